What follows belongs to an exercise in optimizing a design on an open flow for small area, a short achievable clock period and few clock cycles; a production flow would make more cautious choices.
RTL that was checked went through simulation tests only; none was proved equivalent to the original.
The runs stand in the order in which they began. Some may have run side by side, so a run need not build on the results above it, and the first need not be the original design.
The series may have gaps, and a smaller design here may also do less where the tests do not look.
Function not checked in runs 1, 2, 9 to 12, 14 to 16, 23 and 31: the RTL went through the layout flow alone.
Power is estimated from default activity; no workload was simulated.

$ cat design/flow/run.sh
#!/bin/bash
# synth_recipe.tcl (not shown) runs the flow's synth.tcl, then flattens the netlist and writes it again
# the make line also repeats each setting of config.mk as NAME=value (left out here)
make -C /OpenROAD-flow-scripts/flow DESIGN_CONFIG=/design/flow/config.mk WORK_HOME=/design/flow/orfs CLKGATE_MAP_FILE= SYNTH_SCRIPT=/design/flow/synth_recipe.tcl finish
$ cat design/flow/config.mk
export PLATFORM = sky130hd
export DESIGN_NAME = lay_dpu
export DESIGN_NICKNAME = lay_dpu
export VERILOG_FILES = /design/flow/design.v
export SDC_FILE = /design/flow/constraint.sdc
export NUM_CORES = 8
export LEC_CHECK = 0
export CAP_MARGIN = 20
export CORE_MARGIN = 2
export CORE_UTILIZATION = 30
export PLACE_DENSITY = 0.5
export SLEW_MARGIN = 20
$ cat design/flow/constraint.sdc
create_clock -name core_clock -period 20.0 [get_ports {clk}]
set_input_delay 4.0000 -clock core_clock [delete_from_list [all_inputs] [get_ports {clk}]]
set_output_delay 4.0000 -clock core_clock [all_outputs]
set_load 0.01 [all_outputs]
$ cat design/flow/design.v
module lay_dpu (
    input  wire        clk,
    input  wire        rst,           
    input  wire        cmd_valid,
    output wire        cmd_ready,
    input  wire [5:0]  cmd_op,
    input  wire [1:0]  cmd_acc,       
    input  wire [1:0]  cmd_lanes,     
    input  wire [1:0]  cmd_part,      
    input  wire [2:0]  cmd_t,         
    input  wire        cmd_sat,
    input  wire        cmd_rnd,       
    input  wire        cmd_int,       
    input  wire        cmd_trk,       
    input  wire [23:0] cmd_a,
    input  wire [23:0] cmd_b,
    input  wire [23:0] cmd_c,
    input  wire [23:0] cmd_d,
    input  wire [23:0] cmd_e,
    output reg         rsp_valid,
    output reg  [23:0] rsp_data,
    output reg         rsp_annul,
    output wire [5:0]  rsp_flags,
    output wire [4:0]  rsp_bx
);
    localparam OP_NOP   = 6'd0,  OP_MOV   = 6'd1,  OP_ADD   = 6'd2,
               OP_SUB   = 6'd3,  OP_CMP   = 6'd4,  OP_NEG   = 6'd5,
               OP_ABS   = 6'd6,  OP_MIN   = 6'd7,  OP_MAX   = 6'd8,
               OP_AND   = 6'd9,  OP_OR    = 6'd10, OP_XOR   = 6'd11,
               OP_NOT   = 6'd12, OP_TST   = 6'd13, OP_SHL   = 6'd14,
               OP_SHR   = 6'd15, OP_SHRL  = 6'd16, OP_CLAMP = 6'd17,
               OP_LERP  = 6'd18, OP_TLU   = 6'd19, OP_SCALE = 6'd20,
               OP_SCALEA= 6'd21, OP_STA   = 6'd22, OP_LDA   = 6'd23,
               OP_RDP   = 6'd24, OP_WRP   = 6'd25, OP_CLRA  = 6'd26,
               OP_MPY   = 6'd27, OP_MAC   = 6'd28, OP_MSU   = 6'd29,
               OP_RDF   = 6'd30, OP_WRF   = 6'd31, OP_RDBX  = 6'd32,
               OP_BXCLR = 6'd33;
    localparam FC = 0, FV = 1, FN = 2, FZ = 3, FS = 4, FBV = 5;
    reg        v0, rdy_q;
    reg [1:0]  k0;                    
    reg [5:0]  op0;
    reg [1:0]  n0, ln0, pt0;
    reg [2:0]  t0;
    reg        sat0, rnd0, int0, trk0;
    reg [23:0] a0, b0, c0, d0, e0;
    assign cmd_ready = rdy_q;
    wire in_mul   = (cmd_op == OP_MPY) | (cmd_op == OP_MAC) | (cmd_op == OP_MSU);
    wire in_multi = in_mul & ((cmd_lanes == 2'd1 & ~cmd_acc[0]) |
                              (cmd_lanes == 2'd2 & cmd_acc == 2'd0));
    wire [1:0] klast0 = (ln0 == 2'd1) ? 2'd1 : 2'd3;
    always @(posedge clk) begin
        if (rst) begin
            v0    <= 1'b0;
            rdy_q <= 1'b1;
            k0    <= 2'd0;
        end else if (!rdy_q) begin
            k0    <= k0 + 2'd1;
            rdy_q <= (k0 + 2'd1 == klast0);
        end else begin
            v0    <= cmd_valid;
            k0    <= 2'd0;
            rdy_q <= ~(cmd_valid & in_multi);
        end
    end
    always @(posedge clk) begin
        pt0  <= cmd_part;
        t0   <= cmd_t;
        sat0 <= cmd_sat;
        rnd0 <= cmd_rnd;
        trk0 <= cmd_trk;
        if (rdy_q) begin
            op0  <= cmd_op;
            n0   <= cmd_acc;
            ln0  <= cmd_lanes;
            int0 <= cmd_int;
            a0   <= cmd_a;
            b0   <= cmd_b;
            c0   <= cmd_c;
            d0   <= cmd_d;
            e0   <= cmd_e;
        end else begin
            b0 <= c0;
            c0 <= d0;
            d0 <= e0;
        end
    end
    wire mul_s1   = (op0 == OP_MPY) | (op0 == OP_MAC) | (op0 == OP_MSU);
    wire lok_s1   = (ln0 == 2'd0) | (ln0 == 2'd1 & ~n0[0]) | (ln0 == 2'd2 & n0 == 2'd0);
    wire lerp_s1  = (op0 == OP_LERP);
    wire tlu_s1   = (op0 == OP_TLU);
    wire annul_s1 = (op0 > OP_BXCLR) | (mul_s1 & ~lok_s1) |
                    ((op0 == OP_RDP | op0 == OP_WRP) & pt0 == 2'd3);
    wire [24:0] x_run  = int0 ? {b0[23], b0} : {b0, 1'b0};
    wire [24:0] x_lerp = {a0[23], a0} - {c0[23], c0};
    wire [24:0] x_tlu  = {c0[23], c0} - {b0[23], b0};
    wire [24:0] mx     = lerp_s1 ? x_lerp : (tlu_s1 ? x_tlu : x_run);
    wire [7:0]  tlu_f  = (int0 | a0[23]) ? 8'd0 : a0[14:7];
    wire [23:0] my     = lerp_s1 ? b0 : (tlu_s1 ? {16'd0, tlu_f} : a0);
    wire        mneg   = (op0 == OP_MSU);
    wire [24:0] mye = {my, 1'b0};
    wire [11:0] bneg, bone, btwo;
    genvar gi;
    generate
        for (gi = 0; gi < 12; gi = gi + 1) begin : g_booth
            assign bneg[gi] = mye[2*gi+2] ^ mneg;
            assign bone[gi] = mye[2*gi+1] ^ mye[2*gi];
            assign btwo[gi] = (mye[2*gi+2] & ~mye[2*gi+1] & ~mye[2*gi]) |
                              (~mye[2*gi+2] & mye[2*gi+1] & mye[2*gi]);
        end
    endgenerate
    wire [56:0] ms, mc;
    lay_mul u_mul (.x(mx), .neg(bneg), .one(bone), .two(btwo), .s(ms), .c(mc));
    wire op_negabs = (op0 == OP_NEG) | (op0 == OP_ABS);
    wire as_sub    = ~((op0 == OP_ADD) | (op0 == OP_ABS & ~a0[23]));
    wire [23:0] as_x = op_negabs ? 24'd0 : a0;
    wire [23:0] as_y = (op_negabs ? a0 : b0) ^ {24{as_sub}};
    wire [24:0] as_s = {1'b0, as_x} + {1'b0, as_y} + {24'd0, as_sub};
    wire as_ov  = (as_x[23] == as_y[23]) & (as_s[23] != as_x[23]);
    wire [23:0] as_lim = as_x[23] ? 24'h800000 : 24'h7FFFFF;
    wire [23:0] as_r   = (as_ov & sat0) ? as_lim : as_s[23:0];
    wire a_lt_b = as_s[23] ^ as_ov;            
    wire c_gt_a = $signed(c0) > $signed(a0);
    wire c_lt_b = $signed(c0) < $signed(b0);
    wire [23:0] clamp_r = c_gt_a ? (c_lt_b ? c0 : b0) : (a_lt_b ? a0 : b0);
    reg [23:0] r_s1;
    reg        v_s1, c_s1, s_s1;
    always @* begin
        r_s1 = a0;
        v_s1 = 1'b0;
        c_s1 = 1'b0;
        s_s1 = 1'b0;
        case (op0)
            OP_ADD, OP_SUB, OP_NEG, OP_ABS: begin
                r_s1 = as_r;
                v_s1 = as_ov;
                s_s1 = as_ov & sat0;
                c_s1 = as_s[24] ^ as_sub;
            end
            OP_CMP: begin
                r_s1 = as_s[23:0];
                v_s1 = as_ov;
                c_s1 = ~as_s[24];
            end
            OP_MIN:   r_s1 = a_lt_b ? a0 : b0;
            OP_MAX:   r_s1 = a_lt_b ? b0 : a0;
            OP_AND, OP_TST: r_s1 = a0 & b0;
            OP_OR:    r_s1 = a0 | b0;
            OP_XOR:   r_s1 = a0 ^ b0;
            OP_NOT:   r_s1 = ~a0;
            OP_CLAMP: begin
                r_s1 = clamp_r;
                c_s1 = (clamp_r != c0);
            end
            OP_LERP:  r_s1 = c0;      
            OP_TLU:   r_s1 = b0;      
            default:  r_s1 = a0;
        endcase
    end
    wire [4:0] cnt_s1 = (b0[4:0] > 5'd24) ? 5'd24 : b0[4:0];
    reg        v1, last1, first1, int1, sat1, rnd1, trk1, annul1, mulv1;
    reg        vf1, cf1, sf1;
    reg [5:0]  op1;
    reg [1:0]  tg1, pt1;
    reg [2:0]  t1;
    reg [4:0]  cnt1;
    reg [23:0] a1, r1;
    reg [56:0] ms1, mc1;
    always @(posedge clk) begin
        if (rst) v1 <= 1'b0;
        else     v1 <= v0;
        last1  <= rdy_q;
        first1 <= (k0 == 2'd0);
        op1    <= op0;
        tg1    <= n0 + k0;
        pt1    <= pt0;
        t1     <= t0;
        int1   <= int0;
        sat1   <= sat0;
        rnd1   <= rnd0;
        trk1   <= trk0;
        annul1 <= annul_s1;
        mulv1  <= mul_s1 & lok_s1;
        vf1    <= v_s1;
        cf1    <= c_s1;
        sf1    <= s_s1;
        cnt1   <= cnt_s1;
        a1     <= a0;
        r1     <= r_s1;
        ms1    <= ms;
        mc1    <= mc;
    end
    reg [55:0] acc0, acc1, acc2, acc3;
    reg [5:0]  f_q;
    reg [4:0]  bx_q;
    reg        vacc_q;                
    assign rsp_flags = f_q;
    assign rsp_bx    = bx_q;
    wire o_mac   = (op1 == OP_MAC);
    wire o_msu   = (op1 == OP_MSU);
    wire o_lerp  = (op1 == OP_LERP);
    wire o_tlu   = (op1 == OP_TLU);
    wire o_shl   = (op1 == OP_SHL);
    wire o_shr   = (op1 == OP_SHR);
    wire o_shrl  = (op1 == OP_SHRL);
    wire o_scale = (op1 == OP_SCALE);
    wire o_scla  = (op1 == OP_SCALEA);
    wire bv      = f_q[FBV];
    reg [55:0] acc_t;
    always @* begin
        case (tg1)
            2'd0: acc_t = acc0;
            2'd1: acc_t = acc1;
            2'd2: acc_t = acc2;
            default: acc_t = acc3;
        endcase
    end
    reg [56:0] add_a;
    always @* begin
        if (o_mac | o_msu)  add_a = {acc_t[55], acc_t};
        else if (o_lerp)    add_a = {{10{r1[23]}}, r1, rnd1, 22'd0};
        else if (o_tlu)     add_a = {25'd0, r1, rnd1, 7'd0};
        else                add_a = 57'd0;
    end
    wire [56:0] csa_s = add_a ^ ms1 ^ mc1;
    wire [56:0] csa_c = (add_a & ms1) | (add_a & mc1) | (ms1 & mc1);
    wire [56:0] sum   = csa_s + {csa_c[55:0], 1'b0};
    wire lim_hi = ~sum[56] & (sum[55] | sum[54]);
    wire lim_lo =  sum[56] & ~(sum[55] & sum[54]);
    wire [55:0] mul_w = lim_hi ? {2'b00, {54{1'b1}}} :
                        lim_lo ? {2'b11, {54{1'b0}}} : sum[55:0];
    wire mul_hit = lim_hi | lim_lo;
    wire lerp_ov = ~((&sum[56:46]) | ~(|sum[56:46]));
    wire [23:0] lerp_r = (lerp_ov & sat1) ? (sum[56] ? 24'h800000 : 24'h7FFFFF) : sum[46:23];
    wire [5:0] sh     = {1'b0, bx_q} - {3'b000, t1};      
    wire       sh_neg = sh[5];
    reg  [4:0] shamt;
    always @* begin
        if (o_shl)                shamt = cnt1;
        else if (o_shr | o_shrl)  shamt = 5'd24 - cnt1;
        else if (o_scale)         shamt = sh_neg ? sh[4:0] + 5'd24 : sh[4:0];
        else                      shamt = sh_neg ? sh[4:0] + 5'd8  : sh[4:0];
    end
    wire [63:0] sh_in = o_scla ? {{8{acc_t[55]}}, acc_t} :
                        o_shrl ? {40'd0, a1} : {{40{a1[23]}}, a1};
    wire [63:0] sh_y  = sh_in << shamt;
    wire [23:0] eq24;
    wire [56:0] eq56;
    assign eq24[23] = 1'b1;
    assign eq56[56] = 1'b1;
    genvar gj;
    generate
        for (gj = 22; gj >= 0; gj = gj - 1) begin : g_eq24
            assign eq24[gj] = eq24[gj+1] & (a1[gj] == a1[23]);
        end
        for (gj = 55; gj >= 0; gj = gj - 1) begin : g_eq56
            assign eq56[gj] = eq56[gj+1] & (acc_t[gj] == acc_t[55]);
        end
    endgenerate
    wire ov24 = (shamt == 5'd0) ? 1'b0 :
                (shamt == 5'd24) ? ~(eq24[0] & ~a1[23]) : ~eq24[5'd23 - shamt];
    wire ov56 = ~eq56[6'd54 - {1'b0, shamt}];
    wire [23:0] shl_r = (ov24 & sat1) ? (a1[23] ? 24'h800000 : 24'h7FFFFF) : sh_y[23:0];
    wire [55:0] scla_w = sh_neg ? sh_y[63:8] :
                         ov56 ? (acc_t[55] ? {2'b11, {54{1'b0}}} : {2'b00, {54{1'b1}}}) :
                         sh_y[55:0];
    wire [33:0] sta_v  = {acc_t[55], acc_t[55:23]} + {33'd0, rnd1};    
    wire sta_ovi = ~((&acc_t[55:23]) | ~(|acc_t[55:23]));
    wire sta_ovf = ~((&sta_v[33:24]) | ~(|sta_v[33:24]));
    wire sta_ov  = int1 ? sta_ovi : sta_ovf;
    wire sta_sg  = int1 ? acc_t[55] : sta_v[33];
    wire [23:0] sta_raw = int1 ? acc_t[23:0] : sta_v[24:1];
    wire [23:0] sta_r = (sta_ov & sat1) ? (sta_sg ? 24'h800000 : 24'h7FFFFF) : sta_raw;
    wire [31:0] rsb_d = {sta_r[22:0] ^ {23{sta_r[23]}}, 9'h100};
    wire        rsb_z4 = ~|rsb_d[31:16];
    wire [15:0] rsb_d4 = rsb_z4 ? rsb_d[15:0] : rsb_d[31:16];
    wire        rsb_z3 = ~|rsb_d4[15:8];
    wire [7:0]  rsb_d3 = rsb_z3 ? rsb_d4[7:0] : rsb_d4[15:8];
    wire        rsb_z2 = ~|rsb_d3[7:4];
    wire [3:0]  rsb_d2 = rsb_z2 ? rsb_d3[3:0] : rsb_d3[7:4];
    wire        rsb_z1 = ~|rsb_d2[3:2];
    wire [1:0]  rsb_d1 = rsb_z1 ? rsb_d2[1:0] : rsb_d2[3:2];
    wire        rsb_z0 = ~rsb_d1[1];
    wire [4:0] sta_rsb = {rsb_z4, rsb_z3, rsb_z2, rsb_z1, rsb_z0};
    reg  [23:0] r, zv;
    reg  [5:0]  f_n;
    reg  [4:0]  bx_n;
    reg         zr;                   
    reg         wr_t;                 
    reg  [55:0] acc_w;
    reg  [3:0]  clr;
    reg         vacc_n;
    always @* begin
        r      = r1;
        zr     = 1'b0;
        f_n    = f_q;
        bx_n   = bx_q;
        wr_t   = 1'b0;
        acc_w  = mul_w;
        clr    = 4'd0;
        vacc_n = vacc_q;
        case (op1)
            OP_MOV, OP_MIN, OP_MAX, OP_AND, OP_OR, OP_XOR, OP_NOT: ;
            OP_ADD, OP_SUB: begin
                f_n[FV] = vf1;
                f_n[FC] = cf1;
                if (sf1) f_n[FS] = 1'b1;
            end
            OP_CMP: begin
                zr = 1'b1;
                f_n[FV] = vf1;
                f_n[FC] = cf1;
            end
            OP_NEG, OP_ABS: begin
                f_n[FV] = vf1;
                if (sf1) f_n[FS] = 1'b1;
            end
            OP_TST: zr = 1'b1;
            OP_CLAMP: begin
                f_n[FV] = 1'b0;
                f_n[FC] = cf1;
            end
            OP_SHL: begin
                r = shl_r;
                f_n[FV] = ov24;
                if (ov24 & sat1) f_n[FS] = 1'b1;
                if (cnt1 != 5'd0) f_n[FC] = sh_y[24];
            end
            OP_SHR, OP_SHRL: begin
                r = sh_y[47:24];
                f_n[FV] = 1'b0;
                if (cnt1 != 5'd0) f_n[FC] = sh_y[23];
            end
            OP_LERP: begin
                r = lerp_r;
                f_n[FV] = lerp_ov;
                if (lerp_ov & sat1) f_n[FS] = 1'b1;
            end
            OP_TLU: r = sum[31:8];
            OP_SCALE: begin
                if (!bv) begin
                    r = a1;
                end else if (!sh_neg) begin
                    r = shl_r;
                    f_n[FV] = ov24;
                    if (ov24 & sat1) f_n[FS] = 1'b1;
                end else begin
                    r = sh_y[47:24];
                    f_n[FV] = 1'b0;
                end
            end
            OP_SCALEA: begin
                zr = 1'b1;
                if (bv) begin
                    acc_w = scla_w;
                    wr_t  = 1'b1;
                    f_n[FV] = ~sh_neg & ov56;
                    if (~sh_neg & ov56) f_n[FS] = 1'b1;
                end
            end
            OP_STA: begin
                r = sta_r;
                f_n[FV] = sta_ov;
                if (sta_ov & sat1) f_n[FS] = 1'b1;
                if (trk1) begin
                    if (sta_rsb < bx_q) bx_n = sta_rsb;
                    f_n[FBV] = 1'b1;
                end
            end
            OP_LDA: begin
                zr = 1'b1;
                wr_t = 1'b1;
                acc_w = int1 ? {{32{a1[23]}}, a1} : {{8{a1[23]}}, a1, 24'd0};
            end
            OP_RDP: begin
                case (pt1)
                    2'd0:    r = {{16{acc_t[55]}}, acc_t[55:48]};
                    2'd1:    r = acc_t[47:24];
                    default: r = acc_t[23:0];
                endcase
            end
            OP_WRP: begin
                zr = 1'b1;
                wr_t = 1'b1;
                case (pt1)
                    2'd0:    acc_w = {a1[7:0], acc_t[47:0]};
                    2'd1:    acc_w = {{8{a1[23]}}, a1, 24'd0};
                    default: acc_w = {acc_t[55:24], a1};
                endcase
            end
            OP_CLRA: begin
                zr = 1'b1;
                clr = a1[3:0];
            end
            OP_MPY, OP_MAC, OP_MSU: begin
                zr = 1'b1;
                wr_t = 1'b1;
                vacc_n = (first1 ? 1'b0 : vacc_q) | mul_hit;
                f_n[FV] = vacc_n;
                if (vacc_n) f_n[FS] = 1'b1;
            end
            OP_RDF:  r = {18'd0, f_q};
            OP_WRF: begin
                zr = 1'b1;
                f_n = a1[5:0];
            end
            OP_RDBX: r = {19'd0, bx_q};
            OP_BXCLR: begin
                zr = 1'b1;
                bx_n = 5'd23;
                f_n[FBV] = 1'b0;
            end
            default: zr = 1'b1;      
        endcase
        zv = r;
        case (op1)
            OP_MOV, OP_ADD, OP_SUB, OP_CMP, OP_NEG, OP_ABS, OP_MIN, OP_MAX,
            OP_AND, OP_OR, OP_XOR, OP_NOT, OP_TST, OP_SHL, OP_SHR, OP_SHRL,
            OP_CLAMP, OP_LERP, OP_TLU, OP_STA: begin
                f_n[FZ] = (zv == 24'd0);
                f_n[FN] = zv[23];
            end
            OP_SCALE: if (bv) begin
                f_n[FZ] = (zv == 24'd0);
                f_n[FN] = zv[23];
            end
            OP_SCALEA: if (bv) begin
                f_n[FZ] = (acc_w == 56'd0);
                f_n[FN] = acc_w[55];
            end
            default: ;
        endcase
        if (OP_AND <= op1 && op1 <= OP_TST) f_n[FV] = 1'b0;
        if (zr) r = 24'd0;
        if (annul1) begin
            r    = 24'd0;
            f_n  = f_q;
            bx_n = bx_q;
            wr_t = 1'b0;
            clr  = 4'd0;
        end
    end
    always @(posedge clk) begin
        if (rst) begin
            acc0      <= 56'd0;
            acc1      <= 56'd0;
            acc2      <= 56'd0;
            acc3      <= 56'd0;
            f_q       <= 6'd0;
            bx_q      <= 5'd23;
            rsp_valid <= 1'b0;
        end else begin
            rsp_valid <= v1 & last1;
            if (v1) begin
                if (wr_t && tg1 == 2'd0) acc0 <= acc_w; else if (clr[0]) acc0 <= 56'd0;
                if (wr_t && tg1 == 2'd1) acc1 <= acc_w; else if (clr[1]) acc1 <= 56'd0;
                if (wr_t && tg1 == 2'd2) acc2 <= acc_w; else if (clr[2]) acc2 <= 56'd0;
                if (wr_t && tg1 == 2'd3) acc3 <= acc_w; else if (clr[3]) acc3 <= 56'd0;
                vacc_q <= vacc_n;
                if (last1) begin
                    f_q  <= f_n;
                    bx_q <= bx_n;
                end
            end
        end
        rsp_data  <= r;
        rsp_annul <= annul1;
    end
endmodule
module lay_mul (
    input  wire [24:0] x,
    input  wire [11:0] neg,
    input  wire [11:0] one,
    input  wire [11:0] two,
    output wire [56:0] s,
    output wire [56:0] c
);
    wire pp0_0 = (((one[0] & x[0]) | (two[0] & 1'b0)) ^ neg[0]);
    wire pp0_1 = (((one[0] & x[1]) | (two[0] & x[0])) ^ neg[0]);
    wire pp0_2 = (((one[0] & x[2]) | (two[0] & x[1])) ^ neg[0]);
    wire pp0_3 = (((one[0] & x[3]) | (two[0] & x[2])) ^ neg[0]);
    wire pp0_4 = (((one[0] & x[4]) | (two[0] & x[3])) ^ neg[0]);
    wire pp0_5 = (((one[0] & x[5]) | (two[0] & x[4])) ^ neg[0]);
    wire pp0_6 = (((one[0] & x[6]) | (two[0] & x[5])) ^ neg[0]);
    wire pp0_7 = (((one[0] & x[7]) | (two[0] & x[6])) ^ neg[0]);
    wire pp0_8 = (((one[0] & x[8]) | (two[0] & x[7])) ^ neg[0]);
    wire pp0_9 = (((one[0] & x[9]) | (two[0] & x[8])) ^ neg[0]);
    wire pp0_10 = (((one[0] & x[10]) | (two[0] & x[9])) ^ neg[0]);
    wire pp0_11 = (((one[0] & x[11]) | (two[0] & x[10])) ^ neg[0]);
    wire pp0_12 = (((one[0] & x[12]) | (two[0] & x[11])) ^ neg[0]);
    wire pp0_13 = (((one[0] & x[13]) | (two[0] & x[12])) ^ neg[0]);
    wire pp0_14 = (((one[0] & x[14]) | (two[0] & x[13])) ^ neg[0]);
    wire pp0_15 = (((one[0] & x[15]) | (two[0] & x[14])) ^ neg[0]);
    wire pp0_16 = (((one[0] & x[16]) | (two[0] & x[15])) ^ neg[0]);
    wire pp0_17 = (((one[0] & x[17]) | (two[0] & x[16])) ^ neg[0]);
    wire pp0_18 = (((one[0] & x[18]) | (two[0] & x[17])) ^ neg[0]);
    wire pp0_19 = (((one[0] & x[19]) | (two[0] & x[18])) ^ neg[0]);
    wire pp0_20 = (((one[0] & x[20]) | (two[0] & x[19])) ^ neg[0]);
    wire pp0_21 = (((one[0] & x[21]) | (two[0] & x[20])) ^ neg[0]);
    wire pp0_22 = (((one[0] & x[22]) | (two[0] & x[21])) ^ neg[0]);
    wire pp0_23 = (((one[0] & x[23]) | (two[0] & x[22])) ^ neg[0]);
    wire pp0_24 = (((one[0] & x[24]) | (two[0] & x[23])) ^ neg[0]);
    wire pp0_25 = ~(((one[0] & x[24]) | (two[0] & x[24])) ^ neg[0]);
    wire pp1_0 = (((one[1] & x[0]) | (two[1] & 1'b0)) ^ neg[1]);
    wire pp1_1 = (((one[1] & x[1]) | (two[1] & x[0])) ^ neg[1]);
    wire pp1_2 = (((one[1] & x[2]) | (two[1] & x[1])) ^ neg[1]);
    wire pp1_3 = (((one[1] & x[3]) | (two[1] & x[2])) ^ neg[1]);
    wire pp1_4 = (((one[1] & x[4]) | (two[1] & x[3])) ^ neg[1]);
    wire pp1_5 = (((one[1] & x[5]) | (two[1] & x[4])) ^ neg[1]);
    wire pp1_6 = (((one[1] & x[6]) | (two[1] & x[5])) ^ neg[1]);
    wire pp1_7 = (((one[1] & x[7]) | (two[1] & x[6])) ^ neg[1]);
    wire pp1_8 = (((one[1] & x[8]) | (two[1] & x[7])) ^ neg[1]);
    wire pp1_9 = (((one[1] & x[9]) | (two[1] & x[8])) ^ neg[1]);
    wire pp1_10 = (((one[1] & x[10]) | (two[1] & x[9])) ^ neg[1]);
    wire pp1_11 = (((one[1] & x[11]) | (two[1] & x[10])) ^ neg[1]);
    wire pp1_12 = (((one[1] & x[12]) | (two[1] & x[11])) ^ neg[1]);
    wire pp1_13 = (((one[1] & x[13]) | (two[1] & x[12])) ^ neg[1]);
    wire pp1_14 = (((one[1] & x[14]) | (two[1] & x[13])) ^ neg[1]);
    wire pp1_15 = (((one[1] & x[15]) | (two[1] & x[14])) ^ neg[1]);
    wire pp1_16 = (((one[1] & x[16]) | (two[1] & x[15])) ^ neg[1]);
    wire pp1_17 = (((one[1] & x[17]) | (two[1] & x[16])) ^ neg[1]);
    wire pp1_18 = (((one[1] & x[18]) | (two[1] & x[17])) ^ neg[1]);
    wire pp1_19 = (((one[1] & x[19]) | (two[1] & x[18])) ^ neg[1]);
    wire pp1_20 = (((one[1] & x[20]) | (two[1] & x[19])) ^ neg[1]);
    wire pp1_21 = (((one[1] & x[21]) | (two[1] & x[20])) ^ neg[1]);
    wire pp1_22 = (((one[1] & x[22]) | (two[1] & x[21])) ^ neg[1]);
    wire pp1_23 = (((one[1] & x[23]) | (two[1] & x[22])) ^ neg[1]);
    wire pp1_24 = (((one[1] & x[24]) | (two[1] & x[23])) ^ neg[1]);
    wire pp1_25 = ~(((one[1] & x[24]) | (two[1] & x[24])) ^ neg[1]);
    wire pp2_0 = (((one[2] & x[0]) | (two[2] & 1'b0)) ^ neg[2]);
    wire pp2_1 = (((one[2] & x[1]) | (two[2] & x[0])) ^ neg[2]);
    wire pp2_2 = (((one[2] & x[2]) | (two[2] & x[1])) ^ neg[2]);
    wire pp2_3 = (((one[2] & x[3]) | (two[2] & x[2])) ^ neg[2]);
    wire pp2_4 = (((one[2] & x[4]) | (two[2] & x[3])) ^ neg[2]);
    wire pp2_5 = (((one[2] & x[5]) | (two[2] & x[4])) ^ neg[2]);
    wire pp2_6 = (((one[2] & x[6]) | (two[2] & x[5])) ^ neg[2]);
    wire pp2_7 = (((one[2] & x[7]) | (two[2] & x[6])) ^ neg[2]);
    wire pp2_8 = (((one[2] & x[8]) | (two[2] & x[7])) ^ neg[2]);
    wire pp2_9 = (((one[2] & x[9]) | (two[2] & x[8])) ^ neg[2]);
    wire pp2_10 = (((one[2] & x[10]) | (two[2] & x[9])) ^ neg[2]);
    wire pp2_11 = (((one[2] & x[11]) | (two[2] & x[10])) ^ neg[2]);
    wire pp2_12 = (((one[2] & x[12]) | (two[2] & x[11])) ^ neg[2]);
    wire pp2_13 = (((one[2] & x[13]) | (two[2] & x[12])) ^ neg[2]);
    wire pp2_14 = (((one[2] & x[14]) | (two[2] & x[13])) ^ neg[2]);
    wire pp2_15 = (((one[2] & x[15]) | (two[2] & x[14])) ^ neg[2]);
    wire pp2_16 = (((one[2] & x[16]) | (two[2] & x[15])) ^ neg[2]);
    wire pp2_17 = (((one[2] & x[17]) | (two[2] & x[16])) ^ neg[2]);
    wire pp2_18 = (((one[2] & x[18]) | (two[2] & x[17])) ^ neg[2]);
    wire pp2_19 = (((one[2] & x[19]) | (two[2] & x[18])) ^ neg[2]);
    wire pp2_20 = (((one[2] & x[20]) | (two[2] & x[19])) ^ neg[2]);
    wire pp2_21 = (((one[2] & x[21]) | (two[2] & x[20])) ^ neg[2]);
    wire pp2_22 = (((one[2] & x[22]) | (two[2] & x[21])) ^ neg[2]);
    wire pp2_23 = (((one[2] & x[23]) | (two[2] & x[22])) ^ neg[2]);
    wire pp2_24 = (((one[2] & x[24]) | (two[2] & x[23])) ^ neg[2]);
    wire pp2_25 = ~(((one[2] & x[24]) | (two[2] & x[24])) ^ neg[2]);
    wire pp3_0 = (((one[3] & x[0]) | (two[3] & 1'b0)) ^ neg[3]);
    wire pp3_1 = (((one[3] & x[1]) | (two[3] & x[0])) ^ neg[3]);
    wire pp3_2 = (((one[3] & x[2]) | (two[3] & x[1])) ^ neg[3]);
    wire pp3_3 = (((one[3] & x[3]) | (two[3] & x[2])) ^ neg[3]);
    wire pp3_4 = (((one[3] & x[4]) | (two[3] & x[3])) ^ neg[3]);
    wire pp3_5 = (((one[3] & x[5]) | (two[3] & x[4])) ^ neg[3]);
    wire pp3_6 = (((one[3] & x[6]) | (two[3] & x[5])) ^ neg[3]);
    wire pp3_7 = (((one[3] & x[7]) | (two[3] & x[6])) ^ neg[3]);
    wire pp3_8 = (((one[3] & x[8]) | (two[3] & x[7])) ^ neg[3]);
    wire pp3_9 = (((one[3] & x[9]) | (two[3] & x[8])) ^ neg[3]);
    wire pp3_10 = (((one[3] & x[10]) | (two[3] & x[9])) ^ neg[3]);
    wire pp3_11 = (((one[3] & x[11]) | (two[3] & x[10])) ^ neg[3]);
    wire pp3_12 = (((one[3] & x[12]) | (two[3] & x[11])) ^ neg[3]);
    wire pp3_13 = (((one[3] & x[13]) | (two[3] & x[12])) ^ neg[3]);
    wire pp3_14 = (((one[3] & x[14]) | (two[3] & x[13])) ^ neg[3]);
    wire pp3_15 = (((one[3] & x[15]) | (two[3] & x[14])) ^ neg[3]);
    wire pp3_16 = (((one[3] & x[16]) | (two[3] & x[15])) ^ neg[3]);
    wire pp3_17 = (((one[3] & x[17]) | (two[3] & x[16])) ^ neg[3]);
    wire pp3_18 = (((one[3] & x[18]) | (two[3] & x[17])) ^ neg[3]);
    wire pp3_19 = (((one[3] & x[19]) | (two[3] & x[18])) ^ neg[3]);
    wire pp3_20 = (((one[3] & x[20]) | (two[3] & x[19])) ^ neg[3]);
    wire pp3_21 = (((one[3] & x[21]) | (two[3] & x[20])) ^ neg[3]);
    wire pp3_22 = (((one[3] & x[22]) | (two[3] & x[21])) ^ neg[3]);
    wire pp3_23 = (((one[3] & x[23]) | (two[3] & x[22])) ^ neg[3]);
    wire pp3_24 = (((one[3] & x[24]) | (two[3] & x[23])) ^ neg[3]);
    wire pp3_25 = ~(((one[3] & x[24]) | (two[3] & x[24])) ^ neg[3]);
    wire pp4_0 = (((one[4] & x[0]) | (two[4] & 1'b0)) ^ neg[4]);
    wire pp4_1 = (((one[4] & x[1]) | (two[4] & x[0])) ^ neg[4]);
    wire pp4_2 = (((one[4] & x[2]) | (two[4] & x[1])) ^ neg[4]);
    wire pp4_3 = (((one[4] & x[3]) | (two[4] & x[2])) ^ neg[4]);
    wire pp4_4 = (((one[4] & x[4]) | (two[4] & x[3])) ^ neg[4]);
    wire pp4_5 = (((one[4] & x[5]) | (two[4] & x[4])) ^ neg[4]);
    wire pp4_6 = (((one[4] & x[6]) | (two[4] & x[5])) ^ neg[4]);
    wire pp4_7 = (((one[4] & x[7]) | (two[4] & x[6])) ^ neg[4]);
    wire pp4_8 = (((one[4] & x[8]) | (two[4] & x[7])) ^ neg[4]);
    wire pp4_9 = (((one[4] & x[9]) | (two[4] & x[8])) ^ neg[4]);
    wire pp4_10 = (((one[4] & x[10]) | (two[4] & x[9])) ^ neg[4]);
    wire pp4_11 = (((one[4] & x[11]) | (two[4] & x[10])) ^ neg[4]);
    wire pp4_12 = (((one[4] & x[12]) | (two[4] & x[11])) ^ neg[4]);
    wire pp4_13 = (((one[4] & x[13]) | (two[4] & x[12])) ^ neg[4]);
    wire pp4_14 = (((one[4] & x[14]) | (two[4] & x[13])) ^ neg[4]);
    wire pp4_15 = (((one[4] & x[15]) | (two[4] & x[14])) ^ neg[4]);
    wire pp4_16 = (((one[4] & x[16]) | (two[4] & x[15])) ^ neg[4]);
    wire pp4_17 = (((one[4] & x[17]) | (two[4] & x[16])) ^ neg[4]);
    wire pp4_18 = (((one[4] & x[18]) | (two[4] & x[17])) ^ neg[4]);
    wire pp4_19 = (((one[4] & x[19]) | (two[4] & x[18])) ^ neg[4]);
    wire pp4_20 = (((one[4] & x[20]) | (two[4] & x[19])) ^ neg[4]);
    wire pp4_21 = (((one[4] & x[21]) | (two[4] & x[20])) ^ neg[4]);
    wire pp4_22 = (((one[4] & x[22]) | (two[4] & x[21])) ^ neg[4]);
    wire pp4_23 = (((one[4] & x[23]) | (two[4] & x[22])) ^ neg[4]);
    wire pp4_24 = (((one[4] & x[24]) | (two[4] & x[23])) ^ neg[4]);
    wire pp4_25 = ~(((one[4] & x[24]) | (two[4] & x[24])) ^ neg[4]);
    wire pp5_0 = (((one[5] & x[0]) | (two[5] & 1'b0)) ^ neg[5]);
    wire pp5_1 = (((one[5] & x[1]) | (two[5] & x[0])) ^ neg[5]);
    wire pp5_2 = (((one[5] & x[2]) | (two[5] & x[1])) ^ neg[5]);
    wire pp5_3 = (((one[5] & x[3]) | (two[5] & x[2])) ^ neg[5]);
    wire pp5_4 = (((one[5] & x[4]) | (two[5] & x[3])) ^ neg[5]);
    wire pp5_5 = (((one[5] & x[5]) | (two[5] & x[4])) ^ neg[5]);
    wire pp5_6 = (((one[5] & x[6]) | (two[5] & x[5])) ^ neg[5]);
    wire pp5_7 = (((one[5] & x[7]) | (two[5] & x[6])) ^ neg[5]);
    wire pp5_8 = (((one[5] & x[8]) | (two[5] & x[7])) ^ neg[5]);
    wire pp5_9 = (((one[5] & x[9]) | (two[5] & x[8])) ^ neg[5]);
    wire pp5_10 = (((one[5] & x[10]) | (two[5] & x[9])) ^ neg[5]);
    wire pp5_11 = (((one[5] & x[11]) | (two[5] & x[10])) ^ neg[5]);
    wire pp5_12 = (((one[5] & x[12]) | (two[5] & x[11])) ^ neg[5]);
    wire pp5_13 = (((one[5] & x[13]) | (two[5] & x[12])) ^ neg[5]);
    wire pp5_14 = (((one[5] & x[14]) | (two[5] & x[13])) ^ neg[5]);
    wire pp5_15 = (((one[5] & x[15]) | (two[5] & x[14])) ^ neg[5]);
    wire pp5_16 = (((one[5] & x[16]) | (two[5] & x[15])) ^ neg[5]);
    wire pp5_17 = (((one[5] & x[17]) | (two[5] & x[16])) ^ neg[5]);
    wire pp5_18 = (((one[5] & x[18]) | (two[5] & x[17])) ^ neg[5]);
    wire pp5_19 = (((one[5] & x[19]) | (two[5] & x[18])) ^ neg[5]);
    wire pp5_20 = (((one[5] & x[20]) | (two[5] & x[19])) ^ neg[5]);
    wire pp5_21 = (((one[5] & x[21]) | (two[5] & x[20])) ^ neg[5]);
    wire pp5_22 = (((one[5] & x[22]) | (two[5] & x[21])) ^ neg[5]);
    wire pp5_23 = (((one[5] & x[23]) | (two[5] & x[22])) ^ neg[5]);
    wire pp5_24 = (((one[5] & x[24]) | (two[5] & x[23])) ^ neg[5]);
    wire pp5_25 = ~(((one[5] & x[24]) | (two[5] & x[24])) ^ neg[5]);
    wire pp6_0 = (((one[6] & x[0]) | (two[6] & 1'b0)) ^ neg[6]);
    wire pp6_1 = (((one[6] & x[1]) | (two[6] & x[0])) ^ neg[6]);
    wire pp6_2 = (((one[6] & x[2]) | (two[6] & x[1])) ^ neg[6]);
    wire pp6_3 = (((one[6] & x[3]) | (two[6] & x[2])) ^ neg[6]);
    wire pp6_4 = (((one[6] & x[4]) | (two[6] & x[3])) ^ neg[6]);
    wire pp6_5 = (((one[6] & x[5]) | (two[6] & x[4])) ^ neg[6]);
    wire pp6_6 = (((one[6] & x[6]) | (two[6] & x[5])) ^ neg[6]);
    wire pp6_7 = (((one[6] & x[7]) | (two[6] & x[6])) ^ neg[6]);
    wire pp6_8 = (((one[6] & x[8]) | (two[6] & x[7])) ^ neg[6]);
    wire pp6_9 = (((one[6] & x[9]) | (two[6] & x[8])) ^ neg[6]);
    wire pp6_10 = (((one[6] & x[10]) | (two[6] & x[9])) ^ neg[6]);
    wire pp6_11 = (((one[6] & x[11]) | (two[6] & x[10])) ^ neg[6]);
    wire pp6_12 = (((one[6] & x[12]) | (two[6] & x[11])) ^ neg[6]);
    wire pp6_13 = (((one[6] & x[13]) | (two[6] & x[12])) ^ neg[6]);
    wire pp6_14 = (((one[6] & x[14]) | (two[6] & x[13])) ^ neg[6]);
    wire pp6_15 = (((one[6] & x[15]) | (two[6] & x[14])) ^ neg[6]);
    wire pp6_16 = (((one[6] & x[16]) | (two[6] & x[15])) ^ neg[6]);
    wire pp6_17 = (((one[6] & x[17]) | (two[6] & x[16])) ^ neg[6]);
    wire pp6_18 = (((one[6] & x[18]) | (two[6] & x[17])) ^ neg[6]);
    wire pp6_19 = (((one[6] & x[19]) | (two[6] & x[18])) ^ neg[6]);
    wire pp6_20 = (((one[6] & x[20]) | (two[6] & x[19])) ^ neg[6]);
    wire pp6_21 = (((one[6] & x[21]) | (two[6] & x[20])) ^ neg[6]);
    wire pp6_22 = (((one[6] & x[22]) | (two[6] & x[21])) ^ neg[6]);
    wire pp6_23 = (((one[6] & x[23]) | (two[6] & x[22])) ^ neg[6]);
    wire pp6_24 = (((one[6] & x[24]) | (two[6] & x[23])) ^ neg[6]);
    wire pp6_25 = ~(((one[6] & x[24]) | (two[6] & x[24])) ^ neg[6]);
    wire pp7_0 = (((one[7] & x[0]) | (two[7] & 1'b0)) ^ neg[7]);
    wire pp7_1 = (((one[7] & x[1]) | (two[7] & x[0])) ^ neg[7]);
    wire pp7_2 = (((one[7] & x[2]) | (two[7] & x[1])) ^ neg[7]);
    wire pp7_3 = (((one[7] & x[3]) | (two[7] & x[2])) ^ neg[7]);
    wire pp7_4 = (((one[7] & x[4]) | (two[7] & x[3])) ^ neg[7]);
    wire pp7_5 = (((one[7] & x[5]) | (two[7] & x[4])) ^ neg[7]);
    wire pp7_6 = (((one[7] & x[6]) | (two[7] & x[5])) ^ neg[7]);
    wire pp7_7 = (((one[7] & x[7]) | (two[7] & x[6])) ^ neg[7]);
    wire pp7_8 = (((one[7] & x[8]) | (two[7] & x[7])) ^ neg[7]);
    wire pp7_9 = (((one[7] & x[9]) | (two[7] & x[8])) ^ neg[7]);
    wire pp7_10 = (((one[7] & x[10]) | (two[7] & x[9])) ^ neg[7]);
    wire pp7_11 = (((one[7] & x[11]) | (two[7] & x[10])) ^ neg[7]);
    wire pp7_12 = (((one[7] & x[12]) | (two[7] & x[11])) ^ neg[7]);
    wire pp7_13 = (((one[7] & x[13]) | (two[7] & x[12])) ^ neg[7]);
    wire pp7_14 = (((one[7] & x[14]) | (two[7] & x[13])) ^ neg[7]);
    wire pp7_15 = (((one[7] & x[15]) | (two[7] & x[14])) ^ neg[7]);
    wire pp7_16 = (((one[7] & x[16]) | (two[7] & x[15])) ^ neg[7]);
    wire pp7_17 = (((one[7] & x[17]) | (two[7] & x[16])) ^ neg[7]);
    wire pp7_18 = (((one[7] & x[18]) | (two[7] & x[17])) ^ neg[7]);
    wire pp7_19 = (((one[7] & x[19]) | (two[7] & x[18])) ^ neg[7]);
    wire pp7_20 = (((one[7] & x[20]) | (two[7] & x[19])) ^ neg[7]);
    wire pp7_21 = (((one[7] & x[21]) | (two[7] & x[20])) ^ neg[7]);
    wire pp7_22 = (((one[7] & x[22]) | (two[7] & x[21])) ^ neg[7]);
    wire pp7_23 = (((one[7] & x[23]) | (two[7] & x[22])) ^ neg[7]);
    wire pp7_24 = (((one[7] & x[24]) | (two[7] & x[23])) ^ neg[7]);
    wire pp7_25 = ~(((one[7] & x[24]) | (two[7] & x[24])) ^ neg[7]);
    wire pp8_0 = (((one[8] & x[0]) | (two[8] & 1'b0)) ^ neg[8]);
    wire pp8_1 = (((one[8] & x[1]) | (two[8] & x[0])) ^ neg[8]);
    wire pp8_2 = (((one[8] & x[2]) | (two[8] & x[1])) ^ neg[8]);
    wire pp8_3 = (((one[8] & x[3]) | (two[8] & x[2])) ^ neg[8]);
    wire pp8_4 = (((one[8] & x[4]) | (two[8] & x[3])) ^ neg[8]);
    wire pp8_5 = (((one[8] & x[5]) | (two[8] & x[4])) ^ neg[8]);
    wire pp8_6 = (((one[8] & x[6]) | (two[8] & x[5])) ^ neg[8]);
    wire pp8_7 = (((one[8] & x[7]) | (two[8] & x[6])) ^ neg[8]);
    wire pp8_8 = (((one[8] & x[8]) | (two[8] & x[7])) ^ neg[8]);
    wire pp8_9 = (((one[8] & x[9]) | (two[8] & x[8])) ^ neg[8]);
    wire pp8_10 = (((one[8] & x[10]) | (two[8] & x[9])) ^ neg[8]);
    wire pp8_11 = (((one[8] & x[11]) | (two[8] & x[10])) ^ neg[8]);
    wire pp8_12 = (((one[8] & x[12]) | (two[8] & x[11])) ^ neg[8]);
    wire pp8_13 = (((one[8] & x[13]) | (two[8] & x[12])) ^ neg[8]);
    wire pp8_14 = (((one[8] & x[14]) | (two[8] & x[13])) ^ neg[8]);
    wire pp8_15 = (((one[8] & x[15]) | (two[8] & x[14])) ^ neg[8]);
    wire pp8_16 = (((one[8] & x[16]) | (two[8] & x[15])) ^ neg[8]);
    wire pp8_17 = (((one[8] & x[17]) | (two[8] & x[16])) ^ neg[8]);
    wire pp8_18 = (((one[8] & x[18]) | (two[8] & x[17])) ^ neg[8]);
    wire pp8_19 = (((one[8] & x[19]) | (two[8] & x[18])) ^ neg[8]);
    wire pp8_20 = (((one[8] & x[20]) | (two[8] & x[19])) ^ neg[8]);
    wire pp8_21 = (((one[8] & x[21]) | (two[8] & x[20])) ^ neg[8]);
    wire pp8_22 = (((one[8] & x[22]) | (two[8] & x[21])) ^ neg[8]);
    wire pp8_23 = (((one[8] & x[23]) | (two[8] & x[22])) ^ neg[8]);
    wire pp8_24 = (((one[8] & x[24]) | (two[8] & x[23])) ^ neg[8]);
    wire pp8_25 = ~(((one[8] & x[24]) | (two[8] & x[24])) ^ neg[8]);
    wire pp9_0 = (((one[9] & x[0]) | (two[9] & 1'b0)) ^ neg[9]);
    wire pp9_1 = (((one[9] & x[1]) | (two[9] & x[0])) ^ neg[9]);
    wire pp9_2 = (((one[9] & x[2]) | (two[9] & x[1])) ^ neg[9]);
    wire pp9_3 = (((one[9] & x[3]) | (two[9] & x[2])) ^ neg[9]);
    wire pp9_4 = (((one[9] & x[4]) | (two[9] & x[3])) ^ neg[9]);
    wire pp9_5 = (((one[9] & x[5]) | (two[9] & x[4])) ^ neg[9]);
    wire pp9_6 = (((one[9] & x[6]) | (two[9] & x[5])) ^ neg[9]);
    wire pp9_7 = (((one[9] & x[7]) | (two[9] & x[6])) ^ neg[9]);
    wire pp9_8 = (((one[9] & x[8]) | (two[9] & x[7])) ^ neg[9]);
    wire pp9_9 = (((one[9] & x[9]) | (two[9] & x[8])) ^ neg[9]);
    wire pp9_10 = (((one[9] & x[10]) | (two[9] & x[9])) ^ neg[9]);
    wire pp9_11 = (((one[9] & x[11]) | (two[9] & x[10])) ^ neg[9]);
    wire pp9_12 = (((one[9] & x[12]) | (two[9] & x[11])) ^ neg[9]);
    wire pp9_13 = (((one[9] & x[13]) | (two[9] & x[12])) ^ neg[9]);
    wire pp9_14 = (((one[9] & x[14]) | (two[9] & x[13])) ^ neg[9]);
    wire pp9_15 = (((one[9] & x[15]) | (two[9] & x[14])) ^ neg[9]);
    wire pp9_16 = (((one[9] & x[16]) | (two[9] & x[15])) ^ neg[9]);
    wire pp9_17 = (((one[9] & x[17]) | (two[9] & x[16])) ^ neg[9]);
    wire pp9_18 = (((one[9] & x[18]) | (two[9] & x[17])) ^ neg[9]);
    wire pp9_19 = (((one[9] & x[19]) | (two[9] & x[18])) ^ neg[9]);
    wire pp9_20 = (((one[9] & x[20]) | (two[9] & x[19])) ^ neg[9]);
    wire pp9_21 = (((one[9] & x[21]) | (two[9] & x[20])) ^ neg[9]);
    wire pp9_22 = (((one[9] & x[22]) | (two[9] & x[21])) ^ neg[9]);
    wire pp9_23 = (((one[9] & x[23]) | (two[9] & x[22])) ^ neg[9]);
    wire pp9_24 = (((one[9] & x[24]) | (two[9] & x[23])) ^ neg[9]);
    wire pp9_25 = ~(((one[9] & x[24]) | (two[9] & x[24])) ^ neg[9]);
    wire pp10_0 = (((one[10] & x[0]) | (two[10] & 1'b0)) ^ neg[10]);
    wire pp10_1 = (((one[10] & x[1]) | (two[10] & x[0])) ^ neg[10]);
    wire pp10_2 = (((one[10] & x[2]) | (two[10] & x[1])) ^ neg[10]);
    wire pp10_3 = (((one[10] & x[3]) | (two[10] & x[2])) ^ neg[10]);
    wire pp10_4 = (((one[10] & x[4]) | (two[10] & x[3])) ^ neg[10]);
    wire pp10_5 = (((one[10] & x[5]) | (two[10] & x[4])) ^ neg[10]);
    wire pp10_6 = (((one[10] & x[6]) | (two[10] & x[5])) ^ neg[10]);
    wire pp10_7 = (((one[10] & x[7]) | (two[10] & x[6])) ^ neg[10]);
    wire pp10_8 = (((one[10] & x[8]) | (two[10] & x[7])) ^ neg[10]);
    wire pp10_9 = (((one[10] & x[9]) | (two[10] & x[8])) ^ neg[10]);
    wire pp10_10 = (((one[10] & x[10]) | (two[10] & x[9])) ^ neg[10]);
    wire pp10_11 = (((one[10] & x[11]) | (two[10] & x[10])) ^ neg[10]);
    wire pp10_12 = (((one[10] & x[12]) | (two[10] & x[11])) ^ neg[10]);
    wire pp10_13 = (((one[10] & x[13]) | (two[10] & x[12])) ^ neg[10]);
    wire pp10_14 = (((one[10] & x[14]) | (two[10] & x[13])) ^ neg[10]);
    wire pp10_15 = (((one[10] & x[15]) | (two[10] & x[14])) ^ neg[10]);
    wire pp10_16 = (((one[10] & x[16]) | (two[10] & x[15])) ^ neg[10]);
    wire pp10_17 = (((one[10] & x[17]) | (two[10] & x[16])) ^ neg[10]);
    wire pp10_18 = (((one[10] & x[18]) | (two[10] & x[17])) ^ neg[10]);
    wire pp10_19 = (((one[10] & x[19]) | (two[10] & x[18])) ^ neg[10]);
    wire pp10_20 = (((one[10] & x[20]) | (two[10] & x[19])) ^ neg[10]);
    wire pp10_21 = (((one[10] & x[21]) | (two[10] & x[20])) ^ neg[10]);
    wire pp10_22 = (((one[10] & x[22]) | (two[10] & x[21])) ^ neg[10]);
    wire pp10_23 = (((one[10] & x[23]) | (two[10] & x[22])) ^ neg[10]);
    wire pp10_24 = (((one[10] & x[24]) | (two[10] & x[23])) ^ neg[10]);
    wire pp10_25 = ~(((one[10] & x[24]) | (two[10] & x[24])) ^ neg[10]);
    wire pp11_0 = (((one[11] & x[0]) | (two[11] & 1'b0)) ^ neg[11]);
    wire pp11_1 = (((one[11] & x[1]) | (two[11] & x[0])) ^ neg[11]);
    wire pp11_2 = (((one[11] & x[2]) | (two[11] & x[1])) ^ neg[11]);
    wire pp11_3 = (((one[11] & x[3]) | (two[11] & x[2])) ^ neg[11]);
    wire pp11_4 = (((one[11] & x[4]) | (two[11] & x[3])) ^ neg[11]);
    wire pp11_5 = (((one[11] & x[5]) | (two[11] & x[4])) ^ neg[11]);
    wire pp11_6 = (((one[11] & x[6]) | (two[11] & x[5])) ^ neg[11]);
    wire pp11_7 = (((one[11] & x[7]) | (two[11] & x[6])) ^ neg[11]);
    wire pp11_8 = (((one[11] & x[8]) | (two[11] & x[7])) ^ neg[11]);
    wire pp11_9 = (((one[11] & x[9]) | (two[11] & x[8])) ^ neg[11]);
    wire pp11_10 = (((one[11] & x[10]) | (two[11] & x[9])) ^ neg[11]);
    wire pp11_11 = (((one[11] & x[11]) | (two[11] & x[10])) ^ neg[11]);
    wire pp11_12 = (((one[11] & x[12]) | (two[11] & x[11])) ^ neg[11]);
    wire pp11_13 = (((one[11] & x[13]) | (two[11] & x[12])) ^ neg[11]);
    wire pp11_14 = (((one[11] & x[14]) | (two[11] & x[13])) ^ neg[11]);
    wire pp11_15 = (((one[11] & x[15]) | (two[11] & x[14])) ^ neg[11]);
    wire pp11_16 = (((one[11] & x[16]) | (two[11] & x[15])) ^ neg[11]);
    wire pp11_17 = (((one[11] & x[17]) | (two[11] & x[16])) ^ neg[11]);
    wire pp11_18 = (((one[11] & x[18]) | (two[11] & x[17])) ^ neg[11]);
    wire pp11_19 = (((one[11] & x[19]) | (two[11] & x[18])) ^ neg[11]);
    wire pp11_20 = (((one[11] & x[20]) | (two[11] & x[19])) ^ neg[11]);
    wire pp11_21 = (((one[11] & x[21]) | (two[11] & x[20])) ^ neg[11]);
    wire pp11_22 = (((one[11] & x[22]) | (two[11] & x[21])) ^ neg[11]);
    wire pp11_23 = (((one[11] & x[23]) | (two[11] & x[22])) ^ neg[11]);
    wire pp11_24 = (((one[11] & x[24]) | (two[11] & x[23])) ^ neg[11]);
    wire pp11_25 = ~(((one[11] & x[24]) | (two[11] & x[24])) ^ neg[11]);
    wire t1 = pp0_16 ^ pp1_14;
    wire t2 = pp0_16 & pp1_14;
    wire t3 = pp0_17 ^ pp1_15;
    wire t4 = pp0_17 & pp1_15;
    wire t5 = pp0_18 ^ pp1_16 ^ pp2_14;
    wire t6 = (pp0_18 & pp1_16) | (pp0_18 & pp2_14) | (pp1_16 & pp2_14);
    wire t7 = pp3_12 ^ pp4_10;
    wire t8 = pp3_12 & pp4_10;
    wire t9 = pp0_19 ^ pp1_17 ^ pp2_15;
    wire t10 = (pp0_19 & pp1_17) | (pp0_19 & pp2_15) | (pp1_17 & pp2_15);
    wire t11 = pp3_13 ^ pp4_11;
    wire t12 = pp3_13 & pp4_11;
    wire t13 = pp0_20 ^ pp1_18 ^ pp2_16;
    wire t14 = (pp0_20 & pp1_18) | (pp0_20 & pp2_16) | (pp1_18 & pp2_16);
    wire t15 = pp3_14 ^ pp4_12 ^ pp5_10;
    wire t16 = (pp3_14 & pp4_12) | (pp3_14 & pp5_10) | (pp4_12 & pp5_10);
    wire t17 = pp6_8 ^ pp7_6;
    wire t18 = pp6_8 & pp7_6;
    wire t19 = pp0_21 ^ pp1_19 ^ pp2_17;
    wire t20 = (pp0_21 & pp1_19) | (pp0_21 & pp2_17) | (pp1_19 & pp2_17);
    wire t21 = pp3_15 ^ pp4_13 ^ pp5_11;
    wire t22 = (pp3_15 & pp4_13) | (pp3_15 & pp5_11) | (pp4_13 & pp5_11);
    wire t23 = pp6_9 ^ pp7_7;
    wire t24 = pp6_9 & pp7_7;
    wire t25 = pp0_22 ^ pp1_20 ^ pp2_18;
    wire t26 = (pp0_22 & pp1_20) | (pp0_22 & pp2_18) | (pp1_20 & pp2_18);
    wire t27 = pp3_16 ^ pp4_14 ^ pp5_12;
    wire t28 = (pp3_16 & pp4_14) | (pp3_16 & pp5_12) | (pp4_14 & pp5_12);
    wire t29 = pp6_10 ^ pp7_8 ^ pp8_6;
    wire t30 = (pp6_10 & pp7_8) | (pp6_10 & pp8_6) | (pp7_8 & pp8_6);
    wire t31 = pp9_4 ^ pp10_2;
    wire t32 = pp9_4 & pp10_2;
    wire t33 = pp0_23 ^ pp1_21 ^ pp2_19;
    wire t34 = (pp0_23 & pp1_21) | (pp0_23 & pp2_19) | (pp1_21 & pp2_19);
    wire t35 = pp3_17 ^ pp4_15 ^ pp5_13;
    wire t36 = (pp3_17 & pp4_15) | (pp3_17 & pp5_13) | (pp4_15 & pp5_13);
    wire t37 = pp6_11 ^ pp7_9 ^ pp8_7;
    wire t38 = (pp6_11 & pp7_9) | (pp6_11 & pp8_7) | (pp7_9 & pp8_7);
    wire t39 = pp9_5 ^ pp10_3;
    wire t40 = pp9_5 & pp10_3;
    wire t41 = pp0_24 ^ pp1_22 ^ pp2_20;
    wire t42 = (pp0_24 & pp1_22) | (pp0_24 & pp2_20) | (pp1_22 & pp2_20);
    wire t43 = pp3_18 ^ pp4_16 ^ pp5_14;
    wire t44 = (pp3_18 & pp4_16) | (pp3_18 & pp5_14) | (pp4_16 & pp5_14);
    wire t45 = pp6_12 ^ pp7_10 ^ pp8_8;
    wire t46 = (pp6_12 & pp7_10) | (pp6_12 & pp8_8) | (pp7_10 & pp8_8);
    wire t47 = pp9_6 ^ pp10_4;
    wire t48 = pp9_6 & pp10_4;
    wire t49 = pp0_25 ^ pp1_23 ^ pp2_21;
    wire t50 = (pp0_25 & pp1_23) | (pp0_25 & pp2_21) | (pp1_23 & pp2_21);
    wire t51 = pp3_19 ^ pp4_17 ^ pp5_15;
    wire t52 = (pp3_19 & pp4_17) | (pp3_19 & pp5_15) | (pp4_17 & pp5_15);
    wire t53 = pp6_13 ^ pp7_11 ^ pp8_9;
    wire t54 = (pp6_13 & pp7_11) | (pp6_13 & pp8_9) | (pp7_11 & pp8_9);
    wire t55 = pp9_7 ^ pp10_5 ^ pp11_3;
    wire t56 = (pp9_7 & pp10_5) | (pp9_7 & pp11_3) | (pp10_5 & pp11_3);
    wire t57 = pp1_24 ^ pp2_22 ^ pp3_20;
    wire t58 = (pp1_24 & pp2_22) | (pp1_24 & pp3_20) | (pp2_22 & pp3_20);
    wire t59 = pp4_18 ^ pp5_16 ^ pp6_14;
    wire t60 = (pp4_18 & pp5_16) | (pp4_18 & pp6_14) | (pp5_16 & pp6_14);
    wire t61 = pp7_12 ^ pp8_10 ^ pp9_8;
    wire t62 = (pp7_12 & pp8_10) | (pp7_12 & pp9_8) | (pp8_10 & pp9_8);
    wire t63 = pp10_6 ^ pp11_4;
    wire t64 = pp10_6 & pp11_4;
    wire t65 = pp1_25 ^ pp2_23 ^ pp3_21;
    wire t66 = (pp1_25 & pp2_23) | (pp1_25 & pp3_21) | (pp2_23 & pp3_21);
    wire t67 = pp4_19 ^ pp5_17 ^ pp6_15;
    wire t68 = (pp4_19 & pp5_17) | (pp4_19 & pp6_15) | (pp5_17 & pp6_15);
    wire t69 = pp7_13 ^ pp8_11 ^ pp9_9;
    wire t70 = (pp7_13 & pp8_11) | (pp7_13 & pp9_9) | (pp8_11 & pp9_9);
    wire t71 = pp2_24 ^ pp3_22 ^ pp4_20;
    wire t72 = (pp2_24 & pp3_22) | (pp2_24 & pp4_20) | (pp3_22 & pp4_20);
    wire t73 = pp5_18 ^ pp6_16 ^ pp7_14;
    wire t74 = (pp5_18 & pp6_16) | (pp5_18 & pp7_14) | (pp6_16 & pp7_14);
    wire t75 = pp8_12 ^ pp9_10;
    wire t76 = pp8_12 & pp9_10;
    wire t77 = pp2_25 ^ pp3_23 ^ pp4_21;
    wire t78 = (pp2_25 & pp3_23) | (pp2_25 & pp4_21) | (pp3_23 & pp4_21);
    wire t79 = pp5_19 ^ pp6_17 ^ pp7_15;
    wire t80 = (pp5_19 & pp6_17) | (pp5_19 & pp7_15) | (pp6_17 & pp7_15);
    wire t81 = pp3_24 ^ pp4_22 ^ pp5_20;
    wire t82 = (pp3_24 & pp4_22) | (pp3_24 & pp5_20) | (pp4_22 & pp5_20);
    wire t83 = pp6_18 ^ pp7_16;
    wire t84 = pp6_18 & pp7_16;
    wire t85 = pp3_25 ^ pp4_23 ^ pp5_21;
    wire t86 = (pp3_25 & pp4_23) | (pp3_25 & pp5_21) | (pp4_23 & pp5_21);
    wire t87 = pp4_24 ^ pp5_22;
    wire t88 = pp4_24 & pp5_22;
    wire t89 = pp0_10 ^ pp1_8;
    wire t90 = pp0_10 & pp1_8;
    wire t91 = pp0_11 ^ pp1_9;
    wire t92 = pp0_11 & pp1_9;
    wire t93 = pp0_12 ^ pp1_10 ^ pp2_8;
    wire t94 = (pp0_12 & pp1_10) | (pp0_12 & pp2_8) | (pp1_10 & pp2_8);
    wire t95 = pp3_6 ^ pp4_4;
    wire t96 = pp3_6 & pp4_4;
    wire t97 = pp0_13 ^ pp1_11 ^ pp2_9;
    wire t98 = (pp0_13 & pp1_11) | (pp0_13 & pp2_9) | (pp1_11 & pp2_9);
    wire t99 = pp3_7 ^ pp4_5;
    wire t100 = pp3_7 & pp4_5;
    wire t101 = pp0_14 ^ pp1_12 ^ pp2_10;
    wire t102 = (pp0_14 & pp1_12) | (pp0_14 & pp2_10) | (pp1_12 & pp2_10);
    wire t103 = pp3_8 ^ pp4_6 ^ pp5_4;
    wire t104 = (pp3_8 & pp4_6) | (pp3_8 & pp5_4) | (pp4_6 & pp5_4);
    wire t105 = pp6_2 ^ pp7_0;
    wire t106 = pp6_2 & pp7_0;
    wire t107 = pp0_15 ^ pp1_13 ^ pp2_11;
    wire t108 = (pp0_15 & pp1_13) | (pp0_15 & pp2_11) | (pp1_13 & pp2_11);
    wire t109 = pp3_9 ^ pp4_7 ^ pp5_5;
    wire t110 = (pp3_9 & pp4_7) | (pp3_9 & pp5_5) | (pp4_7 & pp5_5);
    wire t111 = pp6_3 ^ pp7_1;
    wire t112 = pp6_3 & pp7_1;
    wire t113 = pp2_12 ^ pp3_10 ^ pp4_8;
    wire t114 = (pp2_12 & pp3_10) | (pp2_12 & pp4_8) | (pp3_10 & pp4_8);
    wire t115 = pp5_6 ^ pp6_4 ^ pp7_2;
    wire t116 = (pp5_6 & pp6_4) | (pp5_6 & pp7_2) | (pp6_4 & pp7_2);
    wire t117 = pp8_0 ^ neg[8] ^ t1;
    wire t118 = (pp8_0 & neg[8]) | (pp8_0 & t1) | (neg[8] & t1);
    wire t119 = pp2_13 ^ pp3_11 ^ pp4_9;
    wire t120 = (pp2_13 & pp3_11) | (pp2_13 & pp4_9) | (pp3_11 & pp4_9);
    wire t121 = pp5_7 ^ pp6_5 ^ pp7_3;
    wire t122 = (pp5_7 & pp6_5) | (pp5_7 & pp7_3) | (pp6_5 & pp7_3);
    wire t123 = pp8_1 ^ t3 ^ t2;
    wire t124 = (pp8_1 & t3) | (pp8_1 & t2) | (t3 & t2);
    wire t125 = pp5_8 ^ pp6_6 ^ pp7_4;
    wire t126 = (pp5_8 & pp6_6) | (pp5_8 & pp7_4) | (pp6_6 & pp7_4);
    wire t127 = pp8_2 ^ pp9_0 ^ neg[9];
    wire t128 = (pp8_2 & pp9_0) | (pp8_2 & neg[9]) | (pp9_0 & neg[9]);
    wire t129 = t5 ^ t7 ^ t4;
    wire t130 = (t5 & t7) | (t5 & t4) | (t7 & t4);
    wire t131 = pp5_9 ^ pp6_7 ^ pp7_5;
    wire t132 = (pp5_9 & pp6_7) | (pp5_9 & pp7_5) | (pp6_7 & pp7_5);
    wire t133 = pp8_3 ^ pp9_1 ^ t9;
    wire t134 = (pp8_3 & pp9_1) | (pp8_3 & t9) | (pp9_1 & t9);
    wire t135 = t11 ^ t6 ^ t8;
    wire t136 = (t11 & t6) | (t11 & t8) | (t6 & t8);
    wire t137 = pp8_4 ^ pp9_2 ^ pp10_0;
    wire t138 = (pp8_4 & pp9_2) | (pp8_4 & pp10_0) | (pp9_2 & pp10_0);
    wire t139 = neg[10] ^ t13 ^ t15;
    wire t140 = (neg[10] & t13) | (neg[10] & t15) | (t13 & t15);
    wire t141 = t17 ^ t10 ^ t12;
    wire t142 = (t17 & t10) | (t17 & t12) | (t10 & t12);
    wire t143 = pp8_5 ^ pp9_3 ^ pp10_1;
    wire t144 = (pp8_5 & pp9_3) | (pp8_5 & pp10_1) | (pp9_3 & pp10_1);
    wire t145 = t19 ^ t21 ^ t23;
    wire t146 = (t19 & t21) | (t19 & t23) | (t21 & t23);
    wire t147 = t14 ^ t16 ^ t18;
    wire t148 = (t14 & t16) | (t14 & t18) | (t16 & t18);
    wire t149 = pp11_0 ^ neg[11] ^ t25;
    wire t150 = (pp11_0 & neg[11]) | (pp11_0 & t25) | (neg[11] & t25);
    wire t151 = t27 ^ t29 ^ t31;
    wire t152 = (t27 & t29) | (t27 & t31) | (t29 & t31);
    wire t153 = t20 ^ t22 ^ t24;
    wire t154 = (t20 & t22) | (t20 & t24) | (t22 & t24);
    wire t155 = pp11_1 ^ t33 ^ t35;
    wire t156 = (pp11_1 & t33) | (pp11_1 & t35) | (t33 & t35);
    wire t157 = t37 ^ t39 ^ t26;
    wire t158 = (t37 & t39) | (t37 & t26) | (t39 & t26);
    wire t159 = t28 ^ t30 ^ t32;
    wire t160 = (t28 & t30) | (t28 & t32) | (t30 & t32);
    wire t161 = pp11_2 ^ t41 ^ t43;
    wire t162 = (pp11_2 & t41) | (pp11_2 & t43) | (t41 & t43);
    wire t163 = t45 ^ t47 ^ t34;
    wire t164 = (t45 & t47) | (t45 & t34) | (t47 & t34);
    wire t165 = t36 ^ t38 ^ t40;
    wire t166 = (t36 & t38) | (t36 & t40) | (t38 & t40);
    wire t167 = 1'b1 ^ t49 ^ t51;
    wire t168 = (1'b1 & t49) | (1'b1 & t51) | (t49 & t51);
    wire t169 = t53 ^ t55 ^ t42;
    wire t170 = (t53 & t55) | (t53 & t42) | (t55 & t42);
    wire t171 = t44 ^ t46 ^ t48;
    wire t172 = (t44 & t46) | (t44 & t48) | (t46 & t48);
    wire t173 = 1'b1 ^ t57 ^ t59;
    wire t174 = (1'b1 & t57) | (1'b1 & t59) | (t57 & t59);
    wire t175 = t61 ^ t63 ^ t50;
    wire t176 = (t61 & t63) | (t61 & t50) | (t63 & t50);
    wire t177 = t52 ^ t54 ^ t56;
    wire t178 = (t52 & t54) | (t52 & t56) | (t54 & t56);
    wire t179 = pp10_7 ^ pp11_5 ^ t65;
    wire t180 = (pp10_7 & pp11_5) | (pp10_7 & t65) | (pp11_5 & t65);
    wire t181 = t67 ^ t69 ^ t58;
    wire t182 = (t67 & t69) | (t67 & t58) | (t69 & t58);
    wire t183 = t60 ^ t62 ^ t64;
    wire t184 = (t60 & t62) | (t60 & t64) | (t62 & t64);
    wire t185 = pp10_8 ^ pp11_6 ^ 1'b1;
    wire t186 = (pp10_8 & pp11_6) | (pp10_8 & 1'b1) | (pp11_6 & 1'b1);
    wire t187 = t71 ^ t73 ^ t75;
    wire t188 = (t71 & t73) | (t71 & t75) | (t73 & t75);
    wire t189 = t66 ^ t68 ^ t70;
    wire t190 = (t66 & t68) | (t66 & t70) | (t68 & t70);
    wire t191 = pp8_13 ^ pp9_11 ^ pp10_9;
    wire t192 = (pp8_13 & pp9_11) | (pp8_13 & pp10_9) | (pp9_11 & pp10_9);
    wire t193 = pp11_7 ^ t77 ^ t79;
    wire t194 = (pp11_7 & t77) | (pp11_7 & t79) | (t77 & t79);
    wire t195 = t72 ^ t74 ^ t76;
    wire t196 = (t72 & t74) | (t72 & t76) | (t74 & t76);
    wire t197 = pp8_14 ^ pp9_12 ^ pp10_10;
    wire t198 = (pp8_14 & pp9_12) | (pp8_14 & pp10_10) | (pp9_12 & pp10_10);
    wire t199 = pp11_8 ^ 1'b1 ^ t81;
    wire t200 = (pp11_8 & 1'b1) | (pp11_8 & t81) | (1'b1 & t81);
    wire t201 = t83 ^ t78 ^ t80;
    wire t202 = (t83 & t78) | (t83 & t80) | (t78 & t80);
    wire t203 = pp6_19 ^ pp7_17 ^ pp8_15;
    wire t204 = (pp6_19 & pp7_17) | (pp6_19 & pp8_15) | (pp7_17 & pp8_15);
    wire t205 = pp9_13 ^ pp10_11 ^ pp11_9;
    wire t206 = (pp9_13 & pp10_11) | (pp9_13 & pp11_9) | (pp10_11 & pp11_9);
    wire t207 = t85 ^ t82 ^ t84;
    wire t208 = (t85 & t82) | (t85 & t84) | (t82 & t84);
    wire t209 = pp6_20 ^ pp7_18 ^ pp8_16;
    wire t210 = (pp6_20 & pp7_18) | (pp6_20 & pp8_16) | (pp7_18 & pp8_16);
    wire t211 = pp9_14 ^ pp10_12 ^ pp11_10;
    wire t212 = (pp9_14 & pp10_12) | (pp9_14 & pp11_10) | (pp10_12 & pp11_10);
    wire t213 = 1'b1 ^ t87 ^ t86;
    wire t214 = (1'b1 & t87) | (1'b1 & t86) | (t87 & t86);
    wire t215 = pp4_25 ^ pp5_23 ^ pp6_21;
    wire t216 = (pp4_25 & pp5_23) | (pp4_25 & pp6_21) | (pp5_23 & pp6_21);
    wire t217 = pp7_19 ^ pp8_17 ^ pp9_15;
    wire t218 = (pp7_19 & pp8_17) | (pp7_19 & pp9_15) | (pp8_17 & pp9_15);
    wire t219 = pp10_13 ^ pp11_11 ^ t88;
    wire t220 = (pp10_13 & pp11_11) | (pp10_13 & t88) | (pp11_11 & t88);
    wire t221 = pp5_24 ^ pp6_22 ^ pp7_20;
    wire t222 = (pp5_24 & pp6_22) | (pp5_24 & pp7_20) | (pp6_22 & pp7_20);
    wire t223 = pp8_18 ^ pp9_16 ^ pp10_14;
    wire t224 = (pp8_18 & pp9_16) | (pp8_18 & pp10_14) | (pp9_16 & pp10_14);
    wire t225 = pp11_12 ^ 1'b1;
    wire t226 = pp11_12 & 1'b1;
    wire t227 = pp5_25 ^ pp6_23 ^ pp7_21;
    wire t228 = (pp5_25 & pp6_23) | (pp5_25 & pp7_21) | (pp6_23 & pp7_21);
    wire t229 = pp8_19 ^ pp9_17 ^ pp10_15;
    wire t230 = (pp8_19 & pp9_17) | (pp8_19 & pp10_15) | (pp9_17 & pp10_15);
    wire t231 = pp6_24 ^ pp7_22 ^ pp8_20;
    wire t232 = (pp6_24 & pp7_22) | (pp6_24 & pp8_20) | (pp7_22 & pp8_20);
    wire t233 = pp9_18 ^ pp10_16;
    wire t234 = pp9_18 & pp10_16;
    wire t235 = pp6_25 ^ pp7_23 ^ pp8_21;
    wire t236 = (pp6_25 & pp7_23) | (pp6_25 & pp8_21) | (pp7_23 & pp8_21);
    wire t237 = pp7_24 ^ pp8_22;
    wire t238 = pp7_24 & pp8_22;
    wire t239 = pp0_6 ^ pp1_4;
    wire t240 = pp0_6 & pp1_4;
    wire t241 = pp0_7 ^ pp1_5;
    wire t242 = pp0_7 & pp1_5;
    wire t243 = pp0_8 ^ pp1_6 ^ pp2_4;
    wire t244 = (pp0_8 & pp1_6) | (pp0_8 & pp2_4) | (pp1_6 & pp2_4);
    wire t245 = pp3_2 ^ pp4_0;
    wire t246 = pp3_2 & pp4_0;
    wire t247 = pp0_9 ^ pp1_7 ^ pp2_5;
    wire t248 = (pp0_9 & pp1_7) | (pp0_9 & pp2_5) | (pp1_7 & pp2_5);
    wire t249 = pp3_3 ^ pp4_1;
    wire t250 = pp3_3 & pp4_1;
    wire t251 = pp2_6 ^ pp3_4 ^ pp4_2;
    wire t252 = (pp2_6 & pp3_4) | (pp2_6 & pp4_2) | (pp3_4 & pp4_2);
    wire t253 = pp5_0 ^ neg[5] ^ t89;
    wire t254 = (pp5_0 & neg[5]) | (pp5_0 & t89) | (neg[5] & t89);
    wire t255 = pp2_7 ^ pp3_5 ^ pp4_3;
    wire t256 = (pp2_7 & pp3_5) | (pp2_7 & pp4_3) | (pp3_5 & pp4_3);
    wire t257 = pp5_1 ^ t91 ^ t90;
    wire t258 = (pp5_1 & t91) | (pp5_1 & t90) | (t91 & t90);
    wire t259 = pp5_2 ^ pp6_0 ^ neg[6];
    wire t260 = (pp5_2 & pp6_0) | (pp5_2 & neg[6]) | (pp6_0 & neg[6]);
    wire t261 = t93 ^ t95 ^ t92;
    wire t262 = (t93 & t95) | (t93 & t92) | (t95 & t92);
    wire t263 = pp5_3 ^ pp6_1 ^ t97;
    wire t264 = (pp5_3 & pp6_1) | (pp5_3 & t97) | (pp6_1 & t97);
    wire t265 = t99 ^ t94 ^ t96;
    wire t266 = (t99 & t94) | (t99 & t96) | (t94 & t96);
    wire t267 = neg[7] ^ t101 ^ t103;
    wire t268 = (neg[7] & t101) | (neg[7] & t103) | (t101 & t103);
    wire t269 = t105 ^ t98 ^ t100;
    wire t270 = (t105 & t98) | (t105 & t100) | (t98 & t100);
    wire t271 = t107 ^ t109 ^ t111;
    wire t272 = (t107 & t109) | (t107 & t111) | (t109 & t111);
    wire t273 = t102 ^ t104 ^ t106;
    wire t274 = (t102 & t104) | (t102 & t106) | (t104 & t106);
    wire t275 = t113 ^ t115 ^ t117;
    wire t276 = (t113 & t115) | (t113 & t117) | (t115 & t117);
    wire t277 = t108 ^ t110 ^ t112;
    wire t278 = (t108 & t110) | (t108 & t112) | (t110 & t112);
    wire t279 = t119 ^ t121 ^ t123;
    wire t280 = (t119 & t121) | (t119 & t123) | (t121 & t123);
    wire t281 = t114 ^ t116 ^ t118;
    wire t282 = (t114 & t116) | (t114 & t118) | (t116 & t118);
    wire t283 = t125 ^ t127 ^ t129;
    wire t284 = (t125 & t127) | (t125 & t129) | (t127 & t129);
    wire t285 = t120 ^ t122 ^ t124;
    wire t286 = (t120 & t122) | (t120 & t124) | (t122 & t124);
    wire t287 = t131 ^ t133 ^ t135;
    wire t288 = (t131 & t133) | (t131 & t135) | (t133 & t135);
    wire t289 = t126 ^ t128 ^ t130;
    wire t290 = (t126 & t128) | (t126 & t130) | (t128 & t130);
    wire t291 = t137 ^ t139 ^ t141;
    wire t292 = (t137 & t139) | (t137 & t141) | (t139 & t141);
    wire t293 = t132 ^ t134 ^ t136;
    wire t294 = (t132 & t134) | (t132 & t136) | (t134 & t136);
    wire t295 = t143 ^ t145 ^ t147;
    wire t296 = (t143 & t145) | (t143 & t147) | (t145 & t147);
    wire t297 = t138 ^ t140 ^ t142;
    wire t298 = (t138 & t140) | (t138 & t142) | (t140 & t142);
    wire t299 = t149 ^ t151 ^ t153;
    wire t300 = (t149 & t151) | (t149 & t153) | (t151 & t153);
    wire t301 = t144 ^ t146 ^ t148;
    wire t302 = (t144 & t146) | (t144 & t148) | (t146 & t148);
    wire t303 = t155 ^ t157 ^ t159;
    wire t304 = (t155 & t157) | (t155 & t159) | (t157 & t159);
    wire t305 = t150 ^ t152 ^ t154;
    wire t306 = (t150 & t152) | (t150 & t154) | (t152 & t154);
    wire t307 = t161 ^ t163 ^ t165;
    wire t308 = (t161 & t163) | (t161 & t165) | (t163 & t165);
    wire t309 = t156 ^ t158 ^ t160;
    wire t310 = (t156 & t158) | (t156 & t160) | (t158 & t160);
    wire t311 = t167 ^ t169 ^ t171;
    wire t312 = (t167 & t169) | (t167 & t171) | (t169 & t171);
    wire t313 = t162 ^ t164 ^ t166;
    wire t314 = (t162 & t164) | (t162 & t166) | (t164 & t166);
    wire t315 = t173 ^ t175 ^ t177;
    wire t316 = (t173 & t175) | (t173 & t177) | (t175 & t177);
    wire t317 = t168 ^ t170 ^ t172;
    wire t318 = (t168 & t170) | (t168 & t172) | (t170 & t172);
    wire t319 = t179 ^ t181 ^ t183;
    wire t320 = (t179 & t181) | (t179 & t183) | (t181 & t183);
    wire t321 = t174 ^ t176 ^ t178;
    wire t322 = (t174 & t176) | (t174 & t178) | (t176 & t178);
    wire t323 = t185 ^ t187 ^ t189;
    wire t324 = (t185 & t187) | (t185 & t189) | (t187 & t189);
    wire t325 = t180 ^ t182 ^ t184;
    wire t326 = (t180 & t182) | (t180 & t184) | (t182 & t184);
    wire t327 = t191 ^ t193 ^ t195;
    wire t328 = (t191 & t193) | (t191 & t195) | (t193 & t195);
    wire t329 = t186 ^ t188 ^ t190;
    wire t330 = (t186 & t188) | (t186 & t190) | (t188 & t190);
    wire t331 = t197 ^ t199 ^ t201;
    wire t332 = (t197 & t199) | (t197 & t201) | (t199 & t201);
    wire t333 = t192 ^ t194 ^ t196;
    wire t334 = (t192 & t194) | (t192 & t196) | (t194 & t196);
    wire t335 = t203 ^ t205 ^ t207;
    wire t336 = (t203 & t205) | (t203 & t207) | (t205 & t207);
    wire t337 = t198 ^ t200 ^ t202;
    wire t338 = (t198 & t200) | (t198 & t202) | (t200 & t202);
    wire t339 = t209 ^ t211 ^ t213;
    wire t340 = (t209 & t211) | (t209 & t213) | (t211 & t213);
    wire t341 = t204 ^ t206 ^ t208;
    wire t342 = (t204 & t206) | (t204 & t208) | (t206 & t208);
    wire t343 = t215 ^ t217 ^ t219;
    wire t344 = (t215 & t217) | (t215 & t219) | (t217 & t219);
    wire t345 = t210 ^ t212 ^ t214;
    wire t346 = (t210 & t212) | (t210 & t214) | (t212 & t214);
    wire t347 = t221 ^ t223 ^ t225;
    wire t348 = (t221 & t223) | (t221 & t225) | (t223 & t225);
    wire t349 = t216 ^ t218 ^ t220;
    wire t350 = (t216 & t218) | (t216 & t220) | (t218 & t220);
    wire t351 = pp11_13 ^ t227 ^ t229;
    wire t352 = (pp11_13 & t227) | (pp11_13 & t229) | (t227 & t229);
    wire t353 = t222 ^ t224 ^ t226;
    wire t354 = (t222 & t224) | (t222 & t226) | (t224 & t226);
    wire t355 = pp11_14 ^ 1'b1 ^ t231;
    wire t356 = (pp11_14 & 1'b1) | (pp11_14 & t231) | (1'b1 & t231);
    wire t357 = t233 ^ t228 ^ t230;
    wire t358 = (t233 & t228) | (t233 & t230) | (t228 & t230);
    wire t359 = pp9_19 ^ pp10_17 ^ pp11_15;
    wire t360 = (pp9_19 & pp10_17) | (pp9_19 & pp11_15) | (pp10_17 & pp11_15);
    wire t361 = t235 ^ t232 ^ t234;
    wire t362 = (t235 & t232) | (t235 & t234) | (t232 & t234);
    wire t363 = pp9_20 ^ pp10_18 ^ pp11_16;
    wire t364 = (pp9_20 & pp10_18) | (pp9_20 & pp11_16) | (pp10_18 & pp11_16);
    wire t365 = 1'b1 ^ t237 ^ t236;
    wire t366 = (1'b1 & t237) | (1'b1 & t236) | (t237 & t236);
    wire t367 = pp7_25 ^ pp8_23 ^ pp9_21;
    wire t368 = (pp7_25 & pp8_23) | (pp7_25 & pp9_21) | (pp8_23 & pp9_21);
    wire t369 = pp10_19 ^ pp11_17 ^ t238;
    wire t370 = (pp10_19 & pp11_17) | (pp10_19 & t238) | (pp11_17 & t238);
    wire t371 = pp8_24 ^ pp9_22 ^ pp10_20;
    wire t372 = (pp8_24 & pp9_22) | (pp8_24 & pp10_20) | (pp9_22 & pp10_20);
    wire t373 = pp11_18 ^ 1'b1;
    wire t374 = pp11_18 & 1'b1;
    wire t375 = pp8_25 ^ pp9_23 ^ pp10_21;
    wire t376 = (pp8_25 & pp9_23) | (pp8_25 & pp10_21) | (pp9_23 & pp10_21);
    wire t377 = pp9_24 ^ pp10_22;
    wire t378 = pp9_24 & pp10_22;
    wire t379 = pp0_4 ^ pp1_2;
    wire t380 = pp0_4 & pp1_2;
    wire t381 = pp0_5 ^ pp1_3;
    wire t382 = pp0_5 & pp1_3;
    wire t383 = pp2_2 ^ pp3_0 ^ neg[3];
    wire t384 = (pp2_2 & pp3_0) | (pp2_2 & neg[3]) | (pp3_0 & neg[3]);
    wire t385 = pp2_3 ^ pp3_1 ^ t241;
    wire t386 = (pp2_3 & pp3_1) | (pp2_3 & t241) | (pp3_1 & t241);
    wire t387 = neg[4] ^ t243 ^ t245;
    wire t388 = (neg[4] & t243) | (neg[4] & t245) | (t243 & t245);
    wire t389 = t247 ^ t249 ^ t244;
    wire t390 = (t247 & t249) | (t247 & t244) | (t249 & t244);
    wire t391 = t251 ^ t253 ^ t248;
    wire t392 = (t251 & t253) | (t251 & t248) | (t253 & t248);
    wire t393 = t255 ^ t257 ^ t252;
    wire t394 = (t255 & t257) | (t255 & t252) | (t257 & t252);
    wire t395 = t259 ^ t261 ^ t256;
    wire t396 = (t259 & t261) | (t259 & t256) | (t261 & t256);
    wire t397 = t263 ^ t265 ^ t260;
    wire t398 = (t263 & t265) | (t263 & t260) | (t265 & t260);
    wire t399 = t267 ^ t269 ^ t264;
    wire t400 = (t267 & t269) | (t267 & t264) | (t269 & t264);
    wire t401 = t271 ^ t273 ^ t268;
    wire t402 = (t271 & t273) | (t271 & t268) | (t273 & t268);
    wire t403 = t275 ^ t277 ^ t272;
    wire t404 = (t275 & t277) | (t275 & t272) | (t277 & t272);
    wire t405 = t279 ^ t281 ^ t276;
    wire t406 = (t279 & t281) | (t279 & t276) | (t281 & t276);
    wire t407 = t283 ^ t285 ^ t280;
    wire t408 = (t283 & t285) | (t283 & t280) | (t285 & t280);
    wire t409 = t287 ^ t289 ^ t284;
    wire t410 = (t287 & t289) | (t287 & t284) | (t289 & t284);
    wire t411 = t291 ^ t293 ^ t288;
    wire t412 = (t291 & t293) | (t291 & t288) | (t293 & t288);
    wire t413 = t295 ^ t297 ^ t292;
    wire t414 = (t295 & t297) | (t295 & t292) | (t297 & t292);
    wire t415 = t299 ^ t301 ^ t296;
    wire t416 = (t299 & t301) | (t299 & t296) | (t301 & t296);
    wire t417 = t303 ^ t305 ^ t300;
    wire t418 = (t303 & t305) | (t303 & t300) | (t305 & t300);
    wire t419 = t307 ^ t309 ^ t304;
    wire t420 = (t307 & t309) | (t307 & t304) | (t309 & t304);
    wire t421 = t311 ^ t313 ^ t308;
    wire t422 = (t311 & t313) | (t311 & t308) | (t313 & t308);
    wire t423 = t315 ^ t317 ^ t312;
    wire t424 = (t315 & t317) | (t315 & t312) | (t317 & t312);
    wire t425 = t319 ^ t321 ^ t316;
    wire t426 = (t319 & t321) | (t319 & t316) | (t321 & t316);
    wire t427 = t323 ^ t325 ^ t320;
    wire t428 = (t323 & t325) | (t323 & t320) | (t325 & t320);
    wire t429 = t327 ^ t329 ^ t324;
    wire t430 = (t327 & t329) | (t327 & t324) | (t329 & t324);
    wire t431 = t331 ^ t333 ^ t328;
    wire t432 = (t331 & t333) | (t331 & t328) | (t333 & t328);
    wire t433 = t335 ^ t337 ^ t332;
    wire t434 = (t335 & t337) | (t335 & t332) | (t337 & t332);
    wire t435 = t339 ^ t341 ^ t336;
    wire t436 = (t339 & t341) | (t339 & t336) | (t341 & t336);
    wire t437 = t343 ^ t345 ^ t340;
    wire t438 = (t343 & t345) | (t343 & t340) | (t345 & t340);
    wire t439 = t347 ^ t349 ^ t344;
    wire t440 = (t347 & t349) | (t347 & t344) | (t349 & t344);
    wire t441 = t351 ^ t353 ^ t348;
    wire t442 = (t351 & t353) | (t351 & t348) | (t353 & t348);
    wire t443 = t355 ^ t357 ^ t352;
    wire t444 = (t355 & t357) | (t355 & t352) | (t357 & t352);
    wire t445 = t359 ^ t361 ^ t356;
    wire t446 = (t359 & t361) | (t359 & t356) | (t361 & t356);
    wire t447 = t363 ^ t365 ^ t360;
    wire t448 = (t363 & t365) | (t363 & t360) | (t365 & t360);
    wire t449 = t367 ^ t369 ^ t364;
    wire t450 = (t367 & t369) | (t367 & t364) | (t369 & t364);
    wire t451 = t371 ^ t373 ^ t368;
    wire t452 = (t371 & t373) | (t371 & t368) | (t373 & t368);
    wire t453 = pp11_19 ^ t375 ^ t372;
    wire t454 = (pp11_19 & t375) | (pp11_19 & t372) | (t375 & t372);
    wire t455 = pp11_20 ^ 1'b1 ^ t377;
    wire t456 = (pp11_20 & 1'b1) | (pp11_20 & t377) | (1'b1 & t377);
    wire t457 = pp9_25 ^ pp10_23 ^ pp11_21;
    wire t458 = (pp9_25 & pp10_23) | (pp9_25 & pp11_21) | (pp10_23 & pp11_21);
    wire t459 = pp10_24 ^ pp11_22;
    wire t460 = pp10_24 & pp11_22;
    wire t461 = pp0_2 ^ pp1_0;
    wire t462 = pp0_2 & pp1_0;
    wire t463 = pp0_3 ^ pp1_1;
    wire t464 = pp0_3 & pp1_1;
    wire t465 = pp2_0 ^ neg[2] ^ t379;
    wire t466 = (pp2_0 & neg[2]) | (pp2_0 & t379) | (neg[2] & t379);
    wire t467 = pp2_1 ^ t381 ^ t380;
    wire t468 = (pp2_1 & t381) | (pp2_1 & t380) | (t381 & t380);
    wire t469 = t239 ^ t383 ^ t382;
    wire t470 = (t239 & t383) | (t239 & t382) | (t383 & t382);
    wire t471 = t240 ^ t385 ^ t384;
    wire t472 = (t240 & t385) | (t240 & t384) | (t385 & t384);
    wire t473 = t242 ^ t387 ^ t386;
    wire t474 = (t242 & t387) | (t242 & t386) | (t387 & t386);
    wire t475 = t246 ^ t389 ^ t388;
    wire t476 = (t246 & t389) | (t246 & t388) | (t389 & t388);
    wire t477 = t250 ^ t391 ^ t390;
    wire t478 = (t250 & t391) | (t250 & t390) | (t391 & t390);
    wire t479 = t254 ^ t393 ^ t392;
    wire t480 = (t254 & t393) | (t254 & t392) | (t393 & t392);
    wire t481 = t258 ^ t395 ^ t394;
    wire t482 = (t258 & t395) | (t258 & t394) | (t395 & t394);
    wire t483 = t262 ^ t397 ^ t396;
    wire t484 = (t262 & t397) | (t262 & t396) | (t397 & t396);
    wire t485 = t266 ^ t399 ^ t398;
    wire t486 = (t266 & t399) | (t266 & t398) | (t399 & t398);
    wire t487 = t270 ^ t401 ^ t400;
    wire t488 = (t270 & t401) | (t270 & t400) | (t401 & t400);
    wire t489 = t274 ^ t403 ^ t402;
    wire t490 = (t274 & t403) | (t274 & t402) | (t403 & t402);
    wire t491 = t278 ^ t405 ^ t404;
    wire t492 = (t278 & t405) | (t278 & t404) | (t405 & t404);
    wire t493 = t282 ^ t407 ^ t406;
    wire t494 = (t282 & t407) | (t282 & t406) | (t407 & t406);
    wire t495 = t286 ^ t409 ^ t408;
    wire t496 = (t286 & t409) | (t286 & t408) | (t409 & t408);
    wire t497 = t290 ^ t411 ^ t410;
    wire t498 = (t290 & t411) | (t290 & t410) | (t411 & t410);
    wire t499 = t294 ^ t413 ^ t412;
    wire t500 = (t294 & t413) | (t294 & t412) | (t413 & t412);
    wire t501 = t298 ^ t415 ^ t414;
    wire t502 = (t298 & t415) | (t298 & t414) | (t415 & t414);
    wire t503 = t302 ^ t417 ^ t416;
    wire t504 = (t302 & t417) | (t302 & t416) | (t417 & t416);
    wire t505 = t306 ^ t419 ^ t418;
    wire t506 = (t306 & t419) | (t306 & t418) | (t419 & t418);
    wire t507 = t310 ^ t421 ^ t420;
    wire t508 = (t310 & t421) | (t310 & t420) | (t421 & t420);
    wire t509 = t314 ^ t423 ^ t422;
    wire t510 = (t314 & t423) | (t314 & t422) | (t423 & t422);
    wire t511 = t318 ^ t425 ^ t424;
    wire t512 = (t318 & t425) | (t318 & t424) | (t425 & t424);
    wire t513 = t322 ^ t427 ^ t426;
    wire t514 = (t322 & t427) | (t322 & t426) | (t427 & t426);
    wire t515 = t326 ^ t429 ^ t428;
    wire t516 = (t326 & t429) | (t326 & t428) | (t429 & t428);
    wire t517 = t330 ^ t431 ^ t430;
    wire t518 = (t330 & t431) | (t330 & t430) | (t431 & t430);
    wire t519 = t334 ^ t433 ^ t432;
    wire t520 = (t334 & t433) | (t334 & t432) | (t433 & t432);
    wire t521 = t338 ^ t435 ^ t434;
    wire t522 = (t338 & t435) | (t338 & t434) | (t435 & t434);
    wire t523 = t342 ^ t437 ^ t436;
    wire t524 = (t342 & t437) | (t342 & t436) | (t437 & t436);
    wire t525 = t346 ^ t439 ^ t438;
    wire t526 = (t346 & t439) | (t346 & t438) | (t439 & t438);
    wire t527 = t350 ^ t441 ^ t440;
    wire t528 = (t350 & t441) | (t350 & t440) | (t441 & t440);
    wire t529 = t354 ^ t443 ^ t442;
    wire t530 = (t354 & t443) | (t354 & t442) | (t443 & t442);
    wire t531 = t358 ^ t445 ^ t444;
    wire t532 = (t358 & t445) | (t358 & t444) | (t445 & t444);
    wire t533 = t362 ^ t447 ^ t446;
    wire t534 = (t362 & t447) | (t362 & t446) | (t447 & t446);
    wire t535 = t366 ^ t449 ^ t448;
    wire t536 = (t366 & t449) | (t366 & t448) | (t449 & t448);
    wire t537 = t370 ^ t451 ^ t450;
    wire t538 = (t370 & t451) | (t370 & t450) | (t451 & t450);
    wire t539 = t374 ^ t453 ^ t452;
    wire t540 = (t374 & t453) | (t374 & t452) | (t453 & t452);
    wire t541 = t376 ^ t455 ^ t454;
    wire t542 = (t376 & t455) | (t376 & t454) | (t455 & t454);
    wire t543 = t378 ^ t457 ^ t456;
    wire t544 = (t378 & t457) | (t378 & t456) | (t457 & t456);
    wire t545 = 1'b1 ^ t459 ^ t458;
    wire t546 = (1'b1 & t459) | (1'b1 & t458) | (t459 & t458);
    wire t547 = pp10_25 ^ pp11_23 ^ t460;
    wire t548 = (pp10_25 & pp11_23) | (pp10_25 & t460) | (pp11_23 & t460);
    wire t549 = pp11_24 ^ 1'b1;
    wire t550 = pp11_24 & 1'b1;
    assign s[0] = pp0_0;
    assign c[0] = neg[0];
    assign s[1] = pp0_1;
    assign c[1] = 1'b0;
    assign s[2] = neg[1];
    assign c[2] = t461;
    assign s[3] = t463;
    assign c[3] = t462;
    assign s[4] = t465;
    assign c[4] = t464;
    assign s[5] = t467;
    assign c[5] = t466;
    assign s[6] = t469;
    assign c[6] = t468;
    assign s[7] = t471;
    assign c[7] = t470;
    assign s[8] = t473;
    assign c[8] = t472;
    assign s[9] = t475;
    assign c[9] = t474;
    assign s[10] = t477;
    assign c[10] = t476;
    assign s[11] = t479;
    assign c[11] = t478;
    assign s[12] = t481;
    assign c[12] = t480;
    assign s[13] = t483;
    assign c[13] = t482;
    assign s[14] = t485;
    assign c[14] = t484;
    assign s[15] = t487;
    assign c[15] = t486;
    assign s[16] = t489;
    assign c[16] = t488;
    assign s[17] = t491;
    assign c[17] = t490;
    assign s[18] = t493;
    assign c[18] = t492;
    assign s[19] = t495;
    assign c[19] = t494;
    assign s[20] = t497;
    assign c[20] = t496;
    assign s[21] = t499;
    assign c[21] = t498;
    assign s[22] = t501;
    assign c[22] = t500;
    assign s[23] = t503;
    assign c[23] = t502;
    assign s[24] = t505;
    assign c[24] = t504;
    assign s[25] = t507;
    assign c[25] = t506;
    assign s[26] = t509;
    assign c[26] = t508;
    assign s[27] = t511;
    assign c[27] = t510;
    assign s[28] = t513;
    assign c[28] = t512;
    assign s[29] = t515;
    assign c[29] = t514;
    assign s[30] = t517;
    assign c[30] = t516;
    assign s[31] = t519;
    assign c[31] = t518;
    assign s[32] = t521;
    assign c[32] = t520;
    assign s[33] = t523;
    assign c[33] = t522;
    assign s[34] = t525;
    assign c[34] = t524;
    assign s[35] = t527;
    assign c[35] = t526;
    assign s[36] = t529;
    assign c[36] = t528;
    assign s[37] = t531;
    assign c[37] = t530;
    assign s[38] = t533;
    assign c[38] = t532;
    assign s[39] = t535;
    assign c[39] = t534;
    assign s[40] = t537;
    assign c[40] = t536;
    assign s[41] = t539;
    assign c[41] = t538;
    assign s[42] = t541;
    assign c[42] = t540;
    assign s[43] = t543;
    assign c[43] = t542;
    assign s[44] = t545;
    assign c[44] = t544;
    assign s[45] = t547;
    assign c[45] = t546;
    assign s[46] = t549;
    assign c[46] = t548;
    assign s[47] = pp11_25;
    assign c[47] = t550;
    assign s[48] = 1'b1;
    assign c[48] = 1'b0;
    assign s[49] = 1'b1;
    assign c[49] = 1'b0;
    assign s[50] = 1'b1;
    assign c[50] = 1'b0;
    assign s[51] = 1'b1;
    assign c[51] = 1'b0;
    assign s[52] = 1'b1;
    assign c[52] = 1'b0;
    assign s[53] = 1'b1;
    assign c[53] = 1'b0;
    assign s[54] = 1'b1;
    assign c[54] = 1'b0;
    assign s[55] = 1'b1;
    assign c[55] = 1'b0;
    assign s[56] = 1'b1;
    assign c[56] = 1'b0;
endmodule
==> notes.md, run 1 <==
CP arrival 10.34 ns; max capacitance violation total 0; Die X 443.1 um; prevailing post-synth register cell dfxtp_1; clk buf depth 3; status no timing/DRC/antenna violations; Die Area 196400 sq um; clock root cell clkbuf_16; vias in the first global route 57680; multi-input logic area 41620 sq um; skew final 0.05936 ns; hold buffers post-CTS 0; cell-internal power 4.316 mW; clock network latency to the later pin of the worst-skew pair 0.74 ns; Comb pwr share 70.3%; top post-synthesis cells by area dfxtp_1 (18%), fa_1 (9.6%), xnor2_1 (5.8%); clk sinks 577; static leakage 25.59 nW; Rows 161; synthesized area 57850 sq um; RSZ-0062 raised after global routing no; Syn Area/Cell 8.030 sq um; Post-synth EDFFs 60; Initial DRC Count 8212; Fin. Hold Viols 0; Setup Viol. Count Final 0; I/O Buffers 179; Area Growth Syn to Fin 13.05%; fraction of layout instances using a drive strength above 1 9.365%; Syn Inst Count 7205; Final Net Count 7782; clock power share 14.4%; power per cell area 146.8 nW/um^2; first-pass GRT wire length 454500 um; startpoint types flip-flop; FMAX 0.1030 GHz; ANT nets after route 0; asr flop ratio synth 0%; max_slew headroom 9.950%; switching power 5.283 mW; Sw Ratio 55.04%; Reg clk slew, reported paths 0.06 ns; WS Path Type flip-flop to flip-flop; HPWL after DPL 243500 um; RD Place Congestion 1.075; register area 12160 sq um; syn nets 7856; total global routing overflow 0; Layout fillers 20310; synthesized flop and latch total 577; most common library cell in the layout ignoring fill and taps nor2_1; Setup crit end kind flip-flop; Post-CTS Setup Repair Bufs 0; worst vdd ir 241.8 uV; largest net degree at the start of global routing 96; Vias 60650; Post-CTS Resized 0; dpl ws 10.61 ns; die height 443.1 um; worst min path class flip-flop to flip-flop; H-tree depth 3; average vias per placed instance 6.240; sequential-to-total area share from yosys stat 21.00%; CP max FO 46; routed wire length 328000 um; most frequent cells in the layout nor2_1 (635), inv_1 (588), dfxtp_1 (513); First-pass DRT Iterations 10; fin worst setup slack 10.29 ns; Slew Limit Fails 0; DRC violation count after routing 0; min Tclk post-route 9.710 ns; Worst EP required 20.63 ns; post-synth top area share 17.89%; Num CTS Buffers 71; # IOs 180; Initial Util 30.10%; DR WL/cell 33.75 um; top cell type by total area after synthesis dfxtp_1; sequential power share 15.3%; yosys warns 1; Synth cell types 106; CTS tree done; initial antenna violation count 25; GRT Resource Usage Total 32.09%; area of the core 192200 sq um; final critical-path share of the clock period 48.55%; Setup TNS Final 0 ns; slew of the pin with the lowest slew margin 1.341 ns
-- metrics by stage --
stage               hold slack (ns)  power, mW  instances  cell area (sq um)  utilization [%]
floorplan                    0.3096      4.951       7205              57850                -
global placement             0.3165      8.010       9579              62790            32.67
detailed placement           0.3143      7.999       9579              62810            32.68
CTS                          0.3271      9.409       9707              65310            33.99
global route                 0.3291      10.11       9712              65380            34.02
finish                       0.3261      9.599       9719              65400            34.03
-- Yosys cell counts (21+ instances only) --
master       n
nor2_1     644
inv_1      588
dfxtp_1    517
clkbuf_1   470
nand2_1    423
a21oi_1    421
xnor2_1    380
o21ai_0    377
a22oi_1    347
o22ai_1    304
fa_1       278
ha_1       231
xor2_1     175
mux2i_1    143
nand3_1    132
nor3_1     113
a211oi_1    92
and2_1      89
mux2_2      84
o211ai_1    74
a31oi_1     63
edfxtp_1    60
nand4_1     60
o221ai_1    60
and3_1      59
a21o_1      58
mux4_2      58
a221oi_1    51
a222oi_1    51
buf_1       47
o21a_1      45
nand2b_1    43
o31ai_1     40
a2111oi_0   39
buf_2       37
nor4_1      37
or4_1       33
or3_1       32
o21bai_1    31
nor2b_1     30
a221o_1     24
or2_2       24
o2111ai_1   23
a211o_1     22
a21boi_0    21
-- sequential cells by signal, indices dropped and copies added, names as in the netlist, 3 cells and up --
register  flops
a0           24
a1           24
acc0         56
acc1         56
acc2         56
acc3         56
b0           24
bx_q          5
c0           24
cnt1          5
d0           24
e0           24
f_q           6
mc1          47
ms1          48
op0           6
op1           6
r1           24
rsp_data     24
t0            3
t1            3
-- final cells by class --
| cell class | instances | area share, % |
|---|---|---|
| multi-input cells | 5455 | 63.64 |
| flip-flops and latches | 577 | 18.60 |
| repair buffers | 435 | 5.680 |
| well taps | 2526 | 4.833 |
| inverters | 591 | 3.392 |
| clock buffers | 98 | 3.139 |
| clock inverters | 30 | 0.6868 |
| diodes | 7 | 0.02678 |
-- critical path: stages (launching register included) --
cell	delay (ns)
dfxtp_1	0.86
or4b_2	0.82
nor2_4	0.15
buf_4	0.49
a22oi_1	0.22
fa_1	0.53
inv_1	0.04
ha_1	0.34
nand2_1	0.09
nor4_1	0.34
a211oi_1	0.21
o211a_1	0.32
a211oi_1	0.90
a2111oi_0	0.29
a311oi_1	1.01
a2111oi_0	0.25
nand4_1	0.20
a31oi_2	0.09
buf_4	0.26
a2111oi_0	0.65
a21oi_1	0.19
nor4_1	0.30
nand2_1	0.14
or4_1	0.71
o211ai_1	0.16
-- kinds of logic (layout without fill, tap and decap cells) --
family,count (synthesis),count (layout),share of synthesized area (%)
flops,577,577,21.00
mux,285,285,6.367
fa+ha+maj,510,510,14.63
compound gates,2328,2328,27.24
other cells,0,7,0
xor+xnor,555,555,8.402
simple gates,1777,1777,14.40
buf+inv,1173,1154,7.952
-- power groups by stage --
stage / clock network (mW) / logic (mW) / registers [mW]
global route: 1.46 / 7.18 / 1.48
detailed placement: 0 / 6.51 / 1.49
global placement: 0 / 6.52 / 1.49
CTS: 1.41 / 6.53 / 1.47
floorplan: 0 / 3.52 / 1.43
finish: 1.38 / 6.75 / 1.47
-- routing by layer --
layer	vias up	share of wire (%)	GRT usage [%]	wire length, um
met3	891	9.8	7.157	32030
li1	26010	-	-	-
met5	-	0.017	0	56
met4	10	8.2	21.84	26790
met2	3763	43	48.43	140100
met1	29980	39	40.72	129100
-- path summary, 6_finish.rpt --
path	from	endpoint	slack, ns	cells past startpoint
max	op1[4]	f_q[3]	10.29	24
min	t0[0]	t1[0]	0.33	0
max reg2reg	op1[4]	f_q[3]	10.29	24
min reg2reg	t0[0]	t1[0]	0.33	0
==> inputs of run 2 (changes only) <==
--- a/design/flow/design.v
+++ b/design/flow/design.v
@@ -45,2 +45,7 @@
     reg [23:0] a0, b0, c0, d0, e0;
+    reg        x24;                   
+    reg        lt0, lerp0;            
+    reg        hz0;                   
+    reg        as_sub0, negabs0;      
+    reg        msu0;
     assign cmd_ready = rdy_q;
@@ -49,3 +54,6 @@
                               (cmd_lanes == 2'd2 & cmd_acc == 2'd0));
-    wire [1:0] klast0 = (ln0 == 2'd1) ? 2'd1 : 2'd3;
+    wire in_lt    = (cmd_op == OP_LERP) | (cmd_op == OP_TLU);
+    wire in_sc    = (cmd_op == OP_SCALE) | (cmd_op == OP_SCALEA);
+    wire bx_hz    = v0 & (((op0 == OP_STA) & trk0) | (op0 == OP_BXCLR));
+    wire [1:0] klast0 = (lt0 | hz0 | ln0 == 2'd1) ? 2'd1 : 2'd3;
     always @(posedge clk) begin
@@ -61,25 +69,42 @@
             k0    <= 2'd0;
-            rdy_q <= ~(cmd_valid & in_multi);
+            rdy_q <= ~(cmd_valid & (in_multi | in_lt | (in_sc & bx_hz)));
         end
     end
+    wire [24:0] lt_diff = lerp0 ? ({a0[23], a0} - {c0[23], c0})
+                                : ({c0[23], c0} - {b0[23], b0});
+    wire [7:0]  tlu_f   = (int0 | a0[23]) ? 8'd0 : a0[14:7];
     always @(posedge clk) begin
         pt0  <= cmd_part;
-        t0   <= cmd_t;
-        sat0 <= cmd_sat;
-        rnd0 <= cmd_rnd;
         trk0 <= cmd_trk;
         if (rdy_q) begin
-            op0  <= cmd_op;
-            n0   <= cmd_acc;
-            ln0  <= cmd_lanes;
-            int0 <= cmd_int;
-            a0   <= cmd_a;
-            b0   <= cmd_b;
-            c0   <= cmd_c;
-            d0   <= cmd_d;
-            e0   <= cmd_e;
-        end else begin
-            b0 <= c0;
-            c0 <= d0;
-            d0 <= e0;
+            sat0    <= cmd_sat;
+            t0      <= cmd_t;
+            hz0     <= in_sc & bx_hz;
+            rnd0    <= cmd_rnd;
+            op0     <= cmd_op;
+            n0      <= cmd_acc;
+            ln0     <= cmd_lanes;
+            int0    <= cmd_int;
+            a0      <= cmd_a;
+            b0      <= cmd_b;
+            c0      <= cmd_c;
+            d0      <= cmd_d;
+            e0      <= cmd_e;
+            x24     <= cmd_b[23];
+            lt0     <= in_lt;
+            lerp0   <= (cmd_op == OP_LERP);
+            msu0    <= (cmd_op == OP_MSU);
+            negabs0 <= (cmd_op == OP_NEG) | (cmd_op == OP_ABS);
+            as_sub0 <= ~((cmd_op == OP_ADD) | (cmd_op == OP_ABS & ~cmd_a[23]));
+        end else if (lt0) begin
+            int0 <= 1'b1;
+            a0   <= lerp0 ? b0 : {16'd0, tlu_f};
+            b0   <= lt_diff[23:0];
+            x24  <= lt_diff[24];
+            if (!lerp0) c0 <= b0;
+        end else if (!hz0) begin
+            b0  <= c0;
+            x24 <= c0[23];
+            c0  <= d0;
+            d0  <= e0;
         end
@@ -88,14 +113,7 @@
     wire lok_s1   = (ln0 == 2'd0) | (ln0 == 2'd1 & ~n0[0]) | (ln0 == 2'd2 & n0 == 2'd0);
-    wire lerp_s1  = (op0 == OP_LERP);
-    wire tlu_s1   = (op0 == OP_TLU);
-    wire annul_s1 = (op0 > OP_BXCLR) | (mul_s1 & ~lok_s1) |
-                    ((op0 == OP_RDP | op0 == OP_WRP) & pt0 == 2'd3);
-    wire [24:0] x_run  = int0 ? {b0[23], b0} : {b0, 1'b0};
-    wire [24:0] x_lerp = {a0[23], a0} - {c0[23], c0};
-    wire [24:0] x_tlu  = {c0[23], c0} - {b0[23], b0};
-    wire [24:0] mx     = lerp_s1 ? x_lerp : (tlu_s1 ? x_tlu : x_run);
-    wire [7:0]  tlu_f  = (int0 | a0[23]) ? 8'd0 : a0[14:7];
-    wire [23:0] my     = lerp_s1 ? b0 : (tlu_s1 ? {16'd0, tlu_f} : a0);
-    wire        mneg   = (op0 == OP_MSU);
-    wire [24:0] mye = {my, 1'b0};
+    wire rwp_s1   = (op0 == OP_RDP) | (op0 == OP_WRP);
+    wire annul_s1 = (op0 > OP_BXCLR) | (mul_s1 & ~lok_s1) | (rwp_s1 & pt0 == 2'd3);
+    wire [24:0] mx   = int0 ? {x24, b0} : {b0, 1'b0};
+    wire        mneg = msu0;
+    wire [24:0] mye = {a0, 1'b0};
     wire [11:0] bneg, bone, btwo;
@@ -112,7 +130,5 @@
     lay_mul u_mul (.x(mx), .neg(bneg), .one(bone), .two(btwo), .s(ms), .c(mc));
-    wire op_negabs = (op0 == OP_NEG) | (op0 == OP_ABS);
-    wire as_sub    = ~((op0 == OP_ADD) | (op0 == OP_ABS & ~a0[23]));
-    wire [23:0] as_x = op_negabs ? 24'd0 : a0;
-    wire [23:0] as_y = (op_negabs ? a0 : b0) ^ {24{as_sub}};
-    wire [24:0] as_s = {1'b0, as_x} + {1'b0, as_y} + {24'd0, as_sub};
+    wire [23:0] as_x = negabs0 ? 24'd0 : a0;
+    wire [23:0] as_y = (negabs0 ? a0 : b0) ^ {24{as_sub0}};
+    wire [24:0] as_s = {1'b0, as_x} + {1'b0, as_y} + {24'd0, as_sub0};
     wire as_ov  = (as_x[23] == as_y[23]) & (as_s[23] != as_x[23]);
@@ -120,3 +136,3 @@
     wire [23:0] as_r   = (as_ov & sat0) ? as_lim : as_s[23:0];
-    wire a_lt_b = as_s[23] ^ as_ov;            
+    wire a_lt_b = $signed(a0) < $signed(b0);
     wire c_gt_a = $signed(c0) > $signed(a0);
@@ -125,19 +141,33 @@
     reg [23:0] r_s1;
-    reg        v_s1, c_s1, s_s1;
+    reg        v_s1, c_s1, s_s1, wv_s1, wc_s1, zr_s1;
     always @* begin
-        r_s1 = a0;
-        v_s1 = 1'b0;
-        c_s1 = 1'b0;
-        s_s1 = 1'b0;
+        r_s1  = a0;
+        v_s1  = 1'b0;
+        c_s1  = 1'b0;
+        s_s1  = 1'b0;
+        wv_s1 = 1'b0;
+        wc_s1 = 1'b0;
+        zr_s1 = 1'b0;
         case (op0)
-            OP_ADD, OP_SUB, OP_NEG, OP_ABS: begin
-                r_s1 = as_r;
-                v_s1 = as_ov;
-                s_s1 = as_ov & sat0;
-                c_s1 = as_s[24] ^ as_sub;
+            OP_ADD, OP_SUB: begin
+                r_s1  = as_r;
+                v_s1  = as_ov;
+                s_s1  = as_ov & sat0;
+                c_s1  = as_s[24] ^ as_sub0;
+                wv_s1 = 1'b1;
+                wc_s1 = 1'b1;
+            end
+            OP_NEG, OP_ABS: begin
+                r_s1  = as_r;
+                v_s1  = as_ov;
+                s_s1  = as_ov & sat0;
+                wv_s1 = 1'b1;
             end
             OP_CMP: begin
-                r_s1 = as_s[23:0];
-                v_s1 = as_ov;
-                c_s1 = ~as_s[24];
+                r_s1  = as_s[23:0];
+                v_s1  = as_ov;
+                c_s1  = ~as_s[24];
+                wv_s1 = 1'b1;
+                wc_s1 = 1'b1;
+                zr_s1 = 1'b1;
             end
@@ -145,12 +175,14 @@
             OP_MAX:   r_s1 = a_lt_b ? b0 : a0;
-            OP_AND, OP_TST: r_s1 = a0 & b0;
-            OP_OR:    r_s1 = a0 | b0;
-            OP_XOR:   r_s1 = a0 ^ b0;
-            OP_NOT:   r_s1 = ~a0;
+            OP_AND:   begin r_s1 = a0 & b0; wv_s1 = 1'b1; end
+            OP_TST:   begin r_s1 = a0 & b0; wv_s1 = 1'b1; zr_s1 = 1'b1; end
+            OP_OR:    begin r_s1 = a0 | b0; wv_s1 = 1'b1; end
+            OP_XOR:   begin r_s1 = a0 ^ b0; wv_s1 = 1'b1; end
+            OP_NOT:   begin r_s1 = ~a0;     wv_s1 = 1'b1; end
             OP_CLAMP: begin
-                r_s1 = clamp_r;
-                c_s1 = (clamp_r != c0);
+                r_s1  = clamp_r;
+                c_s1  = (clamp_r != c0);
+                wv_s1 = 1'b1;
+                wc_s1 = 1'b1;
             end
-            OP_LERP:  r_s1 = c0;      
-            OP_TLU:   r_s1 = b0;      
+            OP_LERP, OP_TLU: r_s1 = c0;    
             default:  r_s1 = a0;
@@ -159,33 +191,66 @@
     wire [4:0] cnt_s1 = (b0[4:0] > 5'd24) ? 5'd24 : b0[4:0];
-    reg        v1, last1, first1, int1, sat1, rnd1, trk1, annul1, mulv1;
-    reg        vf1, cf1, sf1;
-    reg [5:0]  op1;
-    reg [1:0]  tg1, pt1;
-    reg [2:0]  t1;
-    reg [4:0]  cnt1;
+    wire [5:0] sh_s1  = {1'b0, bx_q} - {3'b000, t0};      
+    wire [4:0] shamt_s1 = (op0 == OP_SHL) ? cnt_s1 :
+                          (op0 == OP_SHR | op0 == OP_SHRL) ? 5'd24 - cnt_s1 :
+                          ~sh_s1[5] ? sh_s1[4:0] :
+                          (op0 == OP_SCALE) ? sh_s1[4:0] + 5'd24 : sh_s1[4:0] + 5'd8;
+    wire [1:0] tg_s1  = n0 + (hz0 ? 2'd0 : k0);
+    wire ok = ~annul_s1;
+    reg        v1, last1, first1, int1, sat1, rnd1, trk1, annul1;
+    reg        vf1, cf1, sf1, wv1, wc1, zr1;
+    reg        c_alu, c_shl, c_shr, c_shrl, c_scale, c_scla, c_lerp, c_tlu,
+               c_sta, c_lda, c_rdp, c_wrp, c_clra, c_mul, c_acc, c_rdf,
+               c_wrf, c_rdbx, c_bxclr;
+    reg [3:0]  ts1;                   
+    reg [1:0]  pt1;
+    reg [4:0]  shamt;
+    reg        sh_neg, cnz1;
     reg [23:0] a1, r1;
     reg [56:0] ms1, mc1;
+    reg [55:0] acc_t;                 
     always @(posedge clk) begin
         if (rst) v1 <= 1'b0;
-        else     v1 <= v0;
-        last1  <= rdy_q;
-        first1 <= (k0 == 2'd0);
-        op1    <= op0;
-        tg1    <= n0 + k0;
-        pt1    <= pt0;
-        t1     <= t0;
-        int1   <= int0;
-        sat1   <= sat0;
-        rnd1   <= rnd0;
-        trk1   <= trk0;
-        annul1 <= annul_s1;
-        mulv1  <= mul_s1 & lok_s1;
-        vf1    <= v_s1;
-        cf1    <= c_s1;
-        sf1    <= s_s1;
-        cnt1   <= cnt_s1;
-        a1     <= a0;
-        r1     <= r_s1;
-        ms1    <= ms;
-        mc1    <= mc;
+        else     v1 <= v0 & ~((lt0 | hz0) & ~rdy_q);
+        last1   <= rdy_q;
+        first1  <= (k0 == 2'd0);
+        ts1     <= 4'b0001 << tg_s1;
+        pt1     <= pt0;
+        shamt   <= shamt_s1;
+        sh_neg  <= sh_s1[5];
+        int1    <= int0;
+        sat1    <= sat0;
+        rnd1    <= rnd0;
+        trk1    <= trk0;
+        annul1  <= annul_s1;
+        c_alu   <= (op0 >= OP_MOV && op0 <= OP_CLAMP && op0 != OP_SHL &&
+                    op0 != OP_SHR && op0 != OP_SHRL);
+        c_shl   <= (op0 == OP_SHL);
+        c_shr   <= (op0 == OP_SHR) | (op0 == OP_SHRL);
+        c_shrl  <= (op0 == OP_SHRL);
+        c_scale <= (op0 == OP_SCALE);
+        c_scla  <= (op0 == OP_SCALEA);
+        c_lerp  <= (op0 == OP_LERP);
+        c_tlu   <= (op0 == OP_TLU);
+        c_sta   <= (op0 == OP_STA);
+        c_lda   <= (op0 == OP_LDA);
+        c_rdp   <= (op0 == OP_RDP) & ok;
+        c_wrp   <= (op0 == OP_WRP) & ok;
+        c_clra  <= (op0 == OP_CLRA);
+        c_mul   <= mul_s1 & ok;
+        c_acc   <= (op0 == OP_MAC) | (op0 == OP_MSU);
+        c_rdf   <= (op0 == OP_RDF);
+        c_wrf   <= (op0 == OP_WRF);
+        c_rdbx  <= (op0 == OP_RDBX);
+        c_bxclr <= (op0 == OP_BXCLR);
+        vf1     <= v_s1;
+        cf1     <= c_s1;
+        sf1     <= s_s1;
+        wv1     <= wv_s1;
+        wc1     <= wc_s1;
+        zr1     <= zr_s1;
+        cnz1    <= (cnt_s1 != 5'd0);
+        a1      <= a0;
+        r1      <= r_s1;
+        ms1     <= ms;
+        mc1     <= mc;
     end
@@ -197,28 +262,6 @@
     assign rsp_bx    = bx_q;
-    wire o_mac   = (op1 == OP_MAC);
-    wire o_msu   = (op1 == OP_MSU);
-    wire o_lerp  = (op1 == OP_LERP);
-    wire o_tlu   = (op1 == OP_TLU);
-    wire o_shl   = (op1 == OP_SHL);
-    wire o_shr   = (op1 == OP_SHR);
-    wire o_shrl  = (op1 == OP_SHRL);
-    wire o_scale = (op1 == OP_SCALE);
-    wire o_scla  = (op1 == OP_SCALEA);
-    wire bv      = f_q[FBV];
-    reg [55:0] acc_t;
-    always @* begin
-        case (tg1)
-            2'd0: acc_t = acc0;
-            2'd1: acc_t = acc1;
-            2'd2: acc_t = acc2;
-            default: acc_t = acc3;
-        endcase
-    end
-    reg [56:0] add_a;
-    always @* begin
-        if (o_mac | o_msu)  add_a = {acc_t[55], acc_t};
-        else if (o_lerp)    add_a = {{10{r1[23]}}, r1, rnd1, 22'd0};
-        else if (o_tlu)     add_a = {25'd0, r1, rnd1, 7'd0};
-        else                add_a = 57'd0;
-    end
+    wire bv = f_q[FBV];
+    wire [56:0] add_a = ({57{c_acc}}  & {acc_t[55], acc_t}) |
+                        ({57{c_lerp}} & {{10{r1[23]}}, r1, rnd1, 22'd0}) |
+                        ({57{c_tlu}}  & {25'd0, r1, rnd1, 7'd0});
     wire [56:0] csa_s = add_a ^ ms1 ^ mc1;
@@ -233,13 +276,5 @@
     wire [23:0] lerp_r = (lerp_ov & sat1) ? (sum[56] ? 24'h800000 : 24'h7FFFFF) : sum[46:23];
-    wire [5:0] sh     = {1'b0, bx_q} - {3'b000, t1};      
-    wire       sh_neg = sh[5];
-    reg  [4:0] shamt;
-    always @* begin
-        if (o_shl)                shamt = cnt1;
-        else if (o_shr | o_shrl)  shamt = 5'd24 - cnt1;
-        else if (o_scale)         shamt = sh_neg ? sh[4:0] + 5'd24 : sh[4:0];
-        else                      shamt = sh_neg ? sh[4:0] + 5'd8  : sh[4:0];
-    end
-    wire [63:0] sh_in = o_scla ? {{8{acc_t[55]}}, acc_t} :
-                        o_shrl ? {40'd0, a1} : {{40{a1[23]}}, a1};
+    wire [23:0] tlu_r  = sum[31:8];
+    wire [63:0] sh_in = c_scla ? {{8{acc_t[55]}}, acc_t} :
+                        c_shrl ? {40'd0, a1} : {{40{a1[23]}}, a1};
     wire [63:0] sh_y  = sh_in << shamt;
@@ -261,3 +296,4 @@
     wire ov56 = ~eq56[6'd54 - {1'b0, shamt}];
-    wire [23:0] shl_r = (ov24 & sat1) ? (a1[23] ? 24'h800000 : 24'h7FFFFF) : sh_y[23:0];
+    wire [23:0] shl_r  = (ov24 & sat1) ? (a1[23] ? 24'h800000 : 24'h7FFFFF) : sh_y[23:0];
+    wire [23:0] shr_r  = sh_y[47:24];
     wire [55:0] scla_w = sh_neg ? sh_y[63:8] :
@@ -282,161 +318,85 @@
     wire        rsb_z0 = ~rsb_d1[1];
-    wire [4:0] sta_rsb = {rsb_z4, rsb_z3, rsb_z2, rsb_z1, rsb_z0};
-    reg  [23:0] r, zv;
-    reg  [5:0]  f_n;
-    reg  [4:0]  bx_n;
-    reg         zr;                   
-    reg         wr_t;                 
-    reg  [55:0] acc_w;
-    reg  [3:0]  clr;
-    reg         vacc_n;
+    wire [4:0]  sta_rsb = {rsb_z4, rsb_z3, rsb_z2, rsb_z1, rsb_z0};
+    wire [23:0] rdp_r = (pt1 == 2'd0) ? {{16{acc_t[55]}}, acc_t[55:48]} :
+                        (pt1 == 2'd1) ? acc_t[47:24] : acc_t[23:0];
+    wire [55:0] ld_w = (c_lda & int1) ? {{32{a1[23]}}, a1} : {{8{a1[23]}}, a1, 24'd0};
+    wire [55:0] oth_w = c_scla ? scla_w :
+                        (c_wrp & pt1 == 2'd0) ? {a1[7:0], acc_t[47:0]} :
+                        (c_wrp & pt1 == 2'd2) ? {acc_t[55:24], a1} : ld_w;
+    wire [55:0] acc_w = c_mul ? mul_w : oth_w;
+    wire        wr_t  = c_mul | c_lda | c_wrp | (c_scla & bv);
+    wire sc_l = c_scale & bv & ~sh_neg;      
+    wire sc_r = c_scale & bv &  sh_neg;      
+    wire [23:0] r_val =
+        ({24{c_alu}}             & r1)     |
+        ({24{c_shl | sc_l}}      & shl_r)  |
+        ({24{c_shr | sc_r}}      & shr_r)  |
+        ({24{c_scale & ~bv}}     & a1)     |
+        ({24{c_lerp}}            & lerp_r) |
+        ({24{c_tlu}}             & tlu_r)  |
+        ({24{c_sta}}             & sta_r);
+    wire [23:0] r_out = ((zr1 | annul1) ? 24'd0 : r_val) |
+                        ({24{c_rdp}}  & rdp_r) |
+                        ({24{c_rdf}}  & {18'd0, f_q}) |
+                        ({24{c_rdbx}} & {19'd0, bx_q});
+    wire w_zn  = c_alu | c_shl | c_shr | c_lerp | c_tlu | c_sta | (c_scale & bv);
+    wire z_val = (c_alu & (r1 == 24'd0)) |
+                 ((c_shl | sc_l) & (shl_r == 24'd0)) |
+                 ((c_shr | sc_r) & (shr_r == 24'd0)) |
+                 (c_lerp & (lerp_r == 24'd0)) |
+                 (c_tlu & (tlu_r == 24'd0)) |
+                 (c_sta & (sta_r == 24'd0));
+    wire scla_do = c_scla & bv;
+    wire vacc_n  = (first1 ? 1'b0 : vacc_q) | mul_hit;
+    reg  [5:0] f_n;
+    reg  [4:0] bx_n;
     always @* begin
-        r      = r1;
-        zr     = 1'b0;
-        f_n    = f_q;
-        bx_n   = bx_q;
-        wr_t   = 1'b0;
-        acc_w  = mul_w;
-        clr    = 4'd0;
-        vacc_n = vacc_q;
-        case (op1)
-            OP_MOV, OP_MIN, OP_MAX, OP_AND, OP_OR, OP_XOR, OP_NOT: ;
-            OP_ADD, OP_SUB: begin
-                f_n[FV] = vf1;
-                f_n[FC] = cf1;
-                if (sf1) f_n[FS] = 1'b1;
-            end
-            OP_CMP: begin
-                zr = 1'b1;
-                f_n[FV] = vf1;
-                f_n[FC] = cf1;
-            end
-            OP_NEG, OP_ABS: begin
-                f_n[FV] = vf1;
-                if (sf1) f_n[FS] = 1'b1;
-            end
-            OP_TST: zr = 1'b1;
-            OP_CLAMP: begin
-                f_n[FV] = 1'b0;
-                f_n[FC] = cf1;
-            end
-            OP_SHL: begin
-                r = shl_r;
-                f_n[FV] = ov24;
-                if (ov24 & sat1) f_n[FS] = 1'b1;
-                if (cnt1 != 5'd0) f_n[FC] = sh_y[24];
-            end
-            OP_SHR, OP_SHRL: begin
-                r = sh_y[47:24];
-                f_n[FV] = 1'b0;
-                if (cnt1 != 5'd0) f_n[FC] = sh_y[23];
-            end
-            OP_LERP: begin
-                r = lerp_r;
-                f_n[FV] = lerp_ov;
-                if (lerp_ov & sat1) f_n[FS] = 1'b1;
-            end
-            OP_TLU: r = sum[31:8];
-            OP_SCALE: begin
-                if (!bv) begin
-                    r = a1;
-                end else if (!sh_neg) begin
-                    r = shl_r;
-                    f_n[FV] = ov24;
-                    if (ov24 & sat1) f_n[FS] = 1'b1;
-                end else begin
-                    r = sh_y[47:24];
-                    f_n[FV] = 1'b0;
-                end
-            end
-            OP_SCALEA: begin
-                zr = 1'b1;
-                if (bv) begin
-                    acc_w = scla_w;
-                    wr_t  = 1'b1;
-                    f_n[FV] = ~sh_neg & ov56;
-                    if (~sh_neg & ov56) f_n[FS] = 1'b1;
-                end
-            end
-            OP_STA: begin
-                r = sta_r;
-                f_n[FV] = sta_ov;
-                if (sta_ov & sat1) f_n[FS] = 1'b1;
-                if (trk1) begin
-                    if (sta_rsb < bx_q) bx_n = sta_rsb;
-                    f_n[FBV] = 1'b1;
-                end
-            end
-            OP_LDA: begin
-                zr = 1'b1;
-                wr_t = 1'b1;
-                acc_w = int1 ? {{32{a1[23]}}, a1} : {{8{a1[23]}}, a1, 24'd0};
-            end
-            OP_RDP: begin
-                case (pt1)
-                    2'd0:    r = {{16{acc_t[55]}}, acc_t[55:48]};
-                    2'd1:    r = acc_t[47:24];
-                    default: r = acc_t[23:0];
-                endcase
-            end
-            OP_WRP: begin
-                zr = 1'b1;
-                wr_t = 1'b1;
-                case (pt1)
-                    2'd0:    acc_w = {a1[7:0], acc_t[47:0]};
-                    2'd1:    acc_w = {{8{a1[23]}}, a1, 24'd0};
-                    default: acc_w = {acc_t[55:24], a1};
-                endcase
-            end
-            OP_CLRA: begin
-                zr = 1'b1;
-                clr = a1[3:0];
-            end
-            OP_MPY, OP_MAC, OP_MSU: begin
-                zr = 1'b1;
-                wr_t = 1'b1;
-                vacc_n = (first1 ? 1'b0 : vacc_q) | mul_hit;
-                f_n[FV] = vacc_n;
-                if (vacc_n) f_n[FS] = 1'b1;
-            end
-            OP_RDF:  r = {18'd0, f_q};
-            OP_WRF: begin
-                zr = 1'b1;
-                f_n = a1[5:0];
-            end
-            OP_RDBX: r = {19'd0, bx_q};
-            OP_BXCLR: begin
-                zr = 1'b1;
-                bx_n = 5'd23;
-                f_n[FBV] = 1'b0;
-            end
-            default: zr = 1'b1;      
-        endcase
-        zv = r;
-        case (op1)
-            OP_MOV, OP_ADD, OP_SUB, OP_CMP, OP_NEG, OP_ABS, OP_MIN, OP_MAX,
-            OP_AND, OP_OR, OP_XOR, OP_NOT, OP_TST, OP_SHL, OP_SHR, OP_SHRL,
-            OP_CLAMP, OP_LERP, OP_TLU, OP_STA: begin
-                f_n[FZ] = (zv == 24'd0);
-                f_n[FN] = zv[23];
-            end
-            OP_SCALE: if (bv) begin
-                f_n[FZ] = (zv == 24'd0);
-                f_n[FN] = zv[23];
-            end
-            OP_SCALEA: if (bv) begin
-                f_n[FZ] = (acc_w == 56'd0);
-                f_n[FN] = acc_w[55];
-            end
-            default: ;
-        endcase
-        if (OP_AND <= op1 && op1 <= OP_TST) f_n[FV] = 1'b0;
-        if (zr) r = 24'd0;
-        if (annul1) begin
-            r    = 24'd0;
-            f_n  = f_q;
-            bx_n = bx_q;
-            wr_t = 1'b0;
-            clr  = 4'd0;
+        f_n  = f_q;
+        bx_n = bx_q;
+        if (w_zn) begin
+            f_n[FZ] = z_val;
+            f_n[FN] = r_val[23];
+        end
+        if (scla_do) begin
+            f_n[FZ] = (scla_w == 56'd0);
+            f_n[FN] = scla_w[55];
         end
+        if (c_alu & wv1)        f_n[FV] = vf1;
+        if (c_shl | sc_l)       f_n[FV] = ov24;
+        if (c_shr | sc_r)       f_n[FV] = 1'b0;
+        if (scla_do)            f_n[FV] = ~sh_neg & ov56;
+        if (c_lerp)             f_n[FV] = lerp_ov;
+        if (c_sta)              f_n[FV] = sta_ov;
+        if (c_mul)              f_n[FV] = vacc_n;
+        if (c_alu & wc1)                   f_n[FC] = cf1;
+        if (c_shl & cnz1)                  f_n[FC] = sh_y[24];
+        if (c_shr & cnz1)                  f_n[FC] = sh_y[23];
+        if ((c_alu & sf1) | ((c_shl | sc_l) & ov24 & sat1) |
+            (scla_do & ~sh_neg & ov56) | (c_lerp & lerp_ov & sat1) |
+            (c_sta & sta_ov & sat1) | (c_mul & vacc_n))
+            f_n[FS] = 1'b1;
+        if (c_sta & trk1) begin
+            f_n[FBV] = 1'b1;
+            if (sta_rsb < bx_q) bx_n = sta_rsb;
+        end
+        if (c_bxclr) begin
+            f_n[FBV] = 1'b0;
+            bx_n = 5'd23;
+        end
+        if (c_wrf) f_n = a1[5:0];
+    end
+    wire [3:0] ts_s1 = 4'b0001 << tg_s1;
+    reg  [55:0] acc_s1;
+    always @* begin
+        case (tg_s1)
+            2'd0:    acc_s1 = acc0;
+            2'd1:    acc_s1 = acc1;
+            2'd2:    acc_s1 = acc2;
+            default: acc_s1 = acc3;
+        endcase
     end
+    wire byp_w = v1 & wr_t & ((ts1 & ts_s1) != 4'd0);
+    wire byp_c = v1 & c_clra & ((a1[3:0] & ts_s1) != 4'd0);
+    always @(posedge clk)
+        acc_t <= byp_w ? acc_w : (byp_c ? 56'd0 : acc_s1);
     always @(posedge clk) begin
@@ -453,6 +413,6 @@
             if (v1) begin
-                if (wr_t && tg1 == 2'd0) acc0 <= acc_w; else if (clr[0]) acc0 <= 56'd0;
-                if (wr_t && tg1 == 2'd1) acc1 <= acc_w; else if (clr[1]) acc1 <= 56'd0;
-                if (wr_t && tg1 == 2'd2) acc2 <= acc_w; else if (clr[2]) acc2 <= 56'd0;
-                if (wr_t && tg1 == 2'd3) acc3 <= acc_w; else if (clr[3]) acc3 <= 56'd0;
+                if (wr_t & ts1[0]) acc0 <= acc_w; else if (c_clra & a1[0]) acc0 <= 56'd0;
+                if (wr_t & ts1[1]) acc1 <= acc_w; else if (c_clra & a1[1]) acc1 <= 56'd0;
+                if (wr_t & ts1[2]) acc2 <= acc_w; else if (c_clra & a1[2]) acc2 <= 56'd0;
+                if (wr_t & ts1[3]) acc3 <= acc_w; else if (c_clra & a1[3]) acc3 <= 56'd0;
                 vacc_q <= vacc_n;
@@ -464,3 +424,3 @@
         end
-        rsp_data  <= r;
+        rsp_data  <= r_out;
         rsp_annul <= annul1;
==> design/flow/flow/run.sh (new file) <==
#!/bin/bash
# Layout flow: the standard flow (standard.sh), with ORFS's timing
# repair asked to leave a setup margin (so that it sizes and buffers the
# paths that set the achieved period) and the ports buffered with buf_4.
export SETUP_SLACK_MARGIN=14.5
export BUFFER_PORTS_ARGS="-buffer_cell sky130_fd_sc_hd__buf_4"
bash standard.sh > standard.log 2>&1
==> design/flow/standard.sh (new file) <==
#!/bin/bash
# synth_recipe.tcl (not shown) runs the flow's synth.tcl, then flattens the netlist and writes it again
# the make line also repeats each setting of config.mk as NAME=value (left out here)
make -C /OpenROAD-flow-scripts/flow DESIGN_CONFIG=/design/flow/config.mk WORK_HOME=/design/flow/orfs CLKGATE_MAP_FILE= SYNTH_SCRIPT=/design/flow/synth_recipe.tcl "${@:-finish}"
removed: design/flow/run.sh
==> notes.md, run 2 <==
clk sinks 657 (was 577); Tot Pwr 11.01 mW (was 9.599 mW); Max Used Layer met5 (unchanged); vias in the first global route 59330 (was 57680); Sw Ratio 52.94% (was 55.04%); average vias per placed instance 6.068 (was 6.240); area of the core 204000 sq um (was 192200 sq um); Rows 166 (was 161); GRT Resource Usage Total 32.38% (was 32.09%); FF-to-FF path depth 27 (was 24); top cell type by total area after synthesis dfxtp_1 (unchanged); prevailing post-synth register cell dfxtp_1 (unchanged); Num CTS Buffers 82 (was 71); worst min path class flip-flop to flip-flop (unchanged); Die Area 208300 sq um (was 196400 sq um); CP max FO 15 (was 46); max capacitance violation total 0 (unchanged); hold buffers post-CTS 0 (unchanged); Initial DRC Count 7775 (was 8212); routed wire length 352600 um (was 328000 um); Setup Viol. Count Final 0 (unchanged); clock root cell clkbuf_16 (unchanged); DR WL/cell 34.46 um (was 33.75 um); DR WL met2 152300 um (was 140100 um); Setup crit end kind flip-flop (unchanged); R2R Setup Slk 13.97 ns (was 10.29 ns); yosys warns 1 (unchanged); Vias 62100 (was 60650); FMAX 0.1659 GHz (was 0.1030 GHz); fin worst setup slack 13.97 ns (was 10.29 ns); RSZ-0062 raised after global routing yes (was no); top post-synthesis cells by area dfxtp_1 (17%), fa_1 (9.0%), edfxtp_1 (7.0%) (was dfxtp_1 (18%), fa_1 (9.6%), xnor2_1 (5.8%)); Die X 456.4 um (was 443.1 um); startpoint types flip-flop (unchanged); Met1 Wirelength 139800 um (was 129100 um); H-tree depth 3 (unchanged); WHS 0.3357 ns (was 0.3261 ns); Setup TNS Final 0 ns (unchanged); most frequent cells in the layout nand2_1 (604), inv_1 (582), buf_4 (566) (was nor2_1 (635), inv_1 (588), dfxtp_1 (513)); CTS tree done (unchanged); Slew Limit Fails 0 (unchanged); final critical-path share of the clock period 30.13% (was 48.55%); synthesized area 61410 sq um (was 57850 sq um); power per cell area 150.0 nW/um^2 (was 146.8 nW/um^2); slew of the pin with the lowest slew margin 1.359 ns (was 1.341 ns); Area Growth Syn to Fin 19.52% (was 13.05%); Initial Util 30.11% (was 30.10%); status no timing/DRC/antenna violations (unchanged); switching power 5.829 mW (was 5.283 mW); Hold Crit Depth 0 (unchanged); die height 456.4 um (was 443.1 um); first-pass GRT wire length 482700 um (was 454500 um); static leakage 29.49 nW (was 25.59 nW); I/O Buffers 179 (unchanged); initial antenna violation count 21 (was 25); Post-synth top cells nand2_1 (617), inv_1 (594), clkbuf_1 (571) (was nor2_1 (644), inv_1 (588), dfxtp_1 (517)); most common library cell in the layout ignoring fill and taps nand2_1 (was nor2_1); total global routing overflow 0 (unchanged); fraction of layout instances using a drive strength above 1 19.24% (was 9.365%); count leader, synth nand2_1 (was nor2_1); Syn Area/Cell 8.318 sq um (was 8.030 sq um); DRC violation count after routing 0 (unchanged); cell-internal power 5.182 mW (was 4.316 mW); largest net degree at the start of global routing 68 (was 96); worst vdd ir 182.5 uV (was 241.8 uV); Reg clk slew, reported paths 0.08 ns (was 0.06 ns); synthesized flop and latch total 657 (was 577); Post-synth EDFFs 144 (was 60); dpl ws 12.70 ns (was 10.61 ns); max_slew headroom 8.458% (was 9.950%); First-pass DRT Iterations 9 (was 10); clock network latency to the later pin of the worst-skew pair 0.75 ns (was 0.74 ns); CP arrival 6.64 ns (was 10.34 ns); HPWL after DPL 252400 um (was 243500 um); Syn Inst Count 7383 (was 7205); min Tclk post-route 6.027 ns (was 9.710 ns); Synth cell types 101 (was 106); skew final 0.05102 ns (was 0.05936 ns); WS Path Type flip-flop to flip-flop (unchanged); asr flop ratio synth 0% (unchanged); sequential power share 15.4% (was 15.3%); ANT nets after route 0 (unchanged); Layout fillers 21110 (was 20310); syn nets 8059 (was 7856); RD Place Congestion 1.040 (was 1.075); R2R Path Start acc_t[23] (was op1[4]); Fin. Hold Viols 0 (unchanged); met3 routed WL 28640 um (was 32030 um); clock power share 14.1% (was 14.4%); post-synth top area share 16.72% (was 17.89%); Worst EP required 20.61 ns (was 20.63 ns); Hold Crit Start rnd0 (was t0[0]); WHS Endpoint rnd1 (was t1[0]); Crit. Startpoint acc_t[23] (was op1[4]); # IOs 180 (unchanged); clk buf depth 3 (unchanged); Comb pwr share 70.6% (was 70.3%); Final Net Count 8143 (was 7782); RR Endpoint bx_q[4] (was f_q[3]); sequential-to-total area share from yosys stat 23.77% (was 21.00%)
run 2: cell types whose count changed in the layout (fill, tap and decap cells not counted), sizes merged, moves of 44 or more:
cell / change
edfxtp: +84
nor2: -156
a21oi: -53
mux2i: +62
o22ai: -263
nor2b: +48
and2: -44
o21ai: +139
nand2: +193
a22o: +170
buf: +386
clkdlybuf4s50: -178
run 2: repair_timing:
item                       CTS  global route
setup buffers               80           111
pin swaps                   80           138
setup endpoints to repair  336           336
resized for setup          299           301
gates cloned                14             7
run 2: per-layer routing:
layer	global-route usage, %	up-vias
met2	49.56	3544
li1	-	26650
met3	5.918	975
met1	40.87	30920
met4	23.49	12
met5	0	-
run 2: power by group through the flow:
| stage | logic (mW) | registers [mW] | clock network [mW] |
|---|---|---|---|
| finish | 7.77 | 1.69 | 1.55 |
| global route | 8.24 | 1.70 | 1.63 |
| CTS | 6.99 | 1.69 | 1.58 |
| detailed placement | 6.54 | 1.72 | 0 |
| global placement | 6.49 | 1.72 | 0 |
| floorplan | 3.69 | 1.64 | 0 |
run 2: worst max-delay path by stage:
stage	to	slack, ns	cells after the start
floorplan	bx_q[1]	14.30	33
detailed placement	bx_q[4]	12.70	27
finish	bx_q[4]	13.97	27
global placement	bx_q[2]	12.60	27
CTS	bx_q[4]	14.01	29
global route	bx_q[2]	13.71	30
run 2: cells by family after synthesis:
kind of cell,Yosys count,share of synthesized area (%)
xor+xnor,515,7.345
flops,657,23.77
mux,360,7.963
buf+inv,1255,7.765
compound gates,2268,25.35
fa+ha+maj,534,14.27
simple gates,1794,13.54
run 2: stage by stage:
stage / cell area (sq um) / utilization (%) / std cells
after global placement: 66210 / 32.46 / 9856
after floorplan: 61570 / - / 7383
after global routing: 73380 / 35.98 / 10230
after detailed placement: 66280 / 32.50 / 9859
final: 73400 / 35.99 / 10230
after CTS: 71150 / 34.88 / 10100
run 2: worst max-delay path: stages (launching register included):
cell,delay [ns]
dfxtp_4,0.40
and2_4,0.17
ha_4,0.13
and3_4,0.22
nand4_4,0.15
buf_4,0.19
mux2i_1,0.63
and2_1,0.69
nor2_4,0.10
nor2_4,0.15
ha_4,0.21
a21o_1,0.18
nor3_4,0.14
nor2b_4,0.22
mux2i_1,0.23
mux2i_1,0.27
nand3_1,0.16
nor2b_2,0.17
ha_1,0.25
a21oi_1,0.12
nor2b_1,0.06
o21ai_1,0.13
nand4b_1,0.14
nor2_2,0.20
nand2_2,0.11
a211oi_4,0.23
nor3_4,0.10
mux2i_1,0.13
run 2: layout make-up:
cell class	instances	area [sq um]	area share, %
inverter	600	2265	3.085
sequential	657	14750	20.10
clock buffer	125	2337	3.184
antenna	13	32.53	0.04432
timing repair buffer	648	5599	7.628
clock inverter	25	390.4	0.5319
tap	2688	3363	4.582
multi-input combinational	5478	44660	60.85
==> run 3: too many edits to list; what changed since run 2 <==
design/flow/design.v: 1413 -> 2022 lines; modules unchanged: 1
  lay_dpu: edited, 428 -> 467 lines, shown in part
  lay_add57: new, 380 lines
  lay_add25: new, 138 lines
  lay_cmp24: new, 52 lines
==> module lay_dpu, changes in run 3, first 45 of 348 lines <==
@@ -22,4 +22,4 @@
     output reg         rsp_annul,
-    output wire [5:0]  rsp_flags,
-    output wire [4:0]  rsp_bx
+    output reg  [5:0]  rsp_flags,
+    output reg  [4:0]  rsp_bx
 );
@@ -47,6 +47,7 @@
     reg        lt0, lerp0;            
-    reg        hz0;                   
+    reg        hz0, hz2_0;            
     reg        as_sub0, negabs0;      
     reg        msu0;
-    assign cmd_ready = rdy_q;
+    reg        nrdy_o;
+    assign cmd_ready = ~nrdy_o;
     wire in_mul   = (cmd_op == OP_MPY) | (cmd_op == OP_MAC) | (cmd_op == OP_MSU);
@@ -56,4 +57,5 @@
     wire in_sc    = (cmd_op == OP_SCALE) | (cmd_op == OP_SCALEA);
-    wire bx_hz    = v0 & (((op0 == OP_STA) & trk0) | (op0 == OP_BXCLR));
-    wire [1:0] klast0 = (lt0 | hz0 | ln0 == 2'd1) ? 2'd1 : 2'd3;
+    wire bx_hz2   = v0 & (((op0 == OP_STA) & trk0) | (op0 == OP_BXCLR));
+    wire bx_hz    = bx_hz2 | (v1 & ((c_sta & trk1) | c_bxclr));
+    wire [1:0] klast0 = hz2_0 ? 2'd2 : (hz0 | lt0 | ln0 == 2'd1) ? 2'd1 : 2'd3;
     always @(posedge clk) begin
@@ -61,15 +63,20 @@
             v0    <= 1'b0;
-            rdy_q <= 1'b1;
-            k0    <= 2'd0;
+            rdy_q  <= 1'b1;
+            nrdy_o <= 1'b0;
+            k0     <= 2'd0;
         end else if (!rdy_q) begin
-            k0    <= k0 + 2'd1;
-            rdy_q <= (k0 + 2'd1 == klast0);
+            k0     <= k0 + 2'd1;
+            rdy_q  <= (k0 + 2'd1 == klast0);
+            nrdy_o <= ~(k0 + 2'd1 == klast0);
         end else begin
-            v0    <= cmd_valid;
-            k0    <= 2'd0;
-            rdy_q <= ~(cmd_valid & (in_multi | in_lt | (in_sc & bx_hz)));
+            v0     <= cmd_valid;
+            k0     <= 2'd0;
+            rdy_q  <= ~(cmd_valid & (in_multi | in_lt | (in_sc & bx_hz)));
==> module lay_add57 as of run 3 <==
module lay_add57 (input wire [56:0] a, input wire [56:0] b, input wire cin, output wire [56:0] s);
    wire [56:0] p0 = a ^ b;
    wire [56:0] g0 = a & b;
    wire gc0 = g0[0] | (p0[0] & cin);
    wire g_1 = g0[1] | (p0[1] & gc0);
    wire p_1 = p0[1] & p0[0];
    wire g_2 = g0[3] | (p0[3] & g0[2]);
    wire p_2 = p0[3] & p0[2];
    wire g_3 = g0[5] | (p0[5] & g0[4]);
    wire p_3 = p0[5] & p0[4];
    wire g_4 = g0[7] | (p0[7] & g0[6]);
    wire p_4 = p0[7] & p0[6];
    wire g_5 = g0[9] | (p0[9] & g0[8]);
    wire p_5 = p0[9] & p0[8];
    wire g_6 = g0[11] | (p0[11] & g0[10]);
    wire p_6 = p0[11] & p0[10];
    wire g_7 = g0[13] | (p0[13] & g0[12]);
    wire p_7 = p0[13] & p0[12];
    wire g_8 = g0[15] | (p0[15] & g0[14]);
    wire p_8 = p0[15] & p0[14];
    wire g_9 = g0[17] | (p0[17] & g0[16]);
    wire p_9 = p0[17] & p0[16];
    wire g_10 = g0[19] | (p0[19] & g0[18]);
    wire p_10 = p0[19] & p0[18];
    wire g_11 = g0[21] | (p0[21] & g0[20]);
    wire p_11 = p0[21] & p0[20];
    wire g_12 = g0[23] | (p0[23] & g0[22]);
    wire p_12 = p0[23] & p0[22];
    wire g_13 = g0[25] | (p0[25] & g0[24]);
    wire p_13 = p0[25] & p0[24];
    wire g_14 = g0[27] | (p0[27] & g0[26]);
    wire p_14 = p0[27] & p0[26];
    wire g_15 = g0[29] | (p0[29] & g0[28]);
    wire p_15 = p0[29] & p0[28];
    wire g_16 = g0[31] | (p0[31] & g0[30]);
    wire p_16 = p0[31] & p0[30];
    wire g_17 = g0[33] | (p0[33] & g0[32]);
    wire p_17 = p0[33] & p0[32];
    wire g_18 = g0[35] | (p0[35] & g0[34]);
    wire p_18 = p0[35] & p0[34];
    wire g_19 = g0[37] | (p0[37] & g0[36]);
    wire p_19 = p0[37] & p0[36];
    wire g_20 = g0[39] | (p0[39] & g0[38]);
    wire p_20 = p0[39] & p0[38];
    wire g_21 = g0[41] | (p0[41] & g0[40]);
    wire p_21 = p0[41] & p0[40];
    wire g_22 = g0[43] | (p0[43] & g0[42]);
    wire p_22 = p0[43] & p0[42];
    wire g_23 = g0[45] | (p0[45] & g0[44]);
    wire p_23 = p0[45] & p0[44];
    wire g_24 = g0[47] | (p0[47] & g0[46]);
    wire p_24 = p0[47] & p0[46];
    wire g_25 = g0[49] | (p0[49] & g0[48]);
    wire p_25 = p0[49] & p0[48];
    wire g_26 = g0[51] | (p0[51] & g0[50]);
    wire p_26 = p0[51] & p0[50];
    wire g_27 = g0[53] | (p0[53] & g0[52]);
    wire p_27 = p0[53] & p0[52];
    wire g_28 = g0[55] | (p0[55] & g0[54]);
    wire p_28 = p0[55] & p0[54];
    wire g_29 = g0[2] | (p0[2] & g_1);
    wire p_29 = p0[2] & p_1;
    wire g_30 = g_2 | (p_2 & g_1);
    wire p_30 = p_2 & p_1;
    wire g_31 = g0[6] | (p0[6] & g_3);
    wire p_31 = p0[6] & p_3;
    wire g_32 = g_4 | (p_4 & g_3);
    wire p_32 = p_4 & p_3;
    wire g_33 = g0[10] | (p0[10] & g_5);
    wire p_33 = p0[10] & p_5;
    wire g_34 = g_6 | (p_6 & g_5);
    wire p_34 = p_6 & p_5;
    wire g_35 = g0[14] | (p0[14] & g_7);
    wire p_35 = p0[14] & p_7;
    wire g_36 = g_8 | (p_8 & g_7);
    wire p_36 = p_8 & p_7;
    wire g_37 = g0[18] | (p0[18] & g_9);
    wire p_37 = p0[18] & p_9;
    wire g_38 = g_10 | (p_10 & g_9);
    wire p_38 = p_10 & p_9;
    wire g_39 = g0[22] | (p0[22] & g_11);
    wire p_39 = p0[22] & p_11;
    wire g_40 = g_12 | (p_12 & g_11);
    wire p_40 = p_12 & p_11;
    wire g_41 = g0[26] | (p0[26] & g_13);
    wire p_41 = p0[26] & p_13;
    wire g_42 = g_14 | (p_14 & g_13);
    wire p_42 = p_14 & p_13;
    wire g_43 = g0[30] | (p0[30] & g_15);
    wire p_43 = p0[30] & p_15;
    wire g_44 = g_16 | (p_16 & g_15);
    wire p_44 = p_16 & p_15;
    wire g_45 = g0[34] | (p0[34] & g_17);
    wire p_45 = p0[34] & p_17;
    wire g_46 = g_18 | (p_18 & g_17);
    wire p_46 = p_18 & p_17;
    wire g_47 = g0[38] | (p0[38] & g_19);
    wire p_47 = p0[38] & p_19;
    wire g_48 = g_20 | (p_20 & g_19);
    wire p_48 = p_20 & p_19;
    wire g_49 = g0[42] | (p0[42] & g_21);
    wire p_49 = p0[42] & p_21;
    wire g_50 = g_22 | (p_22 & g_21);
    wire p_50 = p_22 & p_21;
    wire g_51 = g0[46] | (p0[46] & g_23);
    wire p_51 = p0[46] & p_23;
    wire g_52 = g_24 | (p_24 & g_23);
    wire p_52 = p_24 & p_23;
    wire g_53 = g0[50] | (p0[50] & g_25);
    wire p_53 = p0[50] & p_25;
    wire g_54 = g_26 | (p_26 & g_25);
    wire p_54 = p_26 & p_25;
    wire g_55 = g0[54] | (p0[54] & g_27);
    wire p_55 = p0[54] & p_27;
    wire g_56 = g_28 | (p_28 & g_27);
    wire p_56 = p_28 & p_27;
    wire g_57 = g0[4] | (p0[4] & g_30);
    wire p_57 = p0[4] & p_30;
    wire g_58 = g_3 | (p_3 & g_30);
    wire p_58 = p_3 & p_30;
    wire g_59 = g_31 | (p_31 & g_30);
    wire p_59 = p_31 & p_30;
    wire g_60 = g_32 | (p_32 & g_30);
    wire p_60 = p_32 & p_30;
    wire g_61 = g0[12] | (p0[12] & g_34);
    wire p_61 = p0[12] & p_34;
    wire g_62 = g_7 | (p_7 & g_34);
    wire p_62 = p_7 & p_34;
    wire g_63 = g_35 | (p_35 & g_34);
    wire p_63 = p_35 & p_34;
    wire g_64 = g_36 | (p_36 & g_34);
    wire p_64 = p_36 & p_34;
    wire g_65 = g0[20] | (p0[20] & g_38);
    wire p_65 = p0[20] & p_38;
    wire g_66 = g_11 | (p_11 & g_38);
    wire p_66 = p_11 & p_38;
    wire g_67 = g_39 | (p_39 & g_38);
    wire p_67 = p_39 & p_38;
    wire g_68 = g_40 | (p_40 & g_38);
    wire p_68 = p_40 & p_38;
    wire g_69 = g0[28] | (p0[28] & g_42);
    wire p_69 = p0[28] & p_42;
    wire g_70 = g_15 | (p_15 & g_42);
    wire p_70 = p_15 & p_42;
    wire g_71 = g_43 | (p_43 & g_42);
    wire p_71 = p_43 & p_42;
    wire g_72 = g_44 | (p_44 & g_42);
    wire p_72 = p_44 & p_42;
    wire g_73 = g0[36] | (p0[36] & g_46);
    wire p_73 = p0[36] & p_46;
    wire g_74 = g_19 | (p_19 & g_46);
    wire p_74 = p_19 & p_46;
    wire g_75 = g_47 | (p_47 & g_46);
    wire p_75 = p_47 & p_46;
    wire g_76 = g_48 | (p_48 & g_46);
    wire p_76 = p_48 & p_46;
    wire g_77 = g0[44] | (p0[44] & g_50);
    wire p_77 = p0[44] & p_50;
    wire g_78 = g_23 | (p_23 & g_50);
    wire p_78 = p_23 & p_50;
    wire g_79 = g_51 | (p_51 & g_50);
    wire p_79 = p_51 & p_50;
    wire g_80 = g_52 | (p_52 & g_50);
    wire p_80 = p_52 & p_50;
    wire g_81 = g0[52] | (p0[52] & g_54);
    wire p_81 = p0[52] & p_54;
    wire g_82 = g_27 | (p_27 & g_54);
    wire p_82 = p_27 & p_54;
    wire g_83 = g_55 | (p_55 & g_54);
    wire p_83 = p_55 & p_54;
    wire g_84 = g_56 | (p_56 & g_54);
    wire p_84 = p_56 & p_54;
    wire g_85 = g0[8] | (p0[8] & g_60);
    wire p_85 = p0[8] & p_60;
    wire g_86 = g_5 | (p_5 & g_60);
    wire p_86 = p_5 & p_60;
    wire g_87 = g_33 | (p_33 & g_60);
    wire p_87 = p_33 & p_60;
    wire g_88 = g_34 | (p_34 & g_60);
    wire p_88 = p_34 & p_60;
    wire g_89 = g_61 | (p_61 & g_60);
    wire p_89 = p_61 & p_60;
    wire g_90 = g_62 | (p_62 & g_60);
    wire p_90 = p_62 & p_60;
    wire g_91 = g_63 | (p_63 & g_60);
    wire p_91 = p_63 & p_60;
    wire g_92 = g_64 | (p_64 & g_60);
    wire p_92 = p_64 & p_60;
    wire g_93 = g0[24] | (p0[24] & g_68);
    wire p_93 = p0[24] & p_68;
    wire g_94 = g_13 | (p_13 & g_68);
    wire p_94 = p_13 & p_68;
    wire g_95 = g_41 | (p_41 & g_68);
    wire p_95 = p_41 & p_68;
    wire g_96 = g_42 | (p_42 & g_68);
    wire p_96 = p_42 & p_68;
    wire g_97 = g_69 | (p_69 & g_68);
    wire p_97 = p_69 & p_68;
    wire g_98 = g_70 | (p_70 & g_68);
    wire p_98 = p_70 & p_68;
    wire g_99 = g_71 | (p_71 & g_68);
    wire p_99 = p_71 & p_68;
    wire g_100 = g_72 | (p_72 & g_68);
    wire p_100 = p_72 & p_68;
    wire g_101 = g0[40] | (p0[40] & g_76);
    wire p_101 = p0[40] & p_76;
    wire g_102 = g_21 | (p_21 & g_76);
    wire p_102 = p_21 & p_76;
    wire g_103 = g_49 | (p_49 & g_76);
    wire p_103 = p_49 & p_76;
    wire g_104 = g_50 | (p_50 & g_76);
    wire p_104 = p_50 & p_76;
    wire g_105 = g_77 | (p_77 & g_76);
    wire p_105 = p_77 & p_76;
    wire g_106 = g_78 | (p_78 & g_76);
    wire p_106 = p_78 & p_76;
    wire g_107 = g_79 | (p_79 & g_76);
    wire p_107 = p_79 & p_76;
    wire g_108 = g_80 | (p_80 & g_76);
    wire p_108 = p_80 & p_76;
    wire g_109 = g0[56] | (p0[56] & g_84);
    wire p_109 = p0[56] & p_84;
    wire g_110 = g0[16] | (p0[16] & g_92);
    wire p_110 = p0[16] & p_92;
    wire g_111 = g_9 | (p_9 & g_92);
    wire p_111 = p_9 & p_92;
    wire g_112 = g_37 | (p_37 & g_92);
    wire p_112 = p_37 & p_92;
    wire g_113 = g_38 | (p_38 & g_92);
    wire p_113 = p_38 & p_92;
    wire g_114 = g_65 | (p_65 & g_92);
    wire p_114 = p_65 & p_92;
    wire g_115 = g_66 | (p_66 & g_92);
    wire p_115 = p_66 & p_92;
    wire g_116 = g_67 | (p_67 & g_92);
    wire p_116 = p_67 & p_92;
    wire g_117 = g_68 | (p_68 & g_92);
    wire p_117 = p_68 & p_92;
    wire g_118 = g_93 | (p_93 & g_92);
    wire p_118 = p_93 & p_92;
    wire g_119 = g_94 | (p_94 & g_92);
    wire p_119 = p_94 & p_92;
    wire g_120 = g_95 | (p_95 & g_92);
    wire p_120 = p_95 & p_92;
    wire g_121 = g_96 | (p_96 & g_92);
    wire p_121 = p_96 & p_92;
    wire g_122 = g_97 | (p_97 & g_92);
    wire p_122 = p_97 & p_92;
    wire g_123 = g_98 | (p_98 & g_92);
    wire p_123 = p_98 & p_92;
    wire g_124 = g_99 | (p_99 & g_92);
    wire p_124 = p_99 & p_92;
    wire g_125 = g_100 | (p_100 & g_92);
    wire p_125 = p_100 & p_92;
    wire g_126 = g0[48] | (p0[48] & g_108);
    wire p_126 = p0[48] & p_108;
    wire g_127 = g_25 | (p_25 & g_108);
    wire p_127 = p_25 & p_108;
    wire g_128 = g_53 | (p_53 & g_108);
    wire p_128 = p_53 & p_108;
    wire g_129 = g_54 | (p_54 & g_108);
    wire p_129 = p_54 & p_108;
    wire g_130 = g_81 | (p_81 & g_108);
    wire p_130 = p_81 & p_108;
    wire g_131 = g_82 | (p_82 & g_108);
    wire p_131 = p_82 & p_108;
    wire g_132 = g_83 | (p_83 & g_108);
    wire p_132 = p_83 & p_108;
    wire g_133 = g_84 | (p_84 & g_108);
    wire p_133 = p_84 & p_108;
    wire g_134 = g_109 | (p_109 & g_108);
    wire p_134 = p_109 & p_108;
    wire g_135 = g0[32] | (p0[32] & g_125);
    wire p_135 = p0[32] & p_125;
    wire g_136 = g_17 | (p_17 & g_125);
    wire p_136 = p_17 & p_125;
    wire g_137 = g_45 | (p_45 & g_125);
    wire p_137 = p_45 & p_125;
    wire g_138 = g_46 | (p_46 & g_125);
    wire p_138 = p_46 & p_125;
    wire g_139 = g_73 | (p_73 & g_125);
    wire p_139 = p_73 & p_125;
    wire g_140 = g_74 | (p_74 & g_125);
    wire p_140 = p_74 & p_125;
    wire g_141 = g_75 | (p_75 & g_125);
    wire p_141 = p_75 & p_125;
    wire g_142 = g_76 | (p_76 & g_125);
    wire p_142 = p_76 & p_125;
    wire g_143 = g_101 | (p_101 & g_125);
    wire p_143 = p_101 & p_125;
    wire g_144 = g_102 | (p_102 & g_125);
    wire p_144 = p_102 & p_125;
    wire g_145 = g_103 | (p_103 & g_125);
    wire p_145 = p_103 & p_125;
    wire g_146 = g_104 | (p_104 & g_125);
    wire p_146 = p_104 & p_125;
    wire g_147 = g_105 | (p_105 & g_125);
    wire p_147 = p_105 & p_125;
    wire g_148 = g_106 | (p_106 & g_125);
    wire p_148 = p_106 & p_125;
    wire g_149 = g_107 | (p_107 & g_125);
    wire p_149 = p_107 & p_125;
    wire g_150 = g_108 | (p_108 & g_125);
    wire p_150 = p_108 & p_125;
    wire g_151 = g_126 | (p_126 & g_125);
    wire p_151 = p_126 & p_125;
    wire g_152 = g_127 | (p_127 & g_125);
    wire p_152 = p_127 & p_125;
    wire g_153 = g_128 | (p_128 & g_125);
    wire p_153 = p_128 & p_125;
    wire g_154 = g_129 | (p_129 & g_125);
    wire p_154 = p_129 & p_125;
    wire g_155 = g_130 | (p_130 & g_125);
    wire p_155 = p_130 & p_125;
    wire g_156 = g_131 | (p_131 & g_125);
    wire p_156 = p_131 & p_125;
    wire g_157 = g_132 | (p_132 & g_125);
    wire p_157 = p_132 & p_125;
    wire g_158 = g_133 | (p_133 & g_125);
    wire p_158 = p_133 & p_125;
    wire g_159 = g_134 | (p_134 & g_125);
    wire p_159 = p_134 & p_125;
    assign s[0] = p0[0] ^ cin;
    assign s[1] = p0[1] ^ gc0;
    assign s[2] = p0[2] ^ g_1;
    assign s[3] = p0[3] ^ g_29;
    assign s[4] = p0[4] ^ g_30;
    assign s[5] = p0[5] ^ g_57;
    assign s[6] = p0[6] ^ g_58;
    assign s[7] = p0[7] ^ g_59;
    assign s[8] = p0[8] ^ g_60;
    assign s[9] = p0[9] ^ g_85;
    assign s[10] = p0[10] ^ g_86;
    assign s[11] = p0[11] ^ g_87;
    assign s[12] = p0[12] ^ g_88;
    assign s[13] = p0[13] ^ g_89;
    assign s[14] = p0[14] ^ g_90;
    assign s[15] = p0[15] ^ g_91;
    assign s[16] = p0[16] ^ g_92;
    assign s[17] = p0[17] ^ g_110;
    assign s[18] = p0[18] ^ g_111;
    assign s[19] = p0[19] ^ g_112;
    assign s[20] = p0[20] ^ g_113;
    assign s[21] = p0[21] ^ g_114;
    assign s[22] = p0[22] ^ g_115;
    assign s[23] = p0[23] ^ g_116;
    assign s[24] = p0[24] ^ g_117;
    assign s[25] = p0[25] ^ g_118;
    assign s[26] = p0[26] ^ g_119;
    assign s[27] = p0[27] ^ g_120;
    assign s[28] = p0[28] ^ g_121;
    assign s[29] = p0[29] ^ g_122;
    assign s[30] = p0[30] ^ g_123;
    assign s[31] = p0[31] ^ g_124;
    assign s[32] = p0[32] ^ g_125;
    assign s[33] = p0[33] ^ g_135;
    assign s[34] = p0[34] ^ g_136;
    assign s[35] = p0[35] ^ g_137;
    assign s[36] = p0[36] ^ g_138;
    assign s[37] = p0[37] ^ g_139;
    assign s[38] = p0[38] ^ g_140;
    assign s[39] = p0[39] ^ g_141;
    assign s[40] = p0[40] ^ g_142;
    assign s[41] = p0[41] ^ g_143;
    assign s[42] = p0[42] ^ g_144;
    assign s[43] = p0[43] ^ g_145;
    assign s[44] = p0[44] ^ g_146;
    assign s[45] = p0[45] ^ g_147;
    assign s[46] = p0[46] ^ g_148;
    assign s[47] = p0[47] ^ g_149;
    assign s[48] = p0[48] ^ g_150;
    assign s[49] = p0[49] ^ g_151;
    assign s[50] = p0[50] ^ g_152;
    assign s[51] = p0[51] ^ g_153;
    assign s[52] = p0[52] ^ g_154;
    assign s[53] = p0[53] ^ g_155;
    assign s[54] = p0[54] ^ g_156;
    assign s[55] = p0[55] ^ g_157;
    assign s[56] = p0[56] ^ g_158;
endmodule
==> module lay_add25 as of run 3 <==
module lay_add25 (input wire [24:0] a, input wire [24:0] b, input wire cin, output wire [24:0] s);
    wire [24:0] p0 = a ^ b;
    wire [24:0] g0 = a & b;
    wire gc0 = g0[0] | (p0[0] & cin);
    wire g_1 = g0[1] | (p0[1] & gc0);
    wire p_1 = p0[1] & p0[0];
    wire g_2 = g0[3] | (p0[3] & g0[2]);
    wire p_2 = p0[3] & p0[2];
    wire g_3 = g0[5] | (p0[5] & g0[4]);
    wire p_3 = p0[5] & p0[4];
    wire g_4 = g0[7] | (p0[7] & g0[6]);
    wire p_4 = p0[7] & p0[6];
    wire g_5 = g0[9] | (p0[9] & g0[8]);
    wire p_5 = p0[9] & p0[8];
    wire g_6 = g0[11] | (p0[11] & g0[10]);
    wire p_6 = p0[11] & p0[10];
    wire g_7 = g0[13] | (p0[13] & g0[12]);
    wire p_7 = p0[13] & p0[12];
    wire g_8 = g0[15] | (p0[15] & g0[14]);
    wire p_8 = p0[15] & p0[14];
    wire g_9 = g0[17] | (p0[17] & g0[16]);
    wire p_9 = p0[17] & p0[16];
    wire g_10 = g0[19] | (p0[19] & g0[18]);
    wire p_10 = p0[19] & p0[18];
    wire g_11 = g0[21] | (p0[21] & g0[20]);
    wire p_11 = p0[21] & p0[20];
    wire g_12 = g0[23] | (p0[23] & g0[22]);
    wire p_12 = p0[23] & p0[22];
    wire g_13 = g0[2] | (p0[2] & g_1);
    wire p_13 = p0[2] & p_1;
    wire g_14 = g_2 | (p_2 & g_1);
    wire p_14 = p_2 & p_1;
    wire g_15 = g0[6] | (p0[6] & g_3);
    wire p_15 = p0[6] & p_3;
    wire g_16 = g_4 | (p_4 & g_3);
    wire p_16 = p_4 & p_3;
    wire g_17 = g0[10] | (p0[10] & g_5);
    wire p_17 = p0[10] & p_5;
    wire g_18 = g_6 | (p_6 & g_5);
    wire p_18 = p_6 & p_5;
    wire g_19 = g0[14] | (p0[14] & g_7);
    wire p_19 = p0[14] & p_7;
    wire g_20 = g_8 | (p_8 & g_7);
    wire p_20 = p_8 & p_7;
    wire g_21 = g0[18] | (p0[18] & g_9);
    wire p_21 = p0[18] & p_9;
    wire g_22 = g_10 | (p_10 & g_9);
    wire p_22 = p_10 & p_9;
    wire g_23 = g0[22] | (p0[22] & g_11);
    wire p_23 = p0[22] & p_11;
    wire g_24 = g_12 | (p_12 & g_11);
    wire p_24 = p_12 & p_11;
    wire g_25 = g0[4] | (p0[4] & g_14);
    wire p_25 = p0[4] & p_14;
    wire g_26 = g_3 | (p_3 & g_14);
    wire p_26 = p_3 & p_14;
    wire g_27 = g_15 | (p_15 & g_14);
    wire p_27 = p_15 & p_14;
    wire g_28 = g_16 | (p_16 & g_14);
    wire p_28 = p_16 & p_14;
    wire g_29 = g0[12] | (p0[12] & g_18);
    wire p_29 = p0[12] & p_18;
    wire g_30 = g_7 | (p_7 & g_18);
    wire p_30 = p_7 & p_18;
    wire g_31 = g_19 | (p_19 & g_18);
    wire p_31 = p_19 & p_18;
    wire g_32 = g_20 | (p_20 & g_18);
    wire p_32 = p_20 & p_18;
    wire g_33 = g0[20] | (p0[20] & g_22);
    wire p_33 = p0[20] & p_22;
    wire g_34 = g_11 | (p_11 & g_22);
    wire p_34 = p_11 & p_22;
    wire g_35 = g_23 | (p_23 & g_22);
    wire p_35 = p_23 & p_22;
    wire g_36 = g_24 | (p_24 & g_22);
    wire p_36 = p_24 & p_22;
    wire g_37 = g0[8] | (p0[8] & g_28);
    wire p_37 = p0[8] & p_28;
    wire g_38 = g_5 | (p_5 & g_28);
    wire p_38 = p_5 & p_28;
    wire g_39 = g_17 | (p_17 & g_28);
    wire p_39 = p_17 & p_28;
    wire g_40 = g_18 | (p_18 & g_28);
    wire p_40 = p_18 & p_28;
    wire g_41 = g_29 | (p_29 & g_28);
    wire p_41 = p_29 & p_28;
    wire g_42 = g_30 | (p_30 & g_28);
    wire p_42 = p_30 & p_28;
    wire g_43 = g_31 | (p_31 & g_28);
    wire p_43 = p_31 & p_28;
    wire g_44 = g_32 | (p_32 & g_28);
    wire p_44 = p_32 & p_28;
    wire g_45 = g0[24] | (p0[24] & g_36);
    wire p_45 = p0[24] & p_36;
    wire g_46 = g0[16] | (p0[16] & g_44);
    wire p_46 = p0[16] & p_44;
    wire g_47 = g_9 | (p_9 & g_44);
    wire p_47 = p_9 & p_44;
    wire g_48 = g_21 | (p_21 & g_44);
    wire p_48 = p_21 & p_44;
    wire g_49 = g_22 | (p_22 & g_44);
    wire p_49 = p_22 & p_44;
    wire g_50 = g_33 | (p_33 & g_44);
    wire p_50 = p_33 & p_44;
    wire g_51 = g_34 | (p_34 & g_44);
    wire p_51 = p_34 & p_44;
    wire g_52 = g_35 | (p_35 & g_44);
    wire p_52 = p_35 & p_44;
    wire g_53 = g_36 | (p_36 & g_44);
    wire p_53 = p_36 & p_44;
    wire g_54 = g_45 | (p_45 & g_44);
    wire p_54 = p_45 & p_44;
    assign s[0] = p0[0] ^ cin;
    assign s[1] = p0[1] ^ gc0;
    assign s[2] = p0[2] ^ g_1;
    assign s[3] = p0[3] ^ g_13;
    assign s[4] = p0[4] ^ g_14;
    assign s[5] = p0[5] ^ g_25;
    assign s[6] = p0[6] ^ g_26;
    assign s[7] = p0[7] ^ g_27;
    assign s[8] = p0[8] ^ g_28;
    assign s[9] = p0[9] ^ g_37;
    assign s[10] = p0[10] ^ g_38;
    assign s[11] = p0[11] ^ g_39;
    assign s[12] = p0[12] ^ g_40;
    assign s[13] = p0[13] ^ g_41;
    assign s[14] = p0[14] ^ g_42;
    assign s[15] = p0[15] ^ g_43;
    assign s[16] = p0[16] ^ g_44;
    assign s[17] = p0[17] ^ g_46;
    assign s[18] = p0[18] ^ g_47;
    assign s[19] = p0[19] ^ g_48;
    assign s[20] = p0[20] ^ g_49;
    assign s[21] = p0[21] ^ g_50;
    assign s[22] = p0[22] ^ g_51;
    assign s[23] = p0[23] ^ g_52;
    assign s[24] = p0[24] ^ g_53;
endmodule
==> module lay_cmp24 as of run 3 <==
module lay_cmp24 (input wire [23:0] a, input wire [23:0] b, input wire cin, output wire co);
    wire [23:0] p0 = a ^ b;
    wire [23:0] g0 = a & b;
    wire gc0 = g0[0] | (p0[0] & cin);
    wire cg1 = g0[1] | (p0[1] & gc0);
    wire cp1 = p0[1] & p0[0];
    wire cg2 = g0[3] | (p0[3] & g0[2]);
    wire cp2 = p0[3] & p0[2];
    wire cg3 = g0[5] | (p0[5] & g0[4]);
    wire cp3 = p0[5] & p0[4];
    wire cg4 = g0[7] | (p0[7] & g0[6]);
    wire cp4 = p0[7] & p0[6];
    wire cg5 = g0[9] | (p0[9] & g0[8]);
    wire cp5 = p0[9] & p0[8];
    wire cg6 = g0[11] | (p0[11] & g0[10]);
    wire cp6 = p0[11] & p0[10];
    wire cg7 = g0[13] | (p0[13] & g0[12]);
    wire cp7 = p0[13] & p0[12];
    wire cg8 = g0[15] | (p0[15] & g0[14]);
    wire cp8 = p0[15] & p0[14];
    wire cg9 = g0[17] | (p0[17] & g0[16]);
    wire cp9 = p0[17] & p0[16];
    wire cg10 = g0[19] | (p0[19] & g0[18]);
    wire cp10 = p0[19] & p0[18];
    wire cg11 = g0[21] | (p0[21] & g0[20]);
    wire cp11 = p0[21] & p0[20];
    wire cg12 = g0[23] | (p0[23] & g0[22]);
    wire cp12 = p0[23] & p0[22];
    wire cg13 = cg2 | (cp2 & cg1);
    wire cp13 = cp2 & cp1;
    wire cg14 = cg4 | (cp4 & cg3);
    wire cp14 = cp4 & cp3;
    wire cg15 = cg6 | (cp6 & cg5);
    wire cp15 = cp6 & cp5;
    wire cg16 = cg8 | (cp8 & cg7);
    wire cp16 = cp8 & cp7;
    wire cg17 = cg10 | (cp10 & cg9);
    wire cp17 = cp10 & cp9;
    wire cg18 = cg12 | (cp12 & cg11);
    wire cp18 = cp12 & cp11;
    wire cg19 = cg14 | (cp14 & cg13);
    wire cp19 = cp14 & cp13;
    wire cg20 = cg16 | (cp16 & cg15);
    wire cp20 = cp16 & cp15;
    wire cg21 = cg18 | (cp18 & cg17);
    wire cp21 = cp18 & cp17;
    wire cg22 = cg20 | (cp20 & cg19);
    wire cp22 = cp20 & cp19;
    wire cg23 = cg21 | (cp21 & cg22);
    wire cp23 = cp21 & cp22;
    assign co = cg23;
endmodule
--- a/design/flow/config.mk
+++ b/design/flow/config.mk
@@ -9,4 +9,4 @@
 export CORE_MARGIN = 2
-export CORE_UTILIZATION = 30
-export PLACE_DENSITY = 0.5
+export CORE_UTILIZATION = 42
+export PLACE_DENSITY = 0.55
 export SLEW_MARGIN = 20
==> notes.md, run 3 <==
status no timing/DRC/antenna violations (unchanged); most frequent cells in the layout nand2_1 (620), inv_1 (568), dfxtp_1 (513) (was nand2_1 (604), inv_1 (582), buf_4 (566)); first-pass GRT wire length 413200 um (was 482700 um); Slew Limit Fails 0 (unchanged); Worst EP required 20.61 ns (about the same); Fin. Hold Viols 0 (unchanged); largest family of logic cells by synthesized area compound AO/OA/AOI/OAI gates (unchanged); yosys warns 1 (unchanged); ANT nets after route 0 (unchanged); prevailing post-synth register cell dfxtp_1 (unchanged); count leader, synth nand2_1 (unchanged); Compound-Gate Fraction of Synth Area 23.88% (was 25.35%); clock root cell clkbuf_16 (unchanged); worst min path class flip-flop to flip-flop (unchanged); HPWL after DPL 203200 um (was 252400 um); syn nets 7755 (was 8059); top cell type by total area after synthesis dfxtp_1 (unchanged); area of the core 143500 sq um (was 204000 sq um); Rows 139 (was 166); Vias 58530 (was 62100); I/O Buffers 179 (unchanged); asr flop ratio synth 0% (unchanged); FF-to-FF path depth 13 (was 27); final instance area 67980 sq um (was 73400 sq um); final critical-path share of the clock period 27.95% (was 30.13%); Setup TNS Final 0 ns (unchanged); H-tree depth 3 (unchanged); min Tclk post-route 5.590 ns (was 6.027 ns); Crit. path cell count 13 (was 27); Die Area 147400 sq um (was 208300 sq um); # IOs 180 (unchanged); die height 383.9 um (was 456.4 um); Hold Crit Depth 0 (unchanged); placed instance count 8778 (was 9859); routed wire length 291500 um (was 352600 um); most common library cell in the layout ignoring fill and taps nand2_1 (unchanged); xor/xnor share of the synthesized area 6.878% (was 7.345%); WP buf/inv 1 (unchanged); CP delay by family, top simple AND/OR/NAND/NOR gates (unchanged); Reg clk slew, reported paths 0.06 ns (was 0.08 ns); most used cell, CP a31o_2 (was mux2i_1); Post-synth EDFFs 156 (was 144); Num CTS Buffers 80 (was 82); static leakage 27.75 nW (was 29.49 nW); CTS tree done (unchanged); RSZ-0062 raised after global routing yes (unchanged); fraction of layout instances using a drive strength above 1 13.65% (was 19.24%); WS Path Type flip-flop to flip-flop (unchanged); largest net degree at the start of global routing 87 (was 68); Synth cell types 112 (was 101); Initial Util 42.24% (was 30.11%); post-synth top area share 17.57% (was 16.72%); max incr delay on CP 0.82 ns (was 0.69 ns); RD Place Congestion 1.045 (was 1.040); worst vdd ir 145.3 uV (was 182.5 uV); clock network latency to the later pin of the worst-skew pair 0.76 ns (was 0.75 ns); GRT Resource Usage Total 38.52% (was 32.38%); final non-filler cell total 8965 (was 10230); synthesized flop and latch total 688 (was 657); Initial DRC Count 8135 (was 7775); vias in the first global route 56260 (was 59330); Area after DPL 64590 sq um (was 66280 sq um); Final Net Count 7687 (was 8143); max capacitance violation total 0 (unchanged); Syn Area/Cell 8.599 sq um (was 8.318 sq um); max_slew headroom 17.07% (was 8.458%); First-pass DRT Iterations 9 (unchanged); Area Growth Syn to Fin 12.15% (was 19.52%); adder-cell share of the synthesized area 15.21% (was 14.27%); DRC violation count after routing 0 (unchanged); CP arrival 6.20 ns (was 6.64 ns); sequential-to-total area share from yosys stat 25.30% (was 23.77%); average vias per placed instance 6.528 (was 6.068); Post-synth top cells nand2_1 (624), inv_1 (570), dfxtp_1 (532) (was nand2_1 (617), inv_1 (594), clkbuf_1 (571)); initial antenna violation count 25 (was 21); critical path cell sequence inv_1 > ha_1 > or4_1 > nor3_1 > o31ai_1 > a31o_2 > nand3_1 > nand2b_2 > mux2i_1 > o22ai_1 > a2111oi_0 > nand4_1 > a31o_2; total global routing overflow 0 (unchanged); startpoint types flip-flop (unchanged); power per cell area 137.0 nW/um^2 (was 150.0 nW/um^2); mux share of post-synthesis cell area 8.606% (was 7.963%); Syn Inst Count 7049 (was 7383); Setup crit end kind flip-flop (unchanged); slew of the pin with the lowest slew margin 1.244 ns (was 1.359 ns); clk buf depth 3 (unchanged); top post-synthesis cells by area dfxtp_1 (18%), fa_1 (9.5%), edfxtp_1 (7.7%) (was dfxtp_1 (17%), fa_1 (9.0%), edfxtp_1 (7.0%)); Simple-Gate Fraction of Synth Area 12.53% (was 13.54%); clk sinks 688 (was 657); CP max FO 11 (was 15); FMAX 0.1789 GHz (was 0.1659 GHz); hold buffers post-CTS 0 (unchanged); synthesized area 60610 sq um (was 61410 sq um); Die X 383.9 um (was 456.4 um); skew final 0.08917 ns (was 0.05102 ns); DR WL/cell 32.52 um (was 34.46 um); Setup Viol. Count Final 0 (unchanged); CP max-delay cell a2111oi_0 (was and2_1)
-- run 3: cell type report --
type | count | area [sq um]
fill | 14030 | 75500
multi-input combinational | 5169 | 41730
sequential | 688 | 15370
timing repair buffer | 459 | 3572
tap | 1903 | 2381
clock buffer | 115 | 2273
inverter | 583 | 2188
clock inverter | 34 | 434.2
antenna | 14 | 35.03
-- run 3: kinds of logic (layout without fill, tap and decap cells) --
group / after synthesis / in the layout
muxes: 385 / 385
AOI/OAI and AO/OA: 2110 / 2111
DFF: 688 / 688
and+or+nand+nor: 1633 / 1633
adders and majority gates: 564 / 564
other: 0 / 14
xor gates and xnor gates: 476 / 476
buffers and inverters: 1193 / 1191
-- run 3: where the power goes --
part / internal, mW / switching (mW) / total [mW] / leakage (nW)
Clock: 0.855 / 0.678 / 1.53 / 1.30
Sequential: 1.63 / 0.121 / 1.75 / 5.98
Combinational: 2.03 / 3.99 / 6.03 / 20.5
Total: 4.52 / 4.79 / 9.31 / 27.7
-- run 3: final timing paths --
path,startpoint,end,slack (ns)
worst max-delay path,b0[22],cf1,14.41
worst min-delay path,c_rdbx,rdbx2,0.33
worst max register to register,b0[22],cf1,14.41
worst min register to register,c_rdbx,rdbx2,0.33
-- run 3: stage by stage --
step	power [mW]	setup WS [ns]	hold slack, ns	util (%)
global route	9.793	14.40	0.3432	47.36
detailed placement	7.401	13.41	0.3164	45.02
CTS	8.964	14.49	0.3325	47.02
floorplan	4.920	14.56	0.3096	-
global placement	7.309	13.57	0.3130	44.99
finish	9.311	14.41	0.3301	47.38
-- run 3: worst reg2reg max path: cells and delay by family (launching register included) --
kind / cells / cell delay [ns]
flops: 1 / 0.79
buf+inv: 1 / 0.46
fa+ha+maj: 1 / 0.43
compound gates: 5 / 1.64
simple gates: 5 / 1.94
mux: 1 / 0.21
-- run 3: metal layers --
metal / part of all wire (%) / routed length, um / GRT usage [%]
met1: 40 / 115200 / 49.82
met2: 43 / 124900 / 57.62
met3: 10 / 29910 / 9.699
met5: 0.048 / 141 / 0
met4: 7.3 / 21410 / 23.64
-- run 3: timing repair --
| action | 4_1_cts | 5_1_grt |
|---|---|---|
| setup buffers | 5 | 14 |
| gates cloned | 0 | 2 |
| pin swaps | 3 | 16 |
| endpoints found under the setup margin | 307 | 333 |
| gates resized for setup | 33 | 61 |
| hold endpoints to repair | 0 | 0 |
Testbench counts for the RTL of run 3, summed over its fixed seeds: cycles 11,502.
==> inputs of run 4 (changes only) <==
--- a/design/flow/config.mk
+++ b/design/flow/config.mk
@@ -9,4 +9,4 @@
 export CORE_MARGIN = 2
-export CORE_UTILIZATION = 42
-export PLACE_DENSITY = 0.55
+export CORE_UTILIZATION = 30
+export PLACE_DENSITY = 0.5
 export SLEW_MARGIN = 20
==> notes.md, run 4 <==
Vias 58610 (was 58530); Post-synth EDFFs 156 (unchanged); worst vdd ir 156.6 uV (was 145.3 uV); Hold Crit Depth 0 (unchanged); dpl ws 13.66 ns (was 13.41 ns); Syn Inst Count 7049 (unchanged); routed wire length 306000 um (was 291500 um); asr flop ratio synth 0% (unchanged); vias in the first global route 56440 (was 56260); FMAX 0.1813 GHz (was 0.1789 GHz); area of the core 200300 sq um (was 143500 sq um); Synth cell types 112 (unchanged); CP max FO 42 (was 11); WS Path Type input port to flip-flop (was flip-flop to flip-flop); max capacitance violation total 0 (unchanged); synthesized flop and latch total 688 (unchanged); Num CTS Buffers 79 (was 80); clock root cell clkbuf_16 (unchanged); Setup crit end kind flip-flop (unchanged); clk buf depth 3 (unchanged); count leader, synth nand2_1 (unchanged); Tot Pwr 9.372 mW (was 9.311 mW); Initial Util 30.27% (was 42.24%); die height 453.5 um (was 383.9 um); CTS tree done (unchanged); WHS 0.3272 ns (was 0.3301 ns); clock network latency to the later pin of the worst-skew pair 0.75 ns (was 0.76 ns); CP max-delay cell a221oi_4 (was a2111oi_0); Post-synth top cells nand2_1 (624), inv_1 (570), dfxtp_1 (532) (unchanged); power per cell area 135.8 nW/um^2 (was 137.0 nW/um^2); static leakage 27.76 nW (was 27.75 nW); largest net degree at the start of global routing 92 (was 87); Worst EP required 20.65 ns (was 20.61 ns); total global routing overflow 0 (unchanged); syn nets 7755 (unchanged); RD Place Congestion 1.065 (was 1.045); max incr delay on CP 0.88 ns (was 0.82 ns); RR Endpoint cf1 (unchanged); slew of the pin with the lowest slew margin 1.307 ns (was 1.244 ns); placed instance count 9548 (was 8778); RSZ-0062 raised after global routing yes (unchanged); critical path cell sequence buf_4 > a221oi_4 > buf_4 > a22oi_1 > o31ai_1 (was inv_1 > ha_1 > or4_1 > nor3_1 > o31ai_1 > a31o_2 > nand3_1 > nand2b_2 > mux2i_1 > o22ai_1 > a2111oi_0 > nand4_1 > a31o_2); Initial DRC Count 7288 (was 8135); Fin. Hold Viols 0 (unchanged); ANT nets after route 0 (unchanged); yosys warns 1 (unchanged); Rows 164 (was 139); most frequent cells in the layout nand2_1 (621), inv_1 (569), dfxtp_1 (511) (was nand2_1 (620), inv_1 (568), dfxtp_1 (513)); HPWL after DPL 215200 um (was 203200 um); initial antenna violation count 35 (was 25); Area Growth Syn to Fin 13.85% (was 12.15%); R2R Path Start b0[10] (was b0[22]); most used cell, CP buf_4 (was a31o_2); First-pass DRT Iterations 9 (unchanged); DRC violation count after routing 0 (unchanged); # IOs 180 (unchanged); post-synth top area share 17.57% (unchanged); average vias per placed instance 6.031 (was 6.528); synthesized area 60610 sq um (unchanged); WHS Endpoint rsp_annul (was rdbx2); Final Net Count 7695 (was 7687); top post-synthesis cells by area dfxtp_1 (18%), fa_1 (9.5%), edfxtp_1 (7.7%) (unchanged); startpoint types input port (was flip-flop); R2R Setup Slk 14.52 ns (was 14.41 ns); max_slew headroom 12.55% (was 17.07%); skew final 0.08070 ns (was 0.08917 ns); fin worst setup slack 14.48 ns (was 14.41 ns); final non-filler cell total 9718 (was 8965); first-pass GRT wire length 430800 um (was 413200 um); fraction of layout instances using a drive strength above 1 13.98% (was 13.65%); GRT Resource Usage Total 28.80% (was 38.52%); min Tclk post-route 5.515 ns (was 5.590 ns); H-tree depth 3 (unchanged); CP arrival 6.16 ns (was 6.20 ns); Setup TNS Final 0 ns (unchanged); Reg clk slew, reported paths 0.06 ns (about the same); worst min path class flip-flop to flip-flop (unchanged); Slew Limit Fails 0 (unchanged); status no timing/DRC/antenna violations (unchanged); I/O Buffers 179 (unchanged); Syn Area/Cell 8.599 sq um (unchanged); sequential-to-total area share from yosys stat 25.30% (unchanged); final critical-path share of the clock period 27.58% (was 27.95%); Die Area 205700 sq um (was 147400 sq um); Setup Viol. Count Final 0 (unchanged); prevailing post-synth register cell dfxtp_1 (unchanged); most common library cell in the layout ignoring fill and taps nand2_1 (unchanged); top cell type by total area after synthesis dfxtp_1 (unchanged); clk sinks 688 (unchanged); Die X 453.5 um (was 383.9 um); DR WL/cell 31.49 um (was 32.52 um); Hold Crit Start annul2 (was c_rdbx); FF-to-FF path depth 13 (unchanged)
## run 4: cell families after synthesis
group / count (synthesis) / share of synthesized area [%]
adders and majority gates: 564 / 15.21
muxes: 385 / 8.606
and+or+nand+nor: 1633 / 12.53
xor gates and xnor gates: 476 / 6.878
buffers and inverters: 1193 / 7.603
AOI/OAI and AO/OA: 2110 / 23.88
DFF: 688 / 25.30
## run 4: worst max-delay path by stage
stage,start,to,slack [ns],depth (start not counted)
after floorplan,rst,acc0[33],14.56,5
after global placement,acc_t[20],ss2,13.60,16
after detailed placement,acc_t[20],acc2[39],13.66,16
after CTS,c_acc,acc3[47],14.49,19
after global routing,a0[1],r1[6],14.43,18
final,rst,acc0[33],14.48,5
## run 4: routing by layer
metal	vias up	share of wire, %	track usage [%]
li1	25210	-	-
met1	28930	41	37.67
met2	3520	42	43.07
met3	936	9.9	7.113
met4	26	6.8	16.47
met5	-	0.057	0
## run 4: layout make-up
type,count,area (sq um)
clock buffers,111,2260
repair buffers,469,3610
inverters,583,2192
flip-flops and latches,688,15390
diodes,11,27.53
clock inverters,32,406.6
well taps,2656,3323
fillers,20960,131300
multi-input cells,5168,41800
## run 4: repair_timing
item | 4_1_cts | 5_1_grt
gates resized for setup | 48 | 54
hold buffers | 0 | 0
pin swaps | 1 | 7
setup buffers | 1 | 15
endpoints found under the setup margin | 319 | 304
## run 4: critical path: cells and delay by family
kind,cells,cell delay (ns)
buf+inv,2,0.96
compound gates,3,1.17
## run 4: report_power, final
part           internal [mW]  switching (mW)
logic                   2.01            4.11
clock network          0.842           0.682
registers               1.63          0.0980
total                   4.48            4.89
## run 4: through the flow
step	cell area, sq um	util [%]
3_3_place_gp	65670	32.79
2_1_floorplan	60610	-
5_1_grt	68980	34.44
4_1_cts	68600	34.25
6_report	69010	34.46
3_5_place_dp	65750	32.83
==> inputs of run 5 (changes only) <==
--- a/design/flow/flow/run.sh
+++ b/design/flow/flow/run.sh
@@ -4,3 +4,3 @@
 # paths that set the achieved period) and the ports buffered with buf_4.
-export SETUP_SLACK_MARGIN=14.5
+export SETUP_SLACK_MARGIN=15.5
 export BUFFER_PORTS_ARGS="-buffer_cell sky130_fd_sc_hd__buf_4"
==> notes.md, run 5 <==
count leader, synth nand2_1 (unchanged); syn nets 7755 (unchanged); synthesized area 60610 sq um (unchanged); CP arrival 1.29 ns (was 6.16 ns); RR Endpoint zv2[21] (was cf1); H-tree depth 3 (unchanged); top cell type by total area after synthesis dfxtp_1 (unchanged); area of the core 200300 sq um (unchanged); vias in the first global route 59490 (was 56440); Fin. Hold Viols 0 (unchanged); post-synth top area share 17.57% (unchanged); Tot Pwr 10.22 mW (was 9.372 mW); Compound-Gate Fraction of Synth Area 23.88% (unchanged); WS Path Type flip-flop to primary output (was input port to flip-flop); CP delay by family, top flip-flops (was compound AO/OA/AOI/OAI gates); Worst EP required 16.00 ns (was 20.65 ns); worst min path class flip-flop to flip-flop (unchanged); routed wire length 327700 um (was 306000 um); Hold Crit Depth 0 (unchanged); Sw Ratio 51.53% (was 52.18%); skew final 0.06249 ns (was 0.08070 ns); switching power 5.269 mW (was 4.890 mW); Num CTS Buffers 79 (unchanged); clk buf depth 3 (unchanged); Initial Util 30.27% (unchanged); status no timing/DRC/antenna violations (unchanged); FF-to-FF path depth 22 (was 13); Die Area 205700 sq um (unchanged); Rows 164 (unchanged); HPWL after DPL 212000 um (was 215200 um); fraction of layout instances using a drive strength above 1 23.55% (was 13.98%); clock power share 14.5% (was 16.3%); largest net degree at the start of global routing 169 (was 92); Slew Limit Fails 0 (unchanged); Area Growth Syn to Fin 27.35% (was 13.85%); # IOs 180 (unchanged); Die X 453.5 um (unchanged); Syn Inst Count 7049 (unchanged); Post-synth EDFFs 156 (unchanged); sequential power share 16.9% (was 18.4%); top post-synthesis cells by area dfxtp_1 (18%), fa_1 (9.5%), edfxtp_1 (7.7%) (unchanged); final instance area 77190 sq um (was 69010 sq um); max_slew headroom 9.940% (was 12.55%); Setup Viol. Count Final 0 (unchanged); power per cell area 132.5 nW/um^2 (was 135.8 nW/um^2); startpoint types flip-flop (was input port); WHS 0.3268 ns (was 0.3272 ns); Vias 61700 (was 58610); worst vdd ir 159.1 uV (was 156.6 uV); clock network latency to the later pin of the worst-skew pair 0.75 ns (about the same); GRT Resource Usage Total 30.24% (was 28.80%); adder-cell share of the synthesized area 15.21% (unchanged); xor/xnor share of the synthesized area 6.878% (unchanged); Reg clk slew, reported paths 0.06 ns (about the same); CTS tree done (unchanged); critical path cell sequence buf_6 (was buf_4 > a221oi_4 > buf_4 > a22oi_1 > o31ai_1); synthesized flop and latch total 688 (unchanged); clock root cell clkbuf_16 (unchanged); Synth cell types 112 (unchanged); DR WL/cell 32.54 um (was 31.49 um); RSZ-0062 raised after global routing yes (unchanged); min Tclk post-route 5.293 ns (was 5.515 ns); first-pass GRT wire length 451000 um (was 430800 um); WHS Endpoint rsp_annul (unchanged); mux share of post-synthesis cell area 8.606% (unchanged); First-pass DRT Iterations 7 (was 9); R2R Setup Slk 14.82 ns (was 14.52 ns); FMAX 0.1889 GHz (was 0.1813 GHz); die height 453.5 um (unchanged); static leakage 30.82 nW (was 27.76 nW); Setup TNS Final 0 ns (unchanged); Comb pwr share 68.6% (was 65.3%); Initial DRC Count 8514 (was 7288); CP max FO 1 (was 42); asr flop ratio synth 0% (unchanged); Post-synth top cells nand2_1 (624), inv_1 (570), dfxtp_1 (532) (unchanged); Syn Area/Cell 8.599 sq um (unchanged); cell-internal power 4.955 mW (was 4.482 mW); CP max-delay cell edfxtp_1 (was a221oi_4); total global routing overflow 0 (unchanged); prevailing post-synth register cell dfxtp_1 (unchanged); I/O Buffers 179 (unchanged); Simple-Gate Fraction of Synth Area 12.53% (unchanged); largest family of logic cells by synthesized area compound AO/OA/AOI/OAI gates (unchanged); sequential-to-total area share from yosys stat 25.30% (unchanged); average vias per placed instance 6.126 (was 6.031); initial antenna violation count 26 (was 35); DRC violation count after routing 0 (unchanged); Setup crit end kind primary output (was flip-flop); WP buf/inv 1 (was 2); final critical-path share of the clock period 26.47% (was 27.58%); RD Place Congestion 1.045 (was 1.065); slew of the pin with the lowest slew margin 1.341 ns (was 1.307 ns); max incr delay on CP 0.42 ns (was 0.88 ns); Hold Crit Start annul2 (unchanged); ANT nets after route 0 (unchanged); R2R Path Start acc_t[25] (was b0[10]); clk sinks 688 (unchanged); Area after DPL 65930 sq um (was 65750 sq um); max capacitance violation total 0 (unchanged); fin worst setup slack 14.71 ns (was 14.48 ns); yosys warns 1 (unchanged); dpl ws 13.91 ns (was 13.66 ns); most frequent cells in the layout nand2_1 (585), inv_1 (542), buf_4 (493) (was nand2_1 (621), inv_1 (569), dfxtp_1 (511)); Final Net Count 8046 (was 7695); most common library cell in the layout ignoring fill and taps nand2_1 (unchanged)
==> run 5: cell counts after synthesis <==
No cell type changed its count.
==> run 5: stage by stage <==
step                      std cells  util (%)
after floorplan                7049         -
after global placement         9536     32.89
after detailed placement       9537     32.92
after CTS                      9932     37.03
after global routing          10060     38.53
final                         10070     38.54
==> run 5: timing repair <==
item / 4_1_cts / 5_1_grt
resized for setup: 805 / 382
hold buffers: 0 / 0
cloned: 31 / 21
endpoints found under the setup margin: 448 / 423
pin swaps: 252 / 257
setup buffers: 221 / 104
==> run 5: cell type report <==
class,count,area [sq um]
fill,20210,123100
clock inverter,37,422.9
timing repair buffer,805,8693
clock buffer,106,2178
antenna,13,32.53
inverter,583,2261
tap,2656,3323
multi-input combinational,5183,44860
sequential,688,15420
==> run 5: worst max path at each step <==
stage                      start           end  cells after the start
finish              rsp_flags[5]  rsp_flags[5]                      1
global route        rsp_flags[5]  rsp_flags[5]                      1
CTS                 rsp_flags[5]  rsp_flags[5]                      1
detailed placement         c_acc           ss2                     17
global placement           c_acc     acc_t[45]                     17
floorplan                    rst      acc2[33]                      5
==> run 5: worst register-to-register path, cell delays in order, from the launching register on <==
cell,delay [ns]
dfxtp_1,0.30
buf_4,0.24
a222oi_1,0.44
fa_1,0.47
inv_1,0.07
ha_1,0.30
a21oi_1,0.26
o21ai_2,0.11
o31ai_4,0.28
a31oi_4,0.18
o32ai_4,0.36
buf_4,0.17
buf_4,0.10
nor2_4,0.05
o311ai_4,0.28
nand2_2,0.13
o41ai_4,0.35
buf_4,0.20
nor2b_4,0.05
buf_12,0.14
buf_12,0.16
nor2_4,0.31
o21ai_1,0.10
==> run 5: per-layer routing <==
metal / global-route usage, % / wire (um) / vias up
li1: - / - / 25990
met1: 38.49 / 126700 / 30440
met2: 45.20 / 138400 / 4064
met3: 7.565 / 34330 / 1188
met4: 19.99 / 28240 / 8
met5: 0.06996 / 54 / -
==> run 5: cell families (layout without fill, tap and decap cells) <==
family / after synthesis / in the layout
flip-flops: 688 / 688
multiplexers: 385 / 385
XOR/XNOR: 476 / 479
AO/OA/AOI/OAI: 2110 / 2119
buffers and inverters: 1193 / 1531
AND/OR/NAND/NOR: 1633 / 1636
other: 0 / 13
adder cells (fa/ha/maj): 564 / 564
==> run 5: power by group through the flow <==
stage          clock [mW]  combinational [mW]  sequential, mW
2_1_floorplan           0                3.25            1.71
3_3_place_gp            0                5.54            1.76
3_5_place_dp            0                5.63            1.76
4_1_cts              1.51                6.34            1.73
5_1_grt              1.56                7.42            1.74
6_report             1.48                7.02            1.73
==> inputs of run 6 (changes only) <==
--- a/design/flow/design.v
+++ b/design/flow/design.v
@@ -119,2 +119,4 @@
     end
+    reg rst_q;
+    always @(posedge clk) rst_q <= rst;
     wire mul_s1   = (op0 == OP_MPY) | (op0 == OP_MAC) | (op0 == OP_MSU);
@@ -155,3 +157,6 @@
     wire c_lt_b = ~c_ge_b;
-    wire [23:0] clamp_r = c_gt_a ? (c_lt_b ? c0 : b0) : (a_lt_b ? a0 : b0);
+    wire clamp_c = c_gt_a & c_lt_b;           
+    wire clamp_a = ~c_gt_a & a_lt_b;
+    wire clamp_b = ~clamp_c & ~clamp_a;
+    wire [23:0] clamp_r = clamp_c ? c0 : (clamp_a ? a0 : b0);
     reg [23:0] r_s1;
@@ -198,3 +203,3 @@
                 r_s1  = clamp_r;
-                c_s1  = (clamp_r != c0);
+                c_s1  = ~(clamp_c | (clamp_b & (b0 == c0)) | (clamp_a & (a0 == c0)));
                 wv_s1 = 1'b1;
@@ -227,3 +232,3 @@
     always @(posedge clk) begin
-        if (rst) v1 <= 1'b0;
+        if (rst_q) v1 <= 1'b0;
         else     v1 <= v0 & ~((lt0 | hz0) & ~rdy_q);
@@ -370,3 +375,3 @@
     always @(posedge clk) begin
-        if (rst) begin
+        if (rst_q) begin
             acc0   <= 56'd0;
@@ -448,3 +453,3 @@
     always @(posedge clk) begin
-        if (rst) begin
+        if (rst_q) begin
             f_q       <= 6'd0;
--- a/design/flow/flow/run.sh
+++ b/design/flow/flow/run.sh
@@ -4,3 +4,3 @@
 # paths that set the achieved period) and the ports buffered with buf_4.
-export SETUP_SLACK_MARGIN=15.5
+export SETUP_SLACK_MARGIN=14.8
 export BUFFER_PORTS_ARGS="-buffer_cell sky130_fd_sc_hd__buf_4"
==> notes.md, run 6 <==
Post-synth EDFFs 156 (unchanged); sequential power share 17.9% (was 16.9%); hold buffers post-CTS 0 (unchanged); Fin. Hold Viols 0 (unchanged); WHS 0.3339 ns (was 0.3268 ns); top post-synthesis cells by area dfxtp_1 (18%), fa_1 (9.6%), edfxtp_1 (7.8%) (was dfxtp_1 (18%), fa_1 (9.5%), edfxtp_1 (7.7%)); critical path cell sequence buf_12 > a222oi_1 > fa_2 > inv_1 > ha_2 > o221a_4 > a221oi_4 > o211ai_4 > buf_6 > buf_4 > a2111o_1 > nand3_4 > nand4_1 > buf_4 > o41ai_4 > buf_4 > a41oi_4 > buf_12 > buf_12 > nand2b_4 > o311ai_4 (was buf_6); ANT nets after route 0 (unchanged); register area 15430 sq um (was 15420 sq um); Sw Ratio 51.73% (was 51.53%); largest net degree at the start of global routing 89 (was 169); CP max-delay cell a222oi_1 (was edfxtp_1); Syn Inst Count 6840 (was 7049); GRT Resource Usage Total 27.46% (was 30.24%); min Tclk post-route 5.290 ns (was 5.293 ns); Setup crit end kind flip-flop (was primary output); Post-synth top cells inv_1 (588), nand2_1 (570), dfxtp_1 (533) (was nand2_1 (624), inv_1 (570), dfxtp_1 (532)); Rows 164 (unchanged); routed wire length 294500 um (was 327700 um); asr flop ratio synth 0% (unchanged); vias in the first global route 54840 (was 59490); post-synth top area share 17.72% (was 17.57%); Reg clk slew, reported paths 0.06 ns (about the same); slew of the pin with the lowest slew margin 1.291 ns (was 1.341 ns); placed instance count 9337 (was 9537); CTS tree done (unchanged); H-tree depth 3 (unchanged); syn nets 7548 (was 7755); most common library cell in the layout ignoring fill and taps inv_1 (was nand2_1); Setup Viol. Count Final 0 (unchanged); Slew Limit Fails 0 (unchanged); final critical-path share of the clock period 26.45% (was 26.47%); Hold Crit Depth 0 (unchanged); fin worst setup slack 14.71 ns (about the same); WS Path Type flip-flop to flip-flop (was flip-flop to primary output); Vias 57450 (was 61700); area of the core 199700 sq um (was 200300 sq um); Area Growth Syn to Fin 15.86% (was 27.35%); clk sinks 689 (was 688); met3 routed WL 30950 um (was 34330 um); clock root cell clkbuf_16 (unchanged); die height 452.0 um (was 453.5 um); max capacitance violation total 0 (unchanged); I/O Buffers 179 (unchanged); DRC violation count after routing 0 (unchanged); FF-to-FF path depth 21 (was 22); cell-internal power 4.745 mW (was 4.955 mW); clock network latency to the later pin of the worst-skew pair 0.75 ns (about the same); static leakage 28.10 nW (was 30.82 nW); average vias per placed instance 5.993 (was 6.126); Initial DRC Count 7619 (was 8514); worst min path class flip-flop to flip-flop (unchanged); final non-filler cell total 9587 (was 10070); Die X 452.0 um (was 453.5 um); power per cell area 140.9 nW/um^2 (was 132.5 nW/um^2); max_slew headroom 13.05% (was 9.940%); startpoint types flip-flop (unchanged); max incr delay on CP 0.79 ns (was 0.42 ns); yosys warns 1 (unchanged); Layout fillers 20560 (was 20210); Die Area 204300 sq um (was 205700 sq um); skew final 0.04868 ns (was 0.06249 ns); fraction of layout instances using a drive strength above 1 16.49% (was 23.55%); Max Used Layer met5 (unchanged); dpl ws 13.77 ns (was 13.91 ns); multi-input logic area 41760 sq um (was 44860 sq um); status no timing/DRC/antenna violations (unchanged); FMAX 0.1890 GHz (was 0.1889 GHz); First-pass DRT Iterations 7 (unchanged); most frequent cells in the layout inv_1 (585), nand2_1 (564), dfxtp_1 (497) (was nand2_1 (585), inv_1 (542), buf_4 (493)); HPWL after DPL 199300 um (was 212000 um); synthesized flop and latch total 689 (was 688); Syn Area/Cell 8.802 sq um (was 8.599 sq um); Num CTS Buffers 80 (was 79); total global routing overflow 0 (unchanged); Final Net Count 7568 (was 8046); DR WL met2 127700 um (was 138400 um); synthesized area 60210 sq um (was 60610 sq um); # IOs 180 (unchanged); count leader, synth inv_1 (was nand2_1); clock power share 15.6% (was 14.5%); initial antenna violation count 30 (was 26); clk buf depth 3 (unchanged); CP arrival 5.85 ns (was 1.29 ns); Comb pwr share 66.5% (was 68.6%); prevailing post-synth register cell dfxtp_1 (unchanged); Met1 Wirelength 115700 um (was 126700 um); first-pass GRT wire length 410900 um (was 451000 um); Synth cell types 120 (was 112); RD Place Congestion 1.066 (was 1.045); switching power 5.085 mW (was 5.269 mW); CP max FO 11 (was 1); sequential-to-total area share from yosys stat 25.50% (was 25.30%); worst vdd ir 168.1 uV (was 159.1 uV); Setup TNS Final 0 ns (unchanged); Worst EP required 20.56 ns (was 16.00 ns); top cell type by total area after synthesis dfxtp_1 (unchanged); DR WL/cell 30.72 um (was 32.54 um); RSZ-0062 raised after global routing yes (unchanged); Initial Util 30.15% (was 30.27%)
-- run 6: final timing paths --
kind | endpoint | slack (ns) | startpoint
min reg2reg | rdf2 | 0.33 | c_rdf
min | rdf2 | 0.33 | c_rdf
max | zv2[3] | 14.71 | acc_t[31]
max reg2reg | zv2[3] | 14.71 | acc_t[31]
-- run 6: what timing repair did --
action	CTS	global route
setup endpoints to repair	369	362
pin swaps	19	42
cloned	7	10
setup buffers	19	61
gates resized for setup	110	131
-- run 6: cell type report --
type	count	share of cell area, %
antenna	10	0.03588
sequential	689	22.12
multi-input combinational	4987	59.87
clock buffer	100	3.168
tap	2656	4.764
inverter	596	3.213
timing repair buffer	506	6.154
clock inverter	43	0.6691
-- run 6: power by group through the flow --
| stage | Clock [mW] | Sequential (mW) | Combinational [mW] |
|---|---|---|---|
| after floorplan | 0 | 1.71 | 3.27 |
| after global placement | 0 | 1.79 | 5.89 |
| after detailed placement | 0 | 1.79 | 5.93 |
| after CTS | 1.56 | 1.76 | 6.06 |
| after global routing | 1.62 | 1.77 | 6.93 |
| final | 1.54 | 1.76 | 6.53 |
-- run 6: cell families (layout without fill, tap and decap cells) --
logic type	count (synthesis)	after routing	synth area share [%]
AO/OA/AOI/OAI	2018	2029	23.54
AND/OR/NAND/NOR	1482	1484	11.52
other	0	10	0
flip-flops	689	689	25.50
XOR/XNOR	475	475	6.910
buffers and inverters	1177	1245	7.561
multiplexers	433	433	9.603
adder cells (fa/ha/maj)	566	566	15.35
-- run 6: metrics by stage --
step                util, %  total power, mW  cell area (sq um)
detailed placement    32.60            7.724              65090
global route          34.92            10.31              69730
finish                34.94            9.830              69750
floorplan                 -            4.983              60210
global placement      32.60            7.675              65090
CTS                   34.29            9.379              68460
-- run 6: routing by layer --
metal / GRT usage [%] / up-vias
li1: - / 24590
met1: 35.38 / 28370
met2: 41.79 / 3566
met3: 6.943 / 917
met4: 15.31 / 10
met5: 0.1399 / -
-- run 6: worst max-delay path: cells and delay by family (launching register included) --
family / cells / cell delay (ns)
flip-flops: 1 / 0.33
AND/OR/NAND/NOR: 3 / 0.29
buffers and inverters: 8 / 1.24
adder cells (fa/ha/maj): 2 / 0.91
AO/OA/AOI/OAI: 8 / 2.32
Testbench counts for the RTL of run 6, summed over its fixed seeds: cycles 11,502.
==> inputs of run 7 (changes only) <==
--- a/design/flow/flow/run.sh
+++ b/design/flow/flow/run.sh
@@ -4,3 +4,3 @@
 # paths that set the achieved period) and the ports buffered with buf_4.
-export SETUP_SLACK_MARGIN=14.8
+export SETUP_SLACK_MARGIN=14.5
 export BUFFER_PORTS_ARGS="-buffer_cell sky130_fd_sc_hd__buf_4"
==> notes.md, run 7 <==
status no timing/DRC/antenna violations (unchanged); post-synth top area share 17.72% (unchanged); GRT Resource Usage Total 27.14% (was 27.46%); skew final 0.04991 ns (was 0.04868 ns); Layout fillers 20630 (was 20560); Vias 56390 (was 57450); ANT nets after route 0 (unchanged); Final Net Count 7485 (was 7568); Initial DRC Count 6988 (was 7619); Setup Viol. Count Final 0 (unchanged); top post-synthesis cells by area dfxtp_1 (18%), fa_1 (9.6%), edfxtp_1 (7.8%) (unchanged); Area Growth Syn to Fin 13.48% (was 15.86%); register area 15400 sq um (was 15430 sq um); final non-filler cell total 9504 (was 9587); Syn Inst Count 6840 (unchanged); largest net degree at the start of global routing 89 (unchanged); total global routing overflow 0 (unchanged); worst min path class flip-flop to flip-flop (unchanged); synthesized area 60210 sq um (unchanged); min Tclk post-route 5.581 ns (was 5.290 ns); sequential-to-total area share from yosys stat 25.50% (unchanged); Hold Crit Depth 0 (unchanged); startpoint types flip-flop (unchanged); clock network latency to the later pin of the worst-skew pair 0.73 ns (was 0.75 ns); Die X 452.0 um (unchanged); Rows 164 (unchanged); RSZ-0062 raised after global routing yes (unchanged); Reg clk slew, reported paths 0.09 ns (was 0.06 ns); most frequent cells in the layout inv_1 (587), nand2_1 (569), dfxtp_1 (506) (was inv_1 (585), nand2_1 (564), dfxtp_1 (497)); WS Path Type flip-flop to flip-flop (unchanged); clk buf depth 3 (unchanged); CP max FO 28 (was 11); prevailing post-synth register cell dfxtp_1 (unchanged); Worst EP required 20.58 ns (was 20.56 ns); Slew Limit Fails 0 (unchanged); most common library cell in the layout ignoring fill and taps inv_1 (unchanged); Post-synth top cells inv_1 (588), nand2_1 (570), dfxtp_1 (533) (unchanged); average vias per placed instance 5.933 (was 5.993); Syn Area/Cell 8.802 sq um (unchanged); max_slew headroom 13.79% (was 13.05%); I/O Buffers 179 (unchanged); yosys warns 1 (unchanged); DRC violation count after routing 0 (unchanged); Die Area 204300 sq um (unchanged); routed wire length 287900 um (was 294500 um); WHS Endpoint rdf2 (unchanged); Post-synth EDFFs 156 (unchanged); H-tree depth 3 (unchanged); slew of the pin with the lowest slew margin 1.280 ns (was 1.291 ns); top cell type by total area after synthesis dfxtp_1 (unchanged); syn nets 7548 (unchanged); die height 452.0 um (unchanged); Hold Crit Start c_rdf (unchanged); fraction of layout instances using a drive strength above 1 14.57% (was 16.49%); worst vdd ir 161.3 uV (was 168.1 uV); Initial Util 30.15% (unchanged); R2R Path Start shamt[0] (was acc_t[31]); RD Place Congestion 1.066 (unchanged); area of the core 199700 sq um (unchanged); static leakage 27.50 nW (was 28.10 nW); CP arrival 6.16 ns (was 5.85 ns); multi-input logic area 41330 sq um (was 41760 sq um); Setup crit end kind flip-flop (unchanged); Fin. Hold Viols 0 (unchanged); HPWL after DPL 199300 um (unchanged); DR WL/cell 30.29 um (was 30.72 um); vias in the first global route 54570 (was 54840); FMAX 0.1792 GHz (was 0.1890 GHz); FF-to-FF path depth 16 (was 21); R2R Setup Slk 14.42 ns (was 14.71 ns); clk sinks 689 (unchanged); CTS tree done (unchanged); First-pass DRT Iterations 8 (was 7); final critical-path share of the clock period 27.91% (was 26.45%); synthesized flop and latch total 689 (unchanged); Setup TNS Final 0 ns (unchanged); max incr delay on CP 0.69 ns (was 0.79 ns); CP max-delay cell dfxtp_4 (was a222oi_1); Num CTS Buffers 80 (unchanged); clock root cell clkbuf_16 (unchanged); asr flop ratio synth 0% (unchanged); count leader, synth inv_1 (unchanged); Tot Pwr 9.584 mW (was 9.830 mW); initial antenna violation count 25 (was 30); critical path cell sequence inv_1 > ha_1 > buf_4 > nor2b_4 > o211a_1 > o221ai_1 > or3_1 > o211a_1 > o32ai_2 > o21ai_2 > buf_4 > o31ai_1 > a21oi_1 > nor4_1 > nand4_1 > a211oi_2 (was buf_12 > a222oi_1 > fa_2 > inv_1 > ha_2 > o221a_4 > a221oi_4 > o211ai_4 > buf_6 > buf_4 > a2111o_1 > nand3_4 > nand4_1 > buf_4 > o41ai_4 > buf_4 > a41oi_4 > buf_12 > buf_12 > nand2b_4 > o311ai_4); RR Endpoint zsc2 (was zv2[3]); power per cell area 140.3 nW/um^2 (was 140.9 nW/um^2); # IOs 180 (unchanged); Synth cell types 120 (unchanged); hold buffers post-CTS 0 (unchanged); placed instance count 9337 (unchanged); Area after DPL 65090 sq um (unchanged); first-pass GRT wire length 407200 um (was 410900 um); max capacitance violation total 0 (unchanged); final instance area 68320 sq um (was 69750 sq um)
## run 7: cell counts after synthesis
Identical to the previous run, type by type.
## run 7: through the flow
stage | setup slack [ns] | utilization [%] | hold WS [ns]
2_1_floorplan | 14.88 | - | 0.3096
3_5_place_dp | 13.77 | 32.60 | 0.3205
5_1_grt | 14.42 | 34.21 | 0.3369
3_3_place_gp | 13.76 | 32.60 | 0.3162
6_report | 14.42 | 34.22 | 0.3348
4_1_cts | 14.50 | 34.02 | 0.3349
## run 7: worst max-delay path by stage
stage               startpoint        to  slack, ns  depth (start not counted)
floorplan                 msu0   ms1[18]      14.88                         13
global placement      shamt[0]   acc1[2]      13.76                         15
detailed placement    shamt[0]   acc1[2]      13.77                         15
CTS                      r1[6]  acc3[33]      14.50                         16
global route           negabs0    r1[19]      14.42                         17
finish                shamt[0]      zsc2      14.42                         16
## run 7: where the power goes
part | switching (mW) | total [mW] | leakage [nW] | internal (mW)
Clock | 0.687 | 1.54 | 1.32 | 0.852
Sequential | 0.128 | 1.76 | 6.00 | 1.63
Combinational | 4.16 | 6.28 | 20.2 | 2.12
Total | 4.97 | 9.58 | 27.5 | 4.61
## run 7: logic make-up (layout without fill, tap and decap cells)
kind of cell,after synthesis,in the layout,share of synthesized area [%]
compound gates,2018,2020,23.54
xor+xnor,475,475,6.910
fa+ha+maj,566,566,15.35
buf+inv,1177,1172,7.561
flops,689,689,25.50
mux,433,433,9.603
other cells,0,10,0
simple gates,1482,1483,11.52
## run 7: what timing repair did
item	CTS	global route
endpoints found under the hold margin	0	0
pin swaps	3	12
setup buffers	4	7
gates cloned	1	2
resized for setup	29	68
endpoints found under the setup margin	315	320
## run 7: layout make-up
type	instances	share of cell area (%)
multi-input combinational	4977	60.49
sequential	689	22.55
timing repair buffer	433	4.864
tap	2656	4.864
inverter	596	3.280
clock buffer	100	3.234
clock inverter	43	0.6831
antenna	10	0.03663
## run 7: layer usage
metal	global-route usage, %	share of wire, %	vias to the layer above
met5	0	0.031	-
met1	35.02	40	28020
met3	6.896	9.8	766
met4	14.49	6.1	10
li1	-	-	24400
met2	41.52	44	3190
## run 7: critical path: cells and delay by family (launching register included)
family          cells  cell delay (ns)
compound gates      8             2.24
flops               1             0.69
simple gates        4             1.21
fa+ha+maj           1             0.43
buf+inv             3             0.83
==> inputs of run 8 (changes only) <==
--- a/design/flow/flow/run.sh
+++ b/design/flow/flow/run.sh
@@ -4,3 +4,3 @@
 # paths that set the achieved period) and the ports buffered with buf_4.
-export SETUP_SLACK_MARGIN=14.5
+export SETUP_SLACK_MARGIN=15.0
 export BUFFER_PORTS_ARGS="-buffer_cell sky130_fd_sc_hd__buf_4"
==> notes.md, run 8 <==
H-tree depth 3 (unchanged); Setup crit end kind flip-flop (unchanged); CTS tree done (unchanged); FF-to-FF path depth 20 (was 16); I/O Buffers 179 (unchanged); CP max FO 26 (was 28); Fin. Hold Viols 0 (unchanged); average vias per placed instance 5.962 (was 5.933); HPWL after DPL 200800 um (was 199300 um); fraction of layout instances using a drive strength above 1 19.80% (was 14.57%); most common library cell in the layout ignoring fill and taps inv_1 (unchanged); vias in the first global route 55520 (was 54570); clock root cell clkbuf_16 (unchanged); Syn Inst Count 6840 (unchanged); hold buffers post-CTS 0 (unchanged); Rows 164 (unchanged); top cell type by total area after synthesis dfxtp_1 (unchanged); most frequent cells in the layout inv_1 (584), nand2_1 (556), dfxtp_1 (478) (was inv_1 (587), nand2_1 (569), dfxtp_1 (506)); slew of the pin with the lowest slew margin 1.498 ns (was 1.280 ns); clock network latency to the later pin of the worst-skew pair 0.76 ns (was 0.73 ns); worst vdd ir 209.1 uV (was 161.3 uV); min Tclk post-route 5.392 ns (was 5.581 ns); yosys warns 1 (unchanged); Reg clk slew, reported paths 0.07 ns (was 0.09 ns); initial antenna violation count 27 (was 25); Worst EP required 20.60 ns (was 20.58 ns); RSZ-0062 raised after global routing yes (unchanged); RD Place Congestion 1.027 (was 1.066); GRT Resource Usage Total 27.99% (was 27.14%); Vias 57970 (was 56390); die height 452.0 um (unchanged); SO Faults max-capacitance violations; startpoint types flip-flop (unchanged); WS Path Type flip-flop to flip-flop (unchanged); max_slew headroom -0.1879% (was 13.79%); routed wire length 298900 um (was 287900 um); Die X 452.0 um (unchanged); worst min path class flip-flop to flip-flop (unchanged); power per cell area 140.7 nW/um^2 (was 140.3 nW/um^2); sequential-to-total area share from yosys stat 25.50% (unchanged); clk sinks 689 (unchanged); Post-synth top cells inv_1 (588), nand2_1 (570), dfxtp_1 (533) (unchanged); max capacitance violation total 1 (was 0); skew final 0.05142 ns (was 0.04991 ns); status complete, but fails checks (was no timing/DRC/antenna violations); asr flop ratio synth 0% (unchanged); CP arrival 5.99 ns (was 6.16 ns); ANT nets after route 0 (unchanged); Post-synth EDFFs 156 (unchanged); Area Growth Syn to Fin 20.39% (was 13.48%); Synth cell types 120 (unchanged); placed instance count 9333 (was 9337); first-pass GRT wire length 417800 um (was 407200 um); syn nets 7548 (unchanged); top post-synthesis cells by area dfxtp_1 (18%), fa_1 (9.6%), edfxtp_1 (7.8%) (unchanged); DRC violation count after routing 0 (unchanged); Final Net Count 7698 (was 7485); FMAX 0.1855 GHz (was 0.1792 GHz); Initial Util 30.15% (unchanged); count leader, synth inv_1 (unchanged); area of the core 199700 sq um (unchanged); synthesized area 60210 sq um (unchanged); Hold Crit Depth 0 (unchanged); Initial DRC Count 6810 (was 6988); post-synth top area share 17.72% (unchanged); clk buf depth 3 (unchanged); Die Area 204300 sq um (unchanged); final critical-path share of the clock period 26.96% (was 27.91%); static leakage 29.15 nW (was 27.50 nW); First-pass DRT Iterations 8 (unchanged); synthesized flop and latch total 689 (unchanged); DR WL/cell 30.74 um (was 30.29 um); total global routing overflow 0 (unchanged); Setup TNS Final 0 ns (unchanged); Syn Area/Cell 8.802 sq um (unchanged); Setup Viol. Count Final 0 (unchanged); Num CTS Buffers 79 (was 80); final non-filler cell total 9723 (was 9504); Slew Limit Fails 1 (was 0); # IOs 180 (unchanged); largest net degree at the start of global routing 89 (unchanged); prevailing post-synth register cell dfxtp_1 (unchanged)
run 8: what timing repair did:
action,CTS,global route
gates resized for setup,313,320
pin swaps,63,161
setup buffers,107,96
setup endpoints to repair,413,406
cloned,21,8
run 8: logic make-up after synthesis:
family,after synthesis,synth area share (%)
compound gates,2018,23.54
xor+xnor,475,6.910
fa+ha+maj,566,15.35
buf+inv,1177,7.561
flops,689,25.50
mux,433,9.603
simple gates,1482,11.52
run 8: final timing paths:
path	start	end	slack, ns
max	c_tlu	zv2[3]	14.61
min	c_rdbx	rdbx2	0.33
max reg2reg	c_tlu	zv2[3]	14.61
min reg2reg	c_rdbx	rdbx2	0.33
run 8: power breakdown:
part	switching [mW]	total, mW	internal [mW]
Sequential	0.128	1.76	1.64
Clock	0.687	1.54	0.852
Combinational	4.47	6.90	2.43
run 8: cell type report:
type                            instances  area, sq um
Fill cell                           20190       127200
Sequential cell                       689        15440
Clock buffer                          103         2220
Tap cell                             2656         3323
Antenna cell                           13        32.53
Clock inverter                         42        462.9
Inverter                              596         2246
Multi-Input combinational cell       4988        42820
Timing Repair Buffer                  636         5932
run 8: routing by layer:
metal,part of all wire [%],global-route usage [%],vias to the layer above
met3,10,6.927,998
li1,-,-,24870
met4,7.8,17.62,4
met2,43,42.41,3530
met1,39,35.56,28560
met5,0.0070,0,-
run 8: through the flow:
step / area [sq um] / hold slack (ns) / power, mW / setup WS, ns / utilization, %
2_1_floorplan: 60230 / 0.3096 / 4.983 / 15.01 / -
3_3_place_gp: 65040 / 0.3164 / 7.707 / 13.48 / 32.58
3_5_place_dp: 65080 / 0.3158 / 7.734 / 13.42 / 32.60
4_1_cts: 70280 / 0.3266 / 9.631 / 14.68 / 35.20
5_1_grt: 72450 / 0.3323 / 10.62 / 14.65 / 36.29
6_report: 72480 / 0.3271 / 10.20 / 14.61 / 36.30
run 8: worst max-delay path, cell delays in order (launching register included):
cell      delay (ns)
dfxtp_2         0.36
buf_12          0.17
a222oi_1        0.70
fa_1            0.56
inv_2           0.08
ha_4            0.19
o21a_1          0.13
o221a_4         0.29
a221oi_4        0.35
o211ai_4        0.18
buf_4           0.18
buf_6           0.11
a31oi_4         0.22
xnor2_4         0.11
a2111o_1        0.42
o41ai_4         0.25
buf_4           0.20
o21ai_4         0.07
buf_12          0.16
buf_6           0.15
o311ai_4        0.32
==> inputs of run 9 (changes only) <==
--- a/design/flow/design.v
+++ b/design/flow/design.v
@@ -46,3 +46,2 @@
     reg        x24;                   
-    reg        lt0, lerp0;            
     reg        hz0, hz2_0;            
@@ -59,3 +58,3 @@
     wire bx_hz    = bx_hz2 | (v1 & ((c_sta & trk1) | c_bxclr));
-    wire [1:0] klast0 = hz2_0 ? 2'd2 : (hz0 | lt0 | ln0 == 2'd1) ? 2'd1 : 2'd3;
+    wire [1:0] klast0 = hz2_0 ? 2'd2 : (hz0 | ln0 == 2'd1) ? 2'd1 : 2'd3;
     always @(posedge clk) begin
@@ -73,11 +72,12 @@
             k0     <= 2'd0;
-            rdy_q  <= ~(cmd_valid & (in_multi | in_lt | (in_sc & bx_hz)));
-            nrdy_o <= cmd_valid & (in_multi | in_lt | (in_sc & bx_hz));
+            rdy_q  <= ~(cmd_valid & (in_multi | (in_sc & bx_hz)));
+            nrdy_o <= cmd_valid & (in_multi | (in_sc & bx_hz));
         end
     end
-    wire [24:0] lt_p = lerp0 ? {a0[23], a0} : {c0[23], c0};
-    wire [24:0] lt_q = lerp0 ? {c0[23], c0} : {b0[23], b0};
-    wire [24:0] lt_diff;
-    lay_add25 u_ltd (.a(lt_p), .b(~lt_q), .cin(1'b1), .s(lt_diff));
-    wire [7:0]  tlu_f   = (int0 | a0[23]) ? 8'd0 : a0[14:7];
+    wire        in_tlu  = cmd_op[0];             
+    wire [24:0] d_ac, d_cb;
+    lay_add25 u_dac (.a({cmd_a[23], cmd_a}), .b(~{cmd_c[23], cmd_c}), .cin(1'b1), .s(d_ac));
+    lay_add25 u_dcb (.a({cmd_c[23], cmd_c}), .b(~{cmd_b[23], cmd_b}), .cin(1'b1), .s(d_cb));
+    wire [24:0] lt_diff = in_tlu ? d_cb : d_ac;
+    wire [7:0]  tlu_f   = (cmd_int | cmd_a[23]) ? 8'd0 : cmd_a[14:7];
     always @(posedge clk) begin
@@ -94,11 +94,9 @@
             ln0     <= cmd_lanes;
-            int0    <= cmd_int;
-            a0      <= cmd_a;
-            b0      <= cmd_b;
-            c0      <= cmd_c;
+            int0    <= cmd_int | in_lt;
+            a0      <= ~in_lt ? cmd_a : (in_tlu ? {16'd0, tlu_f} : cmd_b);
+            b0      <= in_lt ? lt_diff[23:0] : cmd_b;
+            x24     <= in_lt ? lt_diff[24] : cmd_b[23];
+            c0      <= (in_lt & in_tlu) ? cmd_b : cmd_c;
             d0      <= cmd_d;
             e0      <= cmd_e;
-            x24     <= cmd_b[23];
-            lt0     <= in_lt;
-            lerp0   <= (cmd_op == OP_LERP);
             msu0    <= (cmd_op == OP_MSU);
@@ -106,8 +104,2 @@
             as_sub0 <= ~((cmd_op == OP_ADD) | (cmd_op == OP_ABS & ~cmd_a[23]));
-        end else if (lt0) begin
-            int0 <= 1'b1;
-            a0   <= lerp0 ? b0 : {16'd0, tlu_f};
-            b0   <= lt_diff[23:0];
-            x24  <= lt_diff[24];
-            if (!lerp0) c0 <= b0;
         end else if (!hz0) begin
@@ -233,3 +225,3 @@
         if (rst_q) v1 <= 1'b0;
-        else     v1 <= v0 & ~((lt0 | hz0) & ~rdy_q);
+        else     v1 <= v0 & ~(hz0 & ~rdy_q);
         last1   <= rdy_q;
--- a/design/flow/flow/run.sh
+++ b/design/flow/flow/run.sh
@@ -4,3 +4,3 @@
 # paths that set the achieved period) and the ports buffered with buf_4.
-export SETUP_SLACK_MARGIN=15.0
+export SETUP_SLACK_MARGIN=14.8
 export BUFFER_PORTS_ARGS="-buffer_cell sky130_fd_sc_hd__buf_4"
==> notes.md, run 9 <==
status no timing/DRC/antenna violations (was complete, but fails checks); multi-input logic area 43180 sq um (was 42820 sq um); Reg clk slew, reported paths 0.06 ns (was 0.07 ns); WS Path Type input port to flip-flop (was flip-flop to flip-flop); area of the core 199900 sq um (was 199700 sq um); synthesized flop and latch total 687 (was 689); most frequent cells in the layout inv_1 (616), nand2_1 (535), dfxtp_1 (504) (was inv_1 (584), nand2_1 (556), dfxtp_1 (478)); largest net degree at the start of global routing 89 (unchanged); met3 routed WL 26710 um (was 30440 um); final instance area 71930 sq um (was 72480 sq um); initial antenna violation count 20 (was 27); CP arrival 6.75 ns (was 5.99 ns); RD Place Congestion 1.056 (was 1.027); CP max FO 3 (was 26); prevailing post-synth register cell dfxtp_1 (unchanged); first-pass GRT wire length 425800 um (was 417800 um); Rows 164 (unchanged); fraction of layout instances using a drive strength above 1 17.96% (was 19.80%); Die Area 205000 sq um (was 204300 sq um); average vias per placed instance 5.955 (was 5.962); Syn Area/Cell 8.650 sq um (was 8.802 sq um); clk buf depth 3 (unchanged); routed wire length 302700 um (was 298900 um); syn nets 7721 (was 7548); sequential-to-total area share from yosys stat 25.31% (was 25.50%); HPWL after DPL 209800 um (was 200800 um); max_slew headroom 11.08% (was -0.1879%); vias in the first global route 56980 (was 55520); Tot Pwr 9.459 mW (was 10.20 mW); Post-synth top cells inv_1 (626), nand2_1 (545), dfxtp_1 (533) (was inv_1 (588), nand2_1 (570), dfxtp_1 (533)); Post-synth EDFFs 154 (was 156); Synth cell types 102 (was 120); Setup Viol. Count Final 0 (unchanged); Max Used Layer met5 (unchanged); min Tclk post-route 6.266 ns (was 5.392 ns); Fin. Hold Viols 0 (unchanged); Setup TNS Final 0 ns (unchanged); final critical-path share of the clock period 31.33% (was 26.96%); ANT nets after route 0 (unchanged); static leakage 29.31 nW (was 29.15 nW); synthesized area 60420 sq um (was 60210 sq um); skew final 0.1125 ns (was 0.05142 ns); Slew Limit Fails 0 (was 1); fin util 35.99% (was 36.30%); worst min path class flip-flop to flip-flop (unchanged); Syn Inst Count 6985 (was 6840); DR WL/cell 30.85 um (was 30.74 um); H-tree depth 3 (unchanged); total global routing overflow 0 (unchanged); die height 452.8 um (was 452.0 um); Area after DPL 65680 sq um (was 65080 sq um); Vias 58430 (was 57970); startpoint types input port (was flip-flop); asr flop ratio synth 0% (unchanged); Num CTS Buffers 79 (unchanged); clock root cell clkbuf_16 (unchanged); clk sinks 687 (was 689); Setup crit end kind flip-flop (unchanged); Area Growth Syn to Fin 19.04% (was 20.39%); Final Net Count 7815 (was 7698); register area 15340 sq um (was 15440 sq um); count leader, synth inv_1 (unchanged); Initial Util 30.23% (was 30.15%); RSZ-0062 raised after global routing yes (unchanged); DRC violation count after routing 0 (unchanged); Worst EP required 20.48 ns (was 20.60 ns); most common library cell in the layout ignoring fill and taps inv_1 (unchanged); CTS tree done (unchanged); top post-synthesis cells by area dfxtp_1 (18%), fa_1 (9.7%), edfxtp_1 (7.7%) (was dfxtp_1 (18%), fa_1 (9.6%), edfxtp_1 (7.8%)); DR WL met2 134500 um (was 129000 um); I/O Buffers 179 (unchanged); Die X 452.8 um (was 452.0 um); slew of the pin with the lowest slew margin 1.331 ns (was 1.498 ns); Met1 Wirelength 120700 um (was 116200 um); GRT Resource Usage Total 28.40% (was 27.99%); # IOs 180 (unchanged); yosys warns 1 (unchanged); max capacitance violation total 0 (was 1); First-pass DRT Iterations 6 (was 8); max incr delay on CP 0.34 ns (was 0.70 ns); CP max-delay cell fa_2 (was a222oi_1); FMAX 0.1596 GHz (was 0.1855 GHz); power per cell area 131.5 nW/um^2 (was 140.7 nW/um^2); Initial DRC Count 6707 (was 6810); most used cell, CP o31a_1; worst vdd ir 141.2 uV (was 209.1 uV); critical path cell sequence buf_12 > inv_8 > ha_4 > fa_2 > nor2b_1 > o21a_1 > o21ai_2 > a211o_1 > a31oi_4 > a221o_1 > a41oi_2 > a21oi_4 > a21oi_2 > xnor2_1 > o31a_1 > o31a_1 (was buf_12 > a222oi_1 > fa_1 > inv_2 > ha_4 > o21a_1 > o221a_4 > a221oi_4 > o211ai_4 > buf_4 > buf_6 > a31oi_4 > xnor2_4 > a2111o_1 > o41ai_4 > buf_4 > o21ai_4 > buf_12 > buf_6 > o311ai_4); Layout fillers 20500 (was 20190); top cell type by total area after synthesis dfxtp_1 (unchanged); clock network latency to the later pin of the worst-skew pair 0.80 ns (was 0.76 ns); post-synth top area share 17.66% (was 17.72%)
==> run 9: changes by cell type after synthesis, sizes merged, moves of 22 or more <==
cell    delta
nor3      +40
nor2      +58
inv       +37
ha        +23
a31oi     +24
mux2i     -41
buf       -22
o221ai    +35
nand3     +25
o21ai     -93
o211ai    +23
a21oi     +69
nand2     -27
a22o      -58
==> run 9: stage by stage <==
step           setup WS (ns)  hold slack, ns  instances
2_1_floorplan          13.30          0.3096       6985
3_3_place_gp           12.69          0.3156       9506
3_5_place_dp           12.75          0.3143       9506
4_1_cts                13.80          0.3279       9726
5_1_grt                13.64          0.3306       9800
6_report               13.73          0.3274       9812
==> run 9: final timing paths <==
path | startpoint | to | slack (ns) | cells after the start
max | cmd_c[0] | b0[22] | 13.73 | 16
min | c_rdbx | rdbx2 | 0.33 | 0
max reg2reg | acc_t[30] | zv2[10] | 14.53 | 14
min reg2reg | c_rdbx | rdbx2 | 0.33 | 0
==> run 9: cells by family (layout without fill, tap and decap cells) <==
group	Yosys count	in the layout	synth area share [%]
buf+inv	1202	1351	7.583
other cells	0	14	0
xor+xnor	485	485	7.030
flops	687	687	25.31
fa+ha+maj	594	594	15.94
mux	371	371	8.200
compound gates	2064	2070	23.73
simple gates	1582	1584	12.20
==> run 9: layout make-up <==
cell class              instances  share of cell area (%)
clock buffers                 109                   3.060
multi-input cells            5104                   60.03
repair buffers                571                   6.899
diodes                         14                 0.04871
inverters                     636                   3.352
clock inverters                35                  0.6558
flip-flops and latches        687                   21.33
well taps                    2656                   4.620
==> run 9: what timing repair did <==
action,in CTS,in global routing
pin swaps,68,98
gates resized for setup,273,199
gates cloned,12,7
hold buffers,0,0
setup buffers,64,64
endpoints found under the setup margin,419,409
==> run 9: per-layer routing <==
metal	vias to the layer above	track usage, %
met1	29040	36.58
met4	4	16.42
met5	-	0
met2	3219	44.27
met3	852	5.404
li1	25310	-
==> run 9: where the power goes <==
group / switching, mW / internal, mW / total [mW] / leakage (nW)
combinational: 4.04 / 2.18 / 6.22 / 22.0
clock: 0.671 / 0.851 / 1.52 / 1.30
sequential: 0.0959 / 1.62 / 1.72 / 5.97
==> run 9: critical path: cells and delay by family <==
family,cells,cell delay [ns]
adder cells (fa/ha/maj),2,0.48
XOR/XNOR,1,0.13
AND/OR/NAND/NOR,1,0.12
buffers and inverters,2,0.12
AO/OA/AOI/OAI,10,1.90
==> inputs of run 10 (changes only) <==
--- a/design/flow/config.mk
+++ b/design/flow/config.mk
@@ -7,2 +7,3 @@
 export LEC_CHECK = 0
+export ABC_AREA = 1
 export CAP_MARGIN = 20
==> notes.md, run 10 <==
status no timing/DRC/antenna violations (unchanged); Syn Inst Count 8646 (was 6985); clock network latency to the later pin of the worst-skew pair 0.74 ns (was 0.80 ns); sequential-to-total area share from yosys stat 25.17% (was 25.31%); max_slew headroom 17.46% (was 11.08%); DR WL/cell 27.48 um (was 30.85 um); Rows 165 (was 164); syn nets 9382 (was 7721); GRT Resource Usage Total 29.35% (was 28.40%); post-synth top area share 17.56% (was 17.66%); Worst EP required 20.42 ns (was 20.48 ns); count leader, synth nand2_1 (was inv_1); clock root cell clkbuf_16 (unchanged); first-pass GRT wire length 442600 um (was 425800 um); prevailing post-synth register cell dfxtp_1 (unchanged); RSZ-0062 raised after global routing yes (unchanged); switching power 5.063 mW (was 4.806 mW); most frequent cells in the layout nand2_1 (1900), inv_1 (1036), o21ai_0 (558) (was inv_1 (616), nand2_1 (535), dfxtp_1 (504)); startpoint types input port (unchanged); FMAX 0.1510 GHz (was 0.1596 GHz); final critical-path share of the clock period 33.12% (was 31.33%); Post-synth EDFFs 154 (unchanged); cell-internal power 4.611 mW (was 4.653 mW); final instance area 72070 sq um (was 71930 sq um); vias in the first global route 61120 (was 56980); Tot Pwr 9.674 mW (was 9.459 mW); RD Place Congestion 1.051 (was 1.056); slew of the pin with the lowest slew margin 1.225 ns (was 1.331 ns); min Tclk post-route 6.624 ns (was 6.266 ns); CP max FO 2 (was 3); fin worst setup slack 13.38 ns (was 13.73 ns); WHS Endpoint rdf2 (was rdbx2); synthesized area 60780 sq um (was 60420 sq um); clock power share 16.3% (was 16.1%); DRC violation count after routing 0 (unchanged); Initial Util 30.13% (was 30.23%); Hold Crit Start c_rdf (was c_rdbx); Setup TNS Final 0 ns (unchanged); yosys warns 1 (unchanged); synthesized flop and latch total 687 (unchanged); H-tree depth 3 (unchanged); HPWL after DPL 222800 um (was 209800 um); FF-to-FF path depth 33 (was 14); most used cell, CP buf_6 (was o31a_1); dpl ws 12.39 ns (was 12.75 ns); placed instance count 11120 (was 9506); Area Growth Syn to Fin 18.58% (was 19.04%); Final Net Count 9506 (was 7815); Hold Crit Depth 0 (unchanged); worst min path class flip-flop to flip-flop (unchanged); top cell type by total area after synthesis dfxtp_1 (unchanged); average vias per placed instance 5.564 (was 5.955); CP arrival 7.04 ns (was 6.75 ns); Initial DRC Count 7404 (was 6707); hold buffers post-CTS 0 (unchanged); static leakage 31.08 nW (was 29.31 nW); Comb pwr share 65.8% (was 65.7%); initial antenna violation count 18 (was 20); final non-filler cell total 11520 (was 9812); RR Endpoint acc_t[45] (was zv2[10]); Post-synth top cells nand2_1 (1994), inv_1 (1085), o21ai_0 (654) (was inv_1 (626), nand2_1 (545), dfxtp_1 (533)); Area after DPL 65180 sq um (was 65680 sq um); Sw Ratio 52.33% (was 50.81%); fraction of layout instances using a drive strength above 1 14.10% (was 17.96%); clk sinks 687 (unchanged); area of the core 201700 sq um (was 199900 sq um); Fin. Hold Viols 0 (unchanged); Die Area 206200 sq um (was 205000 sq um); First-pass DRT Iterations 8 (was 6); Setup crit end kind flip-flop (unchanged); R2R Path Start c_acc (was acc_t[30]); power per cell area 134.2 nW/um^2 (was 131.5 nW/um^2); Vias 64070 (was 58430); worst vdd ir 146.8 uV (was 141.2 uV); total global routing overflow 0 (unchanged); WS Path Type input port to flip-flop (unchanged); Reg clk slew, reported paths 0.06 ns (about the same); routed wire length 316400 um (was 302700 um); top post-synthesis cells by area dfxtp_1 (18%), nand2_1 (12%), fa_1 (9.7%) (was dfxtp_1 (18%), fa_1 (9.7%), edfxtp_1 (7.7%)); Synth cell types 67 (was 102); sequential power share 18.0% (was 18.2%); R2R Setup Slk 14.83 ns (was 14.53 ns); Die X 454.1 um (was 452.8 um); max capacitance violation total 0 (unchanged); ANT nets after route 0 (unchanged); Setup Viol. Count Final 0 (unchanged); die height 454.1 um (was 452.8 um); Num CTS Buffers 82 (was 79); Slew Limit Fails 0 (unchanged); asr flop ratio synth 0% (unchanged); largest net degree at the start of global routing 95 (was 89); skew final 0.06677 ns (was 0.1125 ns); Syn Area/Cell 7.029 sq um (was 8.650 sq um); clk buf depth 3 (unchanged); I/O Buffers 179 (unchanged); max incr delay on CP 0.39 ns (was 0.34 ns); # IOs 180 (unchanged); CP max-delay cell fa_2 (unchanged); CTS tree done (unchanged); most common library cell in the layout ignoring fill and taps nand2_1 (was inv_1)
[run 10: cell families after synthesis]
kind of cell | count (synthesis) | share of synthesized area [%]
AND/OR/NAND/NOR | 3070 | 20.63
AO/OA/AOI/OAI | 2123 | 20.55
buffers and inverters | 1675 | 10.56
flip-flops | 687 | 25.17
adder cells (fa/ha/maj) | 594 | 15.85
XOR/XNOR | 456 | 6.571
multiplexers | 41 | 0.6753
[run 10: layer usage]
metal,track usage [%],part of all wire [%]
met1,37.12,40
met2,47.21,45
met3,4.944,8.1
met4,16.63,6.9
met5,0,0.019
[run 10: worst max path at each step]
stage / start / cells after the start / slack (ns) / endpoint
floorplan: cmd_c[0] / 28 / 13.21 / b0[15]
detailed placement: cmd_a[0] / 28 / 12.39 / b0[22]
CTS: cmd_c[0] / 29 / 13.56 / b0[15]
global placement: cmd_c[0] / 27 / 12.31 / b0[22]
finish: cmd_c[0] / 28 / 13.38 / b0[7]
global route: cmd_c[0] / 29 / 13.22 / b0[22]
[run 10: power groups by stage]
stage               registers [mW]  logic, mW  clock network, mW
floorplan                     1.71       3.22                  0
global placement              1.77       5.59                  0
detailed placement            1.77       5.64                  0
CTS                           1.74       5.87               1.61
global route                  1.75       6.78               1.65
finish                        1.74       6.36               1.57
[run 10: area by class of cell]
cell class                      count  area, sq um
Fill cell                       21420       129600
Clock buffer                      111         2282
Multi-Input combinational cell   6295        41080
Timing Repair Buffer              569         4940
Inverter                         1130         4464
Clock inverter                     39        498.0
Sequential cell                   687        15410
Antenna cell                        7        17.52
Tap cell                         2672         3343
Timing Repair inverter              5        32.53
[run 10: repair_timing]
action	4_1_cts	5_1_grt
pin swaps	44	99
cloned	13	11
resized for setup	327	311
setup buffers	107	105
setup endpoints to repair	429	412
[run 10: stage by stage]
| stage | hold WS [ns] | utilization [%] |
|---|---|---|
| 2_1_floorplan | 0.3096 | - |
| 3_3_place_gp | 0.3162 | 32.32 |
| 3_5_place_dp | 0.3147 | 32.32 |
| 4_1_cts | 0.3234 | 34.67 |
| 5_1_grt | 0.3189 | 35.72 |
| 6_report | 0.3111 | 35.73 |
[run 10: critical path, delay by kind of cell]
| family | cells | cell delay (ns) |
|---|---|---|
| buffers and inverters | 16 | 1.31 |
| adders and majority gates | 2 | 0.53 |
| AOI/OAI and AO/OA | 5 | 0.69 |
| and+or+nand+nor | 5 | 0.50 |
==> inputs of run 11 (changes only) <==
--- a/design/flow/design.v
+++ b/design/flow/design.v
@@ -46,2 +46,3 @@
     reg        x24;                   
+    reg        lt0, lerp0;            
     reg        hz0, hz2_0;            
@@ -58,3 +59,3 @@
     wire bx_hz    = bx_hz2 | (v1 & ((c_sta & trk1) | c_bxclr));
-    wire [1:0] klast0 = hz2_0 ? 2'd2 : (hz0 | ln0 == 2'd1) ? 2'd1 : 2'd3;
+    wire [1:0] klast0 = hz2_0 ? 2'd2 : (hz0 | lt0 | ln0 == 2'd1) ? 2'd1 : 2'd3;
     always @(posedge clk) begin
@@ -72,12 +73,11 @@
             k0     <= 2'd0;
-            rdy_q  <= ~(cmd_valid & (in_multi | (in_sc & bx_hz)));
-            nrdy_o <= cmd_valid & (in_multi | (in_sc & bx_hz));
+            rdy_q  <= ~(cmd_valid & (in_multi | in_lt | (in_sc & bx_hz)));
+            nrdy_o <= cmd_valid & (in_multi | in_lt | (in_sc & bx_hz));
         end
     end
-    wire        in_tlu  = cmd_op[0];             
-    wire [24:0] d_ac, d_cb;
-    lay_add25 u_dac (.a({cmd_a[23], cmd_a}), .b(~{cmd_c[23], cmd_c}), .cin(1'b1), .s(d_ac));
-    lay_add25 u_dcb (.a({cmd_c[23], cmd_c}), .b(~{cmd_b[23], cmd_b}), .cin(1'b1), .s(d_cb));
-    wire [24:0] lt_diff = in_tlu ? d_cb : d_ac;
-    wire [7:0]  tlu_f   = (cmd_int | cmd_a[23]) ? 8'd0 : cmd_a[14:7];
+    wire [24:0] lt_p = lerp0 ? {a0[23], a0} : {c0[23], c0};
+    wire [24:0] lt_q = lerp0 ? {c0[23], c0} : {b0[23], b0};
+    wire [24:0] lt_diff;
+    lay_add25 u_ltd (.a(lt_p), .b(~lt_q), .cin(1'b1), .s(lt_diff));
+    wire [7:0]  tlu_f   = (int0 | a0[23]) ? 8'd0 : a0[14:7];
     always @(posedge clk) begin
@@ -94,9 +94,11 @@
             ln0     <= cmd_lanes;
-            int0    <= cmd_int | in_lt;
-            a0      <= ~in_lt ? cmd_a : (in_tlu ? {16'd0, tlu_f} : cmd_b);
-            b0      <= in_lt ? lt_diff[23:0] : cmd_b;
-            x24     <= in_lt ? lt_diff[24] : cmd_b[23];
-            c0      <= (in_lt & in_tlu) ? cmd_b : cmd_c;
+            int0    <= cmd_int;
+            a0      <= cmd_a;
+            b0      <= cmd_b;
+            c0      <= cmd_c;
             d0      <= cmd_d;
             e0      <= cmd_e;
+            x24     <= cmd_b[23];
+            lt0     <= in_lt;
+            lerp0   <= (cmd_op == OP_LERP);
             msu0    <= (cmd_op == OP_MSU);
@@ -104,2 +106,8 @@
             as_sub0 <= ~((cmd_op == OP_ADD) | (cmd_op == OP_ABS & ~cmd_a[23]));
+        end else if (lt0) begin
+            int0 <= 1'b1;
+            a0   <= lerp0 ? b0 : {16'd0, tlu_f};
+            b0   <= lt_diff[23:0];
+            x24  <= lt_diff[24];
+            if (!lerp0) c0 <= b0;
         end else if (!hz0) begin
@@ -142,7 +150,6 @@
     wire [23:0] c0f = {~c0[23], c0[22:0]};
-    wire a_ge_b, a_ge_c, c_ge_b;
-    lay_cmp24 u_cab (.a(a0f), .b(~b0f), .cin(1'b1), .co(a_ge_b));
+    wire a_ge_c, c_ge_b;
     lay_cmp24 u_cac (.a(a0f), .b(~c0f), .cin(1'b1), .co(a_ge_c));
     lay_cmp24 u_ccb (.a(c0f), .b(~b0f), .cin(1'b1), .co(c_ge_b));
-    wire a_lt_b = ~a_ge_b;
+    wire a_lt_b = as_s[23] ^ as_ov;     
     wire c_gt_a = ~a_ge_c;
@@ -225,3 +232,3 @@
         if (rst_q) v1 <= 1'b0;
-        else     v1 <= v0 & ~(hz0 & ~rdy_q);
+        else     v1 <= v0 & ~((lt0 | hz0) & ~rdy_q);
         last1   <= rdy_q;
==> notes.md, run 11 <==
H-tree depth 3 (unchanged); Initial Util 30.13% (about the same); most used cell, CP buf_4 (was buf_6); CP delay by family, top buffers and inverters (unchanged); most common library cell in the layout ignoring fill and taps nand2_1 (unchanged); prevailing post-synth register cell dfxtp_1 (unchanged); initial antenna violation count 23 (was 18); clk sinks 689 (was 687); top post-synthesis cells by area dfxtp_1 (18%), nand2_1 (13%), fa_1 (9.8%) (was dfxtp_1 (18%), nand2_1 (12%), fa_1 (9.7%)); ANT nets after route 0 (unchanged); max_slew headroom 22.32% (was 17.46%); Synth cell types 62 (was 67); Rows 163 (was 165); Slew Limit Fails 0 (unchanged); Die Area 201200 sq um (was 206200 sq um); clk buf depth 3 (unchanged); asr flop ratio synth 0% (unchanged); first-pass GRT wire length 449100 um (was 442600 um); startpoint types flip-flop (was input port); RD Place Congestion 1.082 (was 1.051); worst vdd ir 276.1 uV (was 146.8 uV); GRT Resource Usage Total 30.41% (was 29.35%); fin util 36.66% (was 35.73%); HPWL after DPL 222800 um (about the same); WP buf/inv 23 (was 16); count leader, synth nand2_1 (unchanged); Reg clk slew, reported paths 0.07 ns (was 0.06 ns); RSZ-0062 raised after global routing yes (unchanged); GR Layer Usage met1 38.74% (was 37.12%); worst min path class flip-flop to flip-flop (unchanged); met3 GRT Util 6.698% (was 4.944%); CTS tree done (unchanged); Die X 448.6 um (was 454.1 um); skew final 0.07147 ns (was 0.06677 ns); total global routing overflow 0 (unchanged); average vias per placed instance 5.583 (was 5.564); synthesized flop and latch total 689 (was 687); M2 GR Usage 46.50% (was 47.21%); Area Growth Syn to Fin 21.68% (was 18.58%); Setup TNS Final 0 ns (unchanged); fraction of layout instances using a drive strength above 1 15.02% (was 14.10%); status no timing/DRC/antenna violations (unchanged); Initial DRC Count 7579 (was 7404); max capacitance violation total 0 (unchanged); Setup crit end kind flip-flop (unchanged); synthesized area 59300 sq um (was 60780 sq um); clock root cell clkbuf_16 (unchanged); # IOs 180 (unchanged); DRC violation count after routing 0 (unchanged); Post-synth top cells nand2_1 (2059), inv_1 (995), o21ai_0 (682) (was nand2_1 (1994), inv_1 (1085), o21ai_0 (654)); top cell type by total area after synthesis dfxtp_1 (unchanged); sequential-to-total area share from yosys stat 25.89% (was 25.17%); max incr delay on CP 0.45 ns (was 0.39 ns); yosys warns 1 (unchanged); DR WL/cell 28.33 um (was 27.48 um); area of the core 196800 sq um (was 201700 sq um); syn nets 9143 (was 9382); static leakage 31.21 nW (was 31.08 nW); Final Net Count 9412 (was 9506); routed wire length 324200 um (was 316400 um); Layout fillers 20800 (was 21420); FMAX 0.1692 GHz (was 0.1510 GHz); Fin. Hold Viols 0 (unchanged); Most Used Layer, Global Route met2 (unchanged); slew of the pin with the lowest slew margin 1.164 ns (was 1.225 ns); CP max FO 4 (was 2); Vias 63910 (was 64070); min Tclk post-route 5.911 ns (was 6.624 ns); Worst EP required 20.66 ns (was 20.42 ns); Syn Inst Count 8458 (was 8646); final critical-path share of the clock period 29.55% (was 33.12%); power per cell area 139.8 nW/um^2 (was 134.2 nW/um^2); Post-synth EDFFs 156 (was 154); Num CTS Buffers 81 (was 82); WS Path Type flip-flop to flip-flop (was input port to flip-flop); Syn Area/Cell 7.011 sq um (was 7.029 sq um); CP max-delay cell edfxtp_1 (was fa_2); CP arrival 6.57 ns (was 7.04 ns); dpl ws 11.90 ns (was 12.39 ns); Setup Viol. Count Final 0 (unchanged); I/O Buffers 179 (unchanged); fin worst setup slack 14.09 ns (was 13.38 ns); First-pass DRT Iterations 8 (unchanged); most frequent cells in the layout nand2_1 (1979), inv_1 (951), o21ai_0 (606) (was nand2_1 (1900), inv_1 (1036), o21ai_0 (558)); clock network latency to the later pin of the worst-skew pair 0.74 ns (about the same); largest net degree at the start of global routing 202 (was 95); post-synth top area share 17.99% (was 17.56%); die height 448.6 um (was 454.1 um); vias in the first global route 61030 (was 61120)
==> run 11: changes by cell type in the layout (fill, tap and decap cells not counted), sizes merged, moves of 13 or more <==
cell    previous run  this run
a211oi            47        28
o21ai            707       742
buf              560       713
nand2           2007      2070
clkinv            49        75
o31ai             23         6
o22ai            412       354
nor3              91        78
xor2             398       383
a221oi            80       109
nand3            346       316
ha               301       254
inv             1076       976
==> run 11: area by class of cell <==
class	instances	area (sq um)	share of cell area [%]
clock buffers	103	2262	3.135
multi-input cells	6183	39800	55.17
well taps	2640	3303	4.578
diodes	13	32.53	0.04509
repair buffers	720	6598	9.144
clock inverters	47	581.8	0.8063
repair inverters	3	22.52	0.03121
flip-flops and latches	689	15450	21.41
inverters	1049	4104	5.688
==> run 11: power by group <==
part	switching, mW	internal (mW)
registers	0.119	1.64
clock network	0.684	0.927
logic	4.46	2.25
total	5.27	4.82
==> run 11: cells by family after synthesis <==
kind of cell	share of synthesized area, %
and+or+nand+nor	20.91
AOI/OAI and AO/OA	20.57
buffers and inverters	10.29
DFF	25.89
adders and majority gates	15.12
xor gates and xnor gates	6.573
muxes	0.6415
==> run 11: metrics by stage <==
stage / hold WS, ns / cell area [sq um] / std cells / total power [mW]
after floorplan: 0.3096 / 59320 / 8458 / 5.014
after global placement: 0.3152 / 63880 / 10920 / 7.609
after detailed placement: 0.3189 / 63890 / 10920 / 7.651
after CTS: 0.3328 / 70260 / 11340 / 9.616
after global routing: 0.3440 / 72130 / 11440 / 10.63
final: 0.3285 / 72150 / 11450 / 10.09
==> run 11: per-layer routing <==
metal / part of all wire [%] / vias to the layer above
met5: 0.013 / -
met4: 7.8 / 6
met3: 9.1 / 992
met2: 43 / 3487
met1: 40 / 30810
li1: - / 28620
==> run 11: path summary, 6_finish.rpt <==
kind,start,to,slack [ns],cells after the start
max,negabs0,r1[22],14.09,51
min,c_rdbx,rdbx2,0.33,0
max reg2reg,negabs0,r1[22],14.09,51
min reg2reg,c_rdbx,rdbx2,0.33,0
==> run 11: timing repair <==
action / CTS / global route
cloned: 18 / 9
setup buffers: 244 / 87
gates resized for setup: 377 / 280
hold buffers: 0 / 0
pin swaps: 77 / 71
setup endpoints to repair: 388 / 381
==> run 11: worst register-to-register path: cells and delay by family, from the launching register on <==
kind	cells	cell delay, ns
buf+inv	23	2.81
simple gates	23	1.80
flops	1	0.45
fa+ha+maj	1	0.43
compound gates	4	0.36
==> inputs of run 12 (changes only) <==
==> design/flow/flow/run.sh (replaced) <==
#!/bin/bash
# Layout flow: the standard flow (standard.sh), with ORFS's timing
# repair asked to leave a setup margin (so that it sizes and buffers the
# paths that set the achieved period) and the ports buffered with buf_2.
export SETUP_SLACK_MARGIN=14.8
export BUFFER_PORTS_ARGS="-buffer_cell sky130_fd_sc_hd__buf_2"
bash standard.sh > standard.log 2>&1
==> notes.md, run 12 <==
status no timing/DRC/antenna violations (unchanged); yosys warns 1 (unchanged); CP max-delay cell edfxtp_1 (unchanged); hold buffers post-CTS 0 (unchanged); most used cell, CP nand2_2 (was buf_4); skew final 0.06965 ns (was 0.07147 ns); largest net degree at the start of global routing 196 (was 202); WHS 0.3265 ns (was 0.3285 ns); WS Path Type flip-flop to flip-flop (unchanged); Setup crit end kind flip-flop (unchanged); Syn Inst Count 8458 (unchanged); Setup TNS Final 0 ns (unchanged); Initial DRC Count 7387 (was 7579); clk buf depth 3 (unchanged); RSZ-0062 raised after global routing yes (unchanged); fraction of layout instances using a drive strength above 1 13.04% (was 15.02%); most common library cell in the layout ignoring fill and taps nand2_1 (unchanged); clk sinks 689 (unchanged); average vias per placed instance 5.566 (was 5.583); worst vdd ir 177.9 uV (was 276.1 uV); FMAX 0.1833 GHz (was 0.1692 GHz); startpoint types flip-flop (unchanged); synthesized flop and latch total 689 (unchanged); area of the core 196800 sq um (unchanged); top cell type by total area after synthesis dfxtp_1 (unchanged); fin util 35.56% (was 36.66%); Die X 448.6 um (unchanged); Slew Limit Fails 0 (unchanged); GRT Resource Usage Total 29.82% (was 30.41%); syn nets 9143 (unchanged); clock root cell clkbuf_16 (unchanged); clock network latency to the later pin of the worst-skew pair 0.76 ns (was 0.74 ns); ANT nets after route 0 (unchanged); I/O Buffers 179 (unchanged); # IOs 180 (unchanged); Rows 163 (unchanged); H-tree depth 3 (unchanged); total global routing overflow 0 (unchanged); Num CTS Buffers 82 (was 81); routed wire length 316700 um (was 324200 um); Vias 62840 (was 63910); Syn Area/Cell 7.011 sq um (unchanged); initial antenna violation count 15 (was 23); Worst EP required 20.61 ns (was 20.66 ns); slew of the pin with the lowest slew margin 1.395 ns (was 1.164 ns); Post-synth top cells nand2_1 (2059), inv_1 (995), o21ai_0 (682) (unchanged); top post-synthesis cells by area dfxtp_1 (18%), nand2_1 (13%), fa_1 (9.8%) (unchanged); final instance area 69980 sq um (was 72150 sq um); worst min path class flip-flop to flip-flop (unchanged); Final Net Count 9263 (was 9412); most frequent cells in the layout nand2_1 (1999), inv_1 (953), o21ai_0 (611) (was nand2_1 (1979), inv_1 (951), o21ai_0 (606)); first-pass GRT wire length 439200 um (was 449100 um); min Tclk post-route 5.455 ns (was 5.911 ns); HPWL after DPL 221300 um (was 222800 um); max capacitance violation total 0 (unchanged); count leader, synth nand2_1 (unchanged); vias in the first global route 59190 (was 61030); Post-synth EDFFs 156 (unchanged); post-synth top area share 17.99% (unchanged); Setup Viol. Count Final 0 (unchanged); sequential-to-total area share from yosys stat 25.89% (unchanged); max_slew headroom 6.345% (was 22.32%); die height 448.6 um (unchanged); CP max FO 14 (was 4); Tot Pwr 9.949 mW (was 10.09 mW); CP arrival 6.07 ns (was 6.57 ns); static leakage 30.18 nW (was 31.21 nW); synthesized area 59300 sq um (unchanged); Area Growth Syn to Fin 18.01% (was 21.68%); RD Place Congestion 1.070 (was 1.082); Die Area 201200 sq um (unchanged); asr flop ratio synth 0% (unchanged); DRC violation count after routing 0 (unchanged); prevailing post-synth register cell dfxtp_1 (unchanged); DR WL/cell 28.06 um (was 28.33 um); final critical-path share of the clock period 27.28% (was 29.55%); CTS tree done (unchanged); First-pass DRT Iterations 6 (was 8); max incr delay on CP 0.45 ns (about the same); Synth cell types 62 (unchanged); Area after DPL 63340 sq um (was 63890 sq um); Reg clk slew, reported paths 0.07 ns (about the same); Fin. Hold Viols 0 (unchanged); power per cell area 142.2 nW/um^2 (was 139.8 nW/um^2); Initial Util 30.13% (unchanged)
==> run 12: cell types whose count changed in the layout (fill, tap and decap cells not counted), sizes merged, moves of 3 or more <==
cell    delta
bufinv     -3
clkinv     -8
buf      -154
diode     -11
clkbuf    +12
inv        +3
==> run 12: worst paths after layout <==
check / cells past startpoint / endpoint / start / slack, ns
max: 40 / r1[8] / negabs0 / 14.55
min: 0 / rdf2 / c_rdf / 0.33
max reg2reg: 40 / r1[8] / negabs0 / 14.55
min reg2reg: 0 / rdf2 / c_rdf / 0.33
==> run 12: kinds of logic (layout without fill, tap and decap cells) <==
family,after synthesis,in the layout,synth area share (%)
simple gates,3068,3074,20.91
compound gates,2077,2083,20.57
buf+inv,1598,1775,10.29
flops,689,689,25.89
fa+ha+maj,543,543,15.12
xor+xnor,445,445,6.573
mux,38,38,0.6415
other cells,0,2,0
==> run 12: repair_timing <==
action | 4_1_cts | 5_1_grt
resized for setup | 332 | 184
setup endpoints to repair | 409 | 386
cloned | 18 | 10
pin swaps | 69 | 76
setup buffers | 117 | 77
==> run 12: worst max-delay path: cells and delay by family, from the launching register on <==
kind | cells | cell delay (ns)
adders and majority gates | 2 | 0.78
buffers and inverters | 5 | 0.78
AOI/OAI and AO/OA | 9 | 1.11
DFF | 1 | 0.45
xor gates and xnor gates | 1 | 0.17
and+or+nand+nor | 23 | 2.06
==> run 12: power breakdown <==
part	switching (mW)	internal (mW)
Clock	0.692	0.922
Combinational	4.43	2.14
Sequential	0.122	1.64
Total	5.24	4.70
==> run 12: through the flow <==
step,setup WS [ns],std cells
4_1_cts,14.52,11200
6_report,14.55,11290
3_5_place_dp,12.05,10910
2_1_floorplan,14.80,8458
3_3_place_gp,12.09,10910
5_1_grt,14.26,11290
==> run 12: final cells by class <==
type	instances	area, sq um
Antenna cell	2	5.005
Clock buffer	114	2376
Clock inverter	39	489.2
Fill cell	21000	126800
Inverter	1049	4106
Multi-Input combinational cell	6183	39660
Sequential cell	689	15430
Tap cell	2640	3303
Timing Repair Buffer	569	4573
Timing Repair inverter	4	27.53
==> run 12: metal layers <==
layer / vias to the layer above / global-route usage, % / share of wire [%]
met3: 814 / 5.510 / 8.8
met5: - / 0 / 0.015
met1: 30340 / 38.94 / 41
li1: 28310 / - / -
met4: 6 / 17.15 / 6.8
met2: 3379 / 45.98 / 44
==> inputs of run 13 (changes only) <==
--- a/design/flow/design.v
+++ b/design/flow/design.v
@@ -150,6 +150,7 @@
     wire [23:0] c0f = {~c0[23], c0[22:0]};
-    wire a_ge_c, c_ge_b;
+    wire a_ge_b, a_ge_c, c_ge_b;
+    lay_cmp24 u_cab (.a(a0f), .b(~b0f), .cin(1'b1), .co(a_ge_b));
     lay_cmp24 u_cac (.a(a0f), .b(~c0f), .cin(1'b1), .co(a_ge_c));
     lay_cmp24 u_ccb (.a(c0f), .b(~b0f), .cin(1'b1), .co(c_ge_b));
-    wire a_lt_b = as_s[23] ^ as_ov;     
+    wire a_lt_b = ~a_ge_b;
     wire c_gt_a = ~a_ge_c;
==> design/flow/flow/run.sh (replaced) <==
#!/bin/bash
# Layout flow: the standard flow (standard.sh), with ORFS's timing
# repair asked to leave a setup margin (so that it sizes and buffers the
# paths that set the achieved period) and the ports buffered with buf_4.
export SETUP_SLACK_MARGIN=14.8
export BUFFER_PORTS_ARGS="-buffer_cell sky130_fd_sc_hd__buf_4"
bash standard.sh > standard.log 2>&1
==> notes.md, run 13 <==
sequential power share 18.3% (was 17.8%); worst vdd ir 169.3 uV (was 177.9 uV); routed wire length 299000 um (was 316700 um); Die Area 203400 sq um (was 201200 sq um); CP max-delay cell edfxtp_1 (unchanged); clk sinks 689 (unchanged); clock power share 15.8% (was 16.2%); critical path cell sequence buf_6; Setup crit end kind primary output (was flip-flop); CP max FO 1 (was 14); RSZ-0062 raised after global routing yes (unchanged); clk buf depth 3 (unchanged); Rows 164 (was 163); Post-synth EDFFs 156 (unchanged); DR WL/cell 26.61 um (was 28.06 um); Vias 62920 (was 62840); average vias per placed instance 5.599 (was 5.566); worst min path class flip-flop to flip-flop (unchanged); Setup TNS Final 0 ns (unchanged); Fin. Hold Viols 0 (unchanged); Die X 451.0 um (was 448.6 um); power per cell area 139.8 nW/um^2 (was 142.2 nW/um^2); top cell type by total area after synthesis dfxtp_1 (unchanged); FMAX 0.1902 GHz (was 0.1833 GHz); First-pass DRT Iterations 9 (was 6); max_slew headroom 19.96% (was 6.345%); startpoint types flip-flop (unchanged); fraction of layout instances using a drive strength above 1 11.16% (was 13.04%); max capacitance violation total 0 (unchanged); status no timing/DRC/antenna violations (unchanged); Layout fillers 21410 (was 21000); die height 451.0 um (was 448.6 um); final critical-path share of the clock period 26.28% (was 27.28%); max incr delay on CP 0.39 ns (was 0.45 ns); DRC violation count after routing 0 (unchanged); GRT Resource Usage Total 27.83% (was 29.82%); Initial DRC Count 8119 (was 7387); vias in the first global route 58810 (was 59190); clock network latency to the later pin of the worst-skew pair 0.75 ns (was 0.76 ns); RD Place Congestion 1.127 (was 1.070); sequential-to-total area share from yosys stat 25.62% (was 25.89%); Worst EP required 16.00 ns (was 20.61 ns); most common library cell in the layout ignoring fill and taps nand2_1 (unchanged); post-synth top area share 17.80% (was 17.99%); switching power 5.124 mW (was 5.244 mW); prevailing post-synth register cell dfxtp_1 (unchanged); Comb pwr share 65.9% (was 66.0%); I/O Buffers 179 (unchanged); synthesized area 59940 sq um (was 59300 sq um); Crit. path cell count 1 (was 40); initial antenna violation count 19 (was 15); min Tclk post-route 5.257 ns (was 5.455 ns); Synth cell types 69 (was 62); CTS tree done (unchanged); hold buffers post-CTS 0 (unchanged); CP arrival 1.26 ns (was 6.07 ns); Setup Viol. Count Final 0 (unchanged); Area Growth Syn to Fin 15.37% (was 18.01%); Initial Util 30.08% (was 30.13%); Syn Area/Cell 7.034 sq um (was 7.011 sq um); first-pass GRT wire length 419400 um (was 439200 um); Sw Ratio 53.00% (was 52.72%); final non-filler cell total 11240 (was 11290); count leader, synth nand2_1 (unchanged); Reg clk slew, reported paths 0.06 ns (was 0.07 ns); HPWL after DPL 211900 um (was 221300 um); top post-synthesis cells by area dfxtp_1 (18%), nand2_1 (13%), fa_1 (9.6%) (was dfxtp_1 (18%), nand2_1 (13%), fa_1 (9.8%)); FF-to-FF path depth 14 (was 40); Final Net Count 9216 (was 9263); WP buf/inv 1 (was 5); Slew Limit Fails 0 (unchanged); syn nets 9230 (was 9143); CP delay by family, top flip-flops (was simple AND/OR/NAND/NOR gates); synthesized flop and latch total 689 (unchanged); Num CTS Buffers 79 (was 82); Hold Crit Depth 0 (unchanged); WS Path Type flip-flop to primary output (was flip-flop to flip-flop); yosys warns 1 (unchanged); Tot Pwr 9.668 mW (was 9.949 mW); slew of the pin with the lowest slew margin 1.188 ns (was 1.395 ns); H-tree depth 3 (unchanged); most frequent cells in the layout nand2_1 (1992), inv_1 (970), o21ai_0 (609) (was nand2_1 (1999), inv_1 (953), o21ai_0 (611)); WHS 0.3281 ns (was 0.3265 ns); # IOs 180 (unchanged); area of the core 199200 sq um (was 196800 sq um); ANT nets after route 0 (unchanged); Post-synth top cells nand2_1 (2025), inv_1 (1012), o21ai_0 (642) (was nand2_1 (2059), inv_1 (995), o21ai_0 (682)); static leakage 29.54 nW (was 30.18 nW); largest net degree at the start of global routing 225 (was 196); skew final 0.05219 ns (was 0.06965 ns); cell-internal power 4.545 mW (was 4.704 mW); Syn Inst Count 8522 (was 8458); clock root cell clkbuf_16 (unchanged); placed instance count 10950 (was 10910); asr flop ratio synth 0% (unchanged); total global routing overflow 0 (unchanged)
==> run 13: cell types whose count changed after synthesis, sizes merged, moves of 19 or more <==
cell	change
nand2	-32
clkbuf	+26
inv	+19
ha	+24
o22ai	+48
a221oi	-35
==> run 13: timing repair <==
| item | in CTS | in global routing |
|---|---|---|
| setup buffers | 39 | 71 |
| endpoints found under the setup margin | 390 | 394 |
| gates cloned | 9 | 12 |
| pin swaps | 6 | 24 |
| resized for setup | 189 | 190 |
| endpoints found under the hold margin | 0 | 0 |
==> run 13: per-stage QoR <==
step	utilization, %	worst slack [ns]	area [sq um]
floorplan	-	15.06	59940
global placement	32.17	13.05	64090
detailed placement	32.17	13.00	64100
CTS	33.99	14.67	67720
global route	34.70	14.69	69130
finish	34.71	14.74	69160
==> run 13: final timing paths <==
| check | from | to | slack, ns |
|---|---|---|---|
| worst max-delay path | rsp_flags[5] | rsp_flags[5] | 14.74 |
| worst min-delay path | c_rdf | rdf2 | 0.33 |
| worst max register to register | a0[10] | ms1[28] | 14.81 |
| worst min register to register | c_rdf | rdf2 | 0.33 |
==> run 13: metal layers <==
metal	share of wire, %	track usage, %
met1	40	35.32
met2	44	43.35
met3	9.5	6.165
met4	6.9	16.02
met5	0.025	0.1420
==> run 13: logic make-up (layout without fill, tap and decap cells) <==
family | count (synthesis) | in the layout | synth area share (%)
simple gates | 3047 | 3052 | 20.74
buf+inv | 1613 | 1651 | 10.30
compound gates | 2115 | 2122 | 20.65
mux | 39 | 39 | 0.6513
flops | 689 | 689 | 25.62
fa+ha+maj | 566 | 566 | 15.42
xor+xnor | 453 | 453 | 6.619
other cells | 0 | 10 | 0
==> run 13: power by group through the flow <==
stage / Sequential, mW / Combinational (mW) / Clock, mW
after floorplan: 1.72 / 3.30 / 0
after global routing: 1.77 / 6.78 / 1.61
after CTS: 1.76 / 5.94 / 1.56
after global placement: 1.79 / 5.79 / 0
after detailed placement: 1.79 / 5.81 / 0
final: 1.77 / 6.37 / 1.53
==> run 13: final cells by class <==
type | count | area (sq um) | share of cell area, %
Multi-Input combinational cell | 6232 | 39720 | 57.43
Sequential cell | 689 | 15460 | 22.36
Inverter | 1055 | 4145 | 5.994
Timing Repair Buffer | 444 | 3719 | 5.377
Tap cell | 2656 | 3323 | 4.805
Clock buffer | 115 | 2295 | 3.318
Clock inverter | 30 | 409.1 | 0.5916
Timing Repair inverter | 7 | 58.81 | 0.08504
Antenna cell | 10 | 25.02 | 0.03619
Testbench counts for the RTL of run 13, summed over its fixed seeds: cycles 11,502.
==> inputs of run 14 (changes only) <==
--- a/design/flow/design.v
+++ b/design/flow/design.v
@@ -230,3 +230,2 @@
     reg [56:0] ms1, mc1;
-    reg [55:0] acc_t;                 
     always @(posedge clk) begin
@@ -278,2 +277,4 @@
     reg        vacc_q;                
+    wire [55:0] acc_t = ({56{ts1[0]}} & acc0) | ({56{ts1[1]}} & acc1) |
+                        ({56{ts1[2]}} & acc2) | ({56{ts1[3]}} & acc3);
     reg        bv;                    
@@ -357,16 +358,2 @@
                  (c_sta & sta_sat) | (c_mul & vacc_n);
-    wire [3:0] ts_s1 = 4'b0001 << tg_s1;
-    reg  [55:0] acc_s1;
-    always @* begin
-        case (tg_s1)
-            2'd0:    acc_s1 = acc0;
-            2'd1:    acc_s1 = acc1;
-            2'd2:    acc_s1 = acc2;
-            default: acc_s1 = acc3;
-        endcase
-    end
-    wire byp_w = v1 & wr_t & ((ts1 & ts_s1) != 4'd0);
-    wire byp_c = v1 & c_clra & ((r1[3:0] & ts_s1) != 4'd0);
-    always @(posedge clk)
-        acc_t <= byp_w ? acc_w : (byp_c ? 56'd0 : acc_s1);
     reg        v2, annul2, rz2, rdf2, rdbx2, wzn2, scla2, zsc2, nsc2;
==> notes.md, run 14 <==
DR WL met2 139700 um (was 131200 um); prevailing post-synth register cell dfxtp_1 (unchanged); most frequent cells in the layout nand2_1 (1797), inv_1 (914), o21ai_0 (537) (was nand2_1 (1992), inv_1 (970), o21ai_0 (609)); Vias 63260 (was 62920); die height 445.8 um (was 451.0 um); CP max FO 7 (was 1); yosys warns 1 (unchanged); Fin. Hold Viols 0 (unchanged); multi-input logic area 41660 sq um (was 39720 sq um); final instance area 71260 sq um (was 69160 sq um); CTS tree done (unchanged); min Tclk post-route 5.402 ns (was 5.257 ns); clock network latency to the later pin of the worst-skew pair 0.73 ns (was 0.75 ns); vias in the first global route 59650 (was 58810); FMAX 0.1851 GHz (was 0.1902 GHz); max capacitance violation total 0 (unchanged); top cell type by total area after synthesis dfxtp_1 (unchanged); slew of the pin with the lowest slew margin 1.262 ns (was 1.188 ns); average vias per placed instance 5.704 (was 5.599); fraction of layout instances using a drive strength above 1 17.02% (was 11.16%); clk sinks 633 (was 689); RSZ-0062 raised after global routing yes (unchanged); max_slew headroom 15.25% (was 19.96%); largest net degree at the start of global routing 100 (was 225); asr flop ratio synth 0% (unchanged); Layout fillers 20640 (was 21410); top post-synthesis cells by area dfxtp_1 (16%), nand2_1 (12%), fa_1 (9.8%) (was dfxtp_1 (18%), nand2_1 (13%), fa_1 (9.6%)); ANT nets after route 0 (unchanged); power per cell area 156.3 nW/um^2 (was 139.8 nW/um^2); First-pass DRT Iterations 7 (was 9); Area Growth Syn to Fin 21.71% (was 15.37%); Setup Viol. Count Final 0 (unchanged); synthesized flop and latch total 633 (was 689); fin util 36.66% (was 34.71%); met3 routed WL 28880 um (was 28440 um); Met1 Wirelength 126700 um (was 118600 um); CP arrival 5.88 ns (was 1.26 ns); RD Place Congestion 1.070 (was 1.127); DR WL/cell 28.83 um (was 26.61 um); final critical-path share of the clock period 27.01% (was 26.28%); Setup TNS Final 0 ns (unchanged); sequential-to-total area share from yosys stat 24.31% (was 25.62%); Synth cell types 79 (was 69); I/O Buffers 179 (unchanged); worst min path class flip-flop to flip-flop (unchanged); GRT Resource Usage Total 30.94% (was 27.83%); initial antenna violation count 15 (was 19); Slew Limit Fails 0 (unchanged); Worst EP required 20.48 ns (was 16.00 ns); Num CTS Buffers 77 (was 79); Post-synth top cells nand2_1 (1908), inv_1 (972), o21ai_0 (591) (was nand2_1 (2025), inv_1 (1012), o21ai_0 (642)); skew final 0.05846 ns (was 0.05219 ns); Syn Area/Cell 7.018 sq um (was 7.034 sq um); Initial Util 30.12% (was 30.08%); static leakage 30.80 nW (was 29.54 nW); WS Path Type flip-flop to flip-flop (was flip-flop to primary output); H-tree depth 3 (unchanged); Max Used Layer met5 (unchanged); syn nets 9050 (was 9230); synthesized area 58540 sq um (was 59940 sq um); total global routing overflow 0 (unchanged); HPWL after DPL 222700 um (was 211900 um); register area 14290 sq um (was 15460 sq um); startpoint types flip-flop (unchanged); clock root cell clkbuf_16 (unchanged); first-pass GRT wire length 446400 um (was 419400 um); Reg clk slew, reported paths 0.06 ns (about the same); Setup crit end kind flip-flop (was primary output); status no timing/DRC/antenna violations (unchanged); Die X 445.8 um (was 451.0 um); Final Net Count 9193 (was 9216); Area after DPL 62640 sq um (was 64100 sq um); worst vdd ir 261.9 uV (was 169.3 uV); Initial DRC Count 7487 (was 8119); post-synth top area share 16.31% (was 17.80%); Rows 162 (was 164); area of the core 194400 sq um (was 199200 sq um); clk buf depth 3 (unchanged); DRC violation count after routing 0 (unchanged); count leader, synth nand2_1 (unchanged); routed wire length 319800 um (was 299000 um); # IOs 180 (unchanged); Post-synth EDFFs 156 (unchanged); Syn Inst Count 8342 (was 8522); Die Area 198700 sq um (was 203400 sq um); most common library cell in the layout ignoring fill and taps nand2_1 (unchanged)
run 14: cell count changes after synthesis, moves of 37 or more:
| cell | change |
|---|---|
| a221oi_1 | -58 |
| clkbuf_1 | -37 |
| dfxtp_1 | -56 |
| inv_1 | -40 |
| nand2_1 | -117 |
| nor2_1 | +57 |
| o21ai_0 | -51 |
run 14: final timing paths:
path	cells past startpoint	end	slack, ns	start
worst max-delay path	20	zv2[9]	14.60	ts1[1]
worst min-delay path	0	rnd1	0.33	rnd0
worst max register to register	20	zv2[9]	14.60	ts1[1]
worst min register to register	0	rnd1	0.33	rnd0
run 14: routing by layer:
metal  vias up  GRT usage [%]
li1      28060              -
met1     30700          39.51
met2      3592          47.78
met3       895          6.023
met4        10          19.48
met5         -              0
run 14: layout make-up:
cell class              count  share of cell area [%]
multi-input cells        6156                   58.47
flip-flops and latches    633                   20.05
repair buffers            591                   7.882
inverters                1024                   5.612
well taps                2542                   4.464
clock buffers              97                   2.953
clock inverters            36                  0.5162
diodes                     10                 0.03512
repair inverters            2                 0.01756
run 14: critical path, stage by stage (launching register included):
cell     delay, ns
dfxtp_4       0.42
buf_12        0.15
buf_16        0.14
a22o_1        0.26
nor2_4        0.20
inv_2         0.11
a22oi_2       0.17
fa_1          0.44
inv_1         0.07
ha_1          0.27
a21oi_1       0.18
o31ai_2       0.11
a21oi_2       0.21
o31ai_4       0.11
buf_4         0.17
buf_4         0.14
fa_1          0.42
xnor2_1       0.70
o22ai_1       0.16
nor3_1        0.37
nand4_1       0.35
run 14: through the flow:
step / std cells / power (mW) / worst slack (ns) / hold slack [ns]
final: 11090 / 11.14 / 14.60 / 0.3267
after global routing: 11080 / 11.64 / 14.55 / 0.3291
after CTS: 10980 / 10.30 / 14.71 / 0.3268
after detailed placement: 10700 / 8.217 / 12.20 / 0.3121
after global placement: 10700 / 8.171 / 12.30 / 0.3178
after floorplan: 8342 / 5.090 / 14.87 / 0.3096
run 14: timing repair:
item | CTS | global route
cloned | 26 | 6
endpoints found under the setup margin | 327 | 319
resized for setup | 521 | 417
hold buffers | 0 | 0
setup buffers | 121 | 93
pin swaps | 134 | 152
run 14: cells by family (layout without fill, tap and decap cells):
family / Yosys count / count (layout) / synth area share [%]
AND/OR/NAND/NOR: 3039 / 3044 / 21.51
AO/OA/AOI/OAI: 2072 / 2076 / 20.87
buffers and inverters: 1562 / 1750 / 10.42
flip-flops: 633 / 633 / 24.31
adder cells (fa/ha/maj): 566 / 566 / 15.79
XOR/XNOR: 441 / 441 / 6.598
multiplexers: 29 / 29 / 0.4958
other: 0 / 10 / 0
run 14: power by group:
part	switching, mW	internal [mW]
sequential	0.131	1.54
clock	0.639	0.792
combinational	5.32	2.71
total	6.09	5.05
==> inputs of run 15 (changes only) <==
--- a/design/flow/design.v
+++ b/design/flow/design.v
@@ -47,3 +47,3 @@
     reg        lt0, lerp0;            
-    reg        hz0, hz2_0;            
+    reg        hz0;                   
     reg        as_sub0, negabs0;      
@@ -58,4 +58,4 @@
     wire bx_hz2   = v0 & (((op0 == OP_STA) & trk0) | (op0 == OP_BXCLR));
-    wire bx_hz    = bx_hz2 | (v1 & ((c_sta & trk1) | c_bxclr));
-    wire [1:0] klast0 = hz2_0 ? 2'd2 : (hz0 | lt0 | ln0 == 2'd1) ? 2'd1 : 2'd3;
+    wire bx_hz    = bx_hz2;
+    wire [1:0] klast0 = (hz0 | lt0 | ln0 == 2'd1) ? 2'd1 : 2'd3;
     always @(posedge clk) begin
@@ -89,3 +89,2 @@
             hz0     <= in_sc & bx_hz;
-            hz2_0   <= in_sc & bx_hz2;
             rnd0    <= cmd_rnd;
@@ -279,3 +278,5 @@
                         ({56{ts1[2]}} & acc2) | ({56{ts1[3]}} & acc3);
-    reg        bv;                    
+    reg [5:0]  f_q;
+    reg [4:0]  bx_q;
+    wire       bv = f_q[FBV];
     wire [56:0] add_a = ({57{c_acc}}  & {acc_t[55], acc_t}) |
@@ -358,47 +359,3 @@
                  (c_sta & sta_sat) | (c_mul & vacc_n);
-    reg        v2, annul2, rz2, rdf2, rdbx2, wzn2, scla2, zsc2, nsc2;
-    reg        wv2, vv2, wc2, cv2, ss2, trk2, bxclr2, wrf2;
-    reg [23:0] zv2;
-    always @(posedge clk) begin
-        if (rst_q) begin
-            acc0   <= 56'd0;
-            acc1   <= 56'd0;
-            acc2   <= 56'd0;
-            acc3   <= 56'd0;
-            bv     <= 1'b0;
-            v2     <= 1'b0;
-        end else begin
-            v2 <= v1 & last1;
-            if (v1) begin
-                if (wr_t & ts1[0]) acc0 <= acc_w; else if (c_clra & r1[0]) acc0 <= 56'd0;
-                if (wr_t & ts1[1]) acc1 <= acc_w; else if (c_clra & r1[1]) acc1 <= 56'd0;
-                if (wr_t & ts1[2]) acc2 <= acc_w; else if (c_clra & r1[2]) acc2 <= 56'd0;
-                if (wr_t & ts1[3]) acc3 <= acc_w; else if (c_clra & r1[3]) acc3 <= 56'd0;
-                vacc_q <= vacc_n;
-                if (c_sta & trk1) bv <= 1'b1;
-                if (c_bxclr)      bv <= 1'b0;
-                if (c_wrf)        bv <= r1[FBV];
-            end
-        end
-        annul2 <= annul1;
-        rz2    <= zr1 | annul1 | c_wrf;
-        rdf2   <= c_rdf;
-        rdbx2  <= c_rdbx;
-        wzn2   <= w_zn;
-        scla2  <= scla_do;
-        zsc2   <= (scla_w == 56'd0);
-        nsc2   <= scla_w[55];
-        wv2    <= w_v;
-        vv2    <= v_val;
-        wc2    <= w_c;
-        cv2    <= c_val;
-        ss2    <= s_set;
-        trk2   <= c_sta & trk1;
-        bxclr2 <= c_bxclr;
-        wrf2   <= c_wrf;
-        zv2    <= zv_s2;
-    end
-    reg [5:0]  f_q;
-    reg [4:0]  bx_q;
-    wire [31:0] rsb_d = {zv2[22:0] ^ {23{zv2[23]}}, 9'h100};
+    wire [31:0] rsb_d = {sta_raw[22:0] ^ {23{sta_raw[23]}}, 9'h100};
     wire        rsb_z4 = ~|rsb_d[31:16];
@@ -412,3 +369,11 @@
     wire        rsb_z0 = ~rsb_d1[1];
-    wire [4:0]  rsb    = {rsb_z4, rsb_z3, rsb_z2, rsb_z1, rsb_z0};
+    wire [4:0]  sta_rsb = sta_sat ? 5'd0 : {rsb_z4, rsb_z3, rsb_z2, rsb_z1, rsb_z0};
+    wire [23:0] rsb_eq;
+    assign rsb_eq[23] = 1'b1;
+    generate
+        for (gj = 22; gj >= 0; gj = gj - 1) begin : g_rsbeq
+            assign rsb_eq[gj] = rsb_eq[gj+1] & (sta_raw[gj] == sta_raw[23]);
+        end
+    endgenerate
+    wire rsb_lt = (bx_q != 5'd0) & (sta_sat | ~rsb_eq[5'd23 - bx_q]);
     reg  [5:0] f_n;
@@ -418,18 +383,18 @@
         bx_n = bx_q;
-        if (wzn2) begin
-            f_n[FZ] = (zv2 == 24'd0);
-            f_n[FN] = zv2[23];
-        end
-        if (scla2) begin
-            f_n[FZ] = zsc2;
-            f_n[FN] = nsc2;
-        end
-        if (wv2) f_n[FV] = vv2;
-        if (wc2) f_n[FC] = cv2;
-        if (ss2) f_n[FS] = 1'b1;
-        if (trk2) begin
+        if (w_zn) begin
+            f_n[FZ] = (zv_s2 == 24'd0);
+            f_n[FN] = zv_s2[23];
+        end
+        if (scla_do) begin
+            f_n[FZ] = (scla_w == 56'd0);
+            f_n[FN] = scla_w[55];
+        end
+        if (w_v)   f_n[FV] = v_val;
+        if (w_c)   f_n[FC] = c_val;
+        if (s_set) f_n[FS] = 1'b1;
+        if (c_sta & trk1) begin
             f_n[FBV] = 1'b1;
-            if (rsb < bx_q) bx_n = rsb;
+            if (rsb_lt) bx_n = sta_rsb;
         end
-        if (bxclr2) begin
+        if (c_bxclr) begin
             f_n[FBV] = 1'b0;
@@ -437,3 +402,3 @@
         end
-        if (wrf2) f_n = zv2[5:0];
+        if (c_wrf) f_n = r1[5:0];
     end
@@ -441,2 +406,6 @@
         if (rst_q) begin
+            acc0      <= 56'd0;
+            acc1      <= 56'd0;
+            acc2      <= 56'd0;
+            acc3      <= 56'd0;
             f_q       <= 6'd0;
@@ -445,14 +414,21 @@
         end else begin
-            rsp_valid <= v2;
-            if (v2) begin
-                f_q       <= f_n;
-                bx_q      <= bx_n;
-                rsp_flags <= f_n;
-                rsp_bx    <= bx_n;
+            rsp_valid <= v1 & last1;
+            if (v1) begin
+                if (wr_t & ts1[0]) acc0 <= acc_w; else if (c_clra & r1[0]) acc0 <= 56'd0;
+                if (wr_t & ts1[1]) acc1 <= acc_w; else if (c_clra & r1[1]) acc1 <= 56'd0;
+                if (wr_t & ts1[2]) acc2 <= acc_w; else if (c_clra & r1[2]) acc2 <= 56'd0;
+                if (wr_t & ts1[3]) acc3 <= acc_w; else if (c_clra & r1[3]) acc3 <= 56'd0;
+                vacc_q <= vacc_n;
+                if (last1) begin
+                    f_q       <= f_n;
+                    bx_q      <= bx_n;
+                    rsp_flags <= f_n;
+                    rsp_bx    <= bx_n;
+                end
             end
         end
-        rsp_data  <= rdf2  ? {18'd0, f_q} :
-                     rdbx2 ? {19'd0, bx_q} :
-                     rz2   ? 24'd0 : zv2;
-        rsp_annul <= annul2;
+        rsp_data  <= (zr1 | annul1 | c_wrf) ? 24'd0 :
+                     c_rdf  ? {18'd0, f_q} :
+                     c_rdbx ? {19'd0, bx_q} : zv_s2;
+        rsp_annul <= annul1;
     end
==> notes.md, run 15 <==
vias in the first global route 59980 (was 59650); Worst EP required 20.45 ns (was 20.48 ns); fraction of layout instances using a drive strength above 1 17.33% (was 17.02%); Reg clk slew, reported paths 0.06 ns (about the same); clk buf depth 3 (unchanged); Syn Inst Count 8457 (was 8342); Num CTS Buffers 74 (was 77); Setup crit end kind flip-flop (unchanged); DR WL/cell 28.92 um (was 28.83 um); skew final 0.04357 ns (was 0.05846 ns); CP arrival 5.96 ns (was 5.88 ns); FMAX 0.1816 GHz (was 0.1851 GHz); area of the core 192600 sq um (was 194400 sq um); max capacitance violation total 0 (unchanged); syn nets 9161 (was 9050); hold buffers post-CTS 0 (unchanged); die height 444.4 um (was 445.8 um); Die X 444.4 um (was 445.8 um); CTS tree done (unchanged); HPWL after DPL 230200 um (was 222700 um); average vias per placed instance 5.672 (was 5.704); max_slew headroom 7.845% (was 15.25%); slew of the pin with the lowest slew margin 1.376 ns (was 1.262 ns); synthesized area 58190 sq um (was 58540 sq um); count leader, synth nand2_1 (unchanged); top cell type by total area after synthesis dfxtp_1 (unchanged); H-tree depth 3 (unchanged); post-synth top area share 14.97% (was 16.31%); Post-synth top cells nand2_1 (2196), inv_1 (959), a21oi_1 (548) (was nand2_1 (1908), inv_1 (972), o21ai_0 (591)); static leakage 31.17 nW (was 30.80 nW); Final Net Count 9352 (was 9193); prevailing post-synth register cell dfxtp_1 (unchanged); total global routing overflow 0 (unchanged); routed wire length 325200 um (was 319800 um); Setup Viol. Count Final 0 (unchanged); CP max FO 7 (unchanged); Area Growth Syn to Fin 21.97% (was 21.71%); # IOs 180 (unchanged); WS Path Type flip-flop to flip-flop (unchanged); ANT nets after route 0 (unchanged); most frequent cells in the layout nand2_1 (2101), inv_1 (881), buf_4 (521) (was nand2_1 (1797), inv_1 (914), o21ai_0 (537)); clock network latency to the later pin of the worst-skew pair 0.72 ns (was 0.73 ns); Fin. Hold Viols 0 (unchanged); RSZ-0062 raised after global routing yes (unchanged); Die Area 197500 sq um (was 198700 sq um); Rows 161 (was 162); I/O Buffers 179 (unchanged); CP max-delay cell dfxtp_1 (was xnor2_1); fin worst setup slack 14.49 ns (was 14.60 ns); dpl ws 12.11 ns (was 12.20 ns); sequential-to-total area share from yosys stat 22.97% (was 24.31%); Vias 63790 (was 63260); asr flop ratio synth 0% (unchanged); min Tclk post-route 5.505 ns (was 5.402 ns); power per cell area 142.8 nW/um^2 (was 156.3 nW/um^2); worst min path class flip-flop to flip-flop (unchanged); Post-synth EDFFs 155 (was 156); yosys warns 1 (unchanged); Syn Area/Cell 6.880 sq um (was 7.018 sq um); most used cell, CP nand2_1; RD Place Congestion 1.085 (was 1.070); top post-synthesis cells by area dfxtp_1 (15%), nand2_1 (14%), fa_1 (9.9%) (was dfxtp_1 (16%), nand2_1 (12%), fa_1 (9.8%)); Initial Util 30.21% (was 30.12%); Setup TNS Final 0 ns (unchanged); initial antenna violation count 24 (was 15); Synth cell types 79 (unchanged); Initial DRC Count 7811 (was 7487); status no timing/DRC/antenna violations (unchanged); startpoint types flip-flop (unchanged); max incr delay on CP 0.82 ns (was 0.70 ns); clk sinks 590 (was 633); clock root cell clkbuf_16 (unchanged); final critical-path share of the clock period 27.53% (was 27.01%); worst vdd ir 447.6 uV (was 261.9 uV); Slew Limit Fails 0 (unchanged); fin util 36.85% (was 36.66%); most common library cell in the layout ignoring fill and taps nand2_1 (unchanged); largest net degree at the start of global routing 100 (unchanged); first-pass GRT wire length 452300 um (was 446400 um); synthesized flop and latch total 590 (was 633); DRC violation count after routing 0 (unchanged); First-pass DRT Iterations 8 (was 7); GRT Resource Usage Total 31.58% (was 30.94%)
[run 15: cell count changes after synthesis, moves of 14 or more]
cell / before / now
dfxtp_1: 477 / 435
o22ai_1: 415 / 396
o221ai_1: 44 / 64
or2_2: 19 / 45
o21ai_1: 80 / 51
nand2_1: 1908 / 2196
a22o_1: 68 / 28
inv_2: 11 / 31
a311oi_1: 2 / 16
a21oi_1: 564 / 548
nand3_1: 347 / 308
nor3_1: 63 / 86
o21ai_0: 591 / 506
[run 15: layer usage]
metal  routed length [um]  up-vias  share of wire, %  track usage, %
li1                     -    28410                 -               -
met1               126400    30940                39           39.19
met2               143600     3541                44           49.09
met3                29780      886               9.2           7.069
met4                25280       18               7.8           20.81
met5                  152        -             0.047               0
[run 15: metrics by stage]
stage                     instance area (sq um)  hold WS (ns)  std cells  power [mW]
after floorplan                           58190        0.3233       8457       4.786
after global placement                    62220        0.3266      10800       7.710
after detailed placement                  62230        0.3321      10800       7.709
after CTS                                 68530        0.3458      11120       9.574
after global routing                      70940        0.3587      11230       10.65
final                                     70970        0.3437      11250       10.13
[run 15: final cells by class]
cell class / instances / area (sq um)
antenna: 13 / 32.53
clock buffer: 93 / 2097
sequential: 590 / 13430
inverter: 1029 / 4081
fill: 20510 / 121600
tap: 2526 / 3161
clock inverter: 41 / 585.6
multi-input combinational: 6317 / 41770
timing repair buffer: 632 / 5794
timing repair inverter: 4 / 25.02
[run 15: path summary, 6_finish.rpt]
path	start	end	slack [ns]	cells past startpoint
hold / removal	rnd0	rnd1	0.34	0
hold reg to reg	rnd0	rnd1	0.34	0
setup reg to reg	r1[14]	rsp_flags[3]	14.49	36
setup / recovery	r1[14]	rsp_flags[3]	14.49	36
[run 15: power by group]
part / internal (mW) / switching, mW / leakage [nW] / total, mW
logic: 2.32 / 4.78 / 24.7 / 7.10
registers: 1.44 / 0.115 / 5.20 / 1.55
clock network: 0.872 / 0.607 / 1.30 / 1.48
total: 4.63 / 5.51 / 31.2 / 10.1
[run 15: cell families (layout without fill, tap and decap cells)]
kind of cell	after synthesis	count (layout)	synth area share, %
adder cells (fa/ha/maj)	562	562	15.80
other	0	13	0
multiplexers	25	25	0.4301
XOR/XNOR	436	436	6.576
buffers and inverters	1562	1799	10.51
AND/OR/NAND/NOR	3328	3333	23.69
AO/OA/AOI/OAI	1954	1961	20.03
flip-flops	590	590	22.97
[run 15: critical path: cells and delay by family (launching register included)]
family	cells	cell delay (ns)
AO/OA/AOI/OAI	3	0.47
adder cells (fa/ha/maj)	2	0.78
buffers and inverters	7	0.99
flip-flops	1	0.82
AND/OR/NAND/NOR	24	2.19
[run 15: timing repair]
item                                    in CTS  in global routing
pin swaps                                  117                144
endpoints found under the setup margin     351                321
setup buffers                              167                 92
gates resized for setup                    506                340
hold endpoints to repair                     0                  0
gates cloned                                22                 13
==> inputs of run 16 (changes only) <==
--- a/design/flow/design.v
+++ b/design/flow/design.v
@@ -229,2 +229,3 @@
     reg [56:0] ms1, mc1;
+    reg [55:0] acc_t;                 
     always @(posedge clk) begin
@@ -276,4 +277,2 @@
     reg        vacc_q;                
-    wire [55:0] acc_t = ({56{ts1[0]}} & acc0) | ({56{ts1[1]}} & acc1) |
-                        ({56{ts1[2]}} & acc2) | ({56{ts1[3]}} & acc3);
     reg [5:0]  f_q;
@@ -378,2 +377,16 @@
     wire rsb_lt = (bx_q != 5'd0) & (sta_sat | ~rsb_eq[5'd23 - bx_q]);
+    wire [3:0] ts_s1 = 4'b0001 << tg_s1;
+    reg  [55:0] acc_s1;
+    always @* begin
+        case (tg_s1)
+            2'd0:    acc_s1 = acc0;
+            2'd1:    acc_s1 = acc1;
+            2'd2:    acc_s1 = acc2;
+            default: acc_s1 = acc3;
+        endcase
+    end
+    wire byp_w = v1 & wr_t & ((ts1 & ts_s1) != 4'd0);
+    wire byp_c = v1 & c_clra & ((r1[3:0] & ts_s1) != 4'd0);
+    always @(posedge clk)
+        acc_t <= byp_w ? acc_w : (byp_c ? 56'd0 : acc_s1);
     reg  [5:0] f_n;
==> notes.md, run 16 <==
status no timing/DRC/antenna violations (unchanged); startpoint types flip-flop (unchanged); final critical-path share of the clock period 27.27% (was 27.53%); CTS tree done (unchanged); Num CTS Buffers 78 (was 74); RD Place Congestion 1.075 (was 1.085); fin worst setup slack 14.55 ns (was 14.49 ns); Hold Crit Start rnd0 (unchanged); CP max FO 20 (was 7); total global routing overflow 0 (unchanged); Area Growth Syn to Fin 18.20% (was 21.97%); Reg clk slew, reported paths 0.06 ns (about the same); synthesized area 59500 sq um (was 58190 sq um); worst min path class flip-flop to flip-flop (unchanged); First-pass DRT Iterations 9 (was 8); FMAX 0.1834 GHz (was 0.1816 GHz); Setup Viol. Count Final 0 (unchanged); Rows 163 (was 161); GRT Resource Usage Total 30.39% (was 31.58%); syn nets 9202 (was 9161); Post-synth top cells nand2_1 (1968), inv_1 (1041), a21oi_1 (559) (was nand2_1 (2196), inv_1 (959), a21oi_1 (548)); clock root cell clkbuf_16 (unchanged); WS Path Type flip-flop to flip-flop (unchanged); H-tree depth 3 (unchanged); most frequent cells in the layout nand2_1 (1925), inv_1 (979), a21oi_1 (533) (was nand2_1 (2101), inv_1 (881), buf_4 (521)); min Tclk post-route 5.453 ns (was 5.505 ns); yosys warns 1 (unchanged); most used cell, CP nand2_1 (unchanged); CP arrival 6.12 ns (was 5.96 ns); average vias per placed instance 5.650 (was 5.672); count leader, synth nand2_1 (unchanged); Die X 449.4 um (was 444.4 um); dpl ws 12.54 ns (was 12.11 ns); max incr delay on CP 0.47 ns (was 0.82 ns); largest net degree at the start of global routing 101 (was 100); max capacitance violation total 0 (unchanged); synthesized flop and latch total 646 (was 590); vias in the first global route 59500 (was 59980); Initial DRC Count 8497 (was 7811); Crit. Startpoint rnd1 (was r1[14]); asr flop ratio synth 0% (unchanged); R2R Path Start rnd1 (was r1[14]); DR WL/cell 28.48 um (was 28.92 um); initial antenna violation count 23 (was 24); Syn Inst Count 8498 (was 8457); clock network latency to the later pin of the worst-skew pair 0.78 ns (was 0.72 ns); skew final 0.08879 ns (was 0.04357 ns); HPWL after DPL 230300 um (was 230200 um); die height 449.4 um (was 444.4 um); Slew Limit Fails 0 (unchanged); slew of the pin with the lowest slew margin 1.189 ns (was 1.376 ns); max_slew headroom 20.16% (was 7.845%); DRC violation count after routing 0 (unchanged); sequential-to-total area share from yosys stat 24.34% (was 22.97%); most common library cell in the layout ignoring fill and taps nand2_1 (unchanged); Syn Area/Cell 7.002 sq um (was 6.880 sq um); top cell type by total area after synthesis dfxtp_1 (unchanged); static leakage 30.03 nW (was 31.17 nW); Synth cell types 72 (was 79); Fin. Hold Viols 0 (unchanged); area of the core 197200 sq um (was 192600 sq um); Setup TNS Final 0 ns (unchanged); RSZ-0062 raised after global routing yes (unchanged); clk buf depth 3 (unchanged); ANT nets after route 0 (unchanged); Layout fillers 21060 (was 20510); routed wire length 321500 um (was 325200 um); power per cell area 145.6 nW/um^2 (was 142.8 nW/um^2); fraction of layout instances using a drive strength above 1 13.95% (was 17.33%); # IOs 180 (unchanged); Initial Util 30.17% (was 30.21%); Final Net Count 9284 (was 9352); Die Area 201900 sq um (was 197500 sq um); top post-synthesis cells by area dfxtp_1 (17%), nand2_1 (12%), fa_1 (9.7%) (was dfxtp_1 (15%), nand2_1 (14%), fa_1 (9.9%)); Worst EP required 20.66 ns (was 20.45 ns); worst vdd ir 189.1 uV (was 447.6 uV); Vias 63780 (was 63790); first-pass GRT wire length 448900 um (was 452300 um); post-synth top area share 16.52% (was 14.97%); prevailing post-synth register cell dfxtp_1 (unchanged); Setup crit end kind flip-flop (unchanged); CP max-delay cell dfxtp_2 (was dfxtp_1); I/O Buffers 179 (unchanged); Post-synth EDFFs 155 (unchanged); clk sinks 646 (was 590)
run 16: layout make-up:
class | instances | area (sq um) | share of cell area, %
Tap cell | 2640 | 3303 | 4.697
Sequential cell | 646 | 14620 | 20.78
Antenna cell | 6 | 15.01 | 0.02135
Timing Repair inverter | 1 | 7.507 | 0.01067
Inverter | 1100 | 4317 | 6.138
Clock buffer | 107 | 2213 | 3.147
Multi-Input combinational cell | 6213 | 40660 | 57.81
Clock inverter | 34 | 529.3 | 0.7525
Timing Repair Buffer | 540 | 4671 | 6.641
run 16: timing repair:
action / in CTS / in global routing
gates cloned: 13 / 4
endpoints found under the hold margin: 0 / 0
pin swaps: 56 / 67
gates resized for setup: 422 / 149
setup buffers: 103 / 67
endpoints found under the setup margin: 410 / 310
hold buffers: 0 / 0
run 16: report_power, final:
group	internal (mW)	switching, mW
logic	2.31	4.75
registers	1.55	0.0959
clock network	0.891	0.641
total	4.75	5.49
run 16: path summary, 6_finish.rpt:
| path | endpoint | slack, ns | depth (start not counted) |
|---|---|---|---|
| hold reg to reg | rnd1 | 0.35 | 0 |
| setup reg to reg | f_q[3] | 14.55 | 34 |
| setup / recovery | f_q[3] | 14.55 | 34 |
| hold / removal | rnd1 | 0.35 | 0 |
run 16: per-layer routing:
metal / part of all wire, % / up-vias / track usage (%)
li1: - / 28500 / -
met1: 40 / 30850 / 39.37
met2: 44 / 3559 / 47.20
met5: 0.029 / - / 0
met3: 8.9 / 851 / 5.366
met4: 7.4 / 14 / 17.99
run 16: kinds of logic (layout without fill, tap and decap cells):
group	count (synthesis)	count (layout)	share of synthesized area, %
AOI/OAI and AO/OA	2132	2138	21.60
adders and majority gates	562	562	15.45
DFF	646	646	24.34
and+or+nand+nor	3032	3036	20.78
buffers and inverters	1649	1782	10.67
xor gates and xnor gates	447	447	6.655
other	0	6	0
muxes	30	30	0.5047
run 16: worst max-delay path, delay by kind of cell (launching register included):
kind	cells	cell delay, ns
AOI/OAI and AO/OA	1	0.13
adders and majority gates	1	0.34
buffers and inverters	2	0.56
DFF	1	0.47
and+or+nand+nor	30	3.81
run 16: per-stage QoR:
step	total power [mW]	hold WS, ns	util (%)	instance area, sq um	cells
2_1_floorplan	4.960	0.3233	-	59500	8498
3_3_place_gp	7.884	0.3433	32.38	63860	10950
3_5_place_dp	7.918	0.3371	32.39	63870	10950
4_1_cts	9.847	0.3520	35.08	69190	11210
5_1_grt	10.76	0.3623	35.65	70320	11280
6_report	10.24	0.3547	35.66	70330	11290
==> inputs of run 17 (changes only) <==
==> design/flow/design.v: back to that of run 6 <==
--- a/design/flow/config.mk
+++ b/design/flow/config.mk
@@ -11,2 +11,4 @@
 export CORE_UTILIZATION = 30
+export CTS_BUF_LIST = sky130_fd_sc_hd__clkbuf_8
+export CTS_CLUSTER_SIZE = 20
 export PLACE_DENSITY = 0.5
==> notes.md, run 17 <==
Setup crit end kind primary output (was flip-flop); worst vdd ir 160.8 uV (was 189.1 uV); clock root cell clkbuf_8 (was clkbuf_16); clock network latency to the later pin of the worst-skew pair 0.89 ns (was 0.78 ns); WS Path Type flip-flop to primary output (was flip-flop to flip-flop); CP delay by family, top flip-flops (was simple AND/OR/NAND/NOR gates); Final Net Count 9261 (was 9284); H-tree depth 3 (unchanged); WP buf/inv 1 (was 2); RD Place Congestion 1.127 (was 1.075); critical path cell sequence buf_6; worst min path class flip-flop to flip-flop (unchanged); First-pass DRT Iterations 12 (was 9); Post-synth top cells nand2_1 (2025), inv_1 (1012), o21ai_0 (642) (was nand2_1 (1968), inv_1 (1041), a21oi_1 (559)); most frequent cells in the layout nand2_1 (1982), inv_1 (1011), o21ai_0 (608) (was nand2_1 (1925), inv_1 (979), a21oi_1 (533)); ANT nets after route 0 (unchanged); average vias per placed instance 5.580 (was 5.650); synthesized flop and latch total 689 (was 646); Syn Area/Cell 7.034 sq um (was 7.002 sq um); status no timing/DRC/antenna violations (unchanged); Setup TNS Final 0 ns (unchanged); static leakage 29.63 nW (was 30.03 nW); yosys warns 1 (unchanged); syn nets 9230 (was 9202); HPWL after DPL 211900 um (was 230300 um); CP max-delay cell edfxtp_1 (was dfxtp_2); DR WL/cell 26.40 um (was 28.48 um); Layout fillers 21420 (was 21060); FMAX 0.1849 GHz (was 0.1834 GHz); Worst EP required 16.00 ns (was 20.66 ns); Setup Viol. Count Final 0 (unchanged); max capacitance violation total 0 (unchanged); first-pass GRT wire length 419400 um (was 448900 um); top post-synthesis cells by area dfxtp_1 (18%), nand2_1 (13%), fa_1 (9.6%) (was dfxtp_1 (17%), nand2_1 (12%), fa_1 (9.7%)); CP max FO 1 (was 20); Fin. Hold Viols 0 (unchanged); Synth cell types 69 (was 72); CP arrival 1.41 ns (was 6.12 ns); prevailing post-synth register cell dfxtp_1 (unchanged); asr flop ratio synth 0% (unchanged); total global routing overflow 0 (unchanged); DRC violation count after routing 0 (unchanged); Vias 63120 (was 63780); # IOs 180 (unchanged); Tot Pwr 9.558 mW (was 10.24 mW); Slew Limit Fails 0 (unchanged); RSZ-0062 raised after global routing yes (unchanged); Die Area 203400 sq um (was 201900 sq um); post-synth top area share 17.80% (was 16.52%); Initial Util 30.08% (was 30.17%); clk sinks 689 (was 646); max_slew headroom 15.60% (was 20.16%); Num CTS Buffers 119 (was 78); count leader, synth nand2_1 (unchanged); sequential-to-total area share from yosys stat 25.62% (was 24.34%); power per cell area 138.5 nW/um^2 (was 145.6 nW/um^2); startpoint types flip-flop (unchanged); Area Growth Syn to Fin 15.17% (was 18.20%); slew of the pin with the lowest slew margin 1.266 ns (was 1.189 ns); die height 451.0 um (was 449.4 um); GRT Resource Usage Total 27.81% (was 30.39%); CTS tree done (unchanged); Initial DRC Count 7935 (was 8497); largest net degree at the start of global routing 225 (was 101); Post-synth EDFFs 156 (was 155); routed wire length 298600 um (was 321500 um); fraction of layout instances using a drive strength above 1 11.89% (was 13.95%); clk buf depth 3 (unchanged); Die X 451.0 um (was 449.4 um); skew final 0.05271 ns (was 0.08879 ns); initial antenna violation count 20 (was 23); most common library cell in the layout ignoring fill and taps nand2_1 (unchanged); Rows 164 (was 163); Reg clk slew, reported paths 0.06 ns (about the same); final critical-path share of the clock period 27.04% (was 27.27%); hold buffers post-CTS 0 (unchanged); area of the core 199200 sq um (was 197200 sq um); vias in the first global route 59220 (was 59500); synthesized area 59940 sq um (was 59500 sq um); top cell type by total area after synthesis dfxtp_1 (unchanged); Syn Inst Count 8522 (was 8498); I/O Buffers 179 (unchanged); max incr delay on CP 0.39 ns (was 0.47 ns); min Tclk post-route 5.407 ns (was 5.453 ns)
run 17: changes by cell type in the layout (fill, tap and decap cells not counted), sizes merged, moves of 40 or more:
cell and delta:
o21ai +101, buf -91, o211ai -40, o22ai -62, nand3 +40, dfxtp +42, nor2 -74, nand2 +48
run 17: what timing repair did:
item | CTS | global route
setup buffers | 48 | 66
cloned | 8 | 14
setup endpoints to repair | 391 | 398
resized for setup | 190 | 207
pin swaps | 6 | 34
run 17: final timing paths:
kind | end | start | slack [ns] | depth (start not counted)
max | rsp_flags[3] | rsp_flags[3] | 14.59 | 1
min | rnd1 | rnd0 | 0.32 | 0
max reg2reg | zv2[2] | c_scla | 14.85 | 14
min reg2reg | rnd1 | rnd0 | 0.32 | 0
run 17: kinds of logic after synthesis:
group | synth area share (%)
and+or+nand+nor | 20.74
AOI/OAI and AO/OA | 20.65
buffers and inverters | 10.30
DFF | 25.62
adders and majority gates | 15.42
xor gates and xnor gates | 6.619
muxes | 0.6513
run 17: layout make-up:
| type | count | area [sq um] | area share (%) |
|---|---|---|---|
| tap | 2656 | 3323 | 4.814 |
| timing repair inverter | 8 | 63.81 | 0.09244 |
| timing repair buffer | 449 | 3724 | 5.394 |
| antenna | 14 | 35.03 | 0.05075 |
| multi-input combinational | 6231 | 39840 | 57.71 |
| inverter | 1055 | 4125 | 5.976 |
| clock buffer | 131 | 1803 | 2.612 |
| sequential | 689 | 15470 | 22.40 |
| clock inverter | 80 | 654.4 | 0.9480 |
run 17: stage by stage:
step                      instance area, sq um  setup slack, ns  hold slack [ns]  utilization, %  cells
after floorplan                          59940            15.06           0.3096               -   8522
after global placement                   64090            13.05           0.3179           32.17  10950
after detailed placement                 64100            13.00           0.3143           32.17  10950
after CTS                                67540            14.47           0.3170           33.90  11220
after global routing                     69000            14.51           0.3317           34.63  11300
final                                    69030            14.59           0.3191           34.65  11310
run 17: layer usage:
layer | up-vias | track usage (%) | routed length (um)
li1 | 28370 | - | -
met1 | 30170 | 34.99 | 117000
met2 | 3630 | 43.25 | 130900
met3 | 942 | 6.288 | 29380
met4 | 16 | 16.75 | 21280
met5 | - | 0.1894 | 150
run 17: report_power, final:
part           total, mW  switching, mW  internal [mW]  leakage (nW)
Clock               1.37          0.658          0.713          1.38
Combinational       6.42           4.35           2.07          22.2
Sequential          1.77          0.120           1.65          6.03
Testbench counts for the RTL of run 17, summed over its fixed seeds: cycles 11,502.
==> inputs of run 18 (changes only) <==
--- a/design/flow/config.mk
+++ b/design/flow/config.mk
@@ -11,4 +11,4 @@
 export CORE_UTILIZATION = 30
-export CTS_BUF_LIST = sky130_fd_sc_hd__clkbuf_8
-export CTS_CLUSTER_SIZE = 20
+export CTS_CLUSTER_DIAMETER = 100
+export CTS_CLUSTER_SIZE = 26
 export PLACE_DENSITY = 0.5
==> notes.md, run 18 <==
average vias per placed instance 5.597 (was 5.580); skew final 0.06842 ns (was 0.05271 ns); CP delay by family, top flip-flops (unchanged); R2R Setup Slk 14.83 ns (was 14.85 ns); First-pass DRT Iterations 10 (was 12); area of the core 199200 sq um (unchanged); worst min path class flip-flop to flip-flop (unchanged); I/O Buffers 179 (unchanged); max capacitance violation total 0 (unchanged); R2R Path Start acc_t[27] (was c_scla); Setup Viol. Count Final 0 (unchanged); slew of the pin with the lowest slew margin 1.348 ns (was 1.266 ns); Die X 451.0 um (unchanged); Rows 164 (unchanged); hold buffers post-CTS 0 (unchanged); first-pass GRT wire length 417500 um (was 419400 um); Slew Limit Fails 0 (unchanged); CP max FO 1 (unchanged); CP arrival 1.24 ns (was 1.41 ns); Area Growth Syn to Fin 12.96% (was 15.17%); worst vdd ir 161.4 uV (was 160.8 uV); clk buf depth 3 (unchanged); HPWL after DPL 211900 um (unchanged); WHS Endpoint rdf2 (was rnd1); synthesized area 59940 sq um (unchanged); final critical-path share of the clock period 26.20% (was 27.04%); Vias 62460 (was 63120); die height 451.0 um (unchanged); largest net degree at the start of global routing 225 (unchanged); initial antenna violation count 15 (was 20); DR WL/cell 26.64 um (was 26.40 um); Setup TNS Final 0 ns (unchanged); vias in the first global route 58420 (was 59220); FMAX 0.1909 GHz (was 0.1849 GHz); startpoint types flip-flop (unchanged); GRT Resource Usage Total 27.65% (was 27.81%); Worst EP required 16.00 ns (about the same); static leakage 28.85 nW (was 29.63 nW); WS Path Type flip-flop to primary output (unchanged); Initial DRC Count 7931 (was 7935); synthesized flop and latch total 689 (unchanged); ANT nets after route 0 (unchanged); asr flop ratio synth 0% (unchanged); Hold Crit Depth 0 (unchanged); critical path cell sequence buf_6 (unchanged); sequential-to-total area share from yosys stat 25.62% (unchanged); clock network latency to the later pin of the worst-skew pair 0.69 ns (was 0.89 ns); top post-synthesis cells by area dfxtp_1 (18%), nand2_1 (13%), fa_1 (9.6%) (unchanged); H-tree depth 2 (was 3); count leader, synth nand2_1 (unchanged); fin util 33.98% (was 34.65%); FF-to-FF path depth 21 (was 14); yosys warns 1 (unchanged); RD Place Congestion 1.127 (unchanged); Post-synth EDFFs 156 (unchanged); most common library cell in the layout ignoring fill and taps nand2_1 (unchanged); Post-synth top cells nand2_1 (2025), inv_1 (1012), o21ai_0 (642) (unchanged); most frequent cells in the layout nand2_1 (1986), inv_1 (967), o21ai_0 (612) (was nand2_1 (1982), inv_1 (1011), o21ai_0 (608)); Num CTS Buffers 39 (was 119); prevailing post-synth register cell dfxtp_1 (unchanged); routed wire length 297300 um (was 298600 um); Reg clk slew, reported paths 0.10 ns (was 0.06 ns); Hold Crit Start c_rdf (was rnd0); Setup crit end kind primary output (unchanged); fraction of layout instances using a drive strength above 1 10.31% (was 11.89%); min Tclk post-route 5.240 ns (was 5.407 ns); CTS tree done (unchanged); CP max-delay cell edfxtp_1 (unchanged); DRC violation count after routing 0 (unchanged); syn nets 9230 (unchanged); status no timing/DRC/antenna violations (unchanged); post-synth top area share 17.80% (unchanged); RSZ-0062 raised after global routing yes (unchanged); clk sinks 689 (unchanged); total global routing overflow 0 (unchanged); Synth cell types 69 (unchanged); power per cell area 133.9 nW/um^2 (was 138.5 nW/um^2); # IOs 180 (unchanged); max_slew headroom 10.12% (was 15.60%); Fin. Hold Viols 0 (unchanged); Syn Inst Count 8522 (unchanged); max incr delay on CP 0.42 ns (was 0.39 ns); Syn Area/Cell 7.034 sq um (unchanged); RR Endpoint zv2[20] (was zv2[2]); Initial Util 30.08% (unchanged); WP buf/inv 1 (unchanged); clock root cell clkbuf_16 (was clkbuf_8); Die Area 203400 sq um (unchanged); top cell type by total area after synthesis dfxtp_1 (unchanged); Final Net Count 9185 (was 9261)
-- run 18: timing repair --
| item | in CTS | in global routing |
|---|---|---|
| endpoints found under the setup margin | 365 | 376 |
| pin swaps | 8 | 25 |
| gates resized for setup | 143 | 180 |
| setup buffers | 42 | 75 |
| gates cloned | 10 | 13 |
| hold endpoints to repair | 0 | 0 |
-- run 18: per-layer routing --
layer / up-vias / global-route usage (%) / part of all wire, %
met5: - / 0 / 0.057
met4: 22 / 15.76 / 7.0
met3: 879 / 6.045 / 9.8
met2: 3460 / 43.21 / 44
met1: 29940 / 35.10 / 39
li1: 28160 / - / -
-- run 18: how the worst max path moves through the flow --
stage,startpoint,endpoint,slack (ns),depth (start not counted)
after global placement,as_sub0,r1[15],13.05,24
after global routing,rsp_flags[3],rsp_flags[3],14.71,1
after CTS,rsp_flags[3],rsp_flags[3],14.72,1
after floorplan,msu0,ms1[18],15.06,12
final,rsp_flags[3],rsp_flags[3],14.76,1
after detailed placement,as_sub0,r1[15],13.00,24
-- run 18: through the flow --
step           cells  worst slack (ns)  area (sq um)  total power, mW  hold WS [ns]
2_1_floorplan   8522             15.06         59940            5.022        0.3096
3_3_place_gp   10950             13.05         64090            7.575        0.3179
3_5_place_dp   10950             13.00         64100            7.604        0.3143
4_1_cts        11070             14.72         66300            8.696        0.3381
5_1_grt        11150             14.71         67690            9.608        0.3505
6_report       11160             14.76         67710            9.066        0.3362
-- run 18: layout make-up --
type / instances / area (sq um)
sequential: 689 / 15430
clock buffer: 47 / 1049
timing repair inverter: 7 / 47.55
multi-input combinational: 6233 / 39720
inverter: 1055 / 4164
antenna: 7 / 17.52
timing repair buffer: 452 / 3676
tap: 2656 / 3323
fill: 21500 / 131500
clock inverter: 14 / 282.8
-- run 18: kinds of logic (layout without fill, tap and decap cells) --
family                   Yosys count  count (layout)  share of synthesized area [%]
adder cells (fa/ha/maj)          566             566                          15.42
AND/OR/NAND/NOR                 3047            3053                          20.74
AO/OA/AOI/OAI                   2115            2122                          20.65
other                              0               7                              0
XOR/XNOR                         453             453                          6.619
buffers and inverters           1613            1575                          10.30
flip-flops                       689             689                          25.62
multiplexers                      39              39                         0.6513
-- run 18: power breakdown --
group | internal (mW) | switching [mW] | total, mW
Clock | 0.405 | 0.567 | 0.972
Combinational | 2.03 | 4.30 | 6.33
Sequential | 1.64 | 0.119 | 1.76
Total | 4.08 | 4.99 | 9.07
==> inputs of run 19 (changes only) <==
--- a/design/flow/design.v
+++ b/design/flow/design.v
@@ -47,3 +47,3 @@
     reg        lt0, lerp0;            
-    reg        hz0, hz2_0;            
+    reg        hz0;                   
     reg        as_sub0, negabs0;      
@@ -57,5 +57,4 @@
     wire in_sc    = (cmd_op == OP_SCALE) | (cmd_op == OP_SCALEA);
-    wire bx_hz2   = v0 & (((op0 == OP_STA) & trk0) | (op0 == OP_BXCLR));
-    wire bx_hz    = bx_hz2 | (v1 & ((c_sta & trk1) | c_bxclr));
-    wire [1:0] klast0 = hz2_0 ? 2'd2 : (hz0 | lt0 | ln0 == 2'd1) ? 2'd1 : 2'd3;
+    wire bx_hz    = v0 & (((op0 == OP_STA) & trk0) | (op0 == OP_BXCLR));
+    wire [1:0] klast0 = (hz0 | lt0 | ln0 == 2'd1) ? 2'd1 : 2'd3;
     always @(posedge clk) begin
@@ -89,3 +88,2 @@
             hz0     <= in_sc & bx_hz;
-            hz2_0   <= in_sc & bx_hz2;
             rnd0    <= cmd_rnd;
@@ -211,4 +209,5 @@
     end
+    wire [4:0] bx_fwd;                 
     wire [4:0] cnt_s1 = (b0[4:0] > 5'd24) ? 5'd24 : b0[4:0];
-    wire [5:0] sh_s1  = {1'b0, bx_q} - {3'b000, t0};      
+    wire [5:0] sh_s1  = {1'b0, bx_fwd} - {3'b000, t0};    
     wire [4:0] shamt_s1 = (op0 == OP_SHL) ? cnt_s1 :
@@ -428,2 +427,3 @@
     reg  [4:0] bx_n;
+    assign bx_fwd = v2 ? bx_n : bx_q;
     always @* begin
--- a/design/flow/config.mk
+++ b/design/flow/config.mk
@@ -11,4 +11,4 @@
 export CORE_UTILIZATION = 30
-export CTS_CLUSTER_DIAMETER = 100
-export CTS_CLUSTER_SIZE = 26
+export CTS_CLUSTER_DIAMETER = 120
+export CTS_CLUSTER_SIZE = 22
 export PLACE_DENSITY = 0.5
==> notes.md, run 19 <==
FMAX 0.1896 GHz (was 0.1909 GHz); max capacitance violation total 0 (unchanged); WS Path Type flip-flop to flip-flop (was flip-flop to primary output); min Tclk post-route 5.275 ns (was 5.240 ns); worst min path class flip-flop to flip-flop (unchanged); Post-synth EDFFs 155 (was 156); most frequent cells in the layout nand2_1 (1931), inv_1 (942), o21ai_0 (621) (was nand2_1 (1986), inv_1 (967), o21ai_0 (612)); Fin. Hold Viols 0 (unchanged); average vias per placed instance 5.603 (was 5.597); initial antenna violation count 30 (was 15); RSZ-0062 raised after global routing yes (unchanged); top post-synthesis cells by area dfxtp_1 (18%), nand2_1 (13%), fa_1 (9.7%) (was dfxtp_1 (18%), nand2_1 (13%), fa_1 (9.6%)); asr flop ratio synth 0% (unchanged); synthesized flop and latch total 688 (was 689); CTS tree done (unchanged); R2R Path Start a0[7] (was acc_t[27]); clock root cell clkbuf_16 (unchanged); Setup TNS Final 0 ns (unchanged); WHS 0.3295 ns (was 0.3362 ns); final non-filler cell total 11110 (was 11160); die height 449.5 um (was 451.0 um); GRT Resource Usage Total 28.58% (was 27.65%); WHS Endpoint rsp_annul (was rdf2); multi-input logic area 39900 sq um (was 39720 sq um); H-tree depth 2 (unchanged); power per cell area 142.1 nW/um^2 (was 133.9 nW/um^2); register area 15400 sq um (was 15430 sq um); fin util 34.55% (was 33.98%); CP arrival 5.79 ns (was 1.24 ns); Tot Pwr 9.683 mW (was 9.066 mW); skew final 0.02416 ns (was 0.06842 ns); HPWL after DPL 217200 um (was 211900 um); slew of the pin with the lowest slew margin 1.317 ns (was 1.348 ns); Syn Area/Cell 7.082 sq um (was 7.034 sq um); final critical-path share of the clock period 26.38% (was 26.20%); Die X 449.5 um (was 451.0 um); most common library cell in the layout ignoring fill and taps nand2_1 (unchanged); placed instance count 10870 (was 10950); Setup crit end kind flip-flop (was primary output); Post-synth top cells nand2_1 (1983), inv_1 (974), o21ai_0 (648) (was nand2_1 (2025), inv_1 (1012), o21ai_0 (642)); first-pass GRT wire length 427300 um (was 417500 um); sequential-to-total area share from yosys stat 25.74% (was 25.62%); DRC violation count after routing 0 (unchanged); I/O Buffers 179 (unchanged); fin worst setup slack 14.72 ns (was 14.76 ns); DR WL met2 132300 um (was 130100 um); clk sinks 688 (was 689); fraction of layout instances using a drive strength above 1 11.81% (was 10.31%); Met1 Wirelength 122000 um (was 117300 um); FF-to-FF path depth 17 (was 21); Layout fillers 21340 (was 21500); R2R Setup Slk 14.72 ns (was 14.83 ns); First-pass DRT Iterations 9 (was 10); count leader, synth nand2_1 (unchanged); Num CTS Buffers 41 (was 39); RD Place Congestion 1.156 (was 1.127); largest net degree at the start of global routing 100 (was 225); ANT nets after route 0 (unchanged); Die Area 202000 sq um (was 203400 sq um); syn nets 9115 (was 9230); startpoint types flip-flop (unchanged); static leakage 28.90 nW (was 28.85 nW); Synth cell types 74 (was 69); Area after DPL 63930 sq um (was 64100 sq um); status no timing/DRC/antenna violations (unchanged); max_slew headroom 11.25% (was 10.12%); worst vdd ir 179.9 uV (was 161.4 uV); CP max FO 19 (was 1); Final Net Count 9134 (was 9185); post-synth top area share 17.92% (was 17.80%); Hold Crit Depth 0 (unchanged); hold buffers post-CTS 0 (unchanged); total global routing overflow 0 (unchanged); met3 routed WL 29770 um (was 29080 um); Setup Viol. Count Final 0 (unchanged); Max Used Layer met5 (unchanged); Initial Util 30.19% (was 30.08%); vias in the first global route 58840 (was 58420); Vias 62220 (was 62460); top cell type by total area after synthesis dfxtp_1 (unchanged); clk buf depth 3 (unchanged); Area Growth Syn to Fin 14.44% (was 12.96%); Reg clk slew, reported paths 0.11 ns (was 0.10 ns); RR Endpoint r1[11] (was zv2[20]); dpl ws 13.68 ns (was 13.00 ns); synthesized area 59540 sq um (was 59940 sq um); clock network latency to the later pin of the worst-skew pair 0.67 ns (was 0.69 ns); area of the core 197200 sq um (was 199200 sq um); Hold Crit Start annul2 (was c_rdf); DR WL/cell 27.46 um (was 26.64 um); Slew Limit Fails 0 (unchanged); yosys warns 1 (unchanged); Rows 163 (was 164); Worst EP required 20.51 ns (was 16.00 ns); Syn Inst Count 8407 (was 8522); Initial DRC Count 7588 (was 7931); final instance area 68140 sq um (was 67710 sq um); # IOs 180 (unchanged); prevailing post-synth register cell dfxtp_1 (unchanged); routed wire length 305000 um (was 297300 um)
[run 19: how the worst max path moves through the flow]
| stage | slack, ns | to | from |
|---|---|---|---|
| global route | 14.70 | shamt[4] | zv2[23] |
| finish | 14.72 | r1[11] | a0[7] |
| detailed placement | 13.68 | acc1[32] | c_tlu |
| CTS | 14.73 | acc1[32] | acc_t[40] |
| floorplan | 14.89 | rdy_q | cmd_op[3] |
| global placement | 13.67 | acc1[5] | c_tlu |
[run 19: layout make-up]
cell class,count,share of cell area (%)
clock buffers,51,1.561
well taps,2640,4.848
clock inverters,10,0.1983
repair inverters,3,0.02571
multi-input cells,6154,58.56
flip-flops and latches,688,22.60
inverters,1038,5.983
repair buffers,500,6.150
diodes,21,0.07713
[run 19: worst max-delay path, cell delays in order (launching register included)]
cell        delay [ns]
edfxtp_1          0.34
buf_4             0.25
clkinvlp_4        0.39
ha_1              0.47
nor2_1            0.08
a221oi_1          0.25
nand2_1           0.17
nand2_1           0.10
a21oi_1           0.07
o2111ai_1         0.40
nand2_2           0.27
nor2_1            0.67
clkinv_2          0.57
o22ai_1           0.26
a2111oi_0         0.09
o211ai_1          0.15
nor2_1            0.15
a21oi_1           0.38
[run 19: per-layer routing]
metal  global-route usage (%)  vias up
met1                    36.59    29970
met2                    44.23     3420
met5                   0.3078        -
li1                         -    27980
met4                    16.06       10
met3                    6.424      849
[run 19: cells by family after synthesis]
kind of cell,share of synthesized area (%)
buffers and inverters,10.15
multiplexers,0.6388
AO/OA/AOI/OAI,21.17
AND/OR/NAND/NOR,20.21
adder cells (fa/ha/maj),15.53
XOR/XNOR,6.561
flip-flops,25.74
[run 19: report_power, final]
group | total (mW) | switching [mW] | internal (mW)
logic | 7.01 | 4.73 | 2.28
registers | 1.75 | 0.101 | 1.64
clock network | 0.929 | 0.538 | 0.391
total | 9.68 | 5.37 | 4.32
[run 19: timing repair]
| item | CTS | global route |
|---|---|---|
| gates cloned | 6 | 13 |
| setup endpoints to repair | 388 | 376 |
| setup buffers | 40 | 96 |
| endpoints found under the hold margin | 0 | 0 |
| pin swaps | 16 | 65 |
| resized for setup | 148 | 273 |
Testbench counts for the RTL of run 19, summed over its fixed seeds: cycles 11,472.
==> inputs of run 20 (changes only) <==
--- a/design/flow/config.mk
+++ b/design/flow/config.mk
@@ -11,4 +11,4 @@
 export CORE_UTILIZATION = 30
-export CTS_CLUSTER_DIAMETER = 120
-export CTS_CLUSTER_SIZE = 22
+export CTS_CLUSTER_DIAMETER = 110
+export CTS_CLUSTER_SIZE = 24
 export PLACE_DENSITY = 0.5
==> notes.md, run 20 <==
CP arrival 5.77 ns (was 5.79 ns); Post-synth top cells nand2_1 (1983), inv_1 (974), o21ai_0 (648) (unchanged); # IOs 180 (unchanged); Tot Pwr 9.673 mW (was 9.683 mW); DR WL/cell 27.37 um (was 27.46 um); clk sinks 688 (unchanged); area of the core 197200 sq um (unchanged); R2R Setup Slk 14.76 ns (was 14.72 ns); Rows 163 (unchanged); Initial DRC Count 7633 (was 7588); fin worst setup slack 14.76 ns (was 14.72 ns); Area Growth Syn to Fin 14.50% (was 14.44%); WHS 0.3344 ns (was 0.3295 ns); Slew Limit Fails 0 (unchanged); RSZ-0062 raised after global routing yes (unchanged); skew final 0.06303 ns (was 0.02416 ns); total global routing overflow 0 (unchanged); worst vdd ir 185.9 uV (was 179.9 uV); dpl ws 13.68 ns (unchanged); yosys warns 1 (unchanged); hold buffers post-CTS 0 (unchanged); top cell type by total area after synthesis dfxtp_1 (unchanged); Syn Inst Count 8407 (unchanged); most frequent cells in the layout nand2_1 (1937), inv_1 (942), o21ai_0 (622) (was nand2_1 (1931), inv_1 (942), o21ai_0 (621)); synthesized area 59540 sq um (unchanged); clk buf depth 3 (unchanged); Final Net Count 9136 (was 9134); Setup TNS Final 0 ns (unchanged); top post-synthesis cells by area dfxtp_1 (18%), nand2_1 (13%), fa_1 (9.7%) (unchanged); final critical-path share of the clock period 26.22% (was 26.38%); I/O Buffers 179 (unchanged); M2 GR Usage 44.43% (was 44.23%); synthesized flop and latch total 688 (unchanged); final instance area 68170 sq um (was 68140 sq um); static leakage 28.95 nW (was 28.90 nW); asr flop ratio synth 0% (unchanged); final non-filler cell total 11100 (was 11110); Reg clk slew, reported paths 0.10 ns (was 0.11 ns); Setup Viol. Count Final 0 (unchanged); CP max FO 19 (unchanged); max_slew headroom 13.50% (was 11.25%); power per cell area 141.9 nW/um^2 (was 142.1 nW/um^2); Syn Area/Cell 7.082 sq um (unchanged); prevailing post-synth register cell dfxtp_1 (unchanged); WS Path Type flip-flop to flip-flop (unchanged); clock root cell clkbuf_16 (unchanged); Layout fillers 21350 (was 21340); Initial Util 30.19% (unchanged); GR Layer Usage met1 36.45% (was 36.59%); slew of the pin with the lowest slew margin 1.284 ns (was 1.317 ns); worst min path class flip-flop to flip-flop (unchanged); fin util 34.57% (was 34.55%); initial antenna violation count 29 (was 30); vias in the first global route 59140 (was 58840); clock network latency to the later pin of the worst-skew pair 0.69 ns (was 0.67 ns); post-synth top area share 17.92% (unchanged); status no timing/DRC/antenna violations (unchanged); fraction of layout instances using a drive strength above 1 11.73% (was 11.81%); max incr delay on CP 0.70 ns (was 0.67 ns); Synth cell types 74 (unchanged); startpoint types flip-flop (unchanged); critical path cell sequence clkinv_1 > ha_1 > o21bai_1 > a221oi_1 > o21ai_0 > a221oi_1 > nand2_2 > nor2_1 > clkinv_2 > o22ai_1 > a2111oi_0 > o211ai_1 > nor2_1 > a21oi_1 (was buf_4 > clkinvlp_4 > ha_1 > nor2_1 > a221oi_1 > nand2_1 > nand2_1 > a21oi_1 > o2111ai_1 > nand2_2 > nor2_1 > clkinv_2 > o22ai_1 > a2111oi_0 > o211ai_1 > nor2_1 > a21oi_1); Setup crit end kind flip-flop (unchanged); met3 GRT Util 6.754% (was 6.424%); WP buf/inv 2 (was 3); CP delay by family, top compound AO/OA/AOI/OAI gates (unchanged); Vias 62360 (was 62220); FMAX 0.1907 GHz (was 0.1896 GHz); CP max-delay cell nor2_1 (unchanged); H-tree depth 2 (unchanged); die height 449.5 um (unchanged); Area after DPL 63930 sq um (unchanged); placed instance count 10870 (unchanged); Fin. Hold Viols 0 (unchanged); Die Area 202000 sq um (unchanged); largest net degree at the start of global routing 100 (unchanged); CTS tree done (unchanged); sequential-to-total area share from yosys stat 25.74% (unchanged); max capacitance violation total 0 (unchanged); count leader, synth nand2_1 (unchanged); routed wire length 303900 um (was 305000 um); ANT nets after route 0 (unchanged); GRT Resource Usage Total 28.70% (was 28.58%); average vias per placed instance 5.616 (was 5.603); RD Place Congestion 1.156 (unchanged); most common library cell in the layout ignoring fill and taps nand2_1 (unchanged); First-pass DRT Iterations 7 (was 9); Worst EP required 20.52 ns (was 20.51 ns); DRC violation count after routing 0 (unchanged); first-pass GRT wire length 428700 um (was 427300 um); min Tclk post-route 5.244 ns (was 5.275 ns); syn nets 9115 (unchanged); Die X 449.5 um (unchanged); HPWL after DPL 217200 um (unchanged); Most Used Layer, Global Route met2 (unchanged); Post-synth EDFFs 155 (unchanged); Num CTS Buffers 41 (unchanged)
-- run 20: final timing paths --
check / from / endpoint / cells past startpoint
hold / removal: c_rdbx / rdbx2 / 0
setup reg to reg: b0[17] / r1[11] / 14
setup / recovery: b0[17] / r1[11] / 14
hold reg to reg: c_rdbx / rdbx2 / 0
-- run 20: final cells by class --
| type | count | area [sq um] | area share (%) |
|---|---|---|---|
| Tap cell | 2640 | 3303 | 4.845 |
| Sequential cell | 688 | 15400 | 22.59 |
| Multi-Input combinational cell | 6154 | 39880 | 58.49 |
| Inverter | 1038 | 4071 | 5.972 |
| Clock buffer | 50 | 1060 | 1.555 |
| Timing Repair Buffer | 501 | 4134 | 6.064 |
| Clock inverter | 15 | 264.0 | 0.3873 |
| Antenna cell | 14 | 35.03 | 0.05139 |
| Timing Repair inverter | 4 | 28.78 | 0.04221 |
-- run 20: power by group --
part	internal (mW)	total, mW	switching [mW]
clock network	0.415	0.977	0.563
logic	2.25	6.95	4.70
registers	1.64	1.74	0.0998
-- run 20: repair_timing --
item	CTS	global route
gates resized for setup	154	254
pin swaps	15	53
setup endpoints to repair	386	381
gates cloned	8	8
setup buffers	46	94
-- run 20: layer usage --
metal  vias up  wire length (um)  part of all wire [%]
met4        14             20910                   6.9
met1     30030            121200                    40
met3       874             29440                   9.7
met2      3472            132200                    43
met5         -               204                 0.067
li1      27970                 -                     -
-- run 20: kinds of logic after synthesis --
group	share of synthesized area (%)
AO/OA/AOI/OAI	21.17
XOR/XNOR	6.561
adder cells (fa/ha/maj)	15.53
buffers and inverters	10.15
flip-flops	25.74
multiplexers	0.6388
AND/OR/NAND/NOR	20.21
==> inputs of run 21 (changes only) <==
--- a/design/flow/design.v
+++ b/design/flow/design.v
@@ -47,3 +47,3 @@
     reg        lt0, lerp0;            
-    reg        hz0;                   
+    reg        hz0, hz2_0;            
     reg        as_sub0, negabs0;      
@@ -57,4 +57,5 @@
     wire in_sc    = (cmd_op == OP_SCALE) | (cmd_op == OP_SCALEA);
-    wire bx_hz    = v0 & (((op0 == OP_STA) & trk0) | (op0 == OP_BXCLR));
-    wire [1:0] klast0 = (hz0 | lt0 | ln0 == 2'd1) ? 2'd1 : 2'd3;
+    wire bx_hz2   = v0 & (((op0 == OP_STA) & trk0) | (op0 == OP_BXCLR));
+    wire bx_hz    = bx_hz2 | (v1 & ((c_sta & trk1) | c_bxclr));
+    wire [1:0] klast0 = hz2_0 ? 2'd2 : (hz0 | lt0 | ln0 == 2'd1) ? 2'd1 : 2'd3;
     always @(posedge clk) begin
@@ -88,2 +89,3 @@
             hz0     <= in_sc & bx_hz;
+            hz2_0   <= in_sc & bx_hz2;
             rnd0    <= cmd_rnd;
@@ -209,5 +211,4 @@
     end
-    wire [4:0] bx_fwd;                 
     wire [4:0] cnt_s1 = (b0[4:0] > 5'd24) ? 5'd24 : b0[4:0];
-    wire [5:0] sh_s1  = {1'b0, bx_fwd} - {3'b000, t0};    
+    wire [5:0] sh_s1  = {1'b0, bx_q} - {3'b000, t0};      
     wire [4:0] shamt_s1 = (op0 == OP_SHL) ? cnt_s1 :
@@ -427,3 +428,2 @@
     reg  [4:0] bx_n;
-    assign bx_fwd = v2 ? bx_n : bx_q;
     always @* begin
--- a/design/flow/config.mk
+++ b/design/flow/config.mk
@@ -11,4 +11,4 @@
 export CORE_UTILIZATION = 30
-export CTS_CLUSTER_DIAMETER = 110
-export CTS_CLUSTER_SIZE = 24
+export CTS_CLUSTER_DIAMETER = 120
+export CTS_CLUSTER_SIZE = 22
 export PLACE_DENSITY = 0.5
==> notes.md, run 21 <==
Layout fillers 21560 (was 21350); Final Net Count 9182 (was 9136); Syn Area/Cell 7.034 sq um (was 7.082 sq um); worst vdd ir 159.0 uV (was 185.9 uV); static leakage 28.77 nW (was 28.95 nW); initial antenna violation count 16 (was 29); synthesized flop and latch total 689 (was 688); CP delay by family, top flip-flops (was compound AO/OA/AOI/OAI gates); Fin. Hold Viols 0 (unchanged); WP buf/inv 1 (was 2); Initial Util 30.08% (was 30.19%); RD Place Congestion 1.127 (was 1.156); sequential-to-total area share from yosys stat 25.62% (was 25.74%); Rows 164 (was 163); total global routing overflow 0 (unchanged); syn nets 9230 (was 9115); fraction of layout instances using a drive strength above 1 10.29% (was 11.73%); ANT nets after route 0 (unchanged); I/O Buffers 179 (unchanged); Post-synth top cells nand2_1 (2025), inv_1 (1012), o21ai_0 (642) (was nand2_1 (1983), inv_1 (974), o21ai_0 (648)); Post-synth EDFFs 156 (was 155); hold buffers post-CTS 0 (unchanged); post-synth top area share 17.80% (was 17.92%); CP arrival 1.21 ns (was 5.77 ns); startpoint types flip-flop (unchanged); Die Area 203400 sq um (was 202000 sq um); most frequent cells in the layout nand2_1 (1993), inv_1 (968), o21ai_0 (614) (was nand2_1 (1937), inv_1 (942), o21ai_0 (622)); FMAX 0.1918 GHz (was 0.1907 GHz); top post-synthesis cells by area dfxtp_1 (18%), nand2_1 (13%), fa_1 (9.6%) (was dfxtp_1 (18%), nand2_1 (13%), fa_1 (9.7%)); most common library cell in the layout ignoring fill and taps nand2_1 (unchanged); placed instance count 10950 (was 10870); status no timing/DRC/antenna violations (unchanged); RR Endpoint ms1[28] (was r1[11]); clk buf depth 3 (unchanged); # IOs 180 (unchanged); R2R Setup Slk 14.81 ns (was 14.76 ns); DR WL/cell 26.54 um (was 27.37 um); skew final 0.04943 ns (was 0.06303 ns); synthesized area 59940 sq um (was 59540 sq um); RSZ-0062 raised after global routing yes (unchanged); Hold Crit Depth 0 (unchanged); area of the core 199200 sq um (was 197200 sq um); Vias 62240 (was 62360); largest net degree at the start of global routing 225 (was 100); yosys warns 1 (unchanged); Setup Viol. Count Final 0 (unchanged); die height 451.0 um (was 449.5 um); final critical-path share of the clock period 26.07% (was 26.22%); top cell type by total area after synthesis dfxtp_1 (unchanged); CP max-delay cell edfxtp_1 (was nor2_1); GRT Resource Usage Total 27.63% (was 28.70%); Synth cell types 69 (was 74); CTS tree done (unchanged); FF-to-FF path depth 13 (was 14); H-tree depth 2 (unchanged); clk sinks 689 (was 688); Reg clk slew, reported paths 0.08 ns (was 0.10 ns); max incr delay on CP 0.42 ns (was 0.70 ns); Syn Inst Count 8522 (was 8407); HPWL after DPL 211900 um (was 217200 um); Worst EP required 16.00 ns (was 20.52 ns); worst min path class flip-flop to flip-flop (unchanged); clock root cell clkbuf_16 (unchanged); slew of the pin with the lowest slew margin 1.195 ns (was 1.284 ns); max_slew headroom 18.30% (was 13.50%); Initial DRC Count 8088 (was 7633); Setup TNS Final 0 ns (unchanged); CP max FO 1 (was 19); R2R Path Start int0 (was b0[17]); Setup crit end kind primary output (was flip-flop); Num CTS Buffers 40 (was 41); critical path cell sequence buf_6 (was clkinv_1 > ha_1 > o21bai_1 > a221oi_1 > o21ai_0 > a221oi_1 > nand2_2 > nor2_1 > clkinv_2 > o22ai_1 > a2111oi_0 > o211ai_1 > nor2_1 > a21oi_1); final non-filler cell total 11160 (was 11100); Slew Limit Fails 0 (unchanged); asr flop ratio synth 0% (unchanged); min Tclk post-route 5.214 ns (was 5.244 ns); Area Growth Syn to Fin 12.70% (was 14.50%); Die X 451.0 um (was 449.5 um); routed wire length 296000 um (was 303900 um); average vias per placed instance 5.579 (was 5.616); Hold Crit Start c_rdf (was c_rdbx); fin util 33.90% (was 34.57%); WHS Endpoint rdf2 (was rdbx2); clock network latency to the later pin of the worst-skew pair 0.68 ns (was 0.69 ns); prevailing post-synth register cell dfxtp_1 (unchanged); first-pass GRT wire length 416900 um (was 428700 um); count leader, synth nand2_1 (unchanged); max capacitance violation total 0 (unchanged); First-pass DRT Iterations 8 (was 7); WS Path Type flip-flop to primary output (was flip-flop to flip-flop); WHS 0.3324 ns (was 0.3344 ns); vias in the first global route 58260 (was 59140); power per cell area 133.3 nW/um^2 (was 141.9 nW/um^2); DRC violation count after routing 0 (unchanged)
## run 21: worst max path at each step
stage | end | cells after the start | start
2_1_floorplan | ms1[18] | 12 | msu0
6_report | rsp_flags[3] | 1 | rsp_flags[3]
3_3_place_gp | r1[15] | 24 | as_sub0
4_1_cts | rsp_flags[3] | 1 | rsp_flags[3]
5_1_grt | r1[17] | 17 | b0[15]
3_5_place_dp | r1[15] | 24 | as_sub0
## run 21: timing repair
item                       CTS  global route
setup buffers               38            80
gates cloned                 8            10
gates resized for setup    141           184
pin swaps                    9            20
setup endpoints to repair  367           369
## run 21: report_power, final
part	leakage [nW]	internal [mW]	switching, mW
Clock	0.578	0.391	0.541
Combinational	22.2	2.03	4.28
Sequential	6.02	1.64	0.119
## run 21: cell families (layout without fill, tap and decap cells)
| logic type | Yosys count | in the layout | share of synthesized area, % |
|---|---|---|---|
| compound gates | 2115 | 2121 | 20.65 |
| buf+inv | 1613 | 1572 | 10.30 |
| xor+xnor | 453 | 453 | 6.619 |
| fa+ha+maj | 566 | 566 | 15.42 |
| mux | 39 | 39 | 0.6513 |
| simple gates | 3047 | 3052 | 20.74 |
| flops | 689 | 689 | 25.62 |
| other cells | 0 | 8 | 0 |
## run 21: final cells by class
cell class	instances	area, sq um	share of cell area [%]
diodes	8	20.02	0.02964
clock inverters	9	142.6	0.2112
multi-input cells	6231	39720	58.80
well taps	2656	3323	4.919
inverters	1055	4169	6.172
flip-flops and latches	689	15440	22.86
clock buffers	51	1064	1.574
repair inverters	6	38.79	0.05742
repair buffers	451	3632	5.377
## run 21: routing by layer
layer / wire length (um) / global-route usage (%) / up-vias
met3: 28600 / 5.619 / 819
met2: 130400 / 43.38 / 3471
li1: - / - / 28140
met1: 117100 / 35.28 / 29810
met5: 60 / 0 / -
met4: 19920 / 15.43 / 8
## run 21: per-stage QoR
step                instance area (sq um)  setup WS (ns)  total power, mW
floorplan                           59940          15.06            5.022
global placement                    64090          13.05            7.575
detailed placement                  64100          13.00            7.604
CTS                                 66150          14.74            8.672
global route                        67530          14.69            9.538
finish                              67550          14.79            9.002
Testbench counts for the RTL of run 21, summed over its fixed seeds: cycles 11,502.
==> inputs of run 22 (changes only) <==
--- a/design/flow/design.v
+++ b/design/flow/design.v
@@ -47,3 +47,3 @@
     reg        lt0, lerp0;            
-    reg        hz0, hz2_0;            
+    reg        hz0;                   
     reg        as_sub0, negabs0;      
@@ -57,5 +57,4 @@
     wire in_sc    = (cmd_op == OP_SCALE) | (cmd_op == OP_SCALEA);
-    wire bx_hz2   = v0 & (((op0 == OP_STA) & trk0) | (op0 == OP_BXCLR));
-    wire bx_hz    = bx_hz2 | (v1 & ((c_sta & trk1) | c_bxclr));
-    wire [1:0] klast0 = hz2_0 ? 2'd2 : (hz0 | lt0 | ln0 == 2'd1) ? 2'd1 : 2'd3;
+    wire bx_hz    = v0 & (((op0 == OP_STA) & trk0) | (op0 == OP_BXCLR));
+    wire [1:0] klast0 = (hz0 | lt0 | ln0 == 2'd1) ? 2'd1 : 2'd3;
     always @(posedge clk) begin
@@ -89,3 +88,2 @@
             hz0     <= in_sc & bx_hz;
-            hz2_0   <= in_sc & bx_hz2;
             rnd0    <= cmd_rnd;
@@ -211,4 +209,5 @@
     end
+    wire [4:0] bx_fwd;                 
     wire [4:0] cnt_s1 = (b0[4:0] > 5'd24) ? 5'd24 : b0[4:0];
-    wire [5:0] sh_s1  = {1'b0, bx_q} - {3'b000, t0};      
+    wire [5:0] sh_s1  = {1'b0, bx_fwd} - {3'b000, t0};    
     wire [4:0] shamt_s1 = (op0 == OP_SHL) ? cnt_s1 :
@@ -428,2 +427,3 @@
     reg  [4:0] bx_n;
+    assign bx_fwd = v2 ? bx_n : bx_q;
     always @* begin
--- a/design/flow/flow/run.sh
+++ b/design/flow/flow/run.sh
@@ -4,3 +4,3 @@
 # paths that set the achieved period) and the ports buffered with buf_4.
-export SETUP_SLACK_MARGIN=14.8
+export SETUP_SLACK_MARGIN=14.7
 export BUFFER_PORTS_ARGS="-buffer_cell sky130_fd_sc_hd__buf_4"
==> notes.md, run 22 <==
clk sinks 688 (was 689); routed wire length 303300 um (was 296000 um); Vias 62190 (was 62240); final non-filler cell total 11070 (was 11160); first-pass GRT wire length 426800 um (was 416900 um); WHS Endpoint rsp_annul (was rdf2); Post-synth EDFFs 155 (was 156); Num CTS Buffers 41 (was 40); Setup TNS Final 0 ns (unchanged); syn nets 9115 (was 9230); # IOs 180 (unchanged); most common library cell in the layout ignoring fill and taps nand2_1 (unchanged); top post-synthesis cells by area dfxtp_1 (18%), nand2_1 (13%), fa_1 (9.7%) (was dfxtp_1 (18%), nand2_1 (13%), fa_1 (9.6%)); Slew Limit Fails 0 (unchanged); WS Path Type flip-flop to flip-flop (was flip-flop to primary output); Tot Pwr 9.648 mW (was 9.002 mW); Initial Util 30.19% (was 30.08%); Die Area 202000 sq um (was 203400 sq um); dpl ws 13.68 ns (was 13.00 ns); fin util 34.34% (was 33.90%); First-pass DRT Iterations 7 (was 8); post-synth top area share 17.92% (was 17.80%); Hold Crit Start annul2 (was c_rdf); H-tree depth 2 (unchanged); R2R Path Start c_scla (was int0); CTS tree done (unchanged); Initial DRC Count 7743 (was 8088); GRT Resource Usage Total 28.56% (was 27.63%); fraction of layout instances using a drive strength above 1 11.18% (was 10.29%); Die X 449.5 um (was 451.0 um); min Tclk post-route 5.306 ns (was 5.214 ns); average vias per placed instance 5.618 (was 5.579); asr flop ratio synth 0% (unchanged); RSZ-0062 raised after global routing yes (unchanged); Setup crit end kind flip-flop (was primary output); CP max FO 58 (was 1); Fin. Hold Viols 0 (unchanged); skew final 0.02680 ns (was 0.04943 ns); RR Endpoint acc0[23] (was ms1[28]); Synth cell types 74 (was 69); static leakage 28.77 nW (about the same); FF-to-FF path depth 14 (was 13); clock root cell clkbuf_16 (unchanged); Rows 163 (was 164); Worst EP required 20.59 ns (was 16.00 ns); HPWL after DPL 217200 um (was 211900 um); sequential-to-total area share from yosys stat 25.74% (was 25.62%); placed instance count 10870 (was 10950); FMAX 0.1885 GHz (was 0.1918 GHz); max_slew headroom 9.704% (was 18.30%); prevailing post-synth register cell dfxtp_1 (unchanged); worst vdd ir 185.1 uV (was 159.0 uV); I/O Buffers 179 (unchanged); Post-synth top cells nand2_1 (1983), inv_1 (974), o21ai_0 (648) (was nand2_1 (2025), inv_1 (1012), o21ai_0 (642)); R2R Setup Slk 14.69 ns (was 14.81 ns); total global routing overflow 0 (unchanged); CP arrival 5.90 ns (was 1.21 ns); vias in the first global route 58840 (was 58260); Setup Viol. Count Final 0 (unchanged); synthesized area 59540 sq um (was 59940 sq um); worst min path class flip-flop to flip-flop (unchanged); fin worst setup slack 14.69 ns (was 14.79 ns); ANT nets after route 0 (unchanged); max capacitance violation total 0 (unchanged); count leader, synth nand2_1 (unchanged); Syn Inst Count 8407 (was 8522); startpoint types flip-flop (unchanged); DRC violation count after routing 0 (unchanged); hold buffers post-CTS 0 (unchanged); power per cell area 142.4 nW/um^2 (was 133.3 nW/um^2); final critical-path share of the clock period 26.53% (was 26.07%); area of the core 197200 sq um (was 199200 sq um); clk buf depth 3 (unchanged); die height 449.5 um (was 451.0 um); most frequent cells in the layout nand2_1 (1944), inv_1 (945), o21ai_0 (621) (was nand2_1 (1993), inv_1 (968), o21ai_0 (614)); synthesized flop and latch total 688 (was 689); RD Place Congestion 1.156 (was 1.127); Reg clk slew, reported paths 0.10 ns (was 0.08 ns); yosys warns 1 (unchanged); clock network latency to the later pin of the worst-skew pair 0.67 ns (was 0.68 ns); Area Growth Syn to Fin 13.76% (was 12.70%); initial antenna violation count 26 (was 16); Final Net Count 9106 (was 9182); top cell type by total area after synthesis dfxtp_1 (unchanged); Hold Crit Depth 0 (unchanged); status no timing/DRC/antenna violations (unchanged); largest net degree at the start of global routing 100 (was 225); Syn Area/Cell 7.082 sq um (was 7.034 sq um); slew of the pin with the lowest slew margin 1.340 ns (was 1.195 ns); DR WL/cell 27.39 um (was 26.54 um)
[run 22: changes by cell type in the layout (fill, tap and decap cells not counted), moves of 14 or more]
cell / previous run / this run
nand3_1: 308 / 234
nand2_1: 1993 / 1944
a21oi_1: 569 / 535
o22ai_1: 393 / 422
clkinvlp_4: 47 / 24
inv_1: 968 / 945
nor2_1: 450 / 469
buf_4: 420 / 437
clkinv_1: 21 / 35
dfxtp_1: 485 / 499
nand2_2: 26 / 40
o21ai_2: 35 / 49
[run 22: routing by layer]
metal	vias up	global-route usage (%)	share of wire [%]
met5	-	0.3078	0.017
met4	8	16.21	6.7
met3	825	6.687	9.9
met2	3483	44.05	44
met1	29980	36.47	40
li1	27890	-	-
[run 22: what timing repair did]
action	CTS	global route
endpoints found under the setup margin	371	367
pin swaps	10	57
cloned	6	11
resized for setup	115	256
setup buffers	22	87
[run 22: how the worst max path moves through the flow]
stage	from	endpoint	slack, ns	depth (start not counted)
floorplan	cmd_op[3]	rdy_q	14.89	8
CTS	c_lerp	acc_t[45]	14.70	27
global placement	c_tlu	acc1[5]	13.67	27
detailed placement	c_tlu	acc1[32]	13.68	26
finish	c_scla	acc0[23]	14.69	14
global route	zv2[23]	shamt[4]	14.52	37
[run 22: area by class of cell]
cell class | count | area, sq um
Tap cell | 2640 | 3303
Multi-Input combinational cell | 6152 | 39810
Inverter | 1038 | 4051
Clock buffer | 51 | 1064
Sequential cell | 688 | 15390
Clock inverter | 10 | 135.1
Antenna cell | 15 | 37.54
Timing Repair Buffer | 473 | 3909
Timing Repair inverter | 4 | 35.03
Fill cell | 21360 | 129500
[run 22: stage by stage]
stage | area, sq um | hold WS [ns]
finish | 67730 | 0.3303
global route | 67690 | 0.3456
CTS | 65860 | 0.3352
detailed placement | 63930 | 0.3136
global placement | 63930 | 0.3141
floorplan | 59540 | 0.3096
[run 22: logic make-up (layout without fill, tap and decap cells)]
| group | count (synthesis) | after routing | share of synthesized area, % |
|---|---|---|---|
| buffers and inverters | 1575 | 1576 | 10.15 |
| muxes | 38 | 38 | 0.6388 |
| adders and majority gates | 566 | 566 | 15.53 |
| other | 0 | 15 | 0 |
| and+or+nand+nor | 2952 | 2958 | 20.21 |
| xor gates and xnor gates | 446 | 446 | 6.561 |
| DFF | 688 | 688 | 25.74 |
| AOI/OAI and AO/OA | 2142 | 2144 | 21.17 |
[run 22: where the power goes]
| part | internal [mW] | leakage, nW | switching (mW) |
|---|---|---|---|
| logic | 2.25 | 22.2 | 4.72 |
| registers | 1.64 | 6.00 | 0.101 |
| clock network | 0.391 | 0.577 | 0.538 |
[run 22: critical path, cell delays in order, from the launching register on]
cell and delay (ns):
dfxtp_4 0.50, buf_6 0.34, o21ai_0 1.06, mux2i_1 0.29, mux2i_1 0.26, mux2i_1 0.15
nand2_1 0.10, nand2_1 0.05, o21ai_0 1.02, inv_1 0.21, nand2_1 0.15, a21oi_1 0.14
o21ai_1 0.61, nand2_1 0.11, a21oi_1 0.15
Testbench counts for the RTL of run 22, summed over its fixed seeds: cycles 11,472.
==> inputs of run 23 (changes only) <==
--- a/design/flow/design.v
+++ b/design/flow/design.v
@@ -148,7 +148,6 @@
     wire [23:0] c0f = {~c0[23], c0[22:0]};
-    wire a_ge_b, a_ge_c, c_ge_b;
-    lay_cmp24 u_cab (.a(a0f), .b(~b0f), .cin(1'b1), .co(a_ge_b));
+    wire a_ge_c, c_ge_b;
     lay_cmp24 u_cac (.a(a0f), .b(~c0f), .cin(1'b1), .co(a_ge_c));
     lay_cmp24 u_ccb (.a(c0f), .b(~b0f), .cin(1'b1), .co(c_ge_b));
-    wire a_lt_b = ~a_ge_b;
+    wire a_lt_b = as_s[23] ^ as_ov;     
     wire c_gt_a = ~a_ge_c;
==> design/flow/flow/run.sh (replaced) <==
#!/bin/bash
# Layout flow: the standard flow (standard.sh), with ORFS's timing
# repair asked to leave a setup margin (so that it sizes and buffers the
# paths that set the achieved period) and the ports buffered with buf_2.
export SETUP_SLACK_MARGIN=14.8
export BUFFER_PORTS_ARGS="-buffer_cell sky130_fd_sc_hd__buf_2"
bash standard.sh > standard.log 2>&1
==> notes.md, run 23 <==
status no timing/DRC/antenna violations (unchanged); Initial DRC Count 8380 (was 7743); GRT Resource Usage Total 28.25% (was 28.56%); Syn Area/Cell 7.055 sq um (was 7.082 sq um); Vias 62750 (was 62190); Fin. Hold Viols 0 (unchanged); CTS tree done (unchanged); max_slew headroom 16.91% (was 9.704%); top cell type by total area after synthesis dfxtp_1 (unchanged); Synth cell types 72 (was 74); clk buf depth 3 (unchanged); H-tree depth 2 (unchanged); initial antenna violation count 12 (was 26); total global routing overflow 0 (unchanged); Setup crit end kind flip-flop (unchanged); HPWL after DPL 209200 um (was 217200 um); # IOs 180 (unchanged); post-synth top area share 17.98% (was 17.92%); max incr delay on CP 0.61 ns (was 1.06 ns); largest net degree at the start of global routing 185 (was 100); Hold Crit Start c_rdf (was annul2); power per cell area 138.4 nW/um^2 (was 142.4 nW/um^2); Post-synth EDFFs 155 (unchanged); GR Layer Usage met1 36.73% (was 36.47%); synthesized area 59340 sq um (was 59540 sq um); RR Endpoint r1[1] (was acc0[23]); placed instance count 10840 (was 10870); Crit. Startpoint negabs0 (was c_scla); Slew Limit Fails 0 (unchanged); skew final 0.07931 ns (was 0.02680 ns); die height 448.8 um (was 449.5 um); Setup Viol. Count Final 0 (unchanged); Die X 448.8 um (was 449.5 um); synthesized flop and latch total 688 (unchanged); FF-to-FF path depth 44 (was 14); met3 GRT Util 5.723% (was 6.687%); dpl ws 12.62 ns (was 13.68 ns); Syn Inst Count 8412 (was 8407); R2R Setup Slk 14.66 ns (was 14.69 ns); hold buffers post-CTS 0 (unchanged); Hold Crit Depth 0 (unchanged); max capacitance violation total 0 (unchanged); clk sinks 688 (unchanged); WHS Endpoint rdf2 (was rsp_annul); static leakage 29.36 nW (was 28.77 nW); DR WL/cell 27.15 um (was 27.39 um); Num CTS Buffers 41 (unchanged); worst vdd ir 155.5 uV (was 185.1 uV); routed wire length 303500 um (was 303300 um); Die Area 201400 sq um (was 202000 sq um); Tot Pwr 9.564 mW (was 9.648 mW); ANT nets after route 0 (unchanged); area of the core 197000 sq um (was 197200 sq um); most frequent cells in the layout nand2_1 (1960), inv_1 (927), o21ai_0 (577) (was nand2_1 (1944), inv_1 (945), o21ai_0 (621)); DRC violation count after routing 0 (unchanged); most common library cell in the layout ignoring fill and taps nand2_1 (unchanged); slew of the pin with the lowest slew margin 1.242 ns (was 1.340 ns); fin worst setup slack 14.66 ns (was 14.69 ns); Final Net Count 9198 (was 9106); Post-synth top cells nand2_1 (2068), inv_1 (980), o21ai_0 (638) (was nand2_1 (1983), inv_1 (974), o21ai_0 (648)); clock root cell clkbuf_16 (unchanged); asr flop ratio synth 0% (unchanged); M2 GR Usage 43.28% (was 44.05%); fraction of layout instances using a drive strength above 1 14.44% (was 11.18%); prevailing post-synth register cell dfxtp_1 (unchanged); count leader, synth nand2_1 (unchanged); RD Place Congestion 1.068 (was 1.156); WS Path Type flip-flop to flip-flop (unchanged); average vias per placed instance 5.612 (was 5.618); sequential-to-total area share from yosys stat 25.82% (was 25.74%); First-pass DRT Iterations 8 (was 7); CP max FO 7 (was 58); clock network latency to the later pin of the worst-skew pair 0.70 ns (was 0.67 ns); Initial Util 30.12% (was 30.19%); CP arrival 5.87 ns (was 5.90 ns); top post-synthesis cells by area dfxtp_1 (18%), nand2_1 (13%), fa_1 (9.7%) (unchanged); Most Used Layer, Global Route met2 (unchanged); yosys warns 1 (unchanged); Setup TNS Final 0 ns (unchanged); CP max-delay cell fa_2 (was o21ai_0); worst min path class flip-flop to flip-flop (unchanged); min Tclk post-route 5.338 ns (was 5.306 ns); Worst EP required 20.53 ns (was 20.59 ns); R2R Path Start negabs0 (was c_scla); startpoint types flip-flop (unchanged); first-pass GRT wire length 422000 um (was 426800 um); RSZ-0062 raised after global routing yes (unchanged); vias in the first global route 58140 (was 58840); Area Growth Syn to Fin 16.44% (was 13.76%); FMAX 0.1873 GHz (was 0.1885 GHz); fin util 35.07% (was 34.34%); final critical-path share of the clock period 26.69% (was 26.53%); I/O Buffers 179 (unchanged); Rows 163 (unchanged); final non-filler cell total 11180 (was 11070); Layout fillers 21130 (was 21360); Reg clk slew, reported paths 0.10 ns (about the same); most used cell, CP nand2_2 (was nand2_1); syn nets 9097 (was 9115)
run 23: cell types whose count changed in the layout (fill, tap and decap cells not counted), moves of 37 or more:
cell	delta
buf_2	+174
nand2_2	+66
nand3_1	+37
buf_4	-104
o22ai_1	-71
o21ai_0	-44
nor2_1	-69
run 23: worst max-delay path by stage:
stage / cells past startpoint / slack, ns / to
5_1_grt: 44 / 14.38 / r1[1]
4_1_cts: 45 / 14.66 / r1[15]
3_5_place_dp: 45 / 12.62 / r1[15]
3_3_place_gp: 45 / 12.76 / r1[18]
6_report: 44 / 14.66 / r1[1]
2_1_floorplan: 43 / 14.80 / r1[6]
run 23: worst max-delay path, delay by kind of cell (launching register included):
| kind | cells | cell delay [ns] |
|---|---|---|
| AND/OR/NAND/NOR | 29 | 2.26 |
| adder cells (fa/ha/maj) | 2 | 1.04 |
| AO/OA/AOI/OAI | 8 | 0.90 |
| buffers and inverters | 5 | 0.56 |
| flip-flops | 1 | 0.46 |
run 23: logic make-up after synthesis:
| kind of cell | synth area share (%) |
|---|---|
| adders and majority gates | 15.10 |
| muxes | 0.5904 |
| buffers and inverters | 10.33 |
| xor gates and xnor gates | 6.597 |
| AOI/OAI and AO/OA | 20.64 |
| DFF | 25.82 |
| and+or+nand+nor | 20.92 |
run 23: routing by layer:
metal,wire (um),up-vias
li1,-,28090
met1,120900,30120
met2,130600,3644
met3,29520,878
met4,22430,10
met5,63,-
run 23: layout make-up:
type,count,area (sq um),area share [%]
multi-input cells,6148,40150,58.11
flip-flops and latches,688,15420,22.31
repair buffers,577,4616,6.680
inverters,1047,4209,6.091
well taps,2640,3303,4.780
clock buffers,53,1114,1.612
clock inverters,11,180.2,0.2607
repair inverters,10,96.34,0.1394
diodes,6,15.01,0.02173
run 23: power by group:
| part | switching [mW] | leakage, nW | internal [mW] |
|---|---|---|---|
| Clock | 0.547 | 0.625 | 0.412 |
| Sequential | 0.113 | 6.00 | 1.65 |
| Combinational | 4.60 | 22.7 | 2.25 |
| Total | 5.26 | 29.4 | 4.30 |
run 23: repair_timing:
action	CTS	global route
setup endpoints to repair	376	375
gates cloned	22	13
gates resized for setup	314	362
setup buffers	126	105
pin swaps	79	105
run 23: stage by stage:
| step | hold WS [ns] | cell area [sq um] |
|---|---|---|
| floorplan | 0.3096 | 59360 |
| global placement | 0.3150 | 63080 |
| detailed placement | 0.3203 | 63080 |
| CTS | 0.3359 | 66740 |
| global route | 0.3418 | 69090 |
| finish | 0.3351 | 69100 |
==> inputs of run 24 (changes only) <==
--- a/design/flow/design.v
+++ b/design/flow/design.v
@@ -148,6 +148,7 @@
     wire [23:0] c0f = {~c0[23], c0[22:0]};
-    wire a_ge_c, c_ge_b;
+    wire a_ge_b, a_ge_c, c_ge_b;
+    lay_cmp24 u_cab (.a(a0f), .b(~b0f), .cin(1'b1), .co(a_ge_b));
     lay_cmp24 u_cac (.a(a0f), .b(~c0f), .cin(1'b1), .co(a_ge_c));
     lay_cmp24 u_ccb (.a(c0f), .b(~b0f), .cin(1'b1), .co(c_ge_b));
-    wire a_lt_b = as_s[23] ^ as_ov;     
+    wire a_lt_b = ~a_ge_b;
     wire c_gt_a = ~a_ge_c;
==> design/flow/flow/run.sh (replaced) <==
#!/bin/bash
# Layout flow: the standard flow (standard.sh), with ORFS's timing
# repair asked to leave a setup margin (so that it sizes and buffers the
# paths that set the achieved period) and the ports buffered with buf_4.
export SETUP_SLACK_MARGIN=14.9
export BUFFER_PORTS_ARGS="-buffer_cell sky130_fd_sc_hd__buf_4"
bash standard.sh > standard.log 2>&1
--- a/design/flow/config.mk
+++ b/design/flow/config.mk
@@ -15 +15,2 @@
 export SLEW_MARGIN = 20
+export TNS_END_PERCENT = 5
==> notes.md, run 24 <==
die height 449.5 um (was 448.8 um); largest family of logic cells by synthesized area compound AO/OA/AOI/OAI gates (was simple AND/OR/NAND/NOR gates); Slew Limit Fails 0 (unchanged); count leader, synth nand2_1 (unchanged); top post-synthesis cells by area dfxtp_1 (18%), nand2_1 (13%), fa_1 (9.7%) (unchanged); max_slew headroom 13.21% (was 16.91%); clk sinks 688 (unchanged); Setup crit end kind flip-flop (unchanged); prevailing post-synth register cell dfxtp_1 (unchanged); yosys warns 1 (unchanged); Initial Util 30.19% (was 30.12%); Simple-Gate Fraction of Synth Area 20.21% (was 20.92%); register area 15400 sq um (was 15420 sq um); post-synth top area share 17.92% (was 17.98%); average vias per placed instance 5.624 (was 5.612); DR WL/cell 28.29 um (was 27.15 um); Syn Area/Cell 7.082 sq um (was 7.055 sq um); largest net degree at the start of global routing 104 (was 185); slew of the pin with the lowest slew margin 1.297 ns (was 1.242 ns); clock network latency to the later pin of the worst-skew pair 0.71 ns (was 0.70 ns); Initial DRC Count 7599 (was 8380); clk buf depth 3 (unchanged); fin worst setup slack 14.74 ns (was 14.66 ns); R2R Setup Slk 14.74 ns (was 14.66 ns); top cell type by total area after synthesis dfxtp_1 (unchanged); CP max FO 19 (was 7); min Tclk post-route 5.256 ns (was 5.338 ns); First-pass DRT Iterations 9 (was 8); xor/xnor share of the synthesized area 6.561% (was 6.597%); CTS tree done (unchanged); HPWL after DPL 226300 um (was 209200 um); Final Net Count 9129 (was 9198); worst vdd ir 146.5 uV (was 155.5 uV); Die X 449.5 um (was 448.8 um); Reg clk slew, reported paths 0.10 ns (about the same); multi-input logic area 39750 sq um (was 40150 sq um); Setup Viol. Count Final 0 (unchanged); DRC violation count after routing 0 (unchanged); WHS Endpoint rsp_annul (was rdf2); CP arrival 5.78 ns (was 5.87 ns); fin util 34.43% (was 35.07%); synthesized flop and latch total 688 (unchanged); Die Area 202000 sq um (was 201400 sq um); Hold Crit Depth 0 (unchanged); Compound-Gate Fraction of Synth Area 21.17% (was 20.64%); FF-to-FF path depth 17 (was 44); FMAX 0.1903 GHz (was 0.1873 GHz); static leakage 28.83 nW (was 29.36 nW); ANT nets after route 0 (unchanged); fraction of layout instances using a drive strength above 1 11.64% (was 14.44%); mux share of post-synthesis cell area 0.6388% (was 0.5904%); RSZ-0062 raised after global routing yes (unchanged); Syn Inst Count 8407 (was 8412); status no timing/DRC/antenna violations (unchanged); WS Path Type flip-flop to flip-flop (unchanged); RD Place Congestion 1.076 (was 1.068); skew final 0.07340 ns (was 0.07931 ns); most frequent cells in the layout nand2_1 (1945), inv_1 (939), o21ai_0 (609) (was nand2_1 (1960), inv_1 (927), o21ai_0 (577)); asr flop ratio synth 0% (unchanged); RR Endpoint r1[11] (was r1[1]); Post-synth EDFFs 155 (unchanged); area of the core 197200 sq um (was 197000 sq um); R2R Path Start a0[9] (was negabs0); Layout fillers 21130 (about the same); Setup TNS Final 0 ns (unchanged); sequential-to-total area share from yosys stat 25.74% (was 25.82%); Worst EP required 20.53 ns (about the same); syn nets 9115 (was 9097); total global routing overflow 0 (unchanged); max capacitance violation total 0 (unchanged); startpoint types flip-flop (unchanged); Vias 62360 (was 62750); Post-synth top cells nand2_1 (1983), inv_1 (974), o21ai_0 (648) (was nand2_1 (2068), inv_1 (980), o21ai_0 (638)); # IOs 180 (unchanged); final critical-path share of the clock period 26.28% (was 26.69%); adder-cell share of the synthesized area 15.53% (was 15.10%); Num CTS Buffers 41 (unchanged); most common library cell in the layout ignoring fill and taps nand2_1 (unchanged); I/O Buffers 179 (unchanged); synthesized area 59540 sq um (was 59340 sq um); Hold Crit Start annul2 (was c_rdf); initial antenna violation count 25 (was 12); Area Growth Syn to Fin 14.05% (was 16.44%); GRT Resource Usage Total 29.48% (was 28.25%); power per cell area 140.3 nW/um^2 (was 138.4 nW/um^2); worst min path class flip-flop to flip-flop (unchanged); Fin. Hold Viols 0 (unchanged); vias in the first global route 59320 (was 58140); routed wire length 313800 um (was 303500 um); first-pass GRT wire length 438600 um (was 422000 um); clock root cell clkbuf_16 (unchanged); H-tree depth 2 (unchanged); dpl ws 13.19 ns (was 12.62 ns); Synth cell types 74 (was 72); Rows 163 (unchanged)
[run 24: cell types whose count changed after synthesis, moves of 9 or more]
cell / delta
a21oi_1: -16
a221oi_1: -30
nor2_1: +48
o22ai_1: +74
a2111oi_0: -14
ha_1: +24
o211ai_1: +12
o21ai_0: +10
a211oi_1: +15
o2111ai_1: -9
nand3_1: -50
nand2_1: -85
o21ai_1: +9
[run 24: through the flow]
step / instances / cell area, sq um / power (mW) / hold WS (ns)
finish: 11090 / 67910 / 9.528 / 0.3358
global route: 11080 / 67890 / 10.08 / 0.3422
CTS: 10990 / 66180 / 9.057 / 0.3358
detailed placement: 10870 / 63970 / 7.979 / 0.3153
global placement: 10870 / 63950 / 7.966 / 0.3128
floorplan: 8407 / 59540 / 5.147 / 0.3096
[run 24: report_power, final]
| part | total, mW | switching [mW] | internal (mW) |
|---|---|---|---|
| Combinational | 6.81 | 4.63 | 2.19 |
| Sequential | 1.75 | 0.104 | 1.64 |
| Clock | 0.965 | 0.559 | 0.406 |
| Total | 9.53 | 5.29 | 4.24 |
[run 24: layer usage]
metal  track usage [%]  up-vias  wire, um
li1                  -    27950         -
met1             37.89    30190    125700
met2             46.81     3418    139000
met3             4.982      788     27600
met4             16.41       14     21300
met5                 0        -       135
[run 24: repair_timing]
action                                  CTS  global route
hold buffers                              0             0
gates cloned                              6            11
endpoints found under the setup margin  422           422
setup buffers                            45            83
gates resized for setup                 156           236
pin swaps                                 8            50
[run 24: worst max-delay path by stage]
| stage | from | end | cells past startpoint | slack [ns] |
|---|---|---|---|---|
| 3_5_place_dp | c_acc | acc1[47] | 26 | 13.19 |
| 2_1_floorplan | cmd_op[3] | rdy_q | 8 | 14.94 |
| 3_3_place_gp | c_acc | acc3[47] | 26 | 13.16 |
| 6_report | a0[9] | r1[11] | 17 | 14.74 |
| 4_1_cts | rsp_bx[1] | rsp_bx[1] | 1 | 14.73 |
| 5_1_grt | zv2[23] | shamt[1] | 27 | 14.64 |
[run 24: logic make-up after synthesis]
logic type / Yosys count
mux: 38
fa+ha+maj: 566
buf+inv: 1575
compound gates: 2142
flops: 688
xor+xnor: 446
simple gates: 2952
[run 24: worst max-delay path: stages, from the launching register on]
cell and delay (ns):
edfxtp_1 0.35, buf_4 0.27, clkinvlp_4 0.44, ha_1 0.49, inv_1 0.05, a21oi_1 0.15
o21bai_1 0.10, a21oi_1 0.18, a21oi_1 0.09, o2111ai_1 0.34, nand2_1 0.41, nor2_1 0.71
clkinv_2 0.57, o22ai_1 0.25, a2111oi_0 0.09, o211ai_1 0.14, nor2_1 0.11, a21oi_1 0.33
[run 24: layout make-up]
cell class / count / area share (%)
multi-input cells: 6152 / 58.53
flip-flops and latches: 688 / 22.67
inverters: 1038 / 6.003
repair buffers: 495 / 5.966
well taps: 2640 / 4.864
clock buffers: 51 / 1.581
clock inverters: 13 / 0.3022
repair inverters: 5 / 0.04975
diodes: 7 / 0.02580
Testbench counts for the RTL of run 24, summed over its fixed seeds: cycles 11,472.
==> inputs of run 25 (changes only) <==
--- a/design/flow/config.mk
+++ b/design/flow/config.mk
@@ -15,2 +15 @@
 export SLEW_MARGIN = 20
-export TNS_END_PERCENT = 5
==> notes.md, run 25 <==
CP max-delay cell edfxtp_1 (was nor2_1); Most Used Layer, Global Route met2 (unchanged); area of the core 197200 sq um (unchanged); Rows 163 (unchanged); Setup crit end kind primary output (was flip-flop); min Tclk post-route 5.227 ns (was 5.256 ns); CP max FO 1 (was 19); Worst EP required 16.00 ns (was 20.53 ns); clk buf depth 3 (unchanged); M2 GR Usage 46.92% (was 46.81%); Sw Ratio 55.32% (was 55.54%); clk sinks 688 (unchanged); Initial Util 30.19% (unchanged); R2R Path Start zv2[23] (was a0[9]); initial antenna violation count 25 (unchanged); skew final 0.07053 ns (was 0.07340 ns); count leader, synth nand2_1 (unchanged); final non-filler cell total 11130 (was 11090); startpoint types flip-flop (unchanged); WHS Endpoint rsp_annul (unchanged); WP buf/inv 1 (was 4); CP delay by family, top flip-flops (was compound AO/OA/AOI/OAI gates); max_slew headroom 22.63% (was 13.21%); Tot Pwr 9.614 mW (was 9.528 mW); I/O Buffers 179 (unchanged); Slew Limit Fails 0 (unchanged); RR Endpoint shamt[1] (was r1[11]); Fin. Hold Viols 0 (unchanged); critical path cell sequence buf_6 (was buf_4 > clkinvlp_4 > ha_1 > inv_1 > a21oi_1 > o21bai_1 > a21oi_1 > a21oi_1 > o2111ai_1 > nand2_1 > nor2_1 > clkinv_2 > o22ai_1 > a2111oi_0 > o211ai_1 > nor2_1 > a21oi_1); vias in the first global route 59540 (was 59320); adder-cell share of the synthesized area 15.53% (unchanged); average vias per placed instance 5.633 (was 5.624); RD Place Congestion 1.076 (unchanged); Final Net Count 9169 (was 9129); routed wire length 315600 um (was 313800 um); Area Growth Syn to Fin 15.48% (was 14.05%); met3 GRT Util 4.938% (was 4.982%); xor/xnor share of the synthesized area 6.561% (unchanged); Num CTS Buffers 41 (unchanged); top post-synthesis cells by area dfxtp_1 (18%), nand2_1 (13%), fa_1 (9.7%) (unchanged); slew of the pin with the lowest slew margin 1.148 ns (was 1.297 ns); largest family of logic cells by synthesized area compound AO/OA/AOI/OAI gates (unchanged); Die Area 202000 sq um (unchanged); Syn Inst Count 8407 (unchanged); CTS tree done (unchanged); FF-to-FF path depth 29 (was 17); Compound-Gate Fraction of Synth Area 21.17% (unchanged); sequential-to-total area share from yosys stat 25.74% (unchanged); Reg clk slew, reported paths 0.09 ns (was 0.10 ns); asr flop ratio synth 0% (unchanged); fraction of layout instances using a drive strength above 1 12.99% (was 11.64%); Initial DRC Count 7742 (was 7599); final critical-path share of the clock period 26.13% (was 26.28%); First-pass DRT Iterations 8 (was 9); first-pass GRT wire length 439800 um (was 438600 um); static leakage 29.12 nW (was 28.83 nW); yosys warns 1 (unchanged); CP arrival 1.23 ns (was 5.78 ns); Hold Crit Depth 0 (unchanged); # IOs 180 (unchanged); Post-synth EDFFs 155 (unchanged); cell-internal power 4.295 mW (was 4.236 mW); placed instance count 10870 (unchanged); Hold Crit Start annul2 (unchanged); Comb pwr share 71.8% (was 71.5%); Vias 62700 (was 62360); FMAX 0.1913 GHz (was 0.1903 GHz); clock root cell clkbuf_16 (unchanged); GR Layer Usage met1 37.93% (was 37.89%); synthesized area 59540 sq um (unchanged); top cell type by total area after synthesis dfxtp_1 (unchanged); GRT Resource Usage Total 29.58% (was 29.48%); hold buffers post-CTS 0 (unchanged); ANT nets after route 0 (unchanged); sequential power share 18.2% (was 18.4%); Setup TNS Final 0 ns (unchanged); switching power 5.319 mW (was 5.292 mW); clock network latency to the later pin of the worst-skew pair 0.70 ns (was 0.71 ns); clock power share 10.0% (was 10.1%); R2R Setup Slk 14.97 ns (was 14.74 ns); Simple-Gate Fraction of Synth Area 20.21% (unchanged); most frequent cells in the layout nand2_1 (1937), inv_1 (928), o21ai_0 (600) (was nand2_1 (1945), inv_1 (939), o21ai_0 (609)); prevailing post-synth register cell dfxtp_1 (unchanged); power per cell area 139.8 nW/um^2 (was 140.3 nW/um^2); Setup Viol. Count Final 0 (unchanged); status no timing/DRC/antenna violations (unchanged); max incr delay on CP 0.41 ns (was 0.71 ns); H-tree depth 2 (unchanged); Die X 449.5 um (unchanged); most common library cell in the layout ignoring fill and taps nand2_1 (unchanged); DR WL/cell 28.35 um (was 28.29 um); largest net degree at the start of global routing 104 (unchanged); RSZ-0062 raised after global routing yes (unchanged); DRC violation count after routing 0 (unchanged); synthesized flop and latch total 688 (unchanged); mux share of post-synthesis cell area 0.6388% (unchanged); total global routing overflow 0 (unchanged); syn nets 9115 (unchanged); max capacitance violation total 0 (unchanged); Post-synth top cells nand2_1 (1983), inv_1 (974), o21ai_0 (648) (unchanged); Synth cell types 74 (unchanged); Syn Area/Cell 7.082 sq um (unchanged); HPWL after DPL 226300 um (unchanged); worst min path class flip-flop to flip-flop (unchanged); WS Path Type flip-flop to primary output (was flip-flop to flip-flop); post-synth top area share 17.92% (unchanged); die height 449.5 um (unchanged); worst vdd ir 140.4 uV (was 146.5 uV)
[run 25: area by class of cell]
cell class / count / area, sq um
Clock inverter: 13 / 205.2
Clock buffer: 51 / 1074
Tap cell: 2640 / 3303
Multi-Input combinational cell: 6154 / 39950
Antenna cell: 9 / 22.52
Sequential cell: 688 / 15440
Inverter: 1038 / 4133
Timing Repair Buffer: 533 / 4594
Timing Repair inverter: 5 / 33.78
Fill cell: 21070 / 128500
[run 25: worst register-to-register path, delay by kind of cell, from the launching register on]
family | cells | cell delay, ns
AO/OA/AOI/OAI | 6 | 1.18
adder cells (fa/ha/maj) | 3 | 1.01
buffers and inverters | 3 | 0.29
flip-flops | 1 | 0.44
multiplexers | 1 | 0.21
AND/OR/NAND/NOR | 16 | 1.75
[run 25: timing repair]
action	4_1_cts	5_1_grt
cloned	7	16
resized for setup	251	291
endpoints found under the setup margin	422	409
pin swaps	8	74
setup buffers	60	102
[run 25: how the worst max path moves through the flow]
stage | depth (start not counted) | start | slack, ns | end
global placement | 26 | c_acc | 13.16 | acc3[47]
detailed placement | 26 | c_acc | 13.19 | acc1[47]
finish | 1 | rsp_bx[1] | 14.77 | rsp_bx[1]
global route | 27 | zv2[23] | 14.64 | shamt[1]
CTS | 1 | rsp_bx[1] | 14.73 | rsp_bx[1]
floorplan | 8 | cmd_op[3] | 14.94 | rdy_q
[run 25: cells by family (layout without fill, tap and decap cells)]
group,count (synthesis),count (layout)
xor+xnor,446,446
buf+inv,1575,1640
mux,38,38
simple gates,2952,2957
fa+ha+maj,566,566
other cells,0,9
compound gates,2142,2147
flops,688,688
[run 25: power by group through the flow]
stage / Sequential (mW) / Combinational (mW) / Clock (mW)
2_1_floorplan: 1.72 / 3.42 / 0
3_3_place_gp: 1.78 / 6.18 / 0
3_5_place_dp: 1.79 / 6.19 / 0
4_1_cts: 1.75 / 6.36 / 0.988
5_1_grt: 1.76 / 7.39 / 1.03
6_report: 1.75 / 6.90 / 0.963
[run 25: stage by stage]
| stage | setup WS [ns] | hold WS, ns | utilization (%) | instance area [sq um] |
|---|---|---|---|---|
| after floorplan | 14.94 | 0.3096 | - | 59540 |
| after CTS | 14.73 | 0.3358 | 33.77 | 66600 |
| after global placement | 13.16 | 0.3128 | 32.43 | 63950 |
| after global routing | 14.64 | 0.3348 | 34.85 | 68730 |
| after detailed placement | 13.19 | 0.3153 | 32.44 | 63970 |
| final | 14.77 | 0.3319 | 34.86 | 68750 |
[run 25: layer usage]
metal	vias to the layer above	wire length, um
met5	-	98
met4	10	22190
met3	791	27110
met2	3381	139400
met1	30480	126800
li1	28040	-
==> inputs of run 26 (changes only) <==
--- a/design/flow/config.mk
+++ b/design/flow/config.mk
@@ -10,6 +10,6 @@
 export CORE_MARGIN = 2
-export CORE_UTILIZATION = 30
+export CORE_UTILIZATION = 35
 export CTS_CLUSTER_DIAMETER = 120
 export CTS_CLUSTER_SIZE = 22
-export PLACE_DENSITY = 0.5
+export PLACE_DENSITY = 0.55
 export SLEW_MARGIN = 20
==> notes.md, run 26 <==
slew of the pin with the lowest slew margin 1.146 ns (was 1.148 ns); CP delay by family, top flip-flops (unchanged); Worst EP required 16.00 ns (about the same); count leader, synth nand2_1 (unchanged); post-synth top area share 17.92% (unchanged); Slew Limit Fails 0 (unchanged); status no timing/DRC/antenna violations (unchanged); max_slew headroom 23.34% (was 22.63%); Num CTS Buffers 39 (was 41); worst vdd ir 182.8 uV (was 140.4 uV); WP buf/inv 1 (unchanged); asr flop ratio synth 0% (unchanged); WS Path Type flip-flop to primary output (unchanged); Initial Util 35.21% (was 30.19%); startpoint types flip-flop (unchanged); Initial DRC Count 7807 (was 7742); max incr delay on CP 0.40 ns (was 0.41 ns); First-pass DRT Iterations 8 (unchanged); syn nets 9115 (unchanged); I/O Buffers 179 (unchanged); synthesized area 59540 sq um (unchanged); Syn Area/Cell 7.082 sq um (unchanged); FMAX 0.1909 GHz (was 0.1913 GHz); Comb pwr share 72.4% (was 71.8%); R2R Setup Slk 14.89 ns (was 14.97 ns); H-tree depth 2 (unchanged); Die Area 173400 sq um (was 202000 sq um); fin worst setup slack 14.76 ns (was 14.77 ns); CP max-delay cell edfxtp_1 (unchanged); Vias 62700 (about the same); clock network latency to the later pin of the worst-skew pair 0.71 ns (was 0.70 ns); fraction of layout instances using a drive strength above 1 13.13% (was 12.99%); top cell type by total area after synthesis dfxtp_1 (unchanged); Fin. Hold Viols 0 (unchanged); Setup TNS Final 0 ns (unchanged); hold buffers post-CTS 0 (unchanged); CTS tree done (unchanged); initial antenna violation count 22 (was 25); switching power 5.349 mW (was 5.319 mW); Synth cell types 74 (unchanged); average vias per placed instance 5.856 (was 5.633); final instance area 68080 sq um (was 68750 sq um); Setup crit end kind primary output (unchanged); Syn Inst Count 8407 (unchanged); total global routing overflow 0 (unchanged); routed wire length 300300 um (was 315600 um); most common library cell in the layout ignoring fill and taps nand2_1 (unchanged); synthesized flop and latch total 688 (unchanged); Sw Ratio 55.11% (was 55.32%); ANT nets after route 0 (unchanged); max capacitance violation total 0 (unchanged); dpl ws 13.48 ns (was 13.19 ns); skew final 0.08362 ns (was 0.07053 ns); prevailing post-synth register cell dfxtp_1 (unchanged); area of the core 169100 sq um (was 197200 sq um); Final Net Count 9165 (was 9169); DRC violation count after routing 0 (unchanged); sequential-to-total area share from yosys stat 25.74% (unchanged); most frequent cells in the layout nand2_1 (1922), inv_1 (927), o21ai_0 (612) (was nand2_1 (1937), inv_1 (928), o21ai_0 (600)); sequential power share 18.1% (was 18.2%); Layout fillers 17770 (was 21070); Area after DPL 63290 sq um (was 63970 sq um); min Tclk post-route 5.240 ns (was 5.227 ns); Reg clk slew, reported paths 0.09 ns (about the same); worst min path class flip-flop to flip-flop (unchanged); die height 416.4 um (was 449.5 um); Rows 151 (was 163); static leakage 29.05 nW (was 29.12 nW); HPWL after DPL 213200 um (was 226300 um); top post-synthesis cells by area dfxtp_1 (18%), nand2_1 (13%), fa_1 (9.7%) (unchanged); Die X 416.4 um (was 449.5 um); clock power share 9.5% (was 10.0%); CP arrival 1.24 ns (was 1.23 ns); final critical-path share of the clock period 26.20% (was 26.13%); cell-internal power 4.357 mW (was 4.295 mW); largest net degree at the start of global routing 169 (was 104); CP max FO 1 (unchanged); RD Place Congestion 1.088 (was 1.076); DR WL/cell 28.05 um (was 28.35 um); Setup Viol. Count Final 0 (unchanged); vias in the first global route 58960 (was 59540); RSZ-0062 raised after global routing yes (unchanged); first-pass GRT wire length 420300 um (was 439800 um); # IOs 180 (unchanged); Post-synth EDFFs 155 (unchanged); critical path cell sequence buf_6 (unchanged); Area Growth Syn to Fin 14.34% (was 15.48%); yosys warns 1 (unchanged); Post-synth top cells nand2_1 (1983), inv_1 (974), o21ai_0 (648) (unchanged); GRT Resource Usage Total 32.97% (was 29.58%); clock root cell clkbuf_16 (unchanged); fin util 40.26% (was 34.86%); clk buf depth 3 (unchanged); power per cell area 142.6 nW/um^2 (was 139.8 nW/um^2); Tot Pwr 9.706 mW (was 9.614 mW); clk sinks 688 (unchanged)
==> run 26: path summary, 6_finish.rpt <==
check | start | end | cells past startpoint
max reg2reg | a0[19] | ms1[21] | 14
min | c_rdbx | rdbx2 | 0
min reg2reg | c_rdbx | rdbx2 | 0
max | rsp_flags[2] | rsp_flags[2] | 1
==> run 26: routing by layer <==
layer	GRT usage, %	routed length [um]	up-vias
met4	20.29	22670	8
li1	-	-	28040
met3	6.651	28140	902
met2	51.15	130400	3556
met5	0	53	-
met1	42.03	119000	30190
==> run 26: worst reg2reg max path, stage by stage (launching register included) <==
cell	delay, ns
edfxtp_1	0.37
buf_4	0.19
buf_4	0.17
nand2_1	0.08
inv_1	0.05
nor2_1	0.50
clkinvlp_2	0.79
o22ai_1	0.42
xor2_1	0.13
fa_1	0.51
inv_1	0.05
fa_1	0.53
fa_1	0.55
inv_1	0.06
fa_1	0.53
==> run 26: power by group through the flow <==
stage	combinational [mW]	clock, mW	sequential (mW)
2_1_floorplan	3.42	0	1.72
3_3_place_gp	6.14	0	1.79
3_5_place_dp	6.18	0	1.79
4_1_cts	6.47	0.943	1.76
5_1_grt	7.43	0.985	1.77
6_report	7.02	0.922	1.76
==> run 26: area by class of cell <==
type                    instances  area, sq um  share of cell area (%)
multi-input cells            6150        39940                   58.67
flip-flops and latches        688        15450                   22.70
repair buffers                533         4508                   6.622
inverters                    1038         4120                   6.052
well taps                    2218         2775                   4.076
clock buffers                  52         1056                   1.551
clock inverters                10        153.9                  0.2261
repair inverters                7        45.04                 0.06616
diodes                         10        25.02                 0.03676
==> run 26: logic make-up (layout without fill, tap and decap cells) <==
group | Yosys count | in the layout | share of synthesized area (%)
AOI/OAI and AO/OA | 2142 | 2142 | 21.17
other | 0 | 10 | 0
and+or+nand+nor | 2952 | 2958 | 20.21
xor gates and xnor gates | 446 | 446 | 6.561
buffers and inverters | 1575 | 1640 | 10.15
DFF | 688 | 688 | 25.74
adders and majority gates | 566 | 566 | 15.53
muxes | 38 | 38 | 0.6388
==> run 26: timing repair <==
action,in CTS,in global routing
endpoints found under the setup margin,414,404
setup buffers,86,93
pin swaps,34,63
cloned,8,11
gates resized for setup,274,276
==> run 26: metrics by stage <==
stage	instances	hold WS [ns]
global placement	10440	0.3220
floorplan	8407	0.3096
finish	10710	0.3349
CTS	10590	0.3350
global route	10700	0.3470
detailed placement	10440	0.3136
==> inputs of run 27 (changes only) <==
--- a/design/flow/config.mk
+++ b/design/flow/config.mk
@@ -8,8 +8,8 @@
 export ABC_AREA = 1
-export CAP_MARGIN = 20
+export CAP_MARGIN = 10
 export CORE_MARGIN = 2
-export CORE_UTILIZATION = 35
+export CORE_UTILIZATION = 30
 export CTS_CLUSTER_DIAMETER = 120
 export CTS_CLUSTER_SIZE = 22
-export PLACE_DENSITY = 0.55
-export SLEW_MARGIN = 20
+export PLACE_DENSITY = 0.5
+export SLEW_MARGIN = 10
==> notes.md, run 27 <==
Setup crit end kind primary output (unchanged); vias in the first global route 59370 (was 58960); Compound-Gate Fraction of Synth Area 21.17% (unchanged); CP arrival 1.25 ns (was 1.24 ns); Syn Area/Cell 7.082 sq um (unchanged); largest family of logic cells by synthesized area compound AO/OA/AOI/OAI gates (unchanged); R2R Path Start a0[5] (was a0[19]); max_slew headroom 23.75% (was 23.34%); static leakage 29.14 nW (was 29.05 nW); Synth cell types 74 (unchanged); total global routing overflow 0 (unchanged); Post-synth EDFFs 155 (unchanged); fraction of layout instances using a drive strength above 1 12.96% (was 13.13%); CP max-delay cell edfxtp_1 (unchanged); average vias per placed instance 5.632 (was 5.856); DRC violation count after routing 0 (unchanged); GR Layer Usage met1 38.09% (was 42.03%); Simple-Gate Fraction of Synth Area 20.21% (unchanged); final critical-path share of the clock period 26.23% (was 26.20%); Worst EP required 16.00 ns (about the same); First-pass DRT Iterations 9 (was 8); adder-cell share of the synthesized area 15.53% (unchanged); top post-synthesis cells by area dfxtp_1 (18%), nand2_1 (13%), fa_1 (9.7%) (unchanged); syn nets 9115 (unchanged); mux share of post-synthesis cell area 0.6388% (unchanged); yosys warns 1 (unchanged); cell-internal power 4.286 mW (was 4.357 mW); GRT Resource Usage Total 29.65% (was 32.97%); I/O Buffers 179 (unchanged); met3 GRT Util 4.849% (was 6.651%); worst min path class flip-flop to flip-flop (unchanged); max incr delay on CP 0.41 ns (was 0.40 ns); routed wire length 316000 um (was 300300 um); Initial Util 30.19% (was 35.21%); Reg clk slew, reported paths 0.08 ns (was 0.09 ns); most frequent cells in the layout nand2_1 (1944), inv_1 (930), o21ai_0 (603) (was nand2_1 (1922), inv_1 (927), o21ai_0 (612)); synthesized area 59540 sq um (unchanged); RSZ-0062 raised after global routing yes (unchanged); Num CTS Buffers 41 (was 39); clk sinks 688 (unchanged); critical path cell sequence buf_6 (unchanged); synthesized flop and latch total 688 (unchanged); Die Area 202000 sq um (was 173400 sq um); area of the core 197200 sq um (was 169100 sq um); Post-synth top cells nand2_1 (1983), inv_1 (974), o21ai_0 (648) (unchanged); Area Growth Syn to Fin 15.37% (was 14.34%); M2 GR Usage 46.94% (was 51.15%); Crit. Startpoint rsp_bx[3] (was rsp_flags[2]); Die X 449.5 um (was 416.4 um); xor/xnor share of the synthesized area 6.561% (unchanged); power per cell area 140.1 nW/um^2 (was 142.6 nW/um^2); skew final 0.06740 ns (was 0.08362 ns); Slew Limit Fails 0 (unchanged); FMAX 0.1906 GHz (was 0.1909 GHz); CTS tree done (unchanged); H-tree depth 2 (unchanged); multi-input logic area 39820 sq um (was 39940 sq um); die height 449.5 um (was 416.4 um); WS Path Type flip-flop to primary output (unchanged); slew of the pin with the lowest slew margin 1.132 ns (was 1.146 ns); most common library cell in the layout ignoring fill and taps nand2_1 (unchanged); Fin. Hold Viols 0 (unchanged); ANT nets after route 0 (unchanged); placed instance count 10870 (was 10440); Syn Inst Count 8407 (unchanged); largest net degree at the start of global routing 104 (was 169); worst vdd ir 185.6 uV (was 182.8 uV); clk buf depth 3 (unchanged); prevailing post-synth register cell dfxtp_1 (unchanged); register area 15450 sq um (about the same); CP delay by family, top flip-flops (unchanged); Most Used Layer, Global Route met2 (unchanged); Layout fillers 21170 (was 17770); clock power share 9.9% (was 9.5%); startpoint types flip-flop (unchanged); first-pass GRT wire length 441000 um (was 420300 um); Setup TNS Final 0 ns (unchanged); max capacitance violation total 0 (unchanged); DR WL/cell 28.36 um (was 28.05 um); Sw Ratio 55.46% (was 55.11%); CP max FO 1 (unchanged); Initial DRC Count 7746 (was 7807); # IOs 180 (unchanged); WP buf/inv 1 (unchanged); clock root cell clkbuf_16 (unchanged); Rows 163 (was 151); final non-filler cell total 11140 (was 10710); post-synth top area share 17.92% (unchanged); Comb pwr share 71.9% (was 72.4%); initial antenna violation count 19 (was 22); Final Net Count 9185 (was 9165); clock network latency to the later pin of the worst-skew pair 0.71 ns (about the same); top cell type by total area after synthesis dfxtp_1 (unchanged); RD Place Congestion 1.076 (was 1.088); Vias 62760 (was 62700); sequential-to-total area share from yosys stat 25.74% (unchanged); switching power 5.335 mW (was 5.349 mW); Setup Viol. Count Final 0 (unchanged); status no timing/DRC/antenna violations (unchanged); asr flop ratio synth 0% (unchanged); HPWL after DPL 226200 um (was 213200 um); min Tclk post-route 5.246 ns (was 5.240 ns); Hold Crit Start annul2 (was c_rdbx); count leader, synth nand2_1 (unchanged); sequential power share 18.2% (was 18.1%)
-- run 27: power groups by stage --
stage	clock network, mW	logic, mW	registers [mW]
2_1_floorplan	0	3.42	1.72
4_1_cts	0.981	6.37	1.75
5_1_grt	1.02	7.37	1.76
6_report	0.956	6.92	1.75
3_5_place_dp	0	6.19	1.78
3_3_place_gp	0	6.18	1.78
-- run 27: stage by stage --
stage               area, sq um  hold WS, ns  setup WS, ns  utilization [%]  power [mW]
floorplan                 59540       0.3096         14.94                -       5.147
global placement          63950       0.3128         13.16            32.43       7.966
detailed placement        63950       0.3153         13.20            32.43       7.974
CTS                       66650       0.3355         14.72            33.80       9.103
global route              68680       0.3370         14.61            34.82       10.15
finish                    68690       0.3308         14.75            34.83       9.621
-- run 27: routing by layer --
| metal | vias up | wire (um) |
|---|---|---|
| met1 | 30410 | 126700 |
| met4 | 12 | 22050 |
| met2 | 3459 | 140000 |
| met3 | 816 | 27130 |
| met5 | - | 126 |
| li1 | 28060 | - |
-- run 27: final timing paths --
check / slack (ns) / cells after the start / endpoint
min reg2reg: 0.33 / 0 / rsp_annul
max: 14.75 / 1 / rsp_bx[3]
min: 0.33 / 0 / rsp_annul
max reg2reg: 14.87 / 12 / ms1[18]
-- run 27: cell type report --
cell class / count / share of cell area, %
Antenna cell: 5 / 0.01821
Clock buffer: 53 / 1.559
Clock inverter: 11 / 0.2732
Inverter: 1038 / 6.009
Multi-Input combinational cell: 6152 / 57.98
Sequential cell: 688 / 22.49
Tap cell: 2640 / 4.809
Timing Repair Buffer: 550 / 6.810
Timing Repair inverter: 6 / 0.06011
-- run 27: cells by family after synthesis --
family / count (synthesis)
flops: 688
fa+ha+maj: 566
buf+inv: 1575
compound gates: 2142
xor+xnor: 446
mux: 38
simple gates: 2952
-- run 27: what timing repair did --
action	CTS	global route
pin swaps	8	68
gates resized for setup	251	274
setup endpoints to repair	425	406
setup buffers	68	114
hold buffers	0	0
cloned	8	13
==> inputs of run 28 (changes only) <==
--- a/design/flow/config.mk
+++ b/design/flow/config.mk
@@ -10,6 +10,6 @@
 export CORE_MARGIN = 2
-export CORE_UTILIZATION = 30
+export CORE_UTILIZATION = 35
 export CTS_CLUSTER_DIAMETER = 120
 export CTS_CLUSTER_SIZE = 22
-export PLACE_DENSITY = 0.5
+export PLACE_DENSITY = 0.55
 export SLEW_MARGIN = 10
==> notes.md, run 28 <==
status no timing/DRC/antenna violations (unchanged); vias in the first global route 58960 (was 59370); Synth cell types 74 (unchanged); max_slew headroom 7.901% (was 23.75%); largest net degree at the start of global routing 169 (was 104); average vias per placed instance 5.862 (was 5.632); prevailing post-synth register cell dfxtp_1 (unchanged); post-synth top area share 17.92% (unchanged); Setup Viol. Count Final 0 (unchanged); multi-input logic area 39930 sq um (was 39820 sq um); Comb pwr share 72.4% (was 71.9%); clock network latency to the later pin of the worst-skew pair 0.71 ns (about the same); min Tclk post-route 5.240 ns (was 5.246 ns); max capacitance violation total 0 (unchanged); Slew Limit Fails 0 (unchanged); FF-to-FF path depth 16 (was 12); count leader, synth nand2_1 (unchanged); GRT Resource Usage Total 32.97% (was 29.65%); placed instance count 10440 (was 10870); Hold Crit Start c_rdbx (was annul2); critical path cell sequence buf_6 (unchanged); clk buf depth 3 (unchanged); H-tree depth 2 (unchanged); Post-synth EDFFs 155 (unchanged); RD Place Congestion 1.088 (was 1.076); WP buf/inv 1 (unchanged); synthesized area 59540 sq um (unchanged); Fin. Hold Viols 0 (unchanged); final instance area 68180 sq um (was 68690 sq um); switching power 5.368 mW (was 5.335 mW); Num CTS Buffers 39 (was 41); power per cell area 142.8 nW/um^2 (was 140.1 nW/um^2); most frequent cells in the layout nand2_1 (1924), inv_1 (925), o21ai_0 (613) (was nand2_1 (1944), inv_1 (930), o21ai_0 (603)); final non-filler cell total 10720 (was 11140); die height 416.4 um (was 449.5 um); GR Layer Usage met1 42.03% (was 38.09%); Final Net Count 9175 (was 9185); Syn Inst Count 8407 (unchanged); WHS Endpoint rdbx2 (was rsp_annul); syn nets 9115 (unchanged); Die X 416.4 um (was 449.5 um); RR Endpoint acc1[20] (was ms1[18]); max incr delay on CP 0.40 ns (was 0.41 ns); HPWL after DPL 213200 um (was 226200 um); Most Used Layer, Global Route met2 (unchanged); met3 GRT Util 6.651% (was 4.849%); First-pass DRT Iterations 8 (was 9); R2R Path Start c_scla (was a0[5]); Die Area 173400 sq um (was 202000 sq um); Rows 151 (was 163); sequential power share 18.1% (was 18.2%); WS Path Type flip-flop to primary output (unchanged); Reg clk slew, reported paths 0.09 ns (was 0.08 ns); RSZ-0062 raised after global routing yes (unchanged); final critical-path share of the clock period 26.20% (was 26.23%); initial antenna violation count 23 (was 19); CP delay by family, top flip-flops (unchanged); Sw Ratio 55.13% (was 55.46%); Post-synth top cells nand2_1 (1983), inv_1 (974), o21ai_0 (648) (unchanged); DR WL/cell 28.02 um (was 28.36 um); most common library cell in the layout ignoring fill and taps nand2_1 (unchanged); CTS tree done (unchanged); cell-internal power 4.369 mW (was 4.286 mW); ANT nets after route 0 (unchanged); Layout fillers 17770 (was 21170); first-pass GRT wire length 420300 um (was 441000 um); fin util 40.32% (was 34.83%); # IOs 180 (unchanged); I/O Buffers 179 (unchanged); Vias 62820 (was 62760); Worst EP required 16.00 ns (about the same); top cell type by total area after synthesis dfxtp_1 (unchanged); asr flop ratio synth 0% (unchanged); Area Growth Syn to Fin 14.51% (was 15.37%); register area 15460 sq um (was 15450 sq um); hold buffers post-CTS 0 (unchanged); Hold Crit Depth 0 (unchanged); static leakage 29.09 nW (was 29.14 nW); skew final 0.08485 ns (was 0.06740 ns); yosys warns 1 (unchanged); DRC violation count after routing 0 (unchanged); CP max-delay cell edfxtp_1 (unchanged); Setup crit end kind primary output (unchanged); clock root cell clkbuf_16 (unchanged); clock power share 9.5% (was 9.9%); Area after DPL 63290 sq um (was 63950 sq um); M2 GR Usage 51.15% (was 46.94%); fraction of layout instances using a drive strength above 1 13.28% (was 12.96%); routed wire length 300300 um (was 316000 um); Initial DRC Count 8128 (was 7746); Setup TNS Final 0 ns (unchanged); R2R Setup Slk 14.81 ns (was 14.87 ns); top post-synthesis cells by area dfxtp_1 (18%), nand2_1 (13%), fa_1 (9.7%) (unchanged); synthesized flop and latch total 688 (unchanged); worst min path class flip-flop to flip-flop (unchanged); worst vdd ir 189.1 uV (was 185.6 uV); sequential-to-total area share from yosys stat 25.74% (unchanged); startpoint types flip-flop (unchanged); FMAX 0.1908 GHz (was 0.1906 GHz); Initial Util 35.21% (was 30.19%); slew of the pin with the lowest slew margin 1.375 ns (was 1.132 ns); total global routing overflow 0 (unchanged); area of the core 169100 sq um (was 197200 sq um); clk sinks 688 (unchanged); CP max FO 1 (unchanged); Syn Area/Cell 7.082 sq um (unchanged); CP arrival 1.24 ns (was 1.25 ns)
==> run 28: cell counts after synthesis <==
Identical to the previous run, type by type.
==> run 28: worst max path at each step <==
stage | cells after the start | endpoint | slack, ns | startpoint
after global routing | 39 | shamt[4] | 14.71 | zv2[23]
after global placement | 27 | acc3[47] | 13.47 | c_acc
final | 1 | rsp_flags[2] | 14.76 | rsp_flags[2]
after floorplan | 8 | rdy_q | 14.94 | cmd_op[3]
after CTS | 1 | rsp_flags[2] | 14.72 | rsp_flags[2]
after detailed placement | 27 | acc0[47] | 13.48 | c_acc
==> run 28: kinds of logic (layout without fill, tap and decap cells) <==
kind of cell    count (synthesis)  in the layout  synth area share, %
xor+xnor                      446            446                6.561
buf+inv                      1575           1651                10.15
fa+ha+maj                     566            566                15.53
other cells                     0             10                    0
flops                         688            688                25.74
simple gates                 2952           2957                20.21
mux                            38             38               0.6388
compound gates               2142           2142                21.17
==> run 28: repair_timing <==
action                     4_1_cts  5_1_grt
pin swaps                       34       62
cloned                           8       11
setup endpoints to repair      414      404
gates resized for setup        274      281
setup buffers                   86      103
==> run 28: layer usage <==
layer,wire length (um),share of wire [%],vias up
li1,-,-,28060
met1,119400,40,30240
met2,130500,43,3648
met3,27950,9.3,866
met4,22450,7.5,6
met5,39,0.013,-
==> run 28: power groups by stage <==
stage	clock, mW	combinational (mW)	sequential (mW)
after floorplan	0	3.42	1.72
after global placement	0	6.14	1.79
after detailed placement	0	6.18	1.79
after CTS	0.943	6.47	1.76
after global routing	0.985	7.44	1.77
final	0.923	7.05	1.76
==> run 28: metrics by stage <==
step | total power, mW | worst slack (ns) | hold slack, ns
6_report | 9.736 | 14.76 | 0.3346
5_1_grt | 10.20 | 14.71 | 0.3470
4_1_cts | 9.168 | 14.72 | 0.3350
3_5_place_dp | 7.968 | 13.48 | 0.3136
3_3_place_gp | 7.929 | 13.47 | 0.3220
2_1_floorplan | 5.147 | 14.94 | 0.3096
==> run 28: layout make-up <==
cell class	instances	share of cell area [%]
Clock inverter	10	0.2257
Tap cell	2218	4.071
Sequential cell	688	22.67
Timing Repair Buffer	544	6.752
Timing Repair inverter	7	0.06607
Antenna cell	10	0.03670
Inverter	1038	6.054
Clock buffer	52	1.549
Multi-Input combinational cell	6149	58.57
==> inputs of run 29 (changes only) <==
--- a/design/flow/config.mk
+++ b/design/flow/config.mk
@@ -8,8 +8,8 @@
 export ABC_AREA = 1
-export CAP_MARGIN = 10
+export CAP_MARGIN = 20
 export CORE_MARGIN = 2
-export CORE_UTILIZATION = 35
+export CORE_UTILIZATION = 30
 export CTS_CLUSTER_DIAMETER = 120
 export CTS_CLUSTER_SIZE = 22
-export PLACE_DENSITY = 0.55
-export SLEW_MARGIN = 10
+export PLACE_DENSITY = 0.6
+export SLEW_MARGIN = 20
==> notes.md, run 29 <==
status no timing/DRC/antenna violations (unchanged); largest net degree at the start of global routing 217 (was 169); Fin. Hold Viols 0 (unchanged); first-pass GRT wire length 428400 um (was 420300 um); GRT Resource Usage Total 28.65% (was 32.97%); post-synth top area share 17.92% (unchanged); CP max-delay cell edfxtp_1 (unchanged); WP buf/inv 1 (unchanged); RSZ-0062 raised after global routing yes (unchanged); DRC violation count after routing 0 (unchanged); Die X 449.5 um (was 416.4 um); CTS tree done (unchanged); top cell type by total area after synthesis dfxtp_1 (unchanged); max capacitance violation total 0 (unchanged); prevailing post-synth register cell dfxtp_1 (unchanged); FMAX 0.1907 GHz (was 0.1908 GHz); max_slew headroom 17.70% (was 7.901%); DR WL/cell 27.61 um (was 28.02 um); Post-synth EDFFs 155 (unchanged); hold buffers post-CTS 0 (unchanged); most frequent cells in the layout nand2_1 (1926), inv_1 (933), o21ai_0 (602) (was nand2_1 (1924), inv_1 (925), o21ai_0 (613)); asr flop ratio synth 0% (unchanged); Num CTS Buffers 42 (was 39); static leakage 29.30 nW (was 29.09 nW); critical path cell sequence buf_6 (unchanged); Initial Util 30.19% (was 35.21%); worst min path class flip-flop to flip-flop (unchanged); R2R Path Start b0[16] (was c_scla); First-pass DRT Iterations 8 (unchanged); startpoint types flip-flop (unchanged); RD Place Congestion 1.146 (was 1.088); Initial DRC Count 8349 (was 8128); H-tree depth 2 (unchanged); most common library cell in the layout ignoring fill and taps nand2_1 (unchanged); CP max FO 1 (unchanged); top post-synthesis cells by area dfxtp_1 (18%), nand2_1 (13%), fa_1 (9.7%) (unchanged); Syn Inst Count 8407 (unchanged); power per cell area 139.2 nW/um^2 (was 142.8 nW/um^2); Die Area 202000 sq um (was 173400 sq um); clock root cell clkbuf_16 (unchanged); yosys warns 1 (unchanged); HPWL after DPL 216800 um (was 213200 um); synthesized flop and latch total 688 (unchanged); ANT nets after route 0 (unchanged); min Tclk post-route 5.243 ns (was 5.240 ns); Crit. Startpoint rsp_bx[0] (was rsp_flags[2]); Setup Viol. Count Final 0 (unchanged); worst vdd ir 118.3 uV (was 189.1 uV); Setup crit end kind primary output (unchanged); syn nets 9115 (unchanged); routed wire length 308300 um (was 300300 um); fraction of layout instances using a drive strength above 1 13.31% (was 13.28%); final critical-path share of the clock period 26.22% (was 26.20%); skew final 0.06455 ns (was 0.08485 ns); die height 449.5 um (was 416.4 um); Syn Area/Cell 7.082 sq um (unchanged); Area Growth Syn to Fin 16.11% (was 14.51%); synthesized area 59540 sq um (unchanged); Reg clk slew, reported paths 0.09 ns (about the same); WS Path Type flip-flop to primary output (unchanged); Layout fillers 20970 (was 17770); Post-synth top cells nand2_1 (1983), inv_1 (974), o21ai_0 (648) (unchanged); Rows 163 (was 151); Tot Pwr 9.626 mW (was 9.736 mW); slew of the pin with the lowest slew margin 1.222 ns (was 1.375 ns); area of the core 197200 sq um (was 169100 sq um); count leader, synth nand2_1 (unchanged); initial antenna violation count 25 (was 23); clock network latency to the later pin of the worst-skew pair 0.70 ns (was 0.71 ns); I/O Buffers 179 (unchanged); total global routing overflow 0 (unchanged); Setup TNS Final 0 ns (unchanged); clk sinks 688 (unchanged); average vias per placed instance 5.706 (was 5.862); sequential-to-total area share from yosys stat 25.74% (unchanged); # IOs 180 (unchanged); CP arrival 1.24 ns (about the same); Final Net Count 9202 (was 9175); Vias 63720 (was 62820); Synth cell types 74 (unchanged); Slew Limit Fails 0 (unchanged); clk buf depth 3 (unchanged); CP delay by family, top flip-flops (unchanged); Worst EP required 16.00 ns (about the same); Hold Crit Start annul2 (was c_rdbx); max incr delay on CP 0.42 ns (was 0.40 ns); vias in the first global route 58980 (was 58960)
-- run 29: area by class of cell --
class                   count  area (sq um)  area share (%)
well taps                2640          3303           4.778
flip-flops and latches    688         15440           22.34
clock buffers              53          1102           1.594
repair buffers            565          4923           7.122
diodes                     10         25.02         0.03620
clock inverters            14         225.2          0.3258
repair inverters            7         48.80         0.07058
multi-input cells        6152         39940           57.77
inverters                1038          4120           5.960
-- run 29: final timing paths --
path	end	cells past startpoint	slack [ns]
min reg2reg	rsp_annul	0	0.33
min	rsp_annul	0	0.33
max reg2reg	r1[11]	16	14.90
max	rsp_bx[0]	1	14.76
-- run 29: where the power goes --
part / switching [mW] / internal [mW] / total, mW
Sequential: 0.106 / 1.65 / 1.75
Combinational: 4.60 / 2.30 / 6.90
Clock: 0.549 / 0.424 / 0.973
Total: 5.26 / 4.37 / 9.63
-- run 29: stage by stage --
step | setup slack [ns] | utilization (%) | hold slack, ns | std cells | cell area, sq um
floorplan | 14.94 | - | 0.3096 | 8407 | 59540
global placement | 13.14 | 32.39 | 0.3197 | 10860 | 63880
detailed placement | 13.16 | 32.40 | 0.3179 | 10870 | 63890
CTS | 14.72 | 33.95 | 0.3359 | 11020 | 66960
global route | 14.64 | 35.04 | 0.3380 | 11160 | 69110
finish | 14.76 | 35.06 | 0.3326 | 11170 | 69130
-- run 29: what timing repair did --
item                                    CTS  global route
gates resized for setup                 280           260
pin swaps                                38            80
gates cloned                             10            17
endpoints found under the setup margin  417           413
setup buffers                            81           115
endpoints found under the hold margin     0             0
-- run 29: metal layers --
metal | part of all wire [%] | track usage [%] | vias up | wire length (um)
met1 | 39 | 36.62 | 30490 | 119100
met5 | 0.024 | 0.1420 | - | 73
met2 | 43 | 43.58 | 4107 | 131600
li1 | - | - | 28110 | -
met4 | 7.8 | 17.57 | 10 | 23960
met3 | 11 | 6.653 | 1010 | 33520
-- run 29: cells by family after synthesis --
| logic type | synth area share [%] |
|---|---|
| AOI/OAI and AO/OA | 21.17 |
| xor gates and xnor gates | 6.561 |
| adders and majority gates | 15.53 |
| buffers and inverters | 10.15 |
| DFF | 25.74 |
| muxes | 0.6388 |
| and+or+nand+nor | 20.21 |
==> inputs of run 30 (changes only) <==
--- a/design/flow/config.mk
+++ b/design/flow/config.mk
@@ -13,3 +13,4 @@
 export CTS_CLUSTER_SIZE = 22
-export PLACE_DENSITY = 0.6
+export GPL_ROUTABILITY_DRIVEN = 0
+export PLACE_DENSITY = 0.5
 export SLEW_MARGIN = 20
==> notes.md, run 30 <==
Final Net Count 9177 (was 9202); Hold Crit Depth 0 (unchanged); average vias per placed instance 5.724 (was 5.706); ANT nets after route 0 (unchanged); FMAX 0.1888 GHz (was 0.1907 GHz); cell-internal power 4.325 mW (was 4.370 mW); R2R Setup Slk 14.71 ns (was 14.90 ns); clock root cell clkbuf_16 (unchanged); Fin. Hold Viols 0 (unchanged); Rows 163 (unchanged); Worst EP required 16.00 ns (about the same); Post-synth top cells nand2_1 (1983), inv_1 (974), o21ai_0 (648) (unchanged); first-pass GRT wire length 415200 um (was 428400 um); CP max-delay cell edfxtp_1 (unchanged); sequential power share 18.0% (was 18.2%); initial antenna violation count 17 (was 25); Syn Area/Cell 7.082 sq um (unchanged); worst vdd ir 168.5 uV (was 118.3 uV); Setup Viol. Count Final 0 (unchanged); min Tclk post-route 5.296 ns (was 5.243 ns); most common library cell in the layout ignoring fill and taps nand2_1 (unchanged); slew of the pin with the lowest slew margin 1.186 ns (was 1.222 ns); CP delay by family, top flip-flops (unchanged); Area Growth Syn to Fin 15.26% (was 16.11%); yosys warns 1 (unchanged); fraction of layout instances using a drive strength above 1 12.53% (was 13.31%); syn nets 9115 (unchanged); I/O Buffers 179 (unchanged); clock network latency to the later pin of the worst-skew pair 0.74 ns (was 0.70 ns); WP buf/inv 1 (unchanged); clk sinks 688 (unchanged); synthesized flop and latch total 688 (unchanged); top post-synthesis cells by area dfxtp_1 (18%), nand2_1 (13%), fa_1 (9.7%) (unchanged); area of the core 197200 sq um (unchanged); asr flop ratio synth 0% (unchanged); DRC violation count after routing 0 (unchanged); clock power share 9.9% (was 10.1%); placed instance count 10850 (was 10870); Comb pwr share 72.1% (was 71.7%); Initial DRC Count 9503 (was 8349); critical path cell sequence buf_6 (unchanged); static leakage 29.13 nW (was 29.30 nW); Slew Limit Fails 0 (unchanged); HPWL after DPL 201800 um (was 216800 um); Num CTS Buffers 41 (was 42); max incr delay on CP 0.42 ns (about the same); FF-to-FF path depth 17 (was 16); CTS tree done (unchanged); largest net degree at the start of global routing 195 (was 217); WHS 0.3359 ns (was 0.3326 ns); vias in the first global route 59890 (was 58980); WS Path Type flip-flop to primary output (unchanged); H-tree depth 2 (unchanged); top cell type by total area after synthesis dfxtp_1 (unchanged); GRT Resource Usage Total 27.34% (was 28.65%); Die Area 202000 sq um (unchanged); most frequent cells in the layout nand2_1 (1937), inv_1 (934), o21ai_0 (616) (was nand2_1 (1926), inv_1 (933), o21ai_0 (602)); die height 449.5 um (unchanged); Crit. path cell count 1 (unchanged); Setup crit end kind primary output (unchanged); final non-filler cell total 11140 (was 11170); CP arrival 1.30 ns (was 1.24 ns); max capacitance violation total 0 (unchanged); RSZ-0062 raised after global routing yes (unchanged); Die X 449.5 um (unchanged); status no timing/DRC/antenna violations (unchanged); final critical-path share of the clock period 26.48% (was 26.22%); total global routing overflow 0 (unchanged); startpoint types flip-flop (unchanged); CP max FO 1 (unchanged); post-synth top area share 17.92% (unchanged); synthesized area 59540 sq um (unchanged); prevailing post-synth register cell dfxtp_1 (unchanged); # IOs 180 (unchanged); count leader, synth nand2_1 (unchanged); Sw Ratio 55.70% (was 54.61%); First-pass DRT Iterations 14 (was 8); Setup TNS Final 0 ns (unchanged); switching power 5.437 mW (was 5.256 mW); DR WL/cell 26.30 um (was 27.61 um); clk buf depth 3 (unchanged); Reg clk slew, reported paths 0.10 ns (was 0.09 ns); Initial Util 30.19% (unchanged); sequential-to-total area share from yosys stat 25.74% (unchanged); max_slew headroom 20.09% (was 17.70%); Post-synth EDFFs 155 (unchanged); Tot Pwr 9.762 mW (was 9.626 mW); skew final 0.08215 ns (was 0.06455 ns); Synth cell types 74 (unchanged); Syn Inst Count 8407 (unchanged); routed wire length 293000 um (was 308300 um); worst min path class flip-flop to flip-flop (unchanged); Vias 63770 (was 63720); power per cell area 142.2 nW/um^2 (was 139.2 nW/um^2)
## run 30: changes by cell type in the layout (fill, tap and decap cells not counted), moves of 10 or more
cell and delta:
buf_4 -22, dfxtp_1 +13, dfxtp_2 -11, nand2_1 +11, o21ai_0 +14, o21ai_1 -10
## run 30: power by group through the flow
| stage | Clock, mW | Combinational [mW] | Sequential (mW) |
|---|---|---|---|
| final | 0.970 | 7.04 | 1.75 |
| after global routing | 1.03 | 7.41 | 1.77 |
| after CTS | 0.985 | 6.12 | 1.75 |
| after detailed placement | 0 | 5.98 | 1.79 |
| after global placement | 0 | 5.94 | 1.78 |
| after floorplan | 0 | 3.42 | 1.72 |
## run 30: worst paths after layout
| check | end | start |
|---|---|---|
| max | rsp_bx[4] | rsp_bx[4] |
| min | rdf2 | c_rdf |
| min reg2reg | rdf2 | c_rdf |
| max reg2reg | acc2[23] | c_scla |
## run 30: routing by layer
metal	vias to the layer above	wire [um]	track usage, %
met5	-	268	0.9470
met4	12	20850	16.08
met3	1116	34280	8.798
met2	4111	124500	41.38
met1	30470	113100	33.80
li1	28060	-	-
## run 30: stage by stage
stage	setup WS (ns)	instance area (sq um)	util, %
floorplan	14.94	59540	-
global placement	13.75	63790	32.35
detailed placement	13.71	63840	32.37
CTS	14.70	66250	33.60
global route	14.63	68600	34.79
finish	14.70	68630	34.80
## run 30: layout make-up
cell class,instances,area (sq um)
diodes,11,27.53
clock buffers,51,1064
clock inverters,12,191.4
fillers,21110,128600
inverters,1038,4068
multi-input cells,6152,39820
flip-flops and latches,688,15420
well taps,2640,3303
repair buffers,543,4693
repair inverters,5,33.78
## run 30: cells by family after synthesis
kind of cell             count (synthesis)  synth area share, %
multiplexers                            38               0.6388
AO/OA/AOI/OAI                         2142                21.17
adder cells (fa/ha/maj)                566                15.53
AND/OR/NAND/NOR                       2952                20.21
XOR/XNOR                               446                6.561
buffers and inverters                 1575                10.15
flip-flops                             688                25.74
## run 30: what timing repair did
action                                  CTS  global route
pin swaps                                27            69
endpoints found under the setup margin  421           394
hold buffers                              0             0
gates cloned                             10            13
gates resized for setup                 196           263
setup buffers                            52           137
==> inputs of run 31 (changes only) <==
--- a/design/flow/design.v
+++ b/design/flow/design.v
@@ -148,7 +148,6 @@
     wire [23:0] c0f = {~c0[23], c0[22:0]};
-    wire a_ge_b, a_ge_c, c_ge_b;
-    lay_cmp24 u_cab (.a(a0f), .b(~b0f), .cin(1'b1), .co(a_ge_b));
+    wire a_ge_c, c_ge_b;
     lay_cmp24 u_cac (.a(a0f), .b(~c0f), .cin(1'b1), .co(a_ge_c));
     lay_cmp24 u_ccb (.a(c0f), .b(~b0f), .cin(1'b1), .co(c_ge_b));
-    wire a_lt_b = ~a_ge_b;
+    wire a_lt_b = as_s[23] ^ as_ov;     
     wire c_gt_a = ~a_ge_c;
--- a/design/flow/config.mk
+++ b/design/flow/config.mk
@@ -13,3 +13,2 @@
 export CTS_CLUSTER_SIZE = 22
-export GPL_ROUTABILITY_DRIVEN = 0
 export PLACE_DENSITY = 0.5
==> notes.md, run 31 <==
Area Growth Syn to Fin 19.14% (was 15.26%); switching power 5.521 mW (was 5.437 mW); max incr delay on CP 0.47 ns (was 0.42 ns); Syn Area/Cell 7.055 sq um (was 7.082 sq um); die height 448.8 um (was 449.5 um); worst vdd ir 155.6 uV (was 168.5 uV); xor/xnor share of the synthesized area 6.597% (was 6.561%); hold buffers post-CTS 0 (unchanged); Die X 448.8 um (was 449.5 um); Die Area 201400 sq um (was 202000 sq um); slew of the pin with the lowest slew margin 1.230 ns (was 1.186 ns); WP buf/inv 24 (was 1); Initial DRC Count 7222 (was 9503); max capacitance violation total 0 (unchanged); Vias 63200 (was 63770); CP max FO 6 (was 1); synthesized flop and latch total 688 (unchanged); Setup crit end kind flip-flop (was primary output); Synth cell types 72 (was 74); most used cell, CP buf_4; ANT nets after route 0 (unchanged); total global routing overflow 0 (unchanged); WHS 0.3360 ns (was 0.3359 ns); Setup TNS Final 0 ns (unchanged); syn nets 9097 (was 9115); Fin. Hold Viols 0 (unchanged); clk buf depth 3 (unchanged); static leakage 30.06 nW (was 29.13 nW); sequential-to-total area share from yosys stat 25.82% (was 25.74%); post-synth top area share 17.98% (was 17.92%); vias in the first global route 58880 (was 59890); max_slew headroom 18.03% (was 20.09%); HPWL after DPL 216100 um (was 201800 um); final critical-path share of the clock period 26.81% (was 26.48%); first-pass GRT wire length 433700 um (was 415200 um); mux share of post-synthesis cell area 0.5904% (was 0.6388%); DRC violation count after routing 0 (unchanged); Rows 163 (unchanged); skew final 0.06128 ns (was 0.08215 ns); area of the core 197000 sq um (was 197200 sq um); largest net degree at the start of global routing 224 (was 195); CTS tree done (unchanged); CP delay by family, top buffers and inverters (was flip-flops); Comb pwr share 72.6% (was 72.1%); Compound-Gate Fraction of Synth Area 20.64% (was 21.17%); fraction of layout instances using a drive strength above 1 16.13% (was 12.53%); count leader, synth nand2_1 (unchanged); yosys warns 1 (unchanged); R2R Setup Slk 14.64 ns (was 14.71 ns); GRT Resource Usage Total 29.26% (was 27.34%); Post-synth EDFFs 155 (unchanged); top cell type by total area after synthesis dfxtp_1 (unchanged); startpoint types flip-flop (unchanged); Setup Viol. Count Final 0 (unchanged); clock network latency to the later pin of the worst-skew pair 0.69 ns (was 0.74 ns); Num CTS Buffers 42 (was 41); Reg clk slew, reported paths 0.10 ns (about the same); Simple-Gate Fraction of Synth Area 20.92% (was 20.21%); # IOs 180 (unchanged); routed wire length 312600 um (was 293000 um); Slew Limit Fails 0 (unchanged); First-pass DRT Iterations 8 (was 14); WS Path Type flip-flop to flip-flop (was flip-flop to primary output); CP max-delay cell edfxtp_1 (unchanged); clk sinks 688 (unchanged); RSZ-0062 raised after global routing yes (unchanged); Worst EP required 20.56 ns (was 16.00 ns); Syn Inst Count 8412 (was 8407); status no timing/DRC/antenna violations (unchanged); prevailing post-synth register cell dfxtp_1 (unchanged); Final Net Count 9313 (was 9177); Post-synth top cells nand2_1 (2068), inv_1 (980), o21ai_0 (638) (was nand2_1 (1983), inv_1 (974), o21ai_0 (648)); RD Place Congestion 1.050; min Tclk post-route 5.363 ns (was 5.296 ns); average vias per placed instance 5.593 (was 5.724); worst min path class flip-flop to flip-flop (unchanged); DR WL/cell 27.66 um (was 26.30 um); largest family of logic cells by synthesized area simple AND/OR/NAND/NOR gates (was compound AO/OA/AOI/OAI gates); CP arrival 5.93 ns (was 1.30 ns); clock power share 9.6% (was 9.9%); top post-synthesis cells by area dfxtp_1 (18%), nand2_1 (13%), fa_1 (9.7%) (unchanged); Initial Util 30.12% (was 30.19%); Sw Ratio 55.52% (was 55.70%); synthesized area 59340 sq um (was 59540 sq um); FMAX 0.1865 GHz (was 0.1888 GHz); most common library cell in the layout ignoring fill and taps nand2_1 (unchanged); I/O Buffers 179 (unchanged); asr flop ratio synth 0% (unchanged); initial antenna violation count 21 (was 17); H-tree depth 2 (unchanged); power per cell area 140.6 nW/um^2 (was 142.2 nW/um^2); cell-internal power 4.423 mW (was 4.325 mW); adder-cell share of the synthesized area 15.10% (was 15.53%); sequential power share 17.8% (was 18.0%); clock root cell clkbuf_16 (unchanged); most frequent cells in the layout nand2_1 (1979), inv_1 (912), o21ai_0 (581) (was nand2_1 (1937), inv_1 (934), o21ai_0 (616))
run 31: cell types whose count changed after synthesis, sizes merged, moves of 9 or more:
| cell | before | now |
|---|---|---|
| ha | 278 | 254 |
| nand2 | 1998 | 2089 |
| a221oi | 74 | 104 |
| nor2 | 506 | 457 |
| o2111ai | 20 | 29 |
| o22ai | 428 | 354 |
| o211ai | 68 | 57 |
| inv | 990 | 1000 |
| a211oi | 46 | 31 |
| a2111oi | 11 | 26 |
| o21ai | 736 | 716 |
| a21oi | 557 | 574 |
| nand3 | 258 | 302 |
run 31: power by group through the flow:
stage	logic, mW	registers, mW	clock network [mW]
floorplan	3.45	1.72	0
global placement	6.20	1.79	0
detailed placement	6.27	1.80	0
CTS	6.54	1.77	0.983
global route	7.65	1.78	1.02
finish	7.22	1.77	0.959
run 31: repair_timing:
item / in CTS / in global routing
gates cloned: 23 / 13
pin swaps: 74 / 139
setup buffers: 162 / 173
endpoints found under the setup margin: 420 / 400
gates resized for setup: 369 / 372
run 31: stage by stage:
step                worst slack (ns)  power [mW]  instance area [sq um]  instances  util [%]
floorplan                      14.90       5.176                  59420       8412         -
global placement               12.84       7.991                  63640      10850     32.30
detailed placement             12.74       8.064                  63660      10850     32.31
CTS                            14.73       9.294                  67640      11100     34.33
global route                   14.28       10.45                  70670      11290     35.87
finish                         14.64       9.943                  70700      11300     35.89
run 31: path summary, 6_finish.rpt:
kind / from / end / depth (start not counted)
min reg2reg: c_rdbx / rdbx2 / 0
max: negabs0 / r1[10] / 39
max reg2reg: negabs0 / r1[10] / 39
min: c_rdbx / rdbx2 / 0
run 31: routing by layer:
layer / up-vias / routed length [um] / global-route usage, %
li1: 28340 / - / -
met2: 3362 / 135900 / 45.35
met3: 942 / 27840 / 5.619
met1: 30550 / 125000 / 37.64
met4: 12 / 23770 / 17.56
met5: - / 71 / 0
run 31: logic make-up after synthesis:
group / after synthesis
AO/OA/AOI/OAI: 2073
XOR/XNOR: 447
adder cells (fa/ha/maj): 543
buffers and inverters: 1589
flip-flops: 688
multiplexers: 35
AND/OR/NAND/NOR: 3037
run 31: final cells by class:
type                    count  area, sq um
repair inverters           11        93.84
well taps                2640         3303
clock inverters            16        217.7
repair buffers            688         5989
diodes                     11        27.53
flip-flops and latches    688        15480
inverters                1047         4247
multi-input cells        6150        40260
fillers                 21110       126300
clock buffers              50         1081
==> inputs of run 32 (changes only) <==
--- a/design/flow/design.v
+++ b/design/flow/design.v
@@ -148,6 +148,7 @@
     wire [23:0] c0f = {~c0[23], c0[22:0]};
-    wire a_ge_c, c_ge_b;
+    wire a_ge_b, a_ge_c, c_ge_b;
+    lay_cmp24 u_cab (.a(a0f), .b(~b0f), .cin(1'b1), .co(a_ge_b));
     lay_cmp24 u_cac (.a(a0f), .b(~c0f), .cin(1'b1), .co(a_ge_c));
     lay_cmp24 u_ccb (.a(c0f), .b(~b0f), .cin(1'b1), .co(c_ge_b));
-    wire a_lt_b = as_s[23] ^ as_ov;     
+    wire a_lt_b = ~a_ge_b;
     wire c_gt_a = ~a_ge_c;
--- a/design/flow/flow/run.sh
+++ b/design/flow/flow/run.sh
@@ -4,3 +4,3 @@
 # paths that set the achieved period) and the ports buffered with buf_4.
-export SETUP_SLACK_MARGIN=14.9
+export SETUP_SLACK_MARGIN=14.85
 export BUFFER_PORTS_ARGS="-buffer_cell sky130_fd_sc_hd__buf_4"
==> notes.md, run 32 <==
First-pass DRT Iterations 10 (was 8); Worst EP required 16.00 ns (was 20.56 ns); asr flop ratio synth 0% (unchanged); synthesized flop and latch total 688 (unchanged); die height 449.5 um (was 448.8 um); Synth cell types 74 (was 72); total global routing overflow 0 (unchanged); Reg clk slew, reported paths 0.09 ns (was 0.10 ns); Initial Util 30.19% (was 30.12%); top post-synthesis cells by area dfxtp_1 (18%), nand2_1 (13%), fa_1 (9.7%) (unchanged); RSZ-0062 raised after global routing yes (unchanged); CP delay by family, top flip-flops (was buffers and inverters); H-tree depth 2 (unchanged); CP max FO 1 (was 6); most frequent cells in the layout nand2_1 (1935), inv_1 (933), o21ai_0 (621) (was nand2_1 (1979), inv_1 (912), o21ai_0 (581)); count leader, synth nand2_1 (unchanged); CP max-delay cell edfxtp_1 (unchanged); most common library cell in the layout ignoring fill and taps nand2_1 (unchanged); Final Net Count 9168 (was 9313); Syn Area/Cell 7.082 sq um (was 7.055 sq um); Setup crit end kind primary output (was flip-flop); final instance area 68580 sq um (was 70700 sq um); status no timing/DRC/antenna violations (unchanged); CP arrival 1.21 ns (was 5.93 ns); area of the core 197200 sq um (was 197000 sq um); Setup TNS Final 0 ns (unchanged); fin worst setup slack 14.79 ns (was 14.64 ns); max capacitance violation total 0 (unchanged); power per cell area 141.0 nW/um^2 (was 140.6 nW/um^2); synthesized area 59540 sq um (was 59340 sq um); clk buf depth 3 (unchanged); Initial DRC Count 7751 (was 7222); WP buf/inv 1 (was 24); fraction of layout instances using a drive strength above 1 12.63% (was 16.13%); max incr delay on CP 0.41 ns (was 0.47 ns); average vias per placed instance 5.610 (was 5.593); final critical-path share of the clock period 26.05% (was 26.81%); DR WL/cell 27.37 um (was 27.66 um); Die Area 202000 sq um (was 201400 sq um); first-pass GRT wire length 428600 um (was 433700 um); min Tclk post-route 5.210 ns (was 5.363 ns); critical path cell sequence buf_6; Setup Viol. Count Final 0 (unchanged); RD Place Congestion 1.156 (was 1.050); yosys warns 1 (unchanged); hold buffers post-CTS 0 (unchanged); Syn Inst Count 8407 (was 8412); static leakage 29.09 nW (was 30.06 nW); dpl ws 13.68 ns (was 12.74 ns); Rows 163 (unchanged); prevailing post-synth register cell dfxtp_1 (unchanged); skew final 0.03030 ns (was 0.06128 ns); # IOs 180 (unchanged); fin util 34.78% (was 35.89%); GRT Resource Usage Total 28.70% (was 29.26%); routed wire length 304700 um (was 312600 um); Post-synth EDFFs 155 (unchanged); largest net degree at the start of global routing 100 (was 224); FMAX 0.1919 GHz (was 0.1865 GHz); worst min path class flip-flop to flip-flop (unchanged); CTS tree done (unchanged); Area Growth Syn to Fin 15.19% (was 19.14%); HPWL after DPL 217200 um (was 216100 um); Die X 449.5 um (was 448.8 um); WS Path Type flip-flop to primary output (was flip-flop to flip-flop); syn nets 9115 (was 9097); Fin. Hold Viols 0 (unchanged); top cell type by total area after synthesis dfxtp_1 (unchanged); startpoint types flip-flop (unchanged); clock network latency to the later pin of the worst-skew pair 0.67 ns (was 0.69 ns); vias in the first global route 58900 (was 58880); Area after DPL 63930 sq um (was 63660 sq um); sequential-to-total area share from yosys stat 25.74% (was 25.82%); ANT nets after route 0 (unchanged); Post-synth top cells nand2_1 (1983), inv_1 (974), o21ai_0 (648) (was nand2_1 (2068), inv_1 (980), o21ai_0 (638)); Num CTS Buffers 41 (was 42); initial antenna violation count 33 (was 21); post-synth top area share 17.92% (was 17.98%); max_slew headroom 16.77% (was 18.03%); clock root cell clkbuf_16 (unchanged); I/O Buffers 179 (unchanged); WHS 0.3319 ns (was 0.3360 ns); Slew Limit Fails 0 (unchanged); slew of the pin with the lowest slew margin 1.235 ns (was 1.230 ns); worst vdd ir 183.8 uV (was 155.6 uV); Vias 62460 (was 63200); DRC violation count after routing 0 (unchanged); clk sinks 688 (unchanged)
run 32: changes by cell type in the layout (fill, tap and decap cells not counted), sizes merged, moves of 11 or more:
cell / delta
a21oi: -17
nand2: -90
a221oi: -30
a2111oi: -15
o211ai: +11
o21ai: +15
ha: +24
nand3: -45
a211oi: +15
nor2: +49
buf: -152
clkinvlp: -20
o22ai: +74
run 32: per-stage QoR:
step | power, mW | instances
after floorplan | 5.147 | 8407
after global placement | 7.949 | 10870
after detailed placement | 7.979 | 10870
after CTS | 9.129 | 10980
after global routing | 10.20 | 11120
final | 9.672 | 11130
run 32: kinds of logic after synthesis:
kind of cell               Yosys count  share of synthesized area (%)
AOI/OAI and AO/OA                 2142                          21.17
xor gates and xnor gates           446                          6.561
adders and majority gates          566                          15.53
buffers and inverters             1575                          10.15
DFF                                688                          25.74
muxes                               38                         0.6388
and+or+nand+nor                   2952                          20.21
run 32: layout make-up:
class	count	area [sq um]
repair inverters	4	28.78
clock inverters	10	135.1
diodes	16	40.04
multi-input cells	6154	39960
flip-flops and latches	688	15440
clock buffers	51	1064
repair buffers	533	4508
well taps	2640	3303
inverters	1038	4104
fillers	21340	128600
run 32: worst paths after layout:
kind	start	cells after the start	end	slack [ns]
worst max-delay path	rsp_flags[2]	1	rsp_flags[2]	14.79
worst min-delay path	annul2	0	rsp_annul	0.33
worst max register to register	b0[17]	14	r1[11]	14.83
worst min register to register	annul2	0	rsp_annul	0.33
run 32: power breakdown:
part	total, mW	switching (mW)	internal [mW]	leakage, nW
Combinational	7.00	4.72	2.28	22.5
Sequential	1.75	0.101	1.64	6.01
Clock	0.930	0.539	0.391	0.577
run 32: metal layers:
layer  vias to the layer above  share of wire (%)  GRT usage [%]
li1                      28060                  -              -
met1                     30070                 40          36.69
met2                      3503                 44          44.41
met3                       814                9.8          6.548
met4                        16                6.6          16.09
met5                         -              0.031         0.3078
run 32: repair_timing:
action	CTS	global route
resized for setup	188	296
cloned	8	11
setup endpoints to repair	398	387
setup buffers	39	131
pin swaps	18	61
Testbench counts for the RTL of run 32, summed over its fixed seeds: cycles 11,472.
==> inputs of run 33 (changes only) <==
--- a/design/flow/flow/run.sh
+++ b/design/flow/flow/run.sh
@@ -4,3 +4,3 @@
 # paths that set the achieved period) and the ports buffered with buf_4.
-export SETUP_SLACK_MARGIN=14.85
+export SETUP_SLACK_MARGIN=14.9
 export BUFFER_PORTS_ARGS="-buffer_cell sky130_fd_sc_hd__buf_4"
--- a/design/flow/config.mk
+++ b/design/flow/config.mk
@@ -7,3 +7,2 @@
 export LEC_CHECK = 0
-export ABC_AREA = 1
 export CAP_MARGIN = 20
==> notes.md, run 33 <==
status no timing/DRC/antenna violations (unchanged); H-tree depth 2 (unchanged); total global routing overflow 0 (unchanged); synthesized area 59290 sq um (was 59540 sq um); I/O Buffers 179 (unchanged); Die Area 201200 sq um (was 202000 sq um); startpoint types flip-flop (unchanged); CP arrival 5.93 ns (was 1.21 ns); Rows 163 (unchanged); Worst EP required 20.62 ns (was 16.00 ns); sequential-to-total area share from yosys stat 25.85% (was 25.74%); worst min path class flip-flop to flip-flop (unchanged); Simple-Gate Fraction of Synth Area 12.61% (was 20.21%); Reg clk slew, reported paths 0.09 ns (about the same); count leader, synth nand2_1 (unchanged); Syn Area/Cell 8.610 sq um (was 7.082 sq um); average vias per placed instance 5.930 (was 5.610); GRT Resource Usage Total 27.74% (was 28.70%); final critical-path share of the clock period 26.55% (was 26.05%); fin worst setup slack 14.69 ns (was 14.79 ns); Fin. Hold Viols 0 (unchanged); Sw Ratio 53.23% (was 55.37%); HPWL after DPL 199800 um (was 217200 um); switching power 5.122 mW (was 5.356 mW); clk sinks 688 (unchanged); fraction of layout instances using a drive strength above 1 18.90% (was 12.63%); Slew Limit Fails 0 (unchanged); Die X 448.6 um (was 449.5 um); clock root cell clkbuf_16 (unchanged); static leakage 28.14 nW (was 29.09 nW); largest net degree at the start of global routing 89 (was 100); largest family of logic cells by synthesized area compound AO/OA/AOI/OAI gates (unchanged); Tot Pwr 9.622 mW (was 9.672 mW); Setup crit end kind flip-flop (was primary output); most frequent cells in the layout nand2_1 (600), inv_1 (556), dfxtp_1 (467) (was nand2_1 (1935), inv_1 (933), o21ai_0 (621)); clk buf depth 3 (unchanged); Crit. Startpoint c_acc (was rsp_flags[2]); Post-synth EDFFs 155 (unchanged); Setup TNS Final 0 ns (unchanged); Vias 57110 (was 62460); routed wire length 296400 um (was 304700 um); prevailing post-synth register cell dfxtp_1 (unchanged); power per cell area 137.1 nW/um^2 (was 141.0 nW/um^2); post-synth top area share 18.00% (was 17.92%); xor/xnor share of the synthesized area 6.970% (was 6.561%); First-pass DRT Iterations 8 (was 10); syn nets 7594 (was 9115); Setup Viol. Count Final 0 (unchanged); Syn Inst Count 6886 (was 8407); Hold Crit Start annul2 (unchanged); # IOs 180 (unchanged); Area Growth Syn to Fin 18.38% (was 15.19%); slew of the pin with the lowest slew margin 1.252 ns (was 1.235 ns); area of the core 196800 sq um (was 197200 sq um); clock power share 10.1% (was 9.6%); initial antenna violation count 20 (was 33); cell-internal power 4.501 mW (was 4.317 mW); RSZ-0062 raised after global routing yes (unchanged); Final Net Count 7670 (was 9168); DRC violation count after routing 0 (unchanged); first-pass GRT wire length 411600 um (was 428600 um); asr flop ratio synth 0% (unchanged); R2R Path Start c_acc (was b0[17]); skew final 0.05400 ns (was 0.03030 ns); die height 448.6 um (was 449.5 um); Num CTS Buffers 41 (unchanged); yosys warns 1 (unchanged); CP max FO 6 (was 1); WS Path Type flip-flop to flip-flop (was flip-flop to primary output); CTS tree done (unchanged); Initial DRC Count 7468 (was 7751); Post-synth top cells nand2_1 (633), inv_1 (562), dfxtp_1 (533) (was nand2_1 (1983), inv_1 (974), o21ai_0 (648)); min Tclk post-route 5.310 ns (was 5.210 ns); Initial Util 30.13% (was 30.19%); FMAX 0.1883 GHz (was 0.1919 GHz); hold buffers post-CTS 0 (unchanged); top cell type by total area after synthesis dfxtp_1 (unchanged); dpl ws 13.29 ns (was 13.68 ns); RD Place Congestion 1.058 (was 1.156); sequential power share 18.4% (was 18.1%); Compound-Gate Fraction of Synth Area 22.44% (was 21.17%); max capacitance violation total 0 (unchanged); synthesized flop and latch total 688 (unchanged); most common library cell in the layout ignoring fill and taps nand2_1 (unchanged); adder-cell share of the synthesized area 15.59% (was 15.53%); vias in the first global route 55000 (was 58900); worst vdd ir 139.3 uV (was 183.8 uV); Synth cell types 92 (was 74); ANT nets after route 0 (unchanged); clock network latency to the later pin of the worst-skew pair 0.70 ns (was 0.67 ns); top post-synthesis cells by area dfxtp_1 (18%), fa_1 (9.7%), edfxtp_1 (7.9%) (was dfxtp_1 (18%), nand2_1 (13%), fa_1 (9.7%)); Comb pwr share 71.5% (was 72.3%); max_slew headroom 16.00% (was 16.77%); mux share of post-synthesis cell area 9.135% (was 0.6388%); DR WL/cell 30.78 um (was 27.37 um)
==> run 33: cell types whose count changed after synthesis, sizes merged, moves of 225 or more <==
cell   previous run  this run
xor2            395       164
a22oi            11       365
o21ai           736       450
nand2          1998       634
xnor2            51       307
o22ai           428        59
inv             990       567
a21oi           557       332
==> run 33: kinds of logic after synthesis <==
logic type,count (synthesis)
flip-flops,688
XOR/XNOR,471
multiplexers,416
AO/OA/AOI/OAI,1955
buffers and inverters,1154
adder cells (fa/ha/maj),566
AND/OR/NAND/NOR,1636
==> run 33: layer usage <==
layer	part of all wire [%]	wire length, um	global-route usage (%)
met3	9.8	29060	6.726
met1	40	117500	35.74
met4	6.8	20190	14.22
met2	44	129500	42.93
met5	0.053	156	0.4498
==> run 33: timing repair <==
action | 4_1_cts | 5_1_grt
setup endpoints to repair | 406 | 403
setup buffers | 96 | 94
pin swaps | 67 | 194
gates cloned | 16 | 16
gates resized for setup | 363 | 384
==> run 33: stage by stage <==
step / cells / util [%] / hold WS [ns] / cell area, sq um
final: 9630 / 35.66 / 0.3322 / 70190
after global routing: 9624 / 35.66 / 0.3411 / 70180
after CTS: 9511 / 34.41 / 0.3351 / 67730
after detailed placement: 9335 / 32.49 / 0.3164 / 63950
after global placement: 9335 / 32.48 / 0.3126 / 63930
after floorplan: 6886 / - / 0.3096 / 59310
==> run 33: critical path, stage by stage (launching register included) <==
cell	delay, ns
dfxtp_4	0.39
buf_12	0.15
a222oi_1	0.68
fa_1	0.55
inv_2	0.08
ha_4	0.20
a2111oi_4	0.30
o21ai_2	0.10
a221oi_2	0.32
a31oi_2	0.18
buf_4	0.18
a21oi_4	0.18
buf_12	0.14
nand2_8	0.05
a22oi_2	0.20
xor2_2	0.11
or4_4	0.50
nor4b_4	0.23
buf_6	0.16
buf_12	0.13
o21a_4	0.23
nand2_1	0.08
nand4_1	0.11
==> run 33: path summary, 6_finish.rpt <==
path	endpoint	slack [ns]	cells past startpoint
max	zv2[4]	14.69	22
min	rsp_annul	0.33	0
max reg2reg	zv2[4]	14.69	22
min reg2reg	rsp_annul	0.33	0
==> run 33: area by class of cell <==
class / instances / area, sq um
clock buffer: 52 / 1130
antenna: 7 / 17.52
clock inverter: 12 / 161.4
tap: 2640 / 3303
fill: 20270 / 126600
timing repair buffer: 598 / 5509
inverter: 571 / 2162
sequential: 688 / 15440
multi-input combinational: 5062 / 42470
==> run 33: power by group through the flow <==
stage          Clock (mW)  Sequential, mW  Combinational (mW)
2_1_floorplan           0            1.72                3.33
3_3_place_gp            0            1.81                5.79
3_5_place_dp            0            1.81                5.83
4_1_cts             0.995            1.77                6.25
5_1_grt              1.04            1.78                7.31
6_report            0.970            1.77                6.88
==> inputs of run 34 (changes only) <==
--- a/design/flow/config.mk
+++ b/design/flow/config.mk
@@ -7,2 +7,3 @@
 export LEC_CHECK = 0
+export ABC_AREA = 1
 export CAP_MARGIN = 20
@@ -10,4 +11,4 @@
 export CORE_UTILIZATION = 30
-export CTS_CLUSTER_DIAMETER = 120
-export CTS_CLUSTER_SIZE = 22
+export CTS_CLUSTER_DIAMETER = 100
+export CTS_CLUSTER_SIZE = 20
 export PLACE_DENSITY = 0.5
==> notes.md, run 34 <==
status no timing/DRC/antenna violations (unchanged); Layout fillers 21080 (was 20270); First-pass DRT Iterations 9 (was 8); critical path cell sequence buf_6 (was buf_12 > a222oi_1 > fa_1 > inv_2 > ha_4 > a2111oi_4 > o21ai_2 > a221oi_2 > a31oi_2 > buf_4 > a21oi_4 > buf_12 > nand2_8 > a22oi_2 > xor2_2 > or4_4 > nor4b_4 > buf_6 > buf_12 > o21a_4 > nand2_1 > nand4_1); RD Place Congestion 1.076 (was 1.058); CP max-delay cell edfxtp_1 (was a222oi_1); clk buf depth 3 (unchanged); power per cell area 140.0 nW/um^2 (was 137.1 nW/um^2); worst vdd ir 140.0 uV (was 139.3 uV); Vias 62660 (was 57110); Synth cell types 74 (was 92); vias in the first global route 59400 (was 55000); GRT Resource Usage Total 29.58% (was 27.74%); placed instance count 10870 (was 9335); Slew Limit Fails 0 (unchanged); Die Area 202000 sq um (was 201200 sq um); startpoint types flip-flop (unchanged); DR WL/cell 28.38 um (was 30.78 um); Most Used Layer, Global Route met2 (unchanged); synthesized area 59540 sq um (was 59290 sq um); final critical-path share of the clock period 26.18% (was 26.55%); ANT nets after route 0 (unchanged); post-synth top area share 17.92% (was 18.00%); WP buf/inv 1 (was 6); DRC violation count after routing 0 (unchanged); Fin. Hold Viols 0 (unchanged); # IOs 180 (unchanged); HPWL after DPL 226300 um (was 199800 um); max incr delay on CP 0.41 ns (was 0.68 ns); max capacitance violation total 0 (unchanged); Setup Viol. Count Final 0 (unchanged); asr flop ratio synth 0% (unchanged); Sw Ratio 55.15% (was 53.23%); clock network latency to the later pin of the worst-skew pair 0.70 ns (about the same); slew of the pin with the lowest slew margin 1.251 ns (was 1.252 ns); CTS tree done (unchanged); Comb pwr share 71.7% (was 71.5%); area of the core 197200 sq um (was 196800 sq um); final instance area 68970 sq um (was 70190 sq um); clock root cell clkbuf_16 (unchanged); skew final 0.06116 ns (was 0.05400 ns); total global routing overflow 0 (unchanged); top post-synthesis cells by area dfxtp_1 (18%), nand2_1 (13%), fa_1 (9.7%) (was dfxtp_1 (18%), fa_1 (9.7%), edfxtp_1 (7.9%)); prevailing post-synth register cell dfxtp_1 (unchanged); Setup crit end kind primary output (was flip-flop); die height 449.5 um (was 448.6 um); clk sinks 688 (unchanged); Syn Inst Count 8407 (was 6886); Final Net Count 9184 (was 7670); Initial Util 30.19% (was 30.13%); top cell type by total area after synthesis dfxtp_1 (unchanged); Post-synth EDFFs 155 (unchanged); Area Growth Syn to Fin 15.84% (was 18.38%); Setup TNS Final 0 ns (unchanged); static leakage 29.24 nW (was 28.14 nW); RSZ-0062 raised after global routing yes (unchanged); dpl ws 13.19 ns (was 13.29 ns); cell-internal power 4.330 mW (was 4.501 mW); switching power 5.324 mW (was 5.122 mW); Post-synth top cells nand2_1 (1983), inv_1 (974), o21ai_0 (648) (was nand2_1 (633), inv_1 (562), dfxtp_1 (533)); most common library cell in the layout ignoring fill and taps nand2_1 (unchanged); average vias per placed instance 5.622 (was 5.930); min Tclk post-route 5.236 ns (was 5.310 ns); Initial DRC Count 7698 (was 7468); Area after DPL 63970 sq um (was 63950 sq um); worst min path class flip-flop to flip-flop (unchanged); Reg clk slew, reported paths 0.09 ns (about the same); initial antenna violation count 18 (was 20); Num CTS Buffers 44 (was 41); CP delay by family, top flip-flops (was compound AO/OA/AOI/OAI gates); syn nets 9115 (was 7594); Die X 449.5 um (was 448.6 um); count leader, synth nand2_1 (unchanged); routed wire length 316300 um (was 296400 um); sequential-to-total area share from yosys stat 25.74% (was 25.85%); max_slew headroom 15.75% (was 16.00%); most frequent cells in the layout nand2_1 (1936), inv_1 (930), o21ai_0 (602) (was nand2_1 (600), inv_1 (556), dfxtp_1 (467)); sequential power share 18.1% (was 18.4%); met3 GRT Util 5.109% (was 6.726%); WS Path Type flip-flop to primary output (was flip-flop to flip-flop); first-pass GRT wire length 439700 um (was 411600 um); yosys warns 1 (unchanged); clock power share 10.2% (was 10.1%); CP arrival 1.24 ns (was 5.93 ns); fraction of layout instances using a drive strength above 1 13.10% (was 18.90%); CP max FO 1 (was 6); fin worst setup slack 14.76 ns (was 14.69 ns); I/O Buffers 179 (unchanged); Rows 163 (unchanged); H-tree depth 2 (unchanged); Syn Area/Cell 7.082 sq um (was 8.610 sq um); FMAX 0.1910 GHz (was 0.1883 GHz); largest net degree at the start of global routing 104 (was 89); final non-filler cell total 11150 (was 9630); Worst EP required 16.00 ns (was 20.62 ns); GR Layer Usage met1 38.03% (was 35.74%); synthesized flop and latch total 688 (unchanged); M2 GR Usage 46.86% (was 42.93%)
==> run 34: cell types whose count changed after synthesis, sizes merged, moves of 136 or more <==
cell / previous run / this run
inv: 567 / 990
o21ai: 450 / 736
o22ai: 59 / 428
mux2i: 243 / 38
nand3: 122 / 258
a22oi: 365 / 11
xor2: 164 / 395
xnor2: 307 / 51
a21oi: 332 / 557
nand2: 634 / 1998
==> run 34: logic make-up after synthesis <==
group	after synthesis	share of synthesized area, %
flops	688	25.74
simple gates	2952	20.21
mux	38	0.6388
compound gates	2142	21.17
buf+inv	1575	10.15
xor+xnor	446	6.561
fa+ha+maj	566	15.53
==> run 34: what timing repair did <==
| action | CTS | global route |
|---|---|---|
| endpoints found under the setup margin | 417 | 404 |
| pin swaps | 9 | 62 |
| hold endpoints to repair | 0 | 0 |
| gates cloned | 6 | 17 |
| setup buffers | 62 | 112 |
| hold buffers | 0 | 0 |
| gates resized for setup | 244 | 297 |
==> run 34: layout make-up <==
| cell class | instances | area, sq um | area share, % |
|---|---|---|---|
| multi-input combinational | 6152 | 39920 | 57.88 |
| sequential | 688 | 15460 | 22.41 |
| timing repair buffer | 547 | 4772 | 6.919 |
| inverter | 1038 | 4135 | 5.995 |
| tap | 2640 | 3303 | 4.789 |
| clock buffer | 56 | 1146 | 1.662 |
| clock inverter | 13 | 191.4 | 0.2776 |
| timing repair inverter | 5 | 33.78 | 0.04898 |
| antenna | 6 | 15.01 | 0.02177 |
==> run 34: power by group through the flow <==
stage	registers, mW	logic, mW	clock network [mW]
detailed placement	1.79	6.19	0
finish	1.75	6.92	0.985
global route	1.76	7.42	1.05
floorplan	1.72	3.42	0
global placement	1.78	6.18	0
CTS	1.75	6.37	1.01
==> run 34: worst paths after layout <==
kind	from	endpoint	slack, ns	cells past startpoint
min reg2reg	annul2	rsp_annul	0.32	0
min	annul2	rsp_annul	0.32	0
max reg2reg	a0[5]	ms1[18]	14.86	12
max	rsp_bx[1]	rsp_bx[1]	14.76	1
==> run 34: stage by stage <==
stage / power [mW] / hold WS (ns) / utilization, %
final: 9.655 / 0.3230 / 34.97
after global placement: 7.966 / 0.3128 / 32.43
after floorplan: 5.147 / 0.3096 / -
after CTS: 9.126 / 0.3293 / 33.81
after global routing: 10.23 / 0.3313 / 34.97
after detailed placement: 7.979 / 0.3153 / 32.44
==> run 34: layer usage <==
layer | up-vias | part of all wire, % | wire [um]
met5 | - | 0.025 | 80
met4 | 10 | 6.9 | 21840
met3 | 782 | 8.6 | 27180
met2 | 3427 | 44 | 139800
met1 | 30380 | 40 | 127400
li1 | 28060 | - | -
==> inputs of run 35 (changes only) <==
--- a/design/flow/flow/run.sh
+++ b/design/flow/flow/run.sh
@@ -4,3 +4,3 @@
 # paths that set the achieved period) and the ports buffered with buf_4.
-export SETUP_SLACK_MARGIN=14.9
+export SETUP_SLACK_MARGIN=14.95
 export BUFFER_PORTS_ARGS="-buffer_cell sky130_fd_sc_hd__buf_4"
--- a/design/flow/config.mk
+++ b/design/flow/config.mk
@@ -11,4 +11,4 @@
 export CORE_UTILIZATION = 30
-export CTS_CLUSTER_DIAMETER = 100
-export CTS_CLUSTER_SIZE = 20
+export CTS_CLUSTER_DIAMETER = 120
+export CTS_CLUSTER_SIZE = 22
 export PLACE_DENSITY = 0.5
==> notes.md, run 35 <==
Area Growth Syn to Fin 14.99% (was 15.84%); prevailing post-synth register cell dfxtp_1 (unchanged); slew of the pin with the lowest slew margin 1.322 ns (was 1.251 ns); die height 449.5 um (unchanged); top cell type by total area after synthesis dfxtp_1 (unchanged); placed instance count 10870 (about the same); area of the core 197200 sq um (unchanged); most common library cell in the layout ignoring fill and taps nand2_1 (unchanged); Setup Viol. Count Final 0 (unchanged); Synth cell types 74 (unchanged); Reg clk slew, reported paths 0.09 ns (about the same); CP max-delay cell edfxtp_1 (unchanged); RSZ-0062 raised after global routing yes (unchanged); worst vdd ir 175.2 uV (was 140.0 uV); clock root cell clkbuf_16 (unchanged); clk sinks 688 (unchanged); sequential power share 18.2% (was 18.1%); FMAX 0.1908 GHz (was 0.1910 GHz); RD Place Congestion 1.110 (was 1.076); Setup TNS Final 0 ns (unchanged); power per cell area 140.7 nW/um^2 (was 140.0 nW/um^2); Final Net Count 9171 (was 9184); total global routing overflow 0 (unchanged); DR WL/cell 27.70 um (was 28.38 um); synthesized flop and latch total 688 (unchanged); most frequent cells in the layout nand2_1 (1940), inv_1 (925), o21ai_0 (615) (was nand2_1 (1936), inv_1 (930), o21ai_0 (602)); Initial DRC Count 6773 (was 7698); Num CTS Buffers 40 (was 44); First-pass DRT Iterations 6 (was 9); Fin. Hold Viols 0 (unchanged); I/O Buffers 179 (unchanged); startpoint types flip-flop (unchanged); Slew Limit Fails 0 (unchanged); Vias 62570 (was 62660); Sw Ratio 55.31% (was 55.15%); clk buf depth 3 (unchanged); WHS 0.3335 ns (was 0.3230 ns); final non-filler cell total 11130 (was 11150); ANT nets after route 0 (unchanged); largest net degree at the start of global routing 100 (was 104); top post-synthesis cells by area dfxtp_1 (18%), nand2_1 (13%), fa_1 (9.7%) (unchanged); synthesized area 59540 sq um (unchanged); count leader, synth nand2_1 (unchanged); Comb pwr share 72.0% (was 71.7%); skew final 0.07812 ns (was 0.06116 ns); Worst EP required 16.00 ns (about the same); initial antenna violation count 30 (was 18); clock network latency to the later pin of the worst-skew pair 0.71 ns (was 0.70 ns); vias in the first global route 59280 (was 59400); R2R Path Start b0[17] (was a0[5]); max capacitance violation total 0 (unchanged); CTS tree done (unchanged); first-pass GRT wire length 430600 um (was 439700 um); critical path cell sequence buf_6 (unchanged); max incr delay on CP 0.41 ns (about the same); GRT Resource Usage Total 28.92% (was 29.58%); final critical-path share of the clock period 26.21% (was 26.18%); fraction of layout instances using a drive strength above 1 12.73% (was 13.10%); worst min path class flip-flop to flip-flop (unchanged); routed wire length 308400 um (was 316300 um); Tot Pwr 9.632 mW (was 9.655 mW); switching power 5.327 mW (was 5.324 mW); CP delay by family, top flip-flops (unchanged); syn nets 9115 (unchanged); DRC violation count after routing 0 (unchanged); cell-internal power 4.305 mW (was 4.330 mW); average vias per placed instance 5.620 (was 5.622); HPWL after DPL 219500 um (was 226300 um); Crit. Startpoint rsp_flags[2] (was rsp_bx[1]); # IOs 180 (unchanged); Die X 449.5 um (unchanged); clock power share 9.8% (was 10.2%); Post-synth EDFFs 155 (unchanged); Area after DPL 63940 sq um (was 63970 sq um); H-tree depth 2 (unchanged); Hold Crit Start annul2 (unchanged); Rows 163 (unchanged); Setup crit end kind primary output (unchanged); asr flop ratio synth 0% (unchanged); sequential-to-total area share from yosys stat 25.74% (unchanged); status no timing/DRC/antenna violations (unchanged); Initial Util 30.19% (unchanged); min Tclk post-route 5.242 ns (was 5.236 ns); final instance area 68470 sq um (was 68970 sq um); Syn Area/Cell 7.082 sq um (unchanged); static leakage 29.03 nW (was 29.24 nW); Layout fillers 21180 (was 21080); WP buf/inv 1 (unchanged); CP arrival 1.24 ns (about the same); WS Path Type flip-flop to primary output (unchanged); yosys warns 1 (unchanged); Die Area 202000 sq um (unchanged); Syn Inst Count 8407 (unchanged); Post-synth top cells nand2_1 (1983), inv_1 (974), o21ai_0 (648) (unchanged); post-synth top area share 17.92% (unchanged); dpl ws 13.58 ns (was 13.19 ns); CP max FO 1 (unchanged); fin util 34.72% (was 34.97%); fin worst setup slack 14.76 ns (about the same); max_slew headroom 10.92% (was 15.75%)
==> run 35: cell counts after synthesis <==
Identical to the previous run, type by type.
==> run 35: area by class of cell <==
| class | count | area [sq um] | share of cell area [%] |
|---|---|---|---|
| Antenna cell | 11 | 27.53 | 0.04020 |
| Clock buffer | 51 | 1042 | 1.522 |
| Clock inverter | 9 | 165.2 | 0.2412 |
| Inverter | 1038 | 4143 | 6.051 |
| Multi-Input combinational cell | 6153 | 39750 | 58.06 |
| Sequential cell | 688 | 15470 | 22.59 |
| Tap cell | 2640 | 3303 | 4.824 |
| Timing Repair Buffer | 536 | 4527 | 6.612 |
| Timing Repair inverter | 6 | 41.29 | 0.06031 |
==> run 35: path summary, 6_finish.rpt <==
check / end / slack, ns / depth (start not counted)
worst max-delay path: rsp_flags[2] / 14.76 / 1
worst min register to register: rsp_annul / 0.33 / 0
worst max register to register: r1[12] / 14.93 / 12
worst min-delay path: rsp_annul / 0.33 / 0
==> run 35: cells by family (layout without fill, tap and decap cells) <==
kind of cell / after synthesis / in the layout / share of synthesized area [%]
simple gates: 2952 / 2956 / 20.21
compound gates: 2142 / 2147 / 21.17
buf+inv: 1575 / 1640 / 10.15
flops: 688 / 688 / 25.74
fa+ha+maj: 566 / 566 / 15.53
xor+xnor: 446 / 446 / 6.561
mux: 38 / 38 / 0.6388
other cells: 0 / 11 / 0
==> run 35: power groups by stage <==
stage	Sequential (mW)	Clock, mW	Combinational, mW
2_1_floorplan	1.72	0	3.42
3_3_place_gp	1.78	0	6.20
3_5_place_dp	1.79	0	6.23
4_1_cts	1.75	0.964	6.44
5_1_grt	1.76	1.01	7.37
6_report	1.75	0.941	6.94
==> run 35: metal layers <==
metal,track usage (%),wire length (um),part of all wire [%],vias to the layer above
li1,-,-,-,28050
met1,36.47,122200,40,30280
met2,45.79,136200,44,3398
met3,5.828,28190,9.1,829
met4,16.63,21660,7.0,18
met5,0.3078,115,0.037,-
==> run 35: worst reg2reg max path: cells and delay by family, from the launching register on <==
kind | cells | cell delay (ns)
compound gates | 7 | 1.81
buf+inv | 2 | 1.22
simple gates | 2 | 0.74
flops | 1 | 0.53
fa+ha+maj | 1 | 0.51
==> run 35: repair_timing <==
action,CTS,global route
setup buffers,63,108
hold buffers,0,0
resized for setup,225,275
pin swaps,12,36
setup endpoints to repair,432,396
cloned,12,9
==> inputs of run 36 (changes only) <==
--- a/design/flow/config.mk
+++ b/design/flow/config.mk
@@ -11,4 +11,4 @@
 export CORE_UTILIZATION = 30
-export CTS_CLUSTER_DIAMETER = 120
-export CTS_CLUSTER_SIZE = 22
+export CTS_CLUSTER_DIAMETER = 100
+export CTS_CLUSTER_SIZE = 20
 export PLACE_DENSITY = 0.5
==> notes.md, run 36 <==
Fin. Hold Viols 0 (unchanged); CP max-delay cell edfxtp_1 (unchanged); static leakage 29.17 nW (was 29.03 nW); clk sinks 688 (unchanged); Initial Util 30.19% (unchanged); Setup crit end kind primary output (unchanged); ANT nets after route 0 (unchanged); Vias 62440 (was 62570); Initial DRC Count 7228 (was 6773); power per cell area 142.4 nW/um^2 (was 140.7 nW/um^2); Setup Viol. Count Final 0 (unchanged); # IOs 180 (unchanged); Hold Crit Depth 0 (unchanged); count leader, synth nand2_1 (unchanged); Setup TNS Final 0 ns (unchanged); CP max FO 1 (unchanged); first-pass GRT wire length 431600 um (was 430600 um); post-synth top area share 17.92% (unchanged); Synth cell types 74 (unchanged); most frequent cells in the layout nand2_1 (1947), inv_1 (927), o21ai_0 (614) (was nand2_1 (1940), inv_1 (925), o21ai_0 (615)); most common library cell in the layout ignoring fill and taps nand2_1 (unchanged); routed wire length 309600 um (was 308400 um); top post-synthesis cells by area dfxtp_1 (18%), nand2_1 (13%), fa_1 (9.7%) (unchanged); clock network latency to the later pin of the worst-skew pair 0.72 ns (was 0.71 ns); prevailing post-synth register cell dfxtp_1 (unchanged); CTS tree done (unchanged); max incr delay on CP 0.40 ns (was 0.41 ns); startpoint types flip-flop (unchanged); xor/xnor share of the synthesized area 6.561% (unchanged); switching power 5.363 mW (was 5.327 mW); largest family of logic cells by synthesized area compound AO/OA/AOI/OAI gates (unchanged); Tot Pwr 9.782 mW (was 9.632 mW); Hold Crit Start annul2 (unchanged); CP arrival 1.26 ns (was 1.24 ns); skew final 0.05872 ns (was 0.07812 ns); FMAX 0.1900 GHz (was 0.1908 GHz); syn nets 9115 (unchanged); min Tclk post-route 5.262 ns (was 5.242 ns); Die Area 202000 sq um (unchanged); clock root cell clkbuf_16 (unchanged); Area Growth Syn to Fin 15.41% (was 14.99%); Post-synth EDFFs 155 (unchanged); Simple-Gate Fraction of Synth Area 20.21% (unchanged); fin worst setup slack 14.74 ns (was 14.76 ns); status no timing/DRC/antenna violations (unchanged); critical path cell sequence buf_6 (unchanged); Die X 449.5 um (unchanged); worst min path class flip-flop to flip-flop (unchanged); WS Path Type flip-flop to primary output (unchanged); area of the core 197200 sq um (unchanged); slew of the pin with the lowest slew margin 1.171 ns (was 1.322 ns); First-pass DRT Iterations 6 (unchanged); average vias per placed instance 5.608 (was 5.620); clk buf depth 3 (unchanged); DR WL/cell 27.80 um (was 27.70 um); DRC violation count after routing 0 (unchanged); RD Place Congestion 1.110 (unchanged); Compound-Gate Fraction of Synth Area 21.17% (unchanged); Sw Ratio 54.82% (was 55.31%); Reg clk slew, reported paths 0.09 ns (about the same); RR Endpoint r1[12] (unchanged); clock power share 11.1% (was 9.8%); initial antenna violation count 23 (was 30); worst vdd ir 178.6 uV (was 175.2 uV); hold buffers post-CTS 0 (unchanged); H-tree depth 2 (unchanged); dpl ws 13.58 ns (unchanged); WHS Endpoint rsp_annul (unchanged); RSZ-0062 raised after global routing yes (unchanged); Syn Inst Count 8407 (unchanged); Worst EP required 16.00 ns (about the same); adder-cell share of the synthesized area 15.53% (unchanged); I/O Buffers 179 (unchanged); die height 449.5 um (unchanged); CP delay by family, top flip-flops (unchanged); top cell type by total area after synthesis dfxtp_1 (unchanged); Comb pwr share 71.0% (was 72.0%); FF-to-FF path depth 13 (was 12); Slew Limit Fails 0 (unchanged); sequential-to-total area share from yosys stat 25.74% (unchanged); total global routing overflow 0 (unchanged); GRT Resource Usage Total 28.99% (was 28.92%); asr flop ratio synth 0% (unchanged); largest net degree at the start of global routing 100 (unchanged); Syn Area/Cell 7.082 sq um (unchanged); Final Net Count 9170 (was 9171); final critical-path share of the clock period 26.31% (was 26.21%); max capacitance violation total 0 (unchanged); mux share of post-synthesis cell area 0.6388% (unchanged); synthesized flop and latch total 688 (unchanged); R2R Setup Slk 14.98 ns (was 14.93 ns); sequential power share 17.9% (was 18.2%); Num CTS Buffers 47 (was 40); Rows 163 (unchanged); R2R Path Start b0[17] (unchanged); vias in the first global route 59340 (was 59280); WP buf/inv 1 (unchanged); HPWL after DPL 219500 um (unchanged); synthesized area 59540 sq um (unchanged); max_slew headroom 21.94% (was 10.92%); Post-synth top cells nand2_1 (1983), inv_1 (974), o21ai_0 (648) (unchanged); yosys warns 1 (unchanged); fraction of layout instances using a drive strength above 1 12.73% (about the same); cell-internal power 4.420 mW (was 4.305 mW)
==> run 36: layout make-up <==
cell class                 instances  area [sq um]
clock inverter                    18         281.5
fill                           21170        128500
timing repair inverter             5         32.53
clock buffer                      58          1249
sequential                       688         15460
timing repair buffer             528          4496
multi-input combinational       6154         39750
inverter                        1038          4126
antenna                            6         15.01
tap                             2640          3303
==> run 36: worst max-delay path by stage <==
stage / start / endpoint / slack, ns / cells after the start
floorplan: cmd_op[3] / rdy_q / 14.99 / 8
global placement: c_acc / acc1[47] / 13.63 / 27
detailed placement: zv2[23] / shamt[4] / 13.58 / 36
CTS: rsp_flags[5] / rsp_flags[5] / 14.69 / 1
global route: zv2[23] / shamt[4] / 14.65 / 36
finish: rsp_flags[5] / rsp_flags[5] / 14.74 / 1
==> run 36: routing by layer <==
metal / up-vias / GRT usage [%] / wire length [um]
met4: 12 / 16.46 / 21680
met1: 30280 / 36.57 / 122800
met3: 817 / 5.965 / 28100
met5: - / 0 / 91
li1: 28050 / - / -
met2: 3283 / 45.90 / 136900
==> run 36: cell families after synthesis <==
logic type	Yosys count
muxes	38
DFF	688
AOI/OAI and AO/OA	2142
and+or+nand+nor	2952
xor gates and xnor gates	446
adders and majority gates	566
buffers and inverters	1575
==> run 36: per-stage QoR <==
stage | hold WS, ns | utilization (%) | cells | instance area (sq um)
after floorplan | 0.3096 | - | 8407 | 59550
after global placement | 0.3161 | 32.42 | 10870 | 63930
after detailed placement | 0.3144 | 32.42 | 10870 | 63940
after CTS | 0.3320 | 33.89 | 11020 | 66830
after global routing | 0.3453 | 34.83 | 11130 | 68700
final | 0.3326 | 34.84 | 11140 | 68710
==> run 36: power groups by stage <==
| stage | Clock, mW | Sequential, mW | Combinational, mW |
|---|---|---|---|
| after detailed placement | 0 | 1.79 | 6.23 |
| after floorplan | 0 | 1.72 | 3.42 |
| after global routing | 1.15 | 1.76 | 7.39 |
| after global placement | 0 | 1.78 | 6.20 |
| after CTS | 1.11 | 1.75 | 6.44 |
| final | 1.08 | 1.75 | 6.95 |
==> run 36: repair_timing <==
action,4_1_cts,5_1_grt
cloned,12,11
resized for setup,222,266
endpoints found under the hold margin,0,0
endpoints found under the setup margin,430,421
setup buffers,63,98
pin swaps,10,41
==> inputs of run 37 (changes only) <==
--- a/design/flow/config.mk
+++ b/design/flow/config.mk
@@ -11,5 +11,5 @@
 export CORE_UTILIZATION = 30
-export CTS_CLUSTER_DIAMETER = 100
-export CTS_CLUSTER_SIZE = 20
-export PLACE_DENSITY = 0.5
+export CTS_CLUSTER_DIAMETER = 120
+export CTS_CLUSTER_SIZE = 22
+export PLACE_DENSITY = 0.45
 export SLEW_MARGIN = 20
==> notes.md, run 37 <==
status no timing/DRC/antenna violations (unchanged); Hold Crit Start annul2 (unchanged); synthesized flop and latch total 688 (unchanged); Area after DPL 63890 sq um (was 63940 sq um); Initial Util 30.19% (unchanged); routed wire length 329700 um (was 309600 um); initial antenna violation count 24 (was 23); most frequent cells in the layout nand2_1 (1908), inv_1 (925), o21ai_0 (607) (was nand2_1 (1947), inv_1 (927), o21ai_0 (614)); RSZ-0062 raised after global routing yes (unchanged); FF-to-FF path depth 16 (was 13); worst vdd ir 165.4 uV (was 178.6 uV); Num CTS Buffers 43 (was 47); die height 449.5 um (unchanged); Initial DRC Count 7860 (was 7228); CP delay by family, top flip-flops (unchanged); I/O Buffers 179 (unchanged); CTS tree done (unchanged); startpoint types flip-flop (unchanged); Setup TNS Final 0 ns (unchanged); sequential power share 17.3% (was 17.9%); sequential-to-total area share from yosys stat 25.74% (unchanged); Syn Area/Cell 7.082 sq um (unchanged); H-tree depth 2 (unchanged); max_slew headroom 20.06% (was 21.94%); clock network latency to the later pin of the worst-skew pair 0.71 ns (was 0.72 ns); Worst EP required 16.00 ns (about the same); Crit. path cell count 1 (unchanged); clk sinks 688 (unchanged); Sw Ratio 56.08% (was 54.82%); HPWL after DPL 228800 um (was 219500 um); asr flop ratio synth 0% (unchanged); register area 15440 sq um (was 15460 sq um); Crit. Startpoint rsp_flags[4] (was rsp_flags[5]); clock power share 10.0% (was 11.1%); power per cell area 146.0 nW/um^2 (was 142.4 nW/um^2); area of the core 197200 sq um (unchanged); yosys warns 1 (unchanged); CP arrival 1.26 ns (about the same); R2R Path Start a0[19] (was b0[17]); multi-input logic area 40410 sq um (was 39750 sq um); # IOs 180 (unchanged); skew final 0.08903 ns (was 0.05872 ns); Die X 449.5 um (unchanged); Setup crit end kind primary output (unchanged); prevailing post-synth register cell dfxtp_1 (unchanged); critical path cell sequence buf_6 (unchanged); clock root cell clkbuf_16 (unchanged); RD Place Congestion 1.066 (was 1.110); fin worst setup slack 14.74 ns (about the same); Layout fillers 21240 (was 21170); GRT Resource Usage Total 30.82% (was 28.99%); most common library cell in the layout ignoring fill and taps nand2_1 (unchanged); WS Path Type flip-flop to primary output (unchanged); Post-synth EDFFs 155 (unchanged); fin util 35.36% (was 34.84%); max capacitance violation total 0 (unchanged); DR WL/cell 29.50 um (was 27.80 um); static leakage 29.45 nW (was 29.17 nW); WP buf/inv 1 (unchanged); Reg clk slew, reported paths 0.10 ns (was 0.09 ns); average vias per placed instance 5.643 (was 5.608); final critical-path share of the clock period 26.32% (was 26.31%); slew of the pin with the lowest slew margin 1.191 ns (was 1.171 ns); fraction of layout instances using a drive strength above 1 14.31% (was 12.73%); hold buffers post-CTS 0 (unchanged); final instance area 69730 sq um (was 68710 sq um); RR Endpoint r1[18] (was r1[12]); post-synth top area share 17.92% (unchanged); Final Net Count 9216 (was 9170); first-pass GRT wire length 453200 um (was 431600 um); clk buf depth 3 (unchanged); Synth cell types 74 (unchanged); FMAX 0.1900 GHz (about the same); top cell type by total area after synthesis dfxtp_1 (unchanged); top post-synthesis cells by area dfxtp_1 (18%), nand2_1 (13%), fa_1 (9.7%) (unchanged); Setup Viol. Count Final 0 (unchanged); ANT nets after route 0 (unchanged); First-pass DRT Iterations 13 (was 6); total global routing overflow 0 (unchanged); worst min path class flip-flop to flip-flop (unchanged); CP max-delay cell edfxtp_1 (unchanged); Post-synth top cells nand2_1 (1983), inv_1 (974), o21ai_0 (648) (unchanged); R2R Setup Slk 14.84 ns (was 14.98 ns); synthesized area 59540 sq um (unchanged); Vias 63080 (was 62440); switching power 5.708 mW (was 5.363 mW); largest net degree at the start of global routing 215 (was 100); Syn Inst Count 8407 (unchanged); cell-internal power 4.471 mW (was 4.420 mW); max incr delay on CP 0.42 ns (was 0.40 ns); syn nets 9115 (unchanged); Worst Setup EP rsp_flags[4] (was rsp_flags[5]); Die Area 202000 sq um (unchanged); dpl ws 13.61 ns (was 13.58 ns); Comb pwr share 72.7% (was 71.0%); CP max FO 1 (unchanged); Slew Limit Fails 0 (unchanged); Rows 163 (unchanged); DRC violation count after routing 0 (unchanged); vias in the first global route 59400 (was 59340); min Tclk post-route 5.264 ns (was 5.262 ns); Area Growth Syn to Fin 17.12% (was 15.41%); Fin. Hold Viols 0 (unchanged); count leader, synth nand2_1 (unchanged)
-- run 37: cell counts after synthesis --
No cell type changed its count.
-- run 37: layer usage --
metal / routed length [um] / vias up / global-route usage [%] / share of wire, %
met3: 27460 / 807 / 5.559 / 8.3
met2: 143500 / 3266 / 47.91 / 44
met5: 61 / - / 0 / 0.018
met4: 24630 / 10 / 18.71 / 7.5
li1: - / 28160 / - / -
met1: 134100 / 30840 / 39.63 / 41
-- run 37: metrics by stage --
stage	hold WS, ns	cells	power [mW]
after floorplan	0.3096	8407	5.147
after global placement	0.3115	10860	8.360
after detailed placement	0.3132	10860	8.358
after CTS	0.3321	11030	9.592
after global routing	0.3381	11170	10.68
final	0.3314	11180	10.18
-- run 37: worst min-delay path by stage --
stage,endpoint,slack [ns],depth (start not counted)
4_1_cts,rsp_annul,0.33,0
2_1_floorplan,rdbx2,0.31,0
6_report,rsp_annul,0.33,0
5_1_grt,rsp_annul,0.34,0
3_3_place_gp,rsp_annul,0.31,0
3_5_place_dp,rsp_annul,0.31,0
-- run 37: kinds of logic after synthesis --
kind of cell | share of synthesized area [%]
buffers and inverters | 10.15
multiplexers | 0.6388
XOR/XNOR | 6.561
adder cells (fa/ha/maj) | 15.53
flip-flops | 25.74
AO/OA/AOI/OAI | 21.17
AND/OR/NAND/NOR | 20.21
-- run 37: final cells by class --
class,count,share of cell area [%]
antenna,8,0.02871
timing repair inverter,2,0.02691
clock buffer,52,1.622
timing repair buffer,569,7.224
clock inverter,15,0.3409
sequential,688,22.14
tap,2640,4.737
multi-input combinational,6166,57.95
inverter,1038,5.928
-- run 37: power groups by stage --
stage / clock network (mW) / logic (mW) / registers, mW
2_1_floorplan: 0 / 3.42 / 1.72
3_3_place_gp: 0 / 6.57 / 1.79
3_5_place_dp: 0 / 6.56 / 1.80
4_1_cts: 1.05 / 6.78 / 1.76
5_1_grt: 1.09 / 7.82 / 1.77
6_report: 1.02 / 7.40 / 1.76
-- run 37: timing repair --
action                     CTS  global route
gates cloned                20            15
pin swaps                   54            85
resized for setup          320           314
setup endpoints to repair  426           402
setup buffers               81           125
==> inputs of run 38 (changes only) <==
--- a/design/flow/config.mk
+++ b/design/flow/config.mk
@@ -10,6 +10,6 @@
 export CORE_MARGIN = 2
-export CORE_UTILIZATION = 30
+export CORE_UTILIZATION = 28
 export CTS_CLUSTER_DIAMETER = 120
 export CTS_CLUSTER_SIZE = 22
-export PLACE_DENSITY = 0.45
+export PLACE_DENSITY = 0.5
 export SLEW_MARGIN = 20
==> notes.md, run 38 <==
fraction of layout instances using a drive strength above 1 13.81% (was 14.31%); most common library cell in the layout ignoring fill and taps nand2_1 (unchanged); final critical-path share of the clock period 26.14% (was 26.32%); CTS tree done (unchanged); min Tclk post-route 5.229 ns (was 5.264 ns); Vias 63440 (was 63080); dpl ws 13.40 ns (was 13.61 ns); Comb pwr share 72.1% (was 72.7%); clock power share 10.0% (about the same); die height 465.1 um (was 449.5 um); Area Growth Syn to Fin 16.73% (was 17.12%); post-synth top area share 17.92% (unchanged); top post-synthesis cells by area dfxtp_1 (18%), nand2_1 (13%), fa_1 (9.7%) (unchanged); clk sinks 688 (unchanged); I/O Buffers 179 (unchanged); RSZ-0062 raised after global routing yes (unchanged); max incr delay on CP 0.40 ns (was 0.42 ns); fin worst setup slack 14.77 ns (was 14.74 ns); switching power 5.403 mW (was 5.708 mW); CP delay by family, top flip-flops (unchanged); RD Place Congestion 1.137 (was 1.066); Sw Ratio 55.21% (was 56.08%); CP max FO 1 (unchanged); total global routing overflow 0 (unchanged); Setup TNS Final 0 ns (unchanged); H-tree depth 2 (unchanged); routed wire length 312000 um (was 329700 um); Setup crit end kind primary output (unchanged); Fin. Hold Viols 0 (unchanged); clk buf depth 3 (unchanged); yosys warns 1 (unchanged); HPWL after DPL 218300 um (was 228800 um); status no timing/DRC/antenna violations (unchanged); asr flop ratio synth 0% (unchanged); slew of the pin with the lowest slew margin 1.366 ns (was 1.191 ns); ANT nets after route 0 (unchanged); largest net degree at the start of global routing 83 (was 215); average vias per placed instance 5.587 (was 5.643); # IOs 180 (unchanged); GRT Resource Usage Total 27.45% (was 30.82%); count leader, synth nand2_1 (unchanged); Rows 169 (was 163); FMAX 0.1913 GHz (was 0.1900 GHz); DRC violation count after routing 0 (unchanged); Num CTS Buffers 42 (was 43); synthesized flop and latch total 688 (unchanged); area of the core 211700 sq um (was 197200 sq um); Final Net Count 9208 (was 9216); Worst EP required 16.00 ns (about the same); R2R Path Start acc_t[20] (was a0[19]); Initial Util 28.13% (was 30.19%); Initial DRC Count 7743 (was 7860); Syn Inst Count 8407 (unchanged); Crit. Startpoint rsp_bx[3] (was rsp_flags[4]); hold buffers post-CTS 0 (unchanged); WS Path Type flip-flop to primary output (unchanged); worst min path class flip-flop to flip-flop (unchanged); first-pass GRT wire length 436100 um (was 453200 um); Synth cell types 74 (unchanged); sequential power share 17.9% (was 17.3%); Die Area 216300 sq um (was 202000 sq um); Die X 465.1 um (was 449.5 um); Post-synth EDFFs 155 (unchanged); startpoint types flip-flop (unchanged); synthesized area 59540 sq um (unchanged); max capacitance violation total 0 (unchanged); static leakage 29.29 nW (was 29.45 nW); clock network latency to the later pin of the worst-skew pair 0.69 ns (was 0.71 ns); critical path cell sequence buf_6 (unchanged); Hold Crit Start annul2 (unchanged); syn nets 9115 (unchanged); sequential-to-total area share from yosys stat 25.74% (unchanged); most frequent cells in the layout nand2_1 (1923), inv_1 (923), o21ai_0 (598) (was nand2_1 (1908), inv_1 (925), o21ai_0 (607)); Syn Area/Cell 7.082 sq um (unchanged); WP buf/inv 1 (unchanged); Slew Limit Fails 0 (unchanged); First-pass DRT Iterations 12 (was 13); prevailing post-synth register cell dfxtp_1 (unchanged); CP max-delay cell edfxtp_1 (unchanged); vias in the first global route 59990 (was 59400); skew final 0.04275 ns (was 0.08903 ns); power per cell area 140.8 nW/um^2 (was 146.0 nW/um^2); initial antenna violation count 23 (was 24); CP arrival 1.23 ns (was 1.26 ns); DR WL/cell 27.48 um (was 29.50 um); Reg clk slew, reported paths 0.09 ns (was 0.10 ns); worst vdd ir 148.4 uV (was 165.4 uV); top cell type by total area after synthesis dfxtp_1 (unchanged); max_slew headroom 8.509% (was 20.06%); Post-synth top cells nand2_1 (1983), inv_1 (974), o21ai_0 (648) (unchanged); clock root cell clkbuf_16 (unchanged); cell-internal power 4.382 mW (was 4.471 mW); Setup Viol. Count Final 0 (unchanged)
-- run 38: cell counts after synthesis --
No cell type changed its count.
-- run 38: cells by family (layout without fill, tap and decap cells) --
group                      Yosys count  in the layout  synth area share (%)
DFF                                688            688                 25.74
adders and majority gates          566            566                 15.53
other                                0             10                     0
buffers and inverters             1575           1677                 10.15
AOI/OAI and AO/OA                 2142           2149                 21.17
muxes                               38             38                0.6388
xor gates and xnor gates           446            446                 6.561
and+or+nand+nor                   2952           2960                 20.21
-- run 38: per-layer routing --
metal	up-vias	routed length (um)	GRT usage, %
li1	28120	-	-
met1	30470	122700	34.40
met2	3828	134400	42.34
met3	1008	31420	7.088
met4	16	23160	16.21
met5	-	252	0.2196
-- run 38: what timing repair did --
action / 4_1_cts / 5_1_grt
resized for setup: 322 / 258
gates cloned: 16 / 10
setup buffers: 97 / 106
setup endpoints to repair: 424 / 409
pin swaps: 58 / 67
-- run 38: cell type report --
type	count	area, sq um
clock inverters	17	242.7
fillers	22820	142200
repair buffers	567	4766
inverters	1038	4134
well taps	2821	3530
clock buffers	51	1085
repair inverters	4	25.02
diodes	10	25.02
flip-flops and latches	688	15470
multi-input cells	6159	40230
-- run 38: final timing paths --
path,endpoint,cells past startpoint,slack (ns)
setup / recovery,rsp_bx[3],1,14.77
hold / removal,rsp_annul,0,0.34
setup reg to reg,acc1[52],24,14.94
hold reg to reg,rsp_annul,0,0.34
-- run 38: per-stage QoR --
stage | cells | instance area, sq um | util [%] | hold slack (ns) | total power, mW
after floorplan | 8407 | 59550 | - | 0.3096 | 5.147
after global placement | 11050 | 64230 | 30.35 | 0.3134 | 7.887
after detailed placement | 11050 | 64250 | 30.36 | 0.3143 | 7.946
after CTS | 11230 | 67580 | 31.93 | 0.3365 | 9.235
after global routing | 11350 | 69480 | 32.83 | 0.3403 | 10.32
final | 11360 | 69500 | 32.83 | 0.3352 | 9.785
-- run 38: worst reg2reg max path, cell delays in order, from the launching register on --
cell,delay (ns)
dfxtp_1,0.70
inv_1,0.34
o22ai_1,0.30
inv_1,0.11
fa_1,0.48
inv_1,0.04
ha_1,0.32
nand4_1,0.19
o21ai_2,0.27
a21oi_4,0.07
o21ai_4,0.28
nand2_2,0.11
nand3_4,0.10
buf_4,0.14
nand3_1,0.11
nand2_4,0.12
a21oi_4,0.04
buf_12,0.15
buf_12,0.15
nor2_4,0.24
buf_6,0.18
nand2_1,0.14
nand2_4,0.14
nand2_1,0.08
a21oi_1,0.17
-- run 38: power groups by stage --
stage | sequential, mW | combinational, mW | clock (mW)
floorplan | 1.72 | 3.42 | 0
finish | 1.75 | 7.06 | 0.981
global placement | 1.78 | 6.10 | 0
CTS | 1.75 | 6.47 | 1.01
detailed placement | 1.78 | 6.16 | 0
global route | 1.76 | 7.50 | 1.05

afterwards: timing with drivers on the ports:
Ports are ideal in the flow. The routed layouts listed here were re-timed in OpenROAD. Step 1 (the two cells are an assumption about what drives the block):
set clk [get_ports {clk}]
set_driving_cell -lib_cell sky130_fd_sc_hd__clkbuf_16 $clk
set_driving_cell -lib_cell sky130_fd_sc_hd__buf_2 [delete_from_list [all_inputs] $clk]
Step 2 adds t to the input delays and takes it off the output delays; t is the mean of the earliest and latest rising clock arrival at the registers after step 1. Input paths then give back, and output paths get back, about the clock's delay inside the block. a / b / c = ideal ports / drivers / drivers and shift; a / b = the first two.
run	shift t [ns]	slack for setup (ns)	latest minus earliest clock arrival (ns)	worst register clock-pin slew, ns
run 1	0.803	10.290 / 10.290 / 10.290	0.059 / 0.060	0.07 / 0.07
run 2	0.809	13.974 / 13.974 / 13.438	0.051 / 0.051	0.08 / 0.08
run 3	0.797	14.410 / 14.410 / 14.119	0.089 / 0.089	0.08 / 0.08
run 4	0.797	14.485 / 14.487 / 13.690	0.081 / 0.080	0.08 / 0.08
run 5	0.805	14.707 / 14.623 / 14.480	0.064 / 0.064	0.07 / 0.07
run 6	0.802	14.710 / 14.664 / 14.701	0.049 / 0.049	0.09 / 0.09
run 7	0.790	14.419 / 14.419 / 14.419	0.051 / 0.050	0.09 / 0.09
run 8	0.816	14.608 / 14.608 / 14.608	0.052 / 0.052	0.07 / 0.07
run 9	0.829	13.734 / 13.756 / 12.927	0.114 / 0.114	0.09 / 0.09
run 10	0.791	13.376 / 13.395 / 12.604	0.067 / 0.067	0.09 / 0.09
run 11	0.786	14.089 / 14.089 / 14.089	0.072 / 0.071	0.07 / 0.07
run 12	0.808	14.545 / 14.545 / 14.545	0.070 / 0.070	0.08 / 0.08
run 13	0.797	14.743 / 14.666 / 14.809	0.052 / 0.053	0.08 / 0.08
run 14	0.777	14.598 / 14.598 / 14.327	0.058 / 0.058	0.08 / 0.08
run 15	0.782	14.495 / 14.495 / 14.495	0.044 / 0.044	0.07 / 0.07
run 16	0.818	14.547 / 14.547 / 14.369	0.089 / 0.089	0.07 / 0.07
run 17	0.939	14.593 / 14.517 / 14.810	0.053 / 0.053	0.08 / 0.08
run 18	0.738	14.760 / 14.681 / 14.825	0.069 / 0.069	0.12 / 0.12
run 19	0.736	14.725 / 14.715 / 14.406	0.026 / 0.027	0.11 / 0.11
run 20	0.744	14.756 / 14.683 / 14.427	0.063 / 0.063	0.12 / 0.12
run 21	0.730	14.786 / 14.708 / 14.814	0.049 / 0.049	0.11 / 0.11
run 22	0.742	14.694 / 14.694 / 14.427	0.031 / 0.031	0.11 / 0.11
run 23	0.740	14.662 / 14.662 / 14.526	0.079 / 0.079	0.11 / 0.11
run 24	0.752	14.744 / 14.690 / 14.545	0.073 / 0.073	0.12 / 0.12
run 25	0.750	14.773 / 14.691 / 14.545	0.071 / 0.071	0.12 / 0.12
run 26	0.754	14.761 / 14.671 / 14.550	0.084 / 0.083	0.11 / 0.11
run 27	0.756	14.754 / 14.678 / 14.570	0.068 / 0.068	0.11 / 0.11
run 28	0.756	14.760 / 14.670 / 14.540	0.085 / 0.085	0.11 / 0.11
run 29	0.754	14.757 / 14.672 / 14.524	0.065 / 0.065	0.10 / 0.10
run 30	0.777	14.704 / 14.627 / 14.512	0.082 / 0.083	0.11 / 0.11
run 31	0.742	14.637 / 14.637 / 14.574	0.062 / 0.063	0.11 / 0.11
run 32	0.739	14.790 / 14.708 / 14.432	0.033 / 0.032	0.11 / 0.11
run 33	0.763	14.690 / 14.675 / 14.690	0.056 / 0.056	0.11 / 0.11
run 34	0.752	14.764 / 14.684 / 14.526	0.061 / 0.061	0.10 / 0.10
run 35	0.758	14.758 / 14.674 / 14.622	0.079 / 0.078	0.11 / 0.11
run 36	0.778	14.738 / 14.653 / 14.633	0.059 / 0.059	0.10 / 0.10
run 37	0.756	14.736 / 14.645 / 14.628	0.089 / 0.089	0.11 / 0.11
run 38	0.758	14.771 / 14.683 / 14.625	0.045 / 0.045	0.11 / 0.11
The setup slack of run 9, which loses most, moves by +0.022 ns with the drivers and by -0.807 ns with both steps.
